From an optimization exercise on the open Yosys and OpenROAD flow, aimed at small area, a short achievable clock period and few clock cycles per item; shortcuts taken in it are not production practice. RTL that was checked went through simulation tests only; none was proved equivalent to the original. Order is by start time. A run may have started before the one above it ended, and the first run may already hold edits. Not every run is shown, and edits may drop behaviour that the tests do not exercise. The RTL of runs 6, 7, 9 to 16, 22 to 26, 28, 30, 31, 34, 39 to 43, 50 to 53 and 64 was laid out without a check of its function.

==> design.v <==
module facet_tile (
    input  wire        clk,
    input  wire        rst,
    input  wire        start,
    input  wire [1:0]  cls,           
    input  wire [31:0] crc_in,        
    output wire        idle,
    input  wire        in_valid,
    input  wire [7:0]  in_data,
    output wire        in_ready,
    output reg         out_valid,
    output reg  [63:0] out_data,
    input  wire        out_ready,
    output reg         done,
    output reg  [3:0]  done_cause,    
    output reg  [7:0]  done_offset,   
    output reg  [31:0] done_arg,      
    output reg  [31:0] done_crc       
);
    localparam [3:0] S_IDLE  = 4'd0,
                     S_HDR   = 4'd1,
                     S_ARG   = 4'd2,    
                     S_UEMIT = 4'd3,
                     S_BRD   = 4'd4,
                     S_BEMIT = 4'd5,
                     S_NLEN  = 4'd6,
                     S_NCODE = 4'd7,
                     S_NEMIT = 4'd8,
                     S_FILL  = 4'd9,    
                     S_TRAIL = 4'd10,   
                     S_FIN   = 4'd11;
    localparam [3:0] C_OK = 4'd0, C_RES_MODE = 4'd3, C_RES_BITS = 4'd4,
                     C_RUN_TOTAL = 4'd6, C_BITMAP_CLASS = 4'd7,
                     C_COPY = 4'd14, C_ESC = 4'd15;
    reg [3:0]  state;
    reg [1:0]  cls_q;
    reg [8:0]  slot_len;
    reg [8:0]  idx;           
    reg [10:0] pix;           
    reg [2:0]  mode;
    reg [7:0]  code0, code1;  
    reg [7:0]  bits;          
    reg [3:0]  bit_n;         
    reg [8:0]  run_left;      
    reg [3:0]  cause;
    reg [7:0]  offset;
    reg [31:0] arg;
    reg [31:0] crc;
    reg [2:0]  cnt;           
    assign idle = (state == S_IDLE);
    wire reading = (state == S_HDR) || (state == S_ARG) || (state == S_BRD) ||
                   (state == S_NLEN && pix != 11'd1024 && idx + 9'd2 <= slot_len) ||
                   (state == S_NCODE) ||
                   (state == S_TRAIL && idx != slot_len);
    assign in_ready = reading;
    wire take = in_valid && reading;
    function [31:0] crc8;
        input [31:0] c;
        input [7:0]  b;
        integer k;
        reg [31:0] x;
        begin
            x = c ^ {24'd0, b};
            for (k = 0; k < 8; k = k + 1)
                x = x[0] ? ((x >> 1) ^ 32'h82F63B78) : (x >> 1);
            crc8 = x;
        end
    endfunction
    wire can_emit = !out_valid;
    reg        emit;
    reg [7:0]  pval;
    always @(*) begin
        emit = 1'b0;
        pval = 8'd0;
        case (state)
            S_UEMIT: begin emit = can_emit; pval = code0; end
            S_BEMIT: begin emit = can_emit; pval = bits[0] ? code1 : code0; end
            S_NEMIT: begin emit = can_emit; pval = code0; end
            S_FILL:  begin emit = can_emit && pix != 11'd1024; pval = 8'd0; end
            default: ;
        endcase
    end
    always @(posedge clk) begin
        if (rst) begin
            state     <= S_IDLE;
            out_valid <= 1'b0;
            done      <= 1'b0;
            cnt       <= 3'd0;
        end else begin
            done <= 1'b0;
            if (out_valid && out_ready)
                out_valid <= 1'b0;
            if (emit) begin
                out_data[8*cnt +: 8] <= pval;
                cnt <= cnt + 3'd1;
                if (cnt == 3'd7)
                    out_valid <= 1'b1;
                pix <= pix + 11'd1;
                crc <= crc8(crc, pval);
            end
            if (take)
                idx <= idx + 9'd1;
            case (state)
                S_IDLE: if (start) begin
                    cls_q    <= cls;
                    slot_len <= 9'd256 >> cls;
                    idx      <= 9'd0;
                    pix      <= 11'd0;
                    cause    <= C_OK;
                    offset   <= 8'd0;
                    arg      <= 32'd0;
                    crc      <= crc_in;
                    cnt      <= 3'd0;
                    state    <= S_HDR;
                end
                S_HDR: if (take) begin
                    mode <= in_data[7:5];
                    if (in_data[4:0] != 5'd0) begin
                        cause <= C_RES_BITS;
                        state <= S_FILL;
                    end else begin
                        case (in_data[7:5])
                            3'd0, 3'd1, 3'd7: state <= S_ARG;
                            3'd2: if (cls_q != 2'd0) begin
                                      cause <= C_BITMAP_CLASS;
                                      state <= S_FILL;
                                  end else
                                      state <= S_ARG;
                            3'd3: state <= S_NLEN;
                            default: begin
                                cause <= C_RES_MODE;
                                state <= S_FILL;
                            end
                        endcase
                    end
                end
                S_ARG: if (take) begin
                    case (mode)
                        3'd0: begin                        
                            code0 <= in_data;
                            state <= S_UEMIT;
                        end
                        3'd1: begin                        
                            arg   <= {24'd0, in_data};
                            state <= S_FILL;
                        end
                        3'd2: begin                        
                            if (idx == 9'd1)
                                code0 <= in_data;
                            else begin
                                code1 <= in_data;
                                state <= S_BRD;
                            end
                        end
                        default: begin                     
                            case (idx[2:0])
                                3'd1:    arg[7:0]   <= in_data;
                                3'd2:    arg[15:8]  <= in_data;
                                3'd3:    arg[23:16] <= in_data;
                                default: arg[31:24] <= in_data;
                            endcase
                            if (idx == 9'd4)
                                state <= S_FILL;
                        end
                    endcase
                end
                S_UEMIT: if (emit && pix == 11'd1023)
                    state <= S_TRAIL;
                S_BRD: if (take) begin
                    bits  <= in_data;
                    bit_n <= 4'd8;
                    state <= S_BEMIT;
                end
                S_BEMIT: if (emit) begin
                    bits  <= bits >> 1;
                    bit_n <= bit_n - 4'd1;
                    if (bit_n == 4'd1)
                        state <= (pix == 11'd1023) ? S_TRAIL : S_BRD;
                end
                S_NLEN: begin
                    if (pix == 11'd1024)
                        state <= S_TRAIL;
                    else if (idx + 9'd2 > slot_len) begin
                        cause  <= C_RUN_TOTAL;
                        offset <= idx[7:0];
                        state  <= S_FILL;
                    end else if (take) begin
                        run_left <= {1'b0, in_data} + 9'd1;
                        state    <= S_NCODE;
                    end
                end
                S_NCODE: if (take) begin
                    code0 <= in_data;
                    if ({2'b00, pix} + {3'd0, run_left} > 12'd1024) begin
                        cause  <= C_RUN_TOTAL;
                        offset <= idx[7:0] - 8'd1;
                        state  <= S_FILL;
                    end else
                        state <= S_NEMIT;
                end
                S_NEMIT: if (emit) begin
                    run_left <= run_left - 9'd1;
                    if (run_left == 9'd1)
                        state <= S_NLEN;
                end
                S_FILL: if (pix == 11'd1024 || (emit && pix == 11'd1023))
                    state <= S_TRAIL;
                S_TRAIL: begin
                    if (take && in_data != 8'd0 && cause == C_OK) begin
                        cause  <= C_RES_BITS;
                        offset <= idx[7:0];
                    end
                    if (idx == slot_len)
                        state <= S_FIN;
                end
                S_FIN: if (!out_valid) begin
                    done        <= 1'b1;
                    done_cause  <= (cause != C_OK) ? cause :
                                   (mode == 3'd1)   ? C_COPY :
                                   (mode == 3'd7)   ? C_ESC  : C_OK;
                    done_offset <= offset;
                    done_arg    <= (cause != C_OK) ? 32'd0 : arg;
                    done_crc    <= crc;
                    state       <= S_IDLE;
                end
                default: state <= S_IDLE;
            endcase
        end
    end
endmodule
==> run.sh <==
#!/bin/bash
# synth_recipe.tcl (not shown) runs the flow's synth.tcl, then flattens the netlist and writes it again
# the make line also repeats each setting of config.mk as NAME=value (left out here)
make -C /OpenROAD-flow-scripts/flow DESIGN_CONFIG=/design/flow/config.mk WORK_HOME=/design/flow/orfs CLKGATE_MAP_FILE= SYNTH_SCRIPT=/design/flow/synth_recipe.tcl finish
==> config.mk <==
export PLATFORM = sky130hd
export DESIGN_NAME = facet_tile
export DESIGN_NICKNAME = facet_tile
export VERILOG_FILES = /design/flow/design.v
export SDC_FILE = /design/flow/constraint.sdc
export NUM_CORES = 4
export LEC_CHECK = 0
export CAP_MARGIN = 20
export CORE_MARGIN = 2
export CORE_UTILIZATION = 40
export PLACE_DENSITY = 0.6
export SLEW_MARGIN = 20
==> constraint.sdc <==
create_clock -name core_clock -period 10.0 [get_ports {clk}]
set_input_delay 2.0000 -clock core_clock [delete_from_list [all_inputs] [get_ports {clk}]]
set_output_delay 2.0000 -clock core_clock [all_outputs]
set_load 0.01 [all_outputs]
==> run_results.csv, run 1 <==
group,metric,value,unit
logic_synthesis,ys_warn_count,1,
clock_network,ctsHoldBuffers,0,
timing,grt_setup_unrepaired,"no",
logic_synthesis,synth_top_area_share,58.3,%
status,status,"timing/DRC/antenna clean",
min_path,hold_class,"reg2reg",
drt,post_drt_wl_per_cell,19.5,microns
logic_synthesis,yosysSeqAreaShare,59.6,%
die,die_height,194,microns
drt,drt_wl_total,37200,microns
logic_synthesis,synth_cell_type_count,73,
drt,dr.pass1.iters,5,
logic_synthesis,synth_fp_nets,1323,
clock_network,cts_setup_buffers,0,
logic_synthesis,async_reset_ff_share,0,%
die,die_area,37700,sq um
clock_network,ctsResizeCount,0,
critical_path,critical_path.slowest_cell,"clkdlybuf4s50_1",
job,cap_viol_max_count,0,
layout,area_growth,23.7,%
clock_network,cts.sink_count,290,
critical_path,cp-end-kind,"output pin",
logic_synthesis,netlist_instances,1241,
timing,hold_viol,0,
die,coreArea,35600,sq um
timing,period_share,58.7,%
logic_synthesis,ys_seq_elements,290,
min_path,worstHoldPathCells,0,
layout,drive_above_1_share,6.29,%
timing,tns,0,ns
timing,worst_slew_pin_slew,1.07,ns
grt,antenna_found_initial,2,
timing,setup_viol,0,
die,ios,191,
logic_synthesis,yosysTopAreaCell,"edfxtp_1",
grt,grt_pass1_vias,9630,
drt,routed-via-count,10100,
drt,drcViolationCount,0,
grt,overflow,0,
layout,nets,1504,
grt,grt_max_degree,77,
place,dp.final_hpwl,26100,microns
place,port_buffers,190,
logic_synthesis,synth_ff_type,"edfxtp_1",
timing,relSlewSlack,28.4,%
timing,finalMaxSlewViolations,0,
clock_network,htree_levels,1,
grt,grtUsageTotal,19.2,%
logic_synthesis,synth_area_per_cell,11.7,sq um
die,rows,69,
grt,grt_pass1_wl,57300,microns
clock_network,clock-root-buffer,"clkbuf_16",
critical_path,crit_arrival,3.87,ns
critical_path,cp_slowest_stage_delay,0.57,ns
critical_path,critPathKind,"reg2out",
logic_synthesis,synth_edf_count,281,
logic_synthesis,synth_area,14500,sq um
clock_network,clk_pin_slew,0.06,ns
critical_path,startpoint_type,"register",
critical_path,crit_fanout,8,
layout,final_cell_mix,"281 x edfxtp_1, 190 x clkdlybuf4s50_1, 163 x nand2_1",
critical_path,crit_chain,"ha_1, and3_1, and3_1, xor2_1, ha_1, nand4_1, nor4b_1, a22oi_1, o32a_1, nand3_1, clkdlybuf4s50_1",
clock_network,ctsLongestPathBuffers,3,
critical_path,path_delay_family,"simple AND/OR/NAND/NOR gates",
clock_network,tritoncts,"done",
critical_path,path_buf_inv,1,
drt,viasPerCell,5.32,
critical_path,cp.required,8.00,ns
logic_synthesis,synth.area.top_cells,"edfxtp_1 58%, o21ai_0 4.3%, nand2_1 4.2%, xnor2_1 3.8%, ha_1 2.9%",
critical_path,crit_cells,11,
die,start_util,40.7,%
timing,period_minus_slack,5.87,ns
timing,skew,0.0228,ns
die,die_w,194,microns
drt,ant_nets,0,
clock_network,cts_buffers,31,
timing,fmax,170,MHz
place,place_congestion,0.905,
critical_path,rr_worst_depth,9,
layout,final_common_cell,"edfxtp_1",
clock_network,clock_latency,0.58,ns
drt,drt_iter0_drc,803,
critical_path,r2r_slack,5.60,ns
-- state kept, by name, summed over array words and instances, names as in the netlist, 4 cells and up --
register / count
done_offset: 8
done_cause: 4
code0: 8
crc: 32
arg: 32
run_left: 9
out_data: 64
bit_n: 4
idx: 9
offset: 8
done_arg: 32
pix: 11
slot_len: 4
bits: 8
state: 4
done_crc: 32
code1: 8
-- cells in the mapped netlist, types with 8 or more instances --
master	n
edfxtp_1	281
nand2_1	163
o21ai_0	124
nor2_1	91
a21oi_1	64
xnor2_1	62
clkbuf_1	47
and2_1	42
inv_1	41
xor2_1	38
ha_1	34
nand3_1	30
and3_1	24
nor3_1	18
nand4_1	13
a31oi_1	10
nor4_1	10
o21a_1	10
dfxtp_1	9
nor2b_1	9
mux2i_1	8
xnor3_1	8
-- kinds of logic (layout without fill, tap and decap cells) --
logic type | count (synthesis) | in the layout | share of synthesized area, %
multiplexers | 9 | 9 | 0.631
adder cells (fa/ha/maj) | 35 | 35 | 3.08
flip-flops | 290 | 290 | 59.6
other | 0 | 1 | 0
AO/OA/AOI/OAI | 260 | 260 | 10.7
XOR/XNOR | 120 | 120 | 9.17
buffers and inverters | 97 | 302 | 2.64
AND/OR/NAND/NOR | 430 | 430 | 14.2
-- path summary, 6_finish.rpt --
| kind | to | startpoint |
|---|---|---|
| worst max-delay path | in_ready | idx[2] |
| worst min register to register | done_offset[5] | offset[5] |
| worst max register to register | crc[18] | state[2] |
| worst min-delay path | done_offset[5] | offset[5] |
-- layout make-up --
class | count | area (sq um)
fillers | 3212 | 17700
flip-flops and latches | 290 | 8620
multi-input cells | 854 | 5520
repair buffers | 203 | 2000
clock buffers | 33 | 783
well taps | 461 | 577
clock inverters | 24 | 234
inverters | 42 | 158
diodes | 1 | 2.50
-- metal layers --
metal,up-vias,routed length [microns],GRT usage (%)
met2,317,17400,30.9
met3,42,2150,3.04
met5,-,13,0
met4,2,684,4.01
met1,4939,17000,27.5
li1,4847,-,-
-- metrics by stage --
step / std cells / area [sq um] / setup WS, ns / util [%] / hold slack [ns]
floorplan: 1241 / 14500 / 3.04 / - / 0.400
global placement: 1850 / 16900 / 4.76 / 47.4 / 0.404
detailed placement: 1850 / 16900 / 4.76 / 47.4 / 0.405
CTS: 1907 / 17900 / 4.12 / 50.3 / 0.419
global route: 1907 / 17900 / 3.88 / 50.3 / 0.427
finish: 1908 / 17900 / 4.13 / 50.3 / 0.418
Testbench counts, summed over its fixed seeds: cycles 2,585,923, tiles 1,920.
Power of run 1 is not shown: the default activity estimate is doubtful for this run.
==> run 2: changes to the inputs <==
==> design.v (replaced) <==
module facet_tile (
    input  wire        clk,
    input  wire        rst,
    input  wire        start,
    input  wire [1:0]  cls,           
    input  wire [31:0] crc_in,        
    output wire        idle,
    input  wire        in_valid,
    input  wire [7:0]  in_data,
    output wire        in_ready,
    output reg         out_valid,
    output reg  [63:0] out_data,
    input  wire        out_ready,
    output reg         done,
    output wire [3:0]  done_cause,    
    output wire [7:0]  done_offset,   
    output wire [31:0] done_arg,      
    output wire [31:0] done_crc       
);
    localparam [3:0] P_HDR  = 4'd0,
                     P_U1   = 4'd1,
                     P_C1   = 4'd2,
                     P_E    = 4'd3,
                     P_B1   = 4'd4,
                     P_B2   = 4'd5,
                     P_BMAP = 4'd6,
                     P_NLEN = 4'd7,
                     P_NCOD = 4'd8,
                     P_TRAIL = 4'd9;    
    reg         busy;
    reg  [1:0]  cls_q;
    reg  [8:0]  idx;          
    reg  [3:0]  pst;          
    reg         fail;         
    reg  [3:0]  cause;
    reg  [7:0]  offset;
    reg  [31:0] arg;
    reg  [31:0] crc;
    reg  [10:0] rem;          
    reg         sk_v;
    reg  [7:0]  sk_d;
    reg         pend, pk_fill;
    reg  [7:0]  len_st, code_st;
    reg         run_act, run_fill;
    reg  [7:0]  run_left;     
    reg  [7:0]  run_code;     
    reg  [2:0]  q;            
    reg  [6:0]  bcnt;         
    reg         ofin;         
    assign idle        = !busy;
    assign in_ready    = !sk_v;
    assign done_cause  = cause;
    assign done_offset = offset;
    assign done_arg    = arg;
    assign done_crc    = crc;
    function [31:0] crc64;
        input [31:0] c;
        input [63:0] d;
        integer k;
        reg [31:0] x;
        begin
            x = c;
            for (k = 0; k < 64; k = k + 1) begin
                x = x ^ {31'd0, d[k]};
                x = x[0] ? ((x >> 1) ^ 32'h82F63B78) : (x >> 1);
            end
            crc64 = x;
        end
    endfunction
    wire       in_take = in_valid && !sk_v;
    wire       b_v     = sk_v || in_take;
    wire [7:0] b       = sk_v ? sk_d : in_data;
    wire [8:0] slen_m1 = (9'd256 >> cls_q) - 9'd1;
    wire wr_ok = !out_valid || out_ready;
    wire xfer  = out_valid && out_ready;
    wire       rn_go   = busy && wr_ok && !ofin && (run_act || pend);
    wire       f_fill  = run_act ? run_fill : pk_fill;
    wire [7:0] f_lm1   = run_act ? run_left : len_st;
    wire [3:0] space   = 4'd8 - {1'b0, q};
    wire       f_short = !f_fill && ({1'b0, f_lm1} < {5'd0, space});   
    wire [8:0] f_endl  = {6'd0, q} + {1'b0, f_lm1};                     
    wire       f_beat  = !f_short || (f_endl[3:0] == 4'd7);            
    wire       pend_use = rn_go && !run_act;
    reg ip_can;
    always @(*) begin
        case (pst)
            P_NLEN:  ip_can = !pend || pend_use;
            P_BMAP:  ip_can = wr_ok;
            default: ip_can = 1'b1;
        endcase
    end
    wire ip_acc = busy && b_v && ip_can;
    wire bm_go  = ip_acc && (pst == P_BMAP);
    wire last_byte = (idx == slen_m1 + 9'd1) || (ip_acc && idx == slen_m1);
    wire og_fin    = ofin && (!out_valid || out_ready);
    integer j;
    always @(posedge clk) begin
        if (rst) begin
            busy      <= 1'b0;
            out_valid <= 1'b0;
            done      <= 1'b0;
            sk_v      <= 1'b0;
        end else begin
            done <= 1'b0;
            if (b_v && !ip_acc) begin
                sk_v <= 1'b1;
                if (!sk_v) sk_d <= in_data;
            end else
                sk_v <= 1'b0;
            if (xfer) begin
                out_valid <= 1'b0;
                crc <= crc64(crc, out_data);
            end
            if (rn_go) begin
                for (j = 0; j < 8; j = j + 1)
                    if (j >= q && (f_fill || j <= f_endl))
                        out_data[8*j +: 8] <= run_act ? run_code : code_st;
                if (f_beat) begin
                    out_valid <= 1'b1;
                    bcnt <= bcnt + 7'd1;
                    if (bcnt == 7'd127) ofin <= 1'b1;
                end
                q <= f_short ? f_endl[2:0] + 3'd1 : 3'd0;
                if (pend_use) begin
                    pend     <= 1'b0;
                    run_code <= code_st;
                    run_fill <= pk_fill;
                end
                if (f_fill)
                    run_act <= !(f_beat && bcnt == 7'd127);
                else
                    run_act <= !f_short;
                run_left <= f_lm1 - space[3:0];
            end
            if (bm_go) begin
                for (j = 0; j < 8; j = j + 1)
                    out_data[8*j +: 8] <= b[j] ? code_st : run_code;
                out_valid <= 1'b1;
                bcnt <= bcnt + 7'd1;
                if (bcnt == 7'd127) ofin <= 1'b1;
            end
            if (ip_acc) begin
                idx <= idx + 9'd1;
                case (pst)
                    P_HDR: begin
                        if (b[4:0] != 5'd0) begin
                            fail <= 1'b1; cause <= 4'd4;
                            pend <= 1'b1; pk_fill <= 1'b1; code_st <= 8'd0;
                            pst <= P_TRAIL;
                        end else case (b[7:5])
                            3'd0: pst <= P_U1;
                            3'd1: begin cause <= 4'd14; pst <= P_C1; end
                            3'd7: begin cause <= 4'd15; pst <= P_E;
                                        pend <= 1'b1; pk_fill <= 1'b1; code_st <= 8'd0; end
                            3'd2: if (cls_q != 2'd0) begin
                                      fail <= 1'b1; cause <= 4'd7;
                                      pend <= 1'b1; pk_fill <= 1'b1; code_st <= 8'd0;
                                      pst <= P_TRAIL;
                                  end else
                                      pst <= P_B1;
                            3'd3: pst <= P_NLEN;
                            default: begin
                                fail <= 1'b1; cause <= 4'd3;
                                pend <= 1'b1; pk_fill <= 1'b1; code_st <= 8'd0;
                                pst <= P_TRAIL;
                            end
                        endcase
                    end
                    P_U1: begin
                        pend <= 1'b1; pk_fill <= 1'b1; code_st <= b;
                        pst <= P_TRAIL;
                    end
                    P_C1: begin
                        arg[7:0] <= b;
                        pend <= 1'b1; pk_fill <= 1'b1; code_st <= 8'd0;
                        pst <= P_TRAIL;
                    end
                    P_E: begin
                        case (idx[2:0])
                            3'd1:    arg[7:0]   <= b;
                            3'd2:    arg[15:8]  <= b;
                            3'd3:    arg[23:16] <= b;
                            default: arg[31:24] <= b;
                        endcase
                        if (idx[2:0] == 3'd4) pst <= P_TRAIL;
                    end
                    P_B1: begin run_code <= b; pst <= P_B2; end
                    P_B2: begin code_st  <= b; pst <= P_BMAP; end
                    P_BMAP: if (idx == 9'd130) pst <= P_TRAIL;
                    P_NLEN: begin
                        if (idx == slen_m1) begin
                            fail <= 1'b1; cause <= 4'd6; offset <= idx[7:0];
                            pend <= 1'b1; pk_fill <= 1'b1; code_st <= 8'd0;
                            pst <= P_TRAIL;
                        end else begin
                            len_st <= b;
                            pst <= P_NCOD;
                        end
                    end
                    P_NCOD: begin
                        if (rem[10:8] == 3'd0 && len_st >= rem[7:0]) begin
                            fail <= 1'b1; cause <= 4'd6; offset <= idx[7:0] - 8'd1;
                            pend <= 1'b1; pk_fill <= 1'b1; code_st <= 8'd0;
                            pst <= P_TRAIL;
                        end else begin
                            pend <= 1'b1; pk_fill <= 1'b0; code_st <= b;
                            rem <= rem - {3'd0, len_st} - 11'd1;
                            pst <= (rem == {3'd0, len_st} + 11'd1) ? P_TRAIL : P_NLEN;
                        end
                    end
                    default: if (!fail && b != 8'd0) begin    
                        fail <= 1'b1; cause <= 4'd4; offset <= idx[7:0]; arg <= 32'd0;
                    end
                endcase
            end
            if (busy && last_byte && og_fin) begin
                done <= 1'b1;
                busy <= 1'b0;
            end
            if (start && !busy) begin
                busy     <= 1'b1;
                cls_q    <= cls;
                crc      <= crc_in;
                idx      <= 9'd0;
                pst      <= P_HDR;
                fail     <= 1'b0;
                cause    <= 4'd0;
                offset   <= 8'd0;
                arg      <= 32'd0;
                rem      <= 11'd1024;
                pend     <= 1'b0;
                run_act  <= 1'b0;
                q        <= 3'd0;
                bcnt     <= 7'd0;
                ofin     <= 1'b0;
            end
        end
    end
endmodule
==> run_results.csv, run 2 <==
group,metric,value,unit
logic_synthesis,netlist_instances,1643,
job,cap_viol_max_count,0,
critical_path,crit_arrival,10.15,ns
clock_network,ctsLongestPathBuffers,3,
timing,hold_viol,0,
place,port_buffers,190,
critical_path,crit_chain,"xnor2_4, buf_12, xnor2_4, xnor3_1, xnor3_1, xnor3_1, xnor3_1, xnor2_1, xor2_1, xor3_2, xnor3_2, xnor3_2, xnor3_2, xor3_1, xnor3_2, xnor3_2, xor3_2, xnor3_2, xor3_2, xnor3_1, a21oi_4",
layout,final_cell_mix,"344 x xnor2_1, 222 x edfxtp_1, 190 x clkdlybuf4s50_1",
logic_synthesis,synth_top_area_share,31.4,%
grt,grt_pass1_vias,13700,
layout,final_common_cell,"xnor2_1",
timing,setup_viol,0,
timing,fmax,102,MHz
clock_network,clock-root-buffer,"clkbuf_16",
timing,period_share,98.0,%
clock_network,tritoncts,"done",
layout,area_growth,20.1,%
logic_synthesis,synth.most_common_cell,"xnor2_1",
die,die_height,234,microns
grt,antenna_found_initial,3,
critical_path,cp.required,10.35,ns
drt,drcViolationCount,0,
logic_synthesis,synth_fp_nets,1731,
die,ios,191,
logic_synthesis,synth_cell_type_count,65,
grt,overflow,0,
die,die_w,234,microns
critical_path,critical_path.slowest_cell,"xor3_2",
layout,drive_above_1_share,15.5,%
critical_path,path_delay_family,"XOR/XNOR gates",
grt,grt_pass1_wl,93500,microns
die,die_area,54900,sq um
timing,worst_slew_pin_slew,1.06,ns
drt,drt_wl_total,65000,microns
die,start_util,40.4,%
timing,skew,0.0122,ns
clock_network,cts_buffers,26,
timing,grt_setup_unrepaired,"no",
logic_synthesis,async_reset_ff_share,0,%
logic_synthesis,yosysSeqAreaShare,31.8,%
drt,post_drt_wl_per_cell,25.0,microns
clock_network,ctsHoldBuffers,0,
critical_path,cp_slowest_stage_delay,0.66,ns
status,status,"timing/DRC/antenna clean",
clock_network,clock_latency,0.55,ns
drt,ant_nets,0,
drt,dr.pass1.iters,6,
timing,period_minus_slack,9.80,ns
die,coreArea,52400,sq um
layout,antenna_cells,0,
logic_synthesis,synth_area,21200,sq um
timing,relSlewSlack,29.6,%
layout,reg_top3,"out_data x64, arg x32, crc x32",
clock_network,cts.sink_count,226,
logic_synthesis,yosysTopAreaCell,"edfxtp_1",
min_path,hold_class,"reg2reg",
drt,routed-via-count,13700,
logic_synthesis,ys_seq_elements,226,
grt,grt_max_degree,79,
place,dp.final_hpwl,52000,microns
critical_path,path_buf_inv,1,
critical_path,startpoint_type,"register",
logic_synthesis,synth_common_cells,"354 x xnor2_1, 222 x edfxtp_1, 164 x xnor3_1",
logic_synthesis,synth.area.top_cells,"edfxtp_1 31%, xnor3_1 17%, xnor2_1 15%, xor2_1 4.5%, mux2_2 3.6%",
logic_synthesis,synth_area_per_cell,12.9,sq um
logic_synthesis,ys_warn_count,1,
layout,final_util,48.6,%
clock_network,clk_pin_slew,0.07,ns
critical_path,crit_fanout,9,
drt,drt_iter0_drc,1337,
critical_path,cp-end-kind,"register",
place,place_congestion,0.932,
clock_network,htree_levels,1,
drt,viasPerCell,5.29,
logic_synthesis,synth_ff_type,"edfxtp_1",
critical_path,critPathKind,"reg2reg",
critical_path,crit_path_frequent_cell,"xnor3_2",
logic_synthesis,synth_edf_count,222,
timing,finalMaxSlewViolations,0,
layout,largest_reg_flops,64,
die,rows,84,
layout,nets,1976,
grt,grtUsageTotal,23.5,%
layout,largest_register,"out_data",
run 2: cell type report:
cell class                      count  area [sq um]
Fill cell                        4579         27000
Multi-Input combinational cell   1322         14300
Sequential cell                   226          6750
Timing Repair Buffer              258          2440
Tap cell                          688           861
Clock buffer                       30           687
Inverter                           54           203
Clock inverter                     18           200
run 2: kinds of logic after synthesis:
kind of cell | share of synthesized area, %
and+or+nand+nor | 5.88
buffers and inverters | 1.69
adders and majority gates | 2.57
DFF | 31.8
muxes | 4.60
AOI/OAI and AO/OA | 4.80
xor gates and xnor gates | 48.6
run 2: final timing paths:
path	depth (start not counted)	slack (ns)	startpoint	to
worst min register to register	0	0.45	pk_fill	run_fill
worst min-delay path	0	0.45	pk_fill	run_fill
worst max-delay path	21	0.20	crc[0]	crc[2]
worst max register to register	21	0.20	crc[0]	crc[2]
run 2: metal layers:
layer | GRT usage (%) | vias to the layer above | routed length [microns]
met5 | 0 | - | 13
met2 | 35.7 | 548 | 28500
met1 | 33.6 | 6865 | 28900
li1 | - | 6256 | -
met4 | 5.60 | 2 | 1620
met3 | 6.18 | 73 | 5910
run 2: through the flow:
stage               setup TNS [ns]  area [sq um]  worst slack (ns)  hold WS, ns  cells
finish                           0         25500             0.198        0.449   2596
global route                     0         25500           0.00241        0.458   2596
CTS                              0         25200            0.0602        0.449   2587
detailed placement          -0.120         24300            -0.120        0.440   2539
global placement           -0.0722         24300           -0.0722        0.436   2538
floorplan                        0         21200             0.977        0.426   1643
run 2: repair_timing:
action,in CTS,in global routing
endpoints found under the setup margin,1,11
setup buffers,0,9
cloned,0,0
gates resized for setup,2,26
pin swaps,0,7
Testbench counts for the RTL of run 2, summed over its fixed seeds: cycles 526,523, tiles 1,920.
Power of run 2 is left out: the tool's default activity adds up to more than one toggle a clock period on the data nets, which glitch-free logic cannot reach.
==> run 3: changes to the inputs <==
--- a/design.v
+++ b/design.v
@@ -56,15 +56,39 @@
     function [31:0] crc64;
         input [31:0] c;
         input [63:0] d;
-        integer k;
-        reg [31:0] x;
         begin
-            x = c;
-            for (k = 0; k < 64; k = k + 1) begin
-                x = x ^ {31'd0, d[k]};
-                x = x[0] ? ((x >> 1) ^ 32'h82F63B78) : (x >> 1);
-            end
-            crc64 = x;
+            crc64[0] = ^(c & 32'h386F2C25) ^ ^(d & 64'h1F91CAF6386F2C25);
+            crc64[1] = ^(c & 32'h70DE584B) ^ ^(d & 64'h3F2395EC70DE584B);
+            crc64[2] = ^(c & 32'hE1BCB097) ^ ^(d & 64'h7E472BD8E1BCB097);
+            crc64[3] = ^(c & 32'hC379612E) ^ ^(d & 64'hFC8E57B1C379612E);
+            crc64[4] = ^(c & 32'hBE9DEE78) ^ ^(d & 64'hE68D6595BE9DEE78);
+            crc64[5] = ^(c & 32'h4554F0D5) ^ ^(d & 64'hD28B01DD4554F0D5);
+            crc64[6] = ^(c & 32'hB2C6CD8E) ^ ^(d & 64'hBA87C94CB2C6CD8E);
+            crc64[7] = ^(c & 32'h5DE2B738) ^ ^(d & 64'h6A9E586F5DE2B738);
+            crc64[8] = ^(c & 32'hBBC56E71) ^ ^(d & 64'hD53CB0DEBBC56E71);
+            crc64[9] = ^(c & 32'h4FE5F0C6) ^ ^(d & 64'hB5E8AB4B4FE5F0C6);
+            crc64[10] = ^(c & 32'hA7A4CDA9) ^ ^(d & 64'h74409C60A7A4CDA9);
+            crc64[11] = ^(c & 32'h4F499B53) ^ ^(d & 64'hE88138C14F499B53);
+            crc64[12] = ^(c & 32'hA6FC1A83) ^ ^(d & 64'hCE93BB74A6FC1A83);
+            crc64[13] = ^(c & 32'h75971923) ^ ^(d & 64'h82B6BC1F75971923);
+            crc64[14] = ^(c & 32'hD3411E63) ^ ^(d & 64'h1AFCB2C8D3411E63);
+            crc64[15] = ^(c & 32'hA6823CC6) ^ ^(d & 64'h35F96591A6823CC6);
+            crc64[16] = ^(c & 32'h4D04798C) ^ ^(d & 64'h6BF2CB234D04798C);
+            crc64[17] = ^(c & 32'h9A08F318) ^ ^(d & 64'hD7E596469A08F318);
+            crc64[18] = ^(c & 32'h0C7ECA15) ^ ^(d & 64'hB05AE67B0C7ECA15);
+            crc64[19] = ^(c & 32'h2092B80F) ^ ^(d & 64'h7F2406002092B80F);
+            crc64[20] = ^(c & 32'h4125701F) ^ ^(d & 64'hFE480C004125701F);
+            crc64[21] = ^(c & 32'hBA25CC1B) ^ ^(d & 64'hE301D2F6BA25CC1B);
+            crc64[22] = ^(c & 32'h4C24B412) ^ ^(d & 64'hD9926F1B4C24B412);
+            crc64[23] = ^(c & 32'hA0264400) ^ ^(d & 64'hACB514C0A0264400);
+            crc64[24] = ^(c & 32'h7823A425) ^ ^(d & 64'h46FBE3777823A425);
+            crc64[25] = ^(c & 32'hF047484A) ^ ^(d & 64'h8DF7C6EEF047484A);
+            crc64[26] = ^(c & 32'hD8E1BCB0) ^ ^(d & 64'h047E472BD8E1BCB0);
+            crc64[27] = ^(c & 32'hB1C37961) ^ ^(d & 64'h08FC8E57B1C37961);
+            crc64[28] = ^(c & 32'h6386F2C2) ^ ^(d & 64'h11F91CAF6386F2C2);
+            crc64[29] = ^(c & 32'hC70DE584) ^ ^(d & 64'h23F2395EC70DE584);
+            crc64[30] = ^(c & 32'h8E1BCB09) ^ ^(d & 64'h47E472BD8E1BCB09);
+            crc64[31] = ^(c & 32'h1C379612) ^ ^(d & 64'h8FC8E57B1C379612);
         end
     endfunction
     wire       in_take = in_valid && !sk_v;
==> run_results.csv, run 3 <==
group,metric,value,unit
drt,dr.pass1.iters,6,
logic_synthesis,synth_edf_count,222,
timing,period_minus_slack,4.70,ns
logic_synthesis,synth_fp_nets,1661,
layout,antenna_cells,0,
critical_path,critical_path.slowest_cell,"buf_4",
timing,grt_setup_unrepaired,"no",
status,status,"timing/DRC/antenna clean",
die,coreArea,41800,sq um
logic_synthesis,yosysTopAreaCell,"edfxtp_1",
logic_synthesis,ys_seq_elements,226,
clock_network,htree_levels,1,
drt,drcViolationCount,0,
critical_path,cp-end-kind,"register",
die,die_w,209,microns
place,dp_cells,2259,
timing,setup_viol,0,
die,start_util,40.3,%
layout,largest_register,"out_data",
timing,hold_viol,0,
die,die_area,43700,sq um
clock_network,cts_setup_buffers,0,
logic_synthesis,synth_common_cells,"481 x xnor2_1, 222 x edfxtp_1, 128 x nor2_1",
timing,skew,0.0122,ns
place,place_congestion,0.985,
layout,final_cells,2308,
clock_network,clk_pin_slew,0.06,ns
logic_synthesis,synth_ff_type,"edfxtp_1",
logic_synthesis,async_reset_ff_share,0,%
logic_synthesis,synth_cell_type_count,63,
clock_network,clock-root-buffer,"clkbuf_16",
timing,setup_ws,5.30,ns
critical_path,path_buf_inv,4,
layout,fin_area,20200,sq um
drt,viasPerCell,5.30,
logic_synthesis,yosysSeqAreaShare,40.1,%
timing,relSlewSlack,32.2,%
timing,worst_slew_pin_slew,1.01,ns
place,dp.final_hpwl,44300,microns
timing,fmax,213,MHz
clock_network,cts_buffers,27,
drt,ant_nets,0,
grt,overflow,0,
logic_synthesis,synth_area_per_cell,10.7,sq um
layout,final_cell_mix,"481 x xnor2_1, 222 x edfxtp_1, 190 x clkdlybuf4s50_1",
timing,tns,0,ns
place,dp_slack,4.66,ns
logic_synthesis,synth_top_area_share,39.6,%
grt,grt_pass1_vias,12700,
logic_synthesis,ys_warn_count,1,
clock_network,tritoncts,"done",
drt,drt_iter0_drc,823,
min_path,hold_class,"reg2reg",
critical_path,cp_slowest_stage_delay,0.68,ns
drt,drt_wl_total,57000,microns
layout,reg_top3,"out_data x64, arg x32, crc x32",
layout,drive_above_1_share,9.78,%
timing,holdWs,0.447,ns
critical_path,cp.required,10.20,ns
timing,period_share,47.0,%
job,cap_viol_max_count,0,
critical_path,crit_fanout,75,
layout,largest_reg_flops,64,
logic_synthesis,netlist_instances,1574,
layout,final_util,48.4,%
critical_path,path_delay_family,"buffers and inverters",
grt,grt_pass1_wl,84100,microns
logic_synthesis,synth_area,16800,sq um
clock_network,ctsResizeCount,0,
clock_network,cts.sink_count,226,
layout,nets,1836,
layout,final_common_cell,"xnor2_1",
drt,post_drt_wl_per_cell,24.7,microns
place,port_buffers,190,
critical_path,crit_chain,"clkdlybuf4s50_1, nor2b_4, buf_4, inv_2, buf_4, nand4_1, nor2_1, nor2_1",
die,rows,75,
timing,finalMaxSlewViolations,0,
grt,grtUsageTotal,26.1,%
clock_network,clock_latency,0.58,ns
layout,area_growth,20.2,%
place,place_area,19300,sq um
critical_path,critPathKind,"in2reg",
grt,antenna_found_initial,0,
logic_synthesis,synth.area.top_cells,"edfxtp_1 40%, xnor2_1 25%, xor2_1 6.1%, mux2_2 4.4%, nor2_1 2.9%",
grt,grt_max_degree,76,
clock_network,ctsHoldBuffers,0,
drt,routed-via-count,12200,
clock_network,ctsLongestPathBuffers,3,
critical_path,crit_arrival,4.90,ns
critical_path,startpoint_type,"input port",
die,ios,191,
logic_synthesis,synth.most_common_cell,"xnor2_1",
die,die_height,209,microns
==> run 3: cell types whose count changed in the layout (fill, tap and decap cells not counted), moves of 11 or more <==
cell / change
xnor3_1: -155
xnor3_2: -36
buf_4: -46
xnor2_1: +137
xnor2_2: -23
xor3_1: -26
xor2_1: +11
xnor2_4: -16
==> run 3: metal layers <==
| layer | vias to the layer above | track usage (%) | wire length [microns] |
|---|---|---|---|
| met1 | 5984 | 30.9 | 22300 |
| met5 | - | 0 | 0 |
| li1 | 5694 | - | - |
| met3 | 138 | 2.84 | 2340 |
| met2 | 413 | 47.3 | 29100 |
| met4 | 0 | 12.6 | 3210 |
==> run 3: final timing paths <==
| kind | from | endpoint | slack (ns) | cells after the start |
|---|---|---|---|---|
| max reg2reg | run_act | bcnt[5] | 6.10 | 9 |
| min | pk_fill | run_fill | 0.45 | 0 |
| min reg2reg | pk_fill | run_fill | 0.45 | 0 |
| max | start | arg[16] | 5.30 | 8 |
==> run 3: cell type report <==
cell class / count / area (sq um)
Clock buffer: 29 / 683
Clock inverter: 20 / 219
Fill cell: 3844 / 21500
Inverter: 58 / 218
Multi-Input combinational cell: 1226 / 9630
Sequential cell: 226 / 6750
Tap cell: 539 / 674
Timing Repair Buffer: 210 / 2050
==> run 3: cell families (layout without fill, tap and decap cells) <==
family / Yosys count / in the layout / synth area share (%)
xor gates and xnor gates: 622 / 622 / 33.6
and+or+nand+nor: 289 / 289 / 7.88
DFF: 226 / 226 / 40.1
AOI/OAI and AO/OA: 197 / 197 / 7.31
buffers and inverters: 122 / 317 / 2.86
muxes: 78 / 78 / 5.13
adders and majority gates: 40 / 40 / 3.11
Testbench counts for the RTL of run 3, summed over its fixed seeds: cycles 526,523, tiles 1,920.
Power of run 3 is not shown: the default activity estimate is doubtful for this run.
==> run 4: changes to the inputs <==
--- a/config.mk
+++ b/config.mk
@@ -9,4 +9,5 @@
 export CORE_MARGIN = 2
 export CORE_UTILIZATION = 40
 export PLACE_DENSITY = 0.6
+export SETUP_SLACK_MARGIN = 5
 export SLEW_MARGIN = 20
==> run_results.csv, run 4 <==
group,metric,value,unit
clock_network,ctsLongestPathBuffers,3,
logic_synthesis,yosysSeqAreaShare,40.1,%
status,status,"timing/DRC/antenna clean",
layout,area_growth,20.2,%
grt,grtUsageTotal,26.1,%
logic_synthesis,synth_comb_area_leader,"XOR/XNOR gates",
timing,finalMaxSlewViolations,0,
critical_path,cp.required,10.20,ns
clock_network,cts.sink_count,226,
timing,setup_viol,0,
grt,use_met3,2.84,%
critical_path,startpoint_type,"input port",
layout,antenna_cells,0,
logic_synthesis,synth_fa_ha_area_share,3.11,%
grt,busiest_layer,"met2",
timing,worst_slew_pin_slew,1.01,ns
place,dp.final_hpwl,44300,microns
critical_path,crit_fanout,75,
grt,grt_pass1_wl,84100,microns
layout,drive_above_1_share,9.78,%
timing,fmax,213,MHz
clock_network,cts_buffers,27,
place,dp_slack,4.66,ns
grt,globalRouteMet2Util,47.3,%
timing,skew,0.0122,ns
drt,drt_wl_total,57000,microns
critical_path,critPathKind,"in2reg",
die,die_height,209,microns
layout,fin_area,20200,sq um
place,place_area,19300,sq um
timing,hold_viol,0,
logic_synthesis,synth_top_area_share,39.6,%
logic_synthesis,synth_area,16800,sq um
clock_network,htree_levels,1,
timing,tns,0,ns
drt,drt_iter0_drc,823,
logic_synthesis,synth_cell_type_count,63,
layout,fill_cells,3844,
drt,ant_nets,0,
die,coreArea,41800,sq um
drt,routed-via-count,12200,
logic_synthesis,synth_mux_area_share,5.13,%
drt,drcViolationCount,0,
clock_network,clock_latency,0.58,ns
min_path,hold_class,"reg2reg",
die,die_area,43700,sq um
timing,period_share,47.0,%
layout,largest_reg_flops,64,
place,port_buffers,190,
logic_synthesis,synthSimpleGateAreaFrac,7.88,%
die,rows,75,
layout,largest_register,"out_data",
job,cap_viol_max_count,0,
logic_synthesis,netlist_instances,1574,
clock_network,clk_pin_slew,0.06,ns
logic_synthesis,ys_warn_count,1,
timing,relSlewSlack,32.2,%
logic_synthesis,synth.most_common_cell,"xnor2_1",
clock_network,tritoncts,"done",
logic_synthesis,synth.area.top_cells,"edfxtp_1 40%, xnor2_1 25%, xor2_1 6.1%, mux2_2 4.4%, nor2_1 2.9%",
die,start_util,40.3,%
clock_network,clock-root-buffer,"clkbuf_16",
grt,antenna_found_initial,0,
die,die_w,209,microns
clock_network,cts_setup_buffers,0,
layout,final_cells,2308,
logic_synthesis,synth_fp_nets,1661,
layout,nets,1836,
drt,post_drt_wl_per_cell,24.7,microns
logic_synthesis,synth_common_cells,"481 x xnor2_1, 222 x edfxtp_1, 128 x nor2_1",
logic_synthesis,yosysTopAreaCell,"edfxtp_1",
critical_path,crit_arrival,4.90,ns
layout,final_common_cell,"xnor2_1",
grt,overflow,0,
layout,final_cell_mix,"481 x xnor2_1, 222 x edfxtp_1, 190 x clkdlybuf4s50_1",
timing,period_minus_slack,4.70,ns
timing,grt_setup_unrepaired,"no",
clock_network,ctsResizeCount,0,
clock_network,ctsHoldBuffers,0,
place,place_congestion,0.985,
drt,viasPerCell,5.30,
grt,grt_max_degree,76,
die,ios,191,
logic_synthesis,synth_area_per_cell,10.7,sq um
logic_synthesis,synth_ff_type,"edfxtp_1",
logic_synthesis,synthXorXnorAreaFrac,33.6,%
logic_synthesis,synth_compound_area_share,7.31,%
grt,grtUsageMet1,30.9,%
place,dp_cells,2259,
layout,reg_top3,"out_data x64, arg x32, crc x32",
drt,dr.pass1.iters,6,
critical_path,cp-end-kind,"register",
logic_synthesis,ys_seq_elements,226,
timing,setup_ws,5.30,ns
logic_synthesis,async_reset_ff_share,0,%
logic_synthesis,synth_edf_count,222,
grt,grt_pass1_vias,12700,
==> run 4: cell counts in the layout (fill, tap and decap cells not counted) <==
Identical to the previous run, type by type.
==> run 4: critical path, cell delays in order <==
cell and delay, ns:
clkdlybuf4s50_1 0.47, nor2b_4 0.13, buf_4 0.68, inv_2 0.03
buf_4 0.35, nand4_1 0.50, nor2_1 0.08, nor2_1 0.58
==> run 4: area by class of cell <==
class | instances | area (sq um) | share of cell area [%]
flip-flops and latches | 226 | 6750 | 33.4
inverters | 58 | 218 | 1.08
clock inverters | 20 | 219 | 1.08
clock buffers | 29 | 683 | 3.38
multi-input cells | 1226 | 9630 | 47.6
well taps | 539 | 674 | 3.33
repair buffers | 210 | 2050 | 10.1
==> run 4: kinds of logic (layout without fill, tap and decap cells) <==
logic type / Yosys count / count (layout)
AO/OA/AOI/OAI: 197 / 197
buffers and inverters: 122 / 317
multiplexers: 78 / 78
adder cells (fa/ha/maj): 40 / 40
AND/OR/NAND/NOR: 289 / 289
flip-flops: 226 / 226
XOR/XNOR: 622 / 622
==> run 4: final timing paths <==
kind / from / end / slack, ns / cells past startpoint
setup reg to reg: run_act / bcnt[5] / 6.10 / 9
setup / recovery: start / arg[16] / 5.30 / 8
hold / removal: pk_fill / run_fill / 0.45 / 0
hold reg to reg: pk_fill / run_fill / 0.45 / 0
==> run 4: stage by stage <==
stage / util (%) / hold WS, ns
detailed placement: 46.3 / 0.437
floorplan: - / 0.422
finish: 48.4 / 0.447
global route: 48.4 / 0.481
global placement: 46.2 / 0.432
CTS: 48.4 / 0.449
==> run 4: routing by layer <==
metal | wire [microns] | vias up | part of all wire [%]
li1 | - | 5694 | -
met1 | 22300 | 5984 | 39
met2 | 29100 | 413 | 51
met3 | 2340 | 138 | 4.1
met4 | 3210 | 0 | 5.6
met5 | 0 | - | 0
Power of run 4 is not shown: the default activity estimate is doubtful for this run.
==> run 5: changes to the inputs <==
--- a/design.v
+++ b/design.v
@@ -17,15 +17,15 @@
     output wire [31:0] done_arg,      
     output wire [31:0] done_crc       
 );
-    localparam [3:0] P_HDR  = 4'd0,
-                     P_U1   = 4'd1,
-                     P_C1   = 4'd2,
-                     P_E    = 4'd3,
-                     P_B1   = 4'd4,
-                     P_B2   = 4'd5,
-                     P_BMAP = 4'd6,
-                     P_NLEN = 4'd7,
-                     P_NCOD = 4'd8,
+    localparam [3:0] P_HDR   = 4'd0,
+                     P_U1    = 4'd1,
+                     P_C1    = 4'd2,
+                     P_E     = 4'd3,
+                     P_B1    = 4'd4,
+                     P_B2    = 4'd5,
+                     P_BMAP  = 4'd6,
+                     P_NLEN  = 4'd7,
+                     P_NCOD  = 4'd8,
                      P_TRAIL = 4'd9;    
     reg         busy;
     reg  [1:0]  cls_q;
@@ -37,8 +37,9 @@
     reg  [31:0] arg;
     reg  [31:0] crc;
     reg  [10:0] rem;          
-    reg         sk_v;
-    reg  [7:0]  sk_d;
+    reg         rdy;
+    reg         v0, v1;
+    reg  [7:0]  h0, h1;
     reg         pend, pk_fill;
     reg  [7:0]  len_st, code_st;
     reg         run_act, run_fill;
@@ -48,7 +49,7 @@
     reg  [6:0]  bcnt;         
     reg         ofin;         
     assign idle        = !busy;
-    assign in_ready    = !sk_v;
+    assign in_ready    = rdy;
     assign done_cause  = cause;
     assign done_offset = offset;
     assign done_arg    = arg;
@@ -91,13 +92,12 @@
             crc64[31] = ^(c & 32'h1C379612) ^ ^(d & 64'h8FC8E57B1C379612);
         end
     endfunction
-    wire       in_take = in_valid && !sk_v;
-    wire       b_v     = sk_v || in_take;
-    wire [7:0] b       = sk_v ? sk_d : in_data;
+    wire [7:0] b = h0;
     wire [8:0] slen_m1 = (9'd256 >> cls_q) - 9'd1;
     wire wr_ok = !out_valid || out_ready;
     wire xfer  = out_valid && out_ready;
-    wire       rn_go   = busy && wr_ok && !ofin && (run_act || pend);
+    wire       rn_can  = busy && !ofin && (run_act || pend);
+    wire       rn_go   = rn_can && wr_ok;
     wire       f_fill  = run_act ? run_fill : pk_fill;
     wire [7:0] f_lm1   = run_act ? run_left : len_st;
     wire [3:0] space   = 4'd8 - {1'b0, q};
@@ -108,29 +108,40 @@
     reg ip_can;
     always @(*) begin
         case (pst)
-            P_NLEN:  ip_can = !pend || pend_use;
+            P_NLEN:  ip_can = !pend || (!run_act && rn_can && wr_ok);
             P_BMAP:  ip_can = wr_ok;
             default: ip_can = 1'b1;
         endcase
     end
-    wire ip_acc = busy && b_v && ip_can;
+    wire ip_acc = busy && v0 && ip_can;
     wire bm_go  = ip_acc && (pst == P_BMAP);
     wire last_byte = (idx == slen_m1 + 9'd1) || (ip_acc && idx == slen_m1);
-    wire og_fin    = ofin && (!out_valid || out_ready);
+    wire og_fin    = ofin && wr_ok;
+    wire push = in_valid && rdy;
     integer j;
     always @(posedge clk) begin
+        if (ip_acc) begin
+            h0 <= v1 ? h1 : in_data;
+            v0 <= v1 || push;
+            h1 <= in_data;
+            v1 <= v1 && push;
+            rdy <= 1'b1;
+        end else begin
+            if (!v0) h0 <= in_data;
+            else if (!v1) h1 <= in_data;
+            v0 <= v0 || push;
+            v1 <= v1 || (v0 && push);
+            rdy <= !(v1 || (v0 && push));
+        end
         if (rst) begin
             busy      <= 1'b0;
             out_valid <= 1'b0;
             done      <= 1'b0;
-            sk_v      <= 1'b0;
+            v0        <= 1'b0;
+            v1        <= 1'b0;
+            rdy       <= 1'b1;
         end else begin
             done <= 1'b0;
-            if (b_v && !ip_acc) begin
-                sk_v <= 1'b1;
-                if (!sk_v) sk_d <= in_data;
-            end else
-                sk_v <= 1'b0;
             if (xfer) begin
                 out_valid <= 1'b0;
                 crc <= crc64(crc, out_data);
@@ -241,8 +252,8 @@
                 done <= 1'b1;
                 busy <= 1'b0;
             end
-            if (start && !busy) begin
-                busy     <= 1'b1;
+            if (!busy) begin
+                busy     <= start;
                 cls_q    <= cls;
                 crc      <= crc_in;
                 idx      <= 9'd0;
--- a/config.mk
+++ b/config.mk
@@ -9,5 +9,4 @@
 export CORE_MARGIN = 2
 export CORE_UTILIZATION = 40
 export PLACE_DENSITY = 0.6
-export SETUP_SLACK_MARGIN = 5
 export SLEW_MARGIN = 20
==> run_results.csv, run 5 <==
group,metric,value,unit
drt,ant_nets,0,
clock_network,ctsHoldBuffers,0,
clock_network,clock_latency,0.60,ns
logic_synthesis,synth_edf_count,230,
place,place_congestion,0.976,
drt,dr.pass1.iters,6,
timing,grt_setup_unrepaired,"no",
critical_path,path_delay_family,"buffers and inverters",
critical_path,crit_arrival,4.89,ns
clock_network,cts_setup_buffers,0,
clock_network,htree_levels,1,
logic_synthesis,synth_compound_area_share,6.03,%
grt,grt_pass1_wl,80400,microns
clock_network,clock-root-buffer,"clkbuf_16",
min_path,hold_class,"reg2reg",
layout,nets,1759,
logic_synthesis,synth_cell_type_count,67,
grt,overflow,0,
logic_synthesis,synth_fp_nets,1599,
drt,drt_wl_total,54900,microns
timing,worst_slew_pin_slew,1.09,ns
drt,drt_iter0_drc,1032,
critical_path,crit_chain,"clkdlybuf4s50_1, inv_1, nand2_1, inv_1, a31oi_1, a31oi_1",
logic_synthesis,synth_common_cells,"416 x xnor2_1, 230 x edfxtp_1, 110 x xor2_1",
timing,relSlewSlack,26.6,%
logic_synthesis,ys_warn_count,1,
logic_synthesis,synth_fa_ha_area_share,3.04,%
die,rows,75,
timing,fmax,214,MHz
logic_synthesis,synthSimpleGateAreaFrac,7.17,%
logic_synthesis,synth_mux_area_share,7.03,%
timing,skew,0.0354,ns
clock_network,ctsResizeCount,0,
job,cap_viol_max_count,0,
grt,grt_max_degree,47,
drt,post_drt_wl_per_cell,24.6,microns
layout,reg_top3,"out_data x64, arg x32, crc x32",
layout,fill_cells,3863,
status,status,"timing/DRC/antenna clean",
critical_path,path_buf_inv,3,
clock_network,ctsLongestPathBuffers,3,
logic_synthesis,synth_area,17200,sq um
critical_path,cp-end-kind,"register",
die,die_w,211,microns
timing,tns,0,ns
logic_synthesis,synthXorXnorAreaFrac,33.1,%
layout,antenna_cells,0,
logic_synthesis,yosysTopAreaCell,"edfxtp_1",
timing,finalMaxSlewViolations,0,
logic_synthesis,yosysSeqAreaShare,40.9,%
die,die_area,44600,sq um
die,ios,191,
grt,antenna_found_initial,0,
die,die_height,211,microns
timing,setup_viol,0,
critical_path,cp.required,10.22,ns
layout,largest_reg_flops,64,
critical_path,crit_fanout,15,
clock_network,clk_pin_slew,0.06,ns
critical_path,cp_slowest_stage_delay,0.73,ns
timing,period_share,46.7,%
clock_network,tritoncts,"done",
layout,drive_above_1_share,12.6,%
critical_path,startpoint_type,"input port",
logic_synthesis,synth_area_per_cell,11.4,sq um
grt,grt_pass1_vias,12200,
logic_synthesis,synth_ff_type,"edfxtp_1",
drt,drcViolationCount,0,
timing,period_minus_slack,4.67,ns
place,dp.final_hpwl,42400,microns
layout,largest_register,"out_data",
place,port_buffers,190,
logic_synthesis,synth.area.top_cells,"edfxtp_1 40%, xnor2_1 21%, mux2_2 6.2%, xor2_1 5.6%, xnor2_2 2.9%",
logic_synthesis,async_reset_ff_share,0,%
logic_synthesis,synth_comb_area_leader,"XOR/XNOR gates",
critical_path,critPathKind,"in2reg",
drt,viasPerCell,5.32,
clock_network,cts.sink_count,236,
layout,final_common_cell,"xnor2_1",
critical_path,critical_path.slowest_cell,"clkdlybuf4s50_1",
die,start_util,40.7,%
layout,area_growth,19.6,%
die,coreArea,42200,sq um
timing,hold_viol,0,
logic_synthesis,ys_seq_elements,236,
clock_network,cts_buffers,28,
drt,routed-via-count,11900,
logic_synthesis,netlist_instances,1512,
logic_synthesis,synth.most_common_cell,"xnor2_1",
layout,final_cell_mix,"416 x xnor2_1, 230 x edfxtp_1, 190 x clkdlybuf4s50_1",
logic_synthesis,synth_top_area_share,40.2,%
grt,grtUsageTotal,24.6,%
==> run 5: changes by cell type in the layout (fill, tap and decap cells not counted), sizes merged, moves of 7 or more <==
cell	delta
a21oi	-12
a31o	-7
and2	+17
buf	-14
edfxtp	+8
mux2	+28
nor2	-24
nor2b	-8
o21ai	-19
xnor2	-41
==> run 5: cell families after synthesis <==
group           after synthesis
buf+inv                     116
mux                         109
simple gates                264
fa+ha+maj                    40
compound gates              163
flops                       236
xor+xnor                    584
==> run 5: layout make-up <==
cell class                 instances  area [sq um]  area share [%]
multi-input combinational       1160          9720            47.3
tap                              539           674            3.28
timing repair buffer             196          1950            9.47
clock inverter                    24           302            1.47
clock buffer                      28           701            3.41
sequential                       236          7030            34.2
inverter                          50           188           0.913
==> run 5: worst paths after layout <==
check	start	to	slack [ns]	cells past startpoint
setup / recovery	rst	offset[3]	5.33	6
hold / removal	rdy	v0	0.50	2
setup reg to reg	len_st[0]	offset[3]	6.10	11
hold reg to reg	rdy	v0	0.50	2
==> run 5: worst min-delay path, delay by kind of cell, from the launching register on <==
kind	cells	cell delay, ns
flops	1	0.32
simple gates	1	0.07
compound gates	1	0.06
==> run 5: layer usage <==
layer	part of all wire, %	vias to the layer above	GRT usage, %
li1	-	5486	-
met2	49	445	43.0
met3	5.6	146	3.65
met1	40	5811	29.9
met5	0	-	0
met4	5.3	0	11.6
==> run 5: metrics by stage <==
stage                     cells  hold WS, ns  setup slack, ns  utilization (%)  instance area (sq um)
after detailed placement   2181        0.488             4.70             46.3                  19600
after global placement     2181        0.485             4.87             46.3                  19600
final                      2233        0.500             5.33             48.7                  20600
after CTS                  2233        0.500             5.39             48.7                  20600
after floorplan            1512        0.424             5.77                -                  17200
after global routing       2233        0.551             5.12             48.7                  20600
Testbench counts for the RTL of run 5, summed over its fixed seeds: cycles 528,443, tiles 1,920.
Power of run 5 is not shown: the default activity estimate is doubtful for this run.
==> run 6: changes to the inputs <==
--- a/design.v
+++ b/design.v
@@ -98,17 +98,27 @@
     wire xfer  = out_valid && out_ready;
     wire       rn_can  = busy && !ofin && (run_act || pend);
     wire       rn_go   = rn_can && wr_ok;
-    wire       f_fill  = run_act ? run_fill : pk_fill;
-    wire [7:0] f_lm1   = run_act ? run_left : len_st;
-    wire [3:0] space   = 4'd8 - {1'b0, q};
-    wire       f_short = !f_fill && ({1'b0, f_lm1} < {5'd0, space});   
-    wire [8:0] f_endl  = {6'd0, q} + {1'b0, f_lm1};                     
-    wire       f_beat  = !f_short || (f_endl[3:0] == 4'd7);            
-    wire       pend_use = rn_go && !run_act;
+    wire       a_fill  = run_act ? run_fill : pk_fill;
+    wire [7:0] a_lm1   = run_act ? run_left : len_st;
+    wire [8:0] a_end   = {6'd0, q} + {1'b0, a_lm1};           
+    wire       a_ends  = !a_fill && (a_end <= 9'd7);          
+    wire       a_short = !a_fill && (a_end < 9'd7);           
+    wire       b_on    = run_act && pend && a_short;          
+    wire [3:0] s2      = a_end[3:0] + 4'd1;                   
+    wire [8:0] b_end   = {5'd0, s2} + {1'b0, len_st};
+    wire       b_ends  = !pk_fill && (b_end <= 9'd7);
+    wire       b_short = !pk_fill && (b_end < 9'd7);
+    wire       f_beat  = b_on ? !b_short : !a_short;          
+    wire [2:0] q_nx    = b_on ? (b_short ? b_end[2:0] + 3'd1 : 3'd0)
+                              : (a_short ? a_end[2:0] + 3'd1 : 3'd0);
+    wire [3:0] sl      = b_on ? s2 : {1'b0, q};               
+    wire [7:0] x_lm1   = (run_act && !b_on) ? run_left : len_st;
+    wire [7:0] left_nx = x_lm1 - (4'd8 - sl);
+    wire       pend_use = rn_go && (!run_act || b_on);
     reg ip_can;
     always @(*) begin
         case (pst)
-            P_NLEN:  ip_can = !pend || (!run_act && rn_can && wr_ok);
+            P_NLEN:  ip_can = !pend || pend_use;
             P_BMAP:  ip_can = wr_ok;
             default: ip_can = 1'b1;
         endcase
@@ -133,14 +143,7 @@
             v1 <= v1 || (v0 && push);
             rdy <= !(v1 || (v0 && push));
         end
-        if (rst) begin
-            busy      <= 1'b0;
-            out_valid <= 1'b0;
-            done      <= 1'b0;
-            v0        <= 1'b0;
-            v1        <= 1'b0;
-            rdy       <= 1'b1;
-        end else begin
+        begin
             done <= 1'b0;
             if (xfer) begin
                 out_valid <= 1'b0;
@@ -148,24 +151,21 @@
             end
             if (rn_go) begin
                 for (j = 0; j < 8; j = j + 1)
-                    if (j >= q && (f_fill || j <= f_endl))
-                        out_data[8*j +: 8] <= run_act ? run_code : code_st;
+                    if (j >= q && (a_fill || j <= a_end || (b_on && (pk_fill || j <= b_end))))
+                        out_data[8*j +: 8] <= (!run_act || j > a_end) ? code_st : run_code;
                 if (f_beat) begin
                     out_valid <= 1'b1;
                     bcnt <= bcnt + 7'd1;
                     if (bcnt == 7'd127) ofin <= 1'b1;
                 end
-                q <= f_short ? f_endl[2:0] + 3'd1 : 3'd0;
+                q <= q_nx;
                 if (pend_use) begin
                     pend     <= 1'b0;
                     run_code <= code_st;
                     run_fill <= pk_fill;
                 end
-                if (f_fill)
-                    run_act <= !(f_beat && bcnt == 7'd127);
-                else
-                    run_act <= !f_short;
-                run_left <= f_lm1 - space[3:0];
+                run_act  <= b_on ? !b_ends : !a_ends;
+                run_left <= left_nx;
             end
             if (bm_go) begin
                 for (j = 0; j < 8; j = j + 1)
@@ -270,5 +270,13 @@
                 ofin     <= 1'b0;
             end
         end
+        if (rst) begin
+            busy      <= 1'b0;
+            out_valid <= 1'b0;
+            done      <= 1'b0;
+            v0        <= 1'b0;
+            v1        <= 1'b0;
+            rdy       <= 1'b1;
+        end
     end
 endmodule
==> run_results.csv, run 6 <==
group,metric,value,unit
place,dp.final_hpwl,45300,microns
logic_synthesis,yosysTopAreaCell,"edfxtp_1",
drt,ant_nets,0,
logic_synthesis,synth_area_per_cell,10.0,sq um
job,cap_viol_max_count,0,
layout,largest_register,"out_data",
timing,skew,0.00809,ns
min_path,hp-start,"arg[3]",
drt,drcViolationCount,0,
die,rows,76,
critical_path,cp.required,10.43,ns
logic_synthesis,ys_seq_elements,236,
critical_path,critPathKind,"reg2reg",
logic_synthesis,synth_ff_type,"edfxtp_1",
critical_path,cp_slowest_stage_delay,0.44,ns
timing,relSlewSlack,20.9,%
layout,nets,1976,
timing,grt_setup_unrepaired,"no",
clock_network,cts_setup_buffers,0,
logic_synthesis,synth_top_area_share,24.4,%
timing,worst_slew_pin_slew,1.19,ns
clock_network,ctsResizeCount,0,
logic_synthesis,synth.most_common_cell,"xnor2_1",
timing,hold_viol,0,
grt,overflow,0,
logic_synthesis,synth_fp_nets,1816,
critical_path,crit_arrival,6.02,ns
clock_network,ctsLongestPathBuffers,3,
layout,final_util,48.2,%
die,start_util,40.3,%
timing,period_minus_slack,5.58,ns
critical_path,cp-end-kind,"register",
place,place_congestion,0.998,
layout,final_cell_mix,"457 x xnor2_1, 190 x clkdlybuf4s50_1, 140 x edfxtp_1",
grt,grt_max_degree,55,
critical_path,crit_path_frequent_cell,"o21ai_0",
layout,area_growth,19.7,%
logic_synthesis,yosysSeqAreaShare,35.5,%
drt,routed-via-count,13200,
grt,antenna_found_initial,0,
drt,post_drt_wl_per_cell,24.1,microns
layout,reg_top3,"out_data x64, arg x32, crc x32",
layout,largest_reg_flops,64,
grt,grt_pass1_wl,86300,microns
die,ios,191,
critical_path,r2r_slack,4.42,ns
logic_synthesis,async_reset_ff_share,0,%
clock_network,cts_buffers,29,
critical_path,r2r_end,"run_left[7]",
drt,viasPerCell,5.40,
timing,holdWs,0.465,ns
layout,antenna_cells,0,
clock_network,cts.sink_count,236,
logic_synthesis,synth.area.top_cells,"edfxtp_1 24%, xnor2_1 23%, dfxtp_1 11%, mux2_2 6.8%, xor2_1 6.1%",
critical_path,path_delay_family,"simple AND/OR/NAND/NOR gates",
timing,setup_viol,0,
layout,drive_above_1_share,10.1,%
logic_synthesis,ys_warn_count,1,
clock_network,clock_latency,0.57,ns
critical_path,crit_fanout,33,
grt,grt_pass1_vias,13200,
timing,fmax,179,MHz
die,die_height,212,microns
logic_synthesis,synth_common_cells,"457 x xnor2_1, 140 x edfxtp_1, 121 x xor2_1",
die,die_area,44800,sq um
critical_path,startpoint_type,"register",
min_path,hold_class,"reg2reg",
place,port_buffers,190,
critical_path,r2r_start,"run_act",
logic_synthesis,netlist_instances,1720,
drt,dr.pass1.iters,5,
logic_synthesis,synth_cell_type_count,73,
grt,grtUsageTotal,26.2,%
die,die_w,212,microns
logic_synthesis,synth_edf_count,140,
logic_synthesis,synth_area,17200,sq um
layout,final_common_cell,"xnor2_1",
timing,finalMaxSlewViolations,0,
critical_path,critical_path.slowest_cell,"fa_1",
clock_network,htree_levels,1,
status,status,"timing/DRC/antenna clean",
clock_network,ctsHoldBuffers,0,
clock_network,tritoncts,"done",
timing,tns,0,ns
layout,fill_cells,4043,
min_path,worstHoldPathCells,2,
drt,drt_iter0_drc,962,
drt,drt_wl_total,59100,microns
critical_path,rr_worst_depth,20,
clock_network,clock-root-buffer,"clkbuf_16",
critical_path,path_buf_inv,1,
min_path,holdPathEnd,"arg[3]",
timing,period_share,55.8,%
critical_path,crit_chain,"buf_4, o21ai_0, ha_1, fa_1, a21oi_1, a211oi_1, or4_4, a22oi_4, nand3_1, nand2_1, mux2_2, ha_1, nor2b_1, o21ai_0, a21boi_0, o21ai_0, nand2_1, a31oi_1, mux4_2, nor2_1",
clock_network,clk_pin_slew,0.06,ns
die,coreArea,42800,sq um
==> run 6: area by class of cell <==
cell class              count  area, sq um  area share (%)
clock inverters            17          155           0.752
flip-flops and latches    236         6130            29.7
clock buffers              36          772            3.74
inverters                  50          188           0.909
repair buffers            214         2080            10.1
well taps                 546          683            3.31
multi-input cells        1349        10600            51.5
==> run 6: per-stage QoR <==
step | setup slack [ns] | cell area [sq um] | std cells
after floorplan | 4.49 | 17200 | 1720
after global placement | 4.44 | 19700 | 2395
after detailed placement | 4.35 | 19700 | 2395
after CTS | 4.47 | 20600 | 2448
after global routing | 3.96 | 20600 | 2448
final | 4.42 | 20600 | 2448
==> run 6: cells by family (layout without fill, tap and decap cells) <==
group	Yosys count	in the layout	share of synthesized area (%)
flip-flops	236	236	35.5
multiplexers	173	173	10.9
AND/OR/NAND/NOR	340	340	9.40
adder cells (fa/ha/maj)	49	49	3.73
XOR/XNOR	579	579	29.5
AO/OA/AOI/OAI	208	208	7.91
buffers and inverters	135	317	3.03
==> run 6: worst max-delay path by stage <==
stage	from	endpoint	depth (start not counted)
2_1_floorplan	run_act	run_left[7]	25
3_3_place_gp	out_ready	rem[10]	9
3_5_place_dp	out_ready	rem[10]	9
4_1_cts	run_act	run_left[7]	20
5_1_grt	len_st[1]	run_left[7]	18
6_report	run_act	run_left[7]	20
==> run 6: layer usage <==
layer | part of all wire (%) | GRT usage (%) | wire length (microns)
met1 | 40 | 31.2 | 23400
met2 | 49 | 46.5 | 29200
met3 | 5.2 | 3.14 | 3070
met4 | 5.7 | 13.1 | 3350
met5 | 0 | 0 | 0
Power of run 6 is not shown: the default activity estimate is doubtful for this run.
==> run 7: changes to the inputs <==
--- a/config.mk
+++ b/config.mk
@@ -5,8 +5,8 @@
 export SDC_FILE = /design/flow/constraint.sdc
 export NUM_CORES = 4
 export LEC_CHECK = 0
-export CAP_MARGIN = 20
+export CAP_MARGIN = 50
 export CORE_MARGIN = 2
 export CORE_UTILIZATION = 40
 export PLACE_DENSITY = 0.6
-export SLEW_MARGIN = 20
+export SLEW_MARGIN = 70
==> run_results.csv, run 7 <==
group,metric,value,unit
status,status,"timing/DRC/antenna clean",
layout,final_cell_mix,"384 x xnor2_1, 190 x clkdlybuf4s50_1, 140 x edfxtp_1",
layout,fin_area,22600,sq um
timing,tns,0,ns
drt,dr.pass1.iters,5,
critical_path,critPathKind,"reg2reg",
grt,grt_max_degree,55,
timing,period_minus_slack,5.41,ns
timing,skew,0.0312,ns
clock_network,ctsHoldBuffers,0,
clock_network,cts_setup_buffers,0,
layout,nets,2093,
layout,antenna_cells,0,
logic_synthesis,yosysSeqAreaShare,35.5,%
grt,grt_pass1_wl,88900,microns
die,die_area,44800,sq um
layout,final_cells,2566,
timing,hold_viol,0,
drt,drcViolationCount,0,
logic_synthesis,synth_common_cells,"457 x xnor2_1, 140 x edfxtp_1, 121 x xor2_1",
timing,worst_slew_pin_slew,0.470,ns
logic_synthesis,async_reset_ff_share,0,%
layout,area_growth,30.9,%
clock_network,htree_levels,1,
clock_network,ctsLongestPathBuffers,3,
logic_synthesis,ys_warn_count,1,
timing,period_share,54.1,%
clock_network,clock-root-buffer,"clkbuf_16",
timing,relSlewSlack,68.4,%
die,rows,76,
clock_network,clk_pin_slew,0.06,ns
timing,grt_setup_unrepaired,"no",
critical_path,path_buf_inv,1,
drt,post_drt_wl_per_cell,23.3,microns
logic_synthesis,netlist_instances,1720,
drt,drt_wl_total,59800,microns
critical_path,path_delay_family,"compound AO/OA/AOI/OAI gates",
logic_synthesis,synth.area.top_cells,"edfxtp_1 24%, xnor2_1 23%, dfxtp_1 11%, mux2_2 6.8%, xor2_1 6.1%",
drt,drt_iter0_drc,993,
critical_path,startpoint_type,"register",
place,place_area,21400,sq um
logic_synthesis,synth_area,17200,sq um
clock_network,ctsResizeCount,0,
place,port_buffers,190,
timing,setup_viol,0,
layout,final_common_cell,"xnor2_1",
clock_network,tritoncts,"done",
critical_path,cp.required,10.46,ns
die,die_height,212,microns
grt,grt_pass1_vias,14000,
die,die_w,212,microns
layout,reg_top3,"out_data x64, arg x32, crc x32",
logic_synthesis,yosysTopAreaCell,"edfxtp_1",
critical_path,crit_arrival,5.87,ns
die,start_util,40.3,%
logic_synthesis,synth_area_per_cell,10.0,sq um
drt,routed-via-count,13600,
layout,drive_above_1_share,22.3,%
timing,finalMaxSlewViolations,0,
job,cap_viol_max_count,0,
layout,largest_register,"out_data",
layout,largest_reg_flops,64,
drt,ant_nets,0,
logic_synthesis,synth_cell_type_count,73,
critical_path,crit_path_frequent_cell,"o21ai_0",
drt,viasPerCell,5.30,
grt,overflow,0,
critical_path,crit_chain,"buf_4, o21ai_0, ha_1, fa_1, a21oi_1, a211oi_1, or4_4, a22oi_4, nand3_2, nand2_1, mux2_2, ha_1, nor2b_1, o21ai_0, a21boi_0, o21ai_0, nand2_1, a31oi_1, mux4_2, nor2_1",
place,dp_cells,2506,
logic_synthesis,synth_fp_nets,1816,
logic_synthesis,ys_seq_elements,236,
critical_path,cp-end-kind,"register",
place,dp.final_hpwl,48300,microns
clock_network,cts.sink_count,236,
critical_path,crit_fanout,33,
grt,grtUsageTotal,26.7,%
clock_network,clock_latency,0.60,ns
critical_path,critical_path.slowest_cell,"fa_1",
logic_synthesis,synth_ff_type,"edfxtp_1",
min_path,hold_class,"reg2reg",
clock_network,cts_buffers,29,
die,ios,191,
logic_synthesis,synth_edf_count,140,
place,place_congestion,0.998,
logic_synthesis,synth.most_common_cell,"xnor2_1",
timing,fmax,185,MHz
logic_synthesis,synth_top_area_share,24.4,%
grt,antenna_found_initial,0,
critical_path,cp_slowest_stage_delay,0.48,ns
die,coreArea,42800,sq um
==> run 7: logic make-up after synthesis <==
logic type	Yosys count	share of synthesized area (%)
AOI/OAI and AO/OA	208	7.91
buffers and inverters	135	3.03
and+or+nand+nor	340	9.40
DFF	236	35.5
adders and majority gates	49	3.73
xor gates and xnor gates	579	29.5
muxes	173	10.9
==> run 7: final timing paths <==
path            from     endpoint  slack (ns)  depth (start not counted)
min reg2reg   arg[3]       arg[3]        0.46                          2
min           arg[3]       arg[3]        0.46                          2
max reg2reg  run_act  run_left[7]        4.59                         20
max          run_act  run_left[7]        4.59                         20
==> run 7: tightest hold or removal path, cell delays in order, from the launching register on <==
cell	delay (ns)
dfxtp_1	0.31
nand2_1	0.05
mux2i_1	0.05
==> run 7: cell type report <==
class / count / area (sq um)
clock buffers: 42 / 841
clock inverters: 12 / 111
fillers: 3864 / 20200
inverters: 50 / 188
multi-input cells: 1349 / 11800
flip-flops and latches: 236 / 6150
well taps: 546 / 683
repair buffers: 331 / 2840
==> run 7: through the flow <==
step | worst slack [ns] | util [%] | hold slack, ns
2_1_floorplan | 4.49 | - | 0.447
3_3_place_gp | 4.44 | 46.0 | 0.452
3_5_place_dp | 4.46 | 50.1 | 0.459
4_1_cts | 4.46 | 52.3 | 0.473
5_1_grt | 4.12 | 52.8 | 0.490
6_report | 4.59 | 52.8 | 0.463
==> run 7: per-layer routing <==
metal | track usage (%) | share of wire [%] | vias to the layer above
met5 | 0 | 0 | -
met2 | 48.0 | 50 | 468
li1 | - | - | 6452
met1 | 31.4 | 40 | 6521
met3 | 3.38 | 4.2 | 149
met4 | 12.9 | 5.6 | 0
Power of run 7 is not shown: the default activity estimate is doubtful for this run.
==> run 8: changes to the inputs <==
--- a/design.v
+++ b/design.v
@@ -98,27 +98,17 @@
     wire xfer  = out_valid && out_ready;
     wire       rn_can  = busy && !ofin && (run_act || pend);
     wire       rn_go   = rn_can && wr_ok;
-    wire       a_fill  = run_act ? run_fill : pk_fill;
-    wire [7:0] a_lm1   = run_act ? run_left : len_st;
-    wire [8:0] a_end   = {6'd0, q} + {1'b0, a_lm1};           
-    wire       a_ends  = !a_fill && (a_end <= 9'd7);          
-    wire       a_short = !a_fill && (a_end < 9'd7);           
-    wire       b_on    = run_act && pend && a_short;          
-    wire [3:0] s2      = a_end[3:0] + 4'd1;                   
-    wire [8:0] b_end   = {5'd0, s2} + {1'b0, len_st};
-    wire       b_ends  = !pk_fill && (b_end <= 9'd7);
-    wire       b_short = !pk_fill && (b_end < 9'd7);
-    wire       f_beat  = b_on ? !b_short : !a_short;          
-    wire [2:0] q_nx    = b_on ? (b_short ? b_end[2:0] + 3'd1 : 3'd0)
-                              : (a_short ? a_end[2:0] + 3'd1 : 3'd0);
-    wire [3:0] sl      = b_on ? s2 : {1'b0, q};               
-    wire [7:0] x_lm1   = (run_act && !b_on) ? run_left : len_st;
-    wire [7:0] left_nx = x_lm1 - (4'd8 - sl);
-    wire       pend_use = rn_go && (!run_act || b_on);
+    wire       f_fill  = run_act ? run_fill : pk_fill;
+    wire [7:0] f_lm1   = run_act ? run_left : len_st;
+    wire [3:0] space   = 4'd8 - {1'b0, q};
+    wire       f_short = !f_fill && ({1'b0, f_lm1} < {5'd0, space});   
+    wire [8:0] f_endl  = {6'd0, q} + {1'b0, f_lm1};                     
+    wire       f_beat  = !f_short || (f_endl[3:0] == 4'd7);            
+    wire       pend_use = rn_go && !run_act;
     reg ip_can;
     always @(*) begin
         case (pst)
-            P_NLEN:  ip_can = !pend || pend_use;
+            P_NLEN:  ip_can = !pend || (!run_act && rn_can && wr_ok);
             P_BMAP:  ip_can = wr_ok;
             default: ip_can = 1'b1;
         endcase
@@ -151,21 +141,24 @@
             end
             if (rn_go) begin
                 for (j = 0; j < 8; j = j + 1)
-                    if (j >= q && (a_fill || j <= a_end || (b_on && (pk_fill || j <= b_end))))
-                        out_data[8*j +: 8] <= (!run_act || j > a_end) ? code_st : run_code;
+                    if (j >= q && (f_fill || j <= f_endl))
+                        out_data[8*j +: 8] <= run_act ? run_code : code_st;
                 if (f_beat) begin
                     out_valid <= 1'b1;
                     bcnt <= bcnt + 7'd1;
                     if (bcnt == 7'd127) ofin <= 1'b1;
                 end
-                q <= q_nx;
+                q <= f_short ? f_endl[2:0] + 3'd1 : 3'd0;
                 if (pend_use) begin
                     pend     <= 1'b0;
                     run_code <= code_st;
                     run_fill <= pk_fill;
                 end
-                run_act  <= b_on ? !b_ends : !a_ends;
-                run_left <= left_nx;
+                if (f_fill)
+                    run_act <= !(f_beat && bcnt == 7'd127);
+                else
+                    run_act <= !f_short;
+                run_left <= f_lm1 - space[3:0];
             end
             if (bm_go) begin
                 for (j = 0; j < 8; j = j + 1)
--- a/config.mk
+++ b/config.mk
@@ -5,8 +5,8 @@
 export SDC_FILE = /design/flow/constraint.sdc
 export NUM_CORES = 4
 export LEC_CHECK = 0
-export CAP_MARGIN = 50
+export CAP_MARGIN = 20
 export CORE_MARGIN = 2
 export CORE_UTILIZATION = 40
 export PLACE_DENSITY = 0.6
-export SLEW_MARGIN = 70
+export SLEW_MARGIN = 20
==> run_results.csv, run 8 <==
group,metric,value,unit
timing,relSlewSlack,28.8,%
die,tapCellCount,532,
drt,drt_iter0_drc,1052,
logic_synthesis,yosysTopAreaCell,"edfxtp_1",
logic_synthesis,yosysSeqAreaShare,37.3,%
grt,antenna_found_initial,0,
layout,largest_reg_flops,64,
layout,multi_input_area_share,49.8,%
timing,hold_viol,0,
logic_synthesis,synth_top_area_share,25.6,%
place,dp_cells,2254,
die,rows,74,
die,ios,191,
logic_synthesis,synth.most_common_cell,"xnor2_1",
layout,final_common_cell,"xnor2_1",
die,start_util,40.4,%
clock_network,ctsResizeCount,0,
grt,grtUsageMet1,31.9,%
layout,largest_register,"out_data",
job,cap_viol_max_count,0,
drt,ant_nets,0,
layout,num-nonclk-buffers,212,
layout,final_cell_mix,"433 x xnor2_1, 190 x clkdlybuf4s50_1, 140 x edfxtp_1",
grt,grt_pass1_wl,78000,microns
critical_path,startpoint_type,"input port",
timing,finalMaxSlewViolations,0,
logic_synthesis,synth_area_per_cell,10.3,sq um
layout,n_sequential_cell,236,
logic_synthesis,synth_common_cells,"433 x xnor2_1, 140 x edfxtp_1, 106 x xor2_1",
grt,grtUsageTotal,24.7,%
logic_synthesis,synth.area.top_cells,"edfxtp_1 26%, xnor2_1 23%, dfxtp_1 12%, mux2_2 6.4%, xor2_1 5.7%",
min_path,hold_class,"reg2reg",
timing,period_minus_slack,4.48,ns
clock_network,ctsLongestPathBuffers,3,
layout,clk_share,4.46,%
timing,period_share,44.8,%
critical_path,crit_fanout,30,
layout,area_growth,20.1,%
layout,layout.nonclk_buf_share,10.5,%
clock_network,ctsHoldBuffers,0,
drt,post_drt_wl_per_cell,23.0,microns
timing,fmax,223,MHz
layout,multi_input_gates,1231,
die,die_w,207,microns
drt,viasPerCell,5.30,
logic_synthesis,ys_seq_elements,236,
clock_network,clock_latency,0.58,ns
grt,busiest_layer,"met2",
place,place_congestion,0.982,
die,die_height,207,microns
die,die_area,42700,sq um
grt,use_met3,4.18,%
layout,final_cells,2304,
place,dp.final_hpwl,40100,microns
layout,nClkBuffers,32,
status,status,"timing/DRC/antenna clean",
logic_synthesis,synth_fp_nets,1675,
timing,setup_viol,0,
logic_synthesis,synth_edf_count,140,
logic_synthesis,async_reset_ff_share,0,%
critical_path,cp.required,10.51,ns
grt,globalRouteMet2Util,41.3,%
critical_path,critPathKind,"in2reg",
clock_network,htree_levels,1,
layout,final-seq-area,6130,sq um
layout,non_clock_inverter_count,43,
logic_synthesis,ys_warn_count,1,
clock_network,clock-root-buffer,"clkbuf_16",
clock_network,clk_pin_slew,0.06,ns
critical_path,crit_arrival,4.99,ns
timing,tns,0,ns
critical_path,cp-end-kind,"register",
layout,fill_cells,3773,
layout,final_util,48.6,%
drt,dr.pass1.iters,5,
clock_network,cts_setup_buffers,0,
grt,grt_max_degree,77,
place,port_buffers,190,
timing,grt_setup_unrepaired,"no",
layout,reg_top3,"out_data x64, arg x32, crc x32",
logic_synthesis,netlist_instances,1588,
clock_network,tritoncts,"done",
die,coreArea,40600,sq um
drt,drt_wl_total,53000,microns
layout,multiInputGateArea,9830,sq um
layout,dominant_cells,"multi-input gates",
grt,grt_pass1_vias,12100,
logic_synthesis,synth_cell_type_count,70,
clock_network,cts_buffers,27,
timing,worst_slew_pin_slew,1.06,ns
layout,nets,1838,
layout,drive_above_1_share,11.3,%
logic_synthesis,synth_ff_type,"edfxtp_1",
drt,routed-via-count,12200,
drt,drcViolationCount,0,
grt,overflow,0,
clock_network,cts.sink_count,236,
layout,antenna_cells,0,
timing,skew,0.0138,ns
layout,seq_area_share,31.0,%
logic_synthesis,synth_area,16400,sq um
run 8: changes by cell type in the layout (fill, tap and decap cells not counted), moves of 10 or more:
cell	before	now
buf_2	62	0
buf_4	63	22
dfxtp_1	83	95
mux2_2	104	94
mux2i_1	66	33
nand2_1	87	70
nor2_1	101	90
o211ai_1	13	3
o21ai_0	39	55
xnor2_1	384	433
xnor2_2	68	14
run 8: kinds of logic after synthesis:
logic type               after synthesis  synth area share, %
XOR/XNOR                             563                 31.4
adder cells (fa/ha/maj)               40                 3.18
buffers and inverters                121                 2.96
AO/OA/AOI/OAI                        210                 8.02
multiplexers                         128                 8.55
AND/OR/NAND/NOR                      290                 8.61
flip-flops                           236                 37.3
run 8: metrics by stage:
| step | instance area (sq um) | hold slack [ns] | setup WS [ns] |
|---|---|---|---|
| floorplan | 16400 | 0.424 | 5.87 |
| global placement | 18900 | 0.454 | 5.01 |
| detailed placement | 18900 | 0.459 | 4.90 |
| CTS | 19700 | 0.479 | 5.53 |
| global route | 19700 | 0.503 | 5.24 |
| finish | 19700 | 0.476 | 5.52 |
run 8: layer usage:
metal  wire length, microns  vias up
met5                      0        -
met4                   2290        0
met3                   3390      121
met2                  25000      471
met1                  22300     5893
li1                       -     5733
run 8: critical path, cell delays in order:
cell             delay (ns)
clkdlybuf4s50_1        0.51
nand2b_1               0.26
a31oi_1                0.12
o21bai_1               0.28
nand3_1                0.12
buf_4                  0.30
a21oi_1                0.24
and2_1                 0.17
nor3b_1                0.70
a22o_1                 0.26
run 8: final timing paths:
check                  from       to  slack, ns  depth (start not counted)
hold reg to reg        fail     fail       0.48                          1
setup / recovery  out_ready  arg[29]       5.52                         10
setup reg to reg       q[1]  bcnt[2]       6.25                         13
hold / removal         fail     fail       0.48                          1
Testbench counts for the RTL of run 8, summed over its fixed seeds: cycles 528,443, tiles 1,920.
Power of run 8 is not shown: the default activity estimate is doubtful for this run.
==> run 9: changes to the inputs <==
--- a/design.v
+++ b/design.v
@@ -105,16 +105,10 @@
     wire [8:0] f_endl  = {6'd0, q} + {1'b0, f_lm1};                     
     wire       f_beat  = !f_short || (f_endl[3:0] == 4'd7);            
     wire       pend_use = rn_go && !run_act;
-    reg ip_can;
-    always @(*) begin
-        case (pst)
-            P_NLEN:  ip_can = !pend || (!run_act && rn_can && wr_ok);
-            P_BMAP:  ip_can = wr_ok;
-            default: ip_can = 1'b1;
-        endcase
-    end
-    wire ip_acc = busy && v0 && ip_can;
-    wire bm_go  = ip_acc && (pst == P_BMAP);
+    wire ip_plain = busy && v0 && (pst != P_NLEN) && (pst != P_BMAP);
+    wire nlen_go  = busy && v0 && (pst == P_NLEN) && (!pend || (!run_act && rn_can && wr_ok));
+    wire bm_go    = busy && v0 && (pst == P_BMAP) && wr_ok;
+    wire ip_acc   = ip_plain || nlen_go || bm_go;
     wire last_byte = (idx == slen_m1 + 9'd1) || (ip_acc && idx == slen_m1);
     wire og_fin    = ofin && wr_ok;
     wire push = in_valid && rdy;
@@ -167,8 +161,21 @@
                 bcnt <= bcnt + 7'd1;
                 if (bcnt == 7'd127) ofin <= 1'b1;
             end
-            if (ip_acc) begin
+            if (ip_acc)
                 idx <= idx + 9'd1;
+            if (bm_go && idx == 9'd130)
+                pst <= P_TRAIL;
+            if (nlen_go) begin
+                if (idx == slen_m1) begin
+                    fail <= 1'b1; cause <= 4'd6; offset <= idx[7:0];
+                    pend <= 1'b1; pk_fill <= 1'b1; code_st <= 8'd0;
+                    pst <= P_TRAIL;
+                end else begin
+                    len_st <= b;
+                    pst <= P_NCOD;
+                end
+            end
+            if (ip_plain) begin
                 case (pst)
                     P_HDR: begin
                         if (b[4:0] != 5'd0) begin
@@ -214,17 +221,6 @@
                     end
                     P_B1: begin run_code <= b; pst <= P_B2; end
                     P_B2: begin code_st  <= b; pst <= P_BMAP; end
-                    P_BMAP: if (idx == 9'd130) pst <= P_TRAIL;
-                    P_NLEN: begin
-                        if (idx == slen_m1) begin
-                            fail <= 1'b1; cause <= 4'd6; offset <= idx[7:0];
-                            pend <= 1'b1; pk_fill <= 1'b1; code_st <= 8'd0;
-                            pst <= P_TRAIL;
-                        end else begin
-                            len_st <= b;
-                            pst <= P_NCOD;
-                        end
-                    end
                     P_NCOD: begin
                         if (rem[10:8] == 3'd0 && len_st >= rem[7:0]) begin
                             fail <= 1'b1; cause <= 4'd6; offset <= idx[7:0] - 8'd1;
==> run_results.csv, run 9 <==
group,metric,value,unit
critical_path,rr_worst_depth,12,
critical_path,path_buf_inv,1,
logic_synthesis,async_reset_ff_share,0,%
grt,grt_max_degree,57,
logic_synthesis,synth_area_per_cell,10.0,sq um
logic_synthesis,netlist_instances,1733,
critical_path,crit_path_frequent_cell,"nand2_1",
critical_path,r2r_slack,5.50,ns
timing,skew,0.0110,ns
critical_path,startpoint_type,"register",
logic_synthesis,synth_cell_type_count,73,
critical_path,r2r_start,"run_act",
layout,largest_register,"out_data",
clock_network,cts_setup_buffers,0,
die,die_w,212,microns
clock_network,cts_buffers,30,
logic_synthesis,synth_fp_nets,1820,
clock_network,tritoncts,"done",
layout,final_cell_mix,"476 x xnor2_1, 190 x clkdlybuf4s50_1, 131 x edfxtp_1",
logic_synthesis,synth_common_cells,"477 x xnor2_1, 131 x edfxtp_1, 122 x nor2_1",
critical_path,crit_arrival,4.71,ns
place,port_buffers,190,
drt,route.met3.wl,3780,microns
grt,grtUsageMet1,33.0,%
clock_network,ctsHoldBuffers,0,
place,dp.final_hpwl,46900,microns
clock_network,ctsResizeCount,0,
die,start_util,40.4,%
clock_network,clk_pin_slew,0.06,ns
grt,antenna_found_initial,1,
logic_synthesis,synth_area,17300,sq um
timing,grt_setup_unrepaired,"no",
timing,period_minus_slack,4.50,ns
die,die_height,212,microns
min_path,hold_class,"reg2reg",
drt,drt_iter0_drc,1391,
critical_path,critPathKind,"reg2reg",
critical_path,path_delay_family,"compound AO/OA/AOI/OAI gates",
layout,final_common_cell,"xnor2_1",
grt,grt_pass1_wl,88500,microns
grt,overflow,0,
logic_synthesis,ys_seq_elements,236,
clock_network,clock-root-buffer,"clkbuf_16",
timing,fmax,222,MHz
min_path,worstHoldPathCells,2,
grt,busiest_layer,"met2",
drt,highest_layer,"met5",
critical_path,critical_path.slowest_cell,"dfxtp_1",
drt,ant_nets,0,
grt,grtUsageTotal,26.7,%
logic_synthesis,synth.most_common_cell,"xnor2_1",
drt,dr.pass1.iters,7,
die,die_area,45100,sq um
die,rows,76,
critical_path,crit_fanout,25,
timing,setup_viol,0,
drt,drt_wl_total,60400,microns
place,place_congestion,1.02,
logic_synthesis,synth.area.top_cells,"xnor2_1 24%, edfxtp_1 23%, dfxtp_1 12%, mux2_2 6.2%, xor2_1 5.6%",
logic_synthesis,synth_top_area_share,24.1,%
clock_network,htree_levels,1,
drt,post_drt_wl_per_cell,24.2,microns
layout,antenna_cells,0,
critical_path,cp.required,10.21,ns
die,coreArea,43000,sq um
drt,routed-via-count,13400,
critical_path,crit_chain,"nand2_1, o21a_1, inv_1, ha_1, a21o_1, a21oi_1, nor3_1, a2111oi_2, o221ai_1, or2_2, o311ai_1, nand2_1",
critical_path,cp-end-kind,"register",
drt,met2_length,29300,microns
timing,tns,0,ns
timing,worst_slew_pin_slew,1.09,ns
die,ios,191,
min_path,holdPathEnd,"arg[7]",
grt,grt_pass1_vias,13500,
layout,nets,1969,
layout,largest_reg_flops,64,
clock_network,clock_latency,0.60,ns
drt,drcViolationCount,0,
layout,reg_top3,"out_data x64, arg x32, crc x32",
grt,use_met3,3.91,%
timing,period_share,45.0,%
timing,finalMaxSlewViolations,0,
job,cap_viol_max_count,0,
critical_path,cp_slowest_stage_delay,0.99,ns
status,status,"timing/DRC/antenna clean",
logic_synthesis,yosysSeqAreaShare,34.8,%
logic_synthesis,ys_warn_count,1,
critical_path,r2r_end,"out_data[21]",
logic_synthesis,synth_ff_type,"edfxtp_1",
clock_network,cts.sink_count,236,
layout,drive_above_1_share,10.8,%
timing,relSlewSlack,26.4,%
drt,viasPerCell,5.37,
drt,drt-met1-wl,24400,microns
min_path,hp-start,"arg[7]",
clock_network,ctsLongestPathBuffers,3,
layout,area_growth,19.5,%
logic_synthesis,yosysTopAreaCell,"xnor2_1",
timing,hold_viol,0,
logic_synthesis,synth_edf_count,131,
grt,globalRouteMet2Util,46.7,%
-- run 9: changes by cell type after synthesis, moves of 12 or more --
cell / delta
xnor2_1: +44
nor2_1: +31
mux2i_1: +17
a21oi_1: +12
buf_1: +12
o21ai_0: -12
-- run 9: kinds of logic (layout without fill, tap and decap cells) --
family,after synthesis,in the layout,synth area share (%)
AO/OA/AOI/OAI,234,234,8.76
XOR/XNOR,613,613,32.4
adder cells (fa/ha/maj),40,40,3.01
buffers and inverters,130,303,2.92
flip-flops,236,236,34.8
multiplexers,147,147,9.20
AND/OR/NAND/NOR,333,333,8.93
-- run 9: layout make-up --
class	instances	area (sq um)
well taps	585	732
fillers	4107	22300
multi-input cells	1367	10800
clock buffers	42	813
flip-flops and latches	236	6040
clock inverters	14	156
inverters	43	161
repair buffers	204	2000
-- run 9: how the worst max path moves through the flow --
stage	to	slack, ns	cells after the start	start
3_3_place_gp	bcnt[5]	5.24	11	out_ready
5_1_grt	out_data[21]	5.25	12	run_act
3_5_place_dp	bcnt[5]	5.15	11	out_ready
6_report	out_data[21]	5.50	12	run_act
2_1_floorplan	out_data[10]	5.79	16	run_act
4_1_cts	out_data[21]	5.56	12	run_act
-- run 9: metrics by stage --
| stage | instances | worst slack, ns | util (%) | hold slack (ns) | area (sq um) |
|---|---|---|---|---|---|
| 2_1_floorplan | 1733 | 5.79 | - | 0.424 | 17300 |
| 3_3_place_gp | 2434 | 5.24 | 45.9 | 0.443 | 19700 |
| 3_5_place_dp | 2435 | 5.15 | 46.0 | 0.457 | 19800 |
| 4_1_cts | 2491 | 5.56 | 48.2 | 0.468 | 20700 |
| 5_1_grt | 2491 | 5.25 | 48.2 | 0.493 | 20700 |
| 6_report | 2491 | 5.50 | 48.2 | 0.466 | 20700 |
Power of run 9 is not shown: the default activity estimate is doubtful for this run.
==> run 10: changes to the inputs <==
--- a/design.v
+++ b/design.v
@@ -36,14 +36,15 @@
     reg  [7:0]  offset;
     reg  [31:0] arg;
     reg  [31:0] crc;
-    reg  [10:0] rem;          
+    reg  [10:0] p_last;       
     reg         rdy;
     reg         v0, v1;
     reg  [7:0]  h0, h1;
-    reg         pend, pk_fill;
-    reg  [7:0]  len_st, code_st;
-    reg         run_act, run_fill;
-    reg  [7:0]  run_left;     
+    reg         pend;
+    reg  [9:0]  pend_l;
+    reg  [7:0]  code_st;
+    reg         run_act;
+    reg  [9:0]  run_l;        
     reg  [7:0]  run_code;     
     reg  [2:0]  q;            
     reg  [6:0]  bcnt;         
@@ -98,15 +99,13 @@
     wire xfer  = out_valid && out_ready;
     wire       rn_can  = busy && !ofin && (run_act || pend);
     wire       rn_go   = rn_can && wr_ok;
-    wire       f_fill  = run_act ? run_fill : pk_fill;
-    wire [7:0] f_lm1   = run_act ? run_left : len_st;
-    wire [3:0] space   = 4'd8 - {1'b0, q};
-    wire       f_short = !f_fill && ({1'b0, f_lm1} < {5'd0, space});   
-    wire [8:0] f_endl  = {6'd0, q} + {1'b0, f_lm1};                     
-    wire       f_beat  = !f_short || (f_endl[3:0] == 4'd7);            
+    wire [9:0] f_l     = run_act ? run_l : pend_l;
+    wire       f_on    = f_l[9:3] != bcnt;                    
+    wire       f_beat  = f_on || (f_l[2:0] == 3'd7);          
     wire       pend_use = rn_go && !run_act;
     wire ip_plain = busy && v0 && (pst != P_NLEN) && (pst != P_BMAP);
     wire nlen_go  = busy && v0 && (pst == P_NLEN) && (!pend || (!run_act && rn_can && wr_ok));
+    wire [10:0] n_last = p_last + {3'd0, pend_l[7:0]} + 11'd1;
     wire bm_go    = busy && v0 && (pst == P_BMAP) && wr_ok;
     wire ip_acc   = ip_plain || nlen_go || bm_go;
     wire last_byte = (idx == slen_m1 + 9'd1) || (ip_acc && idx == slen_m1);
@@ -135,24 +134,20 @@
             end
             if (rn_go) begin
                 for (j = 0; j < 8; j = j + 1)
-                    if (j >= q && (f_fill || j <= f_endl))
+                    if (j >= q && (f_on || j <= f_l[2:0]))
                         out_data[8*j +: 8] <= run_act ? run_code : code_st;
                 if (f_beat) begin
                     out_valid <= 1'b1;
                     bcnt <= bcnt + 7'd1;
                     if (bcnt == 7'd127) ofin <= 1'b1;
                 end
-                q <= f_short ? f_endl[2:0] + 3'd1 : 3'd0;
+                q <= f_beat ? 3'd0 : f_l[2:0] + 3'd1;
                 if (pend_use) begin
                     pend     <= 1'b0;
                     run_code <= code_st;
-                    run_fill <= pk_fill;
+                    run_l    <= pend_l;
                 end
-                if (f_fill)
-                    run_act <= !(f_beat && bcnt == 7'd127);
-                else
-                    run_act <= !f_short;
-                run_left <= f_lm1 - space[3:0];
+                run_act <= f_on;
             end
             if (bm_go) begin
                 for (j = 0; j < 8; j = j + 1)
@@ -168,10 +163,10 @@
             if (nlen_go) begin
                 if (idx == slen_m1) begin
                     fail <= 1'b1; cause <= 4'd6; offset <= idx[7:0];
-                    pend <= 1'b1; pk_fill <= 1'b1; code_st <= 8'd0;
+                    pend <= 1'b1; pend_l <= 10'd1023; code_st <= 8'd0;
                     pst <= P_TRAIL;
                 end else begin
-                    len_st <= b;
+                    pend_l[7:0] <= b;
                     pst <= P_NCOD;
                 end
             end
@@ -180,34 +175,34 @@
                     P_HDR: begin
                         if (b[4:0] != 5'd0) begin
                             fail <= 1'b1; cause <= 4'd4;
-                            pend <= 1'b1; pk_fill <= 1'b1; code_st <= 8'd0;
+                            pend <= 1'b1; pend_l <= 10'd1023; code_st <= 8'd0;
                             pst <= P_TRAIL;
                         end else case (b[7:5])
                             3'd0: pst <= P_U1;
                             3'd1: begin cause <= 4'd14; pst <= P_C1; end
                             3'd7: begin cause <= 4'd15; pst <= P_E;
-                                        pend <= 1'b1; pk_fill <= 1'b1; code_st <= 8'd0; end
+                                        pend <= 1'b1; pend_l <= 10'd1023; code_st <= 8'd0; end
                             3'd2: if (cls_q != 2'd0) begin
                                       fail <= 1'b1; cause <= 4'd7;
-                                      pend <= 1'b1; pk_fill <= 1'b1; code_st <= 8'd0;
+                                      pend <= 1'b1; pend_l <= 10'd1023; code_st <= 8'd0;
                                       pst <= P_TRAIL;
                                   end else
                                       pst <= P_B1;
                             3'd3: pst <= P_NLEN;
                             default: begin
                                 fail <= 1'b1; cause <= 4'd3;
-                                pend <= 1'b1; pk_fill <= 1'b1; code_st <= 8'd0;
+                                pend <= 1'b1; pend_l <= 10'd1023; code_st <= 8'd0;
                                 pst <= P_TRAIL;
                             end
                         endcase
                     end
                     P_U1: begin
-                        pend <= 1'b1; pk_fill <= 1'b1; code_st <= b;
+                        pend <= 1'b1; pend_l <= 10'd1023; code_st <= b;
                         pst <= P_TRAIL;
                     end
                     P_C1: begin
                         arg[7:0] <= b;
-                        pend <= 1'b1; pk_fill <= 1'b1; code_st <= 8'd0;
+                        pend <= 1'b1; pend_l <= 10'd1023; code_st <= 8'd0;
                         pst <= P_TRAIL;
                     end
                     P_E: begin
@@ -222,14 +217,14 @@
                     P_B1: begin run_code <= b; pst <= P_B2; end
                     P_B2: begin code_st  <= b; pst <= P_BMAP; end
                     P_NCOD: begin
-                        if (rem[10:8] == 3'd0 && len_st >= rem[7:0]) begin
+                        if (n_last[10]) begin
                             fail <= 1'b1; cause <= 4'd6; offset <= idx[7:0] - 8'd1;
-                            pend <= 1'b1; pk_fill <= 1'b1; code_st <= 8'd0;
+                            pend <= 1'b1; pend_l <= 10'd1023; code_st <= 8'd0;
                             pst <= P_TRAIL;
                         end else begin
-                            pend <= 1'b1; pk_fill <= 1'b0; code_st <= b;
-                            rem <= rem - {3'd0, len_st} - 11'd1;
-                            pst <= (rem == {3'd0, len_st} + 11'd1) ? P_TRAIL : P_NLEN;
+                            pend <= 1'b1; pend_l <= n_last[9:0]; code_st <= b;
+                            p_last <= n_last;
+                            pst <= (n_last[9:0] == 10'd1023) ? P_TRAIL : P_NLEN;
                         end
                     end
                     default: if (!fail && b != 8'd0) begin    
@@ -251,7 +246,7 @@
                 cause    <= 4'd0;
                 offset   <= 8'd0;
                 arg      <= 32'd0;
-                rem      <= 11'd1024;
+                p_last   <= 11'h7FF;
                 pend     <= 1'b0;
                 run_act  <= 1'b0;
                 q        <= 3'd0;
==> run_results.csv, run 10 <==
group,metric,value,unit
die,die_height,209,microns
grt,grt_pass1_wl,84300,microns
timing,fmax,230,MHz
grt,use_met3,4.94,%
clock_network,clock-root-buffer,"clkbuf_16",
clock_network,cts.sink_count,238,
clock_network,ctsLongestPathBuffers,3,
die,ios,191,
logic_synthesis,yosysTopAreaCell,"edfxtp_1",
logic_synthesis,ys_warn_count,1,
timing,hold_viol,0,
logic_synthesis,synthSimpleGateAreaFrac,8.64,%
critical_path,crit_chain,"clkdlybuf4s50_1, nand2b_1, nand2_1, o31ai_1, and3_1, nor3_1, buf_4, nor4_1, nand3_1, xnor2_1, nor2_1",
critical_path,r2r_slack,5.85,ns
job,cap_viol_max_count,0,
min_path,hold_class,"reg2reg",
layout,final_cell_mix,"412 x xnor2_1, 190 x clkdlybuf4s50_1, 129 x nor2_1",
layout,area_growth,19.5,%
timing,period_minus_slack,4.34,ns
timing,skew,0.0269,ns
layout,largest_register,"out_data",
layout,largest_reg_flops,64,
die,coreArea,41700,sq um
drt,viasPerCell,5.45,
drt,dr.pass1.iters,5,
layout,reg_top3,"out_data x64, arg x32, crc x32",
die,die_area,43600,sq um
critical_path,critPathKind,"in2reg",
logic_synthesis,synth_area_per_cell,10.3,sq um
grt,grtUsageMet1,35.6,%
layout,antenna_cells,0,
layout,final_common_cell,"xnor2_1",
timing,holdWs,0.457,ns
critical_path,cp.required,10.45,ns
logic_synthesis,synth_comb_area_leader,"XOR/XNOR gates",
drt,routed-via-count,12800,
logic_synthesis,async_reset_ff_share,0,%
critical_path,r2r_end,"pend_l[0]",
clock_network,cts_buffers,29,
logic_synthesis,synth.area.top_cells,"edfxtp_1 22%, xnor2_1 22%, dfxtp_1 14%, mux2_2 6.4%, xor2_1 6.2%",
logic_synthesis,synth_area,16800,sq um
timing,finalMaxSlewViolations,0,
place,port_buffers,190,
drt,drt_wl_total,57500,microns
logic_synthesis,synth_fp_nets,1703,
critical_path,startpoint_type,"input port",
layout,drive_above_1_share,13.0,%
clock_network,cts_setup_buffers,0,
drt,drcViolationCount,0,
die,rows,75,
critical_path,critical_path.slowest_cell,"and3_1",
logic_synthesis,synthXorXnorAreaFrac,33.4,%
min_path,worstHoldPathCells,2,
status,status,"timing/DRC/antenna clean",
drt,ant_nets,0,
clock_network,ctsResizeCount,0,
grt,antenna_found_initial,0,
logic_synthesis,synth_edf_count,124,
critical_path,crit_arrival,4.79,ns
timing,grt_setup_unrepaired,"no",
clock_network,clock_latency,0.59,ns
die,die_w,209,microns
critical_path,cp_slowest_stage_delay,0.52,ns
grt,grt_max_degree,62,
critical_path,rr_worst_depth,12,
logic_synthesis,synth.most_common_cell,"xnor2_1",
grt,busiest_layer,"met2",
layout,fill_cells,3950,
logic_synthesis,synth_common_cells,"412 x xnor2_1, 129 x nor2_1, 124 x edfxtp_1",
logic_synthesis,synth_cell_type_count,67,
clock_network,clk_pin_slew,0.06,ns
run 10: changes by cell type after synthesis, sizes merged, moves of 13 or more:
cell and delta:
nor3 -17, xor2 +20, o21ai +13, inv -27, a21oi -14, ha -17, xnor2 -47
run 10: worst max-delay path by stage:
stage	from	endpoint	slack, ns
floorplan	out_ready	out_data[0]	5.98
detailed placement	out_ready	idx[5]	5.15
finish	out_ready	idx[7]	5.66
global route	out_ready	idx[7]	5.48
CTS	out_ready	idx[5]	5.75
global placement	out_ready	idx[7]	5.26
run 10: final cells by class:
cell class                 count  area, sq um  share of cell area, %
clock buffer                  39          818                   4.08
timing repair buffer         202         1990                   9.93
inverter                      15         56.3                  0.281
tap                          539          674                   3.36
sequential                   238         6010                   30.0
multi-input combinational   1296        10400                   51.7
clock inverter                15          133                  0.662
run 10: logic make-up after synthesis:
logic type,after synthesis
AOI/OAI and AO/OA,225
xor gates and xnor gates,583
adders and majority gates,21
buffers and inverters,101
DFF,238
muxes,147
and+or+nand+nor,320
run 10: worst max-delay path, delay by kind of cell:
family / cells / cell delay (ns)
simple gates: 7 / 1.66
buf+inv: 2 / 0.70
compound gates: 1 / 0.24
xor+xnor: 1 / 0.17
run 10: per-stage QoR:
step | cells | instance area, sq um | setup slack (ns) | util [%]
6_report | 2344 | 20000 | 5.66 | 48.1
3_5_place_dp | 2289 | 19100 | 5.15 | 45.8
4_1_cts | 2343 | 20000 | 5.75 | 48.1
5_1_grt | 2344 | 20000 | 5.48 | 48.1
2_1_floorplan | 1635 | 16800 | 5.98 | -
3_3_place_gp | 2289 | 19100 | 5.26 | 45.8
run 10: per-layer routing:
metal  part of all wire [%]  wire length, microns  vias to the layer above
met2                     45                 25700                      564
met3                    8.1                  4640                      104
met4                    3.7                  2130                        0
met5                      0                     0                        -
li1                       -                     -                     5884
met1                     43                 25000                     6231
Power of run 10 is not shown: the default activity estimate is doubtful for this run.
==> run 11: changes to the inputs <==
--- a/design.v
+++ b/design.v
@@ -43,6 +43,8 @@
     reg         pend;
     reg  [9:0]  pend_l;
     reg  [7:0]  code_st;
+    reg  [7:0]  len_st;       
+    reg         bm;           
     reg         run_act;
     reg  [9:0]  run_l;        
     reg  [7:0]  run_code;     
@@ -97,17 +99,19 @@
     wire [8:0] slen_m1 = (9'd256 >> cls_q) - 9'd1;
     wire wr_ok = !out_valid || out_ready;
     wire xfer  = out_valid && out_ready;
-    wire       rn_can  = busy && !ofin && (run_act || pend);
+    wire       rn_can  = busy && !ofin && !bm && (run_act || pend);
     wire       rn_go   = rn_can && wr_ok;
     wire [9:0] f_l     = run_act ? run_l : pend_l;
     wire       f_on    = f_l[9:3] != bcnt;                    
     wire       f_beat  = f_on || (f_l[2:0] == 3'd7);          
     wire       pend_use = rn_go && !run_act;
-    wire ip_plain = busy && v0 && (pst != P_NLEN) && (pst != P_BMAP);
-    wire nlen_go  = busy && v0 && (pst == P_NLEN) && (!pend || (!run_act && rn_can && wr_ok));
-    wire [10:0] n_last = p_last + {3'd0, pend_l[7:0]} + 11'd1;
-    wire bm_go    = busy && v0 && (pst == P_BMAP) && wr_ok;
-    wire ip_acc   = ip_plain || nlen_go || bm_go;
+    wire ip_plain = busy && v0 && (pst != P_NLEN) && (pst != P_BMAP) &&
+                    (pst != P_NCOD || !pend);
+    wire nlen_go  = busy && v0 && (pst == P_NLEN) && (!pend || idx != slen_m1);
+    wire ip_bm    = busy && v0 && (pst == P_BMAP) && !run_act;
+    wire ip_acc   = ip_plain || nlen_go || ip_bm;
+    wire bm_go    = busy && bm && pend && wr_ok;
+    wire [10:0] n_last = p_last + {3'd0, len_st} + 11'd1;
     wire last_byte = (idx == slen_m1 + 9'd1) || (ip_acc && idx == slen_m1);
     wire og_fin    = ofin && wr_ok;
     wire push = in_valid && rdy;
@@ -151,14 +155,29 @@
             end
             if (bm_go) begin
                 for (j = 0; j < 8; j = j + 1)
-                    out_data[8*j +: 8] <= b[j] ? code_st : run_code;
+                    out_data[8*j +: 8] <= pend_l[j] ? code_st : run_code;
                 out_valid <= 1'b1;
                 bcnt <= bcnt + 7'd1;
                 if (bcnt == 7'd127) ofin <= 1'b1;
+                if (run_act) begin
+                    pend_l[7:0] <= run_l[7:0];
+                    run_act <= 1'b0;
+                end else if (ip_bm)
+                    pend_l[7:0] <= b;
+                else
+                    pend <= 1'b0;
+            end else if (ip_bm) begin
+                if (pend) begin
+                    run_l[7:0] <= b;
+                    run_act <= 1'b1;
+                end else begin
+                    pend_l[7:0] <= b;
+                    pend <= 1'b1;
+                end
             end
             if (ip_acc)
                 idx <= idx + 9'd1;
-            if (bm_go && idx == 9'd130)
+            if (ip_bm && idx == 9'd130)
                 pst <= P_TRAIL;
             if (nlen_go) begin
                 if (idx == slen_m1) begin
@@ -166,7 +185,7 @@
                     pend <= 1'b1; pend_l <= 10'd1023; code_st <= 8'd0;
                     pst <= P_TRAIL;
                 end else begin
-                    pend_l[7:0] <= b;
+                    len_st <= b;
                     pst <= P_NCOD;
                 end
             end
@@ -186,8 +205,10 @@
                                       fail <= 1'b1; cause <= 4'd7;
                                       pend <= 1'b1; pend_l <= 10'd1023; code_st <= 8'd0;
                                       pst <= P_TRAIL;
-                                  end else
+                                  end else begin
+                                      bm  <= 1'b1;
                                       pst <= P_B1;
+                                  end
                             3'd3: pst <= P_NLEN;
                             default: begin
                                 fail <= 1'b1; cause <= 4'd3;
@@ -249,6 +270,7 @@
                 p_last   <= 11'h7FF;
                 pend     <= 1'b0;
                 run_act  <= 1'b0;
+                bm       <= 1'b0;
                 q        <= 3'd0;
                 bcnt     <= 7'd0;
                 ofin     <= 1'b0;
==> run_results.csv, run 11 <==
group,metric,value,unit
timing,finalMaxSlewViolations,0,
layout,area_growth,19.2,%
die,start_util,40.3,%
grt,globalRouteMet2Util,43.7,%
logic_synthesis,yosysSeqAreaShare,35.8,%
logic_synthesis,async_reset_ff_share,0,%
grt,grtUsageTotal,26.4,%
logic_synthesis,synth.most_common_cell,"xnor2_1",
logic_synthesis,ys_seq_elements,247,
logic_synthesis,synth_fp_nets,1767,
grt,use_met3,4.54,%
layout,final_cells,2411,
clock_network,ctsResizeCount,0,
clock_network,ctsHoldBuffers,0,
grt,antenna_found_initial,0,
layout,fin_area,20600,sq um
drt,met2_length,27700,microns
logic_synthesis,synth_top_area_share,21.6,%
grt,grt_max_degree,61,
job,cap_viol_max_count,0,
place,port_buffers,190,
clock_network,tritoncts,"done",
drt,drcViolationCount,0,
timing,setup_ws,5.00,ns
logic_synthesis,netlist_instances,1700,
layout,final_common_cell,"xnor2_1",
critical_path,crit_arrival,5.35,ns
logic_synthesis,synth.area.top_cells,"edfxtp_1 22%, xnor2_1 21%, dfxtp_1 14%, mux2_2 6.2%, xor2_1 4.4%",
drt,post_drt_wl_per_cell,24.7,microns
layout,reg_top3,"out_data x64, arg x32, crc x32",
clock_network,clk_pin_slew,0.06,ns
clock_network,cts.sink_count,247,
die,ios,191,
critical_path,cp.required,10.35,ns
logic_synthesis,synth_ff_type,"edfxtp_1",
place,dp_slack,4.43,ns
timing,skew,0.0220,ns
timing,holdWs,0.465,ns
layout,fill_cells,4024,
layout,antenna_cells,0,
clock_network,cts_setup_buffers,0,
die,coreArea,42800,sq um
logic_synthesis,synth_edf_count,124,
layout,final_util,48.1,%
drt,dr.pass1.iters,5,
layout,largest_register,"out_data",
clock_network,htree_levels,1,
logic_synthesis,synth_area,17300,sq um
clock_network,clock-root-buffer,"clkbuf_16",
layout,drive_above_1_share,12.8,%
layout,final_cell_mix,"404 x xnor2_1, 190 x clkdlybuf4s50_1, 139 x nor2_1",
timing,tns,0,ns
die,die_height,212,microns
die,rows,76,
drt,drt-met1-wl,24800,microns
grt,grt_pass1_vias,13000,
grt,grtUsageMet1,33.9,%
drt,routed-via-count,13300,
critical_path,crit_fanout,14,
critical_path,rr_worst_depth,12,
clock_network,clock_latency,0.61,ns
logic_synthesis,ys_warn_count,1,
grt,grt_pass1_wl,87100,microns
drt,drt_wl_total,59500,microns
timing,period_minus_slack,5.00,ns
critical_path,cp-endpoint,"out_data[52]",
clock_network,ctsLongestPathBuffers,3,
timing,hold_viol,0,
timing,worst_slew_pin_slew,1.03,ns
status,status,"timing/DRC/antenna clean",
timing,setup_viol,0,
layout,largest_reg_flops,64,
place,place_congestion,1.01,
drt,ant_nets,0,
place,place_area,19500,sq um
place,dp.final_hpwl,45900,microns
logic_synthesis,synth_area_per_cell,10.2,sq um
logic_synthesis,yosysTopAreaCell,"edfxtp_1",
die,die_w,212,microns
critical_path,cp-end-kind,"register",
critical_path,r2r_slack,6.36,ns
timing,period_share,50.0,%
critical_path,critPathKind,"in2reg",
drt,route.met3.wl,4230,microns
place,dp_cells,2357,
layout,nets,1909,
clock_network,cts_buffers,29,
grt,overflow,0,
min_path,hold_class,"reg2reg",
logic_synthesis,synth_common_cells,"404 x xnor2_1, 139 x nor2_1, 124 x edfxtp_1",
drt,drt_iter0_drc,962,
logic_synthesis,synth_cell_type_count,75,
timing,fmax,200,MHz
critical_path,r2r_end,"offset[1]",
drt,highest_layer,"met4",
critical_path,r2r_start,"p_last[0]",
drt,viasPerCell,5.51,
die,die_area,44800,sq um
timing,grt_setup_unrepaired,"no",
timing,relSlewSlack,30.3,%
critical_path,startpoint,"out_ready",
critical_path,startpoint_type,"input port",
grt,busiest_layer,"met2",
-- run 11: cell count changes after synthesis, sizes merged, moves of 9 or more --
cell    delta
o21ai      -9
o211ai    +10
o22ai     +10
xor2      -35
clkbuf    +14
dfxtp      +9
nor3      +14
or3       +10
a21oi     +13
nor2       +9
mux2i      +9
-- run 11: worst min path at each step --
stage	start	depth (start not counted)	endpoint	slack, ns
6_report	p_last[10]	2	p_last[10]	0.47
3_5_place_dp	p_last[10]	2	p_last[10]	0.46
2_1_floorplan	h0[1]	0	len_st[1]	0.42
3_3_place_gp	p_last[10]	2	p_last[10]	0.45
5_1_grt	p_last[0]	2	p_last[0]	0.51
4_1_cts	p_last[10]	2	p_last[10]	0.47
-- run 11: cell type report --
cell class | count | area (sq um) | share of cell area, %
inverter | 23 | 86.3 | 0.420
sequential | 247 | 6190 | 30.1
multi-input combinational | 1338 | 10600 | 51.5
tap | 546 | 683 | 3.32
clock buffer | 39 | 818 | 3.98
clock inverter | 15 | 196 | 0.955
timing repair buffer | 203 | 2000 | 9.72
-- run 11: critical path, cell delays in order --
cell,delay [ns]
clkdlybuf4s50_1,0.48
nand2b_1,0.17
nor2b_1,0.55
and2_1,0.64
nor2_1,0.35
a21oi_1,0.74
mux2_2,0.42
-- run 11: cell families (layout without fill, tap and decap cells) --
| logic type | count (synthesis) | count (layout) | synth area share (%) |
|---|---|---|---|
| flip-flops | 247 | 247 | 35.8 |
| AND/OR/NAND/NOR | 355 | 355 | 9.55 |
| multiplexers | 154 | 154 | 9.62 |
| AO/OA/AOI/OAI | 256 | 256 | 9.48 |
| adder cells (fa/ha/maj) | 20 | 20 | 1.49 |
| buffers and inverters | 115 | 280 | 2.87 |
| XOR/XNOR | 553 | 553 | 31.1 |
Power of run 11 is not shown: the default activity estimate is doubtful for this run.
==> run 12: changes to the inputs <==
==> design.v: back to that of run 10 <==
--- a/config.mk
+++ b/config.mk
@@ -8,5 +8,7 @@
 export CAP_MARGIN = 20
 export CORE_MARGIN = 2
 export CORE_UTILIZATION = 40
+export CTS_BUF_LIST = sky130_fd_sc_hd__clkbuf_4 sky130_fd_sc_hd__clkbuf_8
+export CTS_CLUSTER_SIZE = 30
 export PLACE_DENSITY = 0.6
 export SLEW_MARGIN = 20
==> run_results.csv, run 12 <==
group,metric,value,unit
timing,grt_setup_unrepaired,"no",
drt,ant_nets,0,
logic_synthesis,async_reset_ff_share,0,%
layout,antenna_cells,0,
clock_network,cts_buffers,45,
layout,reg_top3,"out_data x64, arg x32, crc x32",
logic_synthesis,netlist_instances,1635,
timing,period_share,42.6,%
timing,tns,0,ns
critical_path,crit_cells,11,
timing,hold_viol,0,
place,port_buffers,190,
layout,largest_reg_flops,64,
grt,grtUsageTotal,26.2,%
clock_network,ctsLongestPathBuffers,3,
die,die_area,43600,sq um
logic_synthesis,synth.area.top_cells,"edfxtp_1 22%, xnor2_1 22%, dfxtp_1 14%, mux2_2 6.4%, xor2_1 6.2%",
clock_network,clock_latency,0.64,ns
job,cap_viol_max_count,0,
timing,relSlewSlack,30.1,%
clock_network,ctsHoldBuffers,0,
critical_path,r2r_slack,5.88,ns
critical_path,path_delay_family,"simple AND/OR/NAND/NOR gates",
logic_synthesis,yosysSeqAreaShare,35.8,%
critical_path,cp.required,10.50,ns
logic_synthesis,synth_common_cells,"412 x xnor2_1, 129 x nor2_1, 124 x edfxtp_1",
logic_synthesis,synth_fp_nets,1703,
grt,grt_pass1_wl,84600,microns
drt,post_drt_wl_per_cell,24.4,microns
drt,routed-via-count,12800,
layout,fin_area,20200,sq um
critical_path,path_buf_inv,2,
timing,period_minus_slack,4.26,ns
critical_path,critPathKind,"in2reg",
layout,largest_register,"out_data",
critical_path,startpoint_type,"input port",
drt,dr.pass1.iters,6,
layout,area_growth,20.1,%
clock_network,cts_setup_buffers,0,
critical_path,cp-end-kind,"register",
clock_network,tritoncts,"done",
drt,drcViolationCount,0,
logic_synthesis,synth_area_per_cell,10.3,sq um
timing,setup_viol,0,
clock_network,cts.sink_count,238,
logic_synthesis,ys_warn_count,1,
drt,viasPerCell,5.39,
die,die_w,209,microns
critical_path,cp_slowest_stage_delay,0.52,ns
clock_network,htree_levels,2,
layout,final_cell_mix,"412 x xnor2_1, 190 x clkdlybuf4s50_1, 129 x nor2_1",
place,place_congestion,0.976,
min_path,hp-start,"p_last[10]",
die,die_height,209,microns
clock_network,clk_pin_slew,0.06,ns
place,dp.final_hpwl,44800,microns
layout,final-seq-area,6010,sq um
layout,fill_cells,3956,
min_path,worstHoldPathCells,2,
clock_network,clock-root-buffer,"clkbuf_8",
critical_path,rr_worst_depth,12,
critical_path,r2r_start,"pend_l[0]",
timing,finalMaxSlewViolations,0,
logic_synthesis,ys_seq_elements,238,
grt,antenna_found_initial,1,
place,place_area,19100,sq um
timing,skew,0.0451,ns
drt,drt_iter0_drc,1080,
timing,worst_slew_pin_slew,1.04,ns
critical_path,critical_path.slowest_cell,"and3_1",
layout,nets,1866,
critical_path,crit_fanout,13,
grt,grt_pass1_vias,12600,
logic_synthesis,synth.most_common_cell,"xnor2_1",
status,status,"timing/DRC/antenna clean",
logic_synthesis,synth_edf_count,124,
die,coreArea,41700,sq um
layout,final_cells,2373,
clock_network,ctsResizeCount,0,
die,rows,75,
min_path,holdPathEnd,"p_last[10]",
logic_synthesis,synth_area,16800,sq um
drt,drt_wl_total,57800,microns
critical_path,r2r_end,"pend_l[0]",
place,dp_cells,2289,
critical_path,crit_arrival,4.76,ns
layout,multiInputGateArea,10400,sq um
logic_synthesis,synth_ff_type,"edfxtp_1",
grt,overflow,0,
die,ios,191,
layout,final_common_cell,"xnor2_1",
logic_synthesis,synth_cell_type_count,67,
grt,grt_max_degree,62,
timing,fmax,235,MHz
logic_synthesis,yosysTopAreaCell,"edfxtp_1",
layout,drive_above_1_share,14.2,%
min_path,hold_class,"reg2reg",
die,start_util,40.3,%
critical_path,crit_chain,"clkdlybuf4s50_1, nand2b_1, nand2_1, o31ai_1, and3_1, nor3_1, buf_4, nor4_1, nand3_1, xnor2_1, nor2_1",
logic_synthesis,synth_top_area_share,22.2,%
## run 12: worst max path at each step
stage	from	to	slack [ns]
final	out_ready	idx[7]	5.74
after floorplan	out_ready	out_data[0]	5.98
after global routing	out_ready	idx[7]	5.54
after global placement	out_ready	idx[7]	5.26
after CTS	busy	idle	5.79
after detailed placement	out_ready	idx[5]	5.15
## run 12: through the flow
step	utilization (%)	hold slack, ns	setup slack [ns]
after floorplan	-	0.431	5.98
after global placement	45.8	0.444	5.26
after detailed placement	45.8	0.451	5.15
after CTS	48.4	0.461	5.79
after global routing	48.4	0.496	5.54
final	48.4	0.459	5.74
## run 12: cells by family after synthesis
family	share of synthesized area, %
and+or+nand+nor	8.64
DFF	35.8
buffers and inverters	2.52
xor gates and xnor gates	33.4
AOI/OAI and AO/OA	8.50
muxes	9.52
adders and majority gates	1.61
## run 12: area by class of cell
class                      instances  share of cell area, %
clock inverter                    29                   1.86
timing repair buffer             202                   9.87
inverter                          15                  0.279
clock buffer                      54                   3.41
multi-input combinational       1296                   51.4
sequential                       238                   29.8
tap                              539                   3.35
## run 12: per-layer routing
| layer | global-route usage [%] | up-vias | share of wire, % |
|---|---|---|---|
| li1 | - | 5921 | - |
| met1 | 35.4 | 6205 | 44 |
| met2 | 40.6 | 545 | 44 |
| met3 | 5.64 | 126 | 7.9 |
| met4 | 11.1 | 0 | 4.3 |
| met5 | 0 | - | 0 |
## run 12: worst min-delay path, delay by kind of cell, from the launching register on
family           cells  cell delay, ns
DFF                  1            0.32
and+or+nand+nor      2            0.10
Power of run 12 is not shown: the default activity estimate is doubtful for this run.
==> run 13: changes to the inputs <==
--- a/design.v
+++ b/design.v
@@ -43,6 +43,8 @@
     reg         pend;
     reg  [9:0]  pend_l;
     reg  [7:0]  code_st;
+    reg  [7:0]  len_st;       
+    reg         bm;           
     reg         run_act;
     reg  [9:0]  run_l;        
     reg  [7:0]  run_code;     
@@ -97,17 +99,28 @@
     wire [8:0] slen_m1 = (9'd256 >> cls_q) - 9'd1;
     wire wr_ok = !out_valid || out_ready;
     wire xfer  = out_valid && out_ready;
-    wire       rn_can  = busy && !ofin && (run_act || pend);
+    wire       rn_can  = busy && !ofin && !bm && (run_act || pend);
     wire       rn_go   = rn_can && wr_ok;
     wire [9:0] f_l     = run_act ? run_l : pend_l;
     wire       f_on    = f_l[9:3] != bcnt;                    
     wire       f_beat  = f_on || (f_l[2:0] == 3'd7);          
     wire       pend_use = rn_go && !run_act;
-    wire ip_plain = busy && v0 && (pst != P_NLEN) && (pst != P_BMAP);
-    wire nlen_go  = busy && v0 && (pst == P_NLEN) && (!pend || (!run_act && rn_can && wr_ok));
-    wire [10:0] n_last = p_last + {3'd0, pend_l[7:0]} + 11'd1;
-    wire bm_go    = busy && v0 && (pst == P_BMAP) && wr_ok;
-    wire ip_acc   = ip_plain || nlen_go || bm_go;
+    reg  [7:0] ln_plan, ln_sel;
+    wire       bt_plan = bm ? (busy && pend) : (rn_can && f_beat);
+    integer    k;
+    always @(*)
+        for (k = 0; k < 8; k = k + 1) begin
+            ln_plan[k] = bm ? (busy && pend)
+                            : (rn_can && k >= q && (f_on || k <= f_l[2:0]));
+            ln_sel[k]  = bm ? pend_l[k] : !run_act;
+        end
+    wire ip_plain = busy && v0 && (pst != P_NLEN) && (pst != P_BMAP) &&
+                    (pst != P_NCOD || !pend);
+    wire nlen_go  = busy && v0 && (pst == P_NLEN) && (!pend || idx != slen_m1);
+    wire ip_bm    = busy && v0 && (pst == P_BMAP) && !run_act;
+    wire ip_acc   = ip_plain || nlen_go || ip_bm;
+    wire bm_go    = busy && bm && pend && wr_ok;
+    wire [10:0] n_last = p_last + {3'd0, len_st} + 11'd1;
     wire last_byte = (idx == slen_m1 + 9'd1) || (ip_acc && idx == slen_m1);
     wire og_fin    = ofin && wr_ok;
     wire push = in_valid && rdy;
@@ -132,15 +145,15 @@
                 out_valid <= 1'b0;
                 crc <= crc64(crc, out_data);
             end
+            for (j = 0; j < 8; j = j + 1)
+                if (wr_ok && ln_plan[j])
+                    out_data[8*j +: 8] <= ln_sel[j] ? code_st : run_code;
+            if (wr_ok && bt_plan) begin
+                out_valid <= 1'b1;
+                bcnt <= bcnt + 7'd1;
+                if (bcnt == 7'd127) ofin <= 1'b1;
+            end
             if (rn_go) begin
-                for (j = 0; j < 8; j = j + 1)
-                    if (j >= q && (f_on || j <= f_l[2:0]))
-                        out_data[8*j +: 8] <= run_act ? run_code : code_st;
-                if (f_beat) begin
-                    out_valid <= 1'b1;
-                    bcnt <= bcnt + 7'd1;
-                    if (bcnt == 7'd127) ofin <= 1'b1;
-                end
                 q <= f_beat ? 3'd0 : f_l[2:0] + 3'd1;
                 if (pend_use) begin
                     pend     <= 1'b0;
@@ -150,15 +163,25 @@
                 run_act <= f_on;
             end
             if (bm_go) begin
-                for (j = 0; j < 8; j = j + 1)
-                    out_data[8*j +: 8] <= b[j] ? code_st : run_code;
-                out_valid <= 1'b1;
-                bcnt <= bcnt + 7'd1;
-                if (bcnt == 7'd127) ofin <= 1'b1;
+                if (run_act) begin
+                    pend_l[7:0] <= run_l[7:0];
+                    run_act <= 1'b0;
+                end else if (ip_bm)
+                    pend_l[7:0] <= b;
+                else
+                    pend <= 1'b0;
+            end else if (ip_bm) begin
+                if (pend) begin
+                    run_l[7:0] <= b;
+                    run_act <= 1'b1;
+                end else begin
+                    pend_l[7:0] <= b;
+                    pend <= 1'b1;
+                end
             end
             if (ip_acc)
                 idx <= idx + 9'd1;
-            if (bm_go && idx == 9'd130)
+            if (ip_bm && idx == 9'd130)
                 pst <= P_TRAIL;
             if (nlen_go) begin
                 if (idx == slen_m1) begin
@@ -166,7 +189,7 @@
                     pend <= 1'b1; pend_l <= 10'd1023; code_st <= 8'd0;
                     pst <= P_TRAIL;
                 end else begin
-                    pend_l[7:0] <= b;
+                    len_st <= b;
                     pst <= P_NCOD;
                 end
             end
@@ -186,8 +209,10 @@
                                       fail <= 1'b1; cause <= 4'd7;
                                       pend <= 1'b1; pend_l <= 10'd1023; code_st <= 8'd0;
                                       pst <= P_TRAIL;
-                                  end else
+                                  end else begin
+                                      bm  <= 1'b1;
                                       pst <= P_B1;
+                                  end
                             3'd3: pst <= P_NLEN;
                             default: begin
                                 fail <= 1'b1; cause <= 4'd3;
@@ -249,6 +274,7 @@
                 p_last   <= 11'h7FF;
                 pend     <= 1'b0;
                 run_act  <= 1'b0;
+                bm       <= 1'b0;
                 q        <= 3'd0;
                 bcnt     <= 7'd0;
                 ofin     <= 1'b0;
--- a/config.mk
+++ b/config.mk
@@ -8,7 +8,5 @@
 export CAP_MARGIN = 20
 export CORE_MARGIN = 2
 export CORE_UTILIZATION = 40
-export CTS_BUF_LIST = sky130_fd_sc_hd__clkbuf_4 sky130_fd_sc_hd__clkbuf_8
-export CTS_CLUSTER_SIZE = 30
 export PLACE_DENSITY = 0.6
 export SLEW_MARGIN = 20
==> run_results.csv, run 13 <==
group,metric,value,unit
clock_network,ctsResizeCount,0,
grt,overflow,0,
status,status,"timing/DRC/antenna clean",
die,die_area,44900,sq um
timing,hold_viol,0,
logic_synthesis,synth_common_cells,"429 x xnor2_1, 133 x nor2_1, 124 x edfxtp_1",
logic_synthesis,synth_mux_area_share,9.28,%
timing,setup_viol,0,
clock_network,clock_latency,0.61,ns
logic_synthesis,ys_seq_elements,247,
logic_synthesis,synth_area_per_cell,10.0,sq um
logic_synthesis,synthSimpleGateAreaFrac,9.05,%
logic_synthesis,synth_fa_ha_area_share,1.49,%
die,start_util,40.3,%
clock_network,ctsHoldBuffers,0,
logic_synthesis,synthXorXnorAreaFrac,31.6,%
timing,skew,0.0433,ns
job,cap_viol_max_count,0,
critical_path,crit_chain,"buf_4, inv_2, buf_4, clkdlybuf4s50_1",
critical_path,crit_arrival,2.71,ns
critical_path,crit_path_frequent_cell,"buf_4",
timing,worst_slew_pin_slew,1.09,ns
critical_path,cp-end-kind,"output pin",
die,coreArea,42900,sq um
clock_network,clk_pin_slew,0.06,ns
place,dp_cells,2405,
die,die_height,212,microns
grt,grtUsageTotal,25.8,%
place,place_congestion,0.985,
logic_synthesis,synth_comb_area_leader,"XOR/XNOR gates",
timing,finalMaxSlewViolations,0,
critical_path,path_buf_inv,4,
place,dp.final_hpwl,44600,microns
drt,post_drt_wl_per_cell,23.6,microns
drt,routed-via-count,13400,
layout,drive_above_1_share,11.0,%
logic_synthesis,ys_warn_count,1,
grt,grt_pass1_vias,13100,
clock_network,ctsLongestPathBuffers,3,
logic_synthesis,async_reset_ff_share,0,%
drt,dr.pass1.iters,5,
timing,relSlewSlack,26.9,%
drt,viasPerCell,5.45,
layout,area_growth,18.8,%
die,ios,191,
drt,drcViolationCount,0,
min_path,hp-start,"p_last[10]",
logic_synthesis,synth_top_area_share,21.7,%
clock_network,tritoncts,"done",
grt,grt_max_degree,50,
layout,largest_register,"out_data",
timing,tns,0,ns
logic_synthesis,synth_edf_count,124,
drt,ant_nets,0,
timing,period_minus_slack,4.71,ns
timing,period_share,47.1,%
logic_synthesis,synth_area,17300,sq um
layout,final_cell_mix,"429 x xnor2_1, 190 x clkdlybuf4s50_1, 132 x nor2_1",
critical_path,startpoint_type,"register",
layout,final_common_cell,"xnor2_1",
layout,final_cells,2462,
layout,nets,1919,
logic_synthesis,synth_fp_nets,1789,
logic_synthesis,yosysTopAreaCell,"xnor2_1",
critical_path,critPathKind,"reg2out",
grt,antenna_found_initial,0,
timing,fmax,212,MHz
critical_path,r2r_start,"p_last[0]",
logic_synthesis,yosysSeqAreaShare,35.8,%
logic_synthesis,synth_cell_type_count,78,
logic_synthesis,synth_compound_area_share,9.65,%
timing,grt_setup_unrepaired,"no",
drt,drt_wl_total,58100,microns
logic_synthesis,synth.area.top_cells,"xnor2_1 22%, edfxtp_1 22%, dfxtp_1 14%, mux2_2 6.1%, xor2_1 5.3%",
logic_synthesis,synth.most_common_cell,"xnor2_1",
critical_path,startpoint,"busy",
place,port_buffers,190,
logic_synthesis,netlist_instances,1722,
critical_path,path_delay_family,"buffers and inverters",
critical_path,cp.required,8.00,ns
die,die_w,212,microns
die,rows,76,
critical_path,cp_slowest_stage_delay,0.64,ns
min_path,hold_class,"reg2reg",
clock_network,cts_setup_buffers,0,
critical_path,crit_fanout,49,
clock_network,htree_levels,1,
layout,largest_reg_flops,64,
drt,drt_iter0_drc,1248,
layout,final_util,47.9,%
clock_network,clock-root-buffer,"clkbuf_16",
clock_network,cts.sink_count,247,
grt,grt_pass1_wl,85200,microns
clock_network,cts_buffers,30,
logic_synthesis,synth_ff_type,"edfxtp_1",
layout,reg_top3,"out_data x64, arg x32, crc x32",
critical_path,critical_path.slowest_cell,"clkdlybuf4s50_1",
-- run 13: per-stage QoR --
step / hold WS (ns) / worst slack [ns] / instance area, sq um
after floorplan: 0.424 / 6.82 / 17300
after global placement: 0.443 / 5.58 / 19600
after detailed placement: 0.453 / 5.51 / 19600
after CTS: 0.462 / 5.24 / 20500
after global routing: 0.498 / 5.16 / 20500
final: 0.457 / 5.29 / 20500
-- run 13: worst register-to-register path: cells and delay by family (launching register included) --
kind            cells  cell delay [ns]
compound gates      5             1.53
xor+xnor            1             0.17
fa+ha+maj           2             0.62
buf+inv             2             0.28
flops               1             0.32
simple gates        2             0.38
-- run 13: cell families (layout without fill, tap and decap cells) --
group	Yosys count	in the layout
AO/OA/AOI/OAI	261	261
XOR/XNOR	577	577
adder cells (fa/ha/maj)	20	20
buffers and inverters	127	281
flip-flops	247	247
multiplexers	148	148
other	0	1
AND/OR/NAND/NOR	342	342
-- run 13: cell type report --
cell class / count / area, sq um
fill: 4038 / 22300
multi-input combinational: 1348 / 10600
sequential: 247 / 6190
timing repair buffer: 200 / 1980
clock buffer: 46 / 897
tap: 585 / 732
inverter: 25 / 93.8
clock inverter: 10 / 83.8
antenna: 1 / 2.50
-- run 13: per-layer routing --
metal	GRT usage (%)	up-vias	routed length (microns)	part of all wire [%]
li1	-	6177	-	-
met1	34.6	6531	25300	44
met2	41.9	587	26600	46
met3	3.69	131	3740	6.4
met4	9.96	0	2480	4.3
met5	0	-	0	0
-- run 13: final timing paths --
check	endpoint	slack (ns)	cells past startpoint
hold reg to reg	p_last[10]	0.46	2
setup / recovery	idle	5.29	4
setup reg to reg	pend_l[2]	6.59	12
hold / removal	p_last[10]	0.46	2
Power of run 13 is not shown: the default activity estimate is doubtful for this run.
==> run 14: changes to the inputs <==
--- a/config.mk
+++ b/config.mk
@@ -7,6 +7,6 @@
 export LEC_CHECK = 0
 export CAP_MARGIN = 20
 export CORE_MARGIN = 2
-export CORE_UTILIZATION = 40
-export PLACE_DENSITY = 0.6
+export CORE_UTILIZATION = 60
+export PLACE_DENSITY = 0.75
 export SLEW_MARGIN = 20
==> run_results.csv, run 14 <==
group,metric,value,unit
drt,drcViolationCount,0,
logic_synthesis,netlist_instances,1722,
layout,largest_register,"out_data",
clock_network,clock_latency,0.56,ns
min_path,worstHoldPathCells,2,
drt,dr.pass1.iters,6,
grt,antenna_found_initial,0,
drt,highest_layer,"met4",
logic_synthesis,yosysSeqAreaShare,35.8,%
grt,overflow,0,
die,rows,62,
logic_synthesis,synth_ff_type,"edfxtp_1",
grt,grt_pass1_vias,13300,
drt,ant_nets,0,
grt,grt_pass1_wl,85800,microns
timing,tns,0,ns
drt,post_drt_wl_per_cell,25.7,microns
clock_network,cts.sink_count,247,
logic_synthesis,async_reset_ff_share,0,%
clock_network,ctsLongestPathBuffers,3,
layout,final_common_cell,"xnor2_1",
logic_synthesis,yosysTopAreaCell,"xnor2_1",
clock_network,ctsResizeCount,0,
timing,grt_setup_unrepaired,"no",
clock_network,ctsHoldBuffers,0,
drt,routed-via-count,13900,
logic_synthesis,ys_warn_count,1,
critical_path,rr_worst_depth,8,
status,status,"timing/DRC/antenna clean",
critical_path,crit_fanout,45,
logic_synthesis,synth_fp_nets,1789,
die,die_w,174,microns
drt,drt-met1-wl,24200,microns
die,start_util,60.6,%
timing,finalMaxSlewViolations,0,
min_path,hold_class,"reg2reg",
logic_synthesis,synth_edf_count,124,
logic_synthesis,synth_area_per_cell,10.0,sq um
grt,grtUsageTotal,37.8,%
place,port_buffers,190,
critical_path,crit_arrival,2.35,ns
clock_network,clk_pin_slew,0.06,ns
timing,relSlewSlack,22.7,%
critical_path,startpoint_type,"register",
place,dp.final_hpwl,44100,microns
die,ios,191,
place,place_congestion,1.06,
clock_network,htree_levels,1,
critical_path,r2r_slack,6.38,ns
layout,final_cell_mix,"429 x xnor2_1, 190 x clkdlybuf4s50_1, 132 x nor2_1",
logic_synthesis,synth_cell_type_count,78,
job,cap_viol_max_count,0,
timing,skew,0.0129,ns
logic_synthesis,synth_common_cells,"429 x xnor2_1, 133 x nor2_1, 124 x edfxtp_1",
layout,drive_above_1_share,11.0,%
logic_synthesis,ys_seq_elements,247,
layout,reg_top3,"out_data x64, arg x32, crc x32",
logic_synthesis,synth_area,17300,sq um
drt,viasPerCell,6.15,
layout,nets,1918,
clock_network,tritoncts,"done",
timing,setup_viol,0,
layout,largest_reg_flops,64,
critical_path,cp.required,8.00,ns
timing,hold_viol,0,
logic_synthesis,synth_top_area_share,21.7,%
timing,period_share,43.5,%
clock_network,clock-root-buffer,"clkbuf_16",
die,coreArea,28500,sq um
layout,antenna_cells,0,
logic_synthesis,synth.most_common_cell,"xnor2_1",
clock_network,cts_setup_buffers,0,
die,die_height,174,microns
clock_network,cts_buffers,27,
logic_synthesis,synth.area.top_cells,"xnor2_1 22%, edfxtp_1 22%, dfxtp_1 14%, mux2_2 6.1%, xor2_1 5.3%",
critical_path,cp-end-kind,"output pin",
layout,area_growth,17.2,%
die,die_area,30200,sq um
timing,fmax,230,MHz
drt,drt_wl_total,58000,microns
grt,grt_max_degree,74,
timing,worst_slew_pin_slew,1.16,ns
drt,met2_length,25400,microns
drt,route.met3.wl,6330,microns
timing,period_minus_slack,4.35,ns
critical_path,critPathKind,"reg2out",
drt,drt_iter0_drc,1759,
[run 14: cell count changes in the layout (fill, tap and decap cells not counted), sizes merged]
cell / change
bufinv: +3
inv: +2
buf: +1
clkinvlp: -2
diode: -1
clkinv: +3
clkbuf: -11
[run 14: area by class of cell]
class / instances / area [sq um]
clock inverters: 16 / 176
multi-input cells: 1348 / 10600
clock buffers: 34 / 764
well taps: 384 / 480
flip-flops and latches: 247 / 6190
inverters: 25 / 93.8
repair buffers: 202 / 1990
fillers: 2232 / 8290
[run 14: kinds of logic (layout without fill, tap and decap cells)]
family	after synthesis	after routing	synth area share (%)
AOI/OAI and AO/OA	261	261	9.65
xor gates and xnor gates	577	577	31.6
adders and majority gates	20	20	1.49
buffers and inverters	127	277	3.11
DFF	247	247	35.8
muxes	148	148	9.28
and+or+nand+nor	342	342	9.05
[run 14: through the flow]
stage	area, sq um	hold WS, ns	cells	setup slack, ns	utilization, %
final	20300	0.454	2256	5.65	71.0
after global routing	20300	0.471	2256	5.56	71.0
after CTS	20300	0.455	2255	5.64	70.9
after detailed placement	19300	0.446	2205	5.44	67.6
after global placement	19300	0.444	2205	5.52	67.6
after floorplan	17300	0.424	1722	6.82	-
[run 14: metal layers]
metal / vias to the layer above / track usage, %
met5: - / 0
met4: 0 / 11.9
met3: 143 / 7.59
met2: 841 / 57.7
met1: 6706 / 53.9
li1: 6178 / -
[run 14: critical path: stages, from the launching register on]
cell             delay, ns
dfxtp_2               0.32
inv_2                 0.26
buf_4                 0.54
clkdlybuf4s50_1       0.65
[run 14: worst paths after layout]
check	startpoint	endpoint
max	busy	idle
min	p_last[10]	p_last[10]
max reg2reg	run_act	out_data[6]
min reg2reg	p_last[10]	p_last[10]
Power of run 14 is not shown: the default activity estimate is doubtful for this run.
==> run 15: changes to the inputs <==
--- a/design.v
+++ b/design.v
@@ -28,6 +28,7 @@
                      P_NCOD  = 4'd8,
                      P_TRAIL = 4'd9;    
     reg         busy;
+    reg         idle_r;       
     reg  [1:0]  cls_q;
     reg  [8:0]  idx;          
     reg  [3:0]  pst;          
@@ -51,7 +52,7 @@
     reg  [2:0]  q;            
     reg  [6:0]  bcnt;         
     reg         ofin;         
-    assign idle        = !busy;
+    assign idle        = idle_r;
     assign in_ready    = rdy;
     assign done_cause  = cause;
     assign done_offset = offset;
@@ -60,39 +61,41 @@
     function [31:0] crc64;
         input [31:0] c;
         input [63:0] d;
+        reg [31:0] x;
         begin
-            crc64[0] = ^(c & 32'h386F2C25) ^ ^(d & 64'h1F91CAF6386F2C25);
-            crc64[1] = ^(c & 32'h70DE584B) ^ ^(d & 64'h3F2395EC70DE584B);
-            crc64[2] = ^(c & 32'hE1BCB097) ^ ^(d & 64'h7E472BD8E1BCB097);
-            crc64[3] = ^(c & 32'hC379612E) ^ ^(d & 64'hFC8E57B1C379612E);
-            crc64[4] = ^(c & 32'hBE9DEE78) ^ ^(d & 64'hE68D6595BE9DEE78);
-            crc64[5] = ^(c & 32'h4554F0D5) ^ ^(d & 64'hD28B01DD4554F0D5);
-            crc64[6] = ^(c & 32'hB2C6CD8E) ^ ^(d & 64'hBA87C94CB2C6CD8E);
-            crc64[7] = ^(c & 32'h5DE2B738) ^ ^(d & 64'h6A9E586F5DE2B738);
-            crc64[8] = ^(c & 32'hBBC56E71) ^ ^(d & 64'hD53CB0DEBBC56E71);
-            crc64[9] = ^(c & 32'h4FE5F0C6) ^ ^(d & 64'hB5E8AB4B4FE5F0C6);
-            crc64[10] = ^(c & 32'hA7A4CDA9) ^ ^(d & 64'h74409C60A7A4CDA9);
-            crc64[11] = ^(c & 32'h4F499B53) ^ ^(d & 64'hE88138C14F499B53);
-            crc64[12] = ^(c & 32'hA6FC1A83) ^ ^(d & 64'hCE93BB74A6FC1A83);
-            crc64[13] = ^(c & 32'h75971923) ^ ^(d & 64'h82B6BC1F75971923);
-            crc64[14] = ^(c & 32'hD3411E63) ^ ^(d & 64'h1AFCB2C8D3411E63);
-            crc64[15] = ^(c & 32'hA6823CC6) ^ ^(d & 64'h35F96591A6823CC6);
-            crc64[16] = ^(c & 32'h4D04798C) ^ ^(d & 64'h6BF2CB234D04798C);
-            crc64[17] = ^(c & 32'h9A08F318) ^ ^(d & 64'hD7E596469A08F318);
-            crc64[18] = ^(c & 32'h0C7ECA15) ^ ^(d & 64'hB05AE67B0C7ECA15);
-            crc64[19] = ^(c & 32'h2092B80F) ^ ^(d & 64'h7F2406002092B80F);
-            crc64[20] = ^(c & 32'h4125701F) ^ ^(d & 64'hFE480C004125701F);
-            crc64[21] = ^(c & 32'hBA25CC1B) ^ ^(d & 64'hE301D2F6BA25CC1B);
-            crc64[22] = ^(c & 32'h4C24B412) ^ ^(d & 64'hD9926F1B4C24B412);
-            crc64[23] = ^(c & 32'hA0264400) ^ ^(d & 64'hACB514C0A0264400);
-            crc64[24] = ^(c & 32'h7823A425) ^ ^(d & 64'h46FBE3777823A425);
-            crc64[25] = ^(c & 32'hF047484A) ^ ^(d & 64'h8DF7C6EEF047484A);
-            crc64[26] = ^(c & 32'hD8E1BCB0) ^ ^(d & 64'h047E472BD8E1BCB0);
-            crc64[27] = ^(c & 32'hB1C37961) ^ ^(d & 64'h08FC8E57B1C37961);
-            crc64[28] = ^(c & 32'h6386F2C2) ^ ^(d & 64'h11F91CAF6386F2C2);
-            crc64[29] = ^(c & 32'hC70DE584) ^ ^(d & 64'h23F2395EC70DE584);
-            crc64[30] = ^(c & 32'h8E1BCB09) ^ ^(d & 64'h47E472BD8E1BCB09);
-            crc64[31] = ^(c & 32'h1C379612) ^ ^(d & 64'h8FC8E57B1C379612);
+            x = c ^ d[31:0];
+            crc64[0] = ^(x & 32'h386F2C25) ^ ^(d[63:32] & 32'h1F91CAF6);
+            crc64[1] = ^(x & 32'h70DE584B) ^ ^(d[63:32] & 32'h3F2395EC);
+            crc64[2] = ^(x & 32'hE1BCB097) ^ ^(d[63:32] & 32'h7E472BD8);
+            crc64[3] = ^(x & 32'hC379612E) ^ ^(d[63:32] & 32'hFC8E57B1);
+            crc64[4] = ^(x & 32'hBE9DEE78) ^ ^(d[63:32] & 32'hE68D6595);
+            crc64[5] = ^(x & 32'h4554F0D5) ^ ^(d[63:32] & 32'hD28B01DD);
+            crc64[6] = ^(x & 32'hB2C6CD8E) ^ ^(d[63:32] & 32'hBA87C94C);
+            crc64[7] = ^(x & 32'h5DE2B738) ^ ^(d[63:32] & 32'h6A9E586F);
+            crc64[8] = ^(x & 32'hBBC56E71) ^ ^(d[63:32] & 32'hD53CB0DE);
+            crc64[9] = ^(x & 32'h4FE5F0C6) ^ ^(d[63:32] & 32'hB5E8AB4B);
+            crc64[10] = ^(x & 32'hA7A4CDA9) ^ ^(d[63:32] & 32'h74409C60);
+            crc64[11] = ^(x & 32'h4F499B53) ^ ^(d[63:32] & 32'hE88138C1);
+            crc64[12] = ^(x & 32'hA6FC1A83) ^ ^(d[63:32] & 32'hCE93BB74);
+            crc64[13] = ^(x & 32'h75971923) ^ ^(d[63:32] & 32'h82B6BC1F);
+            crc64[14] = ^(x & 32'hD3411E63) ^ ^(d[63:32] & 32'h1AFCB2C8);
+            crc64[15] = ^(x & 32'hA6823CC6) ^ ^(d[63:32] & 32'h35F96591);
+            crc64[16] = ^(x & 32'h4D04798C) ^ ^(d[63:32] & 32'h6BF2CB23);
+            crc64[17] = ^(x & 32'h9A08F318) ^ ^(d[63:32] & 32'hD7E59646);
+            crc64[18] = ^(x & 32'h0C7ECA15) ^ ^(d[63:32] & 32'hB05AE67B);
+            crc64[19] = ^(x & 32'h2092B80F) ^ ^(d[63:32] & 32'h7F240600);
+            crc64[20] = ^(x & 32'h4125701F) ^ ^(d[63:32] & 32'hFE480C00);
+            crc64[21] = ^(x & 32'hBA25CC1B) ^ ^(d[63:32] & 32'hE301D2F6);
+            crc64[22] = ^(x & 32'h4C24B412) ^ ^(d[63:32] & 32'hD9926F1B);
+            crc64[23] = ^(x & 32'hA0264400) ^ ^(d[63:32] & 32'hACB514C0);
+            crc64[24] = ^(x & 32'h7823A425) ^ ^(d[63:32] & 32'h46FBE377);
+            crc64[25] = ^(x & 32'hF047484A) ^ ^(d[63:32] & 32'h8DF7C6EE);
+            crc64[26] = ^(x & 32'hD8E1BCB0) ^ ^(d[63:32] & 32'h047E472B);
+            crc64[27] = ^(x & 32'hB1C37961) ^ ^(d[63:32] & 32'h08FC8E57);
+            crc64[28] = ^(x & 32'h6386F2C2) ^ ^(d[63:32] & 32'h11F91CAF);
+            crc64[29] = ^(x & 32'hC70DE584) ^ ^(d[63:32] & 32'h23F2395E);
+            crc64[30] = ^(x & 32'h8E1BCB09) ^ ^(d[63:32] & 32'h47E472BD);
+            crc64[31] = ^(x & 32'h1C379612) ^ ^(d[63:32] & 32'h8FC8E57B);
         end
     endfunction
     wire [7:0] b = h0;
@@ -114,6 +117,11 @@
                             : (rn_can && k >= q && (f_on || k <= f_l[2:0]));
             ln_sel[k]  = bm ? pend_l[k] : !run_act;
         end
+    reg  [63:0] beat_nx;
+    always @(*)
+        for (k = 0; k < 8; k = k + 1)
+            beat_nx[8*k +: 8] = ln_plan[k] ? (ln_sel[k] ? code_st : run_code)
+                                           : out_data[8*k +: 8];
     wire ip_plain = busy && v0 && (pst != P_NLEN) && (pst != P_BMAP) &&
                     (pst != P_NCOD || !pend);
     wire nlen_go  = busy && v0 && (pst == P_NLEN) && (!pend || idx != slen_m1);
@@ -141,10 +149,10 @@
         end
         begin
             done <= 1'b0;
-            if (xfer) begin
+            if (xfer)
                 out_valid <= 1'b0;
-                crc <= crc64(crc, out_data);
-            end
+            if (wr_ok && bt_plan)
+                crc <= crc64(crc, beat_nx);
             for (j = 0; j < 8; j = j + 1)
                 if (wr_ok && ln_plan[j])
                     out_data[8*j +: 8] <= ln_sel[j] ? code_st : run_code;
@@ -258,11 +266,13 @@
                 endcase
             end
             if (busy && last_byte && og_fin) begin
-                done <= 1'b1;
-                busy <= 1'b0;
+                done   <= 1'b1;
+                busy   <= 1'b0;
+                idle_r <= 1'b1;
             end
             if (!busy) begin
                 busy     <= start;
+                idle_r   <= !start;
                 cls_q    <= cls;
                 crc      <= crc_in;
                 idx      <= 9'd0;
@@ -282,6 +292,7 @@
         end
         if (rst) begin
             busy      <= 1'b0;
+            idle_r    <= 1'b1;
             out_valid <= 1'b0;
             done      <= 1'b0;
             v0        <= 1'b0;
--- a/config.mk
+++ b/config.mk
@@ -7,6 +7,6 @@
 export LEC_CHECK = 0
 export CAP_MARGIN = 20
 export CORE_MARGIN = 2
-export CORE_UTILIZATION = 60
-export PLACE_DENSITY = 0.75
+export CORE_UTILIZATION = 40
+export PLACE_DENSITY = 0.6
 export SLEW_MARGIN = 20
==> run_results.csv, run 15 <==
group,metric,value,unit
logic_synthesis,synth.most_common_cell,"xnor2_1",
logic_synthesis,yosysTopAreaCell,"edfxtp_1",
logic_synthesis,synth_area_per_cell,10.3,sq um
logic_synthesis,netlist_instances,1804,
drt,ant_nets,0,
timing,skew,0.0338,ns
critical_path,r2r_start,"run_act",
critical_path,cp-end-kind,"register",
layout,largest_reg_flops,64,
drt,drcViolationCount,0,
die,die_area,48100,sq um
place,port_buffers,190,
clock_network,ctsHoldBuffers,0,
timing,fmax,155,MHz
clock_network,clock_latency,0.61,ns
min_path,hold_class,"reg2reg",
critical_path,startpoint,"run_act",
logic_synthesis,synth_top_area_share,20.1,%
place,place_congestion,1.04,
timing,tns,0,ns
logic_synthesis,ys_seq_elements,248,
critical_path,cp_slowest_stage_delay,1.03,ns
logic_synthesis,synth_edf_count,124,
timing,period_minus_slack,6.44,ns
clock_network,cts_setup_buffers,0,
timing,period_share,64.4,%
timing,hold_viol,0,
layout,final_cell_mix,"301 x xnor2_1, 190 x clkdlybuf4s50_1, 150 x nor2_1",
clock_network,cts.sink_count,248,
logic_synthesis,synth_fp_nets,1871,
die,ios,191,
clock_network,ctsLongestPathBuffers,3,
logic_synthesis,async_reset_ff_share,0,%
min_path,hp-start,"idle_r",
clock_network,clk_pin_slew,0.06,ns
critical_path,r2r_end,"crc[28]",
grt,antenna_found_initial,3,
die,die_height,219,microns
place,place_area,21000,sq um
critical_path,crit_arrival,6.77,ns
drt,routed-via-count,14500,
layout,fin_area,22000,sq um
timing,worst_slew_pin_slew,1.16,ns
drt,viasPerCell,5.61,
die,rows,78,
drt,drt_wl_total,68100,microns
min_path,worstHoldPathCells,2,
grt,overflow,0,
clock_network,cts_buffers,29,
clock_network,tritoncts,"done",
status,status,"timing/DRC/antenna clean",
logic_synthesis,synth_common_cells,"301 x xnor2_1, 151 x nor2_1, 140 x mux2i_1",
place,dp.final_hpwl,52900,microns
layout,nets,2021,
logic_synthesis,synth_area,18600,sq um
timing,relSlewSlack,22.1,%
layout,drive_above_1_share,10.9,%
layout,area_growth,18.3,%
min_path,holdPathEnd,"idle_r",
grt,grt_pass1_vias,14000,
critical_path,crit_path_frequent_cell,"xnor2_1",
critical_path,critical_path.slowest_cell,"dfxtp_1",
critical_path,crit_fanout,28,
layout,final_common_cell,"xnor2_1",
drt,drt_iter0_drc,1669,
critical_path,startpoint_type,"register",
critical_path,r2r_slack,3.56,ns
die,start_util,40.7,%
drt,post_drt_wl_per_cell,26.4,microns
clock_network,htree_levels,1,
die,die_w,219,microns
critical_path,cp.required,10.33,ns
clock_network,ctsResizeCount,0,
logic_synthesis,synth.area.top_cells,"edfxtp_1 20%, xnor2_1 14%, dfxtp_1 13%, mux2i_1 7.6%, xnor3_1 6.8%",
clock_network,clock-root-buffer,"clkbuf_16",
critical_path,cp-endpoint,"crc[28]",
layout,reg_top3,"out_data x64, arg x32, crc x32",
timing,setup_viol,0,
layout,final_util,48.2,%
logic_synthesis,yosysSeqAreaShare,33.4,%
critical_path,crit_chain,"mux2i_1, xnor2_1, nor4_4, a31oi_2, mux2i_1, xor2_1, xnor2_1, xor2_1, xnor2_1, xnor3_1, xnor2_1, a21oi_1",
grt,grt_pass1_wl,98600,microns
grt,grt_max_degree,59,
timing,holdWs,0.470,ns
logic_synthesis,synth_cell_type_count,69,
layout,antenna_cells,0,
logic_synthesis,synth_ff_type,"edfxtp_1",
layout,largest_register,"out_data",
drt,dr.pass1.iters,6,
critical_path,rr_worst_depth,12,
timing,grt_setup_unrepaired,"no",
critical_path,critPathKind,"reg2reg",
grt,grtUsageTotal,28.2,%
die,coreArea,45600,sq um
logic_synthesis,ys_warn_count,1,
timing,finalMaxSlewViolations,0,
job,cap_viol_max_count,0,
## run 15: changes by cell type after synthesis, sizes merged, moves of 7 or more
cell,before,now
xnor3,2,56
clkbuf,51,66
a211oi,13,6
o21ai,52,75
xnor2,457,313
mux2i,53,141
inv,23,35
o221ai,9,1
xor3,0,8
buf,51,27
a21oi,83,70
nand2,98,118
nor2,133,153
xor2,118,143
## run 15: critical path: cells and delay by family (launching register included)
| kind | cells | cell delay (ns) |
|---|---|---|
| AO/OA/AOI/OAI | 2 | 0.65 |
| AND/OR/NAND/NOR | 1 | 0.64 |
| multiplexers | 2 | 0.86 |
| XOR/XNOR | 7 | 2.96 |
| flip-flops | 1 | 1.03 |
## run 15: logic make-up after synthesis
logic type | share of synthesized area (%)
xor+xnor | 30.5
simple gates | 9.56
compound gates | 8.40
flops | 33.4
mux | 13.7
buf+inv | 2.92
fa+ha+maj | 1.50
## run 15: stage by stage
| stage | instances | setup WS [ns] |
|---|---|---|
| global placement | 2522 | 3.63 |
| finish | 2577 | 3.56 |
| global route | 2577 | 3.26 |
| CTS | 2577 | 3.61 |
| detailed placement | 2523 | 3.63 |
| floorplan | 1804 | 5.03 |
## run 15: per-layer routing
layer	up-vias	GRT usage (%)	part of all wire (%)
met3	92	4.55	7.6
met2	579	41.5	42
li1	6570	-	-
met5	-	0	0
met4	0	6.49	2.3
met1	7209	42.8	48
## run 15: final cells by class
class / instances / area (sq um)
clock inverters: 14 / 104
repair buffers: 212 / 2070
flip-flops and latches: 248 / 6210
fillers: 4218 / 23600
multi-input cells: 1427 / 11900
clock buffers: 40 / 837
inverters: 36 / 135
well taps: 600 / 751
Power of run 15 is not shown: the default activity estimate is doubtful for this run.
==> run 16: changes to the inputs <==
--- a/design.v
+++ b/design.v
@@ -58,44 +58,48 @@
     assign done_offset = offset;
     assign done_arg    = arg;
     assign done_crc    = crc;
+    function [31:0] crc32s;
+        input [31:0] x;
+        begin
+            crc32s[0] = ^(x & 32'h1F91CAF6);
+            crc32s[1] = ^(x & 32'h3F2395EC);
+            crc32s[2] = ^(x & 32'h7E472BD8);
+            crc32s[3] = ^(x & 32'hFC8E57B1);
+            crc32s[4] = ^(x & 32'hE68D6595);
+            crc32s[5] = ^(x & 32'hD28B01DD);
+            crc32s[6] = ^(x & 32'hBA87C94C);
+            crc32s[7] = ^(x & 32'h6A9E586F);
+            crc32s[8] = ^(x & 32'hD53CB0DE);
+            crc32s[9] = ^(x & 32'hB5E8AB4B);
+            crc32s[10] = ^(x & 32'h74409C60);
+            crc32s[11] = ^(x & 32'hE88138C1);
+            crc32s[12] = ^(x & 32'hCE93BB74);
+            crc32s[13] = ^(x & 32'h82B6BC1F);
+            crc32s[14] = ^(x & 32'h1AFCB2C8);
+            crc32s[15] = ^(x & 32'h35F96591);
+            crc32s[16] = ^(x & 32'h6BF2CB23);
+            crc32s[17] = ^(x & 32'hD7E59646);
+            crc32s[18] = ^(x & 32'hB05AE67B);
+            crc32s[19] = ^(x & 32'h7F240600);
+            crc32s[20] = ^(x & 32'hFE480C00);
+            crc32s[21] = ^(x & 32'hE301D2F6);
+            crc32s[22] = ^(x & 32'hD9926F1B);
+            crc32s[23] = ^(x & 32'hACB514C0);
+            crc32s[24] = ^(x & 32'h46FBE377);
+            crc32s[25] = ^(x & 32'h8DF7C6EE);
+            crc32s[26] = ^(x & 32'h047E472B);
+            crc32s[27] = ^(x & 32'h08FC8E57);
+            crc32s[28] = ^(x & 32'h11F91CAF);
+            crc32s[29] = ^(x & 32'h23F2395E);
+            crc32s[30] = ^(x & 32'h47E472BD);
+            crc32s[31] = ^(x & 32'h8FC8E57B);
+        end
+    endfunction
     function [31:0] crc64;
         input [31:0] c;
         input [63:0] d;
-        reg [31:0] x;
         begin
-            x = c ^ d[31:0];
-            crc64[0] = ^(x & 32'h386F2C25) ^ ^(d[63:32] & 32'h1F91CAF6);
-            crc64[1] = ^(x & 32'h70DE584B) ^ ^(d[63:32] & 32'h3F2395EC);
-            crc64[2] = ^(x & 32'hE1BCB097) ^ ^(d[63:32] & 32'h7E472BD8);
-            crc64[3] = ^(x & 32'hC379612E) ^ ^(d[63:32] & 32'hFC8E57B1);
-            crc64[4] = ^(x & 32'hBE9DEE78) ^ ^(d[63:32] & 32'hE68D6595);
-            crc64[5] = ^(x & 32'h4554F0D5) ^ ^(d[63:32] & 32'hD28B01DD);
-            crc64[6] = ^(x & 32'hB2C6CD8E) ^ ^(d[63:32] & 32'hBA87C94C);
-            crc64[7] = ^(x & 32'h5DE2B738) ^ ^(d[63:32] & 32'h6A9E586F);
-            crc64[8] = ^(x & 32'hBBC56E71) ^ ^(d[63:32] & 32'hD53CB0DE);
-            crc64[9] = ^(x & 32'h4FE5F0C6) ^ ^(d[63:32] & 32'hB5E8AB4B);
-            crc64[10] = ^(x & 32'hA7A4CDA9) ^ ^(d[63:32] & 32'h74409C60);
-            crc64[11] = ^(x & 32'h4F499B53) ^ ^(d[63:32] & 32'hE88138C1);
-            crc64[12] = ^(x & 32'hA6FC1A83) ^ ^(d[63:32] & 32'hCE93BB74);
-            crc64[13] = ^(x & 32'h75971923) ^ ^(d[63:32] & 32'h82B6BC1F);
-            crc64[14] = ^(x & 32'hD3411E63) ^ ^(d[63:32] & 32'h1AFCB2C8);
-            crc64[15] = ^(x & 32'hA6823CC6) ^ ^(d[63:32] & 32'h35F96591);
-            crc64[16] = ^(x & 32'h4D04798C) ^ ^(d[63:32] & 32'h6BF2CB23);
-            crc64[17] = ^(x & 32'h9A08F318) ^ ^(d[63:32] & 32'hD7E59646);
-            crc64[18] = ^(x & 32'h0C7ECA15) ^ ^(d[63:32] & 32'hB05AE67B);
-            crc64[19] = ^(x & 32'h2092B80F) ^ ^(d[63:32] & 32'h7F240600);
-            crc64[20] = ^(x & 32'h4125701F) ^ ^(d[63:32] & 32'hFE480C00);
-            crc64[21] = ^(x & 32'hBA25CC1B) ^ ^(d[63:32] & 32'hE301D2F6);
-            crc64[22] = ^(x & 32'h4C24B412) ^ ^(d[63:32] & 32'hD9926F1B);
-            crc64[23] = ^(x & 32'hA0264400) ^ ^(d[63:32] & 32'hACB514C0);
-            crc64[24] = ^(x & 32'h7823A425) ^ ^(d[63:32] & 32'h46FBE377);
-            crc64[25] = ^(x & 32'hF047484A) ^ ^(d[63:32] & 32'h8DF7C6EE);
-            crc64[26] = ^(x & 32'hD8E1BCB0) ^ ^(d[63:32] & 32'h047E472B);
-            crc64[27] = ^(x & 32'hB1C37961) ^ ^(d[63:32] & 32'h08FC8E57);
-            crc64[28] = ^(x & 32'h6386F2C2) ^ ^(d[63:32] & 32'h11F91CAF);
-            crc64[29] = ^(x & 32'hC70DE584) ^ ^(d[63:32] & 32'h23F2395E);
-            crc64[30] = ^(x & 32'h8E1BCB09) ^ ^(d[63:32] & 32'h47E472BD);
-            crc64[31] = ^(x & 32'h1C379612) ^ ^(d[63:32] & 32'h8FC8E57B);
+            crc64 = crc32s(crc32s(c ^ d[31:0]) ^ d[63:32]);
         end
     endfunction
     wire [7:0] b = h0;
@@ -117,11 +121,6 @@
                             : (rn_can && k >= q && (f_on || k <= f_l[2:0]));
             ln_sel[k]  = bm ? pend_l[k] : !run_act;
         end
-    reg  [63:0] beat_nx;
-    always @(*)
-        for (k = 0; k < 8; k = k + 1)
-            beat_nx[8*k +: 8] = ln_plan[k] ? (ln_sel[k] ? code_st : run_code)
-                                           : out_data[8*k +: 8];
     wire ip_plain = busy && v0 && (pst != P_NLEN) && (pst != P_BMAP) &&
                     (pst != P_NCOD || !pend);
     wire nlen_go  = busy && v0 && (pst == P_NLEN) && (!pend || idx != slen_m1);
@@ -149,10 +148,10 @@
         end
         begin
             done <= 1'b0;
-            if (xfer)
+            if (xfer) begin
                 out_valid <= 1'b0;
-            if (wr_ok && bt_plan)
-                crc <= crc64(crc, beat_nx);
+                crc <= crc64(crc, out_data);
+            end
             for (j = 0; j < 8; j = j + 1)
                 if (wr_ok && ln_plan[j])
                     out_data[8*j +: 8] <= ln_sel[j] ? code_st : run_code;
==> run_results.csv, run 16 <==
group,metric,value,unit
layout,final_cells,2476,
drt,drcViolationCount,0,
clock_network,clock-root-buffer,"clkbuf_16",
logic_synthesis,synth_edf_count,124,
logic_synthesis,async_reset_ff_share,0,%
drt,dr.pass1.iters,5,
drt,ant_nets,0,
grt,grt_pass1_vias,13200,
die,die_w,215,microns
critical_path,critPathKind,"reg2reg",
die,die_height,215,microns
min_path,hp-start,"p_last[10]",
min_path,holdPathEnd,"p_last[10]",
grt,antenna_found_initial,0,
logic_synthesis,synth.most_common_cell,"xnor2_1",
layout,largest_register,"out_data",
critical_path,crit_fanout,5,
logic_synthesis,synthSimpleGateAreaFrac,8.87,%
timing,skew,0.0381,ns
logic_synthesis,synth_mux_area_share,9.65,%
layout,fill_cells,4184,
logic_synthesis,synth_common_cells,"360 x xnor2_1, 148 x nor2_1, 124 x dfxtp_1, 124 x edfxtp_1, 96 x mux2_2",
logic_synthesis,synth_fa_ha_area_share,1.50,%
clock_network,clock_latency,0.61,ns
place,dp.final_hpwl,46100,microns
critical_path,cp-end-kind,"register",
timing,setup_viol,0,
timing,worst_slew_pin_slew,1.11,ns
grt,grtUsageMet1,32.4,%
die,rows,77,
min_path,hold_class,"reg2reg",
die,ios,191,
logic_synthesis,synth_top_area_share,20.9,%
layout,final_common_cell,"xnor2_1",
timing,hold_viol,0,
logic_synthesis,synthXorXnorAreaFrac,34.0,%
timing,tns,0,ns
timing,fmax,206,MHz
timing,relSlewSlack,25.2,%
grt,overflow,0,
clock_network,tritoncts,"done",
layout,final_cell_mix,"360 x xnor2_1, 190 x clkdlybuf4s50_1, 147 x nor2_1",
clock_network,ctsHoldBuffers,0,
logic_synthesis,synth_fp_nets,1774,
logic_synthesis,synth_comb_area_leader,"XOR/XNOR gates",
layout,reg_top3,"out_data x64, arg x32, crc x32",
clock_network,cts_buffers,30,
layout,drive_above_1_share,14.9,%
timing,grt_setup_unrepaired,"no",
grt,grtUsageTotal,25.1,%
critical_path,r2r_end,"crc[31]",
grt,busiest_layer,"met2",
clock_network,ctsLongestPathBuffers,3,
critical_path,startpoint_type,"register",
clock_network,cts.sink_count,248,
critical_path,r2r_slack,5.15,ns
status,status,"timing/DRC/antenna clean",
layout,largest_reg_flops,64,
timing,period_share,48.5,%
place,dp_cells,2420,
critical_path,r2r_start,"out_data[19]",
logic_synthesis,yosysTopAreaCell,"edfxtp_1",
grt,grt_max_degree,74,
layout,antenna_cells,0,
critical_path,rr_worst_depth,12,
critical_path,crit_arrival,5.10,ns
critical_path,cp.required,10.25,ns
logic_synthesis,ys_seq_elements,248,
die,coreArea,44100,sq um
die,start_util,40.4,%
layout,area_growth,19.7,%
clock_network,ctsResizeCount,0,
drt,drt_iter0_drc,1109,
grt,use_met3,3.52,%
drt,routed-via-count,13200,
logic_synthesis,synth.area.top_cells,"edfxtp_1 21%, xnor2_1 18%, dfxtp_1 14%, xnor2_2 6.6%, mux2_2 6.1%",
die,die_area,46300,sq um
logic_synthesis,synth_area,17800,sq um
layout,nets,1927,
logic_synthesis,ys_warn_count,1,
grt,grt_pass1_wl,87600,microns
clock_network,clk_pin_slew,0.06,ns
place,port_buffers,190,
drt,drt_wl_total,59200,microns
drt,post_drt_wl_per_cell,23.9,microns
logic_synthesis,synth_ff_type,"edfxtp_1",
clock_network,cts_setup_buffers,0,
logic_synthesis,netlist_instances,1707,
timing,finalMaxSlewViolations,0,
logic_synthesis,yosysSeqAreaShare,34.8,%
logic_synthesis,synth_compound_area_share,8.80,%
logic_synthesis,synth_cell_type_count,60,
min_path,worstHoldPathCells,2,
place,place_congestion,0.962,
job,cap_viol_max_count,0,
clock_network,htree_levels,1,
logic_synthesis,synth_area_per_cell,10.4,sq um
timing,holdWs,0.453,ns
drt,viasPerCell,5.33,
timing,period_minus_slack,4.85,ns
grt,globalRouteMet2Util,43.3,%
[run 16: logic make-up (layout without fill, tap and decap cells)]
kind of cell,after synthesis,after routing
buffers and inverters,111,288
AOI/OAI and AO/OA,252,252
DFF,248,248
muxes,160,160
and+or+nand+nor,352,352
xor gates and xnor gates,563,563
adders and majority gates,21,21
[run 16: per-stage QoR]
step / utilization, % / instance area, sq um / setup WS, ns
2_1_floorplan: - / 17800 / 6.09
3_3_place_gp: 46.0 / 20300 / 5.08
3_5_place_dp: 46.0 / 20300 / 5.17
4_1_cts: 48.4 / 21300 / 5.12
5_1_grt: 48.4 / 21300 / 4.89
6_report: 48.4 / 21300 / 5.15
[run 16: worst max-delay path by stage]
stage	start	slack, ns	endpoint	cells past startpoint
final	out_data[19]	5.15	crc[31]	12
after global routing	out_data[19]	4.89	crc[31]	12
after CTS	out_data[19]	5.12	crc[8]	12
after detailed placement	out_data[19]	5.17	crc[8]	12
after global placement	out_data[19]	5.08	crc[8]	12
after floorplan	out_data[11]	6.09	crc[29]	12
[run 16: critical path, cell delays in order, from the launching register on]
cell      delay, ns
edfxtp_1       0.41
xnor2_1        0.90
xnor2_1        0.38
xnor2_1        0.41
xnor2_1        0.17
xnor3_2        0.58
xnor2_4        0.28
xor2_2         0.37
xor2_2         0.30
xnor2_1        0.17
xnor2_1        0.16
xor2_1         0.20
o21ai_1        0.17
[run 16: area by class of cell]
type                       count  area [sq um]  share of cell area (%)
inverter                      26          97.6                   0.457
tap                          592           741                    3.47
clock buffer                  36           783                    3.67
multi-input combinational   1348         11200                    52.6
clock inverter                20           274                    1.28
sequential                   248          6210                    29.1
timing repair buffer         206          2020                    9.47
[run 16: per-layer routing]
metal | up-vias | part of all wire (%)
li1 | 6172 | -
met1 | 6513 | 42
met2 | 438 | 49
met3 | 83 | 5.7
met4 | 0 | 3.1
met5 | - | 0
Power of run 16 is not shown: default switching activity piles up to over one toggle a cycle in this logic, so the estimate is an artifact.
==> run 17: changes to the inputs <==
--- a/design.v
+++ b/design.v
@@ -58,48 +58,44 @@
     assign done_offset = offset;
     assign done_arg    = arg;
     assign done_crc    = crc;
-    function [31:0] crc32s;
-        input [31:0] x;
-        begin
-            crc32s[0] = ^(x & 32'h1F91CAF6);
-            crc32s[1] = ^(x & 32'h3F2395EC);
-            crc32s[2] = ^(x & 32'h7E472BD8);
-            crc32s[3] = ^(x & 32'hFC8E57B1);
-            crc32s[4] = ^(x & 32'hE68D6595);
-            crc32s[5] = ^(x & 32'hD28B01DD);
-            crc32s[6] = ^(x & 32'hBA87C94C);
-            crc32s[7] = ^(x & 32'h6A9E586F);
-            crc32s[8] = ^(x & 32'hD53CB0DE);
-            crc32s[9] = ^(x & 32'hB5E8AB4B);
-            crc32s[10] = ^(x & 32'h74409C60);
-            crc32s[11] = ^(x & 32'hE88138C1);
-            crc32s[12] = ^(x & 32'hCE93BB74);
-            crc32s[13] = ^(x & 32'h82B6BC1F);
-            crc32s[14] = ^(x & 32'h1AFCB2C8);
-            crc32s[15] = ^(x & 32'h35F96591);
-            crc32s[16] = ^(x & 32'h6BF2CB23);
-            crc32s[17] = ^(x & 32'hD7E59646);
-            crc32s[18] = ^(x & 32'hB05AE67B);
-            crc32s[19] = ^(x & 32'h7F240600);
-            crc32s[20] = ^(x & 32'hFE480C00);
-            crc32s[21] = ^(x & 32'hE301D2F6);
-            crc32s[22] = ^(x & 32'hD9926F1B);
-            crc32s[23] = ^(x & 32'hACB514C0);
-            crc32s[24] = ^(x & 32'h46FBE377);
-            crc32s[25] = ^(x & 32'h8DF7C6EE);
-            crc32s[26] = ^(x & 32'h047E472B);
-            crc32s[27] = ^(x & 32'h08FC8E57);
-            crc32s[28] = ^(x & 32'h11F91CAF);
-            crc32s[29] = ^(x & 32'h23F2395E);
-            crc32s[30] = ^(x & 32'h47E472BD);
-            crc32s[31] = ^(x & 32'h8FC8E57B);
-        end
-    endfunction
     function [31:0] crc64;
         input [31:0] c;
         input [63:0] d;
+        reg [31:0] x;
         begin
-            crc64 = crc32s(crc32s(c ^ d[31:0]) ^ d[63:32]);
+            x = c ^ d[31:0];
+            crc64[0] = ^(x & 32'h386F2C25) ^ ^(d[63:32] & 32'h1F91CAF6);
+            crc64[1] = ^(x & 32'h70DE584B) ^ ^(d[63:32] & 32'h3F2395EC);
+            crc64[2] = ^(x & 32'hE1BCB097) ^ ^(d[63:32] & 32'h7E472BD8);
+            crc64[3] = ^(x & 32'hC379612E) ^ ^(d[63:32] & 32'hFC8E57B1);
+            crc64[4] = ^(x & 32'hBE9DEE78) ^ ^(d[63:32] & 32'hE68D6595);
+            crc64[5] = ^(x & 32'h4554F0D5) ^ ^(d[63:32] & 32'hD28B01DD);
+            crc64[6] = ^(x & 32'hB2C6CD8E) ^ ^(d[63:32] & 32'hBA87C94C);
+            crc64[7] = ^(x & 32'h5DE2B738) ^ ^(d[63:32] & 32'h6A9E586F);
+            crc64[8] = ^(x & 32'hBBC56E71) ^ ^(d[63:32] & 32'hD53CB0DE);
+            crc64[9] = ^(x & 32'h4FE5F0C6) ^ ^(d[63:32] & 32'hB5E8AB4B);
+            crc64[10] = ^(x & 32'hA7A4CDA9) ^ ^(d[63:32] & 32'h74409C60);
+            crc64[11] = ^(x & 32'h4F499B53) ^ ^(d[63:32] & 32'hE88138C1);
+            crc64[12] = ^(x & 32'hA6FC1A83) ^ ^(d[63:32] & 32'hCE93BB74);
+            crc64[13] = ^(x & 32'h75971923) ^ ^(d[63:32] & 32'h82B6BC1F);
+            crc64[14] = ^(x & 32'hD3411E63) ^ ^(d[63:32] & 32'h1AFCB2C8);
+            crc64[15] = ^(x & 32'hA6823CC6) ^ ^(d[63:32] & 32'h35F96591);
+            crc64[16] = ^(x & 32'h4D04798C) ^ ^(d[63:32] & 32'h6BF2CB23);
+            crc64[17] = ^(x & 32'h9A08F318) ^ ^(d[63:32] & 32'hD7E59646);
+            crc64[18] = ^(x & 32'h0C7ECA15) ^ ^(d[63:32] & 32'hB05AE67B);
+            crc64[19] = ^(x & 32'h2092B80F) ^ ^(d[63:32] & 32'h7F240600);
+            crc64[20] = ^(x & 32'h4125701F) ^ ^(d[63:32] & 32'hFE480C00);
+            crc64[21] = ^(x & 32'hBA25CC1B) ^ ^(d[63:32] & 32'hE301D2F6);
+            crc64[22] = ^(x & 32'h4C24B412) ^ ^(d[63:32] & 32'hD9926F1B);
+            crc64[23] = ^(x & 32'hA0264400) ^ ^(d[63:32] & 32'hACB514C0);
+            crc64[24] = ^(x & 32'h7823A425) ^ ^(d[63:32] & 32'h46FBE377);
+            crc64[25] = ^(x & 32'hF047484A) ^ ^(d[63:32] & 32'h8DF7C6EE);
+            crc64[26] = ^(x & 32'hD8E1BCB0) ^ ^(d[63:32] & 32'h047E472B);
+            crc64[27] = ^(x & 32'hB1C37961) ^ ^(d[63:32] & 32'h08FC8E57);
+            crc64[28] = ^(x & 32'h6386F2C2) ^ ^(d[63:32] & 32'h11F91CAF);
+            crc64[29] = ^(x & 32'hC70DE584) ^ ^(d[63:32] & 32'h23F2395E);
+            crc64[30] = ^(x & 32'h8E1BCB09) ^ ^(d[63:32] & 32'h47E472BD);
+            crc64[31] = ^(x & 32'h1C379612) ^ ^(d[63:32] & 32'h8FC8E57B);
         end
     endfunction
     wire [7:0] b = h0;
==> run_results.csv, run 17 <==
group,metric,value,unit
timing,tns,0,ns
die,ios,191,
critical_path,crit_cells,1,
logic_synthesis,yosysSeqAreaShare,36.7,%
critical_path,cp-endpoint,"out_data[63]",
timing,worst_slew_pin_slew,1.15,ns
die,die_area,43900,sq um
layout,drive_above_1_share,12.3,%
grt,grt_max_degree,67,
timing,period_minus_slack,4.06,ns
logic_synthesis,ys_seq_elements,248,
place,dp.final_hpwl,42200,microns
place,place_congestion,0.985,
critical_path,r2r_end,"ofin",
critical_path,crit_arrival,2.06,ns
logic_synthesis,synth_ff_type,"edfxtp_1",
grt,grtUsageTotal,24.6,%
clock_network,ctsLongestPathBuffers,3,
critical_path,cp.required,8.00,ns
clock_network,clk_pin_slew,0.06,ns
critical_path,cp-end-kind,"output pin",
critical_path,cp_slowest_stage_delay,0.82,ns
grt,grt_pass1_vias,12600,
drt,viasPerCell,5.39,
logic_synthesis,synth.most_common_cell,"xnor2_1",
layout,largest_reg_flops,64,
grt,busiest_layer,"met2",
critical_path,path_delay_family,"flip-flops",
drt,drt-met1-wl,23600,microns
grt,antenna_found_initial,0,
logic_synthesis,ys_warn_count,1,
clock_network,cts.sink_count,248,
layout,area_growth,19.1,%
layout,fin_area,20200,sq um
logic_synthesis,synth_common_cells,"379 x xnor2_1, 144 x nor2_1, 124 x dfxtp_1, 124 x edfxtp_1, 95 x a21oi_1",
layout,final_cell_mix,"379 x xnor2_1, 190 x clkdlybuf4s50_1, 144 x nor2_1",
drt,ant_nets,0,
layout,nets,1880,
timing,setup_ws,5.94,ns
drt,drt_iter0_drc,1115,
drt,post_drt_wl_per_cell,23.1,microns
timing,skew,0.0138,ns
logic_synthesis,synth_area,16900,sq um
critical_path,rr_worst_depth,9,
drt,dr.pass1.iters,5,
drt,highest_layer,"met4",
job,cap_viol_max_count,0,
timing,period_share,40.6,%
drt,route.met3.wl,3710,microns
drt,drcViolationCount,0,
place,place_area,19200,sq um
logic_synthesis,synth.area.top_cells,"edfxtp_1 22%, xnor2_1 20%, dfxtp_1 15%, mux2_2 6.3%, xor2_1 4.8%",
logic_synthesis,yosysTopAreaCell,"edfxtp_1",
critical_path,critical_path.slowest_cell,"edfxtp_1",
timing,finalMaxSlewViolations,0,
critical_path,startpoint_type,"register",
die,rows,75,
critical_path,critPathKind,"reg2out",
logic_synthesis,synth_fp_nets,1740,
grt,use_met3,3.77,%
logic_synthesis,synth_top_area_share,22.0,%
timing,hold_viol,0,
drt,routed-via-count,12800,
logic_synthesis,netlist_instances,1673,
logic_synthesis,synth_cell_type_count,71,
grt,globalRouteMet2Util,40.7,%
layout,largest_register,"out_data",
layout,fill_cells,3995,
critical_path,r2r_slack,6.44,ns
clock_network,ctsHoldBuffers,0,
clock_network,htree_levels,1,
clock_network,clock-root-buffer,"clkbuf_16",
grt,grtUsageMet1,32.8,%
logic_synthesis,synth_area_per_cell,10.1,sq um
critical_path,crit_chain,"clkdlybuf4s50_1",
clock_network,cts_buffers,29,
clock_network,ctsResizeCount,0,
min_path,hold_class,"reg2reg",
layout,reg_top3,"out_data x64, arg x32, crc x32",
layout,final_common_cell,"xnor2_1",
clock_network,clock_latency,0.57,ns
die,die_height,210,microns
die,start_util,40.4,%
critical_path,startpoint,"out_data[63]",
grt,overflow,0,
critical_path,r2r_start,"run_act",
logic_synthesis,async_reset_ff_share,0,%
grt,grt_pass1_wl,81300,microns
critical_path,path_buf_inv,1,
clock_network,cts_setup_buffers,0,
logic_synthesis,synth_edf_count,124,
die,coreArea,41900,sq um
timing,grt_setup_unrepaired,"no",
layout,antenna_cells,0,
status,status,"timing/DRC/antenna clean",
place,dp_slack,5.86,ns
die,die_w,210,microns
clock_network,tritoncts,"done",
drt,drt_wl_total,54700,microns
drt,met2_length,25400,microns
timing,fmax,246,MHz
timing,relSlewSlack,23.1,%
==> run 17: cell types whose count changed after synthesis, moves of 8 or more <==
cell	change
xnor2_2	-31
buf_2	+28
clkbuf_1	-23
a21oi_1	+20
xnor2_1	+19
nand3_1	+13
mux2i_1	-11
a211oi_1	-10
xnor2_4	-10
o21ai_0	-9
and3_1	-8
o22ai_1	+8
==> run 17: cell type report <==
type | count | area, sq um | area share, %
Timing Repair Buffer | 198 | 1960 | 9.74
Clock buffer | 38 | 805 | 3.99
Clock inverter | 15 | 165 | 0.820
Inverter | 24 | 90.1 | 0.447
Sequential cell | 248 | 6210 | 30.8
Tap cell | 539 | 674 | 3.35
Multi-Input combinational cell | 1312 | 10200 | 50.9
==> run 17: worst min path at each step <==
stage | slack, ns | end | start | cells past startpoint
6_report | 0.47 | p_last[3] | p_last[3] | 2
5_1_grt | 0.50 | p_last[3] | p_last[3] | 2
4_1_cts | 0.48 | p_last[4] | p_last[4] | 2
3_5_place_dp | 0.47 | p_last[3] | p_last[3] | 2
3_3_place_gp | 0.46 | p_last[6] | p_last[6] | 2
2_1_floorplan | 0.43 | run_l[8] | pend_l[8] | 0
==> run 17: cell families (layout without fill, tap and decap cells) <==
| logic type | Yosys count | count (layout) | share of synthesized area (%) |
|---|---|---|---|
| XOR/XNOR | 533 | 533 | 30.7 |
| AND/OR/NAND/NOR | 363 | 363 | 9.85 |
| AO/OA/AOI/OAI | 248 | 248 | 9.03 |
| flip-flops | 248 | 248 | 36.7 |
| multiplexers | 148 | 148 | 9.48 |
| buffers and inverters | 113 | 275 | 2.73 |
| adder cells (fa/ha/maj) | 20 | 20 | 1.52 |
==> run 17: metrics by stage <==
stage	hold WS (ns)	cells	util, %
floorplan	0.430	1673	-
global placement	0.459	2321	45.8
detailed placement	0.469	2321	45.8
CTS	0.476	2374	48.1
global route	0.495	2374	48.1
finish	0.471	2374	48.1
Testbench counts for the RTL of run 17, summed over its fixed seeds: cycles 528,443, tiles 1,920.
Power of run 17 is not shown: the default activity estimate is doubtful for this run.
==> run 18: changes to the inputs <==
--- a/config.mk
+++ b/config.mk
@@ -7,6 +7,6 @@
 export LEC_CHECK = 0
 export CAP_MARGIN = 20
 export CORE_MARGIN = 2
-export CORE_UTILIZATION = 40
-export PLACE_DENSITY = 0.6
+export CORE_UTILIZATION = 60
+export PLACE_DENSITY = 0.75
 export SLEW_MARGIN = 20
==> run_results.csv, run 18 <==
group,metric,value,unit
drt,post_drt_wl_per_cell,24.9,microns
timing,period_share,40.5,%
layout,final-seq-area,6210,sq um
job,cap_viol_max_count,0,
grt,overflow,0,
grt,grt_max_degree,67,
logic_synthesis,synth_fp_nets,1740,
logic_synthesis,synth_edf_count,124,
place,dp_slack,5.84,ns
logic_synthesis,synth_area,16900,sq um
clock_network,htree_levels,1,
layout,final_cell_mix,"379 x xnor2_1, 190 x clkdlybuf4s50_1, 144 x nor2_1",
critical_path,path_delay_family,"flip-flops",
critical_path,r2r_start,"busy",
layout,multiInputGateArea,10200,sq um
drt,dr.pass1.iters,5,
critical_path,r2r_slack,6.23,ns
die,coreArea,27800,sq um
drt,viasPerCell,5.97,
critical_path,crit_fanout,8,
logic_synthesis,async_reset_ff_share,0,%
drt,drt_wl_total,55000,microns
timing,fmax,247,MHz
clock_network,ctsHoldBuffers,0,
timing,skew,0.0168,ns
grt,grtUsageTotal,37.1,%
clock_network,ctsResizeCount,0,
die,rows,61,
logic_synthesis,synth_area_per_cell,10.1,sq um
min_path,hp-start,"p_last[6]",
drt,ant_nets,0,
critical_path,crit_chain,"clkdlybuf4s50_1",
logic_synthesis,synth.most_common_cell,"xnor2_1",
logic_synthesis,ys_seq_elements,248,
critical_path,startpoint,"out_data[55]",
drt,drt_iter0_drc,1279,
logic_synthesis,synth_ff_type,"edfxtp_1",
critical_path,cp-end-kind,"output pin",
die,die_w,172,microns
die,start_util,60.9,%
clock_network,ctsLongestPathBuffers,3,
layout,reg_top3,"out_data x64, arg x32, crc x32",
critical_path,path_buf_inv,1,
status,status,"timing/DRC/antenna clean",
timing,setup_ws,5.95,ns
grt,grt_pass1_vias,13000,
critical_path,rr_worst_depth,9,
place,dp_cells,2161,
drt,drcViolationCount,0,
clock_network,cts_setup_buffers,0,
logic_synthesis,synth_top_area_share,22.0,%
die,die_area,29600,sq um
layout,fill_cells,2106,
place,place_area,19000,sq um
die,ios,191,
min_path,hold_class,"reg2reg",
layout,largest_reg_flops,64,
layout,final_common_cell,"xnor2_1",
timing,setup_viol,0,
clock_network,clk_pin_slew,0.06,ns
layout,drive_above_1_share,12.2,%
layout,largest_register,"out_data",
critical_path,cp_slowest_stage_delay,0.84,ns
layout,nets,1878,
place,dp.final_hpwl,42200,microns
clock_network,tritoncts,"done",
timing,grt_setup_unrepaired,"no",
drt,routed-via-count,13200,
critical_path,critical_path.slowest_cell,"edfxtp_1",
timing,worst_slew_pin_slew,1.15,ns
place,place_congestion,1.01,
critical_path,startpoint_type,"register",
layout,area_growth,17.5,%
critical_path,critPathKind,"reg2out",
layout,antenna_cells,0,
critical_path,cp-endpoint,"out_data[55]",
place,port_buffers,190,
logic_synthesis,yosysSeqAreaShare,36.7,%
layout,final_cells,2209,
logic_synthesis,ys_warn_count,1,
clock_network,cts_buffers,26,
clock_network,cts.sink_count,248,
timing,hold_viol,0,
layout,fin_area,19900,sq um
critical_path,cp.required,8.00,ns
clock_network,clock-root-buffer,"clkbuf_16",
critical_path,r2r_end,"h0[0]",
timing,tns,0,ns
logic_synthesis,netlist_instances,1673,
logic_synthesis,yosysTopAreaCell,"edfxtp_1",
logic_synthesis,synth.area.top_cells,"edfxtp_1 22%, xnor2_1 20%, dfxtp_1 15%, mux2_2 6.3%, xor2_1 4.8%",
logic_synthesis,synth_cell_type_count,71,
clock_network,clock_latency,0.55,ns
timing,relSlewSlack,23.4,%
grt,antenna_found_initial,0,
die,die_height,172,microns
timing,finalMaxSlewViolations,0,
critical_path,crit_cells,1,
timing,period_minus_slack,4.05,ns
critical_path,crit_arrival,2.05,ns
logic_synthesis,synth_common_cells,"379 x xnor2_1, 144 x nor2_1, 124 x dfxtp_1, 124 x edfxtp_1, 95 x a21oi_1",
grt,grt_pass1_wl,80800,microns
==> run 18: cell counts after synthesis <==
No cell type changed its count.
==> run 18: cell type report <==
cell class	instances	area share, %
clock buffer	30	3.51
inverter	24	0.453
multi-input combinational	1312	51.6
tap	378	2.38
timing repair buffer	199	9.91
sequential	248	31.2
clock inverter	18	0.963
==> run 18: cells by family (layout without fill, tap and decap cells) <==
kind of cell,after synthesis,count (layout),share of synthesized area [%]
muxes,148,148,9.48
adders and majority gates,20,20,1.52
and+or+nand+nor,363,363,9.85
AOI/OAI and AO/OA,248,248,9.03
buffers and inverters,113,271,2.73
xor gates and xnor gates,533,533,30.7
DFF,248,248,36.7
==> run 18: per-stage QoR <==
step | utilization, % | hold WS (ns)
after floorplan | - | 0.430
after global placement | 68.3 | 0.458
after detailed placement | 68.3 | 0.473
after CTS | 71.5 | 0.483
after global routing | 71.5 | 0.503
final | 71.5 | 0.479
==> run 18: routing by layer <==
layer  global-route usage, %  vias up  part of all wire (%)
met4                    22.3        0                   7.1
met1                    43.6     6313                    37
li1                        -     6023                     -
met5                       0        -                     0
met2                    64.7      674                    49
met3                    5.04      187                   6.6
==> run 18: how the worst min path moves through the flow <==
stage | end | cells after the start
3_3_place_gp | p_last[7] | 2
4_1_cts | p_last[6] | 2
2_1_floorplan | run_l[8] | 0
3_5_place_dp | p_last[6] | 2
6_report | p_last[6] | 2
5_1_grt | p_last[4] | 2
Power of run 18 is not shown: the default activity estimate is doubtful for this run.
==> run 19: changes to the inputs <==
--- a/config.mk
+++ b/config.mk
@@ -7,6 +7,6 @@
 export LEC_CHECK = 0
 export CAP_MARGIN = 20
 export CORE_MARGIN = 2
-export CORE_UTILIZATION = 60
-export PLACE_DENSITY = 0.75
-export SLEW_MARGIN = 20
+export CORE_UTILIZATION = 40
+export PLACE_DENSITY = 0.6
+export SLEW_MARGIN = 55
==> run_results.csv, run 19 <==
group,metric,value,unit
timing,grt_setup_unrepaired,"no",
logic_synthesis,ys_warn_count,1,
drt,routed-via-count,12700,
grt,grt_pass1_wl,82000,microns
layout,antenna_cells,0,
place,dp.final_hpwl,42300,microns
critical_path,r2r_start,"out_data[63]",
logic_synthesis,yosysSeqAreaShare,36.7,%
clock_network,clk_pin_slew,0.06,ns
timing,worst_slew_pin_slew,0.713,ns
critical_path,crit_chain,"clkdlybuf4s50_1",
logic_synthesis,synth_edf_count,124,
critical_path,path_buf_inv,1,
layout,reg_top3,"out_data x64, arg x32, crc x32",
timing,tns,0,ns
timing,period_minus_slack,4.08,ns
clock_network,cts_buffers,28,
logic_synthesis,synth_ff_type,"edfxtp_1",
critical_path,crit_cells,1,
timing,fmax,245,MHz
critical_path,path_delay_family,"flip-flops",
critical_path,cp-endpoint,"out_data[63]",
die,coreArea,41900,sq um
timing,hold_viol,0,
critical_path,critical_path.slowest_cell,"edfxtp_1",
clock_network,clock_latency,0.61,ns
layout,area_growth,21.5,%
logic_synthesis,yosysTopAreaCell,"edfxtp_1",
critical_path,r2r_end,"crc[4]",
critical_path,r2r_slack,6.78,ns
drt,viasPerCell,5.35,
drt,ant_nets,0,
logic_synthesis,ys_seq_elements,248,
critical_path,rr_worst_depth,7,
grt,antenna_found_initial,0,
grt,grt_pass1_vias,12600,
min_path,hold_class,"reg2reg",
place,port_buffers,190,
die,ios,191,
layout,largest_reg_flops,64,
clock_network,cts.sink_count,248,
die,rows,75,
critical_path,crit_fanout,7,
critical_path,crit_arrival,2.08,ns
layout,drive_above_1_share,15.0,%
layout,final_cell_mix,"371 x xnor2_1, 190 x clkdlybuf4s50_1, 140 x nor2_1",
critical_path,cp_slowest_stage_delay,0.81,ns
die,die_w,210,microns
logic_synthesis,synth_area,16900,sq um
timing,skew,0.0444,ns
timing,finalMaxSlewViolations,0,
timing,holdWs,0.473,ns
drt,drcViolationCount,0,
logic_synthesis,synth_fp_nets,1740,
job,cap_viol_max_count,0,
logic_synthesis,async_reset_ff_share,0,%
status,status,"timing/DRC/antenna clean",
layout,final_common_cell,"xnor2_1",
grt,overflow,0,
grt,grt_max_degree,67,
critical_path,startpoint,"out_data[63]",
clock_network,clock-root-buffer,"clkbuf_16",
die,die_height,210,microns
die,start_util,40.4,%
logic_synthesis,synth_cell_type_count,71,
drt,dr.pass1.iters,5,
place,place_congestion,0.985,
logic_synthesis,synth_common_cells,"379 x xnor2_1, 144 x nor2_1, 124 x dfxtp_1, 124 x edfxtp_1, 95 x a21oi_1",
critical_path,cp.required,8.00,ns
logic_synthesis,synth.area.top_cells,"edfxtp_1 22%, xnor2_1 20%, dfxtp_1 15%, mux2_2 6.3%, xor2_1 4.8%",
critical_path,cp-end-kind,"output pin",
layout,final_util,49.1,%
clock_network,ctsLongestPathBuffers,3,
timing,relSlewSlack,52.5,%
clock_network,ctsHoldBuffers,0,
drt,post_drt_wl_per_cell,23.0,microns
drt,drt_wl_total,54700,microns
logic_synthesis,netlist_instances,1673,
logic_synthesis,synth.most_common_cell,"xnor2_1",
clock_network,tritoncts,"done",
timing,period_share,40.8,%
critical_path,startpoint_type,"register",
clock_network,cts_setup_buffers,0,
clock_network,ctsResizeCount,0,
die,die_area,43900,sq um
timing,setup_viol,0,
layout,largest_register,"out_data",
critical_path,critPathKind,"reg2out",
layout,nets,1884,
logic_synthesis,synth_area_per_cell,10.1,sq um
drt,drt_iter0_drc,1023,
grt,grtUsageTotal,24.7,%
logic_synthesis,synth_top_area_share,22.0,%
clock_network,htree_levels,1,
-- run 19: cell counts after synthesis --
Identical to the previous run, type by type.
-- run 19: cells by family after synthesis --
| family | after synthesis | synth area share [%] |
|---|---|---|
| multiplexers | 148 | 9.48 |
| AO/OA/AOI/OAI | 248 | 9.03 |
| buffers and inverters | 113 | 2.73 |
| flip-flops | 248 | 36.7 |
| XOR/XNOR | 533 | 30.7 |
| AND/OR/NAND/NOR | 363 | 9.85 |
| adder cells (fa/ha/maj) | 20 | 1.52 |
-- run 19: final cells by class --
| class | instances | area, sq um |
|---|---|---|
| inverter | 24 | 90.1 |
| clock buffer | 30 | 708 |
| sequential | 248 | 6220 |
| fill | 3890 | 21300 |
| clock inverter | 22 | 382 |
| timing repair buffer | 203 | 2010 |
| tap | 539 | 674 |
| multi-input combinational | 1312 | 10500 |
-- run 19: stage by stage --
step	cell area, sq um	worst slack, ns	instances
floorplan	16900	6.65	1673
global placement	19200	5.96	2321
detailed placement	19400	5.91	2326
CTS	20500	5.94	2378
global route	20600	5.93	2378
finish	20600	5.92	2378
-- run 19: routing by layer --
layer / up-vias / share of wire, % / global-route usage, % / wire length, microns
li1: 6031 / - / - / -
met1: 6061 / 43 / 33.0 / 23700
met2: 523 / 46 / 40.9 / 25400
met3: 106 / 6.5 / 3.61 / 3570
met4: 0 / 3.8 / 8.54 / 2070
met5: - / 0 / 0 / 0
-- run 19: worst min-delay path by stage --
stage / from / end / slack [ns] / cells after the start
6_report: p_last[2] / p_last[2] / 0.47 / 2
5_1_grt: p_last[3] / p_last[3] / 0.49 / 2
2_1_floorplan: pend_l[8] / run_l[8] / 0.43 / 0
4_1_cts: p_last[4] / p_last[4] / 0.48 / 2
3_5_place_dp: p_last[7] / p_last[7] / 0.47 / 2
3_3_place_gp: p_last[6] / p_last[6] / 0.46 / 2
Power of run 19 is not shown: the default activity estimate is doubtful for this run.
==> run 20: changes to the inputs <==
--- a/config.mk
+++ b/config.mk
@@ -5,8 +5,9 @@
 export SDC_FILE = /design/flow/constraint.sdc
 export NUM_CORES = 4
 export LEC_CHECK = 0
+export ABC_AREA = 1
 export CAP_MARGIN = 20
 export CORE_MARGIN = 2
 export CORE_UTILIZATION = 40
 export PLACE_DENSITY = 0.6
-export SLEW_MARGIN = 55
+export SLEW_MARGIN = 20
==> run_results.csv, run 20 <==
group,metric,value,unit
status,status,"timing/DRC/antenna clean",
critical_path,crit_fanout,10,
clock_network,cts_setup_buffers,0,
critical_path,cp-end-kind,"output pin",
timing,setup_viol,0,
die,die_w,239,microns
drt,drt_wl_total,84100,microns
logic_synthesis,ys_seq_elements,248,
place,dp.final_hpwl,67000,microns
grt,grt_max_degree,78,
clock_network,clk_pin_slew,0.06,ns
clock_network,cts_buffers,31,
logic_synthesis,synth_area,22100,sq um
clock_network,ctsLongestPathBuffers,3,
drt,viasPerCell,5.14,
critical_path,cp_slowest_stage_delay,0.74,ns
critical_path,critPathKind,"reg2out",
clock_network,ctsResizeCount,0,
die,start_util,40.3,%
min_path,hold_class,"reg2reg",
timing,grt_setup_unrepaired,"no",
logic_synthesis,yosysSeqAreaShare,28.0,%
timing,skew,0.0240,ns
logic_synthesis,synth.most_common_cell,"nand2_1",
clock_network,cts.sink_count,248,
critical_path,crit_chain,"clkdlybuf4s50_1",
min_path,hp-start,"arg[24]",
die,die_height,239,microns
grt,grtUsageTotal,28.8,%
critical_path,r2r_end,"h0[6]",
timing,holdWs,0.450,ns
logic_synthesis,netlist_instances,3709,
critical_path,r2r_slack,6.82,ns
logic_synthesis,synth_top_area_share,29.7,%
timing,fmax,249,MHz
layout,largest_register,"out_data",
critical_path,rr_worst_depth,8,
grt,antenna_found_initial,0,
place,place_area,24500,sq um
critical_path,cp.required,8.00,ns
job,cap_viol_max_count,0,
die,rows,86,
layout,final_cell_mix,"1750 x nand2_1, 395 x inv_1, 307 x nand3_1",
logic_synthesis,synth_ff_type,"edfxtp_1",
layout,area_growth,15.1,%
die,ios,191,
logic_synthesis,synth_common_cells,"1750 x nand2_1, 395 x inv_1, 307 x nand3_1",
timing,worst_slew_pin_slew,1.03,ns
logic_synthesis,synth_cell_type_count,55,
clock_network,htree_levels,1,
drt,drcViolationCount,0,
place,place_congestion,1.00,
logic_synthesis,async_reset_ff_share,0,%
critical_path,r2r_start,"v0",
layout,largest_reg_flops,64,
critical_path,crit_cells,1,
critical_path,crit_arrival,2.02,ns
layout,final_common_cell,"nand2_1",
clock_network,ctsHoldBuffers,0,
drt,dr.pass1.iters,6,
grt,grt_pass1_vias,20900,
timing,tns,0,ns
layout,multiInputGateArea,13800,sq um
timing,period_share,40.2,%
logic_synthesis,yosysTopAreaCell,"nand2_1",
die,die_area,57200,sq um
layout,fin_area,25500,sq um
critical_path,path_delay_family,"flip-flops",
layout,fill_cells,5839,
critical_path,critical_path.slowest_cell,"edfxtp_1",
layout,final_cells,4570,
logic_synthesis,synth_fp_nets,3776,
drt,post_drt_wl_per_cell,18.4,microns
timing,hold_viol,0,
clock_network,tritoncts,"done",
clock_network,clock_latency,0.62,ns
timing,relSlewSlack,31.2,%
logic_synthesis,synth_area_per_cell,5.97,sq um
place,port_buffers,190,
layout,drive_above_1_share,3.83,%
layout,nets,3908,
logic_synthesis,synth_edf_count,124,
min_path,worstHoldPathCells,2,
layout,antenna_cells,0,
critical_path,startpoint_type,"register",
die,coreArea,54900,sq um
place,dp_cells,4512,
critical_path,path_buf_inv,1,
drt,ant_nets,0,
min_path,holdPathEnd,"arg[24]",
layout,reg_top3,"out_data x64, arg x32, crc x32",
layout,final-seq-area,6210,sq um
logic_synthesis,ys_warn_count,1,
drt,drt_iter0_drc,2183,
timing,finalMaxSlewViolations,0,
grt,grt_pass1_wl,126000,microns
drt,routed-via-count,23500,
grt,overflow,0,
logic_synthesis,synth.area.top_cells,"nand2_1 30%, edfxtp_1 17%, dfxtp_1 11%, nand3_1 6.9%, inv_1 6.7%",
clock_network,clock-root-buffer,"clkbuf_16",
timing,period_minus_slack,4.02,ns
[run 20: changes by cell type after synthesis, moves of 37 or more]
cell     previous run  this run
mux2_2             94         0
nand2_1            86      1750
xor2_1             92       158
xnor2_2            41         4
o21ai_0            41       203
mux2i_1            53         0
xnor2_1           379        77
nand3_1            30       307
inv_1              24       395
[run 20: worst max path at each step]
| stage | from | endpoint | slack [ns] |
|---|---|---|---|
| final | out_data[63] | out_data[63] | 5.98 |
| after global routing | out_data[41] | out_data[41] | 5.95 |
| after CTS | out_data[41] | out_data[41] | 5.96 |
| after detailed placement | out_ready | pend | 5.86 |
| after global placement | out_ready | out_data[31] | 5.87 |
| after floorplan | out_ready | crc[0] | 6.87 |
[run 20: through the flow]
step,util (%),worst slack (ns)
3_3_place_gp,44.6,5.87
4_1_cts,46.4,5.96
2_1_floorplan,-,6.87
5_1_grt,46.4,5.95
3_5_place_dp,44.6,5.86
6_report,46.4,5.98
[run 20: per-layer routing]
metal / global-route usage, % / share of wire [%] / vias to the layer above
li1: - / - / 11900
met1: 36.5 / 42 / 10600
met2: 49.3 / 47 / 791
met3: 2.47 / 5.2 / 179
met4: 14.0 / 5.6 / 0
met5: 0 / 0 / -
[run 20: area by class of cell]
| type | count | share of cell area (%) |
|---|---|---|
| Multi-Input combinational cell | 2939 | 54.2 |
| Clock inverter | 14 | 0.388 |
| Clock buffer | 44 | 3.60 |
| Sequential cell | 248 | 24.4 |
| Tap cell | 704 | 3.46 |
| Timing Repair Buffer | 199 | 7.73 |
| Inverter | 422 | 6.22 |
[run 20: cells by family after synthesis]
group / count (synthesis) / synth area share [%]
simple gates: 2301 / 42.1
xor+xnor: 246 / 10.1
buf+inv: 522 / 9.57
compound gates: 372 / 9.04
flops: 248 / 28.0
fa+ha+maj: 20 / 1.16
Power of run 20 is not shown: the default activity estimate is doubtful for this run.
==> run 21: changes to the inputs <==
--- a/config.mk
+++ b/config.mk
@@ -5,7 +5,7 @@
 export SDC_FILE = /design/flow/constraint.sdc
 export NUM_CORES = 4
 export LEC_CHECK = 0
-export ABC_AREA = 1
+export ABC_CLOCK_PERIOD_IN_PS = 3000
 export CAP_MARGIN = 20
 export CORE_MARGIN = 2
 export CORE_UTILIZATION = 40
==> run_results.csv, run 21 <==
group,metric,value,unit
die,rows,75,
job,cap_viol_max_count,0,
clock_network,clock-root-buffer,"clkbuf_16",
place,port_buffers,190,
die,ios,191,
timing,hold_viol,0,
grt,grt_max_degree,67,
drt,ant_nets,0,
timing,period_minus_slack,4.06,ns
timing,fmax,246,MHz
clock_network,ctsResizeCount,0,
critical_path,cp.required,8.00,ns
timing,holdWs,0.471,ns
layout,largest_register,"out_data",
grt,grtUsageTotal,24.6,%
logic_synthesis,synth_common_cells,"379 x xnor2_1, 144 x nor2_1, 124 x dfxtp_1, 124 x edfxtp_1, 95 x a21oi_1",
timing,grt_setup_unrepaired,"no",
layout,antenna_cells,0,
logic_synthesis,synth_top_area_share,22.0,%
critical_path,cp_slowest_stage_delay,0.82,ns
layout,largest_reg_flops,64,
drt,dr.pass1.iters,5,
grt,overflow,0,
logic_synthesis,synth_edf_count,124,
clock_network,cts_setup_buffers,0,
layout,drive_above_1_share,12.3,%
logic_synthesis,synth_area,16900,sq um
logic_synthesis,async_reset_ff_share,0,%
layout,final_cell_mix,"379 x xnor2_1, 190 x clkdlybuf4s50_1, 144 x nor2_1",
min_path,hold_class,"reg2reg",
drt,post_drt_wl_per_cell,23.1,microns
layout,fill_cells,3995,
layout,reg_top3,"out_data x64, arg x32, crc x32",
timing,period_share,40.6,%
critical_path,path_buf_inv,1,
critical_path,startpoint_type,"register",
critical_path,crit_arrival,2.06,ns
die,start_util,40.4,%
die,coreArea,41900,sq um
place,place_congestion,0.985,
logic_synthesis,synth_area_per_cell,10.1,sq um
timing,finalMaxSlewViolations,0,
logic_synthesis,synth.area.top_cells,"edfxtp_1 22%, xnor2_1 20%, dfxtp_1 15%, mux2_2 6.3%, xor2_1 4.8%",
place,dp.final_hpwl,42200,microns
die,die_area,43900,sq um
timing,worst_slew_pin_slew,1.15,ns
logic_synthesis,ys_warn_count,1,
logic_synthesis,ys_seq_elements,248,
grt,grt_pass1_vias,12600,
layout,area_growth,19.1,%
clock_network,clock_latency,0.57,ns
critical_path,crit_fanout,7,
drt,drcViolationCount,0,
drt,routed-via-count,12800,
logic_synthesis,synth_fp_nets,1740,
logic_synthesis,yosysSeqAreaShare,36.7,%
logic_synthesis,synth.most_common_cell,"xnor2_1",
clock_network,htree_levels,1,
status,status,"timing/DRC/antenna clean",
clock_network,ctsLongestPathBuffers,3,
clock_network,cts_buffers,29,
timing,tns,0,ns
timing,skew,0.0138,ns
clock_network,cts.sink_count,248,
timing,setup_viol,0,
critical_path,critPathKind,"reg2out",
clock_network,clk_pin_slew,0.06,ns
logic_synthesis,netlist_instances,1673,
drt,drt_iter0_drc,1115,
critical_path,crit_chain,"clkdlybuf4s50_1",
timing,relSlewSlack,23.1,%
logic_synthesis,yosysTopAreaCell,"edfxtp_1",
layout,nets,1880,
grt,antenna_found_initial,0,
critical_path,path_delay_family,"flip-flops",
logic_synthesis,synth_cell_type_count,71,
logic_synthesis,synth_ff_type,"edfxtp_1",
drt,viasPerCell,5.39,
die,die_w,210,microns
critical_path,critical_path.slowest_cell,"edfxtp_1",
layout,final_common_cell,"xnor2_1",
die,die_height,210,microns
clock_network,tritoncts,"done",
critical_path,cp-end-kind,"output pin",
layout,final_util,48.1,%
clock_network,ctsHoldBuffers,0,
grt,grt_pass1_wl,81300,microns
drt,drt_wl_total,54700,microns
==> run 21: changes by cell type after synthesis, moves of 37 or more <==
cell and change:
mux2_2 +94, mux2i_1 +53, o21ai_0 -162, xor2_1 -66, nand2_1 -1664, xnor2_1 +302, xnor2_2 +37, inv_1 -371
nand3_1 -277
==> run 21: area by class of cell <==
type,count,area [sq um],share of cell area (%)
repair buffers,198,1960,9.74
multi-input cells,1312,10200,50.9
clock inverters,15,165,0.820
clock buffers,38,805,3.99
flip-flops and latches,248,6210,30.8
well taps,539,674,3.35
inverters,24,90.1,0.447
==> run 21: final timing paths <==
kind                            depth (start not counted)           end    startpoint  slack (ns)
worst max register to register                          9          ofin       run_act        6.44
worst max-delay path                                    1  out_data[63]  out_data[63]        5.94
worst min-delay path                                    2     p_last[3]     p_last[3]        0.47
worst min register to register                          2     p_last[3]     p_last[3]        0.47
==> run 21: routing by layer <==
| metal | vias to the layer above | global-route usage, % | share of wire (%) |
|---|---|---|---|
| met5 | - | 0 | 0 |
| met4 | 0 | 8.61 | 3.6 |
| met3 | 104 | 3.77 | 6.8 |
| met2 | 531 | 40.7 | 46 |
| li1 | 6039 | - | - |
| met1 | 6113 | 32.8 | 43 |
==> run 21: kinds of logic after synthesis <==
kind of cell / Yosys count / synth area share (%)
xor gates and xnor gates: 533 / 30.7
and+or+nand+nor: 363 / 9.85
AOI/OAI and AO/OA: 248 / 9.03
DFF: 248 / 36.7
muxes: 148 / 9.48
buffers and inverters: 113 / 2.73
adders and majority gates: 20 / 1.52
==> run 21: metrics by stage <==
stage / std cells / area [sq um] / worst slack (ns)
after floorplan: 1673 / 16900 / 6.65
after global placement: 2321 / 19200 / 5.96
after detailed placement: 2321 / 19200 / 5.86
after CTS: 2374 / 20200 / 5.98
after global routing: 2374 / 20200 / 5.95
final: 2374 / 20200 / 5.94
Power of run 21 is not shown: the default activity estimate is doubtful for this run.
==> run 22: changes to the inputs <==
--- a/design.v
+++ b/design.v
@@ -106,16 +106,20 @@
     wire       rn_go   = rn_can && wr_ok;
     wire [9:0] f_l     = run_act ? run_l : pend_l;
     wire       f_on    = f_l[9:3] != bcnt;                    
-    wire       f_beat  = f_on || (f_l[2:0] == 3'd7);          
-    wire       pend_use = rn_go && !run_act;
+    wire       b_on    = run_act && pend && !f_on && (run_l[2:0] != 3'd7);
+    wire       p_on    = pend_l[9:3] != bcnt;                 
+    wire [2:0] l_end   = b_on ? pend_l[2:0] : f_l[2:0];       
+    wire       f_beat  = (b_on ? p_on : f_on) || (l_end == 3'd7);    
+    wire       pend_use = rn_go && (!run_act || b_on);
     reg  [7:0] ln_plan, ln_sel;
     wire       bt_plan = bm ? (busy && pend) : (rn_can && f_beat);
     integer    k;
     always @(*)
         for (k = 0; k < 8; k = k + 1) begin
             ln_plan[k] = bm ? (busy && pend)
-                            : (rn_can && k >= q && (f_on || k <= f_l[2:0]));
-            ln_sel[k]  = bm ? pend_l[k] : !run_act;
+                            : (rn_can && k >= q && (f_on || k <= f_l[2:0] ||
+                                                    (b_on && (p_on || k <= pend_l[2:0]))));
+            ln_sel[k]  = bm ? pend_l[k] : (!run_act || (!f_on && k > f_l[2:0]));
         end
     wire ip_plain = busy && v0 && (pst != P_NLEN) && (pst != P_BMAP) &&
                     (pst != P_NCOD || !pend);
@@ -157,13 +161,13 @@
                 if (bcnt == 7'd127) ofin <= 1'b1;
             end
             if (rn_go) begin
-                q <= f_beat ? 3'd0 : f_l[2:0] + 3'd1;
+                q <= f_beat ? 3'd0 : l_end + 3'd1;
                 if (pend_use) begin
                     pend     <= 1'b0;
                     run_code <= code_st;
                     run_l    <= pend_l;
                 end
-                run_act <= f_on;
+                run_act <= b_on ? p_on : f_on;
             end
             if (bm_go) begin
                 if (run_act) begin
--- a/config.mk
+++ b/config.mk
@@ -5,7 +5,6 @@
 export SDC_FILE = /design/flow/constraint.sdc
 export NUM_CORES = 4
 export LEC_CHECK = 0
-export ABC_CLOCK_PERIOD_IN_PS = 3000
 export CAP_MARGIN = 20
 export CORE_MARGIN = 2
 export CORE_UTILIZATION = 40
==> run_results.csv, run 22 <==
group,metric,value,unit
logic_synthesis,synth_cell_type_count,84,
die,rows,76,
layout,antenna_cells,0,
die,die_w,213,microns
job,cap_viol_max_count,0,
timing,setup_viol,0,
logic_synthesis,synth_area,17400,sq um
layout,final_cell_mix,"410 x xnor2_1, 190 x clkdlybuf4s50_1, 165 x nor2_1",
layout,nets,1981,
critical_path,path_delay_family,"flip-flops",
logic_synthesis,synth_edf_count,124,
critical_path,r2r_start,"busy",
layout,largest_register,"out_data",
logic_synthesis,synth.area.top_cells,"edfxtp_1 21%, xnor2_1 21%, dfxtp_1 14%, mux2_2 5.7%, xor2_1 4.8%",
grt,grt_pass1_wl,89000,microns
timing,skew,0.0248,ns
layout,area_growth,18.4,%
critical_path,startpoint,"out_data[55]",
timing,fmax,243,MHz
clock_network,tritoncts,"done",
clock_network,cts_setup_buffers,0,
clock_network,ctsLongestPathBuffers,3,
logic_synthesis,synth_common_cells,"410 x xnor2_1, 165 x nor2_1, 124 x dfxtp_1, 124 x edfxtp_1, 109 x nand2_1",
logic_synthesis,yosysSeqAreaShare,35.6,%
clock_network,htree_levels,1,
layout,final_common_cell,"xnor2_1",
drt,drcViolationCount,0,
status,status,"timing/DRC/antenna clean",
logic_synthesis,netlist_instances,1778,
min_path,hp-start,"cause[0]",
critical_path,startpoint_type,"register",
layout,largest_reg_flops,64,
grt,antenna_found_initial,0,
clock_network,ctsHoldBuffers,0,
critical_path,cp-end-kind,"output pin",
clock_network,clock-root-buffer,"clkbuf_16",
drt,ant_nets,0,
timing,period_share,41.2,%
timing,worst_slew_pin_slew,1.01,ns
place,port_buffers,190,
grt,grt_max_degree,72,
critical_path,critical_path.slowest_cell,"edfxtp_1",
drt,viasPerCell,5.35,
clock_network,cts_buffers,28,
clock_network,clk_pin_slew,0.06,ns
drt,dr.pass1.iters,5,
grt,grtUsageTotal,26.6,%
logic_synthesis,synth_ff_type,"edfxtp_1",
layout,drive_above_1_share,11.0,%
layout,final_cells,2521,
layout,fill_cells,4090,
logic_synthesis,async_reset_ff_share,0,%
logic_synthesis,ys_seq_elements,248,
timing,hold_viol,0,
critical_path,crit_chain,"clkdlybuf4s50_1",
die,die_height,213,microns
clock_network,clock_latency,0.58,ns
die,coreArea,43100,sq um
drt,drt_iter0_drc,957,
timing,period_minus_slack,4.12,ns
logic_synthesis,synth_top_area_share,21.4,%
min_path,hold_class,"reg2reg",
drt,routed-via-count,13500,
place,dp.final_hpwl,46800,microns
place,place_congestion,0.991,
place,dp_cells,2471,
timing,grt_setup_unrepaired,"no",
die,ios,191,
clock_network,cts.sink_count,248,
drt,post_drt_wl_per_cell,23.9,microns
die,start_util,40.5,%
grt,grt_pass1_vias,13500,
timing,relSlewSlack,32.3,%
layout,reg_top3,"out_data x64, arg x32, crc x32",
die,die_area,45300,sq um
critical_path,cp_slowest_stage_delay,0.87,ns
clock_network,ctsResizeCount,0,
drt,drt_wl_total,60200,microns
critical_path,critPathKind,"reg2out",
timing,finalMaxSlewViolations,0,
timing,tns,0,ns
logic_synthesis,synth.most_common_cell,"xnor2_1",
critical_path,crit_arrival,2.12,ns
grt,overflow,0,
logic_synthesis,yosysTopAreaCell,"edfxtp_1",
critical_path,path_buf_inv,1,
critical_path,crit_fanout,7,
logic_synthesis,synth_area_per_cell,9.81,sq um
logic_synthesis,ys_warn_count,1,
logic_synthesis,synth_fp_nets,1843,
critical_path,cp.required,8.00,ns
[run 22: changes by cell type after synthesis, sizes merged, moves of 4 or more]
cell / previous run / this run
o21a: 2 / 9
clkbuf: 58 / 72
and3: 4 / 9
o21ai: 44 / 54
o211ai: 9 / 23
buf: 31 / 23
nor3: 24 / 31
nor3b: 8 / 2
nor2: 144 / 166
o22ai: 26 / 14
a21oi: 96 / 100
nand2: 86 / 111
xnor2: 424 / 435
[run 22: path summary, 6_finish.rpt]
kind / endpoint / slack, ns / cells after the start
setup / recovery: out_data[55] / 5.88 / 1
hold / removal: cause[0] / 0.47 / 2
setup reg to reg: cause[2] / 6.15 / 10
hold reg to reg: cause[0] / 0.47 / 2
[run 22: layer usage]
layer	GRT usage, %	vias up	part of all wire, %
met5	0	-	0
met4	11.7	0	4.8
met3	3.49	124	5.6
met2	45.7	516	49
met1	33.5	6477	41
li1	-	6373	-
[run 22: cell families (layout without fill, tap and decap cells)]
logic type,Yosys count,in the layout,synth area share (%)
fa+ha+maj,18,18,1.33
mux,152,152,9.62
xor+xnor,547,547,29.7
compound gates,279,279,10.2
flops,248,248,35.6
simple gates,412,412,10.7
buf+inv,122,280,2.80
[run 22: cell type report]
class	instances	area [sq um]	share of cell area, %
repair buffers	203	2000	9.68
inverters	27	101	0.491
clock buffers	36	761	3.68
flip-flops and latches	248	6210	30.1
well taps	585	732	3.54
multi-input cells	1408	10700	52.0
clock inverters	14	109	0.527
[run 22: stage by stage]
stage | hold slack [ns] | setup WS (ns) | util [%] | instance area, sq um
floorplan | 0.424 | 6.58 | - | 17400
global placement | 0.464 | 5.83 | 45.9 | 19800
detailed placement | 0.463 | 5.69 | 45.9 | 19800
CTS | 0.474 | 5.87 | 47.9 | 20600
global route | 0.509 | 5.86 | 47.9 | 20600
finish | 0.473 | 5.88 | 47.9 | 20600
Power of run 22 is not shown: the default activity estimate is doubtful for this run.
==> run 23: changes to the inputs <==
--- a/design.v
+++ b/design.v
@@ -37,6 +37,7 @@
     reg  [7:0]  offset;
     reg  [31:0] arg;
     reg  [31:0] crc;
+    reg  [31:0] hi_n;         
     reg  [10:0] p_last;       
     reg         rdy;
     reg         v0, v1;
@@ -106,20 +107,16 @@
     wire       rn_go   = rn_can && wr_ok;
     wire [9:0] f_l     = run_act ? run_l : pend_l;
     wire       f_on    = f_l[9:3] != bcnt;                    
-    wire       b_on    = run_act && pend && !f_on && (run_l[2:0] != 3'd7);
-    wire       p_on    = pend_l[9:3] != bcnt;                 
-    wire [2:0] l_end   = b_on ? pend_l[2:0] : f_l[2:0];       
-    wire       f_beat  = (b_on ? p_on : f_on) || (l_end == 3'd7);    
-    wire       pend_use = rn_go && (!run_act || b_on);
+    wire       f_beat  = f_on || (f_l[2:0] == 3'd7);          
+    wire       pend_use = rn_go && !run_act;
     reg  [7:0] ln_plan, ln_sel;
     wire       bt_plan = bm ? (busy && pend) : (rn_can && f_beat);
     integer    k;
     always @(*)
         for (k = 0; k < 8; k = k + 1) begin
             ln_plan[k] = bm ? (busy && pend)
-                            : (rn_can && k >= q && (f_on || k <= f_l[2:0] ||
-                                                    (b_on && (p_on || k <= pend_l[2:0]))));
-            ln_sel[k]  = bm ? pend_l[k] : (!run_act || (!f_on && k > f_l[2:0]));
+                            : (rn_can && k >= q && (f_on || k <= f_l[2:0]));
+            ln_sel[k]  = bm ? pend_l[k] : !run_act;
         end
     wire ip_plain = busy && v0 && (pst != P_NLEN) && (pst != P_BMAP) &&
                     (pst != P_NCOD || !pend);
@@ -150,24 +147,27 @@
             done <= 1'b0;
             if (xfer) begin
                 out_valid <= 1'b0;
-                crc <= crc64(crc, out_data);
+                crc <= crc64(crc, {~hi_n, out_data[31:0]});
             end
             for (j = 0; j < 8; j = j + 1)
                 if (wr_ok && ln_plan[j])
                     out_data[8*j +: 8] <= ln_sel[j] ? code_st : run_code;
+            for (j = 4; j < 8; j = j + 1)
+                if (wr_ok && ln_plan[j])
+                    hi_n[8*j-32 +: 8] <= ~(ln_sel[j] ? code_st : run_code);
             if (wr_ok && bt_plan) begin
                 out_valid <= 1'b1;
                 bcnt <= bcnt + 7'd1;
                 if (bcnt == 7'd127) ofin <= 1'b1;
             end
             if (rn_go) begin
-                q <= f_beat ? 3'd0 : l_end + 3'd1;
+                q <= f_beat ? 3'd0 : f_l[2:0] + 3'd1;
                 if (pend_use) begin
                     pend     <= 1'b0;
                     run_code <= code_st;
                     run_l    <= pend_l;
                 end
-                run_act <= b_on ? p_on : f_on;
+                run_act <= f_on;
             end
             if (bm_go) begin
                 if (run_act) begin
==> run_results.csv, run 23 <==
group,metric,value,unit
status,status,"timing/DRC/antenna clean",
clock_network,clk_pin_slew,0.06,ns
logic_synthesis,async_reset_ff_share,0,%
critical_path,path_buf_inv,0,
place,port_buffers,190,
die,die_height,218,microns
layout,nets,1997,
clock_network,clock_latency,0.60,ns
clock_network,clock-root-buffer,"clkbuf_16",
die,coreArea,45300,sq um
critical_path,critical_path.slowest_cell,"a221oi_2",
critical_path,cp-end-kind,"register",
timing,period_share,39.3,%
logic_synthesis,ys_warn_count,1,
clock_network,tritoncts,"done",
logic_synthesis,synth_top_area_share,25.6,%
critical_path,critPathKind,"reg2reg",
logic_synthesis,synth.most_common_cell,"xnor2_1",
critical_path,crit_fanout,22,
logic_synthesis,synth_fp_nets,1858,
min_path,hp-start,"p_last[10]",
timing,setup_viol,0,
grt,antenna_found_initial,0,
min_path,hold_class,"reg2reg",
drt,drt_iter0_drc,1510,
logic_synthesis,yosysSeqAreaShare,39.1,%
clock_network,ctsResizeCount,0,
timing,holdWs,0.455,ns
layout,antenna_cells,0,
clock_network,ctsLongestPathBuffers,3,
grt,use_met3,3.60,%
timing,fmax,254,MHz
drt,drcViolationCount,0,
die,start_util,40.5,%
timing,finalMaxSlewViolations,0,
critical_path,startpoint,"pst[1]",
grt,grtUsageTotal,25.6,%
logic_synthesis,synth_ff_type,"edfxtp_1",
critical_path,cp_slowest_stage_delay,0.94,ns
place,place_congestion,1.00,
drt,viasPerCell,5.44,
logic_synthesis,synth_area,18300,sq um
clock_network,ctsHoldBuffers,0,
layout,final-seq-area,7170,sq um
logic_synthesis,ys_seq_elements,280,
layout,final_cell_mix,"369 x xnor2_1, 190 x clkdlybuf4s50_1, 156 x edfxtp_1",
layout,fin_area,21700,sq um
layout,drive_above_1_share,11.2,%
grt,grt_pass1_wl,90500,microns
die,rows,78,
grt,grt_max_degree,65,
layout,fill_cells,4267,
timing,tns,0,ns
layout,final_cells,2554,
layout,multiInputGateArea,10500,sq um
timing,relSlewSlack,30.0,%
critical_path,startpoint_type,"register",
job,cap_viol_max_count,0,
clock_network,htree_levels,1,
critical_path,cp.required,10.46,ns
timing,grt_setup_unrepaired,"no",
layout,final_common_cell,"xnor2_1",
clock_network,cts.sink_count,280,
logic_synthesis,synth_edf_count,156,
logic_synthesis,synth_cell_type_count,74,
logic_synthesis,yosysTopAreaCell,"edfxtp_1",
grt,globalRouteMet2Util,41.6,%
critical_path,crit_arrival,4.39,ns
place,place_area,20700,sq um
logic_synthesis,netlist_instances,1791,
timing,skew,0.0280,ns
clock_network,cts_buffers,31,
logic_synthesis,synth_common_cells,"369 x xnor2_1, 156 x edfxtp_1, 148 x nor2_1",
timing,setup_ws,6.07,ns
drt,ant_nets,0,
grt,grt_pass1_vias,13500,
logic_synthesis,synth.area.top_cells,"edfxtp_1 26%, xnor2_1 18%, dfxtp_1 14%, xor2_1 5.1%, mux2_2 5.0%",
timing,hold_viol,0,
die,die_w,218,microns
timing,period_minus_slack,3.93,ns
die,ios,191,
die,die_area,47500,sq um
drt,post_drt_wl_per_cell,24.0,microns
timing,worst_slew_pin_slew,1.05,ns
layout,largest_reg_flops,64,
place,dp_slack,5.87,ns
clock_network,cts_setup_buffers,0,
drt,routed-via-count,13900,
drt,dr.pass1.iters,6,
grt,overflow,0,
layout,area_growth,18.5,%
critical_path,crit_chain,"or2_1, nor2_2, and2_1, a221oi_2, nand3_1, o311ai_0",
drt,drt_wl_total,61300,microns
critical_path,path_delay_family,"simple AND/OR/NAND/NOR gates",
place,dp_cells,2497,
place,dp.final_hpwl,47000,microns
critical_path,r2r_start,"pst[1]",
grt,grtUsageMet1,35.5,%
grt,busiest_layer,"met2",
layout,final_util,48.0,%
layout,largest_register,"out_data",
logic_synthesis,synth_area_per_cell,10.2,sq um
-- run 23: cell count changes after synthesis, moves of 17 or more --
cell      before  now
o21ai_0       45   66
xnor2_1      410  369
edfxtp_1     124  156
mux2i_1       55   38
inv_1         25   56
nor2_1       165  148
-- run 23: worst paths after layout --
kind | slack, ns | cells after the start | endpoint
max | 6.07 | 6 | p_last[5]
max reg2reg | 6.07 | 6 | p_last[5]
min reg2reg | 0.45 | 2 | p_last[10]
min | 0.45 | 2 | p_last[10]
-- run 23: metal layers --
metal  wire length (microns)  vias to the layer above
met2                   28300                      580
met4                    1660                        0
met3                    3950                       91
met1                   27400                     6800
li1                        -                     6435
met5                       0                        -
-- run 23: cell families (layout without fill, tap and decap cells) --
family          count (synthesis)  after routing  synth area share (%)
compound gates                291            291                  9.89
xor+xnor                      541            541                  29.6
fa+ha+maj                      20             20                  1.41
buf+inv                       159            322                  3.51
flops                         280            280                  39.1
mux                           120            120                  7.12
simple gates                  380            380                  9.40
-- run 23: worst reg2reg max path: stages, from the launching register on --
cell and delay [ns]:
dfxtp_1 0.81, or2_1 0.29, nor2_2 0.08, and2_1 0.36, a221oi_2 0.94, nand3_1 0.80, o311ai_0 0.52
-- run 23: layout make-up --
cell class / count / share of cell area, %
multi-input combinational: 1352 / 48.4
tap: 600 / 3.46
timing repair buffer: 208 / 9.38
clock inverter: 9 / 0.346
inverter: 57 / 0.985
clock buffer: 48 / 4.40
sequential: 280 / 33.0
Power of run 23 is not shown: the default activity estimate is doubtful for this run.
==> run 24: changes to the inputs <==
--- a/design.v
+++ b/design.v
@@ -37,8 +37,7 @@
     reg  [7:0]  offset;
     reg  [31:0] arg;
     reg  [31:0] crc;
-    reg  [31:0] hi_n;         
-    reg  [10:0] p_last;       
+    reg         n_first;      
     reg         rdy;
     reg         v0, v1;
     reg  [7:0]  h0, h1;
@@ -124,7 +123,8 @@
     wire ip_bm    = busy && v0 && (pst == P_BMAP) && !run_act;
     wire ip_acc   = ip_plain || nlen_go || ip_bm;
     wire bm_go    = busy && bm && pend && wr_ok;
-    wire [10:0] n_last = p_last + {3'd0, len_st} + 11'd1;
+    wire [10:0] n_last = n_first ? {3'd0, len_st}
+                                 : {1'b0, run_l} + {3'd0, len_st} + 11'd1;
     wire last_byte = (idx == slen_m1 + 9'd1) || (ip_acc && idx == slen_m1);
     wire og_fin    = ofin && wr_ok;
     wire push = in_valid && rdy;
@@ -147,14 +147,11 @@
             done <= 1'b0;
             if (xfer) begin
                 out_valid <= 1'b0;
-                crc <= crc64(crc, {~hi_n, out_data[31:0]});
+                crc <= crc64(crc, out_data);
             end
             for (j = 0; j < 8; j = j + 1)
                 if (wr_ok && ln_plan[j])
                     out_data[8*j +: 8] <= ln_sel[j] ? code_st : run_code;
-            for (j = 4; j < 8; j = j + 1)
-                if (wr_ok && ln_plan[j])
-                    hi_n[8*j-32 +: 8] <= ~(ln_sel[j] ? code_st : run_code);
             if (wr_ok && bt_plan) begin
                 out_valid <= 1'b1;
                 bcnt <= bcnt + 7'd1;
@@ -255,7 +252,7 @@
                             pst <= P_TRAIL;
                         end else begin
                             pend <= 1'b1; pend_l <= n_last[9:0]; code_st <= b;
-                            p_last <= n_last;
+                            n_first <= 1'b0;
                             pst <= (n_last[9:0] == 10'd1023) ? P_TRAIL : P_NLEN;
                         end
                     end
@@ -280,7 +277,7 @@
                 cause    <= 4'd0;
                 offset   <= 8'd0;
                 arg      <= 32'd0;
-                p_last   <= 11'h7FF;
+                n_first  <= 1'b1;
                 pend     <= 1'b0;
                 run_act  <= 1'b0;
                 bm       <= 1'b0;
==> run_results.csv, run 24 <==
group,metric,value,unit
clock_network,cts_setup_buffers,0,
min_path,hold_class,"reg2reg",
grt,grt_max_degree,63,
die,coreArea,42100,sq um
logic_synthesis,yosysTopAreaCell,"edfxtp_1",
critical_path,crit_chain,"clkdlybuf4s50_1",
clock_network,clock_latency,0.59,ns
logic_synthesis,ys_seq_elements,238,
logic_synthesis,synth_area_per_cell,10.2,sq um
drt,drt-met1-wl,24000,microns
timing,hold_viol,0,
layout,drive_above_1_share,12.3,%
timing,tns,0,ns
status,status,"timing/DRC/antenna clean",
logic_synthesis,async_reset_ff_share,0,%
clock_network,ctsResizeCount,0,
die,die_w,211,microns
job,cap_viol_max_count,0,
die,ios,191,
critical_path,r2r_start,"run_act",
layout,largest_reg_flops,64,
drt,met2_length,29400,microns
layout,largest_register,"out_data",
timing,grt_setup_unrepaired,"no",
timing,fmax,247,MHz
place,dp.final_hpwl,45200,microns
grt,antenna_found_initial,1,
drt,routed-via-count,13000,
grt,grt_pass1_vias,12900,
critical_path,r2r_slack,6.15,ns
timing,worst_slew_pin_slew,1.11,ns
logic_synthesis,synth_top_area_share,21.7,%
timing,relSlewSlack,25.9,%
timing,setup_viol,0,
critical_path,crit_cells,1,
layout,final_cell_mix,"385 x xnor2_1, 190 x clkdlybuf4s50_1, 124 x edfxtp_1",
critical_path,crit_arrival,2.05,ns
layout,reg_top3,"out_data x64, arg x32, crc x32",
timing,finalMaxSlewViolations,0,
drt,dr.pass1.iters,5,
clock_network,cts_buffers,28,
critical_path,cp.required,8.00,ns
drt,ant_nets,0,
timing,period_share,40.5,%
critical_path,r2r_end,"bcnt[0]",
logic_synthesis,synth_cell_type_count,80,
clock_network,clk_pin_slew,0.07,ns
critical_path,critPathKind,"reg2out",
die,rows,75,
logic_synthesis,synth.area.top_cells,"edfxtp_1 22%, xnor2_1 20%, dfxtp_1 13%, mux2_2 5.6%, xor2_1 3.8%",
logic_synthesis,synth_fp_nets,1752,
drt,drt_iter0_drc,1042,
drt,post_drt_wl_per_cell,24.8,microns
layout,nets,1880,
critical_path,critical_path.slowest_cell,"edfxtp_1",
critical_path,cp-end-kind,"output pin",
clock_network,ctsHoldBuffers,0,
grt,grt_pass1_wl,86800,microns
critical_path,rr_worst_depth,10,
layout,area_growth,18.4,%
drt,viasPerCell,5.46,
drt,drcViolationCount,0,
clock_network,cts.sink_count,238,
grt,overflow,0,
logic_synthesis,synth_area,17200,sq um
logic_synthesis,yosysSeqAreaShare,35.0,%
critical_path,path_delay_family,"flip-flops",
drt,route.met3.wl,2850,microns
critical_path,cp_slowest_stage_delay,0.81,ns
place,place_congestion,1.02,
logic_synthesis,netlist_instances,1685,
layout,final_common_cell,"xnor2_1",
critical_path,cp-endpoint,"out_data[42]",
die,die_area,44600,sq um
drt,drt_wl_total,59000,microns
die,die_height,211,microns
place,port_buffers,190,
timing,period_minus_slack,4.05,ns
die,start_util,40.7,%
logic_synthesis,synth.most_common_cell,"xnor2_1",
logic_synthesis,synth_common_cells,"385 x xnor2_1, 124 x edfxtp_1, 121 x nor2_1",
logic_synthesis,ys_warn_count,1,
critical_path,path_buf_inv,1,
critical_path,startpoint_type,"register",
clock_network,ctsLongestPathBuffers,3,
clock_network,htree_levels,1,
clock_network,tritoncts,"done",
timing,skew,0.0406,ns
logic_synthesis,synth_edf_count,124,
logic_synthesis,synth_ff_type,"edfxtp_1",
drt,highest_layer,"met5",
critical_path,crit_fanout,7,
grt,grtUsageTotal,26.3,%
clock_network,clock-root-buffer,"clkbuf_16",
critical_path,startpoint,"out_data[42]",
## run 24: per-stage QoR
stage	cells	hold WS [ns]	setup WS [ns]	cell area, sq um	util, %
floorplan	1685	0.424	6.70	17200	-
global placement	2322	0.450	5.88	19400	46.0
detailed placement	2322	0.449	5.80	19400	46.0
CTS	2374	0.460	5.91	20300	48.2
global route	2374	0.479	5.89	20300	48.2
finish	2375	0.461	5.95	20300	48.2
## run 24: layout make-up
cell class,instances,area [sq um]
sequential,238,6010
clock inverter,18,201
antenna,1,2.50
tap,539,674
multi-input combinational,1323,10700
clock buffer,34,733
fill,3911,21800
timing repair buffer,196,1950
inverter,26,97.6
## run 24: how the worst min path moves through the flow
| stage | depth (start not counted) | slack (ns) | end | from |
|---|---|---|---|---|
| after floorplan | 0 | 0.42 | len_st[0] | h0[0] |
| after global placement | 2 | 0.45 | arg[2] | arg[2] |
| after detailed placement | 2 | 0.45 | arg[2] | arg[2] |
| after CTS | 2 | 0.46 | arg[2] | arg[2] |
| final | 2 | 0.46 | arg[7] | arg[7] |
| after global routing | 2 | 0.48 | arg[2] | arg[2] |
## run 24: layer usage
layer / vias to the layer above / global-route usage [%]
li1: 6073 / -
met1: 6295 / 32.2
met2: 468 / 46.6
met3: 126 / 3.24
met4: 2 / 11.1
met5: - / 0
## run 24: cells by family (layout without fill, tap and decap cells)
group | Yosys count | in the layout | share of synthesized area (%)
xor gates and xnor gates | 528 | 528 | 31.0
and+or+nand+nor | 363 | 363 | 10.4
AOI/OAI and AO/OA | 256 | 256 | 9.27
DFF | 238 | 238 | 35.0
muxes | 156 | 156 | 9.81
buffers and inverters | 124 | 274 | 2.95
adders and majority gates | 20 | 20 | 1.50
other | 0 | 1 | 0
Power of run 24 is not shown: the default activity estimate is doubtful for this run.
==> run 25: changes to the inputs <==
--- a/design.v
+++ b/design.v
@@ -44,7 +44,7 @@
     reg         pend;
     reg  [9:0]  pend_l;
     reg  [7:0]  code_st;
-    reg  [7:0]  len_st;       
+    reg  [10:0] n_last;       
     reg         bm;           
     reg         run_act;
     reg  [9:0]  run_l;        
@@ -123,8 +123,9 @@
     wire ip_bm    = busy && v0 && (pst == P_BMAP) && !run_act;
     wire ip_acc   = ip_plain || nlen_go || ip_bm;
     wire bm_go    = busy && bm && pend && wr_ok;
-    wire [10:0] n_last = n_first ? {3'd0, len_st}
-                                 : {1'b0, run_l} + {3'd0, len_st} + 11'd1;
+    wire [9:0]  p_last = pend ? pend_l : run_l;
+    wire [10:0] n_next = n_first ? {3'd0, b}
+                                 : {1'b0, p_last} + {3'd0, b} + 11'd1;
     wire last_byte = (idx == slen_m1 + 9'd1) || (ip_acc && idx == slen_m1);
     wire og_fin    = ofin && wr_ok;
     wire push = in_valid && rdy;
@@ -193,7 +194,7 @@
                     pend <= 1'b1; pend_l <= 10'd1023; code_st <= 8'd0;
                     pst <= P_TRAIL;
                 end else begin
-                    len_st <= b;
+                    n_last <= n_next;
                     pst <= P_NCOD;
                 end
             end
==> run_results.csv, run 25 <==
group,metric,value,unit
die,die_area,44000,sq um
timing,grt_setup_unrepaired,"no",
critical_path,r2r_start,"run_act",
timing,worst_slew_pin_slew,1.08,ns
critical_path,path_buf_inv,1,
critical_path,path_delay_family,"flip-flops",
drt,drt_iter0_drc,1220,
status,status,"timing/DRC/antenna clean",
layout,final_cell_mix,"409 x xnor2_1, 190 x clkdlybuf4s50_1, 127 x edfxtp_1",
logic_synthesis,yosysSeqAreaShare,36.0,%
grt,overflow,0,
layout,reg_top3,"out_data x64, arg x32, crc x32",
timing,holdWs,0.497,ns
logic_synthesis,synth_common_cells,"409 x xnor2_1, 127 x edfxtp_1, 125 x nor2_1",
drt,dr.pass1.iters,5,
logic_synthesis,ys_seq_elements,241,
layout,area_growth,19.9,%
grt,grt_pass1_wl,85900,microns
critical_path,cp_slowest_stage_delay,0.88,ns
logic_synthesis,synth_edf_count,127,
place,port_buffers,190,
logic_synthesis,synth_compound_area_share,9.72,%
logic_synthesis,synth_area,16900,sq um
logic_synthesis,synthXorXnorAreaFrac,29.8,%
logic_synthesis,synth_mux_area_share,10.8,%
critical_path,cp.required,8.00,ns
clock_network,tritoncts,"done",
logic_synthesis,synth.most_common_cell,"xnor2_1",
die,start_util,40.4,%
timing,hold_viol,0,
clock_network,clk_pin_slew,0.07,ns
clock_network,htree_levels,1,
critical_path,startpoint,"out_data[41]",
logic_synthesis,synth_top_area_share,22.5,%
timing,fmax,242,MHz
drt,viasPerCell,5.55,
layout,final_common_cell,"xnor2_1",
critical_path,cp-end-kind,"output pin",
die,die_w,210,microns
place,dp.final_hpwl,44700,microns
clock_network,cts.sink_count,241,
drt,routed-via-count,13400,
critical_path,critical_path.slowest_cell,"edfxtp_1",
logic_synthesis,synth.area.top_cells,"edfxtp_1 23%, xnor2_1 21%, dfxtp_1 13%, mux2_2 6.8%, xor2_1 5.5%",
logic_synthesis,synth_ff_type,"edfxtp_1",
clock_network,clock-root-buffer,"clkbuf_16",
clock_network,clock_latency,0.57,ns
die,rows,75,
critical_path,crit_fanout,9,
drt,drcViolationCount,0,
timing,finalMaxSlewViolations,0,
place,dp_cells,2361,
layout,fill_cells,3935,
clock_network,ctsHoldBuffers,0,
logic_synthesis,synth_fp_nets,1779,
job,cap_viol_max_count,0,
layout,drive_above_1_share,11.2,%
layout,antenna_cells,0,
critical_path,crit_arrival,2.14,ns
logic_synthesis,synth_comb_area_leader,"XOR/XNOR gates",
logic_synthesis,synth_cell_type_count,65,
timing,tns,0,ns
timing,period_share,41.4,%
timing,relSlewSlack,27.5,%
grt,antenna_found_initial,0,
drt,ant_nets,0,
layout,nets,1920,
drt,drt_wl_total,58400,microns
clock_network,cts_setup_buffers,0,
logic_synthesis,yosysTopAreaCell,"edfxtp_1",
logic_synthesis,async_reset_ff_share,0,%
layout,largest_reg_flops,64,
critical_path,crit_chain,"clkdlybuf4s50_1",
clock_network,ctsLongestPathBuffers,3,
min_path,hp-start,"arg[15]",
grt,grtUsageTotal,26.1,%
drt,post_drt_wl_per_cell,24.2,microns
logic_synthesis,netlist_instances,1712,
logic_synthesis,ys_warn_count,1,
logic_synthesis,synthSimpleGateAreaFrac,9.39,%
clock_network,ctsResizeCount,0,
min_path,hold_class,"reg2reg",
grt,grt_max_degree,67,
grt,grt_pass1_vias,13000,
logic_synthesis,synth_fa_ha_area_share,1.52,%
die,ios,191,
critical_path,startpoint_type,"register",
die,coreArea,41900,sq um
layout,final_cells,2415,
place,place_congestion,1.01,
clock_network,cts_buffers,29,
critical_path,critPathKind,"reg2out",
timing,setup_viol,0,
timing,period_minus_slack,4.14,ns
timing,skew,0.0149,ns
layout,largest_register,"out_data",
logic_synthesis,synth_area_per_cell,9.88,sq um
die,die_height,210,microns
[run 25: routing by layer]
layer | track usage (%) | share of wire (%)
met5 | 0 | 0
met4 | 10.5 | 4.5
met3 | 3.85 | 6.4
met2 | 41.5 | 45
met1 | 35.7 | 44
[run 25: kinds of logic after synthesis]
group,after synthesis
buffers and inverters,120
flip-flops,241
multiplexers,169
XOR/XNOR,546
AO/OA/AOI/OAI,275
adder cells (fa/ha/maj),20
AND/OR/NAND/NOR,341
[run 25: through the flow]
| step | setup WS [ns] | instance area, sq um | utilization [%] |
|---|---|---|---|
| after floorplan | 6.78 | 16900 | - |
| after global placement | 5.56 | 19200 | 46.0 |
| after detailed placement | 5.55 | 19200 | 46.0 |
| after CTS | 5.86 | 20300 | 48.5 |
| after global routing | 5.86 | 20300 | 48.5 |
| final | 5.86 | 20300 | 48.5 |
[run 25: tightest hold or removal path, delay by kind of cell (launching register included)]
family	cells	cell delay, ns
flip-flops	1	0.32
multiplexers	1	0.07
AND/OR/NAND/NOR	1	0.07
[run 25: layout make-up]
class	count	area, sq um	area share [%]
Clock buffer	34	796	3.92
Clock inverter	20	236	1.17
Inverter	24	90.1	0.444
Multi-Input combinational cell	1351	10400	51.1
Sequential cell	241	6100	30.1
Tap cell	539	674	3.33
Timing Repair Buffer	206	2020	9.97
[run 25: path summary, 6_finish.rpt]
kind	end	slack (ns)	depth (start not counted)
worst max register to register	out_data[13]	6.44	7
worst max-delay path	out_data[41]	5.86	1
worst min-delay path	arg[15]	0.50	2
worst min register to register	arg[15]	0.50	2
Power of run 25 is not shown: the default activity estimate is doubtful for this run.
==> run 26: changes to the inputs <==
--- a/design.v
+++ b/design.v
@@ -37,6 +37,7 @@
     reg  [7:0]  offset;
     reg  [31:0] arg;
     reg  [31:0] crc;
+    reg  [31:0] hi_n;         
     reg         n_first;      
     reg         rdy;
     reg         v0, v1;
@@ -148,11 +149,14 @@
             done <= 1'b0;
             if (xfer) begin
                 out_valid <= 1'b0;
-                crc <= crc64(crc, out_data);
+                crc <= crc64(crc, {~hi_n, out_data[31:0]});
             end
             for (j = 0; j < 8; j = j + 1)
                 if (wr_ok && ln_plan[j])
                     out_data[8*j +: 8] <= ln_sel[j] ? code_st : run_code;
+            for (j = 4; j < 8; j = j + 1)
+                if (wr_ok && ln_plan[j])
+                    hi_n[8*j-32 +: 8] <= ~(ln_sel[j] ? code_st : run_code);
             if (wr_ok && bt_plan) begin
                 out_valid <= 1'b1;
                 bcnt <= bcnt + 7'd1;
==> run_results.csv, run 26 <==
group,metric,value,unit
grt,grt_pass1_vias,13500,
timing,grt_setup_unrepaired,"no",
critical_path,critical_path.slowest_cell,"clkdlybuf4s50_1",
timing,period_minus_slack,3.79,ns
drt,viasPerCell,5.41,
critical_path,cp-endpoint,"out_data[4]",
drt,post_drt_wl_per_cell,24.0,microns
logic_synthesis,synth_cell_type_count,72,
clock_network,cts.sink_count,273,
logic_synthesis,synth_top_area_share,26.2,%
drt,ant_nets,0,
drt,drt_wl_total,61600,microns
timing,skew,0.0349,ns
place,dp.final_hpwl,47600,microns
logic_synthesis,synth_common_cells,"413 x xnor2_1, 159 x edfxtp_1, 150 x nor2_1",
clock_network,cts_buffers,30,
logic_synthesis,async_reset_ff_share,0,%
layout,area_growth,18.4,%
grt,grt_max_degree,80,
timing,period_share,37.9,%
layout,final_cell_mix,"412 x xnor2_1, 190 x clkdlybuf4s50_1, 159 x edfxtp_1",
critical_path,r2r_slack,6.35,ns
timing,finalMaxSlewViolations,0,
clock_network,ctsLongestPathBuffers,3,
clock_network,htree_levels,1,
critical_path,crit_cells,1,
clock_network,clk_pin_slew,0.06,ns
critical_path,critPathKind,"reg2out",
clock_network,ctsHoldBuffers,0,
place,port_buffers,190,
logic_synthesis,ys_seq_elements,273,
die,coreArea,45200,sq um
clock_network,tritoncts,"done",
timing,relSlewSlack,29.5,%
grt,antenna_found_initial,1,
die,ios,191,
logic_synthesis,yosysSeqAreaShare,38.7,%
timing,worst_slew_pin_slew,1.05,ns
logic_synthesis,synth_edf_count,159,
layout,final_common_cell,"xnor2_1",
logic_synthesis,synth_fp_nets,1885,
critical_path,r2r_start,"pst[3]",
die,die_w,218,microns
layout,largest_reg_flops,64,
clock_network,cts_setup_buffers,0,
critical_path,crit_chain,"clkdlybuf4s50_1",
grt,grt_pass1_wl,89400,microns
grt,overflow,0,
die,die_area,47300,sq um
critical_path,path_delay_family,"buffers and inverters",
critical_path,startpoint_type,"register",
logic_synthesis,synth_area_per_cell,10.0,sq um
drt,dr.pass1.iters,5,
drt,drcViolationCount,0,
layout,antenna_cells,0,
critical_path,crit_arrival,1.79,ns
critical_path,cp-end-kind,"output pin",
die,rows,78,
logic_synthesis,ys_warn_count,1,
logic_synthesis,synth.most_common_cell,"xnor2_1",
logic_synthesis,synth_ff_type,"edfxtp_1",
logic_synthesis,yosysTopAreaCell,"edfxtp_1",
layout,drive_above_1_share,10.4,%
drt,drt_iter0_drc,1338,
grt,grtUsageTotal,25.5,%
critical_path,crit_fanout,2,
critical_path,cp.required,8.00,ns
die,start_util,40.4,%
critical_path,r2r_end,"h1[3]",
critical_path,cp_slowest_stage_delay,0.62,ns
die,die_height,218,microns
timing,tns,0,ns
timing,fmax,264,MHz
logic_synthesis,synth_area,18200,sq um
layout,largest_register,"out_data",
clock_network,ctsResizeCount,0,
layout,nets,2011,
critical_path,path_buf_inv,1,
logic_synthesis,netlist_instances,1818,
logic_synthesis,synth.area.top_cells,"edfxtp_1 26%, xnor2_1 20%, dfxtp_1 13%, mux2_2 5.6%, xor2_1 4.0%",
critical_path,startpoint,"out_data[4]",
status,status,"timing/DRC/antenna clean",
min_path,hold_class,"reg2reg",
place,place_congestion,0.990,
clock_network,clock-root-buffer,"clkbuf_16",
timing,hold_viol,0,
timing,setup_viol,0,
job,cap_viol_max_count,0,
critical_path,rr_worst_depth,7,
clock_network,clock_latency,0.61,ns
drt,routed-via-count,13900,
[run 26: changes by cell type after synthesis, moves of 6 or more]
cell / before / now
xor2_1: 107 / 84
o22ai_1: 13 / 7
mux2_2: 102 / 90
a21oi_1: 96 / 103
and3_1: 16 / 4
edfxtp_1: 127 / 159
inv_1: 22 / 55
buf_2: 14 / 32
nor2_1: 125 / 150
o21ai_0: 76 / 83
and2_1: 5 / 14
[run 26: routing by layer]
metal | share of wire (%) | up-vias | track usage (%)
li1 | - | 6444 | -
met1 | 42 | 6813 | 33.1
met2 | 49 | 537 | 44.6
met3 | 6.1 | 99 | 3.11
met4 | 3.1 | 2 | 7.26
met5 | 0.021 | - | 0
[run 26: cell families after synthesis]
group / synth area share [%]
muxes: 8.96
DFF: 38.7
adders and majority gates: 1.41
buffers and inverters: 3.78
and+or+nand+nor: 8.85
xor gates and xnor gates: 28.2
AOI/OAI and AO/OA: 10.1
[run 26: area by class of cell]
class                   count  area (sq um)
inverters                  56           210
well taps                 600           751
repair buffers            206          2020
clock buffers              43           895
flip-flops and latches    273          7060
clock inverters            12           136
fillers                  4192         23600
multi-input cells        1377         10500
[run 26: stage by stage]
step | instance area (sq um) | util, % | hold WS [ns] | setup slack [ns] | instances
floorplan | 18200 | - | 0.446 | 6.38 | 1818
global placement | 20500 | 45.4 | 0.462 | 5.72 | 2511
detailed placement | 20500 | 45.5 | 0.456 | 5.79 | 2512
CTS | 21600 | 47.8 | 0.483 | 6.21 | 2567
global route | 21600 | 47.8 | 0.496 | 6.03 | 2567
finish | 21600 | 47.8 | 0.479 | 6.21 | 2567
[run 26: worst min path at each step]
stage                     depth (start not counted)  slack [ns]       end       from
after global placement                            1        0.46   n_first       busy
after CTS                                         1        0.48   n_first       busy
after detailed placement                          1        0.46   n_first       busy
after global routing                              1        0.50   n_first       busy
after floorplan                                   0        0.45  run_l[9]  pend_l[9]
final                                             1        0.48   n_first       busy
Power of run 26 is not shown: the default activity estimate is doubtful for this run.
==> run 27: changes to the inputs <==
==> design.v: back to that of run 17 <==
--- a/config.mk
+++ b/config.mk
@@ -7,6 +7,6 @@
 export LEC_CHECK = 0
 export CAP_MARGIN = 20
 export CORE_MARGIN = 2
-export CORE_UTILIZATION = 40
-export PLACE_DENSITY = 0.6
+export CORE_UTILIZATION = 30
+export PLACE_DENSITY = 0.5
 export SLEW_MARGIN = 20
==> run_results.csv, run 27 <==
group,metric,value,unit
logic_synthesis,async_reset_ff_share,0,%
logic_synthesis,synth_common_cells,"379 x xnor2_1, 144 x nor2_1, 124 x dfxtp_1, 124 x edfxtp_1, 95 x a21oi_1",
layout,nets,1882,
layout,antenna_cells,1,
drt,drcViolationCount,0,
layout,multi_input_area_share,50.1,%
die,ios,191,
logic_synthesis,yosysSeqAreaShare,36.7,%
place,place_congestion,0.962,
die,die_w,241,microns
place,place_area,19500,sq um
grt,grt_max_degree,67,
clock_network,clock-root-buffer,"clkbuf_16",
critical_path,r2r_start,"run_act",
clock_network,htree_levels,1,
drt,viasPerCell,4.94,
layout,multi_input_gates,1312,
logic_synthesis,synth_edf_count,124,
grt,grt_pass1_vias,12600,
die,start_util,30.2,%
logic_synthesis,synth_area_per_cell,10.1,sq um
timing,setup_viol,0,
timing,fmax,249,MHz
timing,hold_viol,0,
critical_path,startpoint_type,"register",
logic_synthesis,yosysTopAreaCell,"edfxtp_1",
grt,grt_pass1_wl,84900,microns
clock_network,cts_buffers,31,
grt,grtUsageTotal,19.6,%
critical_path,r2r_slack,6.41,ns
layout,multiInputGateArea,10300,sq um
die,rows,87,
timing,period_minus_slack,4.01,ns
grt,overflow,0,
layout,drive_above_1_share,12.2,%
logic_synthesis,synth_top_area_share,22.0,%
layout,final_cell_mix,"379 x xnor2_1, 190 x clkdlybuf4s50_1, 144 x nor2_1",
die,die_area,58300,sq um
die,die_height,241,microns
layout,largest_reg_flops,64,
clock_network,cts_setup_buffers,0,
critical_path,rr_worst_depth,9,
layout,seq_area_share,30.3,%
drt,routed-via-count,12800,
min_path,hold_class,"reg2reg",
logic_synthesis,synth_cell_type_count,71,
clock_network,clock_latency,0.60,ns
drt,drt_wl_total,58600,microns
logic_synthesis,ys_seq_elements,248,
critical_path,critPathKind,"reg2out",
place,dp.final_hpwl,44800,microns
logic_synthesis,synth.most_common_cell,"xnor2_1",
logic_synthesis,synth_area,16900,sq um
critical_path,path_buf_inv,1,
timing,skew,0.0103,ns
clock_network,clk_pin_slew,0.06,ns
timing,holdWs,0.476,ns
layout,final_common_cell,"xnor2_1",
drt,dr.pass1.iters,7,
timing,relSlewSlack,29.3,%
critical_path,cp_slowest_stage_delay,0.76,ns
logic_synthesis,synth_ff_type,"edfxtp_1",
timing,finalMaxSlewViolations,0,
critical_path,crit_arrival,2.01,ns
critical_path,crit_fanout,7,
logic_synthesis,netlist_instances,1673,
layout,final-seq-area,6210,sq um
layout,non_clock_inverter_count,24,
critical_path,critical_path.slowest_cell,"edfxtp_1",
layout,area_growth,21.1,%
status,status,"timing/DRC/antenna clean",
drt,post_drt_wl_per_cell,22.5,microns
critical_path,crit_chain,"clkdlybuf4s50_1",
layout,clk_share,4.92,%
clock_network,ctsLongestPathBuffers,3,
logic_synthesis,ys_warn_count,1,
timing,period_share,40.1,%
layout,nClkBuffers,49,
layout,n_sequential_cell,248,
critical_path,cp.required,8.00,ns
timing,tns,0,ns
place,port_buffers,190,
die,tapCellCount,756,
clock_network,tritoncts,"done",
timing,grt_setup_unrepaired,"no",
critical_path,cp-end-kind,"output pin",
min_path,hp-start,"p_last[7]",
critical_path,path_delay_family,"flip-flops",
logic_synthesis,synth_fp_nets,1740,
layout,reg_top3,"out_data x64, arg x32, crc x32",
layout,layout.nonclk_buf_share,9.58,%
drt,drt_iter0_drc,908,
grt,antenna_found_initial,2,
clock_network,ctsHoldBuffers,0,
layout,num-nonclk-buffers,198,
logic_synthesis,synth.area.top_cells,"edfxtp_1 22%, xnor2_1 20%, dfxtp_1 15%, mux2_2 6.3%, xor2_1 4.8%",
min_path,worstHoldPathCells,2,
job,cap_viol_max_count,0,
layout,fill_cells,5630,
min_path,holdPathEnd,"p_last[7]",
layout,dominant_cells,"multi-input gates",
drt,ant_nets,0,
-- run 27: changes by cell type after synthesis, moves of 9 or more --
cell      change
o21ai_0      -42
edfxtp_1     -35
xnor2_1      -34
inv_1        -31
o22ai_1      +19
o21a_1       -14
xnor2_2      +14
clkbuf_1     -13
dfxtp_1      +10
nand3_1      +10
mux2i_1       -9
-- run 27: through the flow --
stage / worst slack [ns] / std cells
floorplan: 6.65 / 1673
global placement: 5.94 / 2538
detailed placement: 5.84 / 2538
CTS: 5.96 / 2596
global route: 5.95 / 2596
finish: 5.99 / 2597
-- run 27: kinds of logic (layout without fill, tap and decap cells) --
kind of cell	count (synthesis)	after routing	synth area share, %
buffers and inverters	113	280	2.73
and+or+nand+nor	363	363	9.85
DFF	248	248	36.7
other	0	1	0
AOI/OAI and AO/OA	248	248	9.03
adders and majority gates	20	20	1.52
muxes	148	148	9.48
xor gates and xnor gates	533	533	30.7
-- run 27: worst max-delay path by stage --
| stage | from | endpoint | cells past startpoint |
|---|---|---|---|
| 6_report | out_data[57] | out_data[57] | 1 |
| 5_1_grt | out_data[55] | out_data[55] | 1 |
| 4_1_cts | out_data[55] | out_data[55] | 1 |
| 3_5_place_dp | out_ready | out_data[5] | 4 |
| 3_3_place_gp | out_ready | run_l[5] | 6 |
| 2_1_floorplan | out_ready | run_l[4] | 7 |
-- run 27: metal layers --
| metal | part of all wire [%] | global-route usage [%] |
|---|---|---|
| met1 | 44 | 25.8 |
| met2 | 47 | 33.2 |
| met3 | 5.5 | 2.81 |
| met4 | 3.3 | 6.34 |
| met5 | 0 | 0 |
-- run 27: worst register-to-register path: cells and delay by family (launching register included) --
family | cells | cell delay [ns]
compound gates | 3 | 0.88
fa+ha+maj | 2 | 0.46
buf+inv | 1 | 0.17
flops | 1 | 0.94
mux | 1 | 0.64
simple gates | 2 | 0.34
Testbench counts for the RTL of run 27, summed over its fixed seeds: cycles 528,443, tiles 1,920.
Power of run 27 is not shown: the default activity estimate is doubtful for this run.
==> run 28: changes to the inputs <==
==> design.v: back to that of run 26 <==
==> run_results.csv, run 28 <==
group,metric,value,unit
layout,area_growth,20.0,%
layout,largest_reg_flops,64,
drt,routed-via-count,13700,
logic_synthesis,synth.area.top_cells,"edfxtp_1 26%, xnor2_1 20%, dfxtp_1 13%, mux2_2 5.6%, xor2_1 4.0%",
clock_network,clk_pin_slew,0.06,ns
layout,fill_cells,6054,
timing,period_minus_slack,3.78,ns
critical_path,startpoint,"out_ready",
timing,finalMaxSlewViolations,0,
logic_synthesis,synth_fp_nets,1885,
logic_synthesis,synth_area,18200,sq um
job,cap_viol_max_count,0,
min_path,hp-start,"arg[20]",
status,status,"timing/DRC/antenna clean",
timing,tns,0,ns
drt,drt_iter0_drc,1172,
timing,worst_slew_pin_slew,1.04,ns
place,port_buffers,190,
timing,hold_viol,0,
grt,antenna_found_initial,0,
critical_path,critPathKind,"in2reg",
layout,multiInputGateArea,10500,sq um
clock_network,cts_setup_buffers,0,
die,rows,90,
layout,final_util,36.3,%
timing,relSlewSlack,29.8,%
logic_synthesis,async_reset_ff_share,0,%
logic_synthesis,netlist_instances,1818,
layout,final_common_cell,"xnor2_1",
clock_network,clock-root-buffer,"clkbuf_16",
die,ios,191,
min_path,hold_class,"reg2reg",
logic_synthesis,synth_common_cells,"413 x xnor2_1, 159 x edfxtp_1, 150 x nor2_1",
critical_path,cp_slowest_stage_delay,0.47,ns
logic_synthesis,ys_seq_elements,273,
drt,post_drt_wl_per_cell,22.9,microns
critical_path,critical_path.slowest_cell,"nor2b_1",
drt,drcViolationCount,0,
clock_network,cts.sink_count,273,
die,coreArea,60200,sq um
logic_synthesis,synth_top_area_share,26.2,%
grt,grt_max_degree,74,
clock_network,tritoncts,"done",
critical_path,r2r_slack,6.24,ns
critical_path,path_buf_inv,1,
logic_synthesis,synth_ff_type,"edfxtp_1",
critical_path,startpoint_type,"input port",
logic_synthesis,synth_area_per_cell,10.0,sq um
clock_network,cts_buffers,35,
grt,grt_pass1_vias,13700,
clock_network,ctsResizeCount,0,
clock_network,ctsLongestPathBuffers,3,
layout,final-seq-area,7060,sq um
die,die_height,251,microns
clock_network,htree_levels,2,
logic_synthesis,yosysTopAreaCell,"edfxtp_1",
drt,viasPerCell,4.97,
drt,ant_nets,0,
drt,drt_wl_total,63100,microns
critical_path,crit_fanout,11,
clock_network,ctsHoldBuffers,0,
logic_synthesis,yosysSeqAreaShare,38.7,%
critical_path,r2r_end,"h0[3]",
grt,grt_pass1_wl,93200,microns
logic_synthesis,ys_warn_count,1,
timing,skew,0.0392,ns
logic_synthesis,synth_edf_count,159,
die,die_area,62800,sq um
min_path,worstHoldPathCells,2,
timing,period_share,37.8,%
die,start_util,30.3,%
critical_path,crit_chain,"clkdlybuf4s50_1, nor2b_1, nor2_1, a21boi_0, nor2b_1, a2111oi_0, o21ai_0",
critical_path,cp-end-kind,"register",
die,die_w,251,microns
timing,holdWs,0.492,ns
min_path,holdPathEnd,"arg[20]",
critical_path,crit_arrival,4.18,ns
critical_path,r2r_start,"pst[3]",
place,dp.final_hpwl,48800,microns
place,place_congestion,0.973,
layout,drive_above_1_share,10.8,%
timing,fmax,264,MHz
critical_path,path_delay_family,"simple AND/OR/NAND/NOR gates",
critical_path,cp.required,10.40,ns
layout,nets,2015,
grt,overflow,0,
logic_synthesis,synth_cell_type_count,72,
grt,grtUsageTotal,19.8,%
layout,antenna_cells,0,
layout,final_cell_mix,"413 x xnor2_1, 190 x clkdlybuf4s50_1, 159 x edfxtp_1",
timing,setup_viol,0,
clock_network,clock_latency,0.56,ns
layout,largest_register,"out_data",
drt,dr.pass1.iters,5,
logic_synthesis,synth.most_common_cell,"xnor2_1",
timing,grt_setup_unrepaired,"no",
critical_path,rr_worst_depth,6,
critical_path,crit_path_frequent_cell,"nor2b_1",
[run 28: cell types whose count changed after synthesis, sizes merged, moves of 14 or more]
| cell | before | now |
|---|---|---|
| xnor2 | 424 | 443 |
| o22ai | 26 | 7 |
| edfxtp | 124 | 159 |
| o21ai | 44 | 88 |
| xor2 | 107 | 93 |
| inv | 24 | 56 |
| o21a | 2 | 16 |
[run 28: how the worst max path moves through the flow]
stage	slack (ns)	depth (start not counted)	endpoint
floorplan	6.38	4	bcnt[3]
global placement	5.72	7	pend_l[5]
detailed placement	5.68	7	pend_l[5]
CTS	6.25	1	out_data[4]
global route	5.92	7	pend_l[7]
finish	6.22	7	pend_l[7]
[run 28: cells by family (layout without fill, tap and decap cells)]
| kind of cell | count (synthesis) | in the layout | share of synthesized area (%) |
|---|---|---|---|
| fa+ha+maj | 20 | 20 | 1.41 |
| simple gates | 361 | 361 | 8.85 |
| compound gates | 303 | 303 | 10.1 |
| xor+xnor | 541 | 541 | 28.2 |
| mux | 152 | 152 | 8.96 |
| flops | 273 | 273 | 38.7 |
| buf+inv | 168 | 324 | 3.78 |
[run 28: layout make-up]
type / count / area share, %
well taps: 782 / 4.47
repair buffers: 205 / 9.20
clock buffers: 45 / 4.46
flip-flops and latches: 273 / 32.2
inverters: 56 / 0.960
multi-input cells: 1377 / 48.0
clock inverters: 18 / 0.652
[run 28: metal layers]
metal  track usage, %  share of wire [%]  vias up
met5                0                  0        -
met4             6.66                3.1        0
met3             2.58                4.7      110
met2             34.4                 50      420
met1             25.4                 43     6705
li1                 -                  -     6453
[run 28: through the flow]
step / instance area, sq um / setup WS [ns] / std cells
after detailed placement: 20800 / 5.68 / 2693
after floorplan: 18200 / 6.38 / 1818
after CTS: 21900 / 6.25 / 2756
final: 21900 / 6.22 / 2756
after global placement: 20800 / 5.72 / 2693
after global routing: 21900 / 5.92 / 2756
Power of run 28 is not shown: the default activity estimate is doubtful for this run.
==> run 29: changes to the inputs <==
==> design.v: back to that of run 17 <==
--- a/config.mk
+++ b/config.mk
@@ -7,6 +7,6 @@
 export LEC_CHECK = 0
 export CAP_MARGIN = 20
 export CORE_MARGIN = 2
-export CORE_UTILIZATION = 30
-export PLACE_DENSITY = 0.5
+export CORE_UTILIZATION = 60
+export PLACE_DENSITY = 0.8
 export SLEW_MARGIN = 20
==> run_results.csv, run 29 <==
group,metric,value,unit
min_path,worstHoldPathCells,2,
critical_path,r2r_slack,6.29,ns
clock_network,ctsResizeCount,0,
grt,grt_pass1_wl,81400,microns
logic_synthesis,synth_cell_type_count,71,
critical_path,crit_fanout,9,
layout,nets,1878,
job,cap_viol_max_count,0,
drt,drt_iter0_drc,1414,
logic_synthesis,synth_top_area_share,22.0,%
drt,route.met3.wl,4570,microns
clock_network,clock-root-buffer,"clkbuf_16",
drt,viasPerCell,6.01,
logic_synthesis,yosysTopAreaCell,"edfxtp_1",
critical_path,critPathKind,"reg2out",
timing,tns,0,ns
min_path,hold_class,"reg2reg",
drt,met2_length,26500,microns
critical_path,path_buf_inv,1,
clock_network,cts_buffers,28,
grt,overflow,0,
drt,drt_wl_total,55200,microns
grt,grt_max_degree,67,
critical_path,crit_cells,1,
logic_synthesis,synth_edf_count,124,
die,start_util,60.9,%
timing,relSlewSlack,25.6,%
critical_path,rr_worst_depth,7,
logic_synthesis,synth.most_common_cell,"xnor2_1",
critical_path,cp.required,8.00,ns
critical_path,cp-end-kind,"output pin",
drt,highest_layer,"met4",
timing,fmax,245,MHz
status,status,"timing/DRC/antenna clean",
drt,drcViolationCount,0,
drt,drt-met1-wl,20500,microns
clock_network,clock_latency,0.57,ns
drt,ant_nets,0,
timing,period_share,40.9,%
logic_synthesis,ys_warn_count,1,
drt,post_drt_wl_per_cell,25.0,microns
logic_synthesis,synth_area,16900,sq um
clock_network,ctsLongestPathBuffers,3,
layout,largest_reg_flops,64,
layout,final_cell_mix,"379 x xnor2_1, 190 x clkdlybuf4s50_1, 144 x nor2_1",
clock_network,cts_setup_buffers,0,
die,die_area,29600,sq um
timing,skew,0.0209,ns
grt,grt_pass1_vias,12800,
clock_network,clk_pin_slew,0.06,ns
timing,finalMaxSlewViolations,0,
logic_synthesis,ys_seq_elements,248,
die,die_w,172,microns
critical_path,startpoint_type,"register",
critical_path,crit_arrival,2.09,ns
layout,antenna_cells,0,
layout,final_common_cell,"xnor2_1",
die,rows,61,
timing,worst_slew_pin_slew,1.12,ns
logic_synthesis,synth.area.top_cells,"edfxtp_1 22%, xnor2_1 20%, dfxtp_1 15%, mux2_2 6.3%, xor2_1 4.8%",
place,place_congestion,1.02,
timing,grt_setup_unrepaired,"no",
logic_synthesis,synth_area_per_cell,10.1,sq um
grt,antenna_found_initial,0,
layout,reg_top3,"out_data x64, arg x32, crc x32",
critical_path,path_delay_family,"flip-flops",
logic_synthesis,netlist_instances,1673,
layout,fill_cells,2129,
logic_synthesis,async_reset_ff_share,0,%
timing,hold_viol,0,
die,die_height,172,microns
clock_network,htree_levels,1,
die,coreArea,27800,sq um
logic_synthesis,yosysSeqAreaShare,36.7,%
layout,area_growth,17.8,%
clock_network,cts.sink_count,248,
die,ios,191,
critical_path,critical_path.slowest_cell,"edfxtp_1",
clock_network,tritoncts,"done",
place,port_buffers,190,
layout,drive_above_1_share,12.2,%
drt,routed-via-count,13300,
timing,setup_viol,0,
drt,dr.pass1.iters,6,
logic_synthesis,synth_fp_nets,1740,
clock_network,ctsHoldBuffers,0,
place,dp.final_hpwl,41700,microns
layout,largest_register,"out_data",
logic_synthesis,synth_common_cells,"379 x xnor2_1, 144 x nor2_1, 124 x dfxtp_1, 124 x edfxtp_1, 95 x a21oi_1",
timing,period_minus_slack,4.09,ns
critical_path,cp_slowest_stage_delay,0.84,ns
grt,grtUsageTotal,37.3,%
logic_synthesis,synth_ff_type,"edfxtp_1",
critical_path,crit_chain,"clkdlybuf4s50_1",
==> run 29: cell types whose count changed in the layout (fill, tap and decap cells not counted), sizes merged, moves of 9 or more <==
cell	previous run	this run
xnor2	443	424
o21a	16	2
xor2	93	107
nand3	20	30
edfxtp	159	124
mux2i	62	53
o22ai	7	26
dfxtp	114	124
clkbuf	45	34
inv	59	28
o21ai	88	44
==> run 29: logic make-up after synthesis <==
kind of cell | share of synthesized area (%)
AO/OA/AOI/OAI | 9.03
AND/OR/NAND/NOR | 9.85
multiplexers | 9.48
flip-flops | 36.7
XOR/XNOR | 30.7
buffers and inverters | 2.73
adder cells (fa/ha/maj) | 1.52
==> run 29: path summary, 6_finish.rpt <==
path                                    from            to
worst max-delay path            out_data[41]  out_data[41]
worst max register to register  out_data[59]       crc[27]
worst min-delay path               p_last[3]     p_last[3]
worst min register to register     p_last[3]     p_last[3]
==> run 29: final cells by class <==
class,instances,area (sq um),area share (%)
Timing Repair Buffer,197,1950,9.81
Multi-Input combinational cell,1312,10300,51.5
Sequential cell,248,6210,31.2
Clock inverter,18,200,1.00
Inverter,24,90.1,0.452
Clock buffer,34,744,3.74
Tap cell,378,473,2.37
==> run 29: through the flow <==
stage / worst slack, ns / utilization, % / std cells / instance area [sq um] / hold slack [ns]
finish: 5.91 / 71.7 / 2211 / 19900 / 0.477
global route: 5.89 / 71.7 / 2211 / 19900 / 0.498
CTS: 5.94 / 71.7 / 2211 / 19900 / 0.479
detailed placement: 5.82 / 68.3 / 2159 / 19000 / 0.469
global placement: 5.91 / 68.3 / 2159 / 19000 / 0.459
floorplan: 6.65 / - / 1673 / 16900 / 0.430
==> run 29: worst min-delay path, stage by stage, from the launching register on <==
cell	delay, ns
dfxtp_1	0.32
nand2_1	0.05
nand3_1	0.06
==> run 29: layer usage <==
metal,vias up,GRT usage [%]
li1,6032,-
met1,6308,44.5
met2,742,64.0
met3,200,6.32
met4,0,21.3
met5,-,0
Testbench counts for the RTL of run 29, summed over its fixed seeds: cycles 528,443, tiles 1,920.
Power of run 29 is not shown: the default activity estimate is doubtful for this run.
==> run 30: changes to the inputs <==
==> design.v: back to that of run 26 <==
==> run_results.csv, run 30 <==
group,metric,value,unit
logic_synthesis,synth_area,18200,sq um
drt,route.met3.wl,4730,microns
timing,grt_setup_unrepaired,"no",
logic_synthesis,synth_edf_count,159,
critical_path,r2r_start,"pend",
status,status,"timing/DRC/antenna clean",
clock_network,ctsHoldBuffers,0,
logic_synthesis,synth_top_area_share,26.2,%
timing,tns,0,ns
grt,grt_pass1_wl,88900,microns
timing,relSlewSlack,24.8,%
timing,setup_viol,0,
drt,drcViolationCount,0,
critical_path,crit_fanout,11,
die,die_height,178,microns
layout,antenna_cells,0,
drt,ant_nets,0,
clock_network,cts_setup_buffers,0,
layout,largest_reg_flops,64,
layout,final_util,71.5,%
layout,final_cells,2360,
clock_network,clock_latency,0.56,ns
min_path,worstHoldPathCells,2,
die,ios,191,
logic_synthesis,synth_fp_nets,1885,
critical_path,crit_arrival,4.24,ns
logic_synthesis,ys_warn_count,1,
logic_synthesis,synth.most_common_cell,"xnor2_1",
logic_synthesis,synth.area.top_cells,"edfxtp_1 26%, xnor2_1 20%, dfxtp_1 13%, mux2_2 5.6%, xor2_1 4.0%",
critical_path,crit_chain,"clkdlybuf4s50_1, nor2b_1, nor2_1, a21boi_0, o221a_2, o21ai_0, nand2_1",
logic_synthesis,synth_cell_type_count,72,
timing,holdWs,0.498,ns
logic_synthesis,yosysTopAreaCell,"edfxtp_1",
die,die_w,178,microns
critical_path,rr_worst_depth,12,
critical_path,cp-end-kind,"register",
clock_network,tritoncts,"done",
grt,grt_pass1_vias,14100,
critical_path,startpoint_type,"input port",
die,start_util,61.2,%
logic_synthesis,async_reset_ff_share,0,%
place,place_congestion,1.03,
die,coreArea,29800,sq um
drt,drt_iter0_drc,1262,
timing,worst_slew_pin_slew,1.12,ns
logic_synthesis,ys_seq_elements,273,
clock_network,clk_pin_slew,0.06,ns
die,die_area,31800,sq um
place,dp_slack,5.55,ns
min_path,hold_class,"reg2reg",
critical_path,critPathKind,"in2reg",
drt,drt-met1-wl,22100,microns
layout,drive_above_1_share,10.8,%
place,dp.final_hpwl,46700,microns
timing,setup_ws,6.22,ns
critical_path,cp.required,10.45,ns
drt,met2_length,29700,microns
min_path,holdPathEnd,"arg[25]",
drt,post_drt_wl_per_cell,25.8,microns
timing,skew,0.0132,ns
clock_network,cts.sink_count,273,
layout,nets,2013,
min_path,hp-start,"arg[25]",
timing,hold_viol,0,
layout,area_growth,16.7,%
clock_network,cts_buffers,30,
die,rows,63,
job,cap_viol_max_count,0,
clock_network,htree_levels,1,
clock_network,clock-root-buffer,"clkbuf_16",
place,place_area,20300,sq um
layout,largest_register,"out_data",
layout,fin_area,21300,sq um
grt,grtUsageTotal,38.2,%
timing,finalMaxSlewViolations,0,
drt,dr.pass1.iters,5,
critical_path,cp_slowest_stage_delay,0.67,ns
critical_path,r2r_end,"n_last[8]",
layout,final_cell_mix,"413 x xnor2_1, 190 x clkdlybuf4s50_1, 159 x edfxtp_1",
drt,drt_wl_total,60800,microns
grt,grt_max_degree,66,
drt,routed-via-count,14300,
drt,viasPerCell,6.06,
logic_synthesis,synth_area_per_cell,10.0,sq um
clock_network,ctsResizeCount,0,
critical_path,critical_path.slowest_cell,"nor2_1",
logic_synthesis,synth_ff_type,"edfxtp_1",
critical_path,r2r_slack,6.28,ns
layout,final_common_cell,"xnor2_1",
timing,fmax,264,MHz
drt,highest_layer,"met4",
layout,fill_cells,2245,
grt,antenna_found_initial,0,
grt,overflow,0,
place,port_buffers,190,
logic_synthesis,netlist_instances,1818,
place,dp_cells,2303,
logic_synthesis,yosysSeqAreaShare,38.7,%
timing,period_share,37.8,%
clock_network,ctsLongestPathBuffers,3,
logic_synthesis,synth_common_cells,"413 x xnor2_1, 159 x edfxtp_1, 150 x nor2_1",
timing,period_minus_slack,3.78,ns
[run 30: cell count changes after synthesis, moves of 9 or more]
cell      before  now
o21ai_0       41   83
nand3_1       30   20
dfxtp_1      124  114
edfxtp_1     124  159
xnor2_2       41   27
o21a_1         2   16
xnor2_1      379  413
o22ai_1       26    7
clkbuf_1      57   70
inv_1         24   55
mux2i_1       53   62
[run 30: critical path: cells and delay by family]
| kind | cells | cell delay, ns |
|---|---|---|
| buf+inv | 1 | 0.54 |
| compound gates | 3 | 0.80 |
| simple gates | 3 | 0.89 |
[run 30: metal layers]
layer	vias up	global-route usage [%]
met2	794	66.4
met4	0	22.6
met3	219	5.71
met5	-	0
met1	6824	44.7
li1	6469	-
[run 30: cells by family after synthesis]
group	synth area share (%)
buffers and inverters	3.78
AOI/OAI and AO/OA	10.1
muxes	8.96
DFF	38.7
and+or+nand+nor	8.85
adders and majority gates	1.41
xor gates and xnor gates	28.2
[run 30: area by class of cell]
class	count	area [sq um]	area share, %
Multi-Input combinational cell	1377	10500	49.3
Sequential cell	273	7060	33.1
Timing Repair Buffer	208	2040	9.57
Clock buffer	46	907	4.26
Tap cell	390	488	2.29
Inverter	56	210	0.987
Clock inverter	10	87.6	0.411
[run 30: worst max-delay path by stage]
stage | startpoint | to | slack (ns) | cells past startpoint
floorplan | out_ready | bcnt[3] | 6.38 | 4
global placement | out_ready | out_data[48] | 5.61 | 4
detailed placement | out_ready | out_data[48] | 5.55 | 4
CTS | out_ready | out_data[48] | 6.14 | 4
global route | out_ready | run_l[2] | 5.98 | 6
finish | out_ready | pend_l[5] | 6.22 | 7
Power of run 30 is not shown: the default activity estimate is doubtful for this run.
## Run 31: large edit since run 30, in outline
design.v: 304 -> 600 lines; modules unchanged: 0
  facet_tile: edited, 304 -> 600 lines, shown in part
==> module facet_tile, changes in run 31, first 70 of 447 lines <==
@@ -37,15 +37,14 @@
     reg  [7:0]  offset;
     reg  [31:0] arg;
     reg  [31:0] crc;
-    reg  [31:0] hi_n;         
-    reg         n_first;      
+    reg  [10:0] p_last;       
     reg         rdy;
     reg         v0, v1;
     reg  [7:0]  h0, h1;
     reg         pend;
     reg  [9:0]  pend_l;
     reg  [7:0]  code_st;
-    reg  [10:0] n_last;       
+    reg  [7:0]  len_st;       
     reg         bm;           
     reg         run_act;
     reg  [9:0]  run_l;        
@@ -63,40 +62,342 @@
         input [31:0] c;
         input [63:0] d;
         reg [31:0] x;
+        reg t0;
+        reg t1;
+        reg t2;
+        reg t3;
+        reg t4;
+        reg t5;
+        reg t6;
+        reg t7;
+        reg t8;
+        reg t9;
+        reg t10;
+        reg t11;
+        reg t12;
+        reg t13;
+        reg t14;
+        reg t15;
+        reg t16;
+        reg t17;
+        reg t18;
+        reg t19;
+        reg t20;
+        reg t21;
+        reg t22;
+        reg t23;
+        reg t24;
+        reg t25;
+        reg t26;
+        reg t27;
+        reg t28;
+        reg t29;
+        reg t30;
+        reg t31;
+        reg t32;
+        reg t33;
+        reg t34;
+        reg t35;
+        reg t36;
+        reg t37;
+        reg t38;
+        reg t39;
+        reg t40;
+        reg t41;
+        reg t42;
+        reg t43;
+        reg t44;
+        reg t45;
+        reg t46;
+        reg t47;
--- a/config.mk
+++ b/config.mk
@@ -7,6 +7,6 @@
 export LEC_CHECK = 0
 export CAP_MARGIN = 20
 export CORE_MARGIN = 2
-export CORE_UTILIZATION = 60
-export PLACE_DENSITY = 0.8
+export CORE_UTILIZATION = 40
+export PLACE_DENSITY = 0.6
 export SLEW_MARGIN = 20
==> run_results.csv, run 31 <==
group,metric,value,unit
die,ios,191,
logic_synthesis,async_reset_ff_share,0,%
grt,overflow,0,
layout,final_common_cell,"xnor2_1",
layout,final_cell_mix,"325 x xnor2_1, 190 x clkdlybuf4s50_1, 126 x nor2_1",
clock_network,ctsLongestPathBuffers,3,
place,place_congestion,0.946,
status,status,"timing/DRC/antenna clean",
layout,nets,1826,
logic_synthesis,netlist_instances,1597,
critical_path,path_buf_inv,1,
drt,drt-met1-wl,24800,microns
timing,tns,0,ns
die,coreArea,40900,sq um
die,rows,74,
critical_path,crit_arrival,2.08,ns
timing,grt_setup_unrepaired,"no",
grt,grt_max_degree,74,
logic_synthesis,yosysSeqAreaShare,37.4,%
logic_synthesis,synth_fp_nets,1664,
clock_network,clock_latency,0.61,ns
grt,grtUsageTotal,25.7,%
grt,antenna_found_initial,0,
timing,holdWs,0.493,ns
timing,finalMaxSlewViolations,0,
layout,largest_reg_flops,64,
drt,route.met3.wl,3650,microns
drt,drt_iter0_drc,1124,
layout,reg_top3,"out_data x64, arg x32, crc x32",
clock_network,htree_levels,1,
logic_synthesis,synth_top_area_share,22.4,%
place,dp_slack,5.76,ns
critical_path,critPathKind,"reg2out",
layout,area_growth,20.8,%
timing,period_minus_slack,4.08,ns
drt,ant_nets,0,
drt,drcViolationCount,0,
clock_network,ctsResizeCount,0,
drt,met2_length,26300,microns
timing,relSlewSlack,25.5,%
critical_path,cp-end-kind,"output pin",
place,port_buffers,190,
critical_path,path_delay_family,"flip-flops",
logic_synthesis,synth_ff_type,"edfxtp_1",
grt,grt_pass1_vias,12600,
drt,post_drt_wl_per_cell,24.5,microns
drt,routed-via-count,12600,
clock_network,ctsHoldBuffers,0,
layout,drive_above_1_share,13.9,%
critical_path,crit_fanout,6,
clock_network,clk_pin_slew,0.06,ns
drt,dr.pass1.iters,5,
logic_synthesis,synth_area_per_cell,10.4,sq um
critical_path,startpoint_type,"register",
place,place_area,19000,sq um
die,die_height,208,microns
layout,largest_register,"out_data",
timing,hold_viol,0,
logic_synthesis,synth_cell_type_count,72,
die,die_area,43100,sq um
timing,skew,0.0446,ns
critical_path,cp_slowest_stage_delay,0.80,ns
critical_path,crit_chain,"clkdlybuf4s50_1",
die,start_util,40.6,%
drt,drt_wl_total,56800,microns
clock_network,tritoncts,"done",
logic_synthesis,yosysTopAreaCell,"edfxtp_1",
layout,fill_cells,3826,
critical_path,critical_path.slowest_cell,"edfxtp_1",
timing,period_share,40.8,%
clock_network,cts_setup_buffers,0,
timing,setup_ws,5.92,ns
clock_network,cts_buffers,30,
grt,grt_pass1_wl,83800,microns
clock_network,cts.sink_count,248,
drt,highest_layer,"met4",
logic_synthesis,synth.area.top_cells,"edfxtp_1 22%, xnor2_1 17%, dfxtp_1 15%, mux2_2 6.4%, xor2_1 4.4%",
logic_synthesis,synth_area,16600,sq um
layout,fin_area,20100,sq um
logic_synthesis,ys_warn_count,1,
critical_path,cp.required,8.00,ns
logic_synthesis,synth_edf_count,124,
drt,viasPerCell,5.43,
timing,setup_viol,0,
place,dp.final_hpwl,44000,microns
logic_synthesis,ys_seq_elements,248,
timing,fmax,245,MHz
logic_synthesis,synth_common_cells,"325 x xnor2_1, 126 x nor2_1, 124 x dfxtp_1, 124 x edfxtp_1, 94 x mux2_2",
layout,antenna_cells,0,
logic_synthesis,synth.most_common_cell,"xnor2_1",
timing,worst_slew_pin_slew,1.12,ns
min_path,hold_class,"reg2reg",
job,cap_viol_max_count,0,
clock_network,clock-root-buffer,"clkbuf_16",
die,die_w,208,microns
-- run 31: cell count changes in the layout (fill, tap and decap cells not counted), sizes merged, moves of 9 or more --
cell,change
dfxtp,+10
o21ai,-28
clkbuf,-12
xor2,+15
a21oi,-27
o211ai,+9
nor2,-24
inv,-26
xnor2,-70
o221ai,+11
edfxtp,-35
-- run 31: kinds of logic (layout without fill, tap and decap cells) --
group / count (synthesis) / count (layout) / synth area share [%]
AND/OR/NAND/NOR: 333 / 333 / 9.12
multiplexers: 150 / 150 / 9.81
flip-flops: 248 / 248 / 37.4
XOR/XNOR: 481 / 481 / 29.5
adder cells (fa/ha/maj): 20 / 20 / 1.55
AO/OA/AOI/OAI: 257 / 257 / 9.92
buffers and inverters: 108 / 294 / 2.71
-- run 31: per-stage QoR --
stage / utilization (%) / instances
floorplan: - / 1597
global placement: 46.4 / 2259
detailed placement: 46.4 / 2259
CTS: 49.0 / 2315
global route: 49.0 / 2315
finish: 49.0 / 2315
-- run 31: metal layers --
metal  up-vias  track usage (%)
li1       5871                -
met1      6115             34.5
met2       487             42.6
met3       107             3.66
met4         0             8.44
met5         -                0
-- run 31: layout make-up --
type                            instances  area, sq um  area share, %
Multi-Input combinational cell       1241         9960           49.7
Sequential cell                       248         6210           31.0
Timing Repair Buffer                  208         2040           10.2
Clock buffer                           34          808           4.03
Tap cell                              532          666           3.32
Clock inverter                         22          265           1.32
Inverter                               30          113          0.561
-- run 31: path summary, 6_finish.rpt --
kind	startpoint	endpoint	slack [ns]	cells after the start
max reg2reg	run_act	out_data[19]	6.27	7
min	p_last[2]	p_last[2]	0.49	2
max	out_data[61]	out_data[61]	5.92	1
min reg2reg	p_last[2]	p_last[2]	0.49	2
Power of run 31 is not shown: the default activity estimate is doubtful for this run.
--- run 32: outline of the changes from run 31 ---
design.v: 600 -> 444 lines; modules unchanged: 0
  facet_tile: edited, 600 -> 444 lines, shown in part
==> module facet_tile as of run 32, first 55 of 444 lines <==
module facet_tile (
    input  wire        clk,
    input  wire        rst,
    input  wire        start,
    input  wire [1:0]  cls,           
    input  wire [31:0] crc_in,        
    output wire        idle,
    input  wire        in_valid,
    input  wire [7:0]  in_data,
    output wire        in_ready,
    output reg         out_valid,
    output reg  [63:0] out_data,
    input  wire        out_ready,
    output reg         done,
    output wire [3:0]  done_cause,    
    output wire [7:0]  done_offset,   
    output wire [31:0] done_arg,      
    output wire [31:0] done_crc       
);
    localparam [3:0] P_HDR   = 4'd0,
                     P_U1    = 4'd1,
                     P_C1    = 4'd2,
                     P_E     = 4'd3,
                     P_B1    = 4'd4,
                     P_B2    = 4'd5,
                     P_BMAP  = 4'd6,
                     P_NLEN  = 4'd7,
                     P_NCOD  = 4'd8,
                     P_TRAIL = 4'd9;    
    reg         busy;
    reg         idle_r;       
    reg  [1:0]  cls_q;
    reg  [8:0]  idx;          
    reg  [3:0]  pst;          
    reg         fail;         
    reg  [3:0]  cause;
    reg  [7:0]  offset;
    reg  [31:0] arg;
    reg  [31:0] crc;
    reg  [10:0] p_last;       
    reg         rdy;
    reg         v0, v1;
    reg  [7:0]  h0, h1;
    reg         pend;
    reg  [9:0]  pend_l;
    reg  [7:0]  code_st;
    reg  [7:0]  len_st;       
    reg         bm;           
    reg         run_act;
    reg  [9:0]  run_l;        
    reg  [7:0]  run_code;     
    reg  [2:0]  q;            
    reg  [6:0]  bcnt;         
    reg         ofin;         
    assign idle        = idle_r;
==> run_results.csv, run 32 <==
group,metric,value,unit
status,status,"timing/DRC/antenna clean",
clock_network,clk_pin_slew,0.06,ns
timing,skew,0.0141,ns
layout,fill_cells,3797,
grt,grt_pass1_vias,12500,
critical_path,crit_chain,"clkdlybuf4s50_1",
clock_network,clock_latency,0.59,ns
grt,antenna_found_initial,0,
grt,overflow,0,
timing,tns,0,ns
layout,antenna_cells,0,
drt,drt_iter0_drc,972,
critical_path,path_buf_inv,1,
grt,grt_max_degree,60,
drt,drt_wl_total,55100,microns
critical_path,cp_slowest_stage_delay,0.72,ns
place,dp_slack,5.85,ns
logic_synthesis,netlist_instances,1591,
die,rows,74,
die,ios,191,
timing,finalMaxSlewViolations,0,
logic_synthesis,synth_ff_type,"edfxtp_1",
drt,met2_length,25900,microns
drt,viasPerCell,5.46,
clock_network,ctsLongestPathBuffers,3,
grt,grt_pass1_wl,82800,microns
layout,final_cells,2308,
critical_path,startpoint_type,"register",
die,die_area,42900,sq um
drt,ant_nets,0,
timing,worst_slew_pin_slew,0.984,ns
critical_path,crit_fanout,5,
clock_network,tritoncts,"done",
die,coreArea,40800,sq um
drt,route.met3.wl,3380,microns
logic_synthesis,yosysSeqAreaShare,37.6,%
place,port_buffers,190,
min_path,hold_class,"reg2reg",
clock_network,cts_setup_buffers,0,
timing,period_minus_slack,3.98,ns
logic_synthesis,synth_edf_count,124,
layout,reg_top3,"out_data x64, arg x32, crc x32",
logic_synthesis,synth.most_common_cell,"xnor2_1",
drt,dr.pass1.iters,5,
timing,hold_viol,0,
critical_path,r2r_slack,6.02,ns
die,start_util,40.4,%
critical_path,cp-end-kind,"output pin",
layout,largest_register,"out_data",
critical_path,critPathKind,"reg2out",
logic_synthesis,synth_common_cells,"316 x xnor2_1, 126 x nor2_1, 124 x dfxtp_1, 124 x edfxtp_1, 96 x mux2_2",
critical_path,path_delay_family,"flip-flops",
place,dp_cells,2252,
timing,fmax,251,MHz
logic_synthesis,synth.area.top_cells,"edfxtp_1 23%, xnor2_1 17%, dfxtp_1 15%, mux2_2 6.5%, xor2_1 4.7%",
logic_synthesis,yosysTopAreaCell,"edfxtp_1",
drt,highest_layer,"met4",
clock_network,ctsResizeCount,0,
layout,final_util,49.1,%
clock_network,htree_levels,1,
layout,final_cell_mix,"316 x xnor2_1, 190 x clkdlybuf4s50_1, 126 x nor2_1",
logic_synthesis,synth_fp_nets,1658,
logic_synthesis,synth_cell_type_count,77,
logic_synthesis,synth_top_area_share,22.6,%
drt,post_drt_wl_per_cell,23.9,microns
layout,final_common_cell,"xnor2_1",
clock_network,clock-root-buffer,"clkbuf_16",
layout,drive_above_1_share,14.1,%
layout,largest_reg_flops,64,
grt,grtUsageTotal,25.2,%
clock_network,cts_buffers,30,
job,cap_viol_max_count,0,
logic_synthesis,ys_seq_elements,248,
timing,setup_ws,6.02,ns
die,die_w,207,microns
layout,area_growth,21.3,%
drt,drcViolationCount,0,
logic_synthesis,ys_warn_count,1,
timing,period_share,39.8,%
logic_synthesis,synth_area_per_cell,10.4,sq um
place,dp.final_hpwl,42900,microns
logic_synthesis,async_reset_ff_share,0,%
timing,setup_viol,0,
critical_path,cp.required,8.00,ns
timing,relSlewSlack,34.0,%
place,place_congestion,1.00,
die,die_height,207,microns
critical_path,crit_arrival,1.98,ns
drt,routed-via-count,12600,
layout,nets,1819,
logic_synthesis,synth_area,16500,sq um
drt,drt-met1-wl,23700,microns
critical_path,critical_path.slowest_cell,"edfxtp_1",
timing,grt_setup_unrepaired,"no",
clock_network,ctsHoldBuffers,0,
clock_network,cts.sink_count,248,
-- run 32: cell types whose count changed after synthesis, moves of 8 or more --
cell      change
a21oi_1      +15
clkbuf_1      +9
inv_1        -14
nand2b_1     +12
nor3_1        -8
o211ai_1      -9
xnor2_1       -9
-- run 32: worst paths after layout --
check	from	to	cells past startpoint
worst max-delay path	out_data[61]	out_data[61]	1
worst min-delay path	offset[0]	offset[0]	2
worst max register to register	run_act	out_data[21]	7
worst min register to register	offset[0]	offset[0]	2
-- run 32: logic make-up after synthesis --
group / Yosys count / synth area share, %
AO/OA/AOI/OAI: 256 / 9.75
XOR/XNOR: 475 / 28.9
adder cells (fa/ha/maj): 20 / 1.56
buffers and inverters: 95 / 2.29
flip-flops: 248 / 37.6
multiplexers: 155 / 10.2
AND/OR/NAND/NOR: 342 / 9.78
-- run 32: cell type report --
class                   count  area, sq um  area share (%)
inverters                  15         56.3           0.281
clock buffers              33          782            3.90
multi-input cells        1248         9930            49.6
repair buffers            209         2040            10.2
well taps                 532          666            3.32
flip-flops and latches    248         6210            31.0
clock inverters            23          344            1.72
-- run 32: per-stage QoR --
stage / instance area (sq um) / hold WS (ns)
finish: 20000 / 0.466
global route: 20000 / 0.502
CTS: 20000 / 0.468
floorplan: 16500 / 0.424
global placement: 18900 / 0.445
detailed placement: 18900 / 0.459
-- run 32: routing by layer --
metal / vias to the layer above / global-route usage (%)
met5: - / 0
met4: 0 / 8.45
met3: 110 / 3.85
met2: 477 / 42.0
met1: 6164 / 33.5
li1: 5861 / -
Testbench counts for the RTL of run 32, summed over its fixed seeds: cycles 528,443, tiles 1,920.
Power of run 32 is not shown: the default activity estimate is doubtful for this run.
==> run 33: changes to the inputs <==
==> design.v: back to that of run 17 <==
--- a/config.mk
+++ b/config.mk
@@ -7,6 +7,6 @@
 export LEC_CHECK = 0
 export CAP_MARGIN = 20
 export CORE_MARGIN = 2
-export CORE_UTILIZATION = 40
-export PLACE_DENSITY = 0.6
+export CORE_UTILIZATION = 50
+export PLACE_DENSITY = 0.65
 export SLEW_MARGIN = 20
==> run_results.csv, run 33 <==
group,metric,value,unit
drt,drt_iter0_drc,1147,
clock_network,clk_pin_slew,0.06,ns
critical_path,crit_fanout,9,
logic_synthesis,synth_area_per_cell,10.1,sq um
grt,grt_pass1_vias,12800,
layout,final_util,59.8,%
drt,routed-via-count,12900,
drt,post_drt_wl_per_cell,24.4,microns
die,die_w,188,microns
die,rows,67,
timing,worst_slew_pin_slew,1.05,ns
logic_synthesis,yosysTopAreaCell,"edfxtp_1",
logic_synthesis,synth_cell_type_count,71,
clock_network,ctsLongestPathBuffers,3,
clock_network,tritoncts,"done",
layout,largest_register,"out_data",
clock_network,htree_levels,1,
critical_path,crit_arrival,2.11,ns
critical_path,path_buf_inv,1,
job,cap_viol_max_count,0,
layout,fill_cells,2907,
logic_synthesis,ys_warn_count,1,
layout,reg_top3,"out_data x64, arg x32, crc x32",
layout,drive_above_1_share,12.2,%
logic_synthesis,synth_edf_count,124,
clock_network,ctsHoldBuffers,0,
drt,dr.pass1.iters,5,
logic_synthesis,synth_ff_type,"edfxtp_1",
layout,largest_reg_flops,64,
timing,finalMaxSlewViolations,0,
timing,relSlewSlack,29.3,%
timing,tns,0,ns
logic_synthesis,ys_seq_elements,248,
place,place_congestion,1.01,
status,status,"timing/DRC/antenna clean",
clock_network,cts.sink_count,248,
logic_synthesis,netlist_instances,1673,
min_path,hold_class,"reg2reg",
critical_path,crit_chain,"clkdlybuf4s50_1",
timing,skew,0.0236,ns
timing,period_share,41.1,%
critical_path,path_delay_family,"flip-flops",
drt,drcViolationCount,0,
critical_path,cp-end-kind,"output pin",
drt,ant_nets,0,
grt,grtUsageTotal,31.2,%
timing,grt_setup_unrepaired,"no",
critical_path,critical_path.slowest_cell,"edfxtp_1",
logic_synthesis,synth_area,16900,sq um
layout,final_common_cell,"xnor2_1",
critical_path,critPathKind,"reg2out",
clock_network,cts_buffers,29,
timing,fmax,244,MHz
logic_synthesis,async_reset_ff_share,0,%
grt,overflow,0,
logic_synthesis,yosysSeqAreaShare,36.7,%
timing,hold_viol,0,
layout,multiInputGateArea,10300,sq um
grt,grt_max_degree,67,
grt,antenna_found_initial,0,
layout,nets,1879,
layout,area_growth,18.3,%
place,dp.final_hpwl,42800,microns
logic_synthesis,synth_common_cells,"379 x xnor2_1, 144 x nor2_1, 124 x dfxtp_1, 124 x edfxtp_1, 95 x a21oi_1",
die,die_height,188,microns
layout,final_cell_mix,"379 x xnor2_1, 190 x clkdlybuf4s50_1, 144 x nor2_1",
timing,setup_viol,0,
clock_network,clock_latency,0.59,ns
clock_network,cts_setup_buffers,0,
logic_synthesis,synth_top_area_share,22.0,%
critical_path,cp.required,8.00,ns
logic_synthesis,synth.most_common_cell,"xnor2_1",
die,ios,191,
layout,antenna_cells,0,
critical_path,cp_slowest_stage_delay,0.85,ns
clock_network,ctsResizeCount,0,
drt,viasPerCell,5.66,
die,coreArea,33400,sq um
grt,grt_pass1_wl,82700,microns
logic_synthesis,synth.area.top_cells,"edfxtp_1 22%, xnor2_1 20%, dfxtp_1 15%, mux2_2 6.3%, xor2_1 4.8%",
clock_network,clock-root-buffer,"clkbuf_16",
layout,final-seq-area,6210,sq um
place,port_buffers,190,
die,start_util,50.6,%
logic_synthesis,synth_fp_nets,1740,
timing,period_minus_slack,4.11,ns
die,die_area,35300,sq um
critical_path,startpoint_type,"register",
drt,drt_wl_total,55700,microns
-- run 33: changes by cell type in the layout (fill, tap and decap cells not counted), moves of 9 or more --
cell,change
o22ai_1,+15
inv_1,+9
buf_4,-12
nor2_1,+18
xnor2_1,+63
nand2b_1,-10
-- run 33: area by class of cell --
| type | count | share of cell area [%] |
|---|---|---|
| Tap cell | 448 | 2.80 |
| Clock inverter | 10 | 0.406 |
| Inverter | 24 | 0.450 |
| Sequential cell | 248 | 31.0 |
| Timing Repair Buffer | 197 | 9.77 |
| Multi-Input combinational cell | 1312 | 51.2 |
| Clock buffer | 44 | 4.31 |
-- run 33: path summary, 6_finish.rpt --
check | start | end | slack (ns) | depth (start not counted)
max | out_data[41] | out_data[41] | 5.89 | 1
min | p_last[3] | p_last[3] | 0.48 | 2
min reg2reg | p_last[3] | p_last[3] | 0.48 | 2
max reg2reg | busy | h0[3] | 6.33 | 9
-- run 33: through the flow --
step                hold WS (ns)  instance area [sq um]  setup WS (ns)  instances
floorplan                  0.430                  16900           6.65       1673
global placement           0.461                  19100           5.86       2229
detailed placement         0.471                  19100           5.82       2229
CTS                        0.480                  20000           5.91       2283
global route               0.498                  20000           5.87       2283
finish                     0.476                  20000           5.89       2283
-- run 33: layer usage --
layer / up-vias / part of all wire, % / global-route usage (%)
met5: - / 0 / 0
met4: 0 / 5.5 / 15.4
met3: 143 / 6.0 / 5.05
met2: 513 / 49 / 54.3
met1: 6218 / 40 / 37.3
li1: 6038 / - / -
-- run 33: cells by family after synthesis --
logic type / count (synthesis) / share of synthesized area [%]
AND/OR/NAND/NOR: 363 / 9.85
XOR/XNOR: 533 / 30.7
AO/OA/AOI/OAI: 248 / 9.03
flip-flops: 248 / 36.7
adder cells (fa/ha/maj): 20 / 1.52
multiplexers: 148 / 9.48
buffers and inverters: 113 / 2.73
Testbench counts for the RTL of run 33, summed over its fixed seeds: cycles 528,443, tiles 1,920.
Power of run 33 is not shown: the default activity estimate is doubtful for this run.
## Run 34: large edit since run 33, in outline
design.v: 298 -> 446 lines; modules unchanged: 0
  facet_tile: edited, 298 -> 446 lines, shown in part
==> module facet_tile as of run 34, first 47 of 446 lines <==
module facet_tile (
    input  wire        clk,
    input  wire        rst,
    input  wire        start,
    input  wire [1:0]  cls,           
    input  wire [31:0] crc_in,        
    output wire        idle,
    input  wire        in_valid,
    input  wire [7:0]  in_data,
    output wire        in_ready,
    output reg         out_valid,
    output reg  [63:0] out_data,
    input  wire        out_ready,
    output reg         done,
    output wire [3:0]  done_cause,    
    output wire [7:0]  done_offset,   
    output wire [31:0] done_arg,      
    output wire [31:0] done_crc       
);
    localparam [3:0] P_HDR   = 4'd0,
                     P_U1    = 4'd1,
                     P_C1    = 4'd2,
                     P_E     = 4'd3,
                     P_B1    = 4'd4,
                     P_B2    = 4'd5,
                     P_BMAP  = 4'd6,
                     P_NLEN  = 4'd7,
                     P_NCOD  = 4'd8,
                     P_TRAIL = 4'd9;    
    reg         busy;
    reg         idle_r;       
    reg  [1:0]  cls_q;
    reg  [8:0]  idx;          
    reg  [3:0]  pst;          
    reg         fail;         
    reg  [3:0]  cause;
    reg  [7:0]  offset;
    reg  [31:0] arg;
    reg  [31:0] crc;
    reg         n_first;      
    reg         rdy;
    reg         v0, v1;
    reg  [7:0]  h0, h1;
    reg         pend;
    reg  [9:0]  pend_l;
    reg  [7:0]  code_st;
    reg  [10:0] n_last;       
--- a/config.mk
+++ b/config.mk
@@ -7,6 +7,6 @@
 export LEC_CHECK = 0
 export CAP_MARGIN = 20
 export CORE_MARGIN = 2
-export CORE_UTILIZATION = 50
-export PLACE_DENSITY = 0.65
+export CORE_UTILIZATION = 30
+export PLACE_DENSITY = 0.5
 export SLEW_MARGIN = 20
==> run_results.csv, run 34 <==
group,metric,value,unit
layout,final_common_cell,"xnor2_1",
layout,area_growth,22.0,%
timing,hold_viol,0,
timing,period_minus_slack,5.26,ns
drt,drt_wl_total,55100,microns
layout,final-seq-area,6100,sq um
critical_path,crit_arrival,5.57,ns
logic_synthesis,synth_fp_nets,1681,
timing,period_share,52.6,%
clock_network,clk_pin_slew,0.06,ns
layout,reg_top3,"out_data x64, arg x32, crc x32",
clock_network,ctsResizeCount,0,
die,die_height,237,microns
layout,nets,1833,
place,port_buffers,190,
die,rows,85,
drt,drt-met1-wl,24100,microns
layout,final_util,36.9,%
timing,finalMaxSlewViolations,0,
die,die_w,237,microns
grt,grt_pass1_wl,81600,microns
job,cap_viol_max_count,0,
logic_synthesis,ys_seq_elements,241,
logic_synthesis,synth_common_cells,"336 x xnor2_1, 150 x nor2_1, 127 x edfxtp_1",
grt,overflow,0,
layout,final_cells,2488,
layout,largest_reg_flops,64,
clock_network,clock-root-buffer,"clkbuf_16",
place,dp_cells,2429,
drt,post_drt_wl_per_cell,22.2,microns
logic_synthesis,netlist_instances,1614,
clock_network,tritoncts,"done",
critical_path,r2r_slack,5.83,ns
logic_synthesis,synth_ff_type,"edfxtp_1",
layout,drive_above_1_share,13.4,%
timing,relSlewSlack,26.2,%
logic_synthesis,synth_area,16300,sq um
critical_path,startpoint_type,"input port",
drt,met2_length,26100,microns
place,place_congestion,0.961,
logic_synthesis,synth_top_area_share,23.5,%
timing,setup_viol,0,
grt,grt_max_degree,64,
layout,multiInputGateArea,9720,sq um
clock_network,clock_latency,0.60,ns
logic_synthesis,yosysTopAreaCell,"edfxtp_1",
drt,drcViolationCount,0,
drt,ant_nets,0,
clock_network,cts_setup_buffers,0,
grt,antenna_found_initial,2,
critical_path,cp-end-kind,"register",
layout,final_cell_mix,"336 x xnor2_1, 190 x clkdlybuf4s50_1, 150 x nor2_1",
logic_synthesis,synth_cell_type_count,60,
critical_path,critPathKind,"in2reg",
critical_path,crit_fanout,9,
drt,dr.pass1.iters,5,
die,ios,191,
logic_synthesis,yosysSeqAreaShare,37.5,%
clock_network,cts_buffers,31,
timing,worst_slew_pin_slew,1.11,ns
logic_synthesis,async_reset_ff_share,0,%
layout,largest_register,"out_data",
logic_synthesis,synth_area_per_cell,10.1,sq um
timing,grt_setup_unrepaired,"no",
logic_synthesis,synth_edf_count,127,
place,dp.final_hpwl,43100,microns
drt,highest_layer,"met5",
logic_synthesis,synth.area.top_cells,"edfxtp_1 23%, xnor2_1 18%, dfxtp_1 14%, mux2_2 7.3%, xor2_1 4.7%",
die,die_area,56000,sq um
timing,fmax,190,MHz
logic_synthesis,ys_warn_count,1,
clock_network,ctsHoldBuffers,0,
critical_path,cp.required,10.32,ns
min_path,hold_class,"reg2reg",
grt,grt_pass1_vias,12300,
clock_network,cts.sink_count,241,
drt,routed-via-count,12300,
timing,tns,0,ns
grt,grtUsageTotal,19.4,%
drt,drt_iter0_drc,774,
status,status,"timing/DRC/antenna clean",
logic_synthesis,synth.most_common_cell,"xnor2_1",
layout,fill_cells,5357,
clock_network,htree_levels,1,
die,coreArea,53700,sq um
timing,skew,0.0206,ns
drt,route.met3.wl,2840,microns
drt,viasPerCell,4.93,
die,start_util,30.3,%
clock_network,ctsLongestPathBuffers,3,
[run 34: area by class of cell]
type                       count  area share, %
clock inverter                18          0.883
antenna                        1         0.0126
multi-input combinational   1261           49.0
timing repair buffer         206           10.2
inverter                      25          0.473
clock buffer                  40           4.29
sequential                   241           30.7
tap                          696           4.39
[run 34: per-layer routing]
metal	up-vias	GRT usage [%]
met1	5928	25.3
met5	-	0
li1	5864	-
met2	378	32.6
met4	2	7.13
met3	86	2.89
[run 34: cells by family after synthesis]
group	share of synthesized area, %
DFF	37.5
and+or+nand+nor	9.15
buffers and inverters	2.77
xor gates and xnor gates	28.1
AOI/OAI and AO/OA	10.0
muxes	10.9
adders and majority gates	1.59
[run 34: worst max-delay path, stage by stage]
cell and delay (ns):
clkdlybuf4s50_1 0.43, nor2b_1 0.45, or3_1 0.37, nor2_1 0.07
a21oi_1 0.17, nor2_1 0.06, a21oi_1 0.17, ha_1 0.20
inv_1 0.06, fa_1 0.39, nand2_1 0.07, nand2_1 0.05
a21oi_1 0.21, o21ai_0 0.11, a21oi_1 0.22, o21bai_1 0.09
a21oi_1 0.23, xnor2_1 0.14, nor2_1 0.06
[run 34: final timing paths]
kind	start	depth (start not counted)	to
worst max-delay path	out_ready	19	n_last[8]
worst min-delay path	pend_l[8]	0	run_l[8]
worst max register to register	run_act	19	n_last[8]
worst min register to register	pend_l[8]	0	run_l[8]
[run 34: stage by stage]
stage	area, sq um	hold slack [ns]	worst slack (ns)
3_5_place_dp	18800	0.477	4.12
6_report	19800	0.494	4.74
4_1_cts	19800	0.491	4.75
2_1_floorplan	16300	0.436	5.07
3_3_place_gp	18800	0.464	4.13
5_1_grt	19800	0.528	4.37
Power of run 34 is not shown: the default activity estimate is doubtful for this run.
==> run 35: changes to the inputs <==
--- a/design.v
+++ b/design.v
@@ -37,14 +37,14 @@
     reg  [7:0]  offset;
     reg  [31:0] arg;
     reg  [31:0] crc;
-    reg         n_first;      
+    reg  [10:0] p_last;       
     reg         rdy;
     reg         v0, v1;
     reg  [7:0]  h0, h1;
     reg         pend;
     reg  [9:0]  pend_l;
     reg  [7:0]  code_st;
-    reg  [10:0] n_last;       
+    reg  [7:0]  len_st;       
     reg         bm;           
     reg         run_act;
     reg  [9:0]  run_l;        
@@ -252,16 +252,20 @@
     wire       rn_go   = rn_can && wr_ok;
     wire [9:0] f_l     = run_act ? run_l : pend_l;
     wire       f_on    = f_l[9:3] != bcnt;                    
-    wire       f_beat  = f_on || (f_l[2:0] == 3'd7);          
-    wire       pend_use = rn_go && !run_act;
+    wire       b_on    = run_act && pend && !f_on && (run_l[2:0] != 3'd7);
+    wire       p_on    = pend_l[9:3] != bcnt;                 
+    wire [2:0] l_end   = b_on ? pend_l[2:0] : f_l[2:0];       
+    wire       f_beat  = (b_on ? p_on : f_on) || (l_end == 3'd7);    
+    wire       pend_use = rn_go && (!run_act || b_on);
     reg  [7:0] ln_plan, ln_sel;
     wire       bt_plan = bm ? (busy && pend) : (rn_can && f_beat);
     integer    k;
     always @(*)
         for (k = 0; k < 8; k = k + 1) begin
             ln_plan[k] = bm ? (busy && pend)
-                            : (rn_can && k >= q && (f_on || k <= f_l[2:0]));
-            ln_sel[k]  = bm ? pend_l[k] : !run_act;
+                            : (rn_can && k >= q && (f_on || k <= f_l[2:0] ||
+                                                    (b_on && (p_on || k <= pend_l[2:0]))));
+            ln_sel[k]  = bm ? pend_l[k] : (!run_act || (!f_on && k > f_l[2:0]));
         end
     wire ip_plain = busy && v0 && (pst != P_NLEN) && (pst != P_BMAP) &&
                     (pst != P_NCOD || !pend);
@@ -269,9 +273,7 @@
     wire ip_bm    = busy && v0 && (pst == P_BMAP) && !run_act;
     wire ip_acc   = ip_plain || nlen_go || ip_bm;
     wire bm_go    = busy && bm && pend && wr_ok;
-    wire [9:0]  p_last = pend ? pend_l : run_l;
-    wire [10:0] n_next = n_first ? {3'd0, b}
-                                 : {1'b0, p_last} + {3'd0, b} + 11'd1;
+    wire [10:0] n_last = p_last + {3'd0, len_st} + 11'd1;
     wire last_byte = (idx == slen_m1 + 9'd1) || (ip_acc && idx == slen_m1);
     wire og_fin    = ofin && wr_ok;
     wire push = in_valid && rdy;
@@ -305,13 +307,13 @@
                 if (bcnt == 7'd127) ofin <= 1'b1;
             end
             if (rn_go) begin
-                q <= f_beat ? 3'd0 : f_l[2:0] + 3'd1;
+                q <= f_beat ? 3'd0 : l_end + 3'd1;
                 if (pend_use) begin
                     pend     <= 1'b0;
                     run_code <= code_st;
                     run_l    <= pend_l;
                 end
-                run_act <= f_on;
+                run_act <= b_on ? p_on : f_on;
             end
             if (bm_go) begin
                 if (run_act) begin
@@ -340,7 +342,7 @@
                     pend <= 1'b1; pend_l <= 10'd1023; code_st <= 8'd0;
                     pst <= P_TRAIL;
                 end else begin
-                    n_last <= n_next;
+                    len_st <= b;
                     pst <= P_NCOD;
                 end
             end
@@ -399,7 +401,7 @@
                             pst <= P_TRAIL;
                         end else begin
                             pend <= 1'b1; pend_l <= n_last[9:0]; code_st <= b;
-                            n_first <= 1'b0;
+                            p_last <= n_last;
                             pst <= (n_last[9:0] == 10'd1023) ? P_TRAIL : P_NLEN;
                         end
                     end
@@ -424,7 +426,7 @@
                 cause    <= 4'd0;
                 offset   <= 8'd0;
                 arg      <= 32'd0;
-                n_first  <= 1'b1;
+                p_last   <= 11'h7FF;
                 pend     <= 1'b0;
                 run_act  <= 1'b0;
                 bm       <= 1'b0;
--- a/config.mk
+++ b/config.mk
@@ -7,6 +7,6 @@
 export LEC_CHECK = 0
 export CAP_MARGIN = 20
 export CORE_MARGIN = 2
-export CORE_UTILIZATION = 30
-export PLACE_DENSITY = 0.5
+export CORE_UTILIZATION = 40
+export PLACE_DENSITY = 0.6
 export SLEW_MARGIN = 20
==> run_results.csv, run 35 <==
group,metric,value,unit
critical_path,crit_arrival,4.54,ns
grt,grt_pass1_wl,84200,microns
drt,post_drt_wl_per_cell,24.5,microns
clock_network,htree_levels,1,
layout,nets,1862,
job,cap_viol_max_count,0,
grt,grt_pass1_vias,12500,
clock_network,clock_latency,0.58,ns
min_path,hp-start,"p_last[0]",
drt,routed-via-count,12800,
layout,final_cell_mix,"341 x xnor2_1, 190 x clkdlybuf4s50_1, 130 x nor2_1",
clock_network,ctsResizeCount,0,
drt,highest_layer,"met4",
logic_synthesis,synth_ff_type,"edfxtp_1",
critical_path,critPathKind,"reg2reg",
logic_synthesis,synth_fp_nets,1716,
logic_synthesis,synth_common_cells,"341 x xnor2_1, 130 x nor2_1, 124 x dfxtp_1, 124 x edfxtp_1, 109 x nand2_1",
timing,tns,0,ns
grt,use_met3,3.34,%
grt,grtUsageTotal,25.9,%
layout,largest_register,"out_data",
layout,antenna_cells,0,
logic_synthesis,yosysSeqAreaShare,37.3,%
critical_path,cp.required,10.43,ns
timing,setup_ws,5.89,ns
grt,grt_max_degree,63,
drt,met2_length,29000,microns
grt,antenna_found_initial,2,
place,dp.final_hpwl,43900,microns
min_path,worstHoldPathCells,2,
clock_network,clk_pin_slew,0.06,ns
clock_network,cts_buffers,29,
grt,globalRouteMet2Util,46.9,%
critical_path,rr_worst_depth,14,
min_path,hold_class,"reg2reg",
timing,period_share,41.1,%
clock_network,cts_setup_buffers,0,
drt,viasPerCell,5.46,
logic_synthesis,synth_edf_count,124,
min_path,holdPathEnd,"p_last[0]",
logic_synthesis,synth_area_per_cell,10.1,sq um
die,ios,191,
drt,drt_iter0_drc,936,
status,status,"timing/DRC/antenna clean",
layout,fill_cells,3861,
logic_synthesis,synth_cell_type_count,81,
logic_synthesis,async_reset_ff_share,0,%
critical_path,startpoint_type,"register",
timing,worst_slew_pin_slew,1.06,ns
grt,overflow,0,
clock_network,ctsHoldBuffers,0,
critical_path,startpoint,"run_act",
timing,relSlewSlack,28.7,%
critical_path,crit_fanout,21,
die,coreArea,40900,sq um
drt,ant_nets,0,
clock_network,clock-root-buffer,"clkbuf_16",
logic_synthesis,synth.most_common_cell,"xnor2_1",
grt,grtUsageMet1,31.3,%
layout,largest_reg_flops,64,
die,rows,74,
timing,setup_viol,0,
die,die_w,208,microns
critical_path,cp_slowest_stage_delay,0.77,ns
critical_path,crit_path_frequent_cell,"ha_1",
clock_network,cts.sink_count,248,
layout,area_growth,19.7,%
drt,drt-met1-wl,23200,microns
critical_path,r2r_slack,5.89,ns
die,start_util,40.6,%
layout,drive_above_1_share,11.3,%
==> run 35: changes by cell type after synthesis, moves of 9 or more <==
cell	change
nor2_1	-20
a31oi_1	+14
dfxtp_1	+10
o21ai_1	+11
mux2_1	+13
nand2_1	+28
a21oi_1	-28
mux2_2	-22
o21ai_0	-15
a221oi_1	-9
o211ai_1	+11
==> run 35: worst max-delay path by stage <==
stage          slack, ns  depth (start not counted)           end
2_1_floorplan       6.77                         14       bcnt[2]
3_3_place_gp        5.85                          4  out_data[17]
3_5_place_dp        5.76                          7   run_code[5]
4_1_cts             5.93                         14       bcnt[2]
5_1_grt             5.56                         14       bcnt[4]
6_report            5.89                         14       bcnt[2]
==> run 35: stage by stage <==
| step | utilization (%) | instances | cell area, sq um |
|---|---|---|---|
| after global routing | 48.6 | 2352 | 19900 |
| after CTS | 48.6 | 2352 | 19900 |
| final | 48.6 | 2352 | 19900 |
| after detailed placement | 46.2 | 2298 | 18900 |
| after global placement | 46.2 | 2298 | 18900 |
| after floorplan | - | 1651 | 16600 |
==> run 35: cell families after synthesis <==
kind of cell | share of synthesized area [%]
and+or+nand+nor | 10.3
AOI/OAI and AO/OA | 10.2
muxes | 10.4
DFF | 37.3
buffers and inverters | 2.73
xor gates and xnor gates | 27.7
adders and majority gates | 1.40
==> run 35: area by class of cell <==
cell class                      instances  area, sq um  area share (%)
Multi-Input combinational cell       1290         9970            50.1
Sequential cell                       248         6210            31.2
Timing Repair Buffer                  201         1980            9.97
Clock buffer                           39          803            4.04
Tap cell                              532          666            3.35
Clock inverter                         15          169           0.849
Inverter                               27          101           0.509
==> run 35: worst max-delay path, delay by kind of cell, from the launching register on <==
kind / cells / cell delay, ns
AOI/OAI and AO/OA: 3 / 0.95
xor gates and xnor gates: 2 / 0.27
adders and majority gates: 2 / 0.42
buffers and inverters: 1 / 0.37
DFF: 1 / 0.77
muxes: 2 / 0.60
and+or+nand+nor: 4 / 0.60
Testbench counts for the RTL of run 35, summed over its fixed seeds: cycles 516,466, tiles 1,920.
Power of run 35 is not shown: the default activity estimate is doubtful for this run.
==> run 36: changes to the inputs <==
--- a/config.mk
+++ b/config.mk
@@ -7,6 +7,6 @@
 export LEC_CHECK = 0
 export CAP_MARGIN = 20
 export CORE_MARGIN = 2
-export CORE_UTILIZATION = 40
-export PLACE_DENSITY = 0.6
+export CORE_UTILIZATION = 50
+export PLACE_DENSITY = 0.65
 export SLEW_MARGIN = 20
==> run_results.csv, run 36 <==
group,metric,value,unit
layout,final_common_cell,"xnor2_1",
die,die_area,34700,sq um
logic_synthesis,synth_compound_area_share,10.2,%
critical_path,cp.required,10.49,ns
drt,dr.pass1.iters,5,
drt,drt_iter0_drc,1084,
clock_network,ctsHoldBuffers,0,
logic_synthesis,synth_fa_ha_area_share,1.40,%
drt,routed-via-count,13000,
timing,hold_viol,0,
logic_synthesis,synth_area_per_cell,10.1,sq um
min_path,hp-start,"arg[28]",
die,rows,66,
critical_path,r2r_slack,5.90,ns
logic_synthesis,synth_mux_area_share,10.4,%
min_path,hold_class,"reg2reg",
logic_synthesis,synth_common_cells,"341 x xnor2_1, 130 x nor2_1, 124 x dfxtp_1, 124 x edfxtp_1, 109 x nand2_1",
logic_synthesis,synth.most_common_cell,"xnor2_1",
critical_path,crit_arrival,4.60,ns
critical_path,path_buf_inv,1,
timing,period_minus_slack,4.10,ns
critical_path,r2r_end,"idle_r",
place,port_buffers,190,
logic_synthesis,netlist_instances,1651,
logic_synthesis,synthXorXnorAreaFrac,27.7,%
clock_network,ctsLongestPathBuffers,3,
layout,largest_register,"out_data",
logic_synthesis,synth_top_area_share,22.4,%
layout,nets,1864,
logic_synthesis,ys_warn_count,1,
critical_path,rr_worst_depth,9,
die,die_height,186,microns
drt,viasPerCell,5.72,
layout,fill_cells,2815,
critical_path,cp_slowest_stage_delay,0.85,ns
clock_network,cts.sink_count,248,
clock_network,cts_setup_buffers,0,
clock_network,tritoncts,"done",
drt,drcViolationCount,0,
logic_synthesis,synth_cell_type_count,81,
grt,antenna_found_initial,0,
critical_path,startpoint_type,"register",
critical_path,cp-end-kind,"register",
min_path,worstHoldPathCells,2,
status,status,"timing/DRC/antenna clean",
grt,overflow,0,
critical_path,crit_fanout,40,
grt,grt_max_degree,64,
timing,skew,0.0123,ns
job,cap_viol_max_count,0,
critical_path,path_delay_family,"simple AND/OR/NAND/NOR gates",
logic_synthesis,async_reset_ff_share,0,%
layout,drive_above_1_share,11.4,%
logic_synthesis,synth_comb_area_leader,"XOR/XNOR gates",
layout,reg_top3,"out_data x64, arg x32, crc x32",
layout,final_cell_mix,"341 x xnor2_1, 190 x clkdlybuf4s50_1, 130 x nor2_1",
grt,grtUsageTotal,31.6,%
die,start_util,51.0,%
timing,grt_setup_unrepaired,"no",
logic_synthesis,synth_edf_count,124,
timing,finalMaxSlewViolations,0,
die,coreArea,32600,sq um
timing,relSlewSlack,30.3,%
drt,drt_wl_total,55500,microns
logic_synthesis,synth_fp_nets,1716,
clock_network,clock_latency,0.56,ns
logic_synthesis,synth.area.top_cells,"edfxtp_1 22%, xnor2_1 18%, dfxtp_1 15%, mux2_2 5.7%, xor2_1 4.5%",
clock_network,htree_levels,1,
logic_synthesis,ys_seq_elements,248,
critical_path,critPathKind,"reg2reg",
critical_path,critical_path.slowest_cell,"dfxtp_2",
run 36: cell types whose count changed in the layout (fill, tap and decap cells not counted), sizes merged:
cell / previous run / this run
buf: 11 / 13
bufinv: 3 / 1
clkbuf: 39 / 36
clkinv: 9 / 12
clkinvlp: 1 / 2
run 36: through the flow:
stage | hold slack (ns) | worst slack (ns) | utilization, % | cells | instance area (sq um)
after floorplan | 0.424 | 6.77 | - | 1651 | 16600
after global placement | 0.464 | 5.89 | 57.7 | 2210 | 18800
after detailed placement | 0.477 | 5.84 | 57.7 | 2210 | 18800
after CTS | 0.494 | 5.87 | 60.5 | 2263 | 19700
after global routing | 0.517 | 5.42 | 60.5 | 2263 | 19700
final | 0.493 | 5.90 | 60.5 | 2263 | 19700
run 36: cell type report:
class / count / area, sq um / share of cell area [%]
clock buffer: 36 / 762 / 3.86
clock inverter: 17 / 128 / 0.647
inverter: 27 / 101 / 0.514
multi-input combinational: 1290 / 9970 / 50.6
sequential: 248 / 6210 / 31.5
tap: 442 / 553 / 2.80
timing repair buffer: 203 / 2000 / 10.1
run 36: worst max-delay path by stage:
stage,startpoint,to,slack [ns],cells after the start
6_report,busy,idle_r,5.90,9
3_3_place_gp,out_ready,out_data[17],5.89,4
2_1_floorplan,run_act,bcnt[2],6.77,14
4_1_cts,busy,idle_r,5.87,9
3_5_place_dp,out_ready,out_data[16],5.84,4
5_1_grt,busy,idle_r,5.42,9
run 36: per-layer routing:
metal	routed length, microns	share of wire (%)	global-route usage [%]
met5	0	0	0
met4	2920	5.3	14.6
met3	2650	4.8	3.78
met2	28300	51	57.6
met1	21700	39	37.0
run 36: worst reg2reg max path, delay by kind of cell, from the launching register on:
family / cells / cell delay (ns)
flip-flops: 1 / 0.85
buffers and inverters: 1 / 0.54
AO/OA/AOI/OAI: 2 / 0.81
AND/OR/NAND/NOR: 6 / 1.84
Power of run 36 is not shown: the default activity estimate is doubtful for this run.
==> run 37: changes to the inputs <==
--- a/design.v
+++ b/design.v
@@ -252,20 +252,16 @@
     wire       rn_go   = rn_can && wr_ok;
     wire [9:0] f_l     = run_act ? run_l : pend_l;
     wire       f_on    = f_l[9:3] != bcnt;                    
-    wire       b_on    = run_act && pend && !f_on && (run_l[2:0] != 3'd7);
-    wire       p_on    = pend_l[9:3] != bcnt;                 
-    wire [2:0] l_end   = b_on ? pend_l[2:0] : f_l[2:0];       
-    wire       f_beat  = (b_on ? p_on : f_on) || (l_end == 3'd7);    
-    wire       pend_use = rn_go && (!run_act || b_on);
+    wire       f_beat  = f_on || (f_l[2:0] == 3'd7);          
+    wire       pend_use = rn_go && !run_act;
     reg  [7:0] ln_plan, ln_sel;
     wire       bt_plan = bm ? (busy && pend) : (rn_can && f_beat);
     integer    k;
     always @(*)
         for (k = 0; k < 8; k = k + 1) begin
             ln_plan[k] = bm ? (busy && pend)
-                            : (rn_can && k >= q && (f_on || k <= f_l[2:0] ||
-                                                    (b_on && (p_on || k <= pend_l[2:0]))));
-            ln_sel[k]  = bm ? pend_l[k] : (!run_act || (!f_on && k > f_l[2:0]));
+                            : (rn_can && k >= q && (f_on || k <= f_l[2:0]));
+            ln_sel[k]  = bm ? pend_l[k] : !run_act;
         end
     wire ip_plain = busy && v0 && (pst != P_NLEN) && (pst != P_BMAP) &&
                     (pst != P_NCOD || !pend);
@@ -307,13 +303,13 @@
                 if (bcnt == 7'd127) ofin <= 1'b1;
             end
             if (rn_go) begin
-                q <= f_beat ? 3'd0 : l_end + 3'd1;
+                q <= f_beat ? 3'd0 : f_l[2:0] + 3'd1;
                 if (pend_use) begin
                     pend     <= 1'b0;
                     run_code <= code_st;
                     run_l    <= pend_l;
                 end
-                run_act <= b_on ? p_on : f_on;
+                run_act <= f_on;
             end
             if (bm_go) begin
                 if (run_act) begin
--- a/config.mk
+++ b/config.mk
@@ -7,6 +7,6 @@
 export LEC_CHECK = 0
 export CAP_MARGIN = 20
 export CORE_MARGIN = 2
-export CORE_UTILIZATION = 50
-export PLACE_DENSITY = 0.65
+export CORE_UTILIZATION = 30
+export PLACE_DENSITY = 0.5
 export SLEW_MARGIN = 20
==> run_results.csv, run 37 <==
group,metric,value,unit
logic_synthesis,synth_ff_type,"edfxtp_1",
place,port_buffers,190,
layout,drive_above_1_share,14.0,%
critical_path,cp-end-kind,"output pin",
clock_network,ctsLongestPathBuffers,3,
clock_network,clock_latency,0.62,ns
logic_synthesis,ys_seq_elements,248,
timing,grt_setup_unrepaired,"no",
die,die_height,239,microns
layout,largest_register,"out_data",
clock_network,cts.sink_count,248,
logic_synthesis,synth_cell_type_count,77,
critical_path,crit_chain,"clkdlybuf4s50_1",
drt,post_drt_wl_per_cell,24.0,microns
logic_synthesis,synth_area_per_cell,10.4,sq um
grt,grt_pass1_vias,12800,
grt,grt_max_degree,43,
job,cap_viol_max_count,0,
grt,globalRouteMet2Util,36.7,%
clock_network,ctsResizeCount,0,
layout,area_growth,22.3,%
place,place_congestion,0.947,
clock_network,cts_setup_buffers,0,
layout,antenna_cells,0,
timing,relSlewSlack,31.6,%
timing,setup_ws,5.97,ns
timing,worst_slew_pin_slew,1.02,ns
logic_synthesis,synth_fp_nets,1658,
logic_synthesis,ys_warn_count,1,
critical_path,crit_arrival,2.03,ns
drt,drt_wl_total,59400,microns
die,die_area,56900,sq um
critical_path,cp.required,8.00,ns
grt,grtUsageMet1,25.7,%
logic_synthesis,async_reset_ff_share,0,%
critical_path,crit_cells,1,
timing,holdWs,0.464,ns
layout,fill_cells,5393,
critical_path,path_buf_inv,1,
critical_path,path_delay_family,"flip-flops",
timing,tns,0,ns
grt,grt_pass1_wl,87700,microns
timing,period_share,40.3,%
logic_synthesis,synth.area.top_cells,"edfxtp_1 23%, xnor2_1 17%, dfxtp_1 15%, mux2_2 6.5%, xor2_1 4.7%",
min_path,hold_class,"reg2reg",
timing,fmax,248,MHz
critical_path,critPathKind,"reg2out",
drt,drt_iter0_drc,894,
timing,skew,0.0485,ns
critical_path,crit_fanout,5,
clock_network,tritoncts,"done",
clock_network,ctsHoldBuffers,0,
timing,period_minus_slack,4.03,ns
logic_synthesis,synth_area,16500,sq um
logic_synthesis,netlist_instances,1591,
layout,reg_top3,"out_data x64, arg x32, crc x32",
clock_network,cts_buffers,30,
die,ios,191,
die,rows,85,
layout,nets,1821,
place,dp_slack,5.83,ns
layout,final_common_cell,"xnor2_1",
layout,final_cell_mix,"316 x xnor2_1, 190 x clkdlybuf4s50_1, 126 x nor2_1",
status,status,"timing/DRC/antenna clean",
timing,finalMaxSlewViolations,0,
timing,hold_viol,0,
critical_path,cp_slowest_stage_delay,0.76,ns
clock_network,clock-root-buffer,"clkbuf_16",
critical_path,startpoint_type,"register",
grt,grtUsageTotal,20.8,%
critical_path,critical_path.slowest_cell,"edfxtp_1",
logic_synthesis,yosysSeqAreaShare,37.6,%
die,die_w,239,microns
drt,drcViolationCount,0,
drt,dr.pass1.iters,5,
min_path,worstHoldPathCells,2,
drt,ant_nets,0,
place,dp.final_hpwl,46700,microns
die,coreArea,54100,sq um
layout,largest_reg_flops,64,
logic_synthesis,synth.most_common_cell,"xnor2_1",
drt,routed-via-count,12400,
drt,viasPerCell,5.01,
logic_synthesis,synth_top_area_share,22.6,%
critical_path,rr_worst_depth,7,
logic_synthesis,yosysTopAreaCell,"edfxtp_1",
clock_network,htree_levels,1,
timing,setup_viol,0,
grt,use_met3,3.07,%
die,start_util,30.5,%
grt,overflow,0,
grt,antenna_found_initial,0,
logic_synthesis,synth_common_cells,"316 x xnor2_1, 126 x nor2_1, 124 x dfxtp_1, 124 x edfxtp_1, 96 x mux2_2",
clock_network,clk_pin_slew,0.06,ns
logic_synthesis,synth_edf_count,124,
grt,busiest_layer,"met2",
-- run 37: final cells by class --
| type | instances | area (sq um) | area share [%] |
|---|---|---|---|
| multi-input cells | 1248 | 9930 | 49.2 |
| flip-flops and latches | 248 | 6210 | 30.8 |
| repair buffers | 211 | 2060 | 10.2 |
| well taps | 696 | 871 | 4.31 |
| clock buffers | 32 | 758 | 3.76 |
| clock inverters | 23 | 300 | 1.49 |
| inverters | 15 | 56.3 | 0.279 |
-- run 37: through the flow --
stage | util [%] | instance area, sq um | instances
2_1_floorplan | - | 16500 | 1591
3_3_place_gp | 35.3 | 19100 | 2418
3_5_place_dp | 35.3 | 19100 | 2418
4_1_cts | 37.3 | 20200 | 2473
5_1_grt | 37.3 | 20200 | 2473
6_report | 37.3 | 20200 | 2473
-- run 37: worst paths after layout --
path | startpoint | endpoint | slack, ns
max reg2reg | run_act | out_data[18] | 6.22
min | offset[0] | offset[0] | 0.46
max | out_data[58] | out_data[58] | 5.97
min reg2reg | offset[0] | offset[0] | 0.46
-- run 37: logic make-up (layout without fill, tap and decap cells) --
logic type               count (synthesis)  in the layout  share of synthesized area [%]
buffers and inverters                   95            281                           2.29
adder cells (fa/ha/maj)                 20             20                           1.56
multiplexers                           155            155                           10.2
AO/OA/AOI/OAI                          256            256                           9.75
flip-flops                             248            248                           37.6
XOR/XNOR                               475            475                           28.9
AND/OR/NAND/NOR                        342            342                           9.78
-- run 37: layer usage --
layer	part of all wire [%]	wire length [microns]
met3	4.8	2820
met1	42	24800
met2	49	29400
met5	0	0
met4	4.0	2390
-- run 37: worst reg2reg max path, cell delays in order, from the launching register on --
cell      delay (ns)
dfxtp_1         0.95
mux2i_1         0.48
xor2_1          0.18
nand3_1         0.13
nor3_1          0.39
nand2_1         0.20
o311ai_0        0.66
a21oi_1         0.41
Testbench counts for the RTL of run 37, summed over its fixed seeds: cycles 528,443, tiles 1,920.
Power of run 37 is not shown: the default activity estimate is doubtful for this run.
==> run 38: changes to the inputs <==
--- a/design.v
+++ b/design.v
@@ -252,16 +252,20 @@
     wire       rn_go   = rn_can && wr_ok;
     wire [9:0] f_l     = run_act ? run_l : pend_l;
     wire       f_on    = f_l[9:3] != bcnt;                    
-    wire       f_beat  = f_on || (f_l[2:0] == 3'd7);          
-    wire       pend_use = rn_go && !run_act;
+    wire       b_on    = run_act && pend && !f_on && (run_l[2:0] != 3'd7);
+    wire       p_on    = pend_l[9:3] != bcnt;                 
+    wire [2:0] l_end   = b_on ? pend_l[2:0] : f_l[2:0];       
+    wire       f_beat  = (b_on ? p_on : f_on) || (l_end == 3'd7);    
+    wire       pend_use = rn_go && (!run_act || b_on);
     reg  [7:0] ln_plan, ln_sel;
     wire       bt_plan = bm ? (busy && pend) : (rn_can && f_beat);
     integer    k;
     always @(*)
         for (k = 0; k < 8; k = k + 1) begin
             ln_plan[k] = bm ? (busy && pend)
-                            : (rn_can && k >= q && (f_on || k <= f_l[2:0]));
-            ln_sel[k]  = bm ? pend_l[k] : !run_act;
+                            : (rn_can && k >= q && (f_on || k <= f_l[2:0] ||
+                                                    (b_on && (p_on || k <= pend_l[2:0]))));
+            ln_sel[k]  = bm ? pend_l[k] : (!run_act || (!f_on && k > f_l[2:0]));
         end
     wire ip_plain = busy && v0 && (pst != P_NLEN) && (pst != P_BMAP) &&
                     (pst != P_NCOD || !pend);
@@ -303,13 +307,13 @@
                 if (bcnt == 7'd127) ofin <= 1'b1;
             end
             if (rn_go) begin
-                q <= f_beat ? 3'd0 : f_l[2:0] + 3'd1;
+                q <= f_beat ? 3'd0 : l_end + 3'd1;
                 if (pend_use) begin
                     pend     <= 1'b0;
                     run_code <= code_st;
                     run_l    <= pend_l;
                 end
-                run_act <= f_on;
+                run_act <= b_on ? p_on : f_on;
             end
             if (bm_go) begin
                 if (run_act) begin
==> run_results.csv, run 38 <==
group,metric,value,unit
status,status,"timing/DRC/antenna clean",
job,cap_viol_max_count,0,
die,coreArea,55000,sq um
layout,largest_reg_flops,64,
clock_network,cts_setup_buffers,0,
timing,tns,0,ns
layout,area_growth,21.3,%
drt,post_drt_wl_per_cell,23.2,microns
grt,grt_pass1_vias,12400,
min_path,hold_class,"reg2reg",
clock_network,cts_buffers,31,
die,rows,86,
critical_path,r2r_start,"pst[1]",
clock_network,cts.sink_count,248,
logic_synthesis,synth_area_per_cell,10.1,sq um
clock_network,htree_levels,1,
logic_synthesis,synth_area,16600,sq um
critical_path,critical_path.slowest_cell,"edfxtp_1",
place,place_congestion,0.969,
clock_network,ctsHoldBuffers,0,
drt,dr.pass1.iters,5,
critical_path,crit_arrival,2.15,ns
die,ios,191,
logic_synthesis,synth_ff_type,"edfxtp_1",
layout,drive_above_1_share,11.2,%
drt,drt_iter0_drc,905,
timing,worst_slew_pin_slew,1.15,ns
min_path,holdPathEnd,"p_last[0]",
die,die_area,57300,sq um
critical_path,cp-end-kind,"output pin",
logic_synthesis,synth.most_common_cell,"xnor2_1",
logic_synthesis,yosysTopAreaCell,"edfxtp_1",
layout,multiInputGateArea,9970,sq um
drt,drt_wl_total,59800,microns
logic_synthesis,synth_cell_type_count,81,
clock_network,ctsLongestPathBuffers,3,
layout,final-seq-area,6210,sq um
timing,setup_viol,0,
layout,reg_top3,"out_data x64, arg x32, crc x32",
logic_synthesis,synth_fp_nets,1716,
logic_synthesis,yosysSeqAreaShare,37.3,%
layout,final_cell_mix,"341 x xnor2_1, 190 x clkdlybuf4s50_1, 130 x nor2_1",
logic_synthesis,ys_seq_elements,248,
critical_path,r2r_end,"idle_r",
clock_network,clk_pin_slew,0.06,ns
layout,largest_register,"out_data",
min_path,hp-start,"p_last[0]",
critical_path,crit_chain,"clkdlybuf4s50_1",
drt,routed-via-count,12700,
critical_path,critPathKind,"reg2out",
drt,drcViolationCount,0,
drt,viasPerCell,4.92,
layout,final_common_cell,"xnor2_1",
grt,overflow,0,
clock_network,ctsResizeCount,0,
logic_synthesis,netlist_instances,1651,
critical_path,r2r_slack,6.00,ns
logic_synthesis,synth_edf_count,124,
layout,fill_cells,5559,
timing,period_share,41.5,%
critical_path,startpoint_type,"register",
critical_path,path_buf_inv,1,
logic_synthesis,synth.area.top_cells,"edfxtp_1 22%, xnor2_1 18%, dfxtp_1 15%, mux2_2 5.7%, xor2_1 4.5%",
die,die_height,239,microns
timing,skew,0.0113,ns
grt,antenna_found_initial,0,
min_path,worstHoldPathCells,2,
critical_path,cp.required,8.00,ns
die,die_w,239,microns
die,start_util,30.2,%
grt,grtUsageTotal,20.5,%
timing,hold_viol,0,
timing,relSlewSlack,23.0,%
logic_synthesis,async_reset_ff_share,0,%
timing,finalMaxSlewViolations,0,
logic_synthesis,synth_common_cells,"341 x xnor2_1, 130 x nor2_1, 124 x dfxtp_1, 124 x edfxtp_1, 109 x nand2_1",
clock_network,clock_latency,0.59,ns
grt,grt_max_degree,63,
critical_path,path_delay_family,"flip-flops",
place,port_buffers,190,
place,dp.final_hpwl,46200,microns
critical_path,cp_slowest_stage_delay,0.89,ns
timing,grt_setup_unrepaired,"no",
grt,grt_pass1_wl,86500,microns
critical_path,rr_worst_depth,9,
drt,ant_nets,0,
clock_network,clock-root-buffer,"clkbuf_16",
logic_synthesis,synth_top_area_share,22.4,%
timing,period_minus_slack,4.15,ns
logic_synthesis,ys_warn_count,1,
clock_network,tritoncts,"done",
critical_path,crit_fanout,6,
layout,nets,1864,
timing,fmax,241,MHz
run 38: per-stage QoR:
step                cells  hold WS, ns  instance area (sq um)  setup slack, ns  util, %
global route         2572        0.495                  20200             5.71     36.7
CTS                  2572        0.486                  20200             5.83     36.7
global placement     2514        0.465                  19200             5.82     34.9
detailed placement   2514        0.469                  19200             5.74     34.9
finish               2573        0.482                  20200             5.85     36.7
floorplan            1651        0.424                  16600             6.77        -
run 38: how the worst max path moves through the flow:
stage                 startpoint            to  depth (start not counted)
floorplan                run_act       bcnt[2]                         14
global placement       out_ready   run_code[0]                          7
detailed placement     out_ready   run_code[7]                          7
CTS                 out_data[61]  out_data[61]                          1
global route              pst[1]        idle_r                          9
finish              out_data[61]  out_data[61]                          1
run 38: layout make-up:
class                           instances  share of cell area [%]
Antenna cell                            1                  0.0124
Clock buffer                           44                    4.24
Clock inverter                         14                   0.571
Inverter                               27                   0.502
Multi-Input combinational cell       1290                    49.4
Sequential cell                       248                    30.8
Tap cell                              748                    4.64
Timing Repair Buffer                  201                    9.84
run 38: kinds of logic after synthesis:
logic type                 count (synthesis)  synth area share [%]
xor gates and xnor gates                 475                  27.7
and+or+nand+nor                          372                  10.3
AOI/OAI and AO/OA                        265                  10.2
DFF                                      248                  37.3
muxes                                    160                  10.4
buffers and inverters                    113                  2.73
adders and majority gates                 18                  1.40
run 38: routing by layer:
layer	track usage [%]	part of all wire, %
met5	0	0
met1	26.0	43
met2	36.3	50
met3	2.57	5.0
met4	5.81	2.5
Testbench counts for the RTL of run 38, summed over its fixed seeds: cycles 516,466, tiles 1,920.
Power of run 38 is not shown: the default activity estimate is doubtful for this run.
==> run 39: changes to the inputs <==
--- a/design.v
+++ b/design.v
@@ -31,6 +31,8 @@
     reg         idle_r;       
     reg  [1:0]  cls_q;
     reg  [8:0]  idx;          
+    reg         at_last;      
+    reg         all_in;       
     reg  [3:0]  pst;          
     reg         fail;         
     reg  [3:0]  cause;
@@ -269,12 +271,12 @@
         end
     wire ip_plain = busy && v0 && (pst != P_NLEN) && (pst != P_BMAP) &&
                     (pst != P_NCOD || !pend);
-    wire nlen_go  = busy && v0 && (pst == P_NLEN) && (!pend || idx != slen_m1);
+    wire nlen_go  = busy && v0 && (pst == P_NLEN) && (!pend || !at_last);
     wire ip_bm    = busy && v0 && (pst == P_BMAP) && !run_act;
     wire ip_acc   = ip_plain || nlen_go || ip_bm;
     wire bm_go    = busy && bm && pend && wr_ok;
     wire [10:0] n_last = p_last + {3'd0, len_st} + 11'd1;
-    wire last_byte = (idx == slen_m1 + 9'd1) || (ip_acc && idx == slen_m1);
+    wire last_byte = all_in || (ip_acc && at_last);
     wire og_fin    = ofin && wr_ok;
     wire push = in_valid && rdy;
     integer j;
@@ -332,12 +334,15 @@
                     pend <= 1'b1;
                 end
             end
-            if (ip_acc)
-                idx <= idx + 9'd1;
+            if (ip_acc) begin
+                idx     <= idx + 9'd1;
+                at_last <= idx == slen_m1 - 9'd1;
+                all_in  <= at_last;
+            end
             if (ip_bm && idx == 9'd130)
                 pst <= P_TRAIL;
             if (nlen_go) begin
-                if (idx == slen_m1) begin
+                if (at_last) begin
                     fail <= 1'b1; cause <= 4'd6; offset <= idx[7:0];
                     pend <= 1'b1; pend_l <= 10'd1023; code_st <= 8'd0;
                     pst <= P_TRAIL;
@@ -421,6 +426,8 @@
                 cls_q    <= cls;
                 crc      <= crc_in;
                 idx      <= 9'd0;
+                at_last  <= 1'b0;
+                all_in   <= 1'b0;
                 pst      <= P_HDR;
                 fail     <= 1'b0;
                 cause    <= 4'd0;
==> run_results.csv, run 39 <==
group,metric,value,unit
clock_network,htree_levels,1,
grt,grtUsageMet1,26.4,%
grt,busiest_layer,"met2",
layout,antenna_cells,0,
critical_path,rr_worst_depth,14,
drt,viasPerCell,4.98,
die,ios,191,
layout,drive_above_1_share,11.9,%
layout,largest_register,"out_data",
logic_synthesis,ys_warn_count,1,
clock_network,tritoncts,"done",
drt,drcViolationCount,0,
critical_path,crit_fanout,18,
layout,final_common_cell,"xnor2_1",
critical_path,cp.required,10.43,ns
logic_synthesis,ys_seq_elements,250,
critical_path,startpoint_type,"input port",
timing,hold_viol,0,
drt,ant_nets,0,
critical_path,critPathKind,"in2reg",
timing,period_share,40.4,%
clock_network,ctsHoldBuffers,0,
timing,finalMaxSlewViolations,0,
timing,setup_viol,0,
clock_network,cts_setup_buffers,0,
layout,fill_cells,5578,
logic_synthesis,synth_area,16700,sq um
critical_path,r2r_start,"run_act",
min_path,hp-start,"all_in",
place,place_congestion,0.960,
grt,grt_pass1_wl,86500,microns
grt,grt_pass1_vias,12900,
die,die_area,57700,sq um
clock_network,ctsLongestPathBuffers,3,
clock_network,ctsResizeCount,0,
layout,reg_top3,"out_data x64, arg x32, crc x32",
logic_synthesis,synth_ff_type,"dfxtp_1",
logic_synthesis,yosysSeqAreaShare,37.3,%
grt,antenna_found_initial,0,
layout,nets,1877,
job,cap_viol_max_count,0,
drt,routed-via-count,12900,
timing,grt_setup_unrepaired,"no",
critical_path,r2r_slack,6.02,ns
die,coreArea,55100,sq um
layout,area_growth,21.7,%
clock_network,clock_latency,0.59,ns
status,status,"timing/DRC/antenna clean",
die,die_w,240,microns
drt,drt_wl_total,58900,microns
drt,post_drt_wl_per_cell,22.8,microns
timing,worst_slew_pin_slew,1.10,ns
logic_synthesis,synthSimpleGateAreaFrac,10.5,%
logic_synthesis,synth.area.top_cells,"edfxtp_1 22%, xnor2_1 17%, dfxtp_1 15%, mux2_2 6.7%, xor2_1 5.9%",
timing,skew,0.0229,ns
logic_synthesis,yosysTopAreaCell,"edfxtp_1",
min_path,hold_class,"reg2reg",
logic_synthesis,netlist_instances,1661,
logic_synthesis,synth_comb_area_leader,"XOR/XNOR gates",
die,die_height,240,microns
layout,final_cell_mix,"320 x xnor2_1, 190 x clkdlybuf4s50_1, 127 x nor2_1",
timing,tns,0,ns
clock_network,cts.sink_count,250,
logic_synthesis,synth.most_common_cell,"xnor2_1",
logic_synthesis,synth_fp_nets,1726,
min_path,holdPathEnd,"all_in",
logic_synthesis,synth_top_area_share,22.3,%
timing,period_minus_slack,4.04,ns
logic_synthesis,async_reset_ff_share,0,%
timing,fmax,248,MHz
grt,use_met3,3.20,%
drt,drt_iter0_drc,879,
logic_synthesis,synth_fa_ha_area_share,1.45,%
min_path,worstHoldPathCells,2,
logic_synthesis,synth_common_cells,"320 x xnor2_1, 127 x nor2_1, 126 x dfxtp_1",
logic_synthesis,synth_area_per_cell,10.1,sq um
clock_network,cts_buffers,31,
layout,largest_reg_flops,64,
grt,overflow,0,
grt,globalRouteMet2Util,32.9,%
die,rows,86,
critical_path,cp-end-kind,"register",
drt,dr.pass1.iters,5,
die,start_util,30.4,%
grt,grtUsageTotal,20.2,%
critical_path,crit_arrival,4.47,ns
logic_synthesis,synth_edf_count,124,
logic_synthesis,synth_mux_area_share,10.5,%
timing,relSlewSlack,26.2,%
grt,grt_max_degree,64,
critical_path,r2r_end,"bcnt[6]",
logic_synthesis,synth_compound_area_share,10.1,%
logic_synthesis,synthXorXnorAreaFrac,27.5,%
place,dp.final_hpwl,44700,microns
logic_synthesis,synth_cell_type_count,81,
place,port_buffers,190,
clock_network,clk_pin_slew,0.06,ns
clock_network,clock-root-buffer,"clkbuf_16",
run 39: kinds of logic (layout without fill, tap and decap cells):
logic type               count (synthesis)  count (layout)
XOR/XNOR                               478             478
buffers and inverters                  115             291
flip-flops                             250             250
multiplexers                           162             162
AO/OA/AOI/OAI                          256             256
AND/OR/NAND/NOR                        381             381
adder cells (fa/ha/maj)                 19              19
run 39: how the worst max path moves through the flow:
stage	start	cells after the start	slack, ns	to
3_5_place_dp	out_ready	7	5.36	run_code[4]
6_report	out_ready	7	5.96	run_code[4]
5_1_grt	run_act	14	5.51	ofin
2_1_floorplan	out_ready	5	6.57	run_l[6]
4_1_cts	out_ready	7	5.98	run_code[4]
3_3_place_gp	out_ready	7	5.51	run_code[3]
run 39: cell type report:
cell class              instances  area, sq um  area share, %
multi-input cells            1296        10000           49.3
flip-flops and latches        250         6250           30.7
repair buffers                207         2030           9.97
well taps                     748          936           4.60
clock buffers                  43          871           4.28
clock inverters                15          131          0.645
inverters                      26         97.6          0.479
run 39: through the flow:
step | hold slack, ns | cells | util [%] | setup slack [ns] | area [sq um]
after global routing | 0.490 | 2585 | 37.0 | 5.51 | 20400
after detailed placement | 0.448 | 2527 | 35.1 | 5.36 | 19400
after floorplan | 0.424 | 1661 | - | 6.57 | 16700
final | 0.456 | 2585 | 37.0 | 5.96 | 20400
after CTS | 0.457 | 2585 | 36.9 | 5.98 | 20400
after global placement | 0.445 | 2527 | 35.1 | 5.51 | 19400
run 39: critical path, stage by stage:
cell	delay [ns]
clkdlybuf4s50_1	0.45
nor2b_1	0.29
nor3_1	0.19
nand2b_1	0.71
clkinv_1	0.54
nand2_1	0.20
a31oi_1	0.10
run 39: layer usage:
layer  wire length, microns  up-vias
met5                      0        -
met4                   2880        0
met3                   3280      137
met2                  26800      451
met1                  25900     6205
li1                       -     6074
Power of run 39 is not shown: the default activity estimate is doubtful for this run.
==> run 40: changes to the inputs <==
--- a/config.mk
+++ b/config.mk
@@ -7,6 +7,6 @@
 export LEC_CHECK = 0
 export CAP_MARGIN = 20
 export CORE_MARGIN = 2
-export CORE_UTILIZATION = 30
-export PLACE_DENSITY = 0.5
+export CORE_UTILIZATION = 40
+export PLACE_DENSITY = 0.6
 export SLEW_MARGIN = 20
==> run_results.csv, run 40 <==
group,metric,value,unit
critical_path,rr_worst_depth,14,
critical_path,crit_fanout,44,
die,coreArea,41000,sq um
critical_path,critPathKind,"reg2reg",
critical_path,cp.required,10.54,ns
drt,viasPerCell,5.53,
logic_synthesis,synth_top_area_share,22.3,%
clock_network,clk_pin_slew,0.07,ns
layout,area_growth,20.7,%
clock_network,tritoncts,"done",
timing,grt_setup_unrepaired,"no",
grt,antenna_found_initial,0,
die,ios,191,
min_path,worstHoldPathCells,2,
logic_synthesis,synth_cell_type_count,81,
timing,finalMaxSlewViolations,0,
grt,grtUsageTotal,26.0,%
drt,drt_iter0_drc,1222,
logic_synthesis,netlist_instances,1661,
die,start_util,40.8,%
die,die_area,43500,sq um
critical_path,cp-end-kind,"register",
drt,routed-via-count,13100,
place,dp_slack,5.46,ns
place,dp.final_hpwl,44200,microns
layout,antenna_cells,0,
layout,largest_reg_flops,64,
clock_network,cts.sink_count,250,
timing,period_share,41.2,%
place,place_congestion,0.990,
layout,reg_top3,"out_data x64, arg x32, crc x32",
min_path,hold_class,"reg2reg",
drt,drcViolationCount,0,
timing,period_minus_slack,4.12,ns
logic_synthesis,ys_seq_elements,250,
logic_synthesis,synth_fp_nets,1726,
layout,largest_register,"out_data",
layout,nets,1876,
clock_network,cts_buffers,30,
timing,fmax,243,MHz
timing,worst_slew_pin_slew,1.01,ns
drt,post_drt_wl_per_cell,24.2,microns
timing,relSlewSlack,32.7,%
clock_network,htree_levels,1,
logic_synthesis,synth.area.top_cells,"edfxtp_1 22%, xnor2_1 17%, dfxtp_1 15%, mux2_2 6.7%, xor2_1 5.9%",
drt,drt_wl_total,57400,microns
logic_synthesis,synth_ff_type,"dfxtp_1",
timing,hold_viol,0,
place,port_buffers,190,
layout,final-seq-area,6250,sq um
logic_synthesis,synth_edf_count,124,
logic_synthesis,async_reset_ff_share,0,%
status,status,"timing/DRC/antenna clean",
timing,skew,0.0253,ns
clock_network,cts_setup_buffers,0,
logic_synthesis,yosysSeqAreaShare,37.3,%
layout,drive_above_1_share,12.5,%
drt,ant_nets,0,
logic_synthesis,ys_warn_count,1,
drt,dr.pass1.iters,5,
layout,multiInputGateArea,10100,sq um
die,die_w,208,microns
layout,final_cell_mix,"320 x xnor2_1, 190 x clkdlybuf4s50_1, 127 x nor2_1",
clock_network,ctsHoldBuffers,0,
grt,grt_pass1_wl,85500,microns
logic_synthesis,synth.most_common_cell,"xnor2_1",
clock_network,ctsLongestPathBuffers,3,
timing,setup_viol,0,
drt,met2_length,26100,microns
drt,highest_layer,"met4",
critical_path,crit_arrival,4.66,ns
critical_path,startpoint_type,"register",
layout,final_common_cell,"xnor2_1",
clock_network,clock-root-buffer,"clkbuf_16",
layout,fill_cells,3813,
logic_synthesis,synth_common_cells,"320 x xnor2_1, 127 x nor2_1, 126 x dfxtp_1",
timing,setup_ws,5.88,ns
grt,grt_pass1_vias,12900,
clock_network,ctsResizeCount,0,
die,rows,74,
timing,tns,0,ns
logic_synthesis,synth_area,16700,sq um
job,cap_viol_max_count,0,
clock_network,clock_latency,0.61,ns
drt,route.met3.wl,3900,microns
grt,overflow,0,
die,die_height,208,microns
drt,drt-met1-wl,25000,microns
logic_synthesis,synth_area_per_cell,10.1,sq um
grt,grt_max_degree,65,
logic_synthesis,yosysTopAreaCell,"edfxtp_1",
## run 40: cell counts after synthesis
No cell type changed its count.
## run 40: path summary, 6_finish.rpt
check | startpoint | end | slack, ns
worst max-delay path | run_act | ofin | 5.88
worst min-delay path | all_in | all_in | 0.46
worst max register to register | run_act | ofin | 5.88
worst min register to register | all_in | all_in | 0.46
## run 40: critical path, stage by stage (launching register included)
cell       delay (ns)
dfxtp_1          0.45
buf_4            0.47
mux2i_1          0.27
xor2_1           0.17
nand3_1          0.16
o31a_1           0.35
nor2b_1          0.29
a21o_1           0.14
ha_1             0.15
ha_1             0.16
a2111oi_2        0.07
o31ai_1          0.81
nand4_1          0.24
o21ai_0          0.19
and2_1           0.14
## run 40: per-layer routing
| layer | global-route usage [%] | up-vias |
|---|---|---|
| met5 | 0 | - |
| li1 | - | 6070 |
| met3 | 3.88 | 120 |
| met2 | 41.9 | 546 |
| met1 | 35.4 | 6359 |
| met4 | 9.85 | 0 |
## run 40: stage by stage
step	utilization (%)	hold WS (ns)	std cells	cell area, sq um
3_5_place_dp	46.5	0.449	2311	19100
5_1_grt	49.2	0.502	2367	20200
3_3_place_gp	46.5	0.448	2311	19100
4_1_cts	49.2	0.458	2367	20200
6_report	49.2	0.457	2367	20200
2_1_floorplan	-	0.424	1661	16700
## run 40: cells by family (layout without fill, tap and decap cells)
family          count (synthesis)  in the layout  synth area share (%)
simple gates                  381            381                  10.5
buf+inv                       115            289                  2.67
flops                         250            250                  37.3
mux                           162            162                  10.5
compound gates                256            256                  10.1
fa+ha+maj                      19             19                  1.45
xor+xnor                      478            478                  27.5
## run 40: cell type report
| cell class | count | area share (%) |
|---|---|---|
| Clock buffer | 30 | 3.72 |
| Multi-Input combinational cell | 1296 | 49.8 |
| Sequential cell | 250 | 30.9 |
| Timing Repair Buffer | 207 | 10.0 |
| Inverter | 26 | 0.483 |
| Clock inverter | 26 | 1.71 |
| Tap cell | 532 | 3.30 |
Power of run 40 is not shown: the default activity estimate is doubtful for this run.
--- run 41: outline of the changes from run 40 ---
design.v: 455 -> 452 lines; modules unchanged: 0
  facet_tile: edited, 455 -> 452 lines, shown in part
==> module facet_tile as of run 41, first 47 of 452 lines <==
module facet_tile (
    input  wire        clk,
    input  wire        rst,
    input  wire        start,
    input  wire [1:0]  cls,           
    input  wire [31:0] crc_in,        
    output wire        idle,
    input  wire        in_valid,
    input  wire [7:0]  in_data,
    output wire        in_ready,
    output reg         out_valid,
    output reg  [63:0] out_data,
    input  wire        out_ready,
    output reg         done,
    output wire [3:0]  done_cause,    
    output wire [7:0]  done_offset,   
    output wire [31:0] done_arg,      
    output wire [31:0] done_crc       
);
    localparam [3:0] P_HDR   = 4'd0,
                     P_U1    = 4'd1,
                     P_C1    = 4'd2,
                     P_E     = 4'd3,
                     P_B1    = 4'd4,
                     P_B2    = 4'd5,
                     P_BMAP  = 4'd6,
                     P_NLEN  = 4'd7,
                     P_NCOD  = 4'd8,
                     P_TRAIL = 4'd9;    
    reg         busy;
    reg         idle_r;       
    reg  [1:0]  cls_q;
    reg  [8:0]  idx;          
    reg  [3:0]  pst;          
    reg         fail;         
    reg  [3:0]  cause;
    reg  [7:0]  offset;
    reg  [31:0] arg;
    reg  [31:0] crc;
    reg  [10:0] p_last;       
    reg         rdy;
    reg         v0, v1;
    reg  [7:0]  h0, h1;
    reg         pend;
    reg  [9:0]  pend_l;
    reg  [7:0]  code_st;
    reg  [7:0]  len_st;       
--- a/config.mk
+++ b/config.mk
@@ -7,6 +7,6 @@
 export LEC_CHECK = 0
 export CAP_MARGIN = 20
 export CORE_MARGIN = 2
-export CORE_UTILIZATION = 40
-export PLACE_DENSITY = 0.6
+export CORE_UTILIZATION = 30
+export PLACE_DENSITY = 0.5
 export SLEW_MARGIN = 20
==> run_results.csv, run 41 <==
group,metric,value,unit
status,status,"timing/DRC/antenna clean",
grt,grtUsageTotal,20.4,%
critical_path,startpoint,"busy",
logic_synthesis,synth_common_cells,"352 x xnor2_1, 157 x nor2_1, 124 x dfxtp_1, 124 x edfxtp_1, 96 x mux2_2",
layout,area_growth,21.6,%
die,start_util,30.2,%
layout,layout.nonclk_buf_share,9.54,%
layout,drive_above_1_share,13.6,%
grt,grt_pass1_vias,12700,
drt,viasPerCell,4.84,
layout,non_clock_inverter_count,18,
clock_network,cts_buffers,30,
die,coreArea,56100,sq um
logic_synthesis,synth.most_common_cell,"xnor2_1",
timing,grt_setup_unrepaired,"no",
layout,fill_cells,5682,
layout,dominant_cells,"multi-input gates",
drt,drcViolationCount,0,
layout,multiInputGateArea,10400,sq um
job,cap_viol_max_count,0,
die,rows,87,
logic_synthesis,async_reset_ff_share,0,%
logic_synthesis,synth_edf_count,124,
logic_synthesis,yosysTopAreaCell,"edfxtp_1",
layout,nets,1838,
timing,relSlewSlack,25.8,%
critical_path,cp.required,10.46,ns
layout,n_sequential_cell,248,
clock_network,htree_levels,1,
logic_synthesis,synth.area.top_cells,"edfxtp_1 22%, xnor2_1 18%, dfxtp_1 15%, mux2_2 6.4%, xor2_1 4.2%",
logic_synthesis,ys_warn_count,1,
place,port_buffers,190,
timing,worst_slew_pin_slew,1.11,ns
logic_synthesis,synth_area_per_cell,10.5,sq um
critical_path,cp-end-kind,"register",
timing,skew,0.0223,ns
place,dp.final_hpwl,47100,microns
critical_path,rr_worst_depth,6,
layout,seq_area_share,30.2,%
layout,largest_reg_flops,64,
logic_synthesis,synth_cell_type_count,64,
place,place_congestion,1.00,
clock_network,tritoncts,"done",
clock_network,clk_pin_slew,0.06,ns
die,ios,191,
critical_path,r2r_end,"p_last[9]",
drt,dr.pass1.iters,5,
layout,final-seq-area,6210,sq um
drt,post_drt_wl_per_cell,23.5,microns
timing,finalMaxSlewViolations,0,
grt,overflow,0,
grt,globalRouteMet2Util,36.2,%
grt,antenna_found_initial,2,
grt,grtUsageMet1,25.0,%
drt,ant_nets,0,
timing,period_share,42.4,%
clock_network,clock_latency,0.58,ns
grt,use_met3,2.71,%
critical_path,cp-endpoint,"p_last[9]",
clock_network,ctsHoldBuffers,0,
clock_network,cts.sink_count,248,
layout,final_common_cell,"xnor2_1",
layout,final_cell_mix,"352 x xnor2_1, 190 x clkdlybuf4s50_1, 157 x nor2_1",
timing,period_minus_slack,4.24,ns
layout,clk_share,4.90,%
clock_network,ctsResizeCount,0,
clock_network,ctsLongestPathBuffers,3,
die,die_area,58300,sq um
drt,routed-via-count,12300,
layout,antenna_cells,0,
critical_path,startpoint_type,"register",
logic_synthesis,synth_ff_type,"edfxtp_1",
grt,busiest_layer,"met2",
critical_path,crit_fanout,42,
die,tapCellCount,756,
layout,multi_input_gates,1275,
logic_synthesis,yosysSeqAreaShare,36.7,%
logic_synthesis,synth_area,16900,sq um
drt,drt_wl_total,59900,microns
timing,setup_viol,0,
critical_path,r2r_start,"busy",
die,die_height,241,microns
critical_path,crit_arrival,4.70,ns
layout,num-nonclk-buffers,198,
layout,fin_area,20600,sq um
clock_network,cts_setup_buffers,0,
critical_path,critPathKind,"reg2reg",
layout,nClkBuffers,46,
min_path,hold_class,"reg2reg",
drt,drt_iter0_drc,805,
critical_path,r2r_slack,5.76,ns
die,die_w,241,microns
clock_network,clock-root-buffer,"clkbuf_16",
layout,reg_top3,"out_data x64, arg x32, crc x32",
grt,grt_max_degree,43,
logic_synthesis,ys_seq_elements,248,
logic_synthesis,netlist_instances,1613,
timing,hold_viol,0,
logic_synthesis,synth_fp_nets,1680,
timing,tns,0,ns
grt,grt_pass1_wl,86800,microns
timing,fmax,236,MHz
==> run 41: cell types whose count changed after synthesis, sizes merged, moves of 8 or more <==
cell,before,now
a21oi,63,88
a31oi,22,8
clkbuf,77,64
inv,25,17
mux2i,63,54
nand2,110,66
nor2,127,157
o21ai,58,79
xnor2,343,401
xor2,133,112
==> run 41: per-stage QoR <==
step | instances | hold slack (ns) | util (%) | worst slack, ns
after detailed placement | 2495 | 0.473 | 34.9 | 5.80
after floorplan | 1613 | 0.424 | - | 6.63
final | 2551 | 0.481 | 36.7 | 5.76
after CTS | 2551 | 0.487 | 36.7 | 5.82
after global placement | 2495 | 0.461 | 34.9 | 5.87
after global routing | 2551 | 0.510 | 36.7 | 5.42
==> run 41: worst min-delay path by stage <==
stage	start	endpoint	depth (start not counted)
4_1_cts	arg[23]	arg[23]	2
2_1_floorplan	pend_l[8]	run_l[8]	0
3_3_place_gp	arg[23]	arg[23]	2
3_5_place_dp	arg[23]	arg[23]	2
6_report	arg[23]	arg[23]	2
5_1_grt	pend_l[8]	run_l[8]	0
==> run 41: logic make-up (layout without fill, tap and decap cells) <==
| group | count (synthesis) | count (layout) | synth area share (%) |
|---|---|---|---|
| flops | 248 | 248 | 36.7 |
| simple gates | 329 | 329 | 8.73 |
| xor+xnor | 515 | 515 | 32.1 |
| mux | 152 | 152 | 9.77 |
| compound gates | 259 | 259 | 9.13 |
| buf+inv | 90 | 272 | 2.01 |
| fa+ha+maj | 20 | 20 | 1.52 |
==> run 41: worst max-delay path, cell delays in order (launching register included) <==
cell and delay (ns):
dfxtp_2 0.92, buf_4 0.58, nand2_1 0.20, a311oi_1 0.81, nand3_1 0.84, o21a_1 0.41, or3_1 0.30
==> run 41: routing by layer <==
metal  share of wire, %  vias to the layer above
met2                 49                      338
met4                4.2                        2
met3                4.4                       98
met5              0.023                        -
met1                 42                     6025
li1                   -                     5872
Power of run 41 is left out: the tool's default activity adds up to more than one toggle a clock period on the data nets, which glitch-free logic cannot reach.
==> run 42: changes to the inputs <==
--- a/design.v
+++ b/design.v
@@ -31,6 +31,8 @@
     reg         idle_r;       
     reg  [1:0]  cls_q;
     reg  [8:0]  idx;          
+    reg         at_last;      
+    reg         all_in;       
     reg  [3:0]  pst;          
     reg         fail;         
     reg  [3:0]  cause;
@@ -260,25 +262,29 @@
     wire       rn_go   = rn_can && wr_ok;
     wire [9:0] f_l     = run_act ? run_l : pend_l;
     wire       f_on    = f_l[9:3] != bcnt;                    
-    wire       f_beat  = f_on || (f_l[2:0] == 3'd7);          
-    wire       pend_use = rn_go && !run_act;
+    wire       b_on    = run_act && pend && !f_on && (run_l[2:0] != 3'd7);
+    wire       p_on    = pend_l[9:3] != bcnt;                 
+    wire [2:0] l_end   = b_on ? pend_l[2:0] : f_l[2:0];       
+    wire       f_beat  = (b_on ? p_on : f_on) || (l_end == 3'd7);    
+    wire       pend_use = rn_go && (!run_act || b_on);
     reg  [7:0] ln_plan, ln_sel;
     wire       bt_plan = bm ? (busy && pend) : (rn_can && f_beat);
     integer    k;
     always @(*)
         for (k = 0; k < 8; k = k + 1) begin
             ln_plan[k] = bm ? (busy && pend)
-                            : (rn_can && k >= q && (f_on || k <= f_l[2:0]));
-            ln_sel[k]  = bm ? pend_l[k] : !run_act;
+                            : (rn_can && k >= q && (f_on || k <= f_l[2:0] ||
+                                                    (b_on && (p_on || k <= pend_l[2:0]))));
+            ln_sel[k]  = bm ? pend_l[k] : (!run_act || (!f_on && k > f_l[2:0]));
         end
     wire ip_plain = busy && v0 && (pst != P_NLEN) && (pst != P_BMAP) &&
                     (pst != P_NCOD || !pend);
-    wire nlen_go  = busy && v0 && (pst == P_NLEN) && (!pend || idx != slen_m1);
+    wire nlen_go  = busy && v0 && (pst == P_NLEN) && (!pend || !at_last);
     wire ip_bm    = busy && v0 && (pst == P_BMAP) && !run_act;
     wire ip_acc   = ip_plain || nlen_go || ip_bm;
     wire bm_go    = busy && bm && pend && wr_ok;
     wire [10:0] n_last = p_last + {3'd0, len_st} + 11'd1;
-    wire last_byte = (idx == slen_m1 + 9'd1) || (ip_acc && idx == slen_m1);
+    wire last_byte = all_in || (ip_acc && at_last);
     wire og_fin    = ofin && wr_ok;
     wire push = in_valid && rdy;
     integer j;
@@ -311,13 +317,13 @@
                 if (bcnt == 7'd127) ofin <= 1'b1;
             end
             if (rn_go) begin
-                q <= f_beat ? 3'd0 : f_l[2:0] + 3'd1;
+                q <= f_beat ? 3'd0 : l_end + 3'd1;
                 if (pend_use) begin
                     pend     <= 1'b0;
                     run_code <= code_st;
                     run_l    <= pend_l;
                 end
-                run_act <= f_on;
+                run_act <= b_on ? p_on : f_on;
             end
             if (bm_go) begin
                 if (run_act) begin
@@ -336,12 +342,15 @@
                     pend <= 1'b1;
                 end
             end
-            if (ip_acc)
-                idx <= idx + 9'd1;
+            if (ip_acc) begin
+                idx     <= idx + 9'd1;
+                at_last <= idx == slen_m1 - 9'd1;
+                all_in  <= at_last;
+            end
             if (ip_bm && idx == 9'd130)
                 pst <= P_TRAIL;
             if (nlen_go) begin
-                if (idx == slen_m1) begin
+                if (at_last) begin
                     fail <= 1'b1; cause <= 4'd6; offset <= idx[7:0];
                     pend <= 1'b1; pend_l <= 10'd1023; code_st <= 8'd0;
                     pst <= P_TRAIL;
@@ -425,6 +434,8 @@
                 cls_q    <= cls;
                 crc      <= crc_in;
                 idx      <= 9'd0;
+                at_last  <= 1'b0;
+                all_in   <= 1'b0;
                 pst      <= P_HDR;
                 fail     <= 1'b0;
                 cause    <= 4'd0;
==> run_results.csv, run 42 <==
group,metric,value,unit
timing,finalMaxSlewViolations,0,
timing,period_minus_slack,4.30,ns
status,status,"timing/DRC/antenna clean",
layout,largest_register,"out_data",
drt,routed-via-count,13000,
logic_synthesis,yosysSeqAreaShare,35.6,%
layout,nets,1902,
drt,dr.pass1.iters,5,
grt,grt_pass1_vias,13000,
drt,drt_iter0_drc,803,
die,die_height,246,microns
clock_network,cts.sink_count,250,
die,die_w,246,microns
drt,post_drt_wl_per_cell,23.8,microns
timing,skew,0.0268,ns
critical_path,cp-end-kind,"register",
logic_synthesis,synth_top_area_share,21.2,%
clock_network,tritoncts,"done",
logic_synthesis,synth_cell_type_count,73,
clock_network,clock_latency,0.61,ns
grt,grt_pass1_wl,90900,microns
logic_synthesis,synth_area_per_cell,10.4,sq um
critical_path,startpoint_type,"register",
logic_synthesis,ys_warn_count,1,
critical_path,critPathKind,"reg2reg",
grt,grt_max_degree,68,
drt,drt_wl_total,62500,microns
clock_network,cts_buffers,31,
clock_network,cts_setup_buffers,0,
die,coreArea,57800,sq um
layout,drive_above_1_share,14.2,%
logic_synthesis,yosysTopAreaCell,"edfxtp_1",
place,port_buffers,190,
clock_network,ctsHoldBuffers,0,
die,start_util,30.4,%
min_path,hold_class,"reg2reg",
timing,tns,0,ns
layout,largest_reg_flops,64,
clock_network,clk_pin_slew,0.06,ns
grt,overflow,0,
die,die_area,60500,sq um
place,dp.final_hpwl,48700,microns
job,cap_viol_max_count,0,
drt,viasPerCell,4.96,
logic_synthesis,synth_fp_nets,1748,
drt,drcViolationCount,0,
drt,ant_nets,0,
min_path,worstHoldPathCells,2,
logic_synthesis,synth.most_common_cell,"xnor2_1",
timing,period_share,43.0,%
grt,grtUsageTotal,20.3,%
critical_path,rr_worst_depth,16,
die,ios,191,
die,rows,88,
timing,hold_viol,0,
clock_network,htree_levels,1,
critical_path,crit_arrival,4.76,ns
timing,grt_setup_unrepaired,"no",
logic_synthesis,synth_edf_count,124,
layout,final_util,36.7,%
critical_path,crit_fanout,45,
layout,antenna_cells,0,
grt,antenna_found_initial,0,
clock_network,clock-root-buffer,"clkbuf_16",
logic_synthesis,synth_ff_type,"dfxtp_1",
layout,reg_top3,"out_data x64, arg x32, crc x32",
timing,setup_viol,0,
critical_path,cp.required,10.45,ns
logic_synthesis,async_reset_ff_share,0,%
logic_synthesis,netlist_instances,1683,
layout,area_growth,20.7,%
logic_synthesis,synth.area.top_cells,"edfxtp_1 21%, xnor2_1 17%, dfxtp_1 14%, mux2_2 6.3%, xor2_1 5.0%",
layout,final_common_cell,"xnor2_1",
logic_synthesis,synth_area,17600,sq um
timing,holdWs,0.461,ns
timing,worst_slew_pin_slew,1.08,ns
layout,final_cell_mix,"333 x xnor2_1, 190 x clkdlybuf4s50_1, 142 x nor2_1",
logic_synthesis,ys_seq_elements,250,
place,place_congestion,1.00,
timing,fmax,232,MHz
timing,relSlewSlack,27.7,%
clock_network,ctsLongestPathBuffers,3,
logic_synthesis,synth_common_cells,"333 x xnor2_1, 142 x nor2_1, 126 x dfxtp_1",
clock_network,ctsResizeCount,0,
run 42: cell types whose count changed after synthesis, moves of 10 or more:
cell     change
nor2_1      -15
xor2_1      +19
nor2b_1     +10
nand2_1     +21
xnor2_1     -19
mux2i_1     +30
buf_2       +14
o21ai_0     -34
run 42: logic make-up (layout without fill, tap and decap cells):
logic type      Yosys count  after routing  synth area share, %
flops                   250            250                 35.6
buf+inv                 101            280                 2.29
compound gates          243            243                 8.60
xor+xnor                520            520                 31.3
simple gates            367            367                 9.76
mux                     183            183                 11.1
fa+ha+maj                19             19                 1.38
run 42: routing by layer:
metal	vias to the layer above	track usage [%]	share of wire [%]
met4	0	7.49	3.9
li1	6138	-	-
met1	6383	26.3	44
met5	-	0	0
met3	109	3.10	5.2
met2	388	34.1	47
run 42: final cells by class:
type	count	area, sq um
Fill cell	5835	36600
Sequential cell	250	6250
Timing Repair Buffer	205	2010
Tap cell	765	957
Multi-Input combinational cell	1332	10900
Clock buffer	37	798
Clock inverter	21	189
Inverter	17	63.8
run 42: critical path, stage by stage, from the launching register on:
cell and delay, ns:
dfxtp_1 0.30, buf_4 0.42, mux2i_1 0.28, xnor2_1 0.09
nor4_1 0.33, nand4_1 0.38, nor2_1 0.29, nor2b_1 0.18
mux2_2 0.28, ha_1 0.15, ha_1 0.17, nor3_1 0.08
o31a_1 0.27, nor2_1 0.42, and4_1 0.32, xnor2_1 0.12
nor2_1 0.05
run 42: metrics by stage:
step                instance area [sq um]  std cells  setup WS (ns)
floorplan                           17600       1683           6.57
CTS                                 21200       2627           5.73
global route                        21200       2627           5.23
finish                              21200       2627           5.70
global placement                    20200       2569           5.52
detailed placement                  20200       2569           5.54
run 42: worst paths after layout:
check                             start       to  slack (ns)
worst max register to register  run_act  bcnt[6]        5.70
worst min register to register   all_in   all_in        0.46
worst min-delay path             all_in   all_in        0.46
worst max-delay path            run_act  bcnt[6]        5.70
Power of run 42 is left out for the same reason.
==> run 43: changes to the inputs <==
==> design.v: back to that of run 41 <==
--- a/config.mk
+++ b/config.mk
@@ -9,4 +9,4 @@
 export CORE_MARGIN = 2
 export CORE_UTILIZATION = 30
 export PLACE_DENSITY = 0.5
-export SLEW_MARGIN = 20
+export SLEW_MARGIN = 50
==> run_results.csv, run 43 <==
group,metric,value,unit
layout,reg_top3,"out_data x64, arg x32, crc x32",
logic_synthesis,synth_area,16900,sq um
drt,drt_iter0_drc,788,
logic_synthesis,synth_ff_type,"edfxtp_1",
logic_synthesis,yosysSeqAreaShare,36.7,%
logic_synthesis,synth_common_cells,"352 x xnor2_1, 157 x nor2_1, 124 x dfxtp_1, 124 x edfxtp_1, 96 x mux2_2",
drt,dr.pass1.iters,5,
logic_synthesis,yosysTopAreaCell,"edfxtp_1",
grt,antenna_found_initial,2,
logic_synthesis,ys_warn_count,1,
timing,tns,0,ns
layout,largest_register,"out_data",
logic_synthesis,synth.area.top_cells,"edfxtp_1 22%, xnor2_1 18%, dfxtp_1 15%, mux2_2 6.4%, xor2_1 4.2%",
grt,grt_max_degree,43,
clock_network,cts_setup_buffers,0,
place,dp.final_hpwl,47200,microns
timing,period_share,39.7,%
timing,setup_viol,0,
timing,grt_setup_unrepaired,"no",
layout,largest_reg_flops,64,
die,coreArea,56100,sq um
die,ios,191,
timing,hold_viol,0,
critical_path,r2r_start,"busy",
critical_path,r2r_slack,6.15,ns
drt,drt_wl_total,59900,microns
job,cap_viol_max_count,0,
critical_path,critical_path.slowest_cell,"edfxtp_1",
critical_path,rr_worst_depth,8,
critical_path,startpoint,"out_data[32]",
critical_path,cp_slowest_stage_delay,0.71,ns
logic_synthesis,synth_area_per_cell,10.5,sq um
logic_synthesis,netlist_instances,1613,
die,die_height,241,microns
timing,relSlewSlack,48.7,%
clock_network,clock-root-buffer,"clkbuf_16",
layout,final_util,37.0,%
critical_path,path_buf_inv,1,
layout,fill_cells,5650,
clock_network,tritoncts,"done",
grt,grtUsageMet1,25.0,%
critical_path,crit_arrival,1.97,ns
timing,setup_ws,6.03,ns
timing,fmax,252,MHz
timing,period_minus_slack,3.97,ns
grt,globalRouteMet2Util,36.8,%
drt,routed-via-count,12400,
critical_path,path_delay_family,"flip-flops",
grt,overflow,0,
clock_network,clk_pin_slew,0.06,ns
grt,busiest_layer,"met2",
critical_path,cp.required,8.00,ns
layout,final_common_cell,"xnor2_1",
clock_network,ctsResizeCount,0,
logic_synthesis,synth_top_area_share,22.0,%
clock_network,clock_latency,0.61,ns
critical_path,crit_cells,1,
critical_path,cp-endpoint,"out_data[32]",
critical_path,critPathKind,"reg2out",
layout,drive_above_1_share,15.5,%
die,die_w,241,microns
critical_path,startpoint_type,"register",
critical_path,crit_chain,"clkdlybuf4s50_1",
critical_path,r2r_end,"h0[6]",
status,status,"timing/DRC/antenna clean",
place,dp_slack,5.91,ns
critical_path,crit_fanout,5,
logic_synthesis,async_reset_ff_share,0,%
layout,multiInputGateArea,10500,sq um
drt,ant_nets,0,
timing,worst_slew_pin_slew,0.764,ns
die,rows,87,
clock_network,cts_buffers,31,
grt,grt_pass1_wl,87200,microns
layout,final-seq-area,6210,sq um
logic_synthesis,ys_seq_elements,248,
timing,finalMaxSlewViolations,0,
min_path,hold_class,"reg2reg",
drt,drcViolationCount,0,
drt,post_drt_wl_per_cell,23.4,microns
place,port_buffers,190,
grt,grt_pass1_vias,12700,
place,place_congestion,1.00,
die,die_area,58300,sq um
layout,nets,1841,
clock_network,ctsHoldBuffers,0,
clock_network,cts.sink_count,248,
logic_synthesis,synth_fp_nets,1680,
critical_path,cp-end-kind,"output pin",
layout,area_growth,22.7,%
drt,viasPerCell,4.85,
grt,use_met3,2.86,%
grt,grtUsageTotal,20.4,%
timing,skew,0.0152,ns
clock_network,htree_levels,1,
layout,final_cell_mix,"346 x xnor2_1, 190 x clkdlybuf4s50_1, 149 x nor2_1",
logic_synthesis,synth_cell_type_count,64,
logic_synthesis,synth_edf_count,124,
layout,antenna_cells,0,
die,start_util,30.2,%
logic_synthesis,synth.most_common_cell,"xnor2_1",
clock_network,ctsLongestPathBuffers,3,
[run 43: worst min-delay path by stage]
stage / endpoint / startpoint / cells past startpoint
finish: arg[23] / arg[23] / 2
global route: run_l[8] / pend_l[8] / 0
CTS: arg[23] / arg[23] / 2
detailed placement: arg[23] / arg[23] / 2
global placement: arg[23] / arg[23] / 2
floorplan: run_l[8] / pend_l[8] / 0
[run 43: kinds of logic after synthesis]
logic type / Yosys count / share of synthesized area (%)
multiplexers: 152 / 9.77
AND/OR/NAND/NOR: 329 / 8.73
buffers and inverters: 90 / 2.01
AO/OA/AOI/OAI: 259 / 9.13
flip-flops: 248 / 36.7
XOR/XNOR: 515 / 32.1
adder cells (fa/ha/maj): 20 / 1.52
[run 43: cell type report]
cell class,instances,area share [%]
Clock buffer,43,4.17
Clock inverter,15,0.627
Inverter,18,0.326
Multi-Input combinational cell,1275,50.8
Sequential cell,248,30.0
Tap cell,756,4.56
Timing Repair Buffer,200,9.55
[run 43: layer usage]
metal,vias up,share of wire (%)
met4,2,3.6
met1,6079,42
met5,-,0.027
met3,86,4.5
li1,5869,-
met2,346,50
[run 43: through the flow]
stage	hold WS, ns	area [sq um]	std cells
CTS	0.481	20700	2555
finish	0.473	20700	2555
global placement	0.461	19600	2495
global route	0.494	20700	2555
detailed placement	0.467	19700	2497
floorplan	0.424	16900	1613
Power of run 43 is left out for the same reason.
==> run 44: changes to the inputs <==
==> design.v: back to that of run 32 <==
==> run_results.csv, run 44 <==
group,metric,value,unit
clock_network,ctsResizeCount,0,
grt,grt_pass1_vias,12700,
logic_synthesis,synth_fa_ha_area_share,1.56,%
place,place_congestion,0.947,
layout,largest_register,"out_data",
layout,final_common_cell,"xnor2_1",
timing,period_minus_slack,3.99,ns
clock_network,ctsHoldBuffers,0,
critical_path,crit_fanout,5,
drt,ant_nets,0,
clock_network,ctsLongestPathBuffers,3,
die,die_height,239,microns
clock_network,clock-root-buffer,"clkbuf_16",
critical_path,r2r_end,"code_st[1]",
critical_path,critical_path.slowest_cell,"edfxtp_1",
timing,tns,0,ns
layout,drive_above_1_share,16.0,%
logic_synthesis,synthXorXnorAreaFrac,28.9,%
logic_synthesis,synth_area,16500,sq um
layout,final_cell_mix,"312 x xnor2_1, 190 x clkdlybuf4s50_1, 124 x nor2_1, 124 x edfxtp_1, 119 x dfxtp_1",
die,die_w,239,microns
critical_path,path_delay_family,"flip-flops",
clock_network,cts_buffers,30,
critical_path,r2r_slack,6.43,ns
grt,globalRouteMet2Util,36.9,%
logic_synthesis,synthSimpleGateAreaFrac,9.78,%
clock_network,cts.sink_count,248,
logic_synthesis,synth_compound_area_share,9.75,%
grt,busiest_layer,"met2",
logic_synthesis,ys_seq_elements,248,
logic_synthesis,synth.most_common_cell,"xnor2_1",
grt,use_met3,2.54,%
layout,reg_top3,"out_data x64, arg x32, crc x32",
drt,dr.pass1.iters,7,
critical_path,rr_worst_depth,8,
timing,hold_viol,0,
drt,drt_iter0_drc,679,
logic_synthesis,yosysTopAreaCell,"edfxtp_1",
timing,worst_slew_pin_slew,0.734,ns
die,die_area,56900,sq um
timing,finalMaxSlewViolations,0,
clock_network,cts_setup_buffers,0,
critical_path,cp-endpoint,"out_data[58]",
logic_synthesis,synth_mux_area_share,10.2,%
logic_synthesis,async_reset_ff_share,0,%
critical_path,crit_chain,"clkdlybuf4s50_1",
layout,area_growth,23.5,%
timing,fmax,251,MHz
logic_synthesis,netlist_instances,1591,
logic_synthesis,synth.area.top_cells,"edfxtp_1 23%, xnor2_1 17%, dfxtp_1 15%, mux2_2 6.5%, xor2_1 4.7%",
critical_path,cp.required,8.00,ns
grt,grtUsageTotal,20.8,%
place,dp.final_hpwl,46700,microns
layout,antenna_cells,0,
status,status,"timing/DRC/antenna clean",
grt,overflow,0,
timing,setup_viol,0,
logic_synthesis,synth_area_per_cell,10.4,sq um
critical_path,cp_slowest_stage_delay,0.75,ns
grt,grtUsageMet1,26.0,%
critical_path,crit_cells,1,
clock_network,clk_pin_slew,0.06,ns
critical_path,r2r_start,"pst[2]",
logic_synthesis,yosysSeqAreaShare,37.6,%
min_path,hold_class,"reg2reg",
critical_path,crit_arrival,1.99,ns
logic_synthesis,synth_comb_area_leader,"XOR/XNOR gates",
die,start_util,30.5,%
place,port_buffers,190,
timing,relSlewSlack,51.0,%
critical_path,critPathKind,"reg2out",
timing,period_share,39.9,%
drt,routed-via-count,12400,
clock_network,tritoncts,"done",
die,rows,85,
critical_path,cp-end-kind,"output pin",
layout,fill_cells,5355,
layout,largest_reg_flops,64,
drt,viasPerCell,5.00,
clock_network,clock_latency,0.61,ns
logic_synthesis,synth_ff_type,"edfxtp_1",
layout,nets,1822,
grt,grt_max_degree,43,
grt,antenna_found_initial,0,
critical_path,startpoint,"out_data[58]",
die,coreArea,54100,sq um
timing,skew,0.0452,ns
critical_path,path_buf_inv,1,
clock_network,htree_levels,1,
logic_synthesis,synth_common_cells,"316 x xnor2_1, 126 x nor2_1, 124 x dfxtp_1, 124 x edfxtp_1, 96 x mux2_2",
grt,grt_pass1_wl,87400,microns
critical_path,startpoint_type,"register",
drt,drt_wl_total,59600,microns
timing,grt_setup_unrepaired,"no",
timing,setup_ws,6.01,ns
die,ios,191,
logic_synthesis,synth_fp_nets,1658,
drt,post_drt_wl_per_cell,24.1,microns
job,cap_viol_max_count,0,
drt,drcViolationCount,0,
layout,final_util,37.7,%
logic_synthesis,synth_top_area_share,22.6,%
## run 44: changes by cell type in the layout (fill, tap and decap cells not counted), sizes merged, moves of 6 or more
cell	before	now
o21ai	79	52
nand2	66	83
a22oi	16	10
o21a	2	8
a211oi	6	13
nand2b	8	20
xnor2	401	363
nor2	157	126
buf	10	22
## run 44: layout make-up
cell class	instances	area, sq um	share of cell area (%)
inverter	15	56.3	0.276
timing repair buffer	212	2070	10.1
clock inverter	14	236	1.16
sequential	248	6210	30.5
clock buffer	42	867	4.25
tap	696	871	4.27
multi-input combinational	1248	10100	49.4
## run 44: how the worst min path moves through the flow
| stage | cells past startpoint | to | slack, ns | startpoint |
|---|---|---|---|---|
| after floorplan | 0 | len_st[1] | 0.42 | h0[1] |
| after global placement | 2 | p_last[10] | 0.45 | p_last[10] |
| after global routing | 2 | offset[0] | 0.48 | offset[0] |
| after detailed placement | 2 | p_last[10] | 0.45 | p_last[10] |
| after CTS | 2 | offset[0] | 0.47 | offset[0] |
| final | 2 | offset[0] | 0.46 | offset[0] |
## run 44: logic make-up (layout without fill, tap and decap cells)
| family | after synthesis | after routing |
|---|---|---|
| xor+xnor | 475 | 475 |
| fa+ha+maj | 20 | 20 |
| buf+inv | 95 | 283 |
| mux | 155 | 155 |
| compound gates | 256 | 256 |
| flops | 248 | 248 |
| simple gates | 342 | 342 |
## run 44: routing by layer
metal	vias to the layer above	wire [microns]
met2	361	29700
li1	5851	-
met5	-	0
met1	6071	25400
met3	86	2380
met4	0	2150
## run 44: metrics by stage
step	std cells	instance area (sq um)	hold slack, ns
after floorplan	1591	16500	0.424
after global placement	2418	19100	0.448
after detailed placement	2419	19200	0.454
after CTS	2475	20300	0.467
after global routing	2475	20400	0.476
final	2475	20400	0.461
Testbench counts for the RTL of run 44, summed over its fixed seeds: cycles 528,443, tiles 1,920.
Power of run 44 is not shown: the default activity estimate is doubtful for this run.
==> run 45: changes to the inputs <==
--- a/config.mk
+++ b/config.mk
@@ -8,5 +8,6 @@
 export CAP_MARGIN = 20
 export CORE_MARGIN = 2
 export CORE_UTILIZATION = 30
+export CTS_BUF_LIST = sky130_fd_sc_hd__clkbuf_8
 export PLACE_DENSITY = 0.5
-export SLEW_MARGIN = 50
+export SLEW_MARGIN = 20
==> run_results.csv, run 45 <==
group,metric,value,unit
status,status,"timing/DRC/antenna clean",
min_path,hold_class,"reg2reg",
drt,drt_wl_total,60000,microns
layout,reg_top3,"out_data x64, arg x32, crc x32",
place,place_congestion,0.947,
layout,fill_cells,5432,
die,die_height,239,microns
min_path,worstHoldPathCells,2,
timing,tns,0,ns
drt,viasPerCell,5.00,
job,cap_viol_max_count,0,
logic_synthesis,synth_common_cells,"316 x xnor2_1, 126 x nor2_1, 124 x dfxtp_1, 124 x edfxtp_1, 96 x mux2_2",
critical_path,crit_fanout,5,
logic_synthesis,synth_fp_nets,1658,
critical_path,critical_path.slowest_cell,"edfxtp_1",
clock_network,ctsLongestPathBuffers,3,
timing,hold_viol,0,
layout,antenna_cells,0,
clock_network,clock-root-buffer,"clkbuf_8",
timing,fmax,248,MHz
layout,final_common_cell,"xnor2_1",
timing,finalMaxSlewViolations,0,
logic_synthesis,yosysSeqAreaShare,37.6,%
timing,period_minus_slack,4.03,ns
clock_network,ctsHoldBuffers,0,
critical_path,crit_arrival,2.03,ns
clock_network,clock_latency,0.65,ns
critical_path,cp-end-kind,"output pin",
clock_network,ctsResizeCount,0,
logic_synthesis,yosysTopAreaCell,"edfxtp_1",
logic_synthesis,ys_warn_count,1,
critical_path,path_buf_inv,1,
layout,area_growth,22.0,%
critical_path,startpoint_type,"register",
place,dp_cells,2418,
critical_path,cp_slowest_stage_delay,0.75,ns
timing,skew,0.0473,ns
timing,grt_setup_unrepaired,"no",
layout,largest_reg_flops,64,
logic_synthesis,synth_ff_type,"edfxtp_1",
layout,largest_register,"out_data",
logic_synthesis,netlist_instances,1591,
logic_synthesis,synth_edf_count,124,
drt,ant_nets,0,
layout,multiInputGateArea,9930,sq um
die,rows,85,
critical_path,cp.required,8.00,ns
grt,grtUsageTotal,21.1,%
grt,antenna_found_initial,0,
timing,period_share,40.3,%
layout,final_cells,2512,
critical_path,crit_chain,"clkdlybuf4s50_1",
layout,final-seq-area,6210,sq um
clock_network,cts.sink_count,248,
place,dp.final_hpwl,46700,microns
place,port_buffers,190,
grt,busiest_layer,"met2",
critical_path,critPathKind,"reg2out",
grt,grtUsageMet1,25.7,%
drt,drcViolationCount,0,
grt,grt_pass1_vias,13000,
timing,worst_slew_pin_slew,1.02,ns
timing,setup_viol,0,
die,die_w,239,microns
logic_synthesis,synth_top_area_share,22.6,%
die,coreArea,54100,sq um
grt,use_met3,3.39,%
die,die_area,56900,sq um
critical_path,path_delay_family,"flip-flops",
grt,globalRouteMet2Util,36.8,%
die,start_util,30.5,%
logic_synthesis,synth_cell_type_count,77,
grt,overflow,0,
timing,relSlewSlack,31.9,%
die,ios,191,
logic_synthesis,synth_area_per_cell,10.4,sq um
critical_path,rr_worst_depth,7,
drt,routed-via-count,12600,
place,place_area,19100,sq um
critical_path,crit_cells,1,
layout,final_cell_mix,"316 x xnor2_1, 190 x clkdlybuf4s50_1, 126 x nor2_1",
logic_synthesis,synth.area.top_cells,"edfxtp_1 23%, xnor2_1 17%, dfxtp_1 15%, mux2_2 6.5%, xor2_1 4.7%",
drt,dr.pass1.iters,5,
grt,grt_max_degree,43,
drt,drt_iter0_drc,826,
logic_synthesis,synth.most_common_cell,"xnor2_1",
clock_network,clk_pin_slew,0.06,ns
clock_network,tritoncts,"done",
layout,nets,1841,
clock_network,htree_levels,2,
logic_synthesis,ys_seq_elements,248,
layout,fin_area,20100,sq um
grt,grt_pass1_wl,88500,microns
layout,drive_above_1_share,15.3,%
drt,post_drt_wl_per_cell,23.9,microns
clock_network,cts_setup_buffers,0,
logic_synthesis,synth_area,16500,sq um
clock_network,cts_buffers,50,
logic_synthesis,async_reset_ff_share,0,%
-- run 45: cell types whose count changed in the layout (fill, tap and decap cells not counted), sizes merged --
cell and delta:
buf -1, bufinv -3, clkbuf +13, clkinv +13, inv +15
-- run 45: kinds of logic (layout without fill, tap and decap cells) --
| group | count (synthesis) | after routing | share of synthesized area, % |
|---|---|---|---|
| flip-flops | 248 | 248 | 37.6 |
| XOR/XNOR | 475 | 475 | 28.9 |
| AO/OA/AOI/OAI | 256 | 256 | 9.75 |
| adder cells (fa/ha/maj) | 20 | 20 | 1.56 |
| buffers and inverters | 95 | 320 | 2.29 |
| AND/OR/NAND/NOR | 342 | 342 | 9.78 |
| multiplexers | 155 | 155 | 10.2 |
-- run 45: cell type report --
cell class	instances	area share, %
Timing Repair Buffer	211	10.2
Inverter	15	0.280
Tap cell	696	4.32
Sequential cell	248	30.8
Clock buffer	55	3.76
Clock inverter	39	1.29
Multi-Input combinational cell	1248	49.3
-- run 45: worst paths after layout --
| check | from | end | slack [ns] |
|---|---|---|---|
| max | out_data[58] | out_data[58] | 5.97 |
| max reg2reg | run_act | out_data[20] | 6.19 |
| min reg2reg | offset[0] | offset[0] | 0.46 |
| min | offset[0] | offset[0] | 0.46 |
-- run 45: stage by stage --
stage               utilization (%)  setup WS (ns)  hold slack (ns)
floorplan                         -           6.56            0.424
global placement               35.3           5.91            0.448
detailed placement             35.3           5.83            0.455
CTS                            37.2           5.89            0.465
global route                   37.2           5.92            0.481
finish                         37.2           5.97            0.463
-- run 45: per-layer routing --
| layer | vias up | wire length, microns |
|---|---|---|
| li1 | 5910 | - |
| met1 | 6115 | 24900 |
| met4 | 0 | 2530 |
| met3 | 118 | 3000 |
| met2 | 416 | 29500 |
| met5 | - | 0 |
Power of run 45 is not shown: the default activity estimate is doubtful for this run.
==> run 46: changes to the inputs <==
--- a/design.v
+++ b/design.v
@@ -252,16 +252,20 @@
     wire       rn_go   = rn_can && wr_ok;
     wire [9:0] f_l     = run_act ? run_l : pend_l;
     wire       f_on    = f_l[9:3] != bcnt;                    
-    wire       f_beat  = f_on || (f_l[2:0] == 3'd7);          
-    wire       pend_use = rn_go && !run_act;
+    wire       b_on    = run_act && pend && !f_on && (run_l[2:0] != 3'd7);
+    wire       p_on    = pend_l[9:3] != bcnt;                 
+    wire [2:0] l_end   = b_on ? pend_l[2:0] : f_l[2:0];       
+    wire       f_beat  = (b_on ? p_on : f_on) || (l_end == 3'd7);    
+    wire       pend_use = rn_go && (!run_act || b_on);
     reg  [7:0] ln_plan, ln_sel;
     wire       bt_plan = bm ? (busy && pend) : (rn_can && f_beat);
     integer    k;
     always @(*)
         for (k = 0; k < 8; k = k + 1) begin
             ln_plan[k] = bm ? (busy && pend)
-                            : (rn_can && k >= q && (f_on || k <= f_l[2:0]));
-            ln_sel[k]  = bm ? pend_l[k] : !run_act;
+                            : (rn_can && k >= q && (f_on || k <= f_l[2:0] ||
+                                                    (b_on && (p_on || k <= pend_l[2:0]))));
+            ln_sel[k]  = bm ? pend_l[k] : (!run_act || (!f_on && k > f_l[2:0]));
         end
     wire ip_plain = busy && v0 && (pst != P_NLEN) && (pst != P_BMAP) &&
                     (pst != P_NCOD || !pend);
@@ -303,13 +307,13 @@
                 if (bcnt == 7'd127) ofin <= 1'b1;
             end
             if (rn_go) begin
-                q <= f_beat ? 3'd0 : f_l[2:0] + 3'd1;
+                q <= f_beat ? 3'd0 : l_end + 3'd1;
                 if (pend_use) begin
                     pend     <= 1'b0;
                     run_code <= code_st;
                     run_l    <= pend_l;
                 end
-                run_act <= f_on;
+                run_act <= b_on ? p_on : f_on;
             end
             if (bm_go) begin
                 if (run_act) begin
--- a/config.mk
+++ b/config.mk
@@ -8,6 +8,7 @@
 export CAP_MARGIN = 20
 export CORE_MARGIN = 2
 export CORE_UTILIZATION = 30
-export CTS_BUF_LIST = sky130_fd_sc_hd__clkbuf_8
+export CTS_CLUSTER_DIAMETER = 100
+export CTS_CLUSTER_SIZE = 30
 export PLACE_DENSITY = 0.5
 export SLEW_MARGIN = 20
==> run_results.csv, run 46 <==
group,metric,value,unit
critical_path,cp_slowest_stage_delay,0.89,ns
clock_network,ctsLongestPathBuffers,3,
place,port_buffers,190,
drt,dr.pass1.iters,5,
die,die_height,239,microns
clock_network,clk_pin_slew,0.07,ns
logic_synthesis,synth_ff_type,"edfxtp_1",
clock_network,ctsResizeCount,0,
grt,grt_max_degree,63,
status,status,"timing/DRC/antenna clean",
layout,drive_above_1_share,10.8,%
timing,fmax,243,MHz
critical_path,crit_chain,"clkdlybuf4s50_1",
layout,multiInputGateArea,9970,sq um
min_path,hold_class,"reg2reg",
clock_network,tritoncts,"done",
timing,holdWs,0.490,ns
logic_synthesis,netlist_instances,1651,
timing,worst_slew_pin_slew,1.09,ns
layout,final_common_cell,"xnor2_1",
place,place_congestion,0.969,
logic_synthesis,yosysSeqAreaShare,37.3,%
timing,skew,0.0605,ns
layout,largest_reg_flops,64,
logic_synthesis,synth_area_per_cell,10.1,sq um
grt,overflow,0,
layout,final-seq-area,6210,sq um
drt,post_drt_wl_per_cell,23.4,microns
clock_network,clock_latency,0.59,ns
timing,finalMaxSlewViolations,0,
clock_network,clock-root-buffer,"clkbuf_16",
critical_path,startpoint,"out_data[61]",
grt,grt_pass1_vias,12300,
drt,ant_nets,0,
critical_path,crit_fanout,6,
logic_synthesis,ys_seq_elements,248,
logic_synthesis,synth.area.top_cells,"edfxtp_1 22%, xnor2_1 18%, dfxtp_1 15%, mux2_2 5.7%, xor2_1 4.5%",
critical_path,startpoint_type,"register",
die,start_util,30.2,%
critical_path,critical_path.slowest_cell,"edfxtp_1",
clock_network,cts.sink_count,248,
timing,setup_viol,0,
timing,period_minus_slack,4.12,ns
critical_path,cp.required,8.00,ns
place,dp_cells,2514,
clock_network,cts_buffers,18,
clock_network,ctsHoldBuffers,0,
die,die_w,239,microns
logic_synthesis,synth_common_cells,"341 x xnor2_1, 130 x nor2_1, 124 x dfxtp_1, 124 x edfxtp_1, 109 x nand2_1",
die,rows,86,
drt,viasPerCell,4.94,
layout,fill_cells,5563,
logic_synthesis,async_reset_ff_share,0,%
place,dp_slack,5.74,ns
logic_synthesis,synth_top_area_share,22.4,%
clock_network,cts_setup_buffers,0,
logic_synthesis,ys_warn_count,1,
timing,setup_ws,5.88,ns
timing,relSlewSlack,26.8,%
critical_path,r2r_end,"idle_r",
critical_path,crit_arrival,2.12,ns
timing,grt_setup_unrepaired,"no",
die,ios,191,
critical_path,r2r_start,"pst[1]",
job,cap_viol_max_count,0,
timing,hold_viol,0,
drt,drt_iter0_drc,793,
critical_path,cp-endpoint,"out_data[61]",
die,coreArea,55000,sq um
critical_path,r2r_slack,6.04,ns
timing,tns,0,ns
die,die_area,57300,sq um
grt,antenna_found_initial,0,
logic_synthesis,yosysTopAreaCell,"edfxtp_1",
layout,nets,1851,
drt,routed-via-count,12600,
critical_path,crit_cells,1,
drt,drt_wl_total,59600,microns
layout,final_util,36.2,%
critical_path,cp-end-kind,"output pin",
clock_network,htree_levels,1,
critical_path,path_delay_family,"flip-flops",
place,dp.final_hpwl,46200,microns
logic_synthesis,synth_cell_type_count,81,
layout,fin_area,19900,sq um
drt,drcViolationCount,0,
grt,grtUsageTotal,20.5,%
place,place_area,19200,sq um
critical_path,critPathKind,"reg2out",
logic_synthesis,synth_fp_nets,1716,
critical_path,rr_worst_depth,9,
critical_path,path_buf_inv,1,
logic_synthesis,synth.most_common_cell,"xnor2_1",
layout,final_cells,2547,
layout,area_growth,19.7,%
timing,period_share,41.2,%
layout,reg_top3,"out_data x64, arg x32, crc x32",
logic_synthesis,synth_area,16600,sq um
layout,final_cell_mix,"341 x xnor2_1, 190 x clkdlybuf4s50_1, 130 x nor2_1",
layout,largest_register,"out_data",
grt,grt_pass1_wl,86100,microns
logic_synthesis,synth_edf_count,124,
[run 46: changes by cell type in the layout (fill, tap and decap cells not counted), sizes merged, moves of 8 or more]
cell    before  now
o21ai       52   62
xnor2      363  375
clkbuf      55   18
a21oi       91   76
nand2b      20    9
a21o         2   10
clkinv      20    6
o211ai       8   16
buf         21   11
xor2       110  100
nand2       83  109
a31oi        8   21
[run 46: area by class of cell]
| cell class | instances | area share [%] |
|---|---|---|
| antenna | 1 | 0.0126 |
| clock buffer | 18 | 2.26 |
| clock inverter | 14 | 1.28 |
| inverter | 27 | 0.509 |
| multi-input combinational | 1290 | 50.1 |
| sequential | 248 | 31.2 |
| tap | 748 | 4.70 |
| timing repair buffer | 201 | 9.97 |
[run 46: how the worst min path moves through the flow]
| stage | startpoint | cells after the start | end |
|---|---|---|---|
| 2_1_floorplan | h0[0] | 0 | len_st[0] |
| 3_3_place_gp | p_last[6] | 2 | p_last[6] |
| 3_5_place_dp | p_last[6] | 2 | p_last[6] |
| 4_1_cts | p_last[0] | 2 | p_last[0] |
| 5_1_grt | p_last[7] | 2 | p_last[7] |
| 6_report | p_last[5] | 2 | p_last[5] |
[run 46: per-layer routing]
layer / global-route usage [%] / vias to the layer above / routed length, microns
met5: 0 / - / 0
met4: 5.93 / 0 / 1620
met3: 2.56 / 81 / 2630
met2: 36.1 / 370 / 29600
met1: 26.1 / 6135 / 25800
li1: - / 5993 / -
[run 46: logic make-up (layout without fill, tap and decap cells)]
logic type | count (synthesis) | in the layout | share of synthesized area [%]
XOR/XNOR | 475 | 475 | 27.7
multiplexers | 160 | 160 | 10.4
flip-flops | 248 | 248 | 37.3
buffers and inverters | 113 | 260 | 2.73
AO/OA/AOI/OAI | 265 | 265 | 10.2
AND/OR/NAND/NOR | 372 | 372 | 10.3
adder cells (fa/ha/maj) | 18 | 18 | 1.40
other | 0 | 1 | 0
Testbench counts for the RTL of run 46, summed over its fixed seeds: cycles 516,466, tiles 1,920.
Power of run 46 is not shown: the default activity estimate is doubtful for this run.
==> run 47: changes to the inputs <==
--- a/design.v
+++ b/design.v
@@ -252,20 +252,16 @@
     wire       rn_go   = rn_can && wr_ok;
     wire [9:0] f_l     = run_act ? run_l : pend_l;
     wire       f_on    = f_l[9:3] != bcnt;                    
-    wire       b_on    = run_act && pend && !f_on && (run_l[2:0] != 3'd7);
-    wire       p_on    = pend_l[9:3] != bcnt;                 
-    wire [2:0] l_end   = b_on ? pend_l[2:0] : f_l[2:0];       
-    wire       f_beat  = (b_on ? p_on : f_on) || (l_end == 3'd7);    
-    wire       pend_use = rn_go && (!run_act || b_on);
+    wire       f_beat  = f_on || (f_l[2:0] == 3'd7);          
+    wire       pend_use = rn_go && !run_act;
     reg  [7:0] ln_plan, ln_sel;
     wire       bt_plan = bm ? (busy && pend) : (rn_can && f_beat);
     integer    k;
     always @(*)
         for (k = 0; k < 8; k = k + 1) begin
             ln_plan[k] = bm ? (busy && pend)
-                            : (rn_can && k >= q && (f_on || k <= f_l[2:0] ||
-                                                    (b_on && (p_on || k <= pend_l[2:0]))));
-            ln_sel[k]  = bm ? pend_l[k] : (!run_act || (!f_on && k > f_l[2:0]));
+                            : (rn_can && k >= q && (f_on || k <= f_l[2:0]));
+            ln_sel[k]  = bm ? pend_l[k] : !run_act;
         end
     wire ip_plain = busy && v0 && (pst != P_NLEN) && (pst != P_BMAP) &&
                     (pst != P_NCOD || !pend);
@@ -307,13 +303,13 @@
                 if (bcnt == 7'd127) ofin <= 1'b1;
             end
             if (rn_go) begin
-                q <= f_beat ? 3'd0 : l_end + 3'd1;
+                q <= f_beat ? 3'd0 : f_l[2:0] + 3'd1;
                 if (pend_use) begin
                     pend     <= 1'b0;
                     run_code <= code_st;
                     run_l    <= pend_l;
                 end
-                run_act <= b_on ? p_on : f_on;
+                run_act <= f_on;
             end
             if (bm_go) begin
                 if (run_act) begin
--- a/config.mk
+++ b/config.mk
@@ -11,4 +11,4 @@
 export CTS_CLUSTER_DIAMETER = 100
 export CTS_CLUSTER_SIZE = 30
 export PLACE_DENSITY = 0.5
-export SLEW_MARGIN = 20
+export SLEW_MARGIN = 50
==> run_results.csv, run 47 <==
group,metric,value,unit
logic_synthesis,synth_mux_area_share,10.2,%
clock_network,clock-root-buffer,"clkbuf_16",
critical_path,crit_fanout,5,
logic_synthesis,yosysSeqAreaShare,37.6,%
logic_synthesis,async_reset_ff_share,0,%
clock_network,clock_latency,0.55,ns
drt,drt_wl_total,59000,microns
logic_synthesis,synth_ff_type,"edfxtp_1",
drt,drt_iter0_drc,693,
logic_synthesis,synth_fa_ha_area_share,1.56,%
layout,nets,1809,
place,port_buffers,190,
logic_synthesis,synth_compound_area_share,9.75,%
clock_network,clk_pin_slew,0.11,ns
die,die_height,239,microns
critical_path,r2r_slack,6.43,ns
critical_path,crit_chain,"clkdlybuf4s50_1",
logic_synthesis,ys_warn_count,1,
logic_synthesis,yosysTopAreaCell,"edfxtp_1",
layout,fin_area,19900,sq um
timing,setup_viol,0,
job,cap_viol_max_count,0,
grt,grt_pass1_wl,86600,microns
critical_path,critical_path.slowest_cell,"edfxtp_1",
timing,period_minus_slack,3.97,ns
layout,largest_reg_flops,64,
logic_synthesis,synth_area_per_cell,10.4,sq um
layout,fill_cells,5377,
critical_path,r2r_end,"code_st[1]",
die,ios,191,
layout,multiInputGateArea,10100,sq um
logic_synthesis,synth_edf_count,124,
min_path,worstHoldPathCells,2,
timing,grt_setup_unrepaired,"no",
timing,relSlewSlack,52.1,%
drt,drcViolationCount,0,
layout,reg_top3,"out_data x64, arg x32, crc x32",
drt,routed-via-count,12200,
layout,largest_register,"out_data",
timing,skew,0.0363,ns
die,die_w,239,microns
drt,ant_nets,0,
grt,overflow,0,
critical_path,path_buf_inv,1,
grt,grtUsageTotal,20.6,%
critical_path,cp-end-kind,"output pin",
die,rows,85,
logic_synthesis,synth_area,16500,sq um
drt,post_drt_wl_per_cell,24.1,microns
layout,drive_above_1_share,15.1,%
logic_synthesis,synth_common_cells,"316 x xnor2_1, 126 x nor2_1, 124 x dfxtp_1, 124 x edfxtp_1, 96 x mux2_2",
logic_synthesis,synthSimpleGateAreaFrac,9.78,%
clock_network,tritoncts,"done",
timing,fmax,252,MHz
logic_synthesis,netlist_instances,1591,
critical_path,critPathKind,"reg2out",
logic_synthesis,synthXorXnorAreaFrac,28.9,%
clock_network,cts_setup_buffers,0,
logic_synthesis,synth.area.top_cells,"edfxtp_1 23%, xnor2_1 17%, dfxtp_1 15%, mux2_2 6.5%, xor2_1 4.7%",
critical_path,startpoint_type,"register",
min_path,hp-start,"offset[0]",
clock_network,cts.sink_count,248,
logic_synthesis,synth_top_area_share,22.6,%
min_path,hold_class,"reg2reg",
logic_synthesis,synth.most_common_cell,"xnor2_1",
logic_synthesis,synth_comb_area_leader,"XOR/XNOR gates",
timing,finalMaxSlewViolations,0,
critical_path,r2r_start,"pst[2]",
drt,dr.pass1.iters,5,
status,status,"timing/DRC/antenna clean",
clock_network,ctsLongestPathBuffers,3,
run 47: cell count changes after synthesis, sizes merged, moves of 11 or more:
cell / delta
a21oi: +15
nand2: -26
xnor2: -12
nand2b: +11
a31oi: -13
inv: -12
run 47: cell families (layout without fill, tap and decap cells):
group,count (synthesis),count (layout)
mux,155,155
buf+inv,95,257
simple gates,342,342
compound gates,256,256
fa+ha+maj,20,20
xor+xnor,475,475
flops,248,248
run 47: stage by stage:
step,hold slack (ns),utilization (%),setup WS [ns]
final,0.467,36.8,6.03
after global routing,0.484,36.8,5.97
after CTS,0.474,36.7,5.96
after detailed placement,0.454,35.5,5.81
after global placement,0.448,35.3,5.91
after floorplan,0.424,-,6.56
run 47: worst max path at each step:
stage                  from      endpoint  slack (ns)  cells past startpoint
6_report       out_data[58]  out_data[58]        6.03                      1
5_1_grt        out_data[58]  out_data[58]        5.97                      1
4_1_cts        out_data[58]  out_data[58]        5.96                      1
3_5_place_dp      out_ready  out_data[29]        5.81                      4
3_3_place_gp      out_ready   out_data[0]        5.91                      4
2_1_floorplan     out_ready       bcnt[6]        6.56                      5
run 47: area by class of cell:
| type | count | area share, % |
|---|---|---|
| Multi-Input combinational cell | 1248 | 50.6 |
| Sequential cell | 248 | 31.2 |
| Timing Repair Buffer | 212 | 10.4 |
| Tap cell | 696 | 4.37 |
| Clock buffer | 18 | 2.15 |
| Clock inverter | 12 | 1.03 |
| Inverter | 15 | 0.283 |
run 47: worst register-to-register path: stages, from the launching register on:
cell and delay [ns]:
dfxtp_1 0.74, nor3_2 0.19, nand2_1 0.49, o21ai_0 0.16, buf_4 0.22, nor2_1 0.49, nand2_1 0.53, o21ai_1 0.51
a22o_1 0.21
run 47: layer usage:
| layer | share of wire [%] | GRT usage [%] |
|---|---|---|
| met1 | 43 | 25.6 |
| met2 | 50 | 37.0 |
| met3 | 3.9 | 2.46 |
| met4 | 3.3 | 6.25 |
| met5 | 0 | 0 |
Testbench counts for the RTL of run 47, summed over its fixed seeds: cycles 528,443, tiles 1,920.
Power of run 47 is not shown: the default activity estimate is doubtful for this run.
==> run 48: changes to the inputs <==
--- a/config.mk
+++ b/config.mk
@@ -11,4 +11,4 @@
 export CTS_CLUSTER_DIAMETER = 100
 export CTS_CLUSTER_SIZE = 30
 export PLACE_DENSITY = 0.5
-export SLEW_MARGIN = 50
+export SLEW_MARGIN = 20
==> run_results.csv, run 48 <==
group,metric,value,unit
logic_synthesis,synthSimpleGateAreaFrac,9.78,%
grt,grtUsageTotal,20.6,%
clock_network,clock-root-buffer,"clkbuf_16",
clock_network,ctsHoldBuffers,0,
grt,grt_pass1_vias,12600,
logic_synthesis,synth.area.top_cells,"edfxtp_1 23%, xnor2_1 17%, dfxtp_1 15%, mux2_2 6.5%, xor2_1 4.7%",
logic_synthesis,synth_top_area_share,22.6,%
clock_network,tritoncts,"done",
logic_synthesis,synth_area_per_cell,10.4,sq um
critical_path,cp.required,8.00,ns
critical_path,r2r_end,"out_data[20]",
clock_network,ctsLongestPathBuffers,3,
critical_path,startpoint_type,"register",
place,place_congestion,0.947,
drt,ant_nets,0,
timing,fmax,251,MHz
drt,viasPerCell,5.04,
logic_synthesis,ys_warn_count,1,
critical_path,cp-endpoint,"out_data[58]",
status,status,"timing/DRC/antenna clean",
layout,final_common_cell,"xnor2_1",
timing,setup_viol,0,
layout,final_cell_mix,"316 x xnor2_1, 190 x clkdlybuf4s50_1, 126 x nor2_1",
grt,grt_pass1_wl,86900,microns
die,rows,85,
logic_synthesis,yosysSeqAreaShare,37.6,%
critical_path,path_buf_inv,1,
clock_network,cts.sink_count,248,
timing,hold_viol,0,
critical_path,crit_cells,1,
critical_path,path_delay_family,"flip-flops",
critical_path,critPathKind,"reg2out",
critical_path,crit_fanout,5,
logic_synthesis,synth_compound_area_share,9.75,%
layout,drive_above_1_share,13.0,%
clock_network,clk_pin_slew,0.11,ns
logic_synthesis,netlist_instances,1591,
job,cap_viol_max_count,0,
logic_synthesis,synth_area,16500,sq um
logic_synthesis,synth_cell_type_count,77,
place,port_buffers,190,
logic_synthesis,synthXorXnorAreaFrac,28.9,%
logic_synthesis,synth.most_common_cell,"xnor2_1",
drt,dr.pass1.iters,7,
timing,finalMaxSlewViolations,0,
die,start_util,30.5,%
die,ios,191,
grt,globalRouteMet2Util,36.6,%
clock_network,clock_latency,0.56,ns
clock_network,ctsResizeCount,0,
layout,nets,1807,
grt,grtUsageMet1,25.5,%
grt,busiest_layer,"met2",
drt,drt_iter0_drc,853,
drt,drcViolationCount,0,
timing,period_share,39.9,%
logic_synthesis,synth_mux_area_share,10.2,%
layout,reg_top3,"out_data x64, arg x32, crc x32",
layout,largest_register,"out_data",
timing,relSlewSlack,30.1,%
logic_synthesis,synth_ff_type,"edfxtp_1",
layout,area_growth,19.5,%
layout,antenna_cells,0,
logic_synthesis,synth_comb_area_leader,"XOR/XNOR gates",
drt,drt_wl_total,59000,microns
timing,worst_slew_pin_slew,1.05,ns
critical_path,cp-end-kind,"output pin",
critical_path,rr_worst_depth,7,
critical_path,critical_path.slowest_cell,"edfxtp_1",
place,dp_cells,2418,
drt,routed-via-count,12300,
clock_network,htree_levels,1,
logic_synthesis,synth_fp_nets,1658,
logic_synthesis,synth_fa_ha_area_share,1.56,%
critical_path,crit_chain,"clkdlybuf4s50_1",
timing,grt_setup_unrepaired,"no",
grt,antenna_found_initial,0,
layout,largest_reg_flops,64,
die,coreArea,54100,sq um
logic_synthesis,ys_seq_elements,248,
logic_synthesis,async_reset_ff_share,0,%
logic_synthesis,synth_common_cells,"316 x xnor2_1, 126 x nor2_1, 124 x dfxtp_1, 124 x edfxtp_1, 96 x mux2_2",
logic_synthesis,synth_edf_count,124,
layout,final_cells,2446,
logic_synthesis,yosysTopAreaCell,"edfxtp_1",
die,die_area,56900,sq um
timing,skew,0.0434,ns
critical_path,r2r_start,"run_act",
clock_network,cts_buffers,16,
critical_path,crit_arrival,1.99,ns
grt,overflow,0,
die,die_height,239,microns
grt,grt_max_degree,43,
critical_path,cp_slowest_stage_delay,0.77,ns
drt,post_drt_wl_per_cell,24.1,microns
die,die_w,239,microns
timing,tns,0,ns
critical_path,r2r_slack,6.19,ns
critical_path,startpoint,"out_data[58]",
grt,use_met3,2.89,%
min_path,hold_class,"reg2reg",
timing,period_minus_slack,3.99,ns
clock_network,cts_setup_buffers,0,
place,dp.final_hpwl,46700,microns
-- run 48: logic make-up after synthesis --
logic type | Yosys count
adders and majority gates | 20
buffers and inverters | 95
muxes | 155
and+or+nand+nor | 342
xor gates and xnor gates | 475
DFF | 248
AOI/OAI and AO/OA | 256
-- run 48: how the worst min path moves through the flow --
stage | slack, ns | from | cells after the start | endpoint
floorplan | 0.42 | h0[1] | 0 | len_st[1]
global placement | 0.45 | p_last[10] | 2 | p_last[10]
detailed placement | 0.45 | p_last[10] | 2 | p_last[10]
CTS | 0.47 | p_last[10] | 2 | p_last[10]
global route | 0.49 | offset[0] | 2 | offset[0]
finish | 0.47 | offset[0] | 2 | offset[0]
-- run 48: through the flow --
step	hold slack [ns]	worst slack [ns]	utilization [%]	cell area (sq um)
finish	0.471	6.01	36.4	19700
global route	0.490	5.97	36.4	19700
CTS	0.471	5.96	36.4	19700
detailed placement	0.455	5.83	35.3	19100
global placement	0.448	5.91	35.3	19100
floorplan	0.424	6.56	-	16500
-- run 48: layout make-up --
cell class	count	area [sq um]
clock buffer	16	400
inverter	15	56.3
sequential	248	6210
fill	5415	34400
tap	696	871
timing repair buffer	211	2060
clock inverter	12	200
multi-input combinational	1248	9930
-- run 48: routing by layer --
metal  up-vias  share of wire [%]
li1       5819                  -
met1      6056                 42
met2       358                 50
met3        88                4.6
met4         0                3.7
met5         -                  0
-- run 48: worst min-delay path, cell delays in order, from the launching register on --
cell and delay, ns:
dfxtp_1 0.33, nand2_1 0.05, o21ai_0 0.06
Power of run 48 is not shown: the default activity estimate is doubtful for this run.
==> run 49: changes to the inputs <==
--- a/config.mk
+++ b/config.mk
@@ -5,10 +5,10 @@
 export SDC_FILE = /design/flow/constraint.sdc
 export NUM_CORES = 4
 export LEC_CHECK = 0
-export CAP_MARGIN = 20
+export CAP_MARGIN = 0
 export CORE_MARGIN = 2
 export CORE_UTILIZATION = 30
 export CTS_CLUSTER_DIAMETER = 100
 export CTS_CLUSTER_SIZE = 30
 export PLACE_DENSITY = 0.5
-export SLEW_MARGIN = 20
+export SLEW_MARGIN = 0
==> run_results.csv, run 49 <==
group,metric,value,unit
die,die_height,239,microns
clock_network,cts_buffers,16,
clock_network,clock-root-buffer,"clkbuf_16",
layout,final_common_cell,"xnor2_1",
logic_synthesis,synth_cell_type_count,77,
timing,hold_viol,0,
drt,viasPerCell,5.03,
logic_synthesis,synth_ff_type,"edfxtp_1",
status,status,"timing/DRC/antenna clean",
drt,drt_iter0_drc,865,
place,place_area,19100,sq um
place,port_buffers,190,
layout,final_cell_mix,"316 x xnor2_1, 190 x clkdlybuf4s50_1, 126 x nor2_1",
logic_synthesis,synth_edf_count,124,
logic_synthesis,synth_fp_nets,1658,
die,start_util,30.5,%
drt,route.met3.wl,2810,microns
drt,post_drt_wl_per_cell,24.1,microns
min_path,hold_class,"reg2reg",
layout,largest_register,"out_data",
layout,nets,1807,
critical_path,crit_arrival,1.99,ns
place,place_congestion,0.947,
layout,fill_cells,5416,
logic_synthesis,yosysSeqAreaShare,37.6,%
layout,drive_above_1_share,13.0,%
critical_path,startpoint_type,"register",
clock_network,clock_latency,0.56,ns
layout,largest_reg_flops,64,
place,dp.final_hpwl,46700,microns
timing,skew,0.0421,ns
die,die_w,239,microns
clock_network,cts_setup_buffers,0,
critical_path,cp.required,8.00,ns
timing,tns,0,ns
layout,antenna_cells,0,
die,coreArea,54100,sq um
logic_synthesis,synth_area_per_cell,10.4,sq um
timing,relSlewSlack,23.9,%
grt,antenna_found_initial,0,
logic_synthesis,synth_common_cells,"316 x xnor2_1, 126 x nor2_1, 124 x dfxtp_1, 124 x edfxtp_1, 96 x mux2_2",
clock_network,ctsResizeCount,0,
logic_synthesis,ys_seq_elements,248,
logic_synthesis,netlist_instances,1591,
clock_network,tritoncts,"done",
timing,finalMaxSlewViolations,0,
grt,grt_pass1_vias,12600,
logic_synthesis,synth_top_area_share,22.6,%
critical_path,path_buf_inv,1,
job,cap_viol_max_count,0,
critical_path,cp_slowest_stage_delay,0.77,ns
layout,final_util,36.4,%
critical_path,crit_chain,"clkdlybuf4s50_1",
drt,ant_nets,0,
clock_network,cts.sink_count,248,
logic_synthesis,synth.most_common_cell,"xnor2_1",
critical_path,critPathKind,"reg2out",
drt,dr.pass1.iters,6,
logic_synthesis,yosysTopAreaCell,"edfxtp_1",
logic_synthesis,synth.area.top_cells,"edfxtp_1 23%, xnor2_1 17%, dfxtp_1 15%, mux2_2 6.5%, xor2_1 4.7%",
timing,holdWs,0.471,ns
clock_network,clk_pin_slew,0.11,ns
critical_path,path_delay_family,"flip-flops",
critical_path,critical_path.slowest_cell,"edfxtp_1",
clock_network,ctsHoldBuffers,0,
timing,fmax,250,MHz
timing,period_minus_slack,3.99,ns
grt,grtUsageTotal,20.6,%
grt,grt_pass1_wl,86900,microns
timing,grt_setup_unrepaired,"no",
drt,drcViolationCount,0,
timing,period_share,39.9,%
logic_synthesis,async_reset_ff_share,0,%
layout,reg_top3,"out_data x64, arg x32, crc x32",
drt,highest_layer,"met4",
critical_path,crit_fanout,5,
timing,setup_viol,0,
die,ios,191,
timing,worst_slew_pin_slew,1.14,ns
die,rows,85,
logic_synthesis,synth_area,16500,sq um
clock_network,htree_levels,1,
die,die_area,56900,sq um
drt,routed-via-count,12300,
clock_network,ctsLongestPathBuffers,3,
drt,drt_wl_total,59000,microns
drt,met2_length,29200,microns
layout,fin_area,19700,sq um
layout,area_growth,19.5,%
grt,grt_max_degree,43,
grt,overflow,0,
drt,drt-met1-wl,24700,microns
critical_path,cp-end-kind,"output pin",
logic_synthesis,ys_warn_count,1,
run 49: through the flow:
step	cells	worst slack, ns
floorplan	1591	6.56
global placement	2418	5.91
detailed placement	2418	5.83
CTS	2446	5.96
global route	2446	5.97
finish	2446	6.01
run 49: cells by family (layout without fill, tap and decap cells):
| kind of cell | count (synthesis) | in the layout | synth area share (%) |
|---|---|---|---|
| DFF | 248 | 248 | 37.6 |
| adders and majority gates | 20 | 20 | 1.56 |
| buffers and inverters | 95 | 254 | 2.29 |
| muxes | 155 | 155 | 10.2 |
| AOI/OAI and AO/OA | 256 | 256 | 9.75 |
| xor gates and xnor gates | 475 | 475 | 28.9 |
| and+or+nand+nor | 342 | 342 | 9.78 |
run 49: worst paths after layout:
kind	start	endpoint	slack (ns)	cells past startpoint
setup / recovery	out_data[58]	out_data[58]	6.01	1
hold / removal	offset[0]	offset[0]	0.47	2
setup reg to reg	run_act	out_data[20]	6.20	7
hold reg to reg	offset[0]	offset[0]	0.47	2
run 49: area by class of cell:
cell class	instances	area [sq um]	share of cell area [%]
multi-input combinational	1248	9930	50.3
sequential	248	6210	31.5
timing repair buffer	211	2060	10.4
inverter	15	56.3	0.285
tap	696	871	4.42
clock inverter	12	200	1.02
clock buffer	16	400	2.03
run 49: layer usage:
| metal | global-route usage, % | vias up |
|---|---|---|
| met5 | 0 | - |
| met4 | 6.82 | 0 |
| met3 | 2.89 | 91 |
| met2 | 36.6 | 353 |
| met1 | 25.5 | 6032 |
| li1 | - | 5818 |
Power of run 49 is not shown: the default activity estimate is doubtful for this run.
==> run 50: changes to the inputs <==
--- a/design.v
+++ b/design.v
@@ -31,6 +31,8 @@
     reg         idle_r;       
     reg  [1:0]  cls_q;
     reg  [8:0]  idx;          
+    reg         at_last;      
+    reg         all_in;       
     reg  [3:0]  pst;          
     reg         fail;         
     reg  [3:0]  cause;
@@ -252,25 +254,29 @@
     wire       rn_go   = rn_can && wr_ok;
     wire [9:0] f_l     = run_act ? run_l : pend_l;
     wire       f_on    = f_l[9:3] != bcnt;                    
-    wire       f_beat  = f_on || (f_l[2:0] == 3'd7);          
-    wire       pend_use = rn_go && !run_act;
+    wire       b_on    = run_act && pend && !f_on && (run_l[2:0] != 3'd7);
+    wire       p_on    = pend_l[9:3] != bcnt;                 
+    wire [2:0] l_end   = b_on ? pend_l[2:0] : f_l[2:0];       
+    wire       f_beat  = (b_on ? p_on : f_on) || (l_end == 3'd7);    
+    wire       pend_use = rn_go && (!run_act || b_on);
     reg  [7:0] ln_plan, ln_sel;
     wire       bt_plan = bm ? (busy && pend) : (rn_can && f_beat);
     integer    k;
     always @(*)
         for (k = 0; k < 8; k = k + 1) begin
             ln_plan[k] = bm ? (busy && pend)
-                            : (rn_can && k >= q && (f_on || k <= f_l[2:0]));
-            ln_sel[k]  = bm ? pend_l[k] : !run_act;
+                            : (rn_can && k >= q && (f_on || k <= f_l[2:0] ||
+                                                    (b_on && (p_on || k <= pend_l[2:0]))));
+            ln_sel[k]  = bm ? pend_l[k] : (!run_act || (!f_on && k > f_l[2:0]));
         end
-    wire ip_plain = busy && v0 && (pst != P_NLEN) && (pst != P_BMAP) &&
+    wire ip_plain = v0 && (pst != P_NLEN) && (pst != P_BMAP) &&
                     (pst != P_NCOD || !pend);
-    wire nlen_go  = busy && v0 && (pst == P_NLEN) && (!pend || idx != slen_m1);
-    wire ip_bm    = busy && v0 && (pst == P_BMAP) && !run_act;
+    wire nlen_go  = v0 && (pst == P_NLEN) && (!pend || !at_last);
+    wire ip_bm    = v0 && (pst == P_BMAP) && !run_act;
     wire ip_acc   = ip_plain || nlen_go || ip_bm;
     wire bm_go    = busy && bm && pend && wr_ok;
     wire [10:0] n_last = p_last + {3'd0, len_st} + 11'd1;
-    wire last_byte = (idx == slen_m1 + 9'd1) || (ip_acc && idx == slen_m1);
+    wire last_byte = all_in || (ip_acc && at_last);
     wire og_fin    = ofin && wr_ok;
     wire push = in_valid && rdy;
     integer j;
@@ -303,13 +309,13 @@
                 if (bcnt == 7'd127) ofin <= 1'b1;
             end
             if (rn_go) begin
-                q <= f_beat ? 3'd0 : f_l[2:0] + 3'd1;
+                q <= f_beat ? 3'd0 : l_end + 3'd1;
                 if (pend_use) begin
                     pend     <= 1'b0;
                     run_code <= code_st;
                     run_l    <= pend_l;
                 end
-                run_act <= f_on;
+                run_act <= b_on ? p_on : f_on;
             end
             if (bm_go) begin
                 if (run_act) begin
@@ -328,12 +334,15 @@
                     pend <= 1'b1;
                 end
             end
-            if (ip_acc)
-                idx <= idx + 9'd1;
+            if (ip_acc) begin
+                idx     <= idx + 9'd1;
+                at_last <= idx == slen_m1 - 9'd1;
+                all_in  <= at_last;
+            end
             if (ip_bm && idx == 9'd130)
                 pst <= P_TRAIL;
             if (nlen_go) begin
-                if (idx == slen_m1) begin
+                if (at_last) begin
                     fail <= 1'b1; cause <= 4'd6; offset <= idx[7:0];
                     pend <= 1'b1; pend_l <= 10'd1023; code_st <= 8'd0;
                     pst <= P_TRAIL;
@@ -417,6 +426,8 @@
                 cls_q    <= cls;
                 crc      <= crc_in;
                 idx      <= 9'd0;
+                at_last  <= 1'b0;
+                all_in   <= 1'b0;
                 pst      <= P_HDR;
                 fail     <= 1'b0;
                 cause    <= 4'd0;
--- a/config.mk
+++ b/config.mk
@@ -5,10 +5,10 @@
 export SDC_FILE = /design/flow/constraint.sdc
 export NUM_CORES = 4
 export LEC_CHECK = 0
-export CAP_MARGIN = 0
+export CAP_MARGIN = 20
 export CORE_MARGIN = 2
 export CORE_UTILIZATION = 30
 export CTS_CLUSTER_DIAMETER = 100
 export CTS_CLUSTER_SIZE = 30
 export PLACE_DENSITY = 0.5
-export SLEW_MARGIN = 0
+export SLEW_MARGIN = 20
==> run_results.csv, run 50 <==
group,metric,value,unit
layout,drive_above_1_share,11.9,%
clock_network,tritoncts,"done",
critical_path,crit_arrival,4.71,ns
logic_synthesis,synth_comb_area_leader,"XOR/XNOR gates",
place,port_buffers,190,
logic_synthesis,synth_ff_type,"dfxtp_1",
grt,grtUsageTotal,19.8,%
timing,fmax,236,MHz
logic_synthesis,synth_cell_type_count,79,
logic_synthesis,synth_edf_count,124,
grt,grt_pass1_wl,88000,microns
clock_network,ctsHoldBuffers,0,
status,status,"timing/DRC/antenna clean",
drt,drcViolationCount,0,
clock_network,clock-root-buffer,"clkbuf_16",
clock_network,cts.sink_count,250,
critical_path,r2r_slack,5.76,ns
logic_synthesis,synth_fa_ha_area_share,1.43,%
logic_synthesis,async_reset_ff_share,0,%
logic_synthesis,ys_seq_elements,250,
layout,largest_reg_flops,64,
layout,nets,1883,
die,die_area,58700,sq um
layout,final-seq-area,6250,sq um
logic_synthesis,synth_common_cells,"335 x xnor2_1, 132 x nor2_1, 126 x dfxtp_1",
die,ios,191,
logic_synthesis,synth.most_common_cell,"xnor2_1",
layout,final_util,36.2,%
die,die_w,242,microns
clock_network,cts_setup_buffers,0,
logic_synthesis,yosysSeqAreaShare,36.7,%
layout,antenna_cells,0,
timing,setup_viol,0,
job,cap_viol_max_count,0,
timing,hold_viol,0,
logic_synthesis,synth_mux_area_share,10.6,%
layout,fill_cells,5667,
min_path,hold_class,"reg2reg",
die,die_height,242,microns
logic_synthesis,synthXorXnorAreaFrac,28.0,%
grt,antenna_found_initial,1,
grt,overflow,0,
layout,final_cell_mix,"335 x xnor2_1, 190 x clkdlybuf4s50_1, 132 x nor2_1",
logic_synthesis,synth_area,17000,sq um
logic_synthesis,synth_top_area_share,21.9,%
drt,viasPerCell,5.00,
logic_synthesis,synth_compound_area_share,10.8,%
logic_synthesis,synth.area.top_cells,"edfxtp_1 22%, xnor2_1 17%, dfxtp_1 15%, mux2_2 6.4%, xor2_1 5.0%",
critical_path,startpoint,"run_act",
layout,largest_register,"out_data",
critical_path,rr_worst_depth,13,
place,dp.final_hpwl,45900,microns
drt,drt_iter0_drc,902,
timing,tns,0,ns
clock_network,clk_pin_slew,0.11,ns
critical_path,critPathKind,"reg2reg",
critical_path,crit_fanout,14,
clock_network,htree_levels,1,
drt,dr.pass1.iters,5,
critical_path,cp-endpoint,"ofin",
timing,period_share,42.4,%
timing,period_minus_slack,4.24,ns
logic_synthesis,synthSimpleGateAreaFrac,10.0,%
critical_path,startpoint_type,"register",
layout,multiInputGateArea,10400,sq um
critical_path,cp-end-kind,"register",
critical_path,r2r_start,"run_act",
clock_network,ctsResizeCount,0,
logic_synthesis,synth_area_per_cell,10.1,sq um
timing,grt_setup_unrepaired,"no",
grt,grt_pass1_vias,13000,
timing,relSlewSlack,25.4,%
layout,reg_top3,"out_data x64, arg x32, crc x32",
die,start_util,30.2,%
layout,final_common_cell,"xnor2_1",
logic_synthesis,ys_warn_count,1,
place,place_congestion,0.944,
critical_path,r2r_end,"ofin",
timing,finalMaxSlewViolations,0,
clock_network,clock_latency,0.56,ns
timing,skew,0.0293,ns
grt,grt_max_degree,59,
die,coreArea,56300,sq um
die,rows,87,
drt,ant_nets,0,
drt,routed-via-count,12900,
logic_synthesis,netlist_instances,1677,
clock_network,cts_buffers,18,
drt,post_drt_wl_per_cell,23.0,microns
timing,worst_slew_pin_slew,1.11,ns
clock_network,ctsLongestPathBuffers,3,
logic_synthesis,synth_fp_nets,1742,
layout,area_growth,19.8,%
critical_path,cp.required,10.47,ns
drt,drt_wl_total,59600,microns
logic_synthesis,yosysTopAreaCell,"edfxtp_1",
run 50: layout make-up:
cell class	instances	share of cell area [%]
well taps	756	4.64
inverters	18	0.331
flip-flops and latches	250	30.6
repair buffers	209	10.0
clock inverters	14	1.27
clock buffers	18	2.21
multi-input cells	1321	50.9
run 50: critical path: stages, from the launching register on:
cell and delay, ns:
dfxtp_1 0.76, mux2i_1 0.30, xor2_1 0.17, nand4_1 0.13, nand2b_1 0.36, o21a_1 0.34
mux2_2 0.31, ha_1 0.18, ha_1 0.20, or4b_1 0.58, o2bb2ai_1 0.32, nand4_1 0.25
o21ai_0 0.08, and2_1 0.15
run 50: worst min path at each step:
stage           start        end  slack, ns  cells after the start
6_report       all_in     all_in       0.46                      2
5_1_grt        all_in     all_in       0.50                      2
4_1_cts        all_in     all_in       0.47                      2
3_5_place_dp   all_in     all_in       0.45                      2
3_3_place_gp   all_in     all_in       0.44                      2
2_1_floorplan   h0[0]  len_st[0]       0.42                      0
run 50: layer usage:
metal	routed length (microns)	GRT usage, %	share of wire [%]	vias to the layer above
li1	-	-	-	6121
met1	25200	24.9	42	6317
met2	29400	35.1	49	390
met3	2820	2.49	4.7	88
met4	2070	6.17	3.5	2
met5	13	0	0.022	-
run 50: stage by stage:
stage	instance area, sq um	hold WS [ns]	std cells	setup slack, ns
3_3_place_gp	19700	0.441	2554	5.61
5_1_grt	20400	0.498	2586	5.43
6_report	20400	0.464	2586	5.76
4_1_cts	20400	0.467	2586	5.78
2_1_floorplan	17000	0.424	1677	6.34
3_5_place_dp	19700	0.450	2554	5.56
Power of run 50 is not shown: the default activity estimate is doubtful for this run.
==> run 51: changes to the inputs <==
--- a/design.v
+++ b/design.v
@@ -254,20 +254,16 @@
     wire       rn_go   = rn_can && wr_ok;
     wire [9:0] f_l     = run_act ? run_l : pend_l;
     wire       f_on    = f_l[9:3] != bcnt;                    
-    wire       b_on    = run_act && pend && !f_on && (run_l[2:0] != 3'd7);
-    wire       p_on    = pend_l[9:3] != bcnt;                 
-    wire [2:0] l_end   = b_on ? pend_l[2:0] : f_l[2:0];       
-    wire       f_beat  = (b_on ? p_on : f_on) || (l_end == 3'd7);    
-    wire       pend_use = rn_go && (!run_act || b_on);
+    wire       f_beat  = f_on || (f_l[2:0] == 3'd7);          
+    wire       pend_use = rn_go && !run_act;
     reg  [7:0] ln_plan, ln_sel;
     wire       bt_plan = bm ? (busy && pend) : (rn_can && f_beat);
     integer    k;
     always @(*)
         for (k = 0; k < 8; k = k + 1) begin
             ln_plan[k] = bm ? (busy && pend)
-                            : (rn_can && k >= q && (f_on || k <= f_l[2:0] ||
-                                                    (b_on && (p_on || k <= pend_l[2:0]))));
-            ln_sel[k]  = bm ? pend_l[k] : (!run_act || (!f_on && k > f_l[2:0]));
+                            : (rn_can && k >= q && (f_on || k <= f_l[2:0]));
+            ln_sel[k]  = bm ? pend_l[k] : !run_act;
         end
     wire ip_plain = v0 && (pst != P_NLEN) && (pst != P_BMAP) &&
                     (pst != P_NCOD || !pend);
@@ -309,13 +305,13 @@
                 if (bcnt == 7'd127) ofin <= 1'b1;
             end
             if (rn_go) begin
-                q <= f_beat ? 3'd0 : l_end + 3'd1;
+                q <= f_beat ? 3'd0 : f_l[2:0] + 3'd1;
                 if (pend_use) begin
                     pend     <= 1'b0;
                     run_code <= code_st;
                     run_l    <= pend_l;
                 end
-                run_act <= b_on ? p_on : f_on;
+                run_act <= f_on;
             end
             if (bm_go) begin
                 if (run_act) begin
==> run_results.csv, run 51 <==
group,metric,value,unit
die,rows,87,
drt,drt_wl_total,58500,microns
layout,largest_register,"out_data",
clock_network,clk_pin_slew,0.11,ns
place,port_buffers,190,
grt,grt_max_degree,63,
clock_network,ctsHoldBuffers,0,
timing,worst_slew_pin_slew,1.07,ns
min_path,hold_class,"reg2reg",
die,coreArea,56100,sq um
die,die_height,241,microns
critical_path,crit_fanout,6,
timing,skew,0.0207,ns
layout,reg_top3,"out_data x64, arg x32, crc x32",
logic_synthesis,netlist_instances,1622,
layout,fin_area,20100,sq um
critical_path,path_delay_family,"flip-flops",
drt,viasPerCell,4.91,
timing,period_minus_slack,4.06,ns
layout,antenna_cells,0,
die,die_area,58300,sq um
logic_synthesis,synth_common_cells,"304 x xnor2_1, 126 x dfxtp_1, 124 x edfxtp_1, 124 x nor2_1, 97 x mux2_2",
drt,drt_iter0_drc,792,
clock_network,cts_setup_buffers,0,
clock_network,cts.sink_count,250,
logic_synthesis,yosysSeqAreaShare,37.0,%
clock_network,tritoncts,"done",
logic_synthesis,synth_edf_count,124,
logic_synthesis,async_reset_ff_share,0,%
timing,finalMaxSlewViolations,0,
grt,overflow,0,
place,place_area,19500,sq um
timing,period_share,40.6,%
drt,drcViolationCount,0,
layout,drive_above_1_share,13.4,%
critical_path,crit_arrival,2.06,ns
critical_path,critical_path.slowest_cell,"edfxtp_1",
timing,hold_viol,0,
job,cap_viol_max_count,0,
status,status,"timing/DRC/antenna clean",
grt,grt_pass1_wl,84000,microns
clock_network,clock-root-buffer,"clkbuf_16",
logic_synthesis,synth_area,16900,sq um
place,place_congestion,0.985,
drt,post_drt_wl_per_cell,23.2,microns
die,die_w,241,microns
critical_path,cp_slowest_stage_delay,0.85,ns
clock_network,ctsLongestPathBuffers,3,
logic_synthesis,synth.area.top_cells,"edfxtp_1 22%, xnor2_1 16%, dfxtp_1 15%, mux2_2 6.5%, xor2_1 4.8%",
clock_network,cts_buffers,16,
grt,grt_pass1_vias,12300,
critical_path,critPathKind,"reg2out",
timing,relSlewSlack,28.4,%
logic_synthesis,ys_warn_count,1,
logic_synthesis,synth_fp_nets,1689,
drt,routed-via-count,12400,
logic_synthesis,synth.most_common_cell,"xnor2_1",
die,ios,191,
logic_synthesis,synth_area_per_cell,10.4,sq um
logic_synthesis,ys_seq_elements,250,
layout,area_growth,19.0,%
layout,final_cell_mix,"304 x xnor2_1, 190 x clkdlybuf4s50_1, 125 x dfxtp_1",
critical_path,crit_chain,"clkdlybuf4s50_1",
layout,nets,1824,
place,dp.final_hpwl,45500,microns
timing,grt_setup_unrepaired,"no",
timing,fmax,246,MHz
layout,final_common_cell,"xnor2_1",
die,start_util,30.2,%
critical_path,path_buf_inv,1,
logic_synthesis,yosysTopAreaCell,"edfxtp_1",
clock_network,clock_latency,0.55,ns
timing,tns,0,ns
layout,largest_reg_flops,64,
critical_path,cp-end-kind,"output pin",
grt,antenna_found_initial,0,
clock_network,htree_levels,1,
min_path,worstHoldPathCells,2,
logic_synthesis,synth_ff_type,"dfxtp_1",
timing,setup_viol,0,
drt,ant_nets,0,
clock_network,ctsResizeCount,0,
critical_path,cp.required,8.00,ns
drt,dr.pass1.iters,6,
critical_path,rr_worst_depth,12,
logic_synthesis,synth_top_area_share,22.0,%
logic_synthesis,synth_cell_type_count,75,
grt,grtUsageTotal,19.6,%
critical_path,startpoint_type,"register",
critical_path,crit_cells,1,
==> run 51: logic make-up (layout without fill, tap and decap cells) <==
family                     Yosys count  in the layout  synth area share, %
muxes                              170            170                 10.8
adders and majority gates           20             20                 1.52
xor gates and xnor gates           474            474                 28.8
AOI/OAI and AO/OA                  265            265                 9.96
and+or+nand+nor                    331            331                 9.24
DFF                                250            250                 37.0
buffers and inverters              112            257                 2.71
==> run 51: worst paths after layout <==
check             slack, ns      endpoint          from
setup reg to reg       6.39     offset[5]     len_st[0]
hold reg to reg        0.49     p_last[7]     p_last[7]
setup / recovery       5.94  out_data[57]  out_data[57]
hold / removal         0.49     p_last[7]     p_last[7]
==> run 51: through the flow <==
stage	setup WS (ns)	hold WS (ns)	util [%]	cells
after floorplan	6.59	0.424	-	1622
after global placement	5.75	0.465	34.8	2495
after detailed placement	5.64	0.470	34.8	2495
after CTS	5.96	0.493	35.9	2523
after global routing	5.93	0.531	35.9	2523
final	5.94	0.493	35.9	2523
==> run 51: final cells by class <==
class                           instances  area (sq um)
Fill cell                            5648         35900
Multi-Input combinational cell       1260         10200
Sequential cell                       250          6250
Timing Repair Buffer                  207          2030
Tap cell                              756           946
Clock buffer                           17           425
Clock inverter                         11           164
Inverter                               22          82.6
==> run 51: per-layer routing <==
| metal | track usage [%] | up-vias | share of wire (%) | wire length, microns |
|---|---|---|---|---|
| met2 | 35.0 | 376 | 50 | 29000 |
| met5 | 0 | - | 0 | 0 |
| li1 | - | 5894 | - | - |
| met3 | 2.72 | 110 | 4.1 | 2430 |
| met4 | 8.19 | 0 | 4.7 | 2740 |
| met1 | 23.7 | 6013 | 42 | 24300 |
Power of run 51 is not shown: the default activity estimate is doubtful for this run.
==> run 52: too many edits to list; what changed since run 51 <==
design.v: 451 -> 453 lines; modules unchanged: 0
  facet_tile: edited, 451 -> 262 lines, shown in part
  facet_crc64: new, 191 lines, not shown
==> module facet_tile as of run 52, first 54 of 262 lines <==
module facet_tile (
    input  wire        clk,
    input  wire        rst,
    input  wire        start,
    input  wire [1:0]  cls,           
    input  wire [31:0] crc_in,        
    output wire        idle,
    input  wire        in_valid,
    input  wire [7:0]  in_data,
    output wire        in_ready,
    output reg         out_valid,
    output reg  [63:0] out_data,
    input  wire        out_ready,
    output reg         done,
    output wire [3:0]  done_cause,    
    output wire [7:0]  done_offset,   
    output wire [31:0] done_arg,      
    output wire [31:0] done_crc       
);
    localparam [3:0] P_HDR   = 4'd0,
                     P_U1    = 4'd1,
                     P_C1    = 4'd2,
                     P_E     = 4'd3,
                     P_B1    = 4'd4,
                     P_B2    = 4'd5,
                     P_BMAP  = 4'd6,
                     P_NLEN  = 4'd7,
                     P_NCOD  = 4'd8,
                     P_TRAIL = 4'd9;    
    reg         busy;
    reg         idle_r;       
    reg  [1:0]  cls_q;
    reg  [8:0]  idx;          
    reg  [3:0]  pst;          
    reg         fail;         
    reg  [3:0]  cause;
    reg  [7:0]  offset;
    reg  [31:0] arg;
    reg  [31:0] crc;
    reg  [10:0] p_last;       
    reg         rdy;
    reg         v0, v1;
    reg  [7:0]  h0, h1;
    reg         pend;
    reg  [9:0]  pend_l;
    reg  [7:0]  code_st;
    reg  [7:0]  len_st;       
    reg         bm;           
    reg         run_act;
    reg  [9:0]  run_l;        
    reg  [7:0]  run_code;     
    reg  [2:0]  q;            
    reg  [6:0]  bcnt;         
    reg         ofin;         
==> run_results.csv, run 52 <==
group,metric,value,unit
clock_network,clk_pin_slew,0.12,ns
critical_path,crit_fanout,54,
timing,setup_ws,6.13,ns
timing,skew,0.0457,ns
layout,reg_top3,"out_data x64, arg x32, crc x32",
critical_path,cp_slowest_stage_delay,0.88,ns
drt,dr.pass1.iters,6,
layout,drive_above_1_share,14.2,%
critical_path,path_buf_inv,1,
status,status,"timing/DRC/antenna clean",
clock_network,htree_levels,1,
timing,grt_setup_unrepaired,"no",
logic_synthesis,synth_compound_area_share,8.68,%
logic_synthesis,synth_fa_ha_area_share,1.51,%
timing,tns,0,ns
layout,area_growth,20.3,%
clock_network,cts_setup_buffers,0,
layout,final_util,36.5,%
critical_path,crit_chain,"buf_4, nand2_1, a21oi_1, a21boi_0, o211ai_1, a21oi_1, o22ai_1",
layout,largest_register,"out_data",
critical_path,cp.required,10.42,ns
timing,period_minus_slack,3.87,ns
timing,period_share,38.7,%
logic_synthesis,netlist_instances,1626,
timing,worst_slew_pin_slew,1.10,ns
layout,final_common_cell,"xnor2_1",
min_path,hold_class,"reg2reg",
grt,grt_pass1_vias,12700,
drt,drt_wl_total,61600,microns
clock_network,tritoncts,"done",
grt,antenna_found_initial,2,
logic_synthesis,yosysTopAreaCell,"edfxtp_1",
critical_path,crit_path_frequent_cell,"a21oi_1",
timing,relSlewSlack,26.1,%
logic_synthesis,synthXorXnorAreaFrac,31.6,%
logic_synthesis,synth_ff_type,"edfxtp_1",
logic_synthesis,synth_cell_type_count,64,
logic_synthesis,synth_area,17100,sq um
logic_synthesis,synth_mux_area_share,10.6,%
drt,ant_nets,0,
timing,hold_viol,0,
logic_synthesis,synth.area.top_cells,"edfxtp_1 22%, xnor2_1 16%, dfxtp_1 15%, mux2_2 6.3%, xor2_1 5.1%",
timing,setup_viol,0,
die,coreArea,56300,sq um
layout,largest_reg_flops,64,
place,port_buffers,190,
die,die_height,242,microns
logic_synthesis,yosysSeqAreaShare,36.4,%
grt,overflow,0,
place,dp.final_hpwl,48200,microns
die,ios,191,
grt,grt_max_degree,60,
timing,finalMaxSlewViolations,0,
clock_network,clock_latency,0.57,ns
die,rows,87,
clock_network,ctsResizeCount,0,
job,cap_viol_max_count,0,
grt,grtUsageTotal,20.5,%
grt,grt_pass1_wl,89700,microns
logic_synthesis,ys_seq_elements,248,
drt,post_drt_wl_per_cell,24.1,microns
clock_network,cts_buffers,18,
die,die_area,58800,sq um
drt,drcViolationCount,0,
die,start_util,30.3,%
logic_synthesis,synth_common_cells,"316 x xnor2_1, 139 x nor2_1, 124 x dfxtp_1, 124 x edfxtp_1, 101 x nand2_1",
critical_path,cp-end-kind,"register",
die,die_w,242,microns
timing,fmax,258,MHz
logic_synthesis,ys_warn_count,1,
logic_synthesis,synth_area_per_cell,10.5,sq um
layout,fill_cells,5653,
layout,final_cell_mix,"316 x xnor2_1, 190 x clkdlybuf4s50_1, 139 x nor2_1",
logic_synthesis,async_reset_ff_share,0,%
logic_synthesis,synth_comb_area_leader,"XOR/XNOR gates",
logic_synthesis,synth_fp_nets,1693,
clock_network,ctsHoldBuffers,0,
critical_path,critPathKind,"reg2reg",
drt,routed-via-count,12700,
critical_path,startpoint_type,"register",
logic_synthesis,synth_edf_count,124,
critical_path,critical_path.slowest_cell,"a21oi_1",
layout,nets,1851,
clock_network,ctsLongestPathBuffers,3,
logic_synthesis,synth_top_area_share,21.8,%
logic_synthesis,synth.most_common_cell,"xnor2_1",
place,dp_slack,5.73,ns
drt,drt_iter0_drc,795,
critical_path,path_delay_family,"compound AO/OA/AOI/OAI gates",
logic_synthesis,synthSimpleGateAreaFrac,9.20,%
clock_network,clock-root-buffer,"clkbuf_16",
clock_network,cts.sink_count,248,
drt,viasPerCell,4.96,
place,place_congestion,0.972,
critical_path,crit_arrival,4.29,ns
[run 52: logic make-up (layout without fill, tap and decap cells)]
group / Yosys count / after routing
muxes: 169 / 169
other: 0 / 1
AOI/OAI and AO/OA: 241 / 241
buffers and inverters: 92 / 262
and+or+nand+nor: 349 / 349
DFF: 248 / 248
xor gates and xnor gates: 507 / 507
adders and majority gates: 20 / 20
[run 52: through the flow]
stage / area, sq um / std cells / hold WS, ns
detailed placement: 19800 / 2520 / 0.461
CTS: 20500 / 2552 / 0.476
floorplan: 17100 / 1626 / 0.424
finish: 20500 / 2553 / 0.473
global placement: 19800 / 2520 / 0.443
global route: 20500 / 2552 / 0.506
[run 52: worst reg2reg max path: cells and delay by family, from the launching register on]
kind	cells	cell delay, ns
buffers and inverters	1	0.58
DFF	1	0.62
and+or+nand+nor	1	0.17
AOI/OAI and AO/OA	5	2.34
[run 52: layout make-up]
class,instances,area [sq um],area share [%]
Timing Repair Buffer,209,2040,9.96
Clock inverter,13,236,1.15
Clock buffer,19,475,2.32
Inverter,21,78.8,0.384
Tap cell,756,946,4.61
Sequential cell,248,6210,30.3
Antenna cell,1,2.50,0.0122
Multi-Input combinational cell,1286,10500,51.3
[run 52: layer usage]
| metal | GRT usage (%) | part of all wire [%] | vias up |
|---|---|---|---|
| met5 | 0 | 0 | - |
| met4 | 7.21 | 3.7 | 0 |
| met3 | 3.47 | 5.7 | 106 |
| met2 | 34.9 | 48 | 412 |
| met1 | 26.1 | 43 | 6241 |
| li1 | - | - | 5901 |
[run 52: worst paths after layout]
check,from,to,slack (ns),cells past startpoint
setup / recovery,busy,pend_l[5],6.13,7
hold / removal,p_last[10],p_last[10],0.47,2
setup reg to reg,busy,pend_l[5],6.13,7
hold reg to reg,p_last[10],p_last[10],0.47,2
Power of run 52 is left out: the tool's default activity adds up to more than one toggle a clock period on the data nets, which glitch-free logic cannot reach.
==> run 53: changes to the inputs <==
--- a/config.mk
+++ b/config.mk
@@ -12,3 +12,4 @@
 export CTS_CLUSTER_SIZE = 30
 export PLACE_DENSITY = 0.5
 export SLEW_MARGIN = 20
+export SYNTH_HIERARCHICAL = 1
==> run_results.csv, run 53 <==
group,metric,value,unit
status,status,"timing/DRC/antenna clean",
layout,nets,1857,
place,port_buffers,190,
layout,final_cell_mix,"280 x xnor2_1, 190 x clkdlybuf4s50_1, 125 x xor2_1",
drt,post_drt_wl_per_cell,25.0,microns
timing,holdWs,0.492,ns
place,dp.final_hpwl,50000,microns
critical_path,critical_path.slowest_cell,"xor2_1",
logic_synthesis,synth_fa_ha_area_share,1.46,%
die,die_height,246,microns
layout,area_growth,18.6,%
min_path,worstHoldPathCells,1,
grt,globalRouteMet2Util,34.1,%
critical_path,cp.required,10.29,ns
die,rows,88,
place,dp_cells,2535,
logic_synthesis,netlist_instances,1657,
layout,largest_reg_flops,64,
logic_synthesis,synth.area.top_cells,"edfxtp_1 21%, dfxtp_1 14%, xnor2_1 14%, xnor3_1 6.5%, xor2_1 6.3%",
layout,fill_cells,5844,
layout,final_util,36.1,%
logic_synthesis,synthSimpleGateAreaFrac,9.30,%
clock_network,cts_setup_buffers,0,
timing,relSlewSlack,26.8,%
logic_synthesis,synth_fp_nets,1724,
clock_network,cts.sink_count,248,
grt,busiest_layer,"met2",
drt,drt_iter0_drc,1033,
clock_network,ctsHoldBuffers,0,
clock_network,clock-root-buffer,"clkbuf_16",
die,start_util,30.4,%
drt,drcViolationCount,0,
clock_network,ctsLongestPathBuffers,3,
grt,grt_pass1_vias,13200,
layout,drive_above_1_share,11.8,%
timing,period_share,41.8,%
die,die_area,60700,sq um
critical_path,r2r_slack,5.82,ns
die,die_w,246,microns
clock_network,htree_levels,1,
timing,grt_setup_unrepaired,"no",
timing,worst_slew_pin_slew,1.09,ns
grt,use_met3,3.45,%
layout,multiInputGateArea,10900,sq um
critical_path,r2r_start,"out_data[9]",
logic_synthesis,synth_top_area_share,21.1,%
logic_synthesis,synth_cell_type_count,96,
logic_synthesis,synth_ff_type,"edfxtp_1",
timing,setup_viol,0,
critical_path,cp-end-kind,"register",
timing,finalMaxSlewViolations,0,
logic_synthesis,ys_seq_elements,248,
clock_network,clock_latency,0.58,ns
job,cap_viol_max_count,0,
logic_synthesis,yosysTopAreaCell,"edfxtp_1",
clock_network,clk_pin_slew,0.09,ns
timing,hold_viol,0,
timing,tns,0,ns
grt,grtUsageTotal,20.8,%
layout,final_cells,2567,
logic_synthesis,synth_area,17600,sq um
critical_path,crit_chain,"xor2_1, xor2_1, xor2_1, xnor2_1, xnor3_1, xnor2_1, xnor2_1, mux2_2",
timing,period_minus_slack,4.18,ns
logic_synthesis,synth_comb_area_leader,"XOR/XNOR gates",
logic_synthesis,synth_area_per_cell,10.6,sq um
timing,skew,0.0627,ns
layout,largest_register,"out_data",
die,coreArea,57900,sq um
clock_network,tritoncts,"done",
grt,grt_pass1_wl,92700,microns
drt,routed-via-count,13400,
logic_synthesis,ys_warn_count,7,
critical_path,rr_worst_depth,8,
logic_synthesis,yosysSeqAreaShare,35.2,%
grt,antenna_found_initial,0,
logic_synthesis,synth.most_common_cell,"xnor2_1",
layout,antenna_cells,0,
layout,final_common_cell,"xnor2_1",
place,place_congestion,0.975,
min_path,hold_class,"reg2reg",
critical_path,crit_arrival,4.48,ns
min_path,holdPathEnd,"bcnt[6]",
layout,reg_top3,"out_data x64, arg x32, crc x32",
critical_path,crit_fanout,5,
logic_synthesis,synth_mux_area_share,10.5,%
layout,final-seq-area,6210,sq um
clock_network,cts_buffers,18,
clock_network,ctsResizeCount,0,
grt,grt_max_degree,62,
drt,drt_wl_total,64300,microns
min_path,hp-start,"bcnt[6]",
logic_synthesis,synth_common_cells,"280 x xnor2_1, 127 x xor2_1, 124 x dfxtp_1, 124 x edfxtp_1, 105 x nor2_1",
logic_synthesis,synth_compound_area_share,11.5,%
logic_synthesis,synth_edf_count,124,
grt,overflow,0,
logic_synthesis,async_reset_ff_share,0,%
die,ios,191,
timing,fmax,239,MHz
drt,dr.pass1.iters,5,
grt,grtUsageMet1,28.5,%
critical_path,startpoint_type,"register",
drt,viasPerCell,5.21,
[run 53: cell families after synthesis]
kind of cell,Yosys count
buffers and inverters,133
AOI/OAI and AO/OA,293
xor gates and xnor gates,474
muxes,170
and+or+nand+nor,319
adders and majority gates,20
DFF,248
[run 53: critical path, delay by kind of cell, from the launching register on]
family / cells / cell delay [ns]
mux: 1 / 0.31
xor+xnor: 7 / 3.10
flops: 1 / 0.49
[run 53: worst max path at each step]
stage                 from      endpoint  slack [ns]
4_1_cts          out_ready   out_data[6]        5.55
6_report       out_data[9]       crc[21]        5.82
3_5_place_dp     out_ready   out_data[3]        4.99
5_1_grt          out_ready   out_data[6]        5.72
2_1_floorplan    out_ready  out_data[10]        6.05
3_3_place_gp     out_ready   out_data[1]        5.13
[run 53: cell type report]
cell class / instances / share of cell area [%]
Clock buffer: 19 / 2.17
Clock inverter: 13 / 0.850
Sequential cell: 248 / 29.7
Tap cell: 765 / 4.58
Timing Repair Buffer: 223 / 10.3
Multi-Input combinational cell: 1276 / 52.0
Inverter: 23 / 0.413
[run 53: routing by layer]
metal	part of all wire [%]	vias to the layer above
met5	0	-
met4	2.3	0
met3	6.0	71
met2	46	462
met1	46	6678
li1	-	6153
[run 53: stage by stage]
step,worst slack (ns),cell area [sq um]
6_report,5.82,20900
5_1_grt,5.72,20900
4_1_cts,5.55,20900
3_5_place_dp,4.99,20300
3_3_place_gp,5.13,20200
2_1_floorplan,6.05,17600
[run 53: modules after synthesis (local to each module, per instance)]
module	cell area, sq um	cells inside	copies in the design	flip-flops and latches
facet_crc64	4440	420	1	0
facet_tile	13200	1237	1	248
Power of run 53 is left out for the same reason.
==> run 54: changes to the inputs <==
==> design.v: back to that of run 32 <==
--- a/config.mk
+++ b/config.mk
@@ -8,8 +8,7 @@
 export CAP_MARGIN = 20
 export CORE_MARGIN = 2
 export CORE_UTILIZATION = 30
-export CTS_CLUSTER_DIAMETER = 100
+export CTS_CLUSTER_DIAMETER = 70
 export CTS_CLUSTER_SIZE = 30
 export PLACE_DENSITY = 0.5
 export SLEW_MARGIN = 20
-export SYNTH_HIERARCHICAL = 1
==> run_results.csv, run 54 <==
group,metric,value,unit
timing,grt_setup_unrepaired,"no",
critical_path,cp_slowest_stage_delay,0.77,ns
place,dp_cells,2418,
layout,area_growth,21.6,%
timing,fmax,248,MHz
place,port_buffers,190,
layout,antenna_cells,0,
timing,period_minus_slack,4.03,ns
logic_synthesis,synth_fp_nets,1658,
job,cap_viol_max_count,0,
critical_path,cp.required,8.00,ns
logic_synthesis,synth_top_area_share,22.6,%
grt,grt_pass1_wl,87400,microns
clock_network,htree_levels,1,
layout,nets,1815,
critical_path,startpoint_type,"register",
grt,grt_pass1_vias,12700,
logic_synthesis,ys_seq_elements,248,
layout,final_cell_mix,"316 x xnor2_1, 190 x clkdlybuf4s50_1, 126 x nor2_1",
grt,antenna_found_initial,0,
min_path,worstHoldPathCells,2,
logic_synthesis,synth.area.top_cells,"edfxtp_1 23%, xnor2_1 17%, dfxtp_1 15%, mux2_2 6.5%, xor2_1 4.7%",
critical_path,r2r_end,"out_data[20]",
clock_network,ctsResizeCount,0,
place,place_congestion,0.947,
critical_path,crit_fanout,5,
logic_synthesis,synth_area,16500,sq um
timing,setup_viol,0,
timing,relSlewSlack,30.8,%
clock_network,cts_setup_buffers,0,
logic_synthesis,synth_area_per_cell,10.4,sq um
drt,ant_nets,0,
logic_synthesis,async_reset_ff_share,0,%
drt,viasPerCell,5.03,
drt,drt_iter0_drc,828,
drt,dr.pass1.iters,5,
min_path,hold_class,"reg2reg",
logic_synthesis,netlist_instances,1591,
logic_synthesis,synth_edf_count,124,
clock_network,clk_pin_slew,0.09,ns
die,die_area,56900,sq um
logic_synthesis,synth_common_cells,"316 x xnor2_1, 126 x nor2_1, 124 x dfxtp_1, 124 x edfxtp_1, 96 x mux2_2",
layout,fill_cells,5394,
layout,drive_above_1_share,13.8,%
layout,reg_top3,"out_data x64, arg x32, crc x32",
timing,finalMaxSlewViolations,0,
clock_network,cts.sink_count,248,
min_path,hp-start,"offset[0]",
timing,skew,0.0324,ns
clock_network,cts_buffers,24,
critical_path,critPathKind,"reg2out",
grt,grt_max_degree,43,
drt,drt_wl_total,59200,microns
clock_network,clock_latency,0.59,ns
timing,worst_slew_pin_slew,1.04,ns
clock_network,clock-root-buffer,"clkbuf_16",
drt,routed-via-count,12400,
critical_path,r2r_start,"run_act",
critical_path,critical_path.slowest_cell,"edfxtp_1",
status,status,"timing/DRC/antenna clean",
logic_synthesis,yosysTopAreaCell,"edfxtp_1",
critical_path,crit_cells,1,
clock_network,tritoncts,"done",
critical_path,path_delay_family,"flip-flops",
logic_synthesis,synth_ff_type,"edfxtp_1",
timing,period_share,40.3,%
drt,drcViolationCount,0,
layout,final_cells,2462,
layout,multiInputGateArea,9930,sq um
die,coreArea,54100,sq um
min_path,holdPathEnd,"offset[0]",
critical_path,cp-end-kind,"output pin",
die,ios,191,
logic_synthesis,synth_cell_type_count,77,
logic_synthesis,yosysSeqAreaShare,37.6,%
critical_path,crit_chain,"clkdlybuf4s50_1",
clock_network,ctsHoldBuffers,0,
critical_path,crit_arrival,2.03,ns
critical_path,path_buf_inv,1,
layout,largest_register,"out_data",
die,die_height,239,microns
critical_path,rr_worst_depth,7,
grt,grtUsageTotal,20.7,%
clock_network,ctsLongestPathBuffers,3,
layout,final_common_cell,"xnor2_1",
critical_path,r2r_slack,6.24,ns
die,start_util,30.5,%
die,rows,85,
layout,final-seq-area,6210,sq um
layout,largest_reg_flops,64,
grt,overflow,0,
timing,tns,0,ns
die,die_w,239,microns
logic_synthesis,ys_warn_count,1,
timing,hold_viol,0,
logic_synthesis,synth.most_common_cell,"xnor2_1",
drt,post_drt_wl_per_cell,24.0,microns
place,dp.final_hpwl,46700,microns
run 54: cell types whose count changed after synthesis, sizes merged, moves of 8 or more:
cell	before	now
o21ai	62	52
xor2	129	110
xnor3	53	2
buf	47	17
inv	23	15
nor2	106	126
nand2b	8	20
xnor2	288	363
a21oi	64	91
mux2	114	97
o211ai	21	8
run 54: cell families after synthesis:
family          after synthesis  share of synthesized area (%)
buf+inv                      95                           2.29
simple gates                342                           9.78
flops                       248                           37.6
mux                         155                           10.2
xor+xnor                    475                           28.9
fa+ha+maj                    20                           1.56
compound gates              256                           9.75
run 54: layer usage:
layer	GRT usage, %	wire length (microns)	part of all wire (%)	vias to the layer above
li1	-	-	-	5841
met1	25.5	24800	42	6071
met2	36.8	29300	50	379
met3	3.20	2920	4.9	90
met4	6.72	2130	3.6	0
met5	0	0	0	-
run 54: worst max path at each step:
stage / to / slack, ns / startpoint
CTS: out_data[58] / 5.92 / out_data[58]
finish: out_data[58] / 5.97 / out_data[58]
global placement: out_data[0] / 5.91 / out_ready
global route: out_data[58] / 5.95 / out_data[58]
detailed placement: out_data[29] / 5.83 / out_ready
floorplan: bcnt[6] / 6.56 / out_ready
run 54: cell type report:
cell class	count	share of cell area, %
clock buffers	24	2.99
clock inverters	20	1.77
inverters	15	0.280
multi-input cells	1248	49.4
flip-flops and latches	248	30.9
well taps	696	4.34
repair buffers	211	10.3
run 54: metrics by stage:
step / util (%) / instance area (sq um) / hold slack, ns / worst slack (ns)
finish: 37.1 / 20100 / 0.470 / 5.97
detailed placement: 35.3 / 19100 / 0.455 / 5.83
global placement: 35.3 / 19100 / 0.448 / 5.91
global route: 37.1 / 20100 / 0.486 / 5.95
CTS: 37.1 / 20100 / 0.468 / 5.92
floorplan: - / 16500 / 0.424 / 6.56
Testbench counts for the RTL of run 54, summed over its fixed seeds: cycles 528,443, tiles 1,920.
Power of run 54 is not shown: the default activity estimate is doubtful for this run.
==> run 55: changes to the inputs <==
--- a/config.mk
+++ b/config.mk
@@ -8,7 +8,8 @@
 export CAP_MARGIN = 20
 export CORE_MARGIN = 2
 export CORE_UTILIZATION = 30
-export CTS_CLUSTER_DIAMETER = 70
+export CTS_CLUSTER_DIAMETER = 100
 export CTS_CLUSTER_SIZE = 30
+export GPL_TIMING_DRIVEN = 1
 export PLACE_DENSITY = 0.5
 export SLEW_MARGIN = 20
==> run_results.csv, run 55 <==
group,metric,value,unit
clock_network,cts.sink_count,248,
critical_path,path_delay_family,"flip-flops",
logic_synthesis,synth.area.top_cells,"edfxtp_1 23%, xnor2_1 17%, dfxtp_1 15%, mux2_2 6.5%, xor2_1 4.7%",
logic_synthesis,synth_mux_area_share,10.2,%
logic_synthesis,synth_cell_type_count,77,
die,die_w,239,microns
die,rows,85,
logic_synthesis,synth_comb_area_leader,"XOR/XNOR gates",
clock_network,ctsHoldBuffers,0,
critical_path,r2r_slack,6.19,ns
status,status,"timing/DRC/antenna clean",
logic_synthesis,netlist_instances,1591,
logic_synthesis,synth_top_area_share,22.6,%
drt,met2_length,29300,microns
logic_synthesis,synth_common_cells,"316 x xnor2_1, 126 x nor2_1, 124 x dfxtp_1, 124 x edfxtp_1, 96 x mux2_2",
timing,finalMaxSlewViolations,0,
critical_path,cp.required,8.00,ns
logic_synthesis,synth.most_common_cell,"xnor2_1",
clock_network,clock-root-buffer,"clkbuf_16",
drt,highest_layer,"met4",
logic_synthesis,yosysSeqAreaShare,37.6,%
min_path,worstHoldPathCells,2,
min_path,hp-start,"offset[0]",
logic_synthesis,synthXorXnorAreaFrac,28.9,%
layout,drive_above_1_share,13.0,%
grt,grtUsageTotal,20.6,%
timing,tns,0,ns
timing,worst_slew_pin_slew,1.05,ns
clock_network,tritoncts,"done",
critical_path,critPathKind,"reg2out",
logic_synthesis,synth_ff_type,"edfxtp_1",
die,coreArea,54100,sq um
layout,area_growth,19.5,%
critical_path,crit_chain,"clkdlybuf4s50_1",
drt,ant_nets,0,
critical_path,rr_worst_depth,7,
place,dp.final_hpwl,46700,microns
critical_path,crit_fanout,5,
clock_network,clock_latency,0.56,ns
grt,grt_max_degree,43,
grt,overflow,0,
drt,routed-via-count,12300,
die,die_area,56900,sq um
timing,grt_setup_unrepaired,"no",
critical_path,cp_slowest_stage_delay,0.77,ns
clock_network,clk_pin_slew,0.11,ns
clock_network,cts_buffers,16,
clock_network,htree_levels,1,
layout,largest_register,"out_data",
logic_synthesis,synth_fa_ha_area_share,1.56,%
timing,fmax,251,MHz
critical_path,r2r_end,"out_data[20]",
die,ios,191,
timing,holdWs,0.471,ns
drt,drt-met1-wl,24800,microns
logic_synthesis,synth_area_per_cell,10.4,sq um
drt,viasPerCell,5.04,
die,die_height,239,microns
drt,drcViolationCount,0,
min_path,hold_class,"reg2reg",
logic_synthesis,synth_compound_area_share,9.75,%
critical_path,critical_path.slowest_cell,"edfxtp_1",
drt,route.met3.wl,2710,microns
job,cap_viol_max_count,0,
timing,period_share,39.9,%
clock_network,ctsLongestPathBuffers,3,
logic_synthesis,ys_seq_elements,248,
drt,dr.pass1.iters,7,
timing,period_minus_slack,3.99,ns
place,port_buffers,190,
logic_synthesis,synth_fp_nets,1658,
critical_path,r2r_start,"run_act",
timing,setup_viol,0,
drt,drt_iter0_drc,853,
critical_path,startpoint_type,"register",
layout,final_cell_mix,"316 x xnor2_1, 190 x clkdlybuf4s50_1, 126 x nor2_1",
drt,post_drt_wl_per_cell,24.1,microns
timing,skew,0.0434,ns
critical_path,cp-end-kind,"output pin",
grt,antenna_found_initial,0,
timing,relSlewSlack,30.1,%
clock_network,cts_setup_buffers,0,
layout,nets,1807,
place,place_congestion,0.947,
drt,drt_wl_total,59000,microns
logic_synthesis,async_reset_ff_share,0,%
critical_path,crit_arrival,1.99,ns
layout,antenna_cells,0,
logic_synthesis,ys_warn_count,1,
critical_path,path_buf_inv,1,
layout,largest_reg_flops,64,
die,start_util,30.5,%
layout,final_common_cell,"xnor2_1",
grt,grt_pass1_wl,86900,microns
logic_synthesis,synthSimpleGateAreaFrac,9.78,%
logic_synthesis,synth_area,16500,sq um
logic_synthesis,yosysTopAreaCell,"edfxtp_1",
clock_network,ctsResizeCount,0,
logic_synthesis,synth_edf_count,124,
timing,hold_viol,0,
grt,grt_pass1_vias,12600,
min_path,holdPathEnd,"offset[0]",
layout,reg_top3,"out_data x64, arg x32, crc x32",
[run 55: cell counts after synthesis]
No cell type changed its count.
[run 55: metal layers]
metal / GRT usage (%) / up-vias
li1: - / 5819
met1: 25.5 / 6056
met2: 36.6 / 358
met3: 2.89 / 88
met4: 6.82 / 0
met5: 0 / -
[run 55: metrics by stage]
step	std cells	util, %	instance area [sq um]	setup slack [ns]
final	2446	36.4	19700	6.01
after global routing	2446	36.4	19700	5.97
after CTS	2446	36.4	19700	5.96
after detailed placement	2418	35.3	19100	5.83
after global placement	2418	35.3	19100	5.91
after floorplan	1591	-	16500	6.56
[run 55: logic make-up (layout without fill, tap and decap cells)]
kind of cell	Yosys count	after routing
DFF	248	248
AOI/OAI and AO/OA	256	256
xor gates and xnor gates	475	475
buffers and inverters	95	254
muxes	155	155
adders and majority gates	20	20
and+or+nand+nor	342	342
[run 55: worst max-delay path by stage]
stage / to / depth (start not counted) / start / slack [ns]
6_report: out_data[58] / 1 / out_data[58] / 6.01
5_1_grt: out_data[20] / 7 / run_act / 5.97
4_1_cts: out_data[58] / 1 / out_data[58] / 5.96
3_5_place_dp: out_data[29] / 4 / out_ready / 5.83
3_3_place_gp: out_data[0] / 4 / out_ready / 5.91
2_1_floorplan: bcnt[6] / 5 / out_ready / 6.56
[run 55: area by class of cell]
cell class,count,area (sq um)
well taps,696,871
inverters,15,56.3
clock buffers,16,400
fillers,5415,34400
clock inverters,12,200
flip-flops and latches,248,6210
repair buffers,211,2060
multi-input cells,1248,9930
Power of run 55 is not shown: the default activity estimate is doubtful for this run.
==> run 56: changes to the inputs <==
--- a/config.mk
+++ b/config.mk
@@ -10,6 +10,6 @@
 export CORE_UTILIZATION = 30
 export CTS_CLUSTER_DIAMETER = 100
 export CTS_CLUSTER_SIZE = 30
-export GPL_TIMING_DRIVEN = 1
+export GPL_TIMING_DRIVEN = 0
 export PLACE_DENSITY = 0.5
 export SLEW_MARGIN = 20
==> run_results.csv, run 56 <==
group,metric,value,unit
drt,drt_wl_total,62000,microns
min_path,worstHoldPathCells,0,
critical_path,crit_chain,"clkdlybuf4s50_1",
critical_path,rr_worst_depth,12,
critical_path,critPathKind,"reg2out",
layout,largest_reg_flops,64,
logic_synthesis,yosysTopAreaCell,"edfxtp_1",
timing,setup_viol,0,
layout,nets,1870,
timing,skew,0.0397,ns
drt,ant_nets,0,
grt,grt_max_degree,31,
layout,multiInputGateArea,9950,sq um
logic_synthesis,synth_fp_nets,1658,
timing,worst_slew_pin_slew,1.14,ns
grt,grtUsageTotal,21.6,%
critical_path,crit_fanout,5,
logic_synthesis,synth_common_cells,"316 x xnor2_1, 126 x nor2_1, 124 x dfxtp_1, 124 x edfxtp_1, 96 x mux2_2",
status,status,"timing/DRC/antenna clean",
timing,grt_setup_unrepaired,"no",
logic_synthesis,synth_top_area_share,22.6,%
clock_network,ctsResizeCount,0,
clock_network,ctsHoldBuffers,0,
die,die_w,239,microns
layout,final_util,36.9,%
layout,area_growth,21.0,%
place,port_buffers,190,
timing,relSlewSlack,23.6,%
timing,setup_ws,6.07,ns
layout,fill_cells,5393,
drt,drt_iter0_drc,835,
critical_path,path_delay_family,"flip-flops",
logic_synthesis,synth_edf_count,124,
logic_synthesis,async_reset_ff_share,0,%
drt,viasPerCell,5.04,
place,dp.final_hpwl,49900,microns
timing,period_share,39.3,%
clock_network,cts_buffers,17,
logic_synthesis,ys_seq_elements,248,
critical_path,cp-end-kind,"output pin",
drt,dr.pass1.iters,5,
grt,grt_pass1_vias,12800,
timing,hold_viol,0,
timing,finalMaxSlewViolations,0,
layout,final-seq-area,6210,sq um
drt,routed-via-count,12600,
min_path,hold_class,"reg2reg",
critical_path,critical_path.slowest_cell,"edfxtp_1",
clock_network,cts_setup_buffers,0,
die,die_area,56900,sq um
grt,grt_pass1_wl,89900,microns
layout,fin_area,20000,sq um
clock_network,cts.sink_count,248,
clock_network,clock_latency,0.55,ns
clock_network,tritoncts,"done",
layout,final_common_cell,"xnor2_1",
logic_synthesis,synth_ff_type,"edfxtp_1",
die,coreArea,54100,sq um
timing,period_minus_slack,3.93,ns
clock_network,ctsLongestPathBuffers,3,
place,place_congestion,1.02,
die,start_util,30.5,%
place,place_area,19300,sq um
die,rows,85,
place,dp_slack,5.74,ns
logic_synthesis,netlist_instances,1591,
clock_network,clock-root-buffer,"clkbuf_16",
die,ios,191,
critical_path,startpoint_type,"register",
layout,largest_register,"out_data",
critical_path,path_buf_inv,1,
clock_network,clk_pin_slew,0.10,ns
layout,final_cells,2510,
grt,antenna_found_initial,1,
logic_synthesis,ys_warn_count,1,
critical_path,cp.required,8.00,ns
drt,drcViolationCount,0,
critical_path,crit_cells,1,
timing,holdWs,0.455,ns
critical_path,crit_arrival,1.93,ns
die,die_height,239,microns
layout,drive_above_1_share,12.6,%
logic_synthesis,synth.area.top_cells,"edfxtp_1 23%, xnor2_1 17%, dfxtp_1 15%, mux2_2 6.5%, xor2_1 4.7%",
timing,fmax,255,MHz
logic_synthesis,synth.most_common_cell,"xnor2_1",
clock_network,htree_levels,1,
logic_synthesis,synth_cell_type_count,77,
timing,tns,0,ns
logic_synthesis,synth_area,16500,sq um
layout,final_cell_mix,"315 x xnor2_1, 190 x clkdlybuf4s50_1, 126 x nor2_1",
logic_synthesis,synth_area_per_cell,10.4,sq um
place,dp_cells,2480,
logic_synthesis,yosysSeqAreaShare,37.6,%
grt,overflow,0,
drt,post_drt_wl_per_cell,24.7,microns
layout,reg_top3,"out_data x64, arg x32, crc x32",
critical_path,cp_slowest_stage_delay,0.72,ns
job,cap_viol_max_count,0,
-- run 56: cell types whose count changed in the layout (fill, tap and decap cells not counted), moves of 2 or more --
cell      before  now
a21oi_1       91   89
a21oi_2        0    2
buf_1          0    3
buf_2          0   13
buf_4         21    2
clkbuf_1       0   61
clkbuf_2       0    2
inv_6          4    1
-- run 56: layout make-up --
| type | instances | share of cell area (%) |
|---|---|---|
| Buffer | 80 | 1.62 |
| Tap cell | 696 | 4.36 |
| Inverter | 15 | 0.282 |
| Antenna cell | 1 | 0.0125 |
| Multi-Input combinational cell | 1248 | 49.8 |
| Sequential cell | 248 | 31.1 |
| Timing Repair Buffer | 193 | 9.72 |
| Clock inverter | 12 | 0.990 |
| Clock buffer | 17 | 2.13 |
-- run 56: routing by layer --
layer | global-route usage, % | wire length [microns]
met1 | 26.6 | 26200
met2 | 38.4 | 30700
met3 | 3.12 | 2890
met4 | 7.18 | 2270
met5 | 0 | 12
-- run 56: cell families (layout without fill, tap and decap cells) --
| kind of cell | after synthesis | in the layout | synth area share [%] |
|---|---|---|---|
| AO/OA/AOI/OAI | 256 | 256 | 9.75 |
| XOR/XNOR | 475 | 475 | 28.9 |
| adder cells (fa/ha/maj) | 20 | 20 | 1.56 |
| buffers and inverters | 95 | 317 | 2.29 |
| flip-flops | 248 | 248 | 37.6 |
| multiplexers | 155 | 155 | 10.2 |
| other | 0 | 1 | 0 |
| AND/OR/NAND/NOR | 342 | 342 | 9.78 |
-- run 56: path summary, 6_finish.rpt --
path / to / slack (ns) / start
max: out_data[58] / 6.07 / out_data[58]
min reg2reg: len_st[3] / 0.46 / h0[3]
max reg2reg: cause[0] / 6.38 / p_last[0]
min: len_st[3] / 0.46 / h0[3]
Power of run 56 is not shown: the default activity estimate is doubtful for this run.
==> run 57: changes to the inputs <==
--- a/design.v
+++ b/design.v
@@ -252,16 +252,20 @@
     wire       rn_go   = rn_can && wr_ok;
     wire [9:0] f_l     = run_act ? run_l : pend_l;
     wire       f_on    = f_l[9:3] != bcnt;                    
-    wire       f_beat  = f_on || (f_l[2:0] == 3'd7);          
-    wire       pend_use = rn_go && !run_act;
+    wire       b_on    = run_act && pend && !f_on && (run_l[2:0] != 3'd7);
+    wire       p_on    = pend_l[9:3] != bcnt;                 
+    wire [2:0] l_end   = b_on ? pend_l[2:0] : f_l[2:0];       
+    wire       f_beat  = (b_on ? p_on : f_on) || (l_end == 3'd7);    
+    wire       pend_use = rn_go && (!run_act || b_on);
     reg  [7:0] ln_plan, ln_sel;
     wire       bt_plan = bm ? (busy && pend) : (rn_can && f_beat);
     integer    k;
     always @(*)
         for (k = 0; k < 8; k = k + 1) begin
             ln_plan[k] = bm ? (busy && pend)
-                            : (rn_can && k >= q && (f_on || k <= f_l[2:0]));
-            ln_sel[k]  = bm ? pend_l[k] : !run_act;
+                            : (rn_can && k >= q && (f_on || k <= f_l[2:0] ||
+                                                    (b_on && (p_on || k <= pend_l[2:0]))));
+            ln_sel[k]  = bm ? pend_l[k] : (!run_act || (!f_on && k > f_l[2:0]));
         end
     wire ip_plain = busy && v0 && (pst != P_NLEN) && (pst != P_BMAP) &&
                     (pst != P_NCOD || !pend);
@@ -303,13 +307,13 @@
                 if (bcnt == 7'd127) ofin <= 1'b1;
             end
             if (rn_go) begin
-                q <= f_beat ? 3'd0 : f_l[2:0] + 3'd1;
+                q <= f_beat ? 3'd0 : l_end + 3'd1;
                 if (pend_use) begin
                     pend     <= 1'b0;
                     run_code <= code_st;
                     run_l    <= pend_l;
                 end
-                run_act <= f_on;
+                run_act <= b_on ? p_on : f_on;
             end
             if (bm_go) begin
                 if (run_act) begin
==> run_results.csv, run 57 <==
group,metric,value,unit
drt,drt_wl_total,61600,microns
critical_path,cp_slowest_stage_delay,0.69,ns
logic_synthesis,yosysTopAreaCell,"edfxtp_1",
layout,largest_reg_flops,64,
clock_network,clk_pin_slew,0.12,ns
critical_path,path_delay_family,"flip-flops",
drt,drcViolationCount,0,
timing,tns,0,ns
grt,overflow,0,
die,rows,86,
timing,relSlewSlack,21.7,%
timing,period_share,38.8,%
drt,viasPerCell,5.01,
critical_path,path_buf_inv,1,
layout,reg_top3,"out_data x64, arg x32, crc x32",
drt,drt_iter0_drc,1052,
layout,multi_input_area_share,49.8,%
critical_path,r2r_slack,6.26,ns
logic_synthesis,synth_edf_count,124,
layout,multiInputGateArea,9970,sq um
layout,fill_cells,5621,
logic_synthesis,async_reset_ff_share,0,%
critical_path,cp-end-kind,"output pin",
die,die_height,239,microns
die,coreArea,55000,sq um
die,ios,191,
layout,drive_above_1_share,10.2,%
layout,dominant_cells,"multi-input gates",
critical_path,startpoint_type,"register",
min_path,hold_class,"reg2reg",
timing,grt_setup_unrepaired,"no",
layout,non_clock_inverter_count,27,
die,tapCellCount,748,
layout,layout.nonclk_buf_share,11.4,%
timing,holdWs,0.477,ns
grt,antenna_found_initial,0,
logic_synthesis,yosysSeqAreaShare,37.3,%
clock_network,ctsHoldBuffers,0,
layout,multi_input_gates,1290,
layout,nClkBuffers,17,
logic_synthesis,ys_warn_count,1,
layout,num-nonclk-buffers,277,
critical_path,critPathKind,"reg2out",
logic_synthesis,synth_fp_nets,1716,
drt,routed-via-count,13100,
layout,final_common_cell,"xnor2_1",
timing,finalMaxSlewViolations,0,
critical_path,r2r_start,"run_act",
logic_synthesis,synth_top_area_share,22.4,%
min_path,worstHoldPathCells,0,
layout,area_growth,20.5,%
clock_network,clock_latency,0.54,ns
logic_synthesis,netlist_instances,1651,
critical_path,rr_worst_depth,10,
layout,final_cell_mix,"341 x xnor2_1, 190 x clkdlybuf4s50_1, 130 x nor2_1",
job,cap_viol_max_count,0,
logic_synthesis,synth.most_common_cell,"xnor2_1",
timing,worst_slew_pin_slew,1.17,ns
critical_path,crit_fanout,5,
logic_synthesis,synth.area.top_cells,"edfxtp_1 22%, xnor2_1 18%, dfxtp_1 15%, mux2_2 5.7%, xor2_1 4.5%",
timing,period_minus_slack,3.88,ns
die,die_w,239,microns
layout,nets,1924,
clock_network,cts_buffers,15,
layout,n_sequential_cell,248,
clock_network,ctsResizeCount,0,
die,start_util,30.2,%
clock_network,clock-root-buffer,"clkbuf_16",
critical_path,crit_arrival,1.88,ns
logic_synthesis,synth_area,16600,sq um
layout,seq_area_share,31.0,%
grt,grt_pass1_wl,88800,microns
critical_path,critical_path.slowest_cell,"edfxtp_1",
clock_network,cts.sink_count,248,
layout,largest_register,"out_data",
timing,skew,0.0340,ns
status,status,"timing/DRC/antenna clean",
place,dp.final_hpwl,48600,microns
drt,post_drt_wl_per_cell,23.6,microns
place,dp_cells,2590,
min_path,hp-start,"h0[7]",
logic_synthesis,synth_common_cells,"341 x xnor2_1, 130 x nor2_1, 124 x dfxtp_1, 124 x edfxtp_1, 109 x nand2_1",
timing,hold_viol,0,
layout,final-seq-area,6210,sq um
layout,antenna_cells,0,
clock_network,cts_setup_buffers,0,
timing,setup_ws,6.12,ns
critical_path,crit_chain,"clkdlybuf4s50_1",
logic_synthesis,synth_area_per_cell,10.1,sq um
min_path,holdPathEnd,"len_st[7]",
grt,grtUsageTotal,21.1,%
timing,setup_viol,0,
layout,final_cells,2615,
layout,clk_share,2.73,%
critical_path,r2r_end,"out_data[22]",
die,die_area,57300,sq um
logic_synthesis,ys_seq_elements,248,
drt,dr.pass1.iters,7,
grt,grt_pass1_vias,12900,
clock_network,htree_levels,1,
timing,fmax,258,MHz
logic_synthesis,synth_cell_type_count,81,
[run 57: cell families (layout without fill, tap and decap cells)]
| logic type | count (synthesis) | count (layout) | share of synthesized area (%) |
|---|---|---|---|
| adders and majority gates | 18 | 18 | 1.40 |
| muxes | 160 | 160 | 10.4 |
| buffers and inverters | 113 | 329 | 2.73 |
| AOI/OAI and AO/OA | 265 | 265 | 10.2 |
| DFF | 248 | 248 | 37.3 |
| xor gates and xnor gates | 475 | 475 | 27.7 |
| and+or+nand+nor | 372 | 372 | 10.3 |
[run 57: routing by layer]
| layer | track usage, % | routed length [microns] | vias up | part of all wire, % |
|---|---|---|---|---|
| met5 | 0 | 0 | - | 0 |
| li1 | - | - | 6139 | - |
| met4 | 6.91 | 2200 | 0 | 3.6 |
| met1 | 27.5 | 26700 | 6418 | 43 |
| met2 | 36.3 | 29600 | 452 | 48 |
| met3 | 2.39 | 3080 | 87 | 5.0 |
[run 57: how the worst max path moves through the flow]
stage                 start            to  slack (ns)  depth (start not counted)
6_report       out_data[56]  out_data[56]        6.12                          1
5_1_grt           len_st[0]     offset[3]        6.01                         12
4_1_cts        out_data[56]  out_data[56]        6.11                          1
3_5_place_dp      out_ready  out_data[16]        5.61                          4
3_3_place_gp      out_ready       crc[23]        5.60                          3
2_1_floorplan       run_act       bcnt[2]        6.77                         14
[run 57: worst register-to-register path: stages (launching register included)]
cell and delay (ns):
dfxtp_1 0.43, buf_4 0.23, mux2i_1 0.25, xnor2_1 0.10, nor4_2 0.26, nand4_2 0.25, o21a_2 0.34, nor2_2 0.18
and3b_1 0.22, a211o_1 0.22, a21oi_1 0.86
[run 57: per-stage QoR]
| step | area, sq um | utilization (%) |
|---|---|---|
| floorplan | 16600 | - |
| global placement | 19500 | 35.4 |
| detailed placement | 19500 | 35.4 |
| CTS | 20000 | 36.4 |
| global route | 20000 | 36.4 |
| finish | 20000 | 36.4 |
Testbench counts for the RTL of run 57, summed over its fixed seeds: cycles 516,466, tiles 1,920.
Power of run 57 is not shown: the default activity estimate is doubtful for this run.
==> run 58: changes to the inputs <==
--- a/config.mk
+++ b/config.mk
@@ -9,7 +9,7 @@
 export CORE_MARGIN = 2
 export CORE_UTILIZATION = 30
 export CTS_CLUSTER_DIAMETER = 100
-export CTS_CLUSTER_SIZE = 30
+export CTS_CLUSTER_SIZE = 28
 export GPL_TIMING_DRIVEN = 0
 export PLACE_DENSITY = 0.5
 export SLEW_MARGIN = 20
==> run_results.csv, run 58 <==
group,metric,value,unit
place,dp.final_hpwl,48600,microns
job,cap_viol_max_count,0,
logic_synthesis,synth_fp_nets,1716,
die,die_w,239,microns
die,die_area,57300,sq um
die,rows,86,
critical_path,crit_chain,"clkdlybuf4s50_1",
grt,grt_pass1_vias,12900,
die,coreArea,55000,sq um
logic_synthesis,synth_common_cells,"341 x xnor2_1, 130 x nor2_1, 124 x dfxtp_1, 124 x edfxtp_1, 109 x nand2_1",
drt,drt_wl_total,61600,microns
critical_path,startpoint_type,"register",
grt,grt_max_degree,30,
clock_network,tritoncts,"done",
logic_synthesis,synth_cell_type_count,81,
critical_path,path_buf_inv,1,
timing,period_minus_slack,3.88,ns
logic_synthesis,ys_warn_count,1,
layout,final_common_cell,"xnor2_1",
layout,area_growth,21.5,%
layout,largest_reg_flops,64,
critical_path,cp.required,8.00,ns
logic_synthesis,synth.most_common_cell,"xnor2_1",
timing,skew,0.0533,ns
clock_network,ctsHoldBuffers,0,
clock_network,clock_latency,0.56,ns
drt,viasPerCell,5.01,
layout,reg_top3,"out_data x64, arg x32, crc x32",
drt,ant_nets,0,
drt,post_drt_wl_per_cell,23.5,microns
critical_path,path_delay_family,"flip-flops",
logic_synthesis,synth_ff_type,"edfxtp_1",
drt,drcViolationCount,0,
critical_path,cp-end-kind,"output pin",
die,die_height,239,microns
layout,drive_above_1_share,10.5,%
timing,relSlewSlack,20.5,%
place,place_congestion,0.950,
timing,grt_setup_unrepaired,"no",
logic_synthesis,synth.area.top_cells,"edfxtp_1 22%, xnor2_1 18%, dfxtp_1 15%, mux2_2 5.7%, xor2_1 4.5%",
critical_path,critPathKind,"reg2out",
clock_network,ctsLongestPathBuffers,3,
logic_synthesis,synth_area,16600,sq um
place,port_buffers,190,
grt,antenna_found_initial,0,
layout,fill_cells,5587,
place,place_area,19500,sq um
clock_network,clock-root-buffer,"clkbuf_16",
timing,holdWs,0.455,ns
timing,period_share,38.8,%
clock_network,cts_buffers,18,
layout,nets,1927,
timing,tns,0,ns
grt,overflow,0,
logic_synthesis,yosysTopAreaCell,"edfxtp_1",
logic_synthesis,netlist_instances,1651,
grt,grtUsageTotal,21.1,%
drt,dr.pass1.iters,7,
logic_synthesis,synth_area_per_cell,10.1,sq um
clock_network,clk_pin_slew,0.11,ns
critical_path,crit_arrival,1.88,ns
layout,largest_register,"out_data",
layout,final_cell_mix,"341 x xnor2_1, 190 x clkdlybuf4s50_1, 130 x nor2_1",
drt,drt_iter0_drc,977,
timing,fmax,258,MHz
critical_path,crit_fanout,5,
logic_synthesis,yosysSeqAreaShare,37.3,%
timing,finalMaxSlewViolations,0,
critical_path,critical_path.slowest_cell,"edfxtp_1",
die,start_util,30.2,%
clock_network,cts_setup_buffers,0,
clock_network,htree_levels,1,
logic_synthesis,synth_top_area_share,22.4,%
layout,fin_area,20200,sq um
logic_synthesis,ys_seq_elements,248,
clock_network,ctsResizeCount,0,
layout,antenna_cells,0,
grt,grt_pass1_wl,88800,microns
drt,routed-via-count,13100,
die,ios,191,
logic_synthesis,async_reset_ff_share,0,%
status,status,"timing/DRC/antenna clean",
layout,final_util,36.7,%
min_path,hold_class,"reg2reg",
clock_network,cts.sink_count,248,
critical_path,cp_slowest_stage_delay,0.68,ns
logic_synthesis,synth_edf_count,124,
timing,setup_viol,0,
timing,worst_slew_pin_slew,1.18,ns
timing,hold_viol,0,
[run 58: cell counts after synthesis]
No cell type changed its count.
[run 58: per-stage QoR]
step                      std cells  setup WS, ns
final                          2622          6.12
after global routing           2622          6.02
after CTS                      2622          6.10
after detailed placement       2590          5.61
after global placement         2589          5.60
after floorplan                1651          6.77
[run 58: routing by layer]
layer	track usage (%)	vias to the layer above	wire (microns)
met1	27.5	6452	26600
met2	36.2	457	29600
li1	-	6143	-
met4	7.01	0	2280
met5	0	-	0
met3	2.34	95	3200
[run 58: path summary, 6_finish.rpt]
path / slack (ns) / to / depth (start not counted) / start
worst max-delay path: 6.12 / out_data[56] / 1 / out_data[56]
worst min-delay path: 0.46 / len_st[0] / 0 / h0[0]
worst max register to register: 6.26 / out_data[22] / 10 / run_act
worst min register to register: 0.46 / len_st[0] / 0 / h0[0]
[run 58: cell type report]
class / count / area (sq um) / share of cell area, %
plain buffers: 86 / 354 / 1.75
inverters: 27 / 101 / 0.502
repair buffers: 191 / 1920 / 9.51
well taps: 748 / 936 / 4.63
clock inverters: 10 / 216 / 1.07
flip-flops and latches: 248 / 6210 / 30.7
clock buffers: 22 / 497 / 2.46
multi-input cells: 1290 / 9970 / 49.4
[run 58: cell families after synthesis]
group           synth area share (%)
compound gates                  10.2
mux                             10.4
xor+xnor                        27.7
simple gates                    10.3
flops                           37.3
fa+ha+maj                       1.40
buf+inv                         2.73
Power of run 58 is not shown: the default activity estimate is doubtful for this run.
==> run 59: changes to the inputs <==
--- a/config.mk
+++ b/config.mk
@@ -8,8 +8,8 @@
 export CAP_MARGIN = 20
 export CORE_MARGIN = 2
 export CORE_UTILIZATION = 30
-export CTS_CLUSTER_DIAMETER = 100
-export CTS_CLUSTER_SIZE = 28
+export CTS_CLUSTER_DIAMETER = 90
+export CTS_CLUSTER_SIZE = 30
 export GPL_TIMING_DRIVEN = 0
 export PLACE_DENSITY = 0.5
 export SLEW_MARGIN = 20
==> run_results.csv, run 59 <==
group,metric,value,unit
logic_synthesis,yosysTopAreaCell,"edfxtp_1",
logic_synthesis,ys_seq_elements,248,
critical_path,critPathKind,"reg2out",
logic_synthesis,netlist_instances,1651,
timing,hold_viol,0,
logic_synthesis,synth_fp_nets,1716,
drt,drcViolationCount,0,
grt,grt_max_degree,29,
critical_path,startpoint_type,"register",
critical_path,r2r_start,"out_data[10]",
clock_network,cts_buffers,19,
layout,reg_top3,"out_data x64, arg x32, crc x32",
die,ios,191,
critical_path,r2r_slack,6.27,ns
die,die_w,239,microns
clock_network,cts.sink_count,248,
critical_path,crit_chain,"clkdlybuf4s50_1",
logic_synthesis,synth_area,16600,sq um
drt,drt_iter0_drc,1010,
clock_network,ctsLongestPathBuffers,3,
layout,largest_reg_flops,64,
drt,viasPerCell,4.99,
logic_synthesis,ys_warn_count,1,
clock_network,clk_pin_slew,0.10,ns
place,dp.final_hpwl,48600,microns
clock_network,ctsResizeCount,0,
critical_path,critical_path.slowest_cell,"edfxtp_1",
critical_path,crit_cells,1,
critical_path,crit_fanout,5,
timing,tns,0,ns
die,die_height,239,microns
drt,post_drt_wl_per_cell,23.4,microns
critical_path,rr_worst_depth,7,
clock_network,cts_setup_buffers,0,
layout,area_growth,21.4,%
layout,antenna_cells,0,
logic_synthesis,synth.area.top_cells,"edfxtp_1 22%, xnor2_1 18%, dfxtp_1 15%, mux2_2 5.7%, xor2_1 4.5%",
clock_network,htree_levels,1,
clock_network,ctsHoldBuffers,0,
drt,ant_nets,0,
timing,finalMaxSlewViolations,0,
status,status,"timing/DRC/antenna clean",
grt,antenna_found_initial,0,
timing,fmax,257,MHz
critical_path,startpoint,"out_data[56]",
logic_synthesis,synth_area_per_cell,10.1,sq um
critical_path,cp_slowest_stage_delay,0.68,ns
critical_path,path_delay_family,"flip-flops",
die,rows,86,
layout,nets,1928,
critical_path,cp.required,8.00,ns
drt,drt_wl_total,61500,microns
layout,final_cell_mix,"341 x xnor2_1, 190 x clkdlybuf4s50_1, 130 x nor2_1",
layout,final_common_cell,"xnor2_1",
logic_synthesis,synth_cell_type_count,81,
die,coreArea,55000,sq um
die,die_area,57300,sq um
grt,grt_pass1_vias,12900,
timing,relSlewSlack,25.9,%
logic_synthesis,yosysSeqAreaShare,37.3,%
timing,period_minus_slack,3.88,ns
critical_path,crit_arrival,1.88,ns
critical_path,cp-end-kind,"output pin",
grt,grt_pass1_wl,88900,microns
layout,drive_above_1_share,10.6,%
grt,overflow,0,
clock_network,clock-root-buffer,"clkbuf_16",
grt,grtUsageTotal,21.2,%
min_path,hold_class,"reg2reg",
logic_synthesis,async_reset_ff_share,0,%
timing,setup_viol,0,
drt,routed-via-count,13100,
clock_network,tritoncts,"done",
timing,skew,0.0307,ns
clock_network,clock_latency,0.56,ns
drt,dr.pass1.iters,8,
logic_synthesis,synth_common_cells,"341 x xnor2_1, 130 x nor2_1, 124 x dfxtp_1, 124 x edfxtp_1, 109 x nand2_1",
job,cap_viol_max_count,0,
timing,grt_setup_unrepaired,"no",
layout,largest_register,"out_data",
logic_synthesis,synth.most_common_cell,"xnor2_1",
critical_path,cp-endpoint,"out_data[56]",
place,port_buffers,190,
place,place_congestion,0.950,
critical_path,r2r_end,"crc[0]",
critical_path,path_buf_inv,1,
logic_synthesis,synth_edf_count,124,
timing,worst_slew_pin_slew,1.10,ns
logic_synthesis,synth_top_area_share,22.4,%
die,start_util,30.2,%
logic_synthesis,synth_ff_type,"edfxtp_1",
timing,period_share,38.8,%
-- run 59: kinds of logic (layout without fill, tap and decap cells) --
kind of cell             after synthesis  count (layout)  synth area share, %
multiplexers                         160             160                 10.4
adder cells (fa/ha/maj)               18              18                 1.40
flip-flops                           248             248                 37.3
buffers and inverters                113             338                 2.73
AO/OA/AOI/OAI                        265             265                 10.2
XOR/XNOR                             475             475                 27.7
AND/OR/NAND/NOR                      372             372                 10.3
-- run 59: how the worst min path moves through the flow --
stage | from | cells after the start | slack, ns | to
final | h0[0] | 0 | 0.45 | len_st[0]
after global routing | h0[7] | 0 | 0.48 | len_st[7]
after CTS | h0[0] | 0 | 0.47 | len_st[0]
after detailed placement | h0[7] | 0 | 0.46 | len_st[7]
after global placement | h0[7] | 0 | 0.45 | len_st[7]
after floorplan | h0[0] | 0 | 0.42 | len_st[0]
-- run 59: layer usage --
layer  GRT usage [%]  share of wire [%]  vias up
met5               0                  0        -
met2            35.9                 48      471
met4            8.09                4.1        0
met1            27.5                 43     6382
met3            2.45                5.2      100
li1                -                  -     6143
-- run 59: cell type report --
class,count,area [sq um]
timing repair buffer,191,1920
clock buffer,21,483
sequential,248,6210
clock inverter,13,218
inverter,27,101
fill,5603,34800
tap,748,936
buffer,86,354
multi-input combinational,1290,9970
-- run 59: through the flow --
stage	setup slack, ns	instances	hold slack [ns]	utilization (%)	area (sq um)
final	6.12	2624	0.455	36.7	20200
after global routing	6.02	2624	0.483	36.7	20200
after CTS	6.08	2624	0.469	36.7	20200
after detailed placement	5.61	2590	0.456	35.4	19500
after global placement	5.60	2589	0.447	35.4	19500
after floorplan	6.77	1651	0.424	-	16600
Power of run 59 is not shown: the default activity estimate is doubtful for this run.
==> run 60: changes to the inputs <==
--- a/config.mk
+++ b/config.mk
@@ -7,9 +7,9 @@
 export LEC_CHECK = 0
 export CAP_MARGIN = 20
 export CORE_MARGIN = 2
-export CORE_UTILIZATION = 30
+export CORE_UTILIZATION = 25
 export CTS_CLUSTER_DIAMETER = 90
 export CTS_CLUSTER_SIZE = 30
 export GPL_TIMING_DRIVEN = 0
-export PLACE_DENSITY = 0.5
+export PLACE_DENSITY = 0.45
 export SLEW_MARGIN = 20
==> run_results.csv, run 60 <==
group,metric,value,unit
drt,drt_iter0_drc,822,
critical_path,crit_arrival,1.93,ns
logic_synthesis,yosysTopAreaCell,"edfxtp_1",
grt,grtUsageTotal,18.4,%
logic_synthesis,synth_area,16600,sq um
critical_path,crit_fanout,5,
clock_network,ctsHoldBuffers,0,
grt,globalRouteMet2Util,31.6,%
timing,period_share,39.3,%
layout,final_cell_mix,"340 x xnor2_1, 190 x clkdlybuf4s50_1, 130 x nor2_1",
grt,grt_pass1_wl,92100,microns
timing,period_minus_slack,3.93,ns
job,cap_viol_max_count,0,
drt,ant_nets,0,
critical_path,cp_slowest_stage_delay,0.71,ns
clock_network,clk_pin_slew,0.10,ns
layout,largest_register,"out_data",
layout,largest_reg_flops,64,
logic_synthesis,synth_edf_count,124,
layout,nets,1931,
timing,relSlewSlack,28.3,%
clock_network,tritoncts,"done",
clock_network,clock_latency,0.56,ns
grt,grt_pass1_vias,13000,
clock_network,ctsLongestPathBuffers,3,
drt,dr.pass1.iters,5,
critical_path,critPathKind,"reg2out",
critical_path,startpoint,"out_data[36]",
clock_network,htree_levels,1,
critical_path,cp.required,8.00,ns
clock_network,cts.sink_count,248,
grt,use_met3,2.25,%
timing,skew,0.0222,ns
grt,overflow,0,
layout,final_common_cell,"xnor2_1",
die,rows,94,
place,place_congestion,0.959,
logic_synthesis,synth.area.top_cells,"edfxtp_1 22%, xnor2_1 18%, dfxtp_1 15%, mux2_2 5.7%, xor2_1 4.5%",
min_path,hold_class,"reg2reg",
critical_path,r2r_end,"bcnt[6]",
clock_network,ctsResizeCount,0,
grt,grt_max_degree,26,
drt,drt_wl_total,64600,microns
drt,post_drt_wl_per_cell,23.5,microns
grt,antenna_found_initial,0,
drt,viasPerCell,4.78,
critical_path,r2r_start,"run_act",
die,die_w,262,microns
critical_path,cp-end-kind,"output pin",
place,dp.final_hpwl,50600,microns
timing,hold_viol,0,
logic_synthesis,synth_common_cells,"341 x xnor2_1, 130 x nor2_1, 124 x dfxtp_1, 124 x edfxtp_1, 109 x nand2_1",
die,coreArea,65900,sq um
timing,worst_slew_pin_slew,1.07,ns
grt,busiest_layer,"met2",
logic_synthesis,synth_area_per_cell,10.1,sq um
status,status,"timing/DRC/antenna clean",
timing,fmax,254,MHz
layout,area_growth,22.9,%
logic_synthesis,ys_warn_count,1,
critical_path,crit_chain,"clkdlybuf4s50_1",
clock_network,cts_buffers,21,
critical_path,path_buf_inv,1,
die,ios,191,
critical_path,cp-endpoint,"out_data[36]",
logic_synthesis,synth.most_common_cell,"xnor2_1",
logic_synthesis,netlist_instances,1651,
timing,setup_viol,0,
layout,drive_above_1_share,10.9,%
die,die_height,262,microns
timing,tns,0,ns
grt,grtUsageMet1,24.0,%
drt,drcViolationCount,0,
critical_path,critical_path.slowest_cell,"edfxtp_1",
critical_path,r2r_slack,6.21,ns
critical_path,rr_worst_depth,14,
logic_synthesis,synth_cell_type_count,81,
place,port_buffers,190,
layout,antenna_cells,0,
clock_network,clock-root-buffer,"clkbuf_16",
die,start_util,25.2,%
critical_path,path_delay_family,"flip-flops",
logic_synthesis,yosysSeqAreaShare,37.3,%
logic_synthesis,synth_top_area_share,22.4,%
logic_synthesis,synth_ff_type,"edfxtp_1",
timing,finalMaxSlewViolations,0,
logic_synthesis,ys_seq_elements,248,
layout,reg_top3,"out_data x64, arg x32, crc x32",
drt,routed-via-count,13100,
timing,grt_setup_unrepaired,"no",
critical_path,startpoint_type,"register",
die,die_area,68600,sq um
critical_path,crit_cells,1,
logic_synthesis,synth_fp_nets,1716,
clock_network,cts_setup_buffers,0,
logic_synthesis,async_reset_ff_share,0,%
[run 60: cell families (layout without fill, tap and decap cells)]
group                      Yosys count  after routing  synth area share, %
AOI/OAI and AO/OA                  265            265                 10.2
muxes                              160            160                 10.4
buffers and inverters              113            342                 2.73
adders and majority gates           18             18                 1.40
xor gates and xnor gates           475            475                 27.7
DFF                                248            248                 37.3
and+or+nand+nor                    372            372                 10.3
[run 60: worst min path at each step]
| stage | start | cells past startpoint | slack (ns) | endpoint |
|---|---|---|---|---|
| 2_1_floorplan | h0[0] | 0 | 0.42 | len_st[0] |
| 3_3_place_gp | p_last[7] | 2 | 0.46 | p_last[7] |
| 3_5_place_dp | h0[7] | 0 | 0.46 | len_st[7] |
| 4_1_cts | h0[7] | 0 | 0.48 | len_st[7] |
| 5_1_grt | p_last[7] | 2 | 0.51 | p_last[7] |
| 6_report | h0[7] | 0 | 0.49 | len_st[7] |
[run 60: final cells by class]
cell class	count	area, sq um
Clock inverter	16	244
Fill cell	6884	45400
Clock buffer	21	526
Buffer	86	354
Tap cell	864	1080
Sequential cell	248	6210
Multi-Input combinational cell	1290	9980
Inverter	27	101
Timing Repair Buffer	192	1940
[run 60: per-stage QoR]
step	hold slack, ns	area [sq um]	utilization (%)	setup WS, ns	cells
after floorplan	0.424	16600	-	6.77	1651
after global placement	0.464	19600	29.8	5.49	2705
after global routing	0.514	20400	31.0	5.97	2744
after CTS	0.484	20400	31.0	6.05	2744
after detailed placement	0.459	19700	29.8	5.57	2707
final	0.490	20400	31.0	6.07	2744
[run 60: metal layers]
layer | share of wire, % | routed length (microns)
met5 | 0 | 0
met4 | 3.3 | 2130
met1 | 44 | 28200
met3 | 5.2 | 3370
met2 | 48 | 30900
Power of run 60 is not shown: the default activity estimate is doubtful for this run.
==> run 61: changes to the inputs <==
--- a/config.mk
+++ b/config.mk
@@ -7,9 +7,9 @@
 export LEC_CHECK = 0
 export CAP_MARGIN = 20
 export CORE_MARGIN = 2
-export CORE_UTILIZATION = 25
+export CORE_UTILIZATION = 35
 export CTS_CLUSTER_DIAMETER = 90
 export CTS_CLUSTER_SIZE = 30
 export GPL_TIMING_DRIVEN = 0
-export PLACE_DENSITY = 0.45
+export PLACE_DENSITY = 0.55
 export SLEW_MARGIN = 20
==> run_results.csv, run 61 <==
group,metric,value,unit
grt,grtUsageTotal,25.3,%
job,cap_viol_max_count,0,
logic_synthesis,synth_fp_nets,1716,
layout,largest_reg_flops,64,
grt,globalRouteMet2Util,45.9,%
logic_synthesis,synth_edf_count,124,
grt,grt_max_degree,31,
place,dp.final_hpwl,49900,microns
die,start_util,35.6,%
timing,hold_viol,0,
layout,drive_above_1_share,10.7,%
critical_path,crit_cells,1,
grt,use_met3,3.41,%
grt,grtUsageMet1,29.7,%
logic_synthesis,synth_ff_type,"edfxtp_1",
min_path,worstHoldPathCells,0,
logic_synthesis,netlist_instances,1651,
die,coreArea,46800,sq um
grt,busiest_layer,"met2",
timing,relSlewSlack,26.1,%
logic_synthesis,synth_area_per_cell,10.1,sq um
timing,period_minus_slack,3.95,ns
clock_network,cts.sink_count,248,
drt,dr.pass1.iters,5,
die,die_height,222,microns
timing,fmax,253,MHz
drt,drt_iter0_drc,887,
grt,grt_pass1_wl,91900,microns
logic_synthesis,synth.most_common_cell,"xnor2_1",
timing,period_share,39.5,%
place,port_buffers,190,
drt,viasPerCell,5.26,
timing,finalMaxSlewViolations,0,
drt,ant_nets,0,
critical_path,crit_chain,"clkdlybuf4s50_1",
die,rows,79,
critical_path,crit_arrival,1.95,ns
critical_path,rr_worst_depth,8,
critical_path,critical_path.slowest_cell,"edfxtp_1",
clock_network,ctsLongestPathBuffers,3,
layout,final-seq-area,6210,sq um
min_path,hold_class,"reg2reg",
critical_path,critPathKind,"reg2out",
layout,reg_top3,"out_data x64, arg x32, crc x32",
critical_path,cp-end-kind,"output pin",
grt,overflow,0,
timing,tns,0,ns
critical_path,r2r_slack,6.17,ns
layout,nets,1928,
logic_synthesis,ys_seq_elements,248,
critical_path,path_delay_family,"flip-flops",
logic_synthesis,synth_top_area_share,22.4,%
critical_path,startpoint_type,"register",
timing,worst_slew_pin_slew,1.08,ns
clock_network,clock-root-buffer,"clkbuf_16",
clock_network,tritoncts,"done",
logic_synthesis,synth_common_cells,"341 x xnor2_1, 130 x nor2_1, 124 x dfxtp_1, 124 x edfxtp_1, 109 x nand2_1",
drt,drcViolationCount,0,
critical_path,path_buf_inv,1,
logic_synthesis,ys_warn_count,1,
layout,antenna_cells,0,
die,ios,191,
die,die_w,222,microns
layout,fill_cells,4552,
grt,grt_pass1_vias,13100,
clock_network,clk_pin_slew,0.11,ns
critical_path,cp.required,8.00,ns
critical_path,crit_fanout,5,
layout,final_cell_mix,"341 x xnor2_1, 190 x clkdlybuf4s50_1, 130 x nor2_1",
drt,routed-via-count,13000,
timing,setup_viol,0,
layout,largest_register,"out_data",
clock_network,htree_levels,1,
clock_network,cts_buffers,19,
clock_network,clock_latency,0.56,ns
logic_synthesis,yosysSeqAreaShare,37.3,%
clock_network,ctsHoldBuffers,0,
layout,area_growth,20.5,%
layout,final_common_cell,"xnor2_1",
logic_synthesis,synth_area,16600,sq um
status,status,"timing/DRC/antenna clean",
logic_synthesis,async_reset_ff_share,0,%
place,place_congestion,0.958,
critical_path,cp_slowest_stage_delay,0.72,ns
logic_synthesis,synth.area.top_cells,"edfxtp_1 22%, xnor2_1 18%, dfxtp_1 15%, mux2_2 5.7%, xor2_1 4.5%",
drt,drt_wl_total,63200,microns
clock_network,cts_setup_buffers,0,
layout,multiInputGateArea,9980,sq um
die,die_area,49300,sq um
timing,skew,0.0346,ns
logic_synthesis,yosysTopAreaCell,"edfxtp_1",
grt,antenna_found_initial,0,
logic_synthesis,synth_cell_type_count,81,
timing,grt_setup_unrepaired,"no",
clock_network,ctsResizeCount,0,
drt,post_drt_wl_per_cell,25.5,microns
## run 61: cell counts after synthesis
No cell type changed its count.
## run 61: cells by family (layout without fill, tap and decap cells)
logic type      after synthesis  after routing  share of synthesized area [%]
fa+ha+maj                    18             18                           1.40
buf+inv                     113            337                           2.73
xor+xnor                    475            475                           27.7
simple gates                372            372                           10.3
flops                       248            248                           37.3
compound gates              265            265                           10.2
mux                         160            160                           10.4
## run 61: layer usage
metal | up-vias | wire [microns]
li1 | 6169 | -
met1 | 6332 | 25700
met2 | 418 | 31800
met3 | 130 | 2550
met4 | 0 | 3190
met5 | - | 0
## run 61: area by class of cell
cell class	instances	area share (%)
timing repair buffer	191	9.59
tap	607	3.79
sequential	248	31.0
clock inverter	14	1.21
buffer	86	1.77
clock buffer	19	2.37
multi-input combinational	1290	49.8
inverter	27	0.506
## run 61: path summary, 6_finish.rpt
path	start	endpoint
max reg2reg	out_data[23]	crc[19]
min reg2reg	h0[0]	len_st[0]
min	h0[0]	len_st[0]
max	out_data[38]	out_data[38]
## run 61: stage by stage
| stage | instances | worst slack, ns | utilization (%) | hold WS, ns | instance area (sq um) |
|---|---|---|---|---|---|
| 6_report | 2482 | 6.05 | 42.9 | 0.466 | 20000 |
| 5_1_grt | 2482 | 6.01 | 42.9 | 0.488 | 20000 |
| 4_1_cts | 2482 | 6.05 | 42.9 | 0.472 | 20000 |
| 3_5_place_dp | 2449 | 5.53 | 41.3 | 0.446 | 19300 |
| 3_3_place_gp | 2448 | 5.60 | 41.3 | 0.431 | 19300 |
| 2_1_floorplan | 1651 | 6.77 | - | 0.424 | 16600 |
Power of run 61 is not shown: the default activity estimate is doubtful for this run.
==> run 62: changes to the inputs <==
--- a/config.mk
+++ b/config.mk
@@ -7,9 +7,9 @@
 export LEC_CHECK = 0
 export CAP_MARGIN = 20
 export CORE_MARGIN = 2
-export CORE_UTILIZATION = 35
+export CORE_UTILIZATION = 30
 export CTS_CLUSTER_DIAMETER = 90
 export CTS_CLUSTER_SIZE = 30
 export GPL_TIMING_DRIVEN = 0
-export PLACE_DENSITY = 0.55
-export SLEW_MARGIN = 20
+export PLACE_DENSITY = 0.5
+export SLEW_MARGIN = 40
==> run_results.csv, run 62 <==
group,metric,value,unit
status,status,"timing/DRC/antenna clean",
logic_synthesis,synth_area_per_cell,10.1,sq um
layout,drive_above_1_share,11.9,%
critical_path,path_delay_family,"flip-flops",
place,place_area,19600,sq um
drt,drt_iter0_drc,903,
layout,fin_area,20300,sq um
grt,grt_pass1_vias,12900,
timing,grt_setup_unrepaired,"no",
place,place_congestion,0.950,
logic_synthesis,synth_top_area_share,22.4,%
layout,reg_top3,"out_data x64, arg x32, crc x32",
grt,antenna_found_initial,0,
layout,largest_register,"out_data",
grt,overflow,0,
clock_network,clock_latency,0.56,ns
critical_path,cp.required,8.00,ns
clock_network,ctsLongestPathBuffers,3,
critical_path,crit_cells,1,
logic_synthesis,synth_ff_type,"edfxtp_1",
critical_path,crit_arrival,1.91,ns
timing,period_share,39.1,%
clock_network,clock-root-buffer,"clkbuf_16",
logic_synthesis,synth_cell_type_count,81,
drt,ant_nets,0,
logic_synthesis,synth_edf_count,124,
die,rows,86,
critical_path,cp_slowest_stage_delay,0.71,ns
clock_network,tritoncts,"done",
job,cap_viol_max_count,0,
critical_path,path_buf_inv,1,
timing,skew,0.0372,ns
timing,period_minus_slack,3.91,ns
drt,drcViolationCount,0,
grt,grt_max_degree,33,
critical_path,crit_fanout,5,
place,port_buffers,190,
die,ios,191,
clock_network,cts_buffers,18,
clock_network,ctsResizeCount,0,
timing,finalMaxSlewViolations,0,
layout,final_util,36.9,%
logic_synthesis,synth_area,16600,sq um
grt,grtUsageTotal,21.1,%
drt,dr.pass1.iters,5,
die,die_w,239,microns
logic_synthesis,yosysTopAreaCell,"edfxtp_1",
logic_synthesis,netlist_instances,1651,
layout,largest_reg_flops,64,
die,die_height,239,microns
critical_path,r2r_end,"bcnt[2]",
grt,grt_pass1_wl,88700,microns
timing,setup_viol,0,
clock_network,htree_levels,1,
logic_synthesis,synth.most_common_cell,"xnor2_1",
logic_synthesis,synth_fp_nets,1716,
logic_synthesis,ys_seq_elements,248,
timing,tns,0,ns
timing,fmax,256,MHz
timing,relSlewSlack,43.6,%
drt,post_drt_wl_per_cell,23.5,microns
critical_path,r2r_start,"run_act",
logic_synthesis,async_reset_ff_share,0,%
timing,worst_slew_pin_slew,0.840,ns
drt,viasPerCell,4.98,
critical_path,startpoint_type,"register",
critical_path,crit_chain,"clkdlybuf4s50_1",
critical_path,critPathKind,"reg2out",
critical_path,cp-end-kind,"output pin",
timing,hold_viol,0,
die,die_area,57300,sq um
critical_path,rr_worst_depth,14,
layout,fill_cells,5534,
logic_synthesis,synth.area.top_cells,"edfxtp_1 22%, xnor2_1 18%, dfxtp_1 15%, mux2_2 5.7%, xor2_1 4.5%",
layout,final_cell_mix,"334 x xnor2_1, 190 x clkdlybuf4s50_1, 128 x nor2_1",
min_path,hold_class,"reg2reg",
die,start_util,30.2,%
critical_path,cp-endpoint,"out_data[56]",
place,dp_slack,5.79,ns
layout,area_growth,22.0,%
logic_synthesis,yosysSeqAreaShare,37.3,%
clock_network,clk_pin_slew,0.11,ns
critical_path,r2r_slack,6.21,ns
drt,routed-via-count,13100,
layout,final_common_cell,"xnor2_1",
clock_network,cts.sink_count,248,
layout,antenna_cells,0,
place,dp.final_hpwl,48400,microns
clock_network,ctsHoldBuffers,0,
critical_path,critical_path.slowest_cell,"edfxtp_1",
timing,setup_ws,6.09,ns
drt,drt_wl_total,61600,microns
logic_synthesis,synth_common_cells,"341 x xnor2_1, 130 x nor2_1, 124 x dfxtp_1, 124 x edfxtp_1, 109 x nand2_1",
clock_network,cts_setup_buffers,0,
layout,nets,1928,
critical_path,startpoint,"out_data[56]",
logic_synthesis,ys_warn_count,1,
die,coreArea,55000,sq um
## run 62: final cells by class
type                            instances  area [sq um]  area share (%)
Tap cell                              748           936            4.61
Clock buffer                           19           475            2.34
Inverter                               27           101           0.500
Buffer                                 86           358            1.76
Clock inverter                         13           203           0.999
Multi-Input combinational cell       1290         10100            49.8
Sequential cell                       248          6210            30.6
Timing Repair Buffer                  192          1910            9.44
## run 62: worst min path at each step
stage | cells after the start | start | end
floorplan | 0 | h0[0] | len_st[0]
global placement | 0 | h0[7] | len_st[7]
detailed placement | 0 | h0[0] | len_st[0]
CTS | 0 | h0[0] | len_st[0]
global route | 0 | h0[0] | len_st[0]
finish | 0 | h0[0] | len_st[0]
## run 62: metrics by stage
| stage | instances | hold slack, ns |
|---|---|---|
| after global routing | 2623 | 0.484 |
| final | 2623 | 0.462 |
| after CTS | 2622 | 0.475 |
| after global placement | 2589 | 0.447 |
| after floorplan | 1651 | 0.424 |
| after detailed placement | 2590 | 0.458 |
## run 62: kinds of logic after synthesis
| family | count (synthesis) | share of synthesized area [%] |
|---|---|---|
| AO/OA/AOI/OAI | 265 | 10.2 |
| XOR/XNOR | 475 | 27.7 |
| adder cells (fa/ha/maj) | 18 | 1.40 |
| buffers and inverters | 113 | 2.73 |
| flip-flops | 248 | 37.3 |
| multiplexers | 160 | 10.4 |
| AND/OR/NAND/NOR | 372 | 10.3 |
## run 62: metal layers
metal	wire length (microns)	up-vias	GRT usage (%)
met3	3070	92	2.57
met1	26600	6378	27.2
met4	2250	0	7.23
met5	0	-	0
li1	-	6147	-
met2	29700	443	36.5
Power of run 62 is not shown: the default activity estimate is doubtful for this run.
==> run 63: changes to the inputs <==
--- a/config.mk
+++ b/config.mk
@@ -11,5 +11,5 @@
 export CTS_CLUSTER_DIAMETER = 90
 export CTS_CLUSTER_SIZE = 30
 export GPL_TIMING_DRIVEN = 0
-export PLACE_DENSITY = 0.5
-export SLEW_MARGIN = 40
+export PLACE_DENSITY = 0.55
+export SLEW_MARGIN = 20
==> run_results.csv, run 63 <==
group,metric,value,unit
timing,period_share,40.4,%
clock_network,clk_pin_slew,0.11,ns
critical_path,path_buf_inv,0,
logic_synthesis,synth.area.top_cells,"edfxtp_1 22%, xnor2_1 18%, dfxtp_1 15%, mux2_2 5.7%, xor2_1 4.5%",
critical_path,crit_fanout,4,
critical_path,critPathKind,"reg2reg",
clock_network,clock-root-buffer,"clkbuf_16",
logic_synthesis,synth_comb_area_leader,"XOR/XNOR gates",
layout,reg_top3,"out_data x64, arg x32, crc x32",
grt,grt_pass1_wl,92200,microns
drt,post_drt_wl_per_cell,24.2,microns
die,ios,191,
logic_synthesis,synth_mux_area_share,10.4,%
timing,tns,0,ns
logic_synthesis,ys_seq_elements,248,
logic_synthesis,synthXorXnorAreaFrac,27.7,%
critical_path,cp-end-kind,"register",
timing,period_minus_slack,4.04,ns
logic_synthesis,yosysSeqAreaShare,37.3,%
layout,largest_reg_flops,64,
layout,area_growth,21.5,%
critical_path,crit_path_frequent_cell,"xnor2_1",
place,place_congestion,1.02,
logic_synthesis,synth_fa_ha_area_share,1.40,%
critical_path,crit_arrival,4.35,ns
die,die_area,57300,sq um
min_path,hold_class,"reg2reg",
layout,final_common_cell,"xnor2_1",
place,port_buffers,190,
logic_synthesis,synth_area,16600,sq um
critical_path,critical_path.slowest_cell,"xor2_1",
logic_synthesis,yosysTopAreaCell,"edfxtp_1",
clock_network,clock_latency,0.58,ns
grt,overflow,0,
logic_synthesis,synth_ff_type,"edfxtp_1",
drt,routed-via-count,13200,
critical_path,crit_chain,"xnor2_2, xor2_1, xnor2_1, xnor2_1, xnor2_1, xnor2_1, xnor2_1, mux2_2",
timing,setup_viol,0,
die,coreArea,55000,sq um
critical_path,cp_slowest_stage_delay,0.67,ns
timing,holdWs,0.467,ns
clock_network,cts_buffers,19,
logic_synthesis,synth.most_common_cell,"xnor2_1",
logic_synthesis,synth_top_area_share,22.4,%
timing,hold_viol,0,
status,status,"timing/DRC/antenna clean",
timing,relSlewSlack,26.3,%
timing,worst_slew_pin_slew,1.11,ns
clock_network,cts_setup_buffers,0,
clock_network,htree_levels,1,
clock_network,ctsHoldBuffers,0,
logic_synthesis,synth_area_per_cell,10.1,sq um
grt,grt_pass1_vias,13300,
logic_synthesis,synth_compound_area_share,10.2,%
critical_path,path_delay_family,"XOR/XNOR gates",
layout,drive_above_1_share,10.7,%
drt,viasPerCell,5.02,
die,rows,86,
logic_synthesis,ys_warn_count,1,
die,die_w,239,microns
layout,antenna_cells,0,
place,dp.final_hpwl,50800,microns
critical_path,startpoint_type,"register",
critical_path,cp.required,10.31,ns
job,cap_viol_max_count,0,
drt,drt_iter0_drc,1037,
timing,skew,0.0367,ns
clock_network,cts.sink_count,248,
layout,final_cell_mix,"341 x xnor2_1, 190 x clkdlybuf4s50_1, 130 x nor2_1",
logic_synthesis,async_reset_ff_share,0,%
timing,finalMaxSlewViolations,0,
drt,dr.pass1.iters,5,
clock_network,ctsResizeCount,0,
logic_synthesis,synth_common_cells,"341 x xnor2_1, 130 x nor2_1, 124 x dfxtp_1, 124 x edfxtp_1, 109 x nand2_1",
drt,drcViolationCount,0,
logic_synthesis,synth_fp_nets,1716,
logic_synthesis,netlist_instances,1651,
die,start_util,30.2,%
clock_network,tritoncts,"done",
grt,antenna_found_initial,0,
logic_synthesis,synthSimpleGateAreaFrac,10.3,%
drt,drt_wl_total,63600,microns
logic_synthesis,synth_edf_count,124,
drt,ant_nets,0,
grt,grtUsageTotal,22.0,%
clock_network,ctsLongestPathBuffers,3,
timing,fmax,248,MHz
layout,nets,1928,
timing,grt_setup_unrepaired,"no",
die,die_height,239,microns
grt,grt_max_degree,31,
layout,largest_register,"out_data",
logic_synthesis,synth_cell_type_count,81,
[run 63: cell types whose count changed in the layout (fill, tap and decap cells not counted), moves of 3 or more]
| cell | before | now |
|---|---|---|
| a21oi_2 | 6 | 1 |
| clkbuf_1 | 64 | 67 |
| o21ai_1 | 10 | 14 |
| inv_16 | 3 | 0 |
| xnor2_2 | 37 | 30 |
| o21ai_2 | 5 | 1 |
| a21oi_1 | 70 | 75 |
| clkbuf_2 | 3 | 0 |
| xnor2_1 | 334 | 341 |
[run 63: path summary, 6_finish.rpt]
kind                from   endpoint  slack (ns)  depth (start not counted)
max          out_data[2]     crc[3]        5.96                          8
max reg2reg  out_data[2]     crc[3]        5.96                          8
min reg2reg        h0[7]  len_st[7]        0.47                          0
min                h0[7]  len_st[7]        0.47                          0
[run 63: cell families (layout without fill, tap and decap cells)]
| family | count (synthesis) | count (layout) |
|---|---|---|
| and+or+nand+nor | 372 | 372 |
| AOI/OAI and AO/OA | 265 | 265 |
| xor gates and xnor gates | 475 | 475 |
| DFF | 248 | 248 |
| muxes | 160 | 160 |
| buffers and inverters | 113 | 338 |
| adders and majority gates | 18 | 18 |
[run 63: cell type report]
cell class,instances,area [sq um]
Timing Repair Buffer,191,1930
Fill cell,5567,34800
Clock buffer,21,503
Multi-Input combinational cell,1290,9970
Tap cell,748,936
Buffer,86,353
Inverter,27,101
Sequential cell,248,6210
Clock inverter,13,204
[run 63: metrics by stage]
step	util, %	setup WS (ns)	area (sq um)	std cells
after floorplan	-	6.77	16600	1651
after global placement	35.4	5.57	19500	2589
after detailed placement	35.5	5.55	19500	2590
after CTS	36.7	5.98	20200	2624
after global routing	36.7	5.95	20200	2624
final	36.7	5.96	20200	2624
[run 63: layer usage]
metal	global-route usage (%)	part of all wire [%]	routed length (microns)
met1	27.2	42	26700
met2	38.5	49	30900
met3	2.64	4.6	2950
met4	9.28	4.8	3020
met5	0	0	0
Power of run 63 is not shown: the default activity estimate is doubtful for this run.
==> run 64: changes to the inputs <==
--- a/design.v
+++ b/design.v
@@ -37,7 +37,7 @@
     reg  [7:0]  offset;
     reg  [31:0] arg;
     reg  [31:0] crc;
-    reg  [10:0] p_last;       
+    reg         n_first;      
     reg         rdy;
     reg         v0, v1;
     reg  [7:0]  h0, h1;
@@ -273,7 +273,8 @@
     wire ip_bm    = busy && v0 && (pst == P_BMAP) && !run_act;
     wire ip_acc   = ip_plain || nlen_go || ip_bm;
     wire bm_go    = busy && bm && pend && wr_ok;
-    wire [10:0] n_last = p_last + {3'd0, len_st} + 11'd1;
+    wire [10:0] n_last = n_first ? {3'd0, len_st}
+                                 : {1'b0, run_l} + {3'd0, len_st} + 11'd1;
     wire last_byte = (idx == slen_m1 + 9'd1) || (ip_acc && idx == slen_m1);
     wire og_fin    = ofin && wr_ok;
     wire push = in_valid && rdy;
@@ -401,7 +402,7 @@
                             pst <= P_TRAIL;
                         end else begin
                             pend <= 1'b1; pend_l <= n_last[9:0]; code_st <= b;
-                            p_last <= n_last;
+                            n_first <= 1'b0;
                             pst <= (n_last[9:0] == 10'd1023) ? P_TRAIL : P_NLEN;
                         end
                     end
@@ -426,7 +427,7 @@
                 cause    <= 4'd0;
                 offset   <= 8'd0;
                 arg      <= 32'd0;
-                p_last   <= 11'h7FF;
+                n_first  <= 1'b1;
                 pend     <= 1'b0;
                 run_act  <= 1'b0;
                 bm       <= 1'b0;
--- a/config.mk
+++ b/config.mk
@@ -11,5 +11,5 @@
 export CTS_CLUSTER_DIAMETER = 90
 export CTS_CLUSTER_SIZE = 30
 export GPL_TIMING_DRIVEN = 0
-export PLACE_DENSITY = 0.55
+export PLACE_DENSITY = 0.5
 export SLEW_MARGIN = 20
==> run_results.csv, run 64 <==
group,metric,value,unit
status,status,"timing/DRC/antenna clean",
timing,relSlewSlack,25.4,%
grt,grt_max_degree,27,
critical_path,r2r_end,"bcnt[6]",
timing,finalMaxSlewViolations,0,
logic_synthesis,async_reset_ff_share,0,%
logic_synthesis,synth_common_cells,"361 x xnor2_1, 137 x nor2_1, 124 x edfxtp_1",
drt,drcViolationCount,0,
timing,fmax,249,MHz
clock_network,cts_setup_buffers,0,
critical_path,critPathKind,"reg2reg",
layout,final_cell_mix,"360 x xnor2_1, 190 x clkdlybuf4s50_1, 137 x nor2_1",
logic_synthesis,ys_warn_count,1,
logic_synthesis,yosysSeqAreaShare,36.3,%
place,place_congestion,0.960,
logic_synthesis,synth_fp_nets,1732,
layout,area_growth,21.6,%
min_path,hold_class,"reg2reg",
clock_network,tritoncts,"done",
critical_path,r2r_slack,5.99,ns
layout,drive_above_1_share,10.8,%
timing,grt_setup_unrepaired,"no",
clock_network,ctsResizeCount,0,
layout,largest_reg_flops,64,
grt,antenna_found_initial,0,
clock_network,ctsLongestPathBuffers,3,
critical_path,path_delay_family,"simple AND/OR/NAND/NOR gates",
die,die_area,57000,sq um
critical_path,path_buf_inv,3,
logic_synthesis,synth_area_per_cell,9.92,sq um
die,ios,191,
place,port_buffers,190,
critical_path,cp.required,10.40,ns
logic_synthesis,synth_area,16500,sq um
timing,holdWs,0.455,ns
grt,grtUsageTotal,22.0,%
critical_path,cp-end-kind,"register",
drt,post_drt_wl_per_cell,24.4,microns
timing,worst_slew_pin_slew,1.11,ns
grt,grt_pass1_wl,91800,microns
min_path,holdPathEnd,"len_st[1]",
logic_synthesis,synth.area.top_cells,"edfxtp_1 23%, xnor2_1 19%, dfxtp_1 14%, mux2_2 6.6%, xor2_1 4.5%",
logic_synthesis,netlist_instances,1667,
layout,final_common_cell,"xnor2_1",
critical_path,crit_arrival,4.41,ns
place,dp.final_hpwl,51400,microns
critical_path,rr_worst_depth,16,
drt,drt_iter0_drc,950,
die,die_height,239,microns
timing,period_share,40.1,%
timing,period_minus_slack,4.01,ns
drt,ant_nets,0,
min_path,worstHoldPathCells,0,
logic_synthesis,synth_cell_type_count,83,
critical_path,cp_slowest_stage_delay,0.46,ns
die,start_util,30.2,%
layout,reg_top3,"out_data x64, arg x32, crc x32",
drt,viasPerCell,5.04,
job,cap_viol_max_count,0,
clock_network,clock-root-buffer,"clkbuf_16",
clock_network,clock_latency,0.55,ns
clock_network,htree_levels,1,
clock_network,cts_buffers,19,
timing,setup_viol,0,
critical_path,crit_fanout,10,
critical_path,crit_cells,16,
layout,nets,1948,
logic_synthesis,ys_seq_elements,238,
critical_path,r2r_start,"run_act",
clock_network,cts.sink_count,238,
drt,routed-via-count,13100,
die,rows,86,
logic_synthesis,synth_edf_count,124,
logic_synthesis,synth_ff_type,"edfxtp_1",
die,coreArea,54800,sq um
min_path,hp-start,"h0[1]",
grt,grt_pass1_vias,13400,
drt,drt_wl_total,63400,microns
timing,hold_viol,0,
critical_path,crit_chain,"buf_2, buf_2, mux2i_1, xnor2_1, nor3_1, nand3_1, nand2_1, mux2_2, ha_1, ha_1, inv_1, a41o_1, a21oi_1, and4_1, xnor2_1, nor2_1",
timing,tns,0,ns
logic_synthesis,yosysTopAreaCell,"edfxtp_1",
drt,dr.pass1.iters,5,
critical_path,startpoint_type,"register",
layout,antenna_cells,0,
logic_synthesis,synth_top_area_share,22.5,%
timing,skew,0.0263,ns
layout,largest_register,"out_data",
critical_path,critical_path.slowest_cell,"a21oi_1",
die,die_w,239,microns
logic_synthesis,synth.most_common_cell,"xnor2_1",
clock_network,ctsHoldBuffers,0,
grt,overflow,0,
layout,final_util,36.7,%
clock_network,clk_pin_slew,0.09,ns
## run 64: logic make-up (layout without fill, tap and decap cells)
group | count (synthesis) | in the layout | synth area share [%]
compound gates | 283 | 283 | 11.0
mux | 157 | 157 | 10.3
flops | 238 | 238 | 36.3
fa+ha+maj | 18 | 18 | 1.41
simple gates | 375 | 375 | 10.4
buf+inv | 112 | 340 | 2.74
xor+xnor | 484 | 484 | 27.8
## run 64: cell type report
type	count	area [sq um]
Fill cell	5542	34700
Multi-Input combinational cell	1317	10100
Sequential cell	238	6010
Timing Repair Buffer	195	1950
Tap cell	704	881
Clock buffer	19	475
Buffer	86	355
Clock inverter	14	220
Inverter	26	97.6
## run 64: worst max-delay path by stage
| stage | start | end | slack [ns] |
|---|---|---|---|
| 3_5_place_dp | out_ready | run_l[7] | 5.55 |
| 6_report | run_act | bcnt[6] | 5.99 |
| 5_1_grt | run_act | bcnt[6] | 5.60 |
| 4_1_cts | run_act | bcnt[6] | 5.98 |
| 3_3_place_gp | out_ready | out_data[12] | 5.42 |
| 2_1_floorplan | run_act | ofin | 6.63 |
## run 64: metrics by stage
stage               instances  worst slack [ns]  instance area (sq um)
detailed placement       2564              5.55                  19400
global placement         2561              5.42                  19300
CTS                      2597              5.98                  20100
floorplan                1667              6.63                  16500
global route             2599              5.60                  20100
finish                   2599              5.99                  20100
## run 64: layer usage
metal | part of all wire, % | track usage (%) | wire length [microns]
met5 | 0 | 0 | 0
met4 | 5.2 | 10.0 | 3300
met3 | 4.4 | 2.40 | 2800
met2 | 50 | 40.1 | 32000
met1 | 40 | 25.9 | 25400
Power of run 64 is not shown: the default activity estimate is doubtful for this run.

-- port drivers added, routing unchanged --
No port has a modelled driver above. Below, the same layouts with a new extraction and two added sets of constraints. Step 1 (the two cells are an assumption about what drives the block):
set clk [get_ports {clk}]
set_driving_cell -lib_cell sky130_fd_sc_hd__clkbuf_16 $clk
set_driving_cell -lib_cell sky130_fd_sc_hd__buf_2 [delete_from_list [all_inputs] $clk]
Step 2 moves the port delays by t, midway between the first and last clock arrival at a register: inputs arrive t later, outputs are due t later. That takes back most of the time a late clock gives input paths. Slacks: ideal / step 1 / step 2; pairs: ideal / step 1.
run	t (ns)	setup slack, ns	hold slack, ns	clock arrival spread, ns
run 1	0.616	4.132 / 4.083 / 4.699	0.418 / 0.418 / 0.418	0.023 / 0.024
run 2	0.591	0.198 / 0.198 / 0.198	0.449 / 0.449 / 0.449	0.012 / 0.013
run 3	0.627	5.305 / 5.335 / 4.708	0.447 / 0.447 / 0.447	0.014 / 0.014
run 4	0.627	5.305 / 5.335 / 4.708	0.447 / 0.447 / 0.447	0.014 / 0.014
run 5	0.636	5.331 / 5.362 / 4.726	0.500 / 0.500 / 0.500	0.038 / 0.038
run 6	0.625	4.415 / 4.415 / 4.415	0.465 / 0.465 / 0.465	0.009 / 0.009
run 7	0.635	4.591 / 4.591 / 4.591	0.463 / 0.463 / 0.463	0.031 / 0.032
run 8	0.626	5.525 / 5.555 / 4.929	0.476 / 0.476 / 0.476	0.014 / 0.014
run 9	0.649	5.502 / 5.502 / 5.104	0.466 / 0.466 / 0.466	0.011 / 0.011
run 10	0.631	5.660 / 5.693 / 5.062	0.457 / 0.457 / 0.457	0.027 / 0.027
run 11	0.649	4.997 / 4.990 / 4.340	0.465 / 0.465 / 0.465	0.023 / 0.023
run 12	0.665	5.736 / 5.764 / 5.099	0.459 / 0.459 / 0.459	0.045 / 0.045
run 13	0.649	5.293 / 5.236 / 5.822	0.457 / 0.457 / 0.457	0.043 / 0.043
run 14	0.611	5.646 / 5.593 / 5.722	0.454 / 0.454 / 0.454	0.014 / 0.014
run 15	0.654	3.558 / 3.558 / 3.558	0.470 / 0.470 / 0.470	0.036 / 0.036
run 16	0.643	5.154 / 5.154 / 5.154	0.453 / 0.453 / 0.453	0.039 / 0.039
run 17	0.617	5.940 / 5.888 / 5.757	0.471 / 0.471 / 0.471	0.016 / 0.015
run 18	0.592	5.947 / 5.895 / 5.834	0.479 / 0.479 / 0.479	0.018 / 0.018
run 19	0.638	5.922 / 5.869 / 5.973	0.473 / 0.473 / 0.473	0.045 / 0.044
run 20	0.670	5.982 / 5.921 / 5.812	0.450 / 0.450 / 0.450	0.025 / 0.024
run 21	0.617	5.940 / 5.888 / 5.757	0.471 / 0.471 / 0.471	0.016 / 0.015
run 22	0.623	5.882 / 5.829 / 5.716	0.473 / 0.473 / 0.473	0.028 / 0.028
run 23	0.642	6.070 / 6.070 / 5.843	0.455 / 0.455 / 0.455	0.028 / 0.028
run 24	0.624	5.950 / 5.896 / 5.663	0.461 / 0.461 / 0.461	0.045 / 0.044
run 25	0.621	5.862 / 5.807 / 5.456	0.497 / 0.497 / 0.497	0.015 / 0.015
run 26	0.643	6.208 / 6.153 / 5.633	0.479 / 0.479 / 0.479	0.037 / 0.037
run 27	0.653	5.989 / 5.927 / 5.787	0.476 / 0.476 / 0.476	0.011 / 0.011
run 28	0.593	6.217 / 6.214 / 5.622	0.492 / 0.492 / 0.492	0.041 / 0.041
run 29	0.611	5.910 / 5.856 / 5.786	0.477 / 0.477 / 0.477	0.022 / 0.023
run 30	0.611	6.216 / 6.173 / 5.636	0.498 / 0.498 / 0.498	0.013 / 0.014
run 31	0.638	5.923 / 5.869 / 5.776	0.493 / 0.493 / 0.493	0.045 / 0.046
run 32	0.644	6.020 / 5.963 / 5.867	0.466 / 0.466 / 0.466	0.015 / 0.014
run 33	0.626	5.893 / 5.843 / 5.777	0.476 / 0.476 / 0.476	0.024 / 0.024
run 34	0.647	4.742 / 4.733 / 4.086	0.494 / 0.494 / 0.494	0.020 / 0.020
run 35	0.618	5.887 / 5.887 / 5.682	0.486 / 0.486 / 0.486	0.016 / 0.016
run 36	0.608	5.897 / 5.887 / 5.817	0.493 / 0.493 / 0.493	0.012 / 0.012
run 37	0.643	5.967 / 5.915 / 5.758	0.464 / 0.464 / 0.464	0.050 / 0.050
run 38	0.645	5.850 / 5.788 / 5.701	0.482 / 0.482 / 0.482	0.013 / 0.013
run 39	0.633	5.961 / 5.968 / 5.344	0.456 / 0.456 / 0.456	0.023 / 0.023
run 40	0.647	5.877 / 5.877 / 5.447	0.457 / 0.457 / 0.457	0.025 / 0.025
run 41	0.622	5.762 / 5.762 / 5.731	0.481 / 0.481 / 0.481	0.023 / 0.022
run 42	0.661	5.696 / 5.696 / 5.494	0.461 / 0.461 / 0.461	0.027 / 0.027
run 43	0.653	6.029 / 5.973 / 5.825	0.473 / 0.473 / 0.473	0.016 / 0.017
run 44	0.644	6.014 / 5.959 / 5.863	0.461 / 0.461 / 0.461	0.045 / 0.046
run 45	0.675	5.972 / 5.923 / 5.760	0.463 / 0.463 / 0.463	0.050 / 0.050
run 46	0.619	5.883 / 5.821 / 5.769	0.490 / 0.490 / 0.490	0.061 / 0.061
run 47	0.586	6.032 / 5.978 / 5.861	0.467 / 0.467 / 0.467	0.038 / 0.038
run 48	0.589	6.011 / 5.959 / 5.768	0.471 / 0.471 / 0.471	0.044 / 0.043
run 49	0.590	6.008 / 5.956 / 5.775	0.471 / 0.471 / 0.471	0.042 / 0.042
run 50	0.609	5.761 / 5.761 / 5.468	0.464 / 0.464 / 0.464	0.031 / 0.031
run 51	0.589	5.940 / 5.886 / 5.615	0.493 / 0.493 / 0.493	0.023 / 0.022
run 52	0.605	6.128 / 6.118 / 5.731	0.473 / 0.473 / 0.473	0.047 / 0.047
run 53	0.607	5.816 / 5.816 / 5.307	0.492 / 0.492 / 0.492	0.063 / 0.063
run 54	0.630	5.972 / 5.918 / 5.757	0.470 / 0.470 / 0.470	0.038 / 0.038
run 55	0.589	6.011 / 5.959 / 5.768	0.471 / 0.471 / 0.471	0.044 / 0.043
run 56	0.583	6.074 / 6.019 / 5.689	0.455 / 0.455 / 0.455	0.040 / 0.039
run 57	0.592	6.123 / 6.058 / 5.675	0.477 / 0.477 / 0.477	0.035 / 0.034
run 58	0.593	6.123 / 6.063 / 5.689	0.455 / 0.455 / 0.455	0.054 / 0.053
run 59	0.606	6.116 / 6.051 / 5.705	0.455 / 0.455 / 0.455	0.031 / 0.030
run 60	0.612	6.067 / 6.005 / 5.656	0.490 / 0.490 / 0.490	0.025 / 0.026
run 61	0.594	6.052 / 6.001 / 5.608	0.466 / 0.466 / 0.466	0.035 / 0.034
run 62	0.609	6.092 / 6.027 / 5.839	0.462 / 0.462 / 0.462	0.037 / 0.037
run 63	0.622	5.960 / 5.960 / 5.655	0.467 / 0.467 / 0.467	0.038 / 0.038
run 64	0.597	5.989 / 5.989 / 5.575	0.455 / 0.455 / 0.455	0.027 / 0.027
After both steps setup and hold are still met in every run listed. For run 11, which loses most, drivers alone change the setup slack by -0.007 ns; drivers and shift together by -0.657 ns.
